Source: an optimization exercise on an open RTL-to-GDS flow (aim: small area, a short achievable clock period and few clock cycles). Production flows keep margins and buffers that such runs may drop.
RTL that was checked went through simulation tests only; none was proved equivalent to the original.
The runs stand in the order in which they began. Some may have run side by side, so a run need not build on the results above it, and the first need not be the original design.
Not every run is shown, and edits may drop behaviour that the tests do not exercise.
No functional check of the RTL was part of runs 2 to 9, 11, 12, 14, 15, 17, 23, 25, 29 and 31.

File: flow/design.v
module pvc_decode_field (
    input  wire [23:0] bits,      
    input  wire [19:0] desc,
    input  wire [19:0] last,
    output reg  [4:0]  width,
    output reg  [19:0] r
);
    wire [2:0] mode = desc[19:17];
    wire       sg   = desc[16];
    wire [3:0] q    = desc[15:12];
    wire [3:0]  dl    = bits[3:0];
    wire [19:0] draw  = bits[23:4] & ((20'd1 << dl) - 20'd1);
    wire [19:0] dsgn  = 20'd1 << (dl - 4'd1);
    wire [19:0] dext  = (draw & dsgn) != 20'd0 ? (draw | ~((20'd1 << dl) - 20'd1)) : draw;
    wire [19:0] cmask  = (20'd1 << (5'd20 - q)) - 20'd1;
    wire [19:0] c_b    = bits[19:0] & cmask;
    wire [19:0] c_bd   = bits[20:1] & cmask;
    wire [19:0] csgn   = 20'd1 << (5'd19 - q);
    wire [19:0] cx_b   = (sg && (c_b  & csgn) != 20'd0) ? (c_b  | ~cmask) : c_b;
    wire [19:0] cx_bd  = (sg && (c_bd & csgn) != 20'd0) ? (c_bd | ~cmask) : c_bd;
    always @* begin
        width = 5'd20;
        r     = bits[19:0];
        case (mode)
            3'd0: begin                                
                width = 5'd20;
                r     = bits[19:0];
            end
            3'd1: begin                                
                if (dl == 4'd0) begin
                    width = 5'd24;
                    r     = bits[23:4];
                end else begin
                    width = {1'b0, dl} + 5'd4;
                    r     = last + dext;
                end
            end
            3'd2: begin                                
                width = 5'd20 - {1'b0, q};
                r     = cx_b << q;
            end
            3'd3: begin                                
                if (bits[0]) begin
                    width = 5'd21;
                    r     = bits[20:1];
                end else begin
                    width = 5'd1;
                    r     = last;
                end
            end
            default: begin                             
                if (bits[0]) begin
                    width = 5'd21 - {1'b0, q};
                    r     = cx_bd << q;
                end else begin
                    width = 5'd1;
                    r     = last;
                end
            end
        endcase
    end
endmodule
module pvc_decoder (
    input  wire        clk,
    input  wire        rst,
    input  wire        s_valid,
    output wire        s_ready,
    input  wire [19:0] s_last,
    input  wire [19:0] s_desc,
    input  wire        s_eob,
    input  wire [13:0] s_bits,
    input  wire        b_valid,
    output wire        b_ready,
    input  wire [19:0] b_data,
    output reg         r_valid,
    output reg  [19:0] r_value,
    output reg         v_valid,
    output reg         v_ok,
    output reg  [13:0] v_used
);
    localparam ST_IDLE  = 2'd0;    
    localparam ST_DEC   = 2'd1;    
    localparam ST_DRAIN = 2'd2;    
    reg [1:0]         state;
    reg [43:0]        buffer;       
    reg [5:0]         cnt;
    reg signed [15:0] fetch_left;   
    reg [13:0]        blk_bits;
    reg [13:0]        used;
    wire [4:0]  width;
    wire [19:0] r;
    pvc_decode_field u_field (
        .bits(buffer[23:0]), .desc(s_desc), .last(s_last),
        .width(width), .r(r)
    );
    wire more_words = (fetch_left > 16'sd0);
    wire dec_ok  = (state == ST_DEC) && ((cnt >= 6'd24) || !more_words);
    wire decode  = dec_ok && s_valid;
    assign s_ready = dec_ok;
    assign b_ready = more_words &&
                     (((state == ST_DEC) && (cnt <= 6'd23)) || (state == ST_DRAIN));
    wire fetch = b_valid && b_ready;
    wire [43:0] buf_used = decode ? (buffer >> width) : buffer;
    wire [5:0]  cnt_used = decode ? ((width > cnt) ? 6'd0 : cnt - {1'b0, width}) : cnt;
    wire [13:0] used_nxt = used + {9'd0, width};
    always @(posedge clk) begin
        if (rst) begin
            state      <= ST_IDLE;
            buffer     <= 44'd0;
            cnt        <= 6'd0;
            fetch_left <= 16'sd0;
            blk_bits   <= 14'd0;
            used       <= 14'd0;
            r_valid    <= 1'b0;
            r_value    <= 20'd0;
            v_valid    <= 1'b0;
            v_ok       <= 1'b0;
            v_used     <= 14'd0;
        end else begin
            r_valid <= decode;
            if (decode)
                r_value <= r;
            v_valid <= decode && s_eob;
            if (decode && s_eob) begin
                v_ok   <= (used_nxt == blk_bits);
                v_used <= used_nxt;
            end
            if (fetch)
                fetch_left <= fetch_left - 16'sd20;
            case (state)
                ST_IDLE: begin
                    if (s_valid) begin
                        state      <= ST_DEC;
                        fetch_left <= $signed({2'b00, s_bits});
                        blk_bits   <= s_bits;
                        used       <= 14'd0;
                    end
                end
                ST_DEC: begin
                    if (decode && s_eob) begin
                        state  <= ST_DRAIN;
                        buffer <= 44'd0;
                        cnt    <= 6'd0;
                    end else begin
                        if (decode)
                            used <= used_nxt;
                        if (fetch) begin
                            buffer <= buf_used | ({24'd0, b_data} << cnt_used);
                            cnt    <= cnt_used + 6'd20;
                        end else begin
                            buffer <= buf_used;
                            cnt    <= cnt_used;
                        end
                    end
                end
                default: begin                         
                    if (!more_words || (fetch && fetch_left <= 16'sd20))
                        state <= ST_IDLE;
                end
            endcase
        end
    end
endmodule
File: flow/run.sh
#!/bin/bash
# synth_recipe.tcl (not shown) runs the flow's synth.tcl, then flattens the netlist and writes it again
# the make line also repeats each setting of config.mk as NAME=value (left out here)
make -C /OpenROAD-flow-scripts/flow DESIGN_CONFIG=/design/flow/config.mk WORK_HOME=/design/flow/orfs CLKGATE_MAP_FILE= SYNTH_SCRIPT=/design/flow/synth_recipe.tcl finish
File: flow/config.mk
export PLATFORM = sky130hd
export DESIGN_NAME = pvc_decoder
export DESIGN_NICKNAME = pvc_decoder
export VERILOG_FILES = /design/flow/design.v
export SDC_FILE = /design/flow/constraint.sdc
export NUM_CORES = 4
export LEC_CHECK = 0
export CAP_MARGIN = 20
export CORE_MARGIN = 2
export CORE_UTILIZATION = 40
export SLEW_MARGIN = 20
File: flow/constraint.sdc
create_clock -name core_clock -period 12.0 [get_ports {clk}]
set_input_delay 2.4000 -clock core_clock [delete_from_list [all_inputs] [get_ports {clk}]]
set_output_delay 2.4000 -clock core_clock [all_outputs]
set_load 0.01 [all_outputs]
==> impl_metrics.yaml, run 1 <==
yosys:
  yosysTopAreaCell: "dfxtp_1"
  yosys.area_share.simple_pct: 23.77
  synth-edff-count: 0
  postSynthCellCount: 2305
  avgSynthCellArea_sq_um: 7.037
  ys_ff_latch: 133
  ys_seq_area_share_pct: 16.41
  synth_ff_type: "dfxtp_1"
  syn-cell-area_sq_um: 16220
  yosys_warnings: 2
  synthMuxAreaShare_pct: 13.39
  ys_async_sr_fraction_pct: 0
  synth_fa_ha_area_share_pct: 4.613
  yosysTopAreaCellShare_pct: 16.41
  yosysMostFrequentCell: "nand2_1"
  yosys-top-cells-area: "dfxtp_1 16%, mux2i_1 11%, nand2_1 6.8%"
  synth_comb_area_leader: "compound AO/OA/AOI/OAI gates"
  synthesis.nets: 2442
  synth_xor_area_share_pct: 3.348
  synth_cell_types: 92
  synth_compound_area_share_pct: 32.74
  synth_common_cells: "293 x nand2_1, 217 x nor2_1, 172 x mux2i_1"
clock_network:
  htree_levels: 4
  cts.sinks: 133
  cts_tree: "done"
  cts.clk_slew.worst_paths_ns: 0.07
  insertion_delay_ns: 0.46
  cts-resized-gates: 0
  cts_made_buffers: 17
  clockBufferDepth: 2
  postCtsSetupBuffers: 0
  root_buffer: "clkbuf_16"
  cts_hold_buf: 0
global_routing:
  met2_usage_pct: 55.92
  grt_pass1_wl_mm: 112.3
  grt_util_met1_pct: 45.57
  grt_max_degree: 74
  use_met3_pct: 5.797
  grt.busiest_layer: "met2"
  antenna_found_initial: 0
  grt_pass1_vias: 18085
  gr-usage-all-layers_pct: 34.86
  grt_overflow_total: 0
layout:
  area_delta_synth_final_pct: 13.10
  finalNonFillerCells: 2842
  stdcell_area_sq_um: 18350
  drive_above_1_share_pct: 7.855
  final_nets: 2442
  seq_area_sq_um: 2664
  num_antenna_cells: 0
  fill_cells: 4147
  utilization_pct: 45.96
  multi_input_area_sq_um: 12710
detailed_routing:
  viasPerCell: 6.779
  firstDrtPassIters: 7
  drtAntennaViolNets: 0
  drt-total-wl_mm: 75.17
  via_count: 19267
  drtIter0Drc: 2590
  wl_per_cell_um: 26.45
  drc_errors: 0
setup_path:
  reg2reg_from: "buffer[3]"
  crit_path_start_kind: "input port"
  cpMaxStageDelayCell: "a2111oi_0"
  crit_fanout: 25
  worstSetupPathType: "input port to register"
  end_kind: "register"
  rr_endpoint: "buffer[22]"
  worst-r2r-cell-count: 21
  max_stage_delay_ns: 0.89
  r2r_slack_ns: 5.05
  required_ns: 12.31
  worstPathCellList: "clkdlybuf4s50_1, buf_4, inv_1, ha_1, a21oi_1, buf_4, nand4_2, ha_1, o31ai_1, a31oi_1, nand2_1, xor2_1, a221o_1, or3_4, o31ai_4, o2bb2ai_1, o21ai_0, a2111oi_0, o31ai_1"
  worstPathArrival_ns: 9.59
hold_path:
  min_path_cells: 2
  holdCritStartpoint: "v_ok"
  min_to: "v_ok"
  hold_path.class: "register to register"
placed_design:
  portBuffers: 105
  routabilityCongestion: 0.9901
  dp_hpwl_mm: 55.24
  place_inst: 2810
  placedInstanceArea_sq_um: 17740
sta:
  fin_skew_ns: 0.02163
  maxSlewViolCount: 0
  fmax_mhz: 107.8
  relSlewSlack_pct: 21.75
  rsz0062_at_grt: "no"
  final.min_clock_period_ns: 9.279
  setup_viol: 0
  finalHoldViolCount: 0
  setup_tns_ns: 0
  fin_crit_sh_pct: 77.32
  tightest_slew_ns: 1.144
floorplanning:
  num_rows: 73
  die_h_um: 205.4
  core_area_sq_um: 39910
  pin_count: 118
  die_w_um: 205.4
  start_util_pct: 40.64
  dieArea_sq_um: 42180
job:
  maxCapViolCount: 0
status:
  status: "timing/DRC/antenna clean"
[per-stage QoR]
step | hold slack (ns) | setup slack, ns
after global routing | 0.4803 | 2.465
after floorplan | 0.4539 | 2.684
after CTS | 0.4640 | 2.976
after detailed placement | 0.4508 | 2.505
final | 0.4585 | 2.721
after global placement | 0.4461 | 2.589
[worst max-delay path: cells and delay by family]
kind	cells	cell delay, ns
AO/OA/AOI/OAI	9	3.35
XOR/XNOR	1	0.27
buffers and inverters	4	1.44
AND/OR/NAND/NOR	3	0.98
adder cells (fa/ha/maj)	2	1.11
[cell usage in the layout (no fill, tap or decap), types with 40 or more instances in the layout]
cell,n
o21ai_0,161
a31oi_1,40
a211oi_1,49
ha_1,55
nor2_1,214
buf_4,65
inv_1,46
a21oi_1,159
nand2_1,293
dfxtp_1,132
nand3_1,51
nor3_1,76
o211ai_1,48
mux2i_1,170
clkdlybuf4s50_1,101
[flip-flops by register name (all words and copies together), names as in the netlist, 2 cells and up]
| signal | count |
|---|---|
| blk_bits | 14 |
| buffer | 44 |
| cnt | 6 |
| fetch_left | 16 |
| r_value | 20 |
| state | 2 |
| used | 14 |
| v_used | 14 |
[layer usage]
layer,vias up,part of all wire (%)
li1,8735,-
met1,9196,41
met2,1117,45
met3,219,9.2
met4,0,4.8
met5,-,0
[logic make-up after synthesis]
kind of cell	after synthesis
AOI/OAI and AO/OA	776
xor gates and xnor gates	62
adders and majority gates	58
buffers and inverters	241
DFF	133
muxes	209
and+or+nand+nor	826
[how the worst max path moves through the flow]
stage / to / cells past startpoint / start
after floorplan: buffer[35] / 29 / s_desc[13]
after CTS: r_value[14] / 19 / s_desc[15]
final: r_value[14] / 19 / s_desc[15]
after global placement: r_value[14] / 19 / s_desc[15]
after global routing: r_value[14] / 19 / s_desc[15]
after detailed placement: r_value[14] / 19 / s_desc[15]
[cell type report]
type	instances	share of cell area, %
repair buffers	171	8.430
multi-input cells	1931	69.29
well taps	525	3.581
inverters	51	1.044
clock buffers	18	2.394
flip-flops and latches	133	14.52
clock inverters	13	0.7434
Testbench counts, summed over its fixed seeds: cycles 50,947.
Power of run 1 is not shown: the default activity estimate is doubtful for this run.
==> run 2: changes to the inputs <==
==> flow/design.v (replaced) <==
module pvc_decoder (
    input  wire        clk,
    input  wire        rst,
    input  wire        s_valid,
    output wire        s_ready,
    input  wire [19:0] s_last,
    input  wire [19:0] s_desc,
    input  wire        s_eob,
    input  wire [13:0] s_bits,
    input  wire        b_valid,
    output wire        b_ready,
    input  wire [19:0] b_data,
    output reg         r_valid,
    output reg  [19:0] r_value,
    output reg         v_valid,
    output reg         v_ok,
    output wire [13:0] v_used
);
    reg        dfull;           
    reg [2:0]  dmode;
    reg [3:0]  dq;
    reg [19:0] dlast;
    reg        deob;
    reg [13:0] dbits;
    reg        dfirst;          
    reg        nfirst;          
    reg        g;               
    reg [19:0] s0, s1, s2;
    reg [2:0]  v;
    reg [4:0]  p;               
    reg [13:0] brem;            
    reg        past;            
    reg        drain;           
    reg        vvalid;
    reg [23:0] vx;
    reg [2:0]  vmode;
    reg [3:0]  vq;
    reg [19:0] vlast;
    reg        veob;
    reg [4:0]  vw;
    reg        vok;
    reg        vfirst;
    reg [13:0] acc;
    assign s_ready = !dfull || g;
    assign b_ready = !v[2];
    assign v_used  = acc;
    wire take   = s_valid && s_ready;
    wire arrive = b_valid && b_ready;
    wire dec    = dfull && g;
    wire [13:0] bcur = (dfull && dfirst && !drain) ? dbits : brem;
    wire bhi  = |bcur[13:6];
    wire ib0  = bhi || (bcur[5:0] > 6'd0);
    wire ib1  = bhi || (bcur[5:0] > 6'd20);
    wire ib2  = bhi || (bcur[5:0] > 6'd40);
    wire ib3  = bhi || (bcur[5:0] > 6'd60);
    wire [59:0] win = {ib2 ? s2 : 20'd0, ib1 ? s1 : 20'd0, ib0 ? s0 : 20'd0};
    wire [23:0] x   = win[p +: 24];
    wire [3:0] L = x[3:0];
    wire       P = x[0];
    reg  [4:0] w;
    always @* begin
        case (dmode)
            3'd0:    w = 5'd20;
            3'd1:    w = (L == 4'd0) ? 5'd24 : {1'b0, L} + 5'd4;
            3'd2:    w = 5'd20 - {1'b0, dq};
            3'd3:    w = P ? 5'd21 : 5'd1;
            default: w = P ? 5'd21 - {1'b0, dq} : 5'd1;
        endcase
    end
    wire [5:0] s  = {1'b0, p} + {1'b0, w};
    wire [1:0] A  = (s >= 6'd40) ? 2'd2 : (s >= 6'd20) ? 2'd1 : 2'd0;
    wire [5:0] pw = s - {A, 4'd0} - {A, 2'd0};         
    wire [1:0] nib = ib2 ? 2'd3 : ib1 ? 2'd2 : ib0 ? 2'd1 : 2'd0;
    wire       pastc = dfirst ? 1'b0 : past;
    wire       s_eq  = !bhi && (bcur[5:0] == s);
    wire       s_gt  = !bhi && (s > bcur[5:0]);
    reg [1:0] d;
    always @* begin
        d = 2'd0;
        if (drain)
            d = (v[0] && ib0) ? 2'd1 : 2'd0;
        else if (dec) begin
            if (deob)
                d = ib1 ? 2'd2 : ib0 ? 2'd1 : 2'd0;
            else
                d = (A < nib) ? A : nib;
        end
    end
    wire [2:0] v_sh  = (d == 2'd0) ? v : (d == 2'd1) ? {1'b0, v[2:1]} : {2'b00, v[2]};
    wire [2:0] v_nxt = arrive ? {v_sh[1:0], 1'b1} : v_sh;
    wire [13:0] brem_nxt = (d == 2'd0) ? bcur :
                           (d == 2'd1) ? (ib1 ? bcur - 14'd20 : 14'd0) :
                                         (ib2 ? bcur - 14'd40 : 14'd0);
    wire nib0 = (d == 2'd0) ? ib0 : (d == 2'd1) ? ib1 : ib2;
    wire nib1 = (d == 2'd0) ? ib1 : (d == 2'd1) ? ib2 : ib3;
    wire nib2 = (d == 2'd0) ? ib2 : ib3;        
    wire drain_nxt = dec ? (deob && ib2) : (drain && (d == 2'd1 ? ib1 : ib0));
    wire [4:0] p_nxt = dec ? (deob ? 5'd0 : pw[4:0]) : p;
    wire dfull_nxt = take || (dfull && !dec);
    wire first_nxt = take ? nfirst : dfirst;
    wire dib0 = |dbits;
    wire dib1 = dbits > 14'd20;
    wire dib2 = dbits > 14'd40;
    reg  gib0, gib1, gib2;
    always @* begin
        if (take && nfirst) begin
            gib0 = 1'b1; gib1 = 1'b1; gib2 = 1'b1;
        end else if (!take && dfirst && !(dec && deob)) begin
            gib0 = dib0; gib1 = dib1; gib2 = dib2;
        end else begin
            gib0 = nib0; gib1 = nib1; gib2 = nib2;
        end
    end
    wire delta_nxt = take ? 1'b1 : (dmode == 3'd1);
    wire need2     = delta_nxt && (p_nxt >= 5'd17);
    wire g_nxt = !drain_nxt && (v_nxt[0] || !gib0) && (v_nxt[1] || !gib1) &&
                 (!need2 || v_nxt[2] || !gib2);
    wire [19:0] ybase = (vmode == 3'd3 || vmode == 3'd4) ? vx[20:1] : vx[19:0];
    wire [3:0]  sh    = (vmode == 3'd2 || vmode == 3'd4) ? vq : 4'd0;
    wire [19:0] z     = ybase << sh;
    wire [3:0]  vL    = vx[3:0];
    wire [19:0] dmask = (20'd1 << vL) - 20'd1;
    wire        dsgn  = vx[4 + vL - 1];
    wire [19:0] draw  = vx[23:4] & dmask;
    wire [19:0] dext  = dsgn ? (draw | ~dmask) : draw;
    reg  [19:0] r;
    always @* begin
        case (vmode)
            3'd1:    r = (vL == 4'd0) ? vx[23:4] : vlast + dext;
            3'd3,
            3'd4:    r = vx[0] ? z : vlast;
            default: r = z;
        endcase
    end
    always @(posedge clk) begin
        if (rst) begin
            dfull  <= 1'b0;
            nfirst <= 1'b1;
            g      <= 1'b0;
            v      <= 3'd0;
            p      <= 5'd0;
            past   <= 1'b0;
            drain  <= 1'b0;
            vvalid <= 1'b0;
            r_valid <= 1'b0;
            v_valid <= 1'b0;
        end else begin
            dfull  <= dfull_nxt;
            g      <= g_nxt;
            v      <= v_nxt;
            p      <= p_nxt;
            drain  <= drain_nxt;
            if (take)
                nfirst <= s_eob;
            if (dec)
                past <= deob ? 1'b0 : (pastc || s_gt);
            vvalid  <= dec;
            r_valid <= vvalid;
            v_valid <= vvalid && veob;
        end
        if (take) begin
            dmode  <= s_desc[19:17];
            dq     <= s_desc[15:12];
            dlast  <= s_last;
            deob   <= s_eob;
            dbits  <= s_bits;
            dfirst <= nfirst;
        end
        brem <= brem_nxt;
        case (d)
            2'd0: begin
                if (!v[0]) s0 <= b_data;
                if (!v[1]) s1 <= b_data;
                if (!v[2]) s2 <= b_data;
            end
            2'd1: begin
                s0 <= v[1] ? s1 : b_data;
                s1 <= v[2] ? s2 : b_data;
                s2 <= b_data;
            end
            default: begin
                s0 <= v[2] ? s2 : b_data;
                s1 <= b_data;
                s2 <= b_data;
            end
        endcase
        if (dec) begin
            vx     <= x;
            vmode  <= dmode;
            vq     <= dq;
            vlast  <= dlast;
            veob   <= deob;
            vw     <= w;
            vok    <= !pastc && s_eq;
            vfirst <= dfirst;
        end
        if (vvalid) begin
            r_value <= r;
            acc     <= (vfirst ? 14'd0 : acc) + {9'd0, vw};
            if (veob)
                v_ok <= vok;
        end
    end
endmodule
==> run 2 against run 1 <==
- worst setup slack improved by 0.27 ns
- maximum frequency grew 3.0%
- utilization grew 0.68 points
- sequential cell count increased by 94
- sequential share of layout area up 18 points
- global-route usage down 13 points
- die area grew 0.39%
- cell area up 1.5%
- synthesized cell count shrank 23%
- critical endpoint is now s1[4]
==> impl_metrics.yaml, run 2 <==
status:
  status: "timing/DRC/antenna clean"
setup_path:
  r2r_slack_ns: 2.99
  crit_path_start_kind: "register"
  worstPathArrival_ns: 9.50
  cpMaxStageDelayCell: "and3b_1"
  crit_top_cell: "ha_1"
  required_ns: 12.49
  crit_fanout: 29
  max_stage_delay_ns: 0.89
  end_kind: "register"
  worstSetupPathType: "register to register"
placed_design:
  place_ws_ns: 3.120
  dp_hpwl_mm: 34.99
  placedInstanceArea_sq_um: 17690
  portBuffers: 104
  routabilityCongestion: 0.9342
floorplanning:
  dieArea_sq_um: 42340
  start_util_pct: 40.80
  die_w_um: 205.8
  core_area_sq_um: 39910
  die_h_um: 205.8
  num_rows: 73
  pin_count: 118
yosys:
  yosysMostFrequentCell: "nand2_1"
  ys_seq_area_share_pct: 37.55
  synth-edff-count: 157
  yosysTopAreaCell: "edfxtp_1"
  ys_ff_latch: 227
  syn-cell-area_sq_um: 16290
  yosys-top-cells-area: "edfxtp_1 29%, dfxtp_1 8.6%, mux2i_1 6.9%"
  synth_cell_types: 94
  synth_ff_type: "edfxtp_1"
  synthesis.nets: 1913
  avgSynthCellArea_sq_um: 9.180
  synth_common_cells: "239 x nand2_1, 157 x edfxtp_1, 146 x nor2_1"
  postSynthCellCount: 1774
  ys_async_sr_fraction_pct: 0
  yosysTopAreaCellShare_pct: 28.95
  yosys_warnings: 1
detailed_routing:
  firstDrtPassIters: 7
  drt-total-wl_mm: 48.08
  wl_per_cell_um: 20.44
  viasPerCell: 5.946
  drtIter0Drc: 1275
  drtAntennaViolNets: 0
  via_count: 13984
  drc_errors: 0
clock_network:
  postCtsSetupBuffers: 0
  cts_tree: "done"
  clockBufferDepth: 3
  htree_levels: 1
  cts_made_buffers: 26
  root_buffer: "clkbuf_16"
  insertion_delay_ns: 0.57
  cts_hold_buf: 0
  cts.clk_slew.worst_paths_ns: 0.06
  cts-resized-gates: 0
  cts.sinks: 227
sta:
  finalHoldViolCount: 0
  relSlewSlack_pct: 30.32
  rsz0062_at_grt: "no"
  final.min_clock_period_ns: 9.008
  fmax_mhz: 111.0
  setup_tns_ns: 0
  setup_viol: 0
  fin_crit_sh_pct: 75.06
  maxSlewViolCount: 0
  setup_slack_ns: 2.992
  fin_skew_ns: 0.04319
  tightest_slew_ns: 1.037
global_routing:
  grt_pass1_wl_mm: 74.28
  grt_overflow_total: 0
  antenna_found_initial: 1
  grt_pass1_vias: 13148
  grt_max_degree: 70
  gr-usage-all-layers_pct: 22.33
job:
  maxCapViolCount: 0
layout:
  stdcell_area_sq_um: 18620
  final_common_cell: "nand2_1"
  num_antenna_cells: 0
  final_nets: 1946
  largest_register_ffs: 24
  drive_above_1_share_pct: 10.24
  final_cell_mix: "239 x nand2_1, 157 x edfxtp_1, 145 x nor2_1, 113 x o21ai_0, 112 x mux2i_1"
  area_delta_synth_final_pct: 14.32
  regMostFlops: "vx"
hold_path:
  hold_path.class: "register to register"
-- run 2: changes by cell type after synthesis, sizes merged, moves of 27 or more --
cell / previous run / this run
nor3: 78 / 49
o211ai: 48 / 17
nand2: 294 / 239
nor2: 217 / 146
mux2i: 172 / 114
nor4: 33 / 6
a21oi: 159 / 105
edfxtp: 0 / 157
clkbuf: 154 / 92
a211oi: 49 / 18
a22o: 30 / 1
dfxtp: 133 / 70
-- run 2: critical path: cells and delay by family (launching register included) --
kind                     cells  cell delay (ns)
AO/OA/AOI/OAI               12             3.40
adder cells (fa/ha/maj)      4             1.36
buffers and inverters        4             0.71
flip-flops                   1             0.47
multiplexers                 1             0.45
AND/OR/NAND/NOR              7             2.56
-- run 2: kinds of logic after synthesis --
logic type                 Yosys count  share of synthesized area [%]
and+or+nand+nor                    574                          15.87
buffers and inverters              173                          4.172
AOI/OAI and AO/OA                  498                          20.41
muxes                              194                          14.61
xor gates and xnor gates            48                          2.628
adders and majority gates           60                          4.748
DFF                                227                          37.55
-- run 2: area by class of cell --
type                    instances  area (sq um)
fillers                      3789         21300
flip-flops and latches        227          6123
inverters                      54         202.7
clock buffers                  35         747.0
repair buffers                124          1191
clock inverters                13         178.9
well taps                     525         656.9
multi-input cells            1374          9518
-- run 2: through the flow --
stage / cells / utilization, % / hold slack [ns]
2_1_floorplan: 1774 / - / 0.4003
3_3_place_gp: 2304 / 44.31 / 0.4062
3_5_place_dp: 2304 / 44.31 / 0.4052
4_1_cts: 2352 / 46.63 / 0.4197
5_1_grt: 2352 / 46.64 / 0.4245
6_report: 2352 / 46.64 / 0.4184
-- run 2: final timing paths --
path,startpoint,endpoint,cells after the start
max,dfirst,s1[4],28
min reg2reg,dlast[6],vlast[6],0
max reg2reg,dfirst,s1[4],28
min,dlast[6],vlast[6],0
-- run 2: routing by layer --
layer / share of wire, % / GRT usage (%) / vias up / routed length [um]
li1: - / - / 6691 / -
met1: 44 / 30.57 / 6663 / 21340
met2: 46 / 36.53 / 521 / 22140
met3: 6.4 / 2.772 / 109 / 3098
met4: 3.1 / 7.526 / 0 / 1507
met5: 0 / 0 / - / 0
Power of run 2 is not shown: the default activity estimate is doubtful for this run.
==> run 3: changes to the inputs <==
==> flow/design.v (replaced) <==
module pvc_decoder (
    input  wire        clk,
    input  wire        rst,
    input  wire        s_valid,
    output wire        s_ready,
    input  wire [19:0] s_last,
    input  wire [19:0] s_desc,
    input  wire        s_eob,
    input  wire [13:0] s_bits,
    input  wire        b_valid,
    output wire        b_ready,
    input  wire [19:0] b_data,
    output reg         r_valid,
    output reg  [19:0] r_value,
    output reg         v_valid,
    output reg         v_ok,
    output wire [13:0] v_used
);
    reg        dfull;           
    reg [2:0]  dmode;
    reg [3:0]  dq;
    reg [19:0] dlast;
    reg        deob;
    reg        dfirst;          
    reg        nfirst;          
    reg        g;               
    reg        sr;              
    reg [13:0] brem;
    reg [2:0]  ib;
    reg        past;            
    reg        drain;           
    reg [19:0] s0, s1, s2;
    reg [2:0]  v;
    reg [4:0]  p;               
    reg        vvalid;
    reg [19:0] vy;              
    reg [19:0] vlast;
    reg [3:0]  vsh;             
    reg        vadd;            
    reg        vkeep;           
    reg        veob;
    reg [4:0]  vw;
    reg        vok;
    reg        vfirst;
    reg [13:0] acc;
    assign s_ready = sr;
    assign b_ready = !v[2];
    assign v_used  = acc;
    wire take   = s_valid && sr;
    wire arrive = b_valid && !v[2];
    wire dec    = dfull && g;
    wire [59:0] win = {ib[2] ? s2 : 20'd0, ib[1] ? s1 : 20'd0, ib[0] ? s0 : 20'd0};
    wire [38:0] xa = p[4] ? {12'd0, win[42:16]} : win[38:0];
    wire [30:0] xb = p[3] ? xa[38:8] : xa[30:0];
    wire [26:0] xc = p[2] ? xb[30:4] : xb[26:0];
    wire [24:0] xd = p[1] ? xc[26:2] : xc[24:0];
    wire [23:0] x  = p[0] ? xd[24:1] : xd[23:0];
    wire       isd = (dmode == 3'd1);
    wire       isp = (dmode == 3'd3) || (dmode == 3'd4);    
    wire [3:0] L   = x[3:0];
    wire       P   = x[0];
    reg  [4:0] w1, w0;           
    always @* begin
        case (dmode)
            3'd0:    begin w1 = 5'd20;               w0 = 5'd20; end
            3'd2:    begin w1 = 5'd20 - {1'b0, dq};  w0 = w1;    end
            3'd3:    begin w1 = 5'd21;               w0 = 5'd1;  end
            default: begin w1 = 5'd21 - {1'b0, dq};  w0 = 5'd1;  end
        endcase
    end
    wire [4:0] w = isd ? ((L == 4'd0) ? 5'd24 : {1'b0, L} + 5'd4) : (P ? w1 : w0);
    wire [5:0] s  = {1'b0, p} + {1'b0, w};
    wire [1:0] A  = (s >= 6'd40) ? 2'd2 : (s >= 6'd20) ? 2'd1 : 2'd0;
    wire [5:0] pw = s - {A, 4'd0} - {A, 2'd0};         
    wire bhi  = |brem[13:6];
    wire ib3  = bhi || (brem[5:0] > 6'd60);
    wire ib4  = |brem[13:7] || (brem[6:0] > 7'd80);
    wire s_eq = !bhi && (brem[5:0] == s);
    wire s_gt = !bhi && (s > brem[5:0]);
    wire [1:0] nib = ib[2] ? 2'd3 : ib[1] ? 2'd2 : ib[0] ? 2'd1 : 2'd0;
    wire [14:0] dmask;
    genvar gi;
    generate for (gi = 0; gi < 15; gi = gi + 1) begin : g_mask
        assign dmask[gi] = (L > gi);
    end endgenerate
    wire [15:0] dsx  = {x[18:4], 1'b0};
    wire        dsgn = dsx[L];
    wire [19:0] dext = {{5{dsgn}}, (x[18:4] & dmask) | ({15{dsgn}} & ~dmask)};
    wire [19:0] y    = isd ? ((L == 4'd0) ? x[23:4] : dext) : (isp ? x[20:1] : x[19:0]);
    reg [1:0] d;
    always @* begin
        d = 2'd0;
        if (drain)
            d = (v[0] && ib[0]) ? 2'd1 : 2'd0;
        else if (dec) begin
            if (deob)
                d = ib[1] ? 2'd2 : ib[0] ? 2'd1 : 2'd0;
            else
                d = (A < nib) ? A : nib;
        end
    end
    wire [2:0] v_sh  = (d == 2'd0) ? v : (d == 2'd1) ? {1'b0, v[2:1]} : {2'b00, v[2]};
    wire [2:0] v_nxt = arrive ? {v_sh[1:0], 1'b1} : v_sh;
    wire ctx = take && nfirst;                        
    wire [13:0] bsub = (d == 2'd0) ? brem :
                       (d == 2'd1) ? (ib[1] ? brem - 14'd20 : 14'd0) :
                                     (ib[2] ? brem - 14'd40 : 14'd0);
    wire [2:0] ibsub = (d == 2'd0) ? ib : (d == 2'd1) ? {ib3, ib[2:1]} : {ib4, ib3, ib[2]};
    wire [2:0] ibnew = {s_bits > 14'd40, s_bits > 14'd20, s_bits != 14'd0};
    wire [2:0] ib_nxt = ctx ? ibnew : ibsub;
    wire drain_nxt = dec ? (deob && ib[2]) : (drain && (d == 2'd1 ? ib[1] : ib[0]));
    wire [4:0] p_nxt = dec ? (deob ? 5'd0 : pw[4:0]) : p;
    wire dfull_nxt = take || (dfull && !dec);
    wire deob_nxt  = take ? s_eob : deob;
    wire [2:0] gib   = ctx ? 3'b111 : ibsub;
    wire       dlt_n = take ? 1'b1 : isd;
    wire       need2 = dlt_n && (p_nxt >= 5'd17);
    wire g_nxt = !drain_nxt && (v_nxt[0] || !gib[0]) && (v_nxt[1] || !gib[1]) &&
                 (!need2 || v_nxt[2] || !gib[2]);
    wire sr_nxt = !drain_nxt && (!dfull_nxt || (g_nxt && !(deob_nxt && gib[2])));
    wire [19:0] z = vy << vsh;
    wire [19:0] r = vadd ? vlast + vy : vkeep ? vlast : z;
    always @(posedge clk) begin
        if (rst) begin
            dfull   <= 1'b0;
            nfirst  <= 1'b1;
            g       <= 1'b0;
            sr      <= 1'b0;
            v       <= 3'd0;
            p       <= 5'd0;
            drain   <= 1'b0;
            vvalid  <= 1'b0;
            r_valid <= 1'b0;
            v_valid <= 1'b0;
        end else begin
            dfull   <= dfull_nxt;
            g       <= g_nxt;
            sr      <= sr_nxt;
            v       <= v_nxt;
            p       <= p_nxt;
            drain   <= drain_nxt;
            if (take)
                nfirst <= s_eob;
            vvalid  <= dec;
            r_valid <= vvalid;
            v_valid <= vvalid && veob;
        end
        if (take) begin
            dmode  <= s_desc[19:17];
            dq     <= s_desc[15:12];
            dlast  <= s_last;
            deob   <= s_eob;
            dfirst <= nfirst;
        end
        brem <= ctx ? s_bits : bsub;
        ib   <= ib_nxt;
        if (ctx)
            past <= 1'b0;
        else if (dec)
            past <= past || s_gt;
        case (d)
            2'd0: begin
                if (!v[0]) s0 <= b_data;
                if (!v[1]) s1 <= b_data;
                if (!v[2]) s2 <= b_data;
            end
            2'd1: begin
                s0 <= v[1] ? s1 : b_data;
                s1 <= v[2] ? s2 : b_data;
                s2 <= b_data;
            end
            default: begin
                s0 <= v[2] ? s2 : b_data;
                s1 <= b_data;
                s2 <= b_data;
            end
        endcase
        vy     <= y;
        vlast  <= dlast;
        vsh    <= (dmode == 3'd2 || dmode == 3'd4) ? dq : 4'd0;
        vadd   <= isd && (L != 4'd0);
        vkeep  <= isp && !P;
        veob   <= deob;
        vw     <= w;
        vok    <= !past && s_eq;
        vfirst <= dfirst;
        r_value <= r;
        v_ok    <= vok;
        if (vvalid)
            acc <= (vfirst ? 14'd0 : acc) + {9'd0, vw};
    end
endmodule
==> run 3 against run 2 <==
- clock-buffer cell count decreased by 3
- largest cell class unchanged
- first-iteration DRC count decreased by 28%
- via count decreased by 17%
- sequential cell count decreased by 15
- still clean on timing, DRC and antenna
- routed wire length decreased by 24%
==> impl_metrics.yaml, run 3 <==
setup_path:
  crit_start: "p[4]"
  worstSetupPathType: "register to register"
  crit_fanout: 29
  worstPathArrival_ns: 9.29
  reg2reg_from: "p[4]"
  end_kind: "register"
  required_ns: 12.40
  crit_path_start_kind: "register"
sta:
  setup_viol: 0
  rsz0062_at_grt: "no"
  fmax_mhz: 112.5
  setup_slack_ns: 3.111
  final.min_clock_period_ns: 8.889
  maxSlewViolCount: 0
  relSlewSlack_pct: 30.72
  finalHoldViolCount: 0
  tightest_slew_ns: 1.031
  fin_crit_sh_pct: 74.08
  setup_tns_ns: 0
  fin_skew_ns: 0.01441
yosys:
  ys_seq_area_share_pct: 36.49
  postSynthCellCount: 1515
  synth_common_cells: "149 x nand2_1, 145 x nor2_1, 136 x dfxtp_1"
  synth_cell_types: 87
  avgSynthCellArea_sq_um: 9.053
  ys_async_sr_fraction_pct: 0
  yosysMostFrequentCell: "nand2_1"
  syn-cell-area_sq_um: 13720
  yosys_warnings: 1
  synthesis.nets: 1646
  synth_ff_type: "dfxtp_1"
  yosys-top-cells-area: "dfxtp_1 20%, edfxtp_1 17%, mux2i_1 6.3%"
  synth-edff-count: 76
  yosysTopAreaCell: "dfxtp_1"
  yosysTopAreaCellShare_pct: 19.85
  ys_ff_latch: 212
clock_network:
  postCtsSetupBuffers: 0
  cts.sinks: 212
  cts_made_buffers: 24
  clockBufferDepth: 3
  cts_tree: "done"
  cts.clk_slew.worst_paths_ns: 0.06
  htree_levels: 1
  cts-resized-gates: 0
  cts_hold_buf: 0
  insertion_delay_ns: 0.53
  root_buffer: "clkbuf_16"
placed_design:
  portBuffers: 104
  place_inst: 1984
  routabilityCongestion: 0.9185
  place_ws_ns: 3.230
  placedInstanceArea_sq_um: 15010
  dp_hpwl_mm: 26.64
floorplanning:
  num_rows: 67
  core_area_sq_um: 33620
  die_w_um: 189.2
  pin_count: 118
  start_util_pct: 40.80
  dieArea_sq_um: 35790
  die_h_um: 189.2
layout:
  area_delta_synth_final_pct: 15.46
  stdcell_area_sq_um: 15840
  finalNonFillerCells: 2028
  num_antenna_cells: 0
  final_nets: 1693
  final_common_cell: "nand2_1"
  fill_cells: 3247
  drive_above_1_share_pct: 9.747
  final_cell_mix: "148 x nand2_1, 144 x nor2_1, 134 x dfxtp_1, 106 x a21oi_1, 104 x clkdlybuf4s50_1"
hold_path:
  hold_path.class: "register to register"
  holdCritStartpoint: "vok"
detailed_routing:
  drtIter0Drc: 921
  via_count: 11644
  viasPerCell: 5.742
  drt-total-wl_mm: 36.36
  drtAntennaViolNets: 0
  firstDrtPassIters: 5
  drc_errors: 0
  wl_per_cell_um: 17.93
global_routing:
  grt_pass1_vias: 11174
  grt_overflow_total: 0
  grt_max_degree: 65
  grt_pass1_wl_mm: 59.13
  antenna_found_initial: 0
  gr-usage-all-layers_pct: 20.07
job:
  maxCapViolCount: 0
status:
  status: "timing/DRC/antenna clean"
-- run 3: cells by family after synthesis --
| kind of cell | count (synthesis) | share of synthesized area, % |
|---|---|---|
| AND/OR/NAND/NOR | 467 | 15.89 |
| AO/OA/AOI/OAI | 422 | 20.89 |
| flip-flops | 212 | 36.49 |
| multiplexers | 160 | 13.83 |
| buffers and inverters | 151 | 4.735 |
| adder cells (fa/ha/maj) | 52 | 4.908 |
| XOR/XNOR | 51 | 3.257 |
-- run 3: worst paths after layout --
kind                   to  slack (ns)  depth (start not counted)
hold / removal       v_ok        0.33                          0
setup / recovery  brem[7]        3.11                         26
setup reg to reg  brem[7]        3.11                         26
hold reg to reg      v_ok        0.33                          0
-- run 3: layout make-up --
cell class | count | area (sq um) | share of cell area [%]
clock inverter | 12 | 150.1 | 0.9481
multi-input combinational | 1152 | 8079 | 51.02
timing repair buffer | 123 | 1184 | 7.474
sequential | 212 | 5007 | 31.62
clock buffer | 32 | 671.9 | 4.243
inverter | 49 | 183.9 | 1.161
tap | 448 | 560.5 | 3.540
-- run 3: per-layer routing --
layer | vias to the layer above | share of wire (%) | GRT usage (%)
met2 | 284 | 47 | 33.36
met5 | - | 0 | 0
met3 | 56 | 4.4 | 2.576
li1 | 5723 | - | -
met1 | 5581 | 46 | 27.17
met4 | 0 | 2.9 | 6.130
-- run 3: per-stage QoR --
stage	util (%)	hold slack (ns)
6_report	47.11	0.3297
5_1_grt	47.11	0.3458
4_1_cts	47.11	0.3344
3_5_place_dp	44.66	0.3193
3_3_place_gp	44.65	0.3138
2_1_floorplan	-	0.3096
-- run 3: critical path, stage by stage (launching register included) --
cell and delay, ns:
dfxtp_1 0.53, buf_4 0.36, nand2b_1 0.41, o22a_1 0.21, a221o_1 0.33, mux2i_2 0.17
a211oi_1 0.69, nand2_1 0.23, nor2_1 0.69, nor2_1 0.12, a21o_1 0.24, ha_1 0.32
nor2b_1 0.15, o31a_1 0.25, xnor2_1 0.41, nand2_1 0.14, and2_1 0.23, ha_1 0.28
nor2b_1 0.14, o21bai_1 0.21, nand2_1 0.11, a41oi_1 0.29, o211a_1 0.86, nor2_1 0.16
nor3_1 0.83, a211o_1 0.23, a22o_1 0.12
Power of run 3 is not shown: the default activity estimate is doubtful for this run.
==> run 4: changes to the inputs <==
--- a/flow/design.v
+++ b/flow/design.v
@@ -19,11 +19,12 @@
     reg        dfull;           
     reg [2:0]  dmode;
     reg [3:0]  dq;
+    reg        disd;            
     reg [19:0] dlast;
     reg        deob;
     reg        dfirst;          
     reg        nfirst;          
-    reg        g;               
+    reg        gd, gn;          
     reg        sr;              
     reg [13:0] brem;
     reg [2:0]  ib;
@@ -48,6 +49,7 @@
     assign v_used  = acc;
     wire take   = s_valid && sr;
     wire arrive = b_valid && !v[2];
+    wire g      = disd ? gd : gn;
     wire dec    = dfull && g;
     wire [59:0] win = {ib[2] ? s2 : 20'd0, ib[1] ? s1 : 20'd0, ib[0] ? s0 : 20'd0};
     wire [38:0] xa = p[4] ? {12'd0, win[42:16]} : win[38:0];
@@ -55,7 +57,6 @@
     wire [26:0] xc = p[2] ? xb[30:4] : xb[26:0];
     wire [24:0] xd = p[1] ? xc[26:2] : xc[24:0];
     wire [23:0] x  = p[0] ? xd[24:1] : xd[23:0];
-    wire       isd = (dmode == 3'd1);
     wire       isp = (dmode == 3'd3) || (dmode == 3'd4);    
     wire [3:0] L   = x[3:0];
     wire       P   = x[0];
@@ -68,63 +69,98 @@
             default: begin w1 = 5'd21 - {1'b0, dq};  w0 = 5'd1;  end
         endcase
     end
-    wire [4:0] w = isd ? ((L == 4'd0) ? 5'd24 : {1'b0, L} + 5'd4) : (P ? w1 : w0);
-    wire [5:0] s  = {1'b0, p} + {1'b0, w};
-    wire [1:0] A  = (s >= 6'd40) ? 2'd2 : (s >= 6'd20) ? 2'd1 : 2'd0;
-    wire [5:0] pw = s - {A, 4'd0} - {A, 2'd0};         
-    wire bhi  = |brem[13:6];
-    wire ib3  = bhi || (brem[5:0] > 6'd60);
-    wire ib4  = |brem[13:7] || (brem[6:0] > 7'd80);
-    wire s_eq = !bhi && (brem[5:0] == s);
-    wire s_gt = !bhi && (s > brem[5:0]);
-    wire [1:0] nib = ib[2] ? 2'd3 : ib[1] ? 2'd2 : ib[0] ? 2'd1 : 2'd0;
+    wire [4:0] w = disd ? ((L == 4'd0) ? 5'd24 : {1'b0, L} + 5'd4) : (P ? w1 : w0);
+    wire [4:0] cg = p & w, ct = p ^ w;
+    wire c1 = cg[0];
+    wire c2 = cg[1] | ct[1] & cg[0];
+    wire c3 = cg[2] | ct[2] & cg[1] | ct[2] & ct[1] & cg[0];
+    wire c4 = cg[3] | ct[3] & cg[2] | ct[3] & ct[2] & cg[1] | ct[3] & ct[2] & ct[1] & cg[0];
+    wire c5 = cg[4] | ct[4] & c4;
+    wire [5:0] s = {c5, ct ^ {c4, c3, c2, c1, 1'b0}};
+    wire [1:0] A = (s >= 6'd40) ? 2'd2 : (s >= 6'd20) ? 2'd1 : 2'd0;
+    reg  [4:0] pw;
+    always @* begin
+        case (A)
+            2'd0:    pw = s[4:0];
+            2'd1:    pw = s[4:0] + 5'd12;      
+            default: pw = s[4:0] + 5'd24;      
+        endcase
+    end
+    wire phi = (pw >= 5'd17);
+    wire        bhi = |brem[13:6];
+    wire [6:0]  tb  = {1'b0, brem[5:0]} - {2'b0, p};    
+    function gt_w(input [4:0] ww);                        
+        gt_w = !bhi && ($signed(tb) < $signed({2'b0, ww}));
+    endfunction
+    function eq_w(input [4:0] ww);                        
+        eq_w = !bhi && (tb == {2'b0, ww});
+    endfunction
+    wire [15:0] gtd, eqd;
+    genvar gx;
+    generate for (gx = 0; gx < 16; gx = gx + 1) begin : g_cmp
+        assign gtd[gx] = gt_w(gx == 0 ? 5'd24 : 5'(gx + 4));
+        assign eqd[gx] = eq_w(gx == 0 ? 5'd24 : 5'(gx + 4));
+    end endgenerate
+    wire s_gt = disd ? gtd[L] : P ? gt_w(w1) : gt_w(w0);
+    wire s_eq = disd ? eqd[L] : P ? eq_w(w1) : eq_w(w0);
     wire [14:0] dmask;
-    genvar gi;
-    generate for (gi = 0; gi < 15; gi = gi + 1) begin : g_mask
-        assign dmask[gi] = (L > gi);
+    generate for (gx = 0; gx < 15; gx = gx + 1) begin : g_mask
+        assign dmask[gx] = (L > gx);
     end endgenerate
     wire [15:0] dsx  = {x[18:4], 1'b0};
     wire        dsgn = dsx[L];
     wire [19:0] dext = {{5{dsgn}}, (x[18:4] & dmask) | ({15{dsgn}} & ~dmask)};
-    wire [19:0] y    = isd ? ((L == 4'd0) ? x[23:4] : dext) : (isp ? x[20:1] : x[19:0]);
+    wire [19:0] y    = disd ? ((L == 4'd0) ? x[23:4] : dext) : (isp ? x[20:1] : x[19:0]);
+    wire ib3 = bhi || (brem[5:0] > 6'd60);
+    wire ib4 = |brem[13:7] || (brem[6:0] > 7'd80);
+    wire [4:0] ibx = {ib4, ib3, ib};
+    wire [1:0] nib = ib[2] ? 2'd3 : ib[1] ? 2'd2 : ib[0] ? 2'd1 : 2'd0;
+    wire [1:0] deo = ib[1] ? 2'd2 : ib[0] ? 2'd1 : 2'd0;     
     reg [1:0] d;
     always @* begin
         d = 2'd0;
         if (drain)
             d = (v[0] && ib[0]) ? 2'd1 : 2'd0;
-        else if (dec) begin
-            if (deob)
-                d = ib[1] ? 2'd2 : ib[0] ? 2'd1 : 2'd0;
-            else
-                d = (A < nib) ? A : nib;
-        end
+        else if (dec)
+            d = deob ? deo : ((A < nib) ? A : nib);
     end
     wire [2:0] v_sh  = (d == 2'd0) ? v : (d == 2'd1) ? {1'b0, v[2:1]} : {2'b00, v[2]};
     wire [2:0] v_nxt = arrive ? {v_sh[1:0], 1'b1} : v_sh;
-    wire ctx = take && nfirst;                        
+    wire ctx = sr && nfirst;
     wire [13:0] bsub = (d == 2'd0) ? brem :
                        (d == 2'd1) ? (ib[1] ? brem - 14'd20 : 14'd0) :
                                      (ib[2] ? brem - 14'd40 : 14'd0);
-    wire [2:0] ibsub = (d == 2'd0) ? ib : (d == 2'd1) ? {ib3, ib[2:1]} : {ib4, ib3, ib[2]};
+    wire [2:0] ibsub = (d == 2'd0) ? ib : (d == 2'd1) ? ibx[3:1] : ibx[4:2];
     wire [2:0] ibnew = {s_bits > 14'd40, s_bits > 14'd20, s_bits != 14'd0};
-    wire [2:0] ib_nxt = ctx ? ibnew : ibsub;
     wire drain_nxt = dec ? (deob && ib[2]) : (drain && (d == 2'd1 ? ib[1] : ib[0]));
-    wire [4:0] p_nxt = dec ? (deob ? 5'd0 : pw[4:0]) : p;
+    wire [4:0] p_nxt = dec ? (deob ? 5'd0 : pw) : p;
     wire dfull_nxt = take || (dfull && !dec);
-    wire deob_nxt  = take ? s_eob : deob;
-    wire [2:0] gib   = ctx ? 3'b111 : ibsub;
-    wire       dlt_n = take ? 1'b1 : isd;
-    wire       need2 = dlt_n && (p_nxt >= 5'd17);
-    wire g_nxt = !drain_nxt && (v_nxt[0] || !gib[0]) && (v_nxt[1] || !gib[1]) &&
-                 (!need2 || v_nxt[2] || !gib[2]);
-    wire sr_nxt = !drain_nxt && (!dfull_nxt || (g_nxt && !(deob_nxt && gib[2])));
+    wire deob_nxt  = sr ? s_eob : deob;
+    wire [1:0] nva  = v[2] ? 2'd3 : v[1] ? 2'd2 : v[0] ? 2'd1 : 2'd0;
+    wire [2:0] nvb  = {1'b0, nva} + {2'b0, arrive};            
+    wire       n2   = (d == 2'd0) ? (nvb >= 3'd2) : (d == 2'd1) ? (nvb >= 3'd3) : 1'b0;
+    wire       n3   = (d == 2'd0) && (nvb == 3'd3);
+    wire       allk = !ibx[nvb];                                
+    wire       okn  = allk || n2;
+    wire       okd  = allk || n3 || (n2 && !phi);
+    wire       oke  = n2;
+    wire       alls = !ctx && allk;
+    wire       oksn = alls || n2;
+    wire       oksd = alls || n3 || (n2 && p < 5'd17);
+    wire gd_nxt = !drain_nxt && (dec ? (deob ? oke : okd) : oksd);
+    wire gn_nxt = !drain_nxt && (dec ? (deob ? oke : okn) : oksn);
+    wire isd_nxt = sr ? (s_desc[19:17] == 3'd1) : disd;
+    wire [2:0] gib = ctx ? 3'b111 : ibsub;
+    wire blk_nxt = !drain_nxt && !(deob_nxt && gib[2]);
+    wire sr_nxt  = blk_nxt && (!dfull_nxt || (isd_nxt ? gd_nxt : gn_nxt));
     wire [19:0] z = vy << vsh;
     wire [19:0] r = vadd ? vlast + vy : vkeep ? vlast : z;
     always @(posedge clk) begin
         if (rst) begin
             dfull   <= 1'b0;
             nfirst  <= 1'b1;
-            g       <= 1'b0;
+            gd      <= 1'b0;
+            gn      <= 1'b0;
             sr      <= 1'b0;
             v       <= 3'd0;
             p       <= 5'd0;
@@ -134,7 +170,8 @@
             v_valid <= 1'b0;
         end else begin
             dfull   <= dfull_nxt;
-            g       <= g_nxt;
+            gd      <= gd_nxt;
+            gn      <= gn_nxt;
             sr      <= sr_nxt;
             v       <= v_nxt;
             p       <= p_nxt;
@@ -145,15 +182,16 @@
             r_valid <= vvalid;
             v_valid <= vvalid && veob;
         end
-        if (take) begin
+        if (sr) begin
             dmode  <= s_desc[19:17];
+            disd   <= (s_desc[19:17] == 3'd1);
             dq     <= s_desc[15:12];
             dlast  <= s_last;
             deob   <= s_eob;
             dfirst <= nfirst;
         end
         brem <= ctx ? s_bits : bsub;
-        ib   <= ib_nxt;
+        ib   <= ctx ? ibnew : ibsub;
         if (ctx)
             past <= 1'b0;
         else if (dec)
@@ -178,7 +216,7 @@
         vy     <= y;
         vlast  <= dlast;
         vsh    <= (dmode == 3'd2 || dmode == 3'd4) ? dq : 4'd0;
-        vadd   <= isd && (L != 4'd0);
+        vadd   <= disd && (L != 4'd0);
         vkeep  <= isp && !P;
         veob   <= deob;
         vw     <= w;
--- a/flow/config.mk
+++ b/flow/config.mk
@@ -5,6 +5,7 @@
 export SDC_FILE = /design/flow/constraint.sdc
 export NUM_CORES = 4
 export LEC_CHECK = 0
+export ABC_AREA = 1
 export CAP_MARGIN = 20
 export CORE_MARGIN = 2
 export CORE_UTILIZATION = 40
==> run 4 against run 3 <==
- final cell count increased by 31%
- cell area grew 5.4%
- clock skew is 0.0036 ns higher
- routed wire length increased by 17%
- still clean on timing, DRC and antenna
- sequential cell count is 2 higher
- first-iteration DRC count increased by 26%
- critical path type unchanged
==> impl_metrics.yaml, run 4 <==
yosys:
  yosys_warnings: 1
  yosysMostFrequentCell: "nand2_1"
  yosys-top-cells-area: "dfxtp_1 19%, nand2_1 17%, edfxtp_1 16%"
  synthesis.nets: 2261
  postSynthCellCount: 2116
  ys_async_sr_fraction_pct: 0
  synth_common_cells: "675 x nand2_1, 208 x inv_1, 172 x nand3_1"
  ys_seq_area_share_pct: 34.57
  yosysTopAreaCell: "dfxtp_1"
  avgSynthCellArea_sq_um: 6.923
  synth_ff_type: "dfxtp_1"
  syn-cell-area_sq_um: 14650
  yosysTopAreaCellShare_pct: 18.59
  synth_cell_types: 69
  synth-edff-count: 78
  ys_ff_latch: 214
setup_path:
  max_stage_delay_ns: 0.89
  required_ns: 12.42
  crit_top_cell: "nand2_1"
  worstSetupPathType: "register to register"
  crit_fanout: 58
  cpMaxStageDelayCell: "edfxtp_1"
  worstPathArrival_ns: 9.18
  crit_path_start_kind: "register"
  end_kind: "register"
detailed_routing:
  viasPerCell: 5.324
  via_count: 14098
  drtIter0Drc: 1156
  wl_per_cell_um: 16.07
  drt-total-wl_mm: 42.55
  drc_errors: 0
  drtAntennaViolNets: 0
  firstDrtPassIters: 6
floorplanning:
  pin_count: 118
  core_area_sq_um: 36350
  die_w_um: 195.4
  start_util_pct: 40.30
  die_h_um: 195.4
  dieArea_sq_um: 38170
  num_rows: 70
clock_network:
  cts.sinks: 214
  cts-resized-gates: 0
  cts_made_buffers: 25
  insertion_delay_ns: 0.53
  htree_levels: 1
  postCtsSetupBuffers: 0
  clockBufferDepth: 3
  root_buffer: "clkbuf_16"
  cts_tree: "done"
  cts_hold_buf: 0
  cts.clk_slew.worst_paths_ns: 0.06
layout:
  final_common_cell: "nand2_1"
  finalNonFillerCells: 2648
  stdcell_area_sq_um: 16690
  area_delta_synth_final_pct: 13.93
  final_nets: 2307
  drive_above_1_share_pct: 5.275
  num_antenna_cells: 0
  fill_cells: 3721
  final_cell_mix: "675 x nand2_1, 208 x inv_1, 172 x nand3_1, 162 x o21ai_0, 135 x dfxtp_1"
global_routing:
  grt_overflow_total: 0
  grt_pass1_vias: 13179
  antenna_found_initial: 1
  grt_pass1_wl_mm: 68.68
  gr-usage-all-layers_pct: 22.02
  grt_max_degree: 59
job:
  maxCapViolCount: 0
sta:
  setup_tns_ns: 0
  fin_crit_sh_pct: 73.00
  timing.hold.ws_ns: 0.3272
  rsz0062_at_grt: "no"
  fin_skew_ns: 0.01803
  relSlewSlack_pct: 30.96
  maxSlewViolCount: 0
  final.min_clock_period_ns: 8.760
  fmax_mhz: 114.2
  finalHoldViolCount: 0
  setup_viol: 0
  tightest_slew_ns: 1.034
placed_design:
  placedInstanceArea_sq_um: 15880
  dp_hpwl_mm: 31.80
  portBuffers: 104
  place_inst: 2603
  routabilityCongestion: 0.9149
hold_path:
  hold_path.class: "register to register"
  holdCritStartpoint: "vok"
status:
  status: "timing/DRC/antenna clean"
-- run 4: final timing paths --
check	slack, ns	depth (start not counted)	to
min	0.33	0	v_ok
max	3.24	46	v[0]
min reg2reg	0.33	0	v_ok
max reg2reg	3.24	46	v[0]
-- run 4: metal layers --
metal / vias to the layer above / global-route usage (%) / wire length, um
met3: 65 / 3.212 / 2626
li1: 7134 / - / -
met1: 6479 / 30.28 / 19750
met2: 420 / 36.02 / 19180
met4: 0 / 6.248 / 990
met5: - / 0 / 0
-- run 4: final cells by class --
cell class / count / area (sq um) / area share [%]
clock buffer: 34 / 709.4 / 4.251
clock inverter: 11 / 105.1 / 0.6297
inverter: 228 / 863.3 / 5.173
multi-input combinational: 1572 / 8192 / 49.08
sequential: 214 / 5066 / 30.35
tap: 468 / 585.6 / 3.509
timing repair buffer: 121 / 1169 / 7.002
-- run 4: worst max-delay path: cells and delay by family, from the launching register on --
family | cells | cell delay [ns]
flip-flops | 1 | 0.89
AO/OA/AOI/OAI | 9 | 1.53
buffers and inverters | 10 | 1.59
AND/OR/NAND/NOR | 23 | 3.03
adder cells (fa/ha/maj) | 4 | 1.54
-- run 4: kinds of logic (layout without fill, tap and decap cells) --
logic type,Yosys count,after routing,synth area share (%)
adder cells (fa/ha/maj),66,66,5.893
multiplexers,2,2,0.1367
AND/OR/NAND/NOR,1041,1041,30.01
buffers and inverters,330,394,9.506
AO/OA/AOI/OAI,418,418,17.19
flip-flops,214,214,34.57
XOR/XNOR,45,45,2.690
-- run 4: per-stage QoR --
stage	util [%]	worst slack [ns]
5_1_grt	45.92	2.410
2_1_floorplan	-	6.274
3_5_place_dp	43.68	3.328
4_1_cts	45.92	3.325
6_report	45.92	3.240
3_3_place_gp	43.68	3.398
Power of run 4 is not shown: the default activity estimate is doubtful for this run.
==> run 5: changes to the inputs <==
--- a/flow/config.mk
+++ b/flow/config.mk
@@ -9,4 +9,5 @@
 export CAP_MARGIN = 20
 export CORE_MARGIN = 2
 export CORE_UTILIZATION = 40
+export SETUP_SLACK_MARGIN = 5
 export SLEW_MARGIN = 20
==> run 5 against run 4 <==
- clock skew increased by 0.0021 ns
- highest routed layer unchanged
- synthesized cell count unchanged
- final cell count increased by 0.26%
- register-to-register slack improved by 2.3 ns
- sequential cell count unchanged
- utilization increased by 0.61 points
- sequential share of layout area decreased by 0.40 points
- non-clock buffer count increased by 6
- worst hold slack about the same
- global-route usage increased by 0.089 points
- critical path depth decreased by 1
==> impl_metrics.yaml, run 5 <==
status:
  status: "timing/DRC/antenna clean"
clock_network:
  cts.clk_slew.worst_paths_ns: 0.06
  root_buffer: "clkbuf_16"
  cts.sinks: 214
  htree_levels: 1
  cts_tree: "done"
  clockBufferDepth: 3
  insertion_delay_ns: 0.53
  cts_made_buffers: 25
sta:
  relSlewSlack_pct: 30.68
  final.min_clock_period_ns: 6.470
  maxSlewViolCount: 0
  fin_skew_ns: 0.02011
  tightest_slew_ns: 1.038
  setup_viol: 0
  timing.hold.ws_ns: 0.3272
  setup_tns_ns: 0
  fmax_mhz: 154.6
  finalHoldViolCount: 0
  rsz0062_at_grt: "no"
  fin_crit_sh_pct: 53.92
detailed_routing:
  firstDrtPassIters: 7
  drtAntennaViolNets: 0
  wl_per_cell_um: 16.29
  via_count: 14173
  viasPerCell: 5.338
  drt-total-wl_mm: 43.24
  drtIter0Drc: 1126
  drc_errors: 0
hold_path:
  hold_path.class: "register to register"
layout:
  final_common_cell: "nand2_1"
  area_delta_synth_final_pct: 15.44
  drive_above_1_share_pct: 5.898
  final_nets: 2314
  num_antenna_cells: 0
  final_cell_mix: "672 x nand2_1, 207 x inv_1, 172 x nand3_1, 161 x o21ai_0, 135 x dfxtp_1"
  utilization_pct: 46.53
  stdcell_area_sq_um: 16910
yosys:
  postSynthCellCount: 2116
  ys_ff_latch: 214
  synthesis.nets: 2261
  synth_common_cells: "675 x nand2_1, 208 x inv_1, 172 x nand3_1"
  yosysMostFrequentCell: "nand2_1"
  syn-cell-area_sq_um: 14650
  ys_async_sr_fraction_pct: 0
  yosys-top-cells-area: "dfxtp_1 19%, nand2_1 17%, edfxtp_1 16%"
  synth_cell_types: 69
  avgSynthCellArea_sq_um: 6.923
  yosysTopAreaCell: "dfxtp_1"
  ys_seq_area_share_pct: 34.57
  synth_ff_type: "dfxtp_1"
  yosysTopAreaCellShare_pct: 18.59
  synth-edff-count: 78
  yosys_warnings: 1
setup_path:
  crit_top_cell: "nand2_1"
  worstSetupPathType: "register to register"
  r2r_slack_ns: 5.53
  cpMaxStageDelayCell: "fa_1"
  crit_path_start_kind: "register"
  worst-r2r-cell-count: 45
  crit_fanout: 31
  worstPathArrival_ns: 6.89
  required_ns: 12.42
  crit_end: "v[0]"
  end_kind: "register"
  max_stage_delay_ns: 0.49
  rr_endpoint: "v[0]"
floorplanning:
  pin_count: 118
  core_area_sq_um: 36350
  die_w_um: 195.4
  dieArea_sq_um: 38170
  num_rows: 70
  die_h_um: 195.4
  start_util_pct: 40.30
global_routing:
  grt_pass1_vias: 13223
  grt_overflow_total: 0
  gr-usage-all-layers_pct: 22.10
  grt_max_degree: 59
  antenna_found_initial: 1
  grt_pass1_wl_mm: 68.92
placed_design:
  dp_hpwl_mm: 31.80
  routabilityCongestion: 0.9149
  portBuffers: 104
  placedInstanceArea_sq_um: 15880
job:
  maxCapViolCount: 0
run 5: cell types whose count changed in the layout (fill, tap and decap cells not counted), moves of 2 or more:
cell     change
buf_12       +2
nand2_1      -3
inv_6        +2
nor2_4       +3
nand2_8      +2
inv_2        -2
nor2_2       -3
nand2_4      +3
o22ai_1      -2
run 5: routing by layer:
| layer | track usage [%] | wire length [um] |
|---|---|---|
| met1 | 30.35 | 19910 |
| met4 | 6.305 | 1003 |
| met3 | 3.212 | 2712 |
| met5 | 0 | 0 |
| met2 | 36.22 | 19610 |
run 5: timing repair:
item                       4_1_cts  5_1_grt
setup buffers                    4        1
gates cloned                     0        2
setup endpoints to repair      118       99
gates resized for setup         14       25
hold buffers                     0        0
pin swaps                        0        2
run 5: kinds of logic (layout without fill, tap and decap cells):
logic type | after synthesis | count (layout) | share of synthesized area [%]
flops | 214 | 214 | 34.57
compound gates | 418 | 418 | 17.19
buf+inv | 330 | 400 | 9.506
mux | 2 | 2 | 0.1367
fa+ha+maj | 66 | 66 | 5.893
xor+xnor | 45 | 45 | 2.690
simple gates | 1041 | 1042 | 30.01
run 5: worst max-delay path, delay by kind of cell (launching register included):
| family | cells | cell delay (ns) |
|---|---|---|
| compound gates | 9 | 1.19 |
| fa+ha+maj | 4 | 1.34 |
| buf+inv | 10 | 1.30 |
| flops | 1 | 0.36 |
| simple gates | 22 | 2.10 |
run 5: cell type report:
| type | count | area (sq um) |
|---|---|---|
| multi-input cells | 1573 | 8283 |
| clock buffers | 34 | 709.4 |
| inverters | 228 | 894.6 |
| clock inverters | 11 | 105.1 |
| fillers | 3713 | 19440 |
| flip-flops and latches | 214 | 5066 |
| well taps | 468 | 585.6 |
| repair buffers | 127 | 1267 |
run 5: worst min path at each step:
stage / from / depth (start not counted) / slack (ns) / endpoint
global placement: vok / 0 / 0.32 / v_ok
floorplan: vok / 0 / 0.31 / v_ok
detailed placement: vok / 0 / 0.31 / v_ok
global route: dlast[5] / 0 / 0.35 / vlast[5]
CTS: vok / 0 / 0.33 / v_ok
finish: vok / 0 / 0.33 / v_ok
run 5: per-stage QoR:
step                std cells  worst slack [ns]
global placement         2603             3.398
floorplan                2116             6.274
finish                   2655             5.530
detailed placement       2603             3.328
CTS                      2652             5.027
global route             2655             4.985
Power of run 5 is not shown: the default activity estimate is doubtful for this run.
==> run 6: changes to the inputs <==
==> flow/flow/run.sh (new file) <==
#!/bin/bash
set -euo pipefail
export SETUP_SLACK_MARGIN=8.5
bash standard.sh > standard_flow.log 2>&1
==> flow/standard.sh (new file) <==
#!/bin/bash
# synth_recipe.tcl (not shown) runs the flow's synth.tcl, then flattens the netlist and writes it again
# the make line also repeats each setting of config.mk as NAME=value (left out here)
make -C /OpenROAD-flow-scripts/flow DESIGN_CONFIG=/design/flow/config.mk WORK_HOME=/design/flow/orfs CLKGATE_MAP_FILE= SYNTH_SCRIPT=/design/flow/synth_recipe.tcl "${@:-finish}"
--- a/flow/config.mk
+++ b/flow/config.mk
@@ -9,5 +9,4 @@
 export CAP_MARGIN = 20
 export CORE_MARGIN = 2
 export CORE_UTILIZATION = 40
-export SETUP_SLACK_MARGIN = 5
 export SLEW_MARGIN = 20
removed: flow/run.sh
==> run 6 against run 5 <==
- sequential share of layout area down 3.8 points
- critical path depth is 4 lower
- area after synthesis unchanged
- sequential cell count did not move
- synthesized cell count unchanged
- largest cell class unchanged
- first-iteration DRC count is 3.9% higher
- final cell count rose by 5.1%
- die area stayed put
- clock skew is 0.0071 ns lower
- via count increased by 7.8%
- routed wire length grew 13%
- worst setup slack better by 0.95 ns
==> impl_metrics.yaml, run 6 <==
status:
  status: "timing/DRC/antenna clean"
global_routing:
  grt_util_met1_pct: 32.55
  antenna_found_initial: 0
  grt_overflow_total: 0
  grt_pass1_wl_mm: 76.59
  met2_usage_pct: 41.94
  gr-usage-all-layers_pct: 24.75
  grt.busiest_layer: "met2"
  use_met3_pct: 3.472
  grt_pass1_vias: 14559
  grt_max_degree: 45
yosys:
  yosysTopAreaCell: "dfxtp_1"
  syn-cell-area_sq_um: 14650
  yosys-top-cells-area: "dfxtp_1 19%, nand2_1 17%, edfxtp_1 16%"
  ys_ff_latch: 214
  yosys_warnings: 1
  synth-edff-count: 78
  ys_async_sr_fraction_pct: 0
  postSynthCellCount: 2116
  yosysTopAreaCellShare_pct: 18.59
  synthesis.nets: 2261
  ys_seq_area_share_pct: 34.57
  avgSynthCellArea_sq_um: 6.923
  yosysMostFrequentCell: "nand2_1"
  synth_cell_types: 69
  synth_common_cells: "675 x nand2_1, 208 x inv_1, 172 x nand3_1"
  synth_ff_type: "dfxtp_1"
layout:
  drive_above_1_share_pct: 20.93
  final_common_cell: "nand2_1"
  num_antenna_cells: 0
  finalNonFillerCells: 2790
  final_cell_mix: "595 x nand2_1, 198 x inv_1, 146 x o21ai_0, 145 x nand3_1, 133 x dfxtp_1"
  seq_area_sq_um: 5074
  multi_input_area_sq_um: 9343
  fill_cells: 3467
  final_nets: 2449
  area_delta_synth_final_pct: 32.26
  utilization_pct: 53.30
floorplanning:
  start_util_pct: 40.30
  die_w_um: 195.4
  dieArea_sq_um: 38170
  pin_count: 118
  core_area_sq_um: 36350
  num_rows: 70
  die_h_um: 195.4
hold_path:
  holdCritStartpoint: "vok"
  min_to: "v_ok"
  min_path_cells: 0
  hold_path.class: "register to register"
sta:
  fmax_mhz: 181.2
  setup_tns_ns: 0
  maxSlewViolCount: 0
  finalHoldViolCount: 0
  rsz0062_at_grt: "yes"
  fin_crit_sh_pct: 46.00
  setup_slack_ns: 6.480
  tightest_slew_ns: 1.003
  final.min_clock_period_ns: 5.520
  relSlewSlack_pct: 33.01
  setup_viol: 0
  fin_skew_ns: 0.01301
setup_path:
  worstPathArrival_ns: 5.97
  crit_path_start_kind: "register"
  crit_fanout: 13
  crit_top_cell: "nand2_1"
  worst-r2r-cell-count: 41
  max_stage_delay_ns: 0.46
  worstSetupPathType: "register to register"
  rr_endpoint: "sr"
  cpMaxStageDelayCell: "fa_1"
  required_ns: 12.45
  end_kind: "register"
  r2r_slack_ns: 6.48
placed_design:
  routabilityCongestion: 0.9201
  place_ws_ns: 4.421
  dp_hpwl_mm: 31.26
  portBuffers: 104
  place_inst: 2600
detailed_routing:
  viasPerCell: 5.474
  drtAntennaViolNets: 0
  drt-total-wl_mm: 48.92
  drc_errors: 0
  firstDrtPassIters: 5
  wl_per_cell_um: 17.53
  via_count: 15272
  drtIter0Drc: 1170
clock_network:
  cts_tree: "done"
  insertion_delay_ns: 0.55
  cts_hold_buf: 0
  cts_made_buffers: 25
  root_buffer: "clkbuf_16"
  clockBufferDepth: 3
  htree_levels: 1
  cts.sinks: 214
  cts.clk_slew.worst_paths_ns: 0.06
job:
  maxCapViolCount: 0
run 6: cell types whose count changed in the layout (fill, tap and decap cells not counted), sizes merged:
cell,previous run,this run
clkinvlp,1,3
bufinv,2,5
clkinv,13,17
clkdlybuf4s50,104,65
inv,223,225
dlygate4sd2,0,1
buf,22,164
bufbuf,0,4
clkdlybuf4s15,0,5
clkbuf,35,40
nand2,688,694
run 6: kinds of logic (layout without fill, tap and decap cells):
logic type	count (synthesis)	count (layout)	synth area share, %
DFF	214	214	34.57
buffers and inverters	330	529	9.506
muxes	2	2	0.1367
and+or+nand+nor	1041	1048	30.01
xor gates and xnor gates	45	45	2.690
adders and majority gates	66	66	5.893
AOI/OAI and AO/OA	418	418	17.19
run 6: how the worst max path moves through the flow:
stage | from | to | cells past startpoint
global route | register | brem[0] | 42
finish | register | sr | 41
global placement | p[4] | sr | 37
detailed placement | p[4] | sr | 37
CTS | register | brem[0] | 45
floorplan | register | brem[0] | 47
run 6: cell type report:
class	instances	area share (%)
multi-input cells	1579	48.22
flip-flops and latches	214	26.19
repair buffers	250	12.88
inverters	228	4.856
clock buffers	29	3.306
well taps	468	3.022
clock inverters	16	1.085
repair inverters	6	0.4456
run 6: worst max-delay path, delay by kind of cell (launching register included):
family | cells | cell delay, ns
AND/OR/NAND/NOR | 24 | 2.37
adder cells (fa/ha/maj) | 3 | 0.98
AO/OA/AOI/OAI | 6 | 0.90
buffers and inverters | 8 | 0.77
flip-flops | 1 | 0.40
run 6: layer usage:
layer	part of all wire [%]	wire, um
met1	43	21200
met4	3.3	1610
met2	47	22930
met5	0	0
met3	6.5	3176
run 6: per-stage QoR:
stage / area [sq um] / hold slack (ns)
2_1_floorplan: 14790 / 0.3096
3_3_place_gp: 15950 / 0.3163
3_5_place_dp: 15950 / 0.3143
4_1_cts: 18430 / 0.3282
5_1_grt: 19370 / 0.3453
6_report: 19370 / 0.3253
run 6: what timing repair did:
action / 4_1_cts / 5_1_grt
setup endpoints to repair: 185 / 173
setup buffers: 92 / 32
resized for setup: 291 / 188
pin swaps: 42 / 52
gates cloned: 19 / 2
endpoints found under the hold margin: 0 / 0
Power of run 6 is not shown: the default activity estimate is doubtful for this run.
==> run 7: changes to the inputs <==
--- a/flow/design.v
+++ b/flow/design.v
@@ -33,17 +33,7 @@
     reg [19:0] s0, s1, s2;
     reg [2:0]  v;
     reg [4:0]  p;               
-    reg        vvalid;
-    reg [19:0] vy;              
-    reg [19:0] vlast;
-    reg [3:0]  vsh;             
-    reg        vadd;            
-    reg        vkeep;           
-    reg        veob;
-    reg [4:0]  vw;
-    reg        vok;
-    reg        vfirst;
-    reg [13:0] acc;
+    reg [13:0] acc;             
     assign s_ready = sr;
     assign b_ready = !v[2];
     assign v_used  = acc;
@@ -153,8 +143,9 @@
     wire [2:0] gib = ctx ? 3'b111 : ibsub;
     wire blk_nxt = !drain_nxt && !(deob_nxt && gib[2]);
     wire sr_nxt  = blk_nxt && (!dfull_nxt || (isd_nxt ? gd_nxt : gn_nxt));
-    wire [19:0] z = vy << vsh;
-    wire [19:0] r = vadd ? vlast + vy : vkeep ? vlast : z;
+    wire [3:0]  sh = (dmode == 3'd2 || dmode == 3'd4) ? dq : 4'd0;
+    wire [19:0] z  = y << sh;
+    wire [19:0] r  = (disd && L != 4'd0) ? dlast + y : (isp && !P) ? dlast : z;
     always @(posedge clk) begin
         if (rst) begin
             dfull   <= 1'b0;
@@ -165,7 +156,6 @@
             v       <= 3'd0;
             p       <= 5'd0;
             drain   <= 1'b0;
-            vvalid  <= 1'b0;
             r_valid <= 1'b0;
             v_valid <= 1'b0;
         end else begin
@@ -178,9 +168,8 @@
             drain   <= drain_nxt;
             if (take)
                 nfirst <= s_eob;
-            vvalid  <= dec;
-            r_valid <= vvalid;
-            v_valid <= vvalid && veob;
+            r_valid <= dec;
+            v_valid <= dec && deob;
         end
         if (sr) begin
             dmode  <= s_desc[19:17];
@@ -213,18 +202,9 @@
                 s2 <= b_data;
             end
         endcase
-        vy     <= y;
-        vlast  <= dlast;
-        vsh    <= (dmode == 3'd2 || dmode == 3'd4) ? dq : 4'd0;
-        vadd   <= disd && (L != 4'd0);
-        vkeep  <= isp && !P;
-        veob   <= deob;
-        vw     <= w;
-        vok    <= !past && s_eq;
-        vfirst <= dfirst;
         r_value <= r;
-        v_ok    <= vok;
-        if (vvalid)
-            acc <= (vfirst ? 14'd0 : acc) + {9'd0, vw};
+        v_ok    <= !past && s_eq;
+        if (dec)
+            acc <= (dfirst ? 14'd0 : acc) + {9'd0, w};
     end
 endmodule
==> flow/run.sh (new file) <==
#!/bin/bash
# synth_recipe.tcl (not shown) runs the flow's synth.tcl, then flattens the netlist and writes it again
# the make line also repeats each setting of config.mk as NAME=value (left out here)
make -C /OpenROAD-flow-scripts/flow DESIGN_CONFIG=/design/flow/config.mk WORK_HOME=/design/flow/orfs CLKGATE_MAP_FILE= SYNTH_SCRIPT=/design/flow/synth_recipe.tcl finish
--- a/flow/config.mk
+++ b/flow/config.mk
@@ -9,4 +9,5 @@
 export CAP_MARGIN = 20
 export CORE_MARGIN = 2
 export CORE_UTILIZATION = 40
+export SETUP_SLACK_MARGIN = 5
 export SLEW_MARGIN = 20
removed: flow/flow/run.sh
removed: flow/standard.sh
==> run 7 against run 6 <==
- clock skew grew 0.00087 ns
- synthesized cell count shrank 2.1%
- worst setup slack got worse by 0.96 ns
- clock-buffer cell count fell by 11
- non-clock buffer count is 103 lower
- first-iteration DRC count up 7.8%
- area after synthesis down 6.6%
- cell area fell by 18%
- die area fell by 6.4%
- critical path depth shrank 9
==> impl_metrics.yaml, run 7 <==
global_routing:
  gr-usage-all-layers_pct: 23.84
  grt_pass1_wl_mm: 68.78
  grt_overflow_total: 0
  grt_util_met1_pct: 32.56
  use_met3_pct: 3.855
  grt_pass1_vias: 13221
  antenna_found_initial: 0
  grt.busiest_layer: "met2"
  met2_usage_pct: 38.86
  grt_max_degree: 45
setup_path:
  end_kind: "register"
  crit_fanout: 30
  crit_path_start_kind: "register"
  rr_endpoint: "brem[0]"
  max_stage_delay_ns: 0.78
  worstPathArrival_ns: 6.69
  reg2reg_from: "p[1]"
  worst-r2r-cell-count: 32
  r2r_slack_ns: 5.52
  cpMaxStageDelayCell: "o21ai_0"
  crit_top_cell: "nand2_1"
  cp_num_buf_inv: 7
  required_ns: 12.21
  worstSetupPathType: "register to register"
  cp_top_family: "simple AND/OR/NAND/NOR gates"
yosys:
  yosysTopAreaCell: "edfxtp_1"
  synth_common_cells: "602 x nand2_1, 276 x nand3_1, 193 x inv_1"
  ys_ff_latch: 159
  syn-cell-area_sq_um: 13690
  yosys-top-cells-area: "edfxtp_1 17%, nand2_1 17%, dfxtp_1 12%"
  synth_ff_type: "dfxtp_1"
  synth_cell_types: 57
  yosysTopAreaCellShare_pct: 17.11
  yosysMostFrequentCell: "nand2_1"
  ys_seq_area_share_pct: 28.96
  ys_async_sr_fraction_pct: 0
  yosys_warnings: 1
  synthesis.nets: 2217
  avgSynthCellArea_sq_um: 6.608
  synth-edff-count: 78
  postSynthCellCount: 2071
hold_path:
  holdCritStartpoint: "past"
  min_to: "past"
  hold_path.class: "register to register"
  min_path_cells: 2
sta:
  fmax_mhz: 154.3
  setup_tns_ns: 0
  fin_crit_sh_pct: 53.99
  relSlewSlack_pct: 33.43
  maxSlewViolCount: 0
  final.min_clock_period_ns: 6.479
  rsz0062_at_grt: "no"
  setup_viol: 0
  finalHoldViolCount: 0
  tightest_slew_ns: 0.9881
  fin_skew_ns: 0.01387
clock_network:
  cts_hold_buf: 0
  cts.sinks: 159
  insertion_delay_ns: 0.46
  cts.clk_slew.worst_paths_ns: 0.08
  cts_tree: "done"
  clockBufferDepth: 2
  cts_made_buffers: 17
  root_buffer: "clkbuf_16"
  htree_levels: 4
floorplanning:
  die_w_um: 189.0
  num_rows: 67
  die_h_um: 189.0
  pin_count: 118
  core_area_sq_um: 33620
  start_util_pct: 40.71
  dieArea_sq_um: 35710
detailed_routing:
  drt-total-wl_mm: 42.30
  drtIter0Drc: 1261
  drc_errors: 0
  drtAntennaViolNets: 0
  wl_per_cell_um: 16.26
  firstDrtPassIters: 6
  viasPerCell: 5.444
  via_count: 14164
layout:
  final_cell_mix: "598 x nand2_1, 276 x nand3_1, 188 x inv_1, 142 x nor2_1, 135 x o21ai_0"
  area_delta_synth_final_pct: 16.43
  fill_cells: 3435
  drive_above_1_share_pct: 7.335
  final_common_cell: "nand2_1"
  utilization_pct: 47.40
  stdcell_area_sq_um: 15930
  finalNonFillerCells: 2602
  num_antenna_cells: 0
  final_nets: 2288
placed_design:
  portBuffers: 104
  routabilityCongestion: 0.9100
  place_inst: 2548
  placedInstanceArea_sq_um: 14970
  dp_hpwl_mm: 31.28
status:
  status: "timing/DRC/antenna clean"
job:
  maxCapViolCount: 0
## run 7: logic make-up (layout without fill, tap and decap cells)
group                      after synthesis  count (layout)  synth area share (%)
AOI/OAI and AO/OA                      379             379                 16.82
xor gates and xnor gates                51              51                 3.264
adders and majority gates               67              67                 6.400
buffers and inverters                  309             391                 9.590
DFF                                    159             159                 28.96
muxes                                    2               2                0.1463
and+or+nand+nor                       1104            1105                 34.81
## run 7: area by class of cell
class | count | area, sq um | area share (%)
clock buffer | 18 | 450.4 | 2.827
clock inverter | 13 | 137.6 | 0.8638
inverter | 212 | 830.8 | 5.214
multi-input combinational | 1604 | 8523 | 53.49
sequential | 159 | 3969 | 24.91
tap | 448 | 560.5 | 3.518
timing repair buffer | 147 | 1455 | 9.132
timing repair inverter | 1 | 7.507 | 0.04711
## run 7: metrics by stage
| stage | setup slack [ns] | hold slack (ns) |
|---|---|---|
| global placement | 2.626 | 0.4484 |
| finish | 5.521 | 0.4669 |
| global route | 5.045 | 0.5011 |
| CTS | 5.053 | 0.4710 |
| detailed placement | 2.472 | 0.4607 |
| floorplan | 5.747 | 0.4304 |
## run 7: timing repair
item	4_1_cts	5_1_grt
pin swaps	1	2
setup endpoints to repair	118	118
resized for setup	19	26
gates cloned	2	1
setup buffers	7	13
## run 7: metal layers
layer / part of all wire (%) / vias up
li1: - / 7160
met1: 47 / 6523
met2: 46 / 444
met3: 6.1 / 37
met4: 1.4 / 0
met5: 0 / -
## run 7: worst register-to-register path, delay by kind of cell, from the launching register on
kind                       cells  cell delay (ns)
and+or+nand+nor               16             1.85
AOI/OAI and AO/OA              6             1.52
buffers and inverters          7             1.30
adders and majority gates      3             1.24
DFF                            1             0.30
## run 7: how the worst max path moves through the flow
stage | startpoint | end | slack, ns | cells past startpoint
after detailed placement | p[4] | brem[4] | 2.47 | 38
after global routing | register | brem[1] | 5.04 | 37
after floorplan | p[3] | v[1] | 5.75 | 38
final | p[1] | brem[0] | 5.52 | 32
after CTS | p[4] | brem[0] | 5.05 | 37
after global placement | p[4] | brem[4] | 2.63 | 38
Power of run 7 is not shown: the default activity estimate is doubtful for this run.
==> run 8: changes to the inputs <==
--- a/flow/design.v
+++ b/flow/design.v
@@ -33,7 +33,18 @@
     reg [19:0] s0, s1, s2;
     reg [2:0]  v;
     reg [4:0]  p;               
-    reg [13:0] acc;             
+    reg [19:0] ph;              
+    reg        vvalid;
+    reg [19:0] vy;              
+    reg [19:0] vlast;
+    reg [3:0]  vsh;             
+    reg        vadd;            
+    reg        vkeep;           
+    reg        veob;
+    reg [4:0]  vw;
+    reg        vok;
+    reg        vfirst;
+    reg [13:0] acc;
     assign s_ready = sr;
     assign b_ready = !v[2];
     assign v_used  = acc;
@@ -48,35 +59,64 @@
     wire [24:0] xd = p[1] ? xc[26:2] : xc[24:0];
     wire [23:0] x  = p[0] ? xd[24:1] : xd[23:0];
     wire       isp = (dmode == 3'd3) || (dmode == 3'd4);    
-    wire [3:0] L   = x[3:0];
-    wire       P   = x[0];
-    reg  [4:0] w1, w0;           
+    wire [22:0] wl = {s1[2:0] & {3{ib[1]}}, s0};
+    wire [3:0]  L;
+    genvar gx, gj;
+    generate for (gx = 0; gx < 4; gx = gx + 1) begin : g_l
+        wire [19:0] t;
+        for (gj = 0; gj < 20; gj = gj + 1) begin : g_j
+            assign t[gj] = ph[gj] & wl[gj + gx];
+        end
+        assign L[gx] = ib[0] & (|t);
+    end endgenerate
+    wire       P = L[0];
+    wire [4:0] wq = 5'd20 - {1'b0, dq};
+    reg  [4:0] w1, w0;
     always @* begin
         case (dmode)
-            3'd0:    begin w1 = 5'd20;               w0 = 5'd20; end
-            3'd2:    begin w1 = 5'd20 - {1'b0, dq};  w0 = w1;    end
-            3'd3:    begin w1 = 5'd21;               w0 = 5'd1;  end
-            default: begin w1 = 5'd21 - {1'b0, dq};  w0 = 5'd1;  end
+            3'd0:    begin w1 = 5'd20;      w0 = 5'd20; end
+            3'd2:    begin w1 = wq;         w0 = wq;    end
+            3'd3:    begin w1 = 5'd21;      w0 = 5'd1;  end
+            default: begin w1 = wq + 5'd1;  w0 = 5'd1;  end
         endcase
     end
     wire [4:0] w = disd ? ((L == 4'd0) ? 5'd24 : {1'b0, L} + 5'd4) : (P ? w1 : w0);
-    wire [4:0] cg = p & w, ct = p ^ w;
-    wire c1 = cg[0];
-    wire c2 = cg[1] | ct[1] & cg[0];
-    wire c3 = cg[2] | ct[2] & cg[1] | ct[2] & ct[1] & cg[0];
-    wire c4 = cg[3] | ct[3] & cg[2] | ct[3] & ct[2] & cg[1] | ct[3] & ct[2] & ct[1] & cg[0];
-    wire c5 = cg[4] | ct[4] & c4;
-    wire [5:0] s = {c5, ct ^ {c4, c3, c2, c1, 1'b0}};
-    wire [1:0] A = (s >= 6'd40) ? 2'd2 : (s >= 6'd20) ? 2'd1 : 2'd0;
-    reg  [4:0] pw;
-    always @* begin
-        case (A)
-            2'd0:    pw = s[4:0];
-            2'd1:    pw = s[4:0] + 5'd12;      
-            default: pw = s[4:0] + 5'd24;      
-        endcase
-    end
-    wire phi = (pw >= 5'd17);
+    function [7:0] stepv(input [5:0] ss);
+        reg [5:0] t;
+        begin
+            if (ss >= 6'd40)      begin t = ss - 6'd40; stepv = {2'd2, t[4:0], t[4:0] >= 5'd17}; end
+            else if (ss >= 6'd20) begin t = ss - 6'd20; stepv = {2'd1, t[4:0], t[4:0] >= 5'd17}; end
+            else                                        stepv = {2'd0, ss[4:0], ss[4:0] >= 5'd17};
+        end
+    endfunction
+    wire [7:0] st1  = stepv({1'b0, p} + {1'b0, w1});
+    wire [7:0] st0  = stepv({1'b0, p} + {1'b0, w0});
+    wire [7:0] st24 = stepv({1'b0, p} + 6'd24);             
+    wire [4:0] u  = p + 5'd4;                                 
+    wire [4:0] ub = p - 5'd16;                                
+    wire [3:0] ug = u[3:0] & L, ut = u[3:0] ^ L;
+    wire [3:0] bg = ub[3:0] & L, bt = ub[3:0] ^ L;
+    wire ua1 = ug[0];
+    wire ua2 = ug[1] | ut[1] & ug[0];
+    wire ua3 = ug[2] | ut[2] & ug[1] | ut[2] & ut[1] & ug[0];
+    wire ua4 = ug[3] | ut[3] & ug[2] | ut[3] & ut[2] & ug[1] | ut[3] & ut[2] & ut[1] & ug[0];
+    wire ba1 = bg[0];
+    wire ba2 = bg[1] | bt[1] & bg[0];
+    wire ba3 = bg[2] | bt[2] & bg[1] | bt[2] & bt[1] & bg[0];
+    wire ba4 = bg[3] | bt[3] & bg[2] | bt[3] & bt[2] & bg[1] | bt[3] & bt[2] & bt[1] & bg[0];
+    wire [4:0] sa = {u[4] ^ ua4, ut ^ {ua3, ua2, ua1, 1'b0}};        
+    wire [4:0] sb = {ub[4] ^ ba4, bt ^ {ba3, ba2, ba1, 1'b0}};       
+    wire [15:0] gev;
+    generate for (gx = 0; gx < 16; gx = gx + 1) begin : g_ge
+        assign gev[gx] = ({1'b0, u} + gx >= 6'd20);
+    end endgenerate
+    wire ge20 = gev[L];
+    wire [7:0] std = (L == 4'd0) ? st24 :
+                     ge20 ? {2'd1, sb, sb >= 5'd17} : {2'd0, sa, sa >= 5'd17};
+    wire [7:0] st  = disd ? std : (P ? st1 : st0);
+    wire [1:0] A   = st[7:6];
+    wire [4:0] pw  = st[5:1];
+    wire       phi = st[0];
     wire        bhi = |brem[13:6];
     wire [6:0]  tb  = {1'b0, brem[5:0]} - {2'b0, p};    
     function gt_w(input [4:0] ww);                        
@@ -86,7 +126,6 @@
         eq_w = !bhi && (tb == {2'b0, ww});
     endfunction
     wire [15:0] gtd, eqd;
-    genvar gx;
     generate for (gx = 0; gx < 16; gx = gx + 1) begin : g_cmp
         assign gtd[gx] = gt_w(gx == 0 ? 5'd24 : 5'(gx + 4));
         assign eqd[gx] = eq_w(gx == 0 ? 5'd24 : 5'(gx + 4));
@@ -112,7 +151,7 @@
         if (drain)
             d = (v[0] && ib[0]) ? 2'd1 : 2'd0;
         else if (dec)
-            d = deob ? deo : ((A < nib) ? A : nib);
+            d = deob ? deo : (A != 2'd0 && ib[0]) ? ((A == 2'd2 && ib[1]) ? 2'd2 : 2'd1) : 2'd0;
     end
     wire [2:0] v_sh  = (d == 2'd0) ? v : (d == 2'd1) ? {1'b0, v[2:1]} : {2'b00, v[2]};
     wire [2:0] v_nxt = arrive ? {v_sh[1:0], 1'b1} : v_sh;
@@ -124,6 +163,7 @@
     wire [2:0] ibnew = {s_bits > 14'd40, s_bits > 14'd20, s_bits != 14'd0};
     wire drain_nxt = dec ? (deob && ib[2]) : (drain && (d == 2'd1 ? ib[1] : ib[0]));
     wire [4:0] p_nxt = dec ? (deob ? 5'd0 : pw) : p;
+    wire [19:0] ph_nxt = 20'd1 << p_nxt;
     wire dfull_nxt = take || (dfull && !dec);
     wire deob_nxt  = sr ? s_eob : deob;
     wire [1:0] nva  = v[2] ? 2'd3 : v[1] ? 2'd2 : v[0] ? 2'd1 : 2'd0;
@@ -143,9 +183,8 @@
     wire [2:0] gib = ctx ? 3'b111 : ibsub;
     wire blk_nxt = !drain_nxt && !(deob_nxt && gib[2]);
     wire sr_nxt  = blk_nxt && (!dfull_nxt || (isd_nxt ? gd_nxt : gn_nxt));
-    wire [3:0]  sh = (dmode == 3'd2 || dmode == 3'd4) ? dq : 4'd0;
-    wire [19:0] z  = y << sh;
-    wire [19:0] r  = (disd && L != 4'd0) ? dlast + y : (isp && !P) ? dlast : z;
+    wire [19:0] z = vy << vsh;
+    wire [19:0] r = vadd ? vlast + vy : vkeep ? vlast : z;
     always @(posedge clk) begin
         if (rst) begin
             dfull   <= 1'b0;
@@ -155,7 +194,9 @@
             sr      <= 1'b0;
             v       <= 3'd0;
             p       <= 5'd0;
+            ph      <= 20'd1;
             drain   <= 1'b0;
+            vvalid  <= 1'b0;
             r_valid <= 1'b0;
             v_valid <= 1'b0;
         end else begin
@@ -165,11 +206,13 @@
             sr      <= sr_nxt;
             v       <= v_nxt;
             p       <= p_nxt;
+            ph      <= ph_nxt;
             drain   <= drain_nxt;
             if (take)
                 nfirst <= s_eob;
-            r_valid <= dec;
-            v_valid <= dec && deob;
+            vvalid  <= dec;
+            r_valid <= vvalid;
+            v_valid <= vvalid && veob;
         end
         if (sr) begin
             dmode  <= s_desc[19:17];
@@ -202,9 +245,18 @@
                 s2 <= b_data;
             end
         endcase
+        vy     <= y;
+        vlast  <= dlast;
+        vsh    <= (dmode == 3'd2 || dmode == 3'd4) ? dq : 4'd0;
+        vadd   <= disd && (L != 4'd0);
+        vkeep  <= isp && !P;
+        veob   <= deob;
+        vw     <= w;
+        vok    <= !past && s_eq;
+        vfirst <= dfirst;
         r_value <= r;
-        v_ok    <= !past && s_eq;
-        if (dec)
-            acc <= (dfirst ? 14'd0 : acc) + {9'd0, w};
+        v_ok    <= vok;
+        if (vvalid)
+            acc <= (vfirst ? 14'd0 : acc) + {9'd0, vw};
     end
 endmodule
==> flow/flow/run.sh (new file) <==
#!/bin/bash
set -euo pipefail
export SETUP_SLACK_MARGIN=8
bash standard.sh > standard_flow.log 2>&1
==> flow/standard.sh (new file) <==
#!/bin/bash
# synth_recipe.tcl (not shown) runs the flow's synth.tcl, then flattens the netlist and writes it again
# the make line also repeats each setting of config.mk as NAME=value (left out here)
make -C /OpenROAD-flow-scripts/flow DESIGN_CONFIG=/design/flow/config.mk WORK_HOME=/design/flow/orfs CLKGATE_MAP_FILE= SYNTH_SCRIPT=/design/flow/synth_recipe.tcl "${@:-finish}"
--- a/flow/config.mk
+++ b/flow/config.mk
@@ -9,5 +9,4 @@
 export CAP_MARGIN = 20
 export CORE_MARGIN = 2
 export CORE_UTILIZATION = 40
-export SETUP_SLACK_MARGIN = 5
 export SLEW_MARGIN = 20
removed: flow/run.sh
==> run 8 against run 7 <==
- sequential share of layout area up 0.28 points
- cell area grew 36%
- worst hold slack lost 0.14 ns
- routed wire length increased by 45%
- final cell count is 29% higher
- register-to-register slack better by 2.3 ns
- global-route usage increased by 1.8 points
- critical path type unchanged
==> impl_metrics.yaml, run 8 <==
detailed_routing:
  drt-total-wl_mm: 61.17
  firstDrtPassIters: 5
  drtAntennaViolNets: 0
  drc_errors: 0
  via_count: 18508
  wl_per_cell_um: 18.16
  viasPerCell: 5.495
  drtIter0Drc: 1382
placed_design:
  dp_hpwl_mm: 43.20
  place_ws_ns: 5.900
  routabilityCongestion: 0.9210
  placedInstanceArea_sq_um: 19180
  portBuffers: 104
yosys:
  ys_ff_latch: 234
  yosysMostFrequentCell: "nand2_1"
  synth-edff-count: 78
  yosysTopAreaCellShare_pct: 17.67
  yosys_warnings: 1
  yosys-top-cells-area: "dfxtp_1 18%, nand2_1 16%, edfxtp_1 13%"
  synth_xor_area_share_pct: 3.208
  ys_seq_area_share_pct: 30.93
  synth_common_cells: "736 x nand2_1, 259 x inv_1, 259 x o21ai_0"
  postSynthCellCount: 2625
  synth_cell_types: 69
  synth_compound_area_share_pct: 21.62
  synth_comb_area_leader: "simple AND/OR/NAND/NOR gates"
  avgSynthCellArea_sq_um: 6.731
  yosys.area_share.simple_pct: 26.75
  synthMuxAreaShare_pct: 0.6798
  synth_ff_type: "dfxtp_1"
  synthesis.nets: 2818
  ys_async_sr_fraction_pct: 0
  syn-cell-area_sq_um: 17670
  yosysTopAreaCell: "dfxtp_1"
  synth_fa_ha_area_share_pct: 8.327
sta:
  finalHoldViolCount: 0
  fin_crit_sh_pct: 34.85
  rsz0062_at_grt: "yes"
  fmax_mhz: 239.1
  fin_skew_ns: 0.01257
  timing.hold.ws_ns: 0.3255
  maxSlewViolCount: 0
  setup_viol: 0
  final.min_clock_period_ns: 4.182
  setup_slack_ns: 7.818
  relSlewSlack_pct: 32.78
  setup_tns_ns: 0
  tightest_slew_ns: 1.005
status:
  status: "timing/DRC/antenna clean"
setup_path:
  worst-r2r-cell-count: 26
  worstSetupPathType: "register to register"
  end_kind: "register"
  crit_fanout: 5
  required_ns: 12.49
  r2r_slack_ns: 7.82
  worstPathArrival_ns: 4.67
  crit_path_start_kind: "register"
floorplanning:
  dieArea_sq_um: 45870
  start_util_pct: 40.22
  die_w_um: 214.2
  pin_count: 118
  die_h_um: 214.2
  core_area_sq_um: 43930
  num_rows: 77
global_routing:
  grt_pass1_wl_mm: 95.46
  grt_pass1_vias: 17448
  gr-usage-all-layers_pct: 25.62
  grt_max_degree: 49
  antenna_found_initial: 0
  grt_overflow_total: 0
layout:
  area_delta_synth_final_pct: 22.84
  fill_cells: 4509
  stdcell_area_sq_um: 21710
  num_antenna_cells: 0
  drive_above_1_share_pct: 12.32
  final_common_cell: "nand2_1"
  seq_area_sq_um: 5468
  final_cell_mix: "687 x nand2_1, 235 x inv_1, 223 x o21ai_0, 219 x nor2_1, 154 x dfxtp_1"
  final_nets: 2949
  multi_input_area_sq_um: 11530
clock_network:
  cts_hold_buf: 0
  cts.sinks: 234
  htree_levels: 1
  cts_made_buffers: 26
  insertion_delay_ns: 0.56
  root_buffer: "clkbuf_16"
  clockBufferDepth: 3
  cts_tree: "done"
  cts.clk_slew.worst_paths_ns: 0.06
hold_path:
  hold_path.class: "register to register"
  min_path_cells: 0
job:
  maxCapViolCount: 0
## run 8: cell count changes after synthesis, moves of 46 or more
cell,before,now
a21oi_1,93,160
dfxtp_1,81,156
ha_1,62,108
inv_1,193,259
nand2_1,602,736
nand3_1,276,129
nor2_1,149,226
o21ai_0,135,259
## run 8: area by class of cell
type / count / share of cell area [%]
clock inverter: 16 / 0.9165
inverter: 276 / 4.986
sequential: 234 / 25.19
timing repair inverter: 2 / 0.06341
timing repair buffer: 199 / 9.102
clock buffer: 32 / 3.199
multi-input combinational: 2017 / 53.13
tap: 592 / 3.412
## run 8: final timing paths
check,start,endpoint
worst max-delay path,dmode[0],sr
worst min-delay path,vok,v_ok
worst max register to register,dmode[0],sr
worst min register to register,vok,v_ok
## run 8: kinds of logic (layout without fill, tap and decap cells)
kind of cell / after synthesis / in the layout
simple gates: 1159 / 1168
compound gates: 660 / 660
buf+inv: 383 / 525
flops: 234 / 234
fa+ha+maj: 114 / 114
xor+xnor: 63 / 63
mux: 12 / 12
## run 8: through the flow
stage	utilization, %	instances
3_3_place_gp	43.65	3233
5_1_grt	49.41	3368
2_1_floorplan	-	2625
3_5_place_dp	43.65	3233
6_report	49.41	3368
4_1_cts	48.06	3349
## run 8: repair_timing
| item | in CTS | in global routing |
|---|---|---|
| pin swaps | 36 | 47 |
| gates resized for setup | 108 | 146 |
| endpoints found under the hold margin | 0 | 0 |
| cloned | 11 | 2 |
| endpoints found under the setup margin | 143 | 160 |
| setup buffers | 57 | 17 |
## run 8: per-layer routing
metal	global-route usage (%)	wire length, um
met3	2.851	3488
met5	0	0
met2	43.63	28800
met1	33.61	26560
met4	9.167	2324
## run 8: critical path, cell delays in order, from the launching register on
cell and delay (ns):
edfxtp_1 0.44, nor2_2 0.18, inv_1 0.14, nor2_4 0.17, nand2_2 0.10, inv_1 0.12
nor2_2 0.07, inv_2 0.07, fa_2 0.47, nor2_1 0.34, nand2_4 0.10, a31oi_4 0.25
inv_2 0.07, nand2_2 0.08, inv_2 0.04, nand2_1 0.05, o211ai_1 0.14, nand2_2 0.20
nand2_4 0.09, nand2_4 0.10, nand2_8 0.09, nor2_8 0.21, buf_12 0.15, nand4_1 0.09
nand2_1 0.13, nand3_2 0.08, a21oi_2 0.15
Power of run 8 is not shown: the default activity estimate is doubtful for this run.
==> run 9: changes to the inputs <==
==> flow/run.sh (new file) <==
#!/bin/bash
# synth_recipe.tcl (not shown) runs the flow's synth.tcl, then flattens the netlist and writes it again
# the make line also repeats each setting of config.mk as NAME=value (left out here)
make -C /OpenROAD-flow-scripts/flow DESIGN_CONFIG=/design/flow/config.mk WORK_HOME=/design/flow/orfs CLKGATE_MAP_FILE= SYNTH_SCRIPT=/design/flow/synth_recipe.tcl finish
--- a/flow/config.mk
+++ b/flow/config.mk
@@ -9,4 +9,5 @@
 export CAP_MARGIN = 20
 export CORE_MARGIN = 2
 export CORE_UTILIZATION = 40
+export SETUP_SLACK_MARGIN = 5
 export SLEW_MARGIN = 20
removed: flow/flow/run.sh
removed: flow/standard.sh
==> run 9 against run 8 <==
- first-iteration DRC count up 6.4%
- clock skew up 0.022 ns
- sequential cell count unchanged
- still clean
- routed wire length down 6.2%
- synthesized cell count unchanged
- die area unchanged
- cell area down 7.6%
- worst setup slack worse by 1.9 ns
- worst hold slack better by 0.0065 ns
- via count down 3.0%
- highest routed layer unchanged
- critical path depth up 3
- non-clock buffer count down 75
==> impl_metrics.yaml, run 9 <==
setup_path:
  crit_path_start_kind: "register"
  crit_top_cell: "nand2_1"
  rr_endpoint: "v[0]"
  max_stage_delay_ns: 0.64
  cp_num_cells: 29
  r2r_slack_ns: 5.94
  worst-r2r-cell-count: 29
  required_ns: 12.45
  reg2reg_from: "dq[0]"
  cp_num_buf_inv: 5
  cpMaxStageDelayCell: "inv_2"
  crit_fanout: 29
  worstPathArrival_ns: 6.51
  worstSetupPathType: "register to register"
  end_kind: "register"
  cp_top_family: "simple AND/OR/NAND/NOR gates"
sta:
  fin_skew_ns: 0.03428
  setup_slack_ns: 5.944
  tightest_slew_ns: 1.115
  maxSlewViolCount: 0
  finalHoldViolCount: 0
  rsz0062_at_grt: "no"
  fin_crit_sh_pct: 50.47
  fmax_mhz: 165.1
  setup_tns_ns: 0
  setup_viol: 0
  final.min_clock_period_ns: 6.056
  relSlewSlack_pct: 25.22
yosys:
  ys_ff_latch: 234
  yosysTopAreaCell: "dfxtp_1"
  yosys_warnings: 1
  synth-edff-count: 78
  synth_ff_type: "dfxtp_1"
  yosysMostFrequentCell: "nand2_1"
  yosysTopAreaCellShare_pct: 17.67
  ys_async_sr_fraction_pct: 0
  synth_common_cells: "736 x nand2_1, 259 x inv_1, 259 x o21ai_0"
  postSynthCellCount: 2625
  ys_seq_area_share_pct: 30.93
  syn-cell-area_sq_um: 17670
  synth_cell_types: 69
  avgSynthCellArea_sq_um: 6.731
  yosys-top-cells-area: "dfxtp_1 18%, nand2_1 16%, edfxtp_1 13%"
  synthesis.nets: 2818
floorplanning:
  pin_count: 118
  core_area_sq_um: 43930
  die_w_um: 214.2
  num_rows: 77
  dieArea_sq_um: 45870
  start_util_pct: 40.22
  die_h_um: 214.2
layout:
  final_cell_mix: "735 x nand2_1, 259 x inv_1, 259 x o21ai_0, 226 x nor2_1, 160 x a21oi_1"
  drive_above_1_share_pct: 4.274
  area_delta_synth_final_pct: 13.45
  final_nets: 2864
  fill_cells: 4563
  final_common_cell: "nand2_1"
  num_antenna_cells: 0
detailed_routing:
  drt-total-wl_mm: 57.38
  drtAntennaViolNets: 0
  wl_per_cell_um: 17.48
  viasPerCell: 5.469
  drc_errors: 0
  firstDrtPassIters: 6
  drtIter0Drc: 1471
  via_count: 17954
global_routing:
  antenna_found_initial: 0
  grt_pass1_wl_mm: 90.60
  gr-usage-all-layers_pct: 24.19
  grt_max_degree: 55
  grt_pass1_vias: 16718
  grt_overflow_total: 0
hold_path:
  holdCritStartpoint: "vok"
  hold_path.class: "register to register"
  min_to: "v_ok"
  min_path_cells: 0
status:
  status: "timing/DRC/antenna clean"
clock_network:
  root_buffer: "clkbuf_16"
  postCtsSetupBuffers: 0
  cts_tree: "done"
  cts.sinks: 234
  cts-resized-gates: 0
  htree_levels: 1
  insertion_delay_ns: 0.57
  cts.clk_slew.worst_paths_ns: 0.06
  cts_made_buffers: 26
  cts_hold_buf: 0
  clockBufferDepth: 3
placed_design:
  place_ws_ns: 5.378
  portBuffers: 104
  routabilityCongestion: 0.9410
  dp_hpwl_mm: 42.96
job:
  maxCapViolCount: 0
[run 9: cell counts after synthesis]
Identical to the previous run, type by type.
[run 9: per-stage QoR]
| step | cell area, sq um | utilization, % | hold slack, ns | cells |
|---|---|---|---|---|
| after floorplan | 17670 | - | 0.3096 | 2625 |
| after global placement | 19140 | 43.57 | 0.3146 | 3234 |
| after detailed placement | 19140 | 43.57 | 0.3184 | 3234 |
| after CTS | 20030 | 45.60 | 0.3326 | 3282 |
| after global routing | 20050 | 45.63 | 0.3415 | 3283 |
| final | 20050 | 45.63 | 0.3320 | 3283 |
[run 9: logic make-up after synthesis]
family	after synthesis	share of synthesized area, %
fa+ha+maj	114	8.327
buf+inv	383	8.490
simple gates	1159	26.75
mux	12	0.6798
compound gates	660	21.62
xor+xnor	63	3.208
flops	234	30.93
[run 9: worst register-to-register path: cells and delay by family, from the launching register on]
kind,cells,cell delay (ns)
buf+inv,5,1.18
simple gates,15,2.21
xor+xnor,1,0.16
fa+ha+maj,3,0.76
compound gates,5,1.21
flops,1,0.46
[run 9: worst max-delay path by stage]
stage                      from  slack (ns)   end
after floorplan            p[2]        7.57  v[0]
after global routing      dq[0]        5.30  v[1]
final                     dq[0]        5.94  v[0]
after detailed placement  dq[0]        5.38  v[1]
after CTS                 dq[0]        5.34  v[1]
after global placement    dq[0]        5.37  v[1]
[run 9: final cells by class]
class / count / area, sq um / area share [%]
Tap cell: 592 / 740.7 / 3.695
Timing Repair Buffer: 124 / 1191 / 5.942
Clock buffer: 38 / 820.8 / 4.094
Inverter: 276 / 1039 / 5.180
Multi-Input combinational cell: 2009 / 10720 / 53.46
Clock inverter: 10 / 71.32 / 0.3558
Sequential cell: 234 / 5466 / 27.27
[run 9: metal layers]
layer	vias to the layer above	wire length [um]	part of all wire, %	GRT usage (%)
met1	8335	25550	45	32.44
met4	0	1758	3.1	7.662
met5	-	0	0	0
met2	625	26880	47	40.75
li1	8898	-	-	-
met3	96	3196	5.6	2.723
Power of run 9 is not shown: the default activity estimate is doubtful for this run.
==> run 10: changes to the inputs <==
--- a/flow/design.v
+++ b/flow/design.v
@@ -181,7 +181,7 @@
     wire gn_nxt = !drain_nxt && (dec ? (deob ? oke : okn) : oksn);
     wire isd_nxt = sr ? (s_desc[19:17] == 3'd1) : disd;
     wire [2:0] gib = ctx ? 3'b111 : ibsub;
-    wire blk_nxt = !drain_nxt && !(deob_nxt && gib[2]);
+    wire blk_nxt = !drain_nxt && !(dfull_nxt && deob_nxt && gib[2]);
     wire sr_nxt  = blk_nxt && (!dfull_nxt || (isd_nxt ? gd_nxt : gn_nxt));
     wire [19:0] z = vy << vsh;
     wire [19:0] r = vadd ? vlast + vy : vkeep ? vlast : z;
@@ -191,7 +191,7 @@
             nfirst  <= 1'b1;
             gd      <= 1'b0;
             gn      <= 1'b0;
-            sr      <= 1'b0;
+            sr      <= 1'b1;
             v       <= 3'd0;
             p       <= 5'd0;
             ph      <= 20'd1;
==> flow/flow/run.sh (new file) <==
#!/bin/bash
set -euo pipefail
export SETUP_SLACK_MARGIN=8
bash standard.sh > standard_flow.log 2>&1
==> flow/standard.sh (new file) <==
#!/bin/bash
# synth_recipe.tcl (not shown) runs the flow's synth.tcl, then flattens the netlist and writes it again
# the make line also repeats each setting of config.mk as NAME=value (left out here)
make -C /OpenROAD-flow-scripts/flow DESIGN_CONFIG=/design/flow/config.mk WORK_HOME=/design/flow/orfs CLKGATE_MAP_FILE= SYNTH_SCRIPT=/design/flow/synth_recipe.tcl "${@:-finish}"
--- a/flow/config.mk
+++ b/flow/config.mk
@@ -9,5 +9,4 @@
 export CAP_MARGIN = 20
 export CORE_MARGIN = 2
 export CORE_UTILIZATION = 40
-export SETUP_SLACK_MARGIN = 5
 export SLEW_MARGIN = 20
removed: flow/run.sh
==> run 10 against run 9 <==
- clock-buffer cell count is 3 lower
- first-iteration DRC count is 12% higher
- routed wire length is 9.1% higher
- sequential share of layout area is 2.7 points lower
- utilization is 4.5 points higher
- clock skew is 0.022 ns lower
- register-to-register slack better by 1.8 ns
- die area is 2.1% higher
- non-clock buffer count is 81 higher
- critical path type unchanged
- critical endpoint is now s1[6]
==> impl_metrics.yaml, run 10 <==
status:
  status: "timing/DRC/antenna clean"
clock_network:
  cts_hold_buf: 0
  cts_tree: "done"
  root_buffer: "clkbuf_16"
  clockBufferDepth: 3
  htree_levels: 1
  cts.clk_slew.worst_paths_ns: 0.06
  cts_made_buffers: 25
  cts.sinks: 234
  insertion_delay_ns: 0.54
setup_path:
  cpMaxStageDelayCell: "edfxtp_1"
  reg2reg_from: "dq[0]"
  r2r_slack_ns: 7.75
  crit_fanout: 7
  max_stage_delay_ns: 0.42
  crit_start: "dq[0]"
  worstPathArrival_ns: 4.68
  worstSetupPathType: "register to register"
  crit_top_cell: "inv_2"
  end_kind: "register"
  cp_num_buf_inv: 8
  crit_path_start_kind: "register"
  cp_top_family: "simple AND/OR/NAND/NOR gates"
  required_ns: 12.42
floorplanning:
  num_rows: 77
  pin_count: 118
  die_h_um: 216.4
  start_util_pct: 40.64
  core_area_sq_um: 44410
  dieArea_sq_um: 46840
  die_w_um: 216.4
yosys:
  synth_common_cells: "724 x nand2_1, 252 x nor2_1, 252 x o21ai_0"
  yosys-top-cells-area: "dfxtp_1 17%, nand2_1 15%, edfxtp_1 13%"
  yosysTopAreaCell: "dfxtp_1"
  synth_ff_type: "dfxtp_1"
  ys_ff_latch: 234
  synth_compound_area_share_pct: 22.01
  syn-cell-area_sq_um: 18050
  synth_xor_area_share_pct: 2.807
  postSynthCellCount: 2671
  avgSynthCellArea_sq_um: 6.758
  synth_comb_area_leader: "simple AND/OR/NAND/NOR gates"
  ys_async_sr_fraction_pct: 0
  yosys_warnings: 1
  yosysTopAreaCellShare_pct: 17.30
  synthesis.nets: 2864
  synth-edff-count: 78
  yosysMostFrequentCell: "nand2_1"
  synth_fa_ha_area_share_pct: 8.152
  ys_seq_area_share_pct: 30.28
  synthMuxAreaShare_pct: 0.9427
  synth_cell_types: 70
  yosys.area_share.simple_pct: 27.01
layout:
  num_antenna_cells: 0
  final_cell_mix: "689 x nand2_1, 229 x nor2_1, 228 x o21ai_0, 224 x inv_1, 157 x a21oi_1"
  area_delta_synth_final_pct: 23.30
  final_nets: 2999
  fill_cells: 4322
  final_common_cell: "nand2_1"
  multi_input_area_sq_um: 11890
  seq_area_sq_um: 5472
  drive_above_1_share_pct: 13.92
sta:
  rsz0062_at_grt: "yes"
  tightest_slew_ns: 1.066
  setup_slack_ns: 7.749
  maxSlewViolCount: 0
  setup_viol: 0
  finalHoldViolCount: 0
  fmax_mhz: 235.2
  final.min_clock_period_ns: 4.251
  fin_skew_ns: 0.01179
  setup_tns_ns: 0
  fin_crit_sh_pct: 35.43
  relSlewSlack_pct: 28.84
detailed_routing:
  firstDrtPassIters: 5
  drt-total-wl_mm: 62.59
  viasPerCell: 5.506
  drc_errors: 0
  drtIter0Drc: 1647
  drtAntennaViolNets: 0
  wl_per_cell_um: 18.32
  via_count: 18809
global_routing:
  antenna_found_initial: 0
  grt_max_degree: 45
  grt_pass1_wl_mm: 94.61
  grt_pass1_vias: 17436
  grt_overflow_total: 0
  gr-usage-all-layers_pct: 25.11
placed_design:
  place_ws_ns: 5.744
  routabilityCongestion: 0.9422
  portBuffers: 104
  dp_hpwl_mm: 43.30
hold_path:
  hold_path.class: "register to register"
  holdCritStartpoint: "vok"
job:
  maxCapViolCount: 0
-- run 10: path summary, 6_finish.rpt --
check | cells past startpoint | endpoint
max | 30 | s1[6]
min | 0 | v_ok
max reg2reg | 30 | s1[6]
min reg2reg | 0 | v_ok
-- run 10: repair_timing --
| item | CTS | global route |
|---|---|---|
| setup buffers | 45 | 33 |
| gates cloned | 8 | 9 |
| gates resized for setup | 107 | 162 |
| endpoints found under the setup margin | 143 | 147 |
| pin swaps | 35 | 55 |
-- run 10: stage by stage --
| step | area [sq um] | util (%) | hold slack (ns) | cells |
|---|---|---|---|---|
| global route | 22260 | 50.11 | 0.3420 | 3416 |
| global placement | 19510 | 43.93 | 0.3148 | 3276 |
| floorplan | 18100 | - | 0.3096 | 2671 |
| CTS | 21200 | 47.73 | 0.3288 | 3374 |
| detailed placement | 19510 | 43.93 | 0.3146 | 3276 |
| finish | 22260 | 50.11 | 0.3275 | 3416 |
-- run 10: cell families (layout without fill, tap and decap cells) --
group           after synthesis  in the layout
buf+inv                     394            539
flops                       234            234
xor+xnor                     57             57
simple gates               1185           1192
compound gates              670            671
fa+ha+maj                   114            114
mux                          17             17
-- run 10: layout make-up --
class,count,share of cell area [%]
repair buffers,205,9.394
inverters,282,5.037
clock buffers,35,3.204
multi-input cells,2051,53.44
flip-flops and latches,234,24.58
well taps,592,3.328
clock inverters,10,0.4779
repair inverters,7,0.5397
-- run 10: per-layer routing --
| layer | vias to the layer above | routed length (um) | GRT usage [%] |
|---|---|---|---|
| met5 | - | 0 | 0 |
| met4 | 0 | 1852 | 6.804 |
| met3 | 117 | 3894 | 2.639 |
| met2 | 676 | 29980 | 43.39 |
| met1 | 8768 | 26860 | 33.29 |
| li1 | 9248 | - | - |
Testbench counts for the RTL of run 10, summed over its fixed seeds: cycles 31,734.
Power of run 10 is not shown: the default activity estimate is doubtful for this run.
==> run 11: changes to the inputs <==
--- a/flow/design.v
+++ b/flow/design.v
@@ -33,18 +33,7 @@
     reg [19:0] s0, s1, s2;
     reg [2:0]  v;
     reg [4:0]  p;               
-    reg [19:0] ph;              
-    reg        vvalid;
-    reg [19:0] vy;              
-    reg [19:0] vlast;
-    reg [3:0]  vsh;             
-    reg        vadd;            
-    reg        vkeep;           
-    reg        veob;
-    reg [4:0]  vw;
-    reg        vok;
-    reg        vfirst;
-    reg [13:0] acc;
+    reg [13:0] acc;             
     assign s_ready = sr;
     assign b_ready = !v[2];
     assign v_used  = acc;
@@ -59,25 +48,15 @@
     wire [24:0] xd = p[1] ? xc[26:2] : xc[24:0];
     wire [23:0] x  = p[0] ? xd[24:1] : xd[23:0];
     wire       isp = (dmode == 3'd3) || (dmode == 3'd4);    
-    wire [22:0] wl = {s1[2:0] & {3{ib[1]}}, s0};
-    wire [3:0]  L;
-    genvar gx, gj;
-    generate for (gx = 0; gx < 4; gx = gx + 1) begin : g_l
-        wire [19:0] t;
-        for (gj = 0; gj < 20; gj = gj + 1) begin : g_j
-            assign t[gj] = ph[gj] & wl[gj + gx];
-        end
-        assign L[gx] = ib[0] & (|t);
-    end endgenerate
-    wire       P = L[0];
-    wire [4:0] wq = 5'd20 - {1'b0, dq};
-    reg  [4:0] w1, w0;
+    wire [3:0] L   = x[3:0];
+    wire       P   = x[0];
+    reg  [4:0] w1, w0;           
     always @* begin
         case (dmode)
-            3'd0:    begin w1 = 5'd20;      w0 = 5'd20; end
-            3'd2:    begin w1 = wq;         w0 = wq;    end
-            3'd3:    begin w1 = 5'd21;      w0 = 5'd1;  end
-            default: begin w1 = wq + 5'd1;  w0 = 5'd1;  end
+            3'd0:    begin w1 = 5'd20;               w0 = 5'd20; end
+            3'd2:    begin w1 = 5'd20 - {1'b0, dq};  w0 = w1;    end
+            3'd3:    begin w1 = 5'd21;               w0 = 5'd1;  end
+            default: begin w1 = 5'd21 - {1'b0, dq};  w0 = 5'd1;  end
         endcase
     end
     wire [4:0] w = disd ? ((L == 4'd0) ? 5'd24 : {1'b0, L} + 5'd4) : (P ? w1 : w0);
@@ -89,8 +68,8 @@
             else                                        stepv = {2'd0, ss[4:0], ss[4:0] >= 5'd17};
         end
     endfunction
-    wire [7:0] st1  = stepv({1'b0, p} + {1'b0, w1});
-    wire [7:0] st0  = stepv({1'b0, p} + {1'b0, w0});
+    wire [7:0] st1 = stepv({1'b0, p} + {1'b0, w1});
+    wire [7:0] st0 = stepv({1'b0, p} + {1'b0, w0});
     wire [7:0] st24 = stepv({1'b0, p} + 6'd24);             
     wire [4:0] u  = p + 5'd4;                                 
     wire [4:0] ub = p - 5'd16;                                
@@ -106,17 +85,13 @@
     wire ba4 = bg[3] | bt[3] & bg[2] | bt[3] & bt[2] & bg[1] | bt[3] & bt[2] & bt[1] & bg[0];
     wire [4:0] sa = {u[4] ^ ua4, ut ^ {ua3, ua2, ua1, 1'b0}};        
     wire [4:0] sb = {ub[4] ^ ba4, bt ^ {ba3, ba2, ba1, 1'b0}};       
-    wire [15:0] gev;
-    generate for (gx = 0; gx < 16; gx = gx + 1) begin : g_ge
-        assign gev[gx] = ({1'b0, u} + gx >= 6'd20);
-    end endgenerate
-    wire ge20 = gev[L];
+    wire ge20 = (u[4] & ua4) | (sa[4] & (sa[3] | sa[2]));
     wire [7:0] std = (L == 4'd0) ? st24 :
                      ge20 ? {2'd1, sb, sb >= 5'd17} : {2'd0, sa, sa >= 5'd17};
     wire [7:0] st  = disd ? std : (P ? st1 : st0);
     wire [1:0] A   = st[7:6];
     wire [4:0] pw  = st[5:1];
-    wire       phi = st[0];
+    wire phi = st[0];
     wire        bhi = |brem[13:6];
     wire [6:0]  tb  = {1'b0, brem[5:0]} - {2'b0, p};    
     function gt_w(input [4:0] ww);                        
@@ -126,6 +101,7 @@
         eq_w = !bhi && (tb == {2'b0, ww});
     endfunction
     wire [15:0] gtd, eqd;
+    genvar gx;
     generate for (gx = 0; gx < 16; gx = gx + 1) begin : g_cmp
         assign gtd[gx] = gt_w(gx == 0 ? 5'd24 : 5'(gx + 4));
         assign eqd[gx] = eq_w(gx == 0 ? 5'd24 : 5'(gx + 4));
@@ -151,7 +127,7 @@
         if (drain)
             d = (v[0] && ib[0]) ? 2'd1 : 2'd0;
         else if (dec)
-            d = deob ? deo : (A != 2'd0 && ib[0]) ? ((A == 2'd2 && ib[1]) ? 2'd2 : 2'd1) : 2'd0;
+            d = deob ? deo : ((A < nib) ? A : nib);
     end
     wire [2:0] v_sh  = (d == 2'd0) ? v : (d == 2'd1) ? {1'b0, v[2:1]} : {2'b00, v[2]};
     wire [2:0] v_nxt = arrive ? {v_sh[1:0], 1'b1} : v_sh;
@@ -163,7 +139,6 @@
     wire [2:0] ibnew = {s_bits > 14'd40, s_bits > 14'd20, s_bits != 14'd0};
     wire drain_nxt = dec ? (deob && ib[2]) : (drain && (d == 2'd1 ? ib[1] : ib[0]));
     wire [4:0] p_nxt = dec ? (deob ? 5'd0 : pw) : p;
-    wire [19:0] ph_nxt = 20'd1 << p_nxt;
     wire dfull_nxt = take || (dfull && !dec);
     wire deob_nxt  = sr ? s_eob : deob;
     wire [1:0] nva  = v[2] ? 2'd3 : v[1] ? 2'd2 : v[0] ? 2'd1 : 2'd0;
@@ -183,8 +158,9 @@
     wire [2:0] gib = ctx ? 3'b111 : ibsub;
     wire blk_nxt = !drain_nxt && !(dfull_nxt && deob_nxt && gib[2]);
     wire sr_nxt  = blk_nxt && (!dfull_nxt || (isd_nxt ? gd_nxt : gn_nxt));
-    wire [19:0] z = vy << vsh;
-    wire [19:0] r = vadd ? vlast + vy : vkeep ? vlast : z;
+    wire [3:0]  sh = (dmode == 3'd2 || dmode == 3'd4) ? dq : 4'd0;
+    wire [19:0] z  = y << sh;
+    wire [19:0] r  = (disd && L != 4'd0) ? dlast + y : (isp && !P) ? dlast : z;
     always @(posedge clk) begin
         if (rst) begin
             dfull   <= 1'b0;
@@ -194,9 +170,7 @@
             sr      <= 1'b1;
             v       <= 3'd0;
             p       <= 5'd0;
-            ph      <= 20'd1;
             drain   <= 1'b0;
-            vvalid  <= 1'b0;
             r_valid <= 1'b0;
             v_valid <= 1'b0;
         end else begin
@@ -206,13 +180,11 @@
             sr      <= sr_nxt;
             v       <= v_nxt;
             p       <= p_nxt;
-            ph      <= ph_nxt;
             drain   <= drain_nxt;
             if (take)
                 nfirst <= s_eob;
-            vvalid  <= dec;
-            r_valid <= vvalid;
-            v_valid <= vvalid && veob;
+            r_valid <= dec;
+            v_valid <= dec && deob;
         end
         if (sr) begin
             dmode  <= s_desc[19:17];
@@ -245,18 +217,9 @@
                 s2 <= b_data;
             end
         endcase
-        vy     <= y;
-        vlast  <= dlast;
-        vsh    <= (dmode == 3'd2 || dmode == 3'd4) ? dq : 4'd0;
-        vadd   <= disd && (L != 4'd0);
-        vkeep  <= isp && !P;
-        veob   <= deob;
-        vw     <= w;
-        vok    <= !past && s_eq;
-        vfirst <= dfirst;
         r_value <= r;
-        v_ok    <= vok;
-        if (vvalid)
-            acc <= (vfirst ? 14'd0 : acc) + {9'd0, vw};
+        v_ok    <= !past && s_eq;
+        if (dec)
+            acc <= (dfirst ? 14'd0 : acc) + {9'd0, w};
     end
 endmodule
==> run 11 against run 10 <==
- die area is 17% lower
- critical endpoint is now r_value[3]
- utilization grew 9.2 points
- worst setup slack got worse by 0.40 ns
- still clean on timing, DRC and antenna
- routed wire length is 7.7% lower
- sequential share of layout area decreased by 6.3 points
- non-clock buffer count is 128 higher
- synthesized cell count shrank 15%
- cell area decreased by 2.2%
- highest routed layer unchanged
- worst hold slack gained 0.14 ns
- final cell count down 12%
==> impl_metrics.yaml, run 11 <==
layout:
  num_antenna_cells: 0
  final_common_cell: "nand2_1"
  stdcell_area_sq_um: 21770
  final_cell_mix: "485 x nand2_1, 228 x nand3_1, 209 x inv_1, 163 x buf_4, 123 x nand2_2"
  final_nets: 2721
  area_delta_synth_final_pct: 46.07
  utilization_pct: 59.34
  drive_above_1_share_pct: 29.46
yosys:
  synthesis.nets: 2454
  synth-edff-count: 78
  synth_ff_type: "dfxtp_1"
  postSynthCellCount: 2273
  yosysMostFrequentCell: "nand2_1"
  yosysTopAreaCell: "nand2_1"
  yosysTopAreaCellShare_pct: 16.01
  ys_seq_area_share_pct: 26.59
  syn-cell-area_sq_um: 14910
  synth_cell_types: 59
  yosys_warnings: 1
  yosys-top-cells-area: "nand2_1 16%, edfxtp_1 16%, dfxtp_1 11%"
  ys_async_sr_fraction_pct: 0
  ys_ff_latch: 159
  synth_common_cells: "636 x nand2_1, 305 x nand3_1, 242 x inv_1"
  avgSynthCellArea_sq_um: 6.558
detailed_routing:
  drt-total-wl_mm: 57.75
  drc_errors: 0
  wl_per_cell_um: 19.12
  viasPerCell: 5.815
  drtIter0Drc: 1591
  drtAntennaViolNets: 0
  via_count: 17567
  firstDrtPassIters: 6
floorplanning:
  die_w_um: 197.0
  dieArea_sq_um: 38830
  core_area_sq_um: 36700
  die_h_um: 197.0
  start_util_pct: 40.62
  num_rows: 70
  pin_count: 118
setup_path:
  worstSetupPathType: "register to register"
  cpMaxStageDelayCell: "edfxtp_1"
  max_stage_delay_ns: 0.38
  reg2reg_from: "ib[1]"
  worst-r2r-cell-count: 34
  end_kind: "register"
  crit_fanout: 13
  crit_top_cell: "buf_4"
  worstPathArrival_ns: 5.02
  required_ns: 12.37
  crit_path_start_kind: "register"
  r2r_slack_ns: 7.35
  rr_endpoint: "r_value[3]"
hold_path:
  holdCritStartpoint: "past"
  min_to: "past"
  hold_path.class: "register to register"
  min_path_cells: 2
clock_network:
  htree_levels: 4
  cts.clk_slew.worst_paths_ns: 0.07
  root_buffer: "clkbuf_16"
  cts_made_buffers: 17
  cts_hold_buf: 0
  insertion_delay_ns: 0.46
  cts_tree: "done"
  cts.sinks: 159
  clockBufferDepth: 2
global_routing:
  grt_pass1_vias: 16402
  grt_pass1_wl_mm: 87.58
  gr-usage-all-layers_pct: 28.43
  grt_overflow_total: 0
  grt_max_degree: 45
  antenna_found_initial: 0
placed_design:
  dp_hpwl_mm: 35.78
  placedInstanceArea_sq_um: 16460
  portBuffers: 104
  routabilityCongestion: 0.9337
job:
  maxCapViolCount: 0
sta:
  timing.hold.ws_ns: 0.4628
  final.min_clock_period_ns: 4.648
  tightest_slew_ns: 1.091
  relSlewSlack_pct: 27.05
  finalHoldViolCount: 0
  setup_tns_ns: 0
  fin_skew_ns: 0.01316
  fin_crit_sh_pct: 38.73
  maxSlewViolCount: 0
  setup_viol: 0
  rsz0062_at_grt: "yes"
  fmax_mhz: 215.1
status:
  status: "timing/DRC/antenna clean"
==> run 11: changes by cell type in the layout (fill, tap and decap cells not counted), sizes merged, moves of 16 or more <==
cell and change:
dfxtp -75, a21oi -46, clkbuf -16, o21ai -142, o221ai +39, buf +127
nor2 -137, nand3 +187, mux2i -17, o22ai -25, inv -24, nand2 -87
==> run 11: metrics by stage <==
step                      cells  setup slack, ns
after floorplan            2273            7.828
after global placement     2757            5.810
after detailed placement   2757            5.801
after CTS                  2953            7.616
after global routing       3021            7.199
final                      3021            7.352
==> run 11: critical path: cells and delay by family, from the launching register on <==
kind,cells,cell delay (ns)
flops,1,0.38
compound gates,4,0.67
xor+xnor,1,0.12
buf+inv,16,1.88
fa+ha+maj,2,0.44
simple gates,11,1.05
==> run 11: what timing repair did <==
item,in CTS,in global routing
gates resized for setup,373,265
pin swaps,133,133
gates cloned,19,8
setup buffers,145,60
setup endpoints to repair,158,140
==> run 11: cell type report <==
cell class	instances	area, sq um
fillers	3246	14920
multi-input cells	1768	12160
flip-flops and latches	159	3976
repair buffers	333	3311
inverters	256	1086
well taps	468	585.6
clock buffers	19	452.9
clock inverters	13	135.1
repair inverters	5	63.81
==> run 11: per-layer routing <==
layer  GRT usage [%]  up-vias  wire length, um
li1                -     8288                -
met1           37.95     8363            24710
met2           47.09      789            26920
met3           4.934      127             4595
met4           8.410        0             1526
met5               0        -                0
==> run 11: cell families (layout without fill, tap and decap cells) <==
group | Yosys count | count (layout) | synth area share [%]
AND/OR/NAND/NOR | 1147 | 1161 | 32.94
flip-flops | 159 | 159 | 26.59
AO/OA/AOI/OAI | 444 | 444 | 17.90
XOR/XNOR | 61 | 61 | 3.634
adder cells (fa/ha/maj) | 102 | 102 | 8.864
buffers and inverters | 360 | 626 | 10.07
==> run 11: how the worst max path moves through the flow <==
stage / cells after the start / slack, ns / end / from
after floorplan: 30 / 7.83 / s0[12] / dq[2]
after global routing: 33 / 7.20 / r_value[19] / ib[1]
final: 34 / 7.35 / r_value[3] / ib[1]
after detailed placement: 25 / 5.80 / v[1] / p[2]
after global placement: 25 / 5.81 / v[1] / p[2]
after CTS: 35 / 7.62 / r_value[16] / ib[0]
Power of run 11 is not shown: the default activity estimate is doubtful for this run.
==> run 12: changes to the inputs <==
--- a/flow/design.v
+++ b/flow/design.v
@@ -33,6 +33,7 @@
     reg [19:0] s0, s1, s2;
     reg [2:0]  v;
     reg [4:0]  p;               
+    reg [19:0] ph;              
     reg [13:0] acc;             
     assign s_ready = sr;
     assign b_ready = !v[2];
@@ -48,15 +49,25 @@
     wire [24:0] xd = p[1] ? xc[26:2] : xc[24:0];
     wire [23:0] x  = p[0] ? xd[24:1] : xd[23:0];
     wire       isp = (dmode == 3'd3) || (dmode == 3'd4);    
-    wire [3:0] L   = x[3:0];
-    wire       P   = x[0];
-    reg  [4:0] w1, w0;           
+    wire [22:0] wl = {s1[2:0] & {3{ib[1]}}, s0};
+    wire [3:0]  L;
+    genvar gx, gj;
+    generate for (gx = 0; gx < 4; gx = gx + 1) begin : g_l
+        wire [19:0] t;
+        for (gj = 0; gj < 20; gj = gj + 1) begin : g_j
+            assign t[gj] = ph[gj] & wl[gj + gx];
+        end
+        assign L[gx] = ib[0] & (|t);
+    end endgenerate
+    wire       P = L[0];
+    wire [4:0] wq = 5'd20 - {1'b0, dq};
+    reg  [4:0] w1, w0;
     always @* begin
         case (dmode)
-            3'd0:    begin w1 = 5'd20;               w0 = 5'd20; end
-            3'd2:    begin w1 = 5'd20 - {1'b0, dq};  w0 = w1;    end
-            3'd3:    begin w1 = 5'd21;               w0 = 5'd1;  end
-            default: begin w1 = 5'd21 - {1'b0, dq};  w0 = 5'd1;  end
+            3'd0:    begin w1 = 5'd20;      w0 = 5'd20; end
+            3'd2:    begin w1 = wq;         w0 = wq;    end
+            3'd3:    begin w1 = 5'd21;      w0 = 5'd1;  end
+            default: begin w1 = wq + 5'd1;  w0 = 5'd1;  end
         endcase
     end
     wire [4:0] w = disd ? ((L == 4'd0) ? 5'd24 : {1'b0, L} + 5'd4) : (P ? w1 : w0);
@@ -68,8 +79,25 @@
             else                                        stepv = {2'd0, ss[4:0], ss[4:0] >= 5'd17};
         end
     endfunction
-    wire [7:0] st1 = stepv({1'b0, p} + {1'b0, w1});
-    wire [7:0] st0 = stepv({1'b0, p} + {1'b0, w0});
+    wire [7:0] stx  = {2'd1, p, p >= 5'd17};
+    wire [7:0] sti  = (p == 5'd19) ? 8'b01_00000_0 : {2'd0, p + 5'd1, p >= 5'd16};
+    wire [7:0] stdb = {sti[7:6] + 2'd1, sti[5:0]};
+    wire [5:0] pq   = {1'b0, p} - {2'b0, dq};                 
+    wire [5:0] pq1  = pq + 6'd1;                              
+    wire [5:0] pqw  = pq + 6'd20;
+    wire [5:0] pq1w = pq1 + 6'd20;
+    wire [7:0] stb  = pq[5]  ? {2'd0, pqw[4:0],  pqw[4:0] >= 5'd17} : {2'd1, pq[4:0], pq[4:0] >= 5'd17};
+    wire [7:0] stbb = pq1[5] ? {2'd0, pq1w[4:0], pq1w[4:0] >= 5'd17} :
+                      (pq1 == 6'd20) ? 8'b10_00000_0 : {2'd1, pq1[4:0], pq1[4:0] >= 5'd17};
+    reg  [7:0] st1, st0;
+    always @* begin
+        case (dmode)
+            3'd0:    begin st1 = stx;  st0 = stx; end
+            3'd2:    begin st1 = stb;  st0 = stb; end
+            3'd3:    begin st1 = stdb; st0 = sti; end
+            default: begin st1 = stbb; st0 = sti; end
+        endcase
+    end
     wire [7:0] st24 = stepv({1'b0, p} + 6'd24);             
     wire [4:0] u  = p + 5'd4;                                 
     wire [4:0] ub = p - 5'd16;                                
@@ -85,13 +113,17 @@
     wire ba4 = bg[3] | bt[3] & bg[2] | bt[3] & bt[2] & bg[1] | bt[3] & bt[2] & bt[1] & bg[0];
     wire [4:0] sa = {u[4] ^ ua4, ut ^ {ua3, ua2, ua1, 1'b0}};        
     wire [4:0] sb = {ub[4] ^ ba4, bt ^ {ba3, ba2, ba1, 1'b0}};       
-    wire ge20 = (u[4] & ua4) | (sa[4] & (sa[3] | sa[2]));
+    wire [15:0] gev;
+    generate for (gx = 0; gx < 16; gx = gx + 1) begin : g_ge
+        assign gev[gx] = ({1'b0, u} + gx >= 6'd20);
+    end endgenerate
+    wire ge20 = gev[L];
     wire [7:0] std = (L == 4'd0) ? st24 :
                      ge20 ? {2'd1, sb, sb >= 5'd17} : {2'd0, sa, sa >= 5'd17};
     wire [7:0] st  = disd ? std : (P ? st1 : st0);
     wire [1:0] A   = st[7:6];
     wire [4:0] pw  = st[5:1];
-    wire phi = st[0];
+    wire       phi = st[0];
     wire        bhi = |brem[13:6];
     wire [6:0]  tb  = {1'b0, brem[5:0]} - {2'b0, p};    
     function gt_w(input [4:0] ww);                        
@@ -101,7 +133,6 @@
         eq_w = !bhi && (tb == {2'b0, ww});
     endfunction
     wire [15:0] gtd, eqd;
-    genvar gx;
     generate for (gx = 0; gx < 16; gx = gx + 1) begin : g_cmp
         assign gtd[gx] = gt_w(gx == 0 ? 5'd24 : 5'(gx + 4));
         assign eqd[gx] = eq_w(gx == 0 ? 5'd24 : 5'(gx + 4));
@@ -127,7 +158,7 @@
         if (drain)
             d = (v[0] && ib[0]) ? 2'd1 : 2'd0;
         else if (dec)
-            d = deob ? deo : ((A < nib) ? A : nib);
+            d = deob ? deo : (A != 2'd0 && ib[0]) ? ((A == 2'd2 && ib[1]) ? 2'd2 : 2'd1) : 2'd0;
     end
     wire [2:0] v_sh  = (d == 2'd0) ? v : (d == 2'd1) ? {1'b0, v[2:1]} : {2'b00, v[2]};
     wire [2:0] v_nxt = arrive ? {v_sh[1:0], 1'b1} : v_sh;
@@ -139,6 +170,7 @@
     wire [2:0] ibnew = {s_bits > 14'd40, s_bits > 14'd20, s_bits != 14'd0};
     wire drain_nxt = dec ? (deob && ib[2]) : (drain && (d == 2'd1 ? ib[1] : ib[0]));
     wire [4:0] p_nxt = dec ? (deob ? 5'd0 : pw) : p;
+    wire [19:0] ph_nxt = 20'd1 << p_nxt;
     wire dfull_nxt = take || (dfull && !dec);
     wire deob_nxt  = sr ? s_eob : deob;
     wire [1:0] nva  = v[2] ? 2'd3 : v[1] ? 2'd2 : v[0] ? 2'd1 : 2'd0;
@@ -170,6 +202,7 @@
             sr      <= 1'b1;
             v       <= 3'd0;
             p       <= 5'd0;
+            ph      <= 20'd1;
             drain   <= 1'b0;
             r_valid <= 1'b0;
             v_valid <= 1'b0;
@@ -180,6 +213,7 @@
             sr      <= sr_nxt;
             v       <= v_nxt;
             p       <= p_nxt;
+            ph      <= ph_nxt;
             drain   <= drain_nxt;
             if (take)
                 nfirst <= s_eob;
--- a/flow/config.mk
+++ b/flow/config.mk
@@ -8,5 +8,7 @@
 export ABC_AREA = 1
 export CAP_MARGIN = 20
 export CORE_MARGIN = 2
-export CORE_UTILIZATION = 40
+export CORE_UTILIZATION = 60
+export CTS_BUF_LIST = sky130_fd_sc_hd__clkbuf_8
 export SLEW_MARGIN = 20
+export TNS_END_PERCENT = 5
==> run 12 against run 11 <==
- sequential share of layout area rose by 2.6 points
- largest cell class unchanged
- global-route usage rose by 13 points
- still clean on timing, DRC and antenna
- cell area fell by 3.6%
- final cell count rose by 7.6%
- routed wire length rose by 9.9%
- first-iteration DRC count rose by 84%
==> impl_metrics.yaml, run 12 <==
status:
  status: "timing/DRC/antenna clean"
layout:
  final_cell_mix: "731 x nand2_1, 345 x nand3_1, 228 x nor2_1, 200 x inv_1, 173 x o21ai_0"
  seq_area_sq_um: 4380
  final_common_cell: "nand2_1"
  fill_cells: 2203
  multi_input_area_sq_um: 12010
  drive_above_1_share_pct: 14.76
  area_delta_synth_final_pct: 23.82
  final_nets: 3044
  num_antenna_cells: 0
clock_network:
  cts_hold_buf: 0
  htree_levels: 4
  cts_made_buffers: 17
  root_buffer: "clkbuf_8"
  insertion_delay_ns: 0.54
  cts.clk_slew.worst_paths_ns: 0.11
  cts.sinks: 179
  cts_tree: "done"
  clockBufferDepth: 2
global_routing:
  grt_pass1_vias: 18491
  gr-usage-all-layers_pct: 41.46
  antenna_found_initial: 0
  grt_max_degree: 45
  grt_overflow_total: 0
  grt_pass1_wl_mm: 96.26
yosys:
  synthesis.nets: 2862
  ys_ff_latch: 179
  avgSynthCellArea_sq_um: 6.333
  syn-cell-area_sq_um: 16950
  synth_ff_type: "dfxtp_1"
  yosysTopAreaCell: "nand2_1"
  yosys-top-cells-area: "nand2_1 17%, edfxtp_1 14%, dfxtp_1 12%"
  ys_seq_area_share_pct: 25.74
  synth_cell_types: 64
  yosysMostFrequentCell: "nand2_1"
  ys_async_sr_fraction_pct: 0
  yosysTopAreaCellShare_pct: 16.87
  postSynthCellCount: 2677
  yosys_warnings: 1
  synth-edff-count: 78
  synth_common_cells: "762 x nand2_1, 372 x nand3_1, 242 x nor2_1"
sta:
  relSlewSlack_pct: 26.20
  timing.hold.ws_ns: 0.5037
  fin_crit_sh_pct: 38.74
  setup_tns_ns: 0
  setup_viol: 0
  maxSlewViolCount: 0
  rsz0062_at_grt: "yes"
  tightest_slew_ns: 1.103
  final.min_clock_period_ns: 4.649
  finalHoldViolCount: 0
  fin_skew_ns: 0.02106
  fmax_mhz: 215.1
detailed_routing:
  via_count: 20611
  firstDrtPassIters: 6
  drc_errors: 0
  drtIter0Drc: 2925
  drtAntennaViolNets: 0
  viasPerCell: 6.342
  drt-total-wl_mm: 63.48
  wl_per_cell_um: 19.53
floorplanning:
  pin_count: 118
  start_util_pct: 61.03
  die_h_um: 172.1
  num_rows: 61
  dieArea_sq_um: 29620
  core_area_sq_um: 27780
  die_w_um: 172.1
setup_path:
  worstPathArrival_ns: 5.10
  max_stage_delay_ns: 0.52
  required_ns: 12.45
  cp_top_family: "simple AND/OR/NAND/NOR gates"
  cp_num_buf_inv: 5
  reg2reg_from: "s0[16]"
  cp_num_cells: 33
  crit_fanout: 4
  crit_end: "r_value[14]"
  crit_start: "s0[16]"
  worst-r2r-cell-count: 33
  worstSetupPathType: "register to register"
  crit_path_start_kind: "register"
  r2r_slack_ns: 7.35
  rr_endpoint: "r_value[14]"
  end_kind: "register"
  cpMaxStageDelayCell: "edfxtp_1"
  crit_top_cell: "nor2_1"
job:
  maxCapViolCount: 0
hold_path:
  hold_path.class: "register to register"
placed_design:
  portBuffers: 104
  dp_hpwl_mm: 40.91
  routabilityCongestion: 1.047
-- run 12: changes by cell type after synthesis, sizes merged, moves of 21 or more --
cell and change:
a21oi +26, inv -21, nand3 +75, nand2 +121
nor2 +120, o21ai +36, o221ai -37
-- run 12: kinds of logic (layout without fill, tap and decap cells) --
kind of cell,count (synthesis),count (layout),synth area share [%]
AO/OA/AOI/OAI,504,504,17.19
XOR/XNOR,59,59,3.137
adder cells (fa/ha/maj),106,106,8.044
buffers and inverters,359,550,8.797
flip-flops,179,179,25.74
multiplexers,2,2,0.1181
AND/OR/NAND/NOR,1468,1472,36.97
-- run 12: final cells by class --
cell class,count,share of cell area [%]
well taps,378,2.253
inverters,233,4.643
repair inverters,5,0.2027
clock buffers,17,1.115
clock inverters,15,0.8822
flip-flops and latches,179,20.87
multi-input cells,2143,57.20
repair buffers,280,12.84
-- run 12: metal layers --
layer / GRT usage, % / vias to the layer above / share of wire, %
met2: 67.73 / 1390 / 45
met1: 51.16 / 9452 / 38
met4: 23.16 / 0 / 6.4
li1: - / 9432 / -
met3: 8.423 / 337 / 11
met5: 0 / - / 0
-- run 12: repair_timing --
action | in CTS | in global routing
gates cloned | 14 | 1
setup buffers | 107 | 42
endpoints found under the setup margin | 177 | 164
gates resized for setup | 148 | 103
pin swaps | 70 | 59
-- run 12: worst min path at each step --
stage                     depth (start not counted)   start     end
after global routing                              2    past    past
final                                             2    past    past
after detailed placement                          2    past    past
after global placement                            2    past    past
after floorplan                                   0  nfirst  dfirst
after CTS                                         2    past    past
-- run 12: worst register-to-register path: cells and delay by family (launching register included) --
kind / cells / cell delay [ns]
simple gates: 15 / 1.48
compound gates: 10 / 1.34
buf+inv: 5 / 0.61
flops: 1 / 0.52
fa+ha+maj: 2 / 0.45
xor+xnor: 1 / 0.15
-- run 12: metrics by stage --
step / utilization (%) / worst slack, ns / instances / cell area [sq um]
after floorplan: - / 7.986 / 2677 / 17130
after global placement: 65.34 / 5.669 / 3054 / 18150
after detailed placement: 65.34 / 5.642 / 3054 / 18150
after CTS: 72.82 / 7.592 / 3207 / 20230
after global routing: 75.56 / 7.084 / 3250 / 20990
final: 75.56 / 7.351 / 3250 / 20990
Power of run 12 is not shown: the default activity estimate is doubtful for this run.
==> run 13: changes to the inputs <==
--- a/flow/design.v
+++ b/flow/design.v
@@ -34,7 +34,17 @@
     reg [2:0]  v;
     reg [4:0]  p;               
     reg [19:0] ph;              
-    reg [13:0] acc;             
+    reg        vvalid;
+    reg [19:0] vy;              
+    reg [19:0] vlast;
+    reg [3:0]  vsh;             
+    reg        vadd;            
+    reg        vkeep;           
+    reg        veob;
+    reg [4:0]  vw;
+    reg        vok;
+    reg        vfirst;
+    reg [13:0] acc;
     assign s_ready = sr;
     assign b_ready = !v[2];
     assign v_used  = acc;
@@ -190,9 +200,8 @@
     wire [2:0] gib = ctx ? 3'b111 : ibsub;
     wire blk_nxt = !drain_nxt && !(dfull_nxt && deob_nxt && gib[2]);
     wire sr_nxt  = blk_nxt && (!dfull_nxt || (isd_nxt ? gd_nxt : gn_nxt));
-    wire [3:0]  sh = (dmode == 3'd2 || dmode == 3'd4) ? dq : 4'd0;
-    wire [19:0] z  = y << sh;
-    wire [19:0] r  = (disd && L != 4'd0) ? dlast + y : (isp && !P) ? dlast : z;
+    wire [19:0] z = vy << vsh;
+    wire [19:0] r = vadd ? vlast + vy : vkeep ? vlast : z;
     always @(posedge clk) begin
         if (rst) begin
             dfull   <= 1'b0;
@@ -204,6 +213,7 @@
             p       <= 5'd0;
             ph      <= 20'd1;
             drain   <= 1'b0;
+            vvalid  <= 1'b0;
             r_valid <= 1'b0;
             v_valid <= 1'b0;
         end else begin
@@ -217,8 +227,9 @@
             drain   <= drain_nxt;
             if (take)
                 nfirst <= s_eob;
-            r_valid <= dec;
-            v_valid <= dec && deob;
+            vvalid  <= dec;
+            r_valid <= vvalid;
+            v_valid <= vvalid && veob;
         end
         if (sr) begin
             dmode  <= s_desc[19:17];
@@ -251,9 +262,18 @@
                 s2 <= b_data;
             end
         endcase
+        vy     <= y;
+        vlast  <= dlast;
+        vsh    <= (dmode == 3'd2 || dmode == 3'd4) ? dq : 4'd0;
+        vadd   <= disd && (L != 4'd0);
+        vkeep  <= isp && !P;
+        veob   <= deob;
+        vw     <= w;
+        vok    <= !past && s_eq;
+        vfirst <= dfirst;
         r_value <= r;
-        v_ok    <= !past && s_eq;
-        if (dec)
-            acc <= (dfirst ? 14'd0 : acc) + {9'd0, w};
+        v_ok    <= vok;
+        if (vvalid)
+            acc <= (vfirst ? 14'd0 : acc) + {9'd0, vw};
     end
 endmodule
==> run 13 against run 12 <==
- still clean
- synthesized cell count fell by 2.4%
- cell area up 0.54%
- maximum frequency is 15% higher
- die area is 4.8% higher
- critical path depth shrank 6
- final cell count down 2.7%
- first-iteration DRC count shrank 19%
- critical endpoint is now s1[11]
- highest routed layer unchanged
==> impl_metrics.yaml, run 13 <==
sta:
  fin_skew_ns: 0.05775
  fmax_mhz: 247.0
  setup_tns_ns: 0
  fin_crit_sh_pct: 33.74
  relSlewSlack_pct: 27.85
  final.min_clock_period_ns: 4.048
  maxSlewViolCount: 0
  rsz0062_at_grt: "yes"
  setup_viol: 0
  finalHoldViolCount: 0
  tightest_slew_ns: 1.079
detailed_routing:
  firstDrtPassIters: 8
  viasPerCell: 6.102
  wl_per_cell_um: 19.54
  drtIter0Drc: 2377
  via_count: 19293
  drt-total-wl_mm: 61.79
  drc_errors: 0
  drtAntennaViolNets: 0
layout:
  fill_cells: 2299
  multi_input_area_sq_um: 11280
  final_common_cell: "nand2_1"
  utilization_pct: 71.78
  stdcell_area_sq_um: 21100
  final_nets: 2924
  num_antenna_cells: 0
  area_delta_synth_final_pct: 18.71
  finalNonFillerCells: 3162
  drive_above_1_share_pct: 10.68
  seq_area_sq_um: 5474
  final_cell_mix: "715 x nand2_1, 244 x nor2_1, 241 x o21ai_0, 232 x inv_1, 153 x dfxtp_1"
yosys:
  ys_ff_latch: 234
  avgSynthCellArea_sq_um: 6.801
  syn-cell-area_sq_um: 17780
  synth_common_cells: "729 x nand2_1, 247 x nor2_1, 247 x o21ai_0"
  synth-edff-count: 78
  yosys-top-cells-area: "dfxtp_1 18%, nand2_1 15%, edfxtp_1 13%"
  synth_cell_types: 73
  ys_async_sr_fraction_pct: 0
  yosys_warnings: 1
  yosysMostFrequentCell: "nand2_1"
  yosysTopAreaCell: "dfxtp_1"
  synthesis.nets: 2796
  yosysTopAreaCellShare_pct: 17.57
  synth_ff_type: "dfxtp_1"
  postSynthCellCount: 2614
  ys_seq_area_share_pct: 30.74
setup_path:
  worst-r2r-cell-count: 27
  rr_endpoint: "s1[11]"
  worstPathArrival_ns: 4.53
  r2r_slack_ns: 7.95
  crit_path_start_kind: "register"
  required_ns: 12.48
  reg2reg_from: "p[0]"
  crit_fanout: 17
  worstSetupPathType: "register to register"
  max_stage_delay_ns: 0.57
  cpMaxStageDelayCell: "fa_2"
  end_kind: "register"
placed_design:
  placedInstanceArea_sq_um: 18980
  routabilityCongestion: 0.9683
  place_inst: 3014
  dp_hpwl_mm: 41.04
  portBuffers: 104
clock_network:
  htree_levels: 2
  cts_hold_buf: 0
  cts_made_buffers: 40
  cts_tree: "done"
  insertion_delay_ns: 0.58
  root_buffer: "clkbuf_8"
  cts.sinks: 234
  cts.clk_slew.worst_paths_ns: 0.08
  clockBufferDepth: 3
hold_path:
  min_to: "v_ok"
  min_path_cells: 0
  holdCritStartpoint: "vok"
  hold_path.class: "register to register"
status:
  status: "timing/DRC/antenna clean"
global_routing:
  grt_max_degree: 46
  grt.busiest_layer: "met2"
  grt_util_met1_pct: 46.82
  grt_pass1_vias: 17153
  grt_pass1_wl_mm: 90.64
  grt_overflow_total: 0
  gr-usage-all-layers_pct: 36.57
  antenna_found_initial: 0
  met2_usage_pct: 60.25
  use_met3_pct: 4.953
floorplanning:
  die_h_um: 176.1
  die_w_um: 176.1
  pin_count: 118
  core_area_sq_um: 29400
  start_util_pct: 60.47
  num_rows: 63
  dieArea_sq_um: 31020
job:
  maxCapViolCount: 0
[run 13: metal layers]
layer | routed length [um] | part of all wire [%]
met3 | 5379 | 8.7
met4 | 4065 | 6.6
met2 | 28430 | 46
met5 | 0 | 0
met1 | 23920 | 39
[run 13: cell families after synthesis]
kind of cell    synth area share (%)
mux                           0.9571
buf+inv                        8.417
compound gates                 22.12
flops                          30.74
simple gates                   27.50
xor+xnor                       2.801
fa+ha+maj                      7.460
[run 13: what timing repair did]
action | CTS | global route
cloned | 10 | 6
pin swaps | 9 | 29
resized for setup | 48 | 98
setup buffers | 19 | 41
setup endpoints to repair | 143 | 146
[run 13: area by class of cell]
cell class,instances,share of cell area [%]
well taps,390,2.312
inverters,254,5.028
repair inverters,5,0.2668
repair buffers,186,9.480
flip-flops and latches,234,25.94
clock buffers,44,2.870
multi-input cells,2021,53.47
clock inverters,28,0.6403
[run 13: critical path, delay by kind of cell, from the launching register on]
kind                       cells  cell delay (ns)
and+or+nand+nor               15             1.75
xor gates and xnor gates       1             0.14
DFF                            1             0.35
buffers and inverters          8             0.81
adders and majority gates      3             0.85
[run 13: worst max-delay path by stage]
stage	startpoint	end	slack [ns]	cells past startpoint
final	p[0]	s1[11]	7.95	27
after global routing	p[0]	s1[11]	7.81	27
after CTS	b_valid	sr	7.81	18
after detailed placement	p[0]	v[0]	6.25	26
after global placement	p[0]	v[0]	6.39	26
after floorplan	b_valid	sr	7.98	17
[run 13: stage by stage]
step | setup WS [ns] | hold slack [ns]
3_5_place_dp | 6.252 | 0.3147
2_1_floorplan | 7.978 | 0.3096
4_1_cts | 7.812 | 0.3278
5_1_grt | 7.806 | 0.3392
6_report | 7.952 | 0.3258
3_3_place_gp | 6.385 | 0.3259
Testbench counts for the RTL of run 13, summed over its fixed seeds: cycles 31,734.
Power of run 13 is not shown: the default activity estimate is doubtful for this run.
==> run 14: changes to the inputs <==
--- a/flow/design.v
+++ b/flow/design.v
@@ -1,3 +1,11 @@
+module pvc_sel #(parameter W = 1) (
+    input  wire         s,
+    input  wire [W-1:0] a,       
+    input  wire [W-1:0] b,       
+    output wire [W-1:0] y
+);
+    assign y = s ? a : b;
+endmodule
 module pvc_decoder (
     input  wire        clk,
     input  wire        rst,
@@ -20,6 +28,8 @@
     reg [2:0]  dmode;
     reg [3:0]  dq;
     reg        disd;            
+    reg [4:0]  dw1;             
+    reg [5:0]  dkb;             
     reg [19:0] dlast;
     reg        deob;
     reg        dfirst;          
@@ -70,16 +80,9 @@
         assign L[gx] = ib[0] & (|t);
     end endgenerate
     wire       P = L[0];
-    wire [4:0] wq = 5'd20 - {1'b0, dq};
-    reg  [4:0] w1, w0;
-    always @* begin
-        case (dmode)
-            3'd0:    begin w1 = 5'd20;      w0 = 5'd20; end
-            3'd2:    begin w1 = wq;         w0 = wq;    end
-            3'd3:    begin w1 = 5'd21;      w0 = 5'd1;  end
-            default: begin w1 = wq + 5'd1;  w0 = 5'd1;  end
-        endcase
-    end
+    wire       isp0 = (dmode == 3'd3) || (dmode == 3'd4);
+    wire [4:0] w1 = dw1;
+    wire [4:0] w0 = isp0 ? 5'd1 : dw1;
     wire [4:0] w = disd ? ((L == 4'd0) ? 5'd24 : {1'b0, L} + 5'd4) : (P ? w1 : w0);
     function [7:0] stepv(input [5:0] ss);
         reg [5:0] t;
@@ -92,27 +95,24 @@
     wire [7:0] stx  = {2'd1, p, p >= 5'd17};
     wire [7:0] sti  = (p == 5'd19) ? 8'b01_00000_0 : {2'd0, p + 5'd1, p >= 5'd16};
     wire [7:0] stdb = {sti[7:6] + 2'd1, sti[5:0]};
-    wire [5:0] pq   = {1'b0, p} - {2'b0, dq};                 
-    wire [5:0] pq1  = pq + 6'd1;                              
-    wire [5:0] pqw  = pq + 6'd20;
-    wire [5:0] pq1w = pq1 + 6'd20;
-    wire [7:0] stb  = pq[5]  ? {2'd0, pqw[4:0],  pqw[4:0] >= 5'd17} : {2'd1, pq[4:0], pq[4:0] >= 5'd17};
-    wire [7:0] stbb = pq1[5] ? {2'd0, pq1w[4:0], pq1w[4:0] >= 5'd17} :
-                      (pq1 == 6'd20) ? 8'b10_00000_0 : {2'd1, pq1[4:0], pq1[4:0] >= 5'd17};
+    wire [5:0] swa  = {1'b0, p} + {1'b0, dw1};
+    wire [5:0] swb  = {1'b0, p} + dkb;
+    wire [7:0] stw  = (dw1 == 5'd21 && p == 5'd19) ? 8'b10_00000_0 :
+                      swb[5] ? {2'd1, swb[4:0], swb[4:0] >= 5'd17} : {2'd0, swa[4:0], swa[4:0] >= 5'd17};
     reg  [7:0] st1, st0;
     always @* begin
         case (dmode)
             3'd0:    begin st1 = stx;  st0 = stx; end
-            3'd2:    begin st1 = stb;  st0 = stb; end
+            3'd2:    begin st1 = stw;  st0 = stw; end
             3'd3:    begin st1 = stdb; st0 = sti; end
-            default: begin st1 = stbb; st0 = sti; end
+            default: begin st1 = stw;  st0 = sti; end
         endcase
     end
-    wire [7:0] st24 = stepv({1'b0, p} + 6'd24);             
-    wire [4:0] u  = p + 5'd4;                                 
-    wire [4:0] ub = p - 5'd16;                                
+    wire [4:0] u    = p + 5'd4;                               
+    wire [7:0] st24 = p[4] ? {2'd2, 1'b0, p[3:0], 1'b0} : {2'd1, u, p >= 5'd13};
+    wire [4:0] ub = {~p[4], p[3:0]};
     wire [3:0] ug = u[3:0] & L, ut = u[3:0] ^ L;
-    wire [3:0] bg = ub[3:0] & L, bt = ub[3:0] ^ L;
+    wire [3:0] bg = p[3:0] & L, bt = p[3:0] ^ L;
     wire ua1 = ug[0];
     wire ua2 = ug[1] | ut[1] & ug[0];
     wire ua3 = ug[2] | ut[2] & ug[1] | ut[2] & ut[1] & ug[0];
@@ -123,11 +123,7 @@
     wire ba4 = bg[3] | bt[3] & bg[2] | bt[3] & bt[2] & bg[1] | bt[3] & bt[2] & bt[1] & bg[0];
     wire [4:0] sa = {u[4] ^ ua4, ut ^ {ua3, ua2, ua1, 1'b0}};        
     wire [4:0] sb = {ub[4] ^ ba4, bt ^ {ba3, ba2, ba1, 1'b0}};       
-    wire [15:0] gev;
-    generate for (gx = 0; gx < 16; gx = gx + 1) begin : g_ge
-        assign gev[gx] = ({1'b0, u} + gx >= 6'd20);
-    end endgenerate
-    wire ge20 = gev[L];
+    wire ge20 = p[4] | ba4;                                           
     wire [7:0] std = (L == 4'd0) ? st24 :
                      ge20 ? {2'd1, sb, sb >= 5'd17} : {2'd0, sa, sa >= 5'd17};
     wire [7:0] st  = disd ? std : (P ? st1 : st0);
@@ -157,6 +153,15 @@
     wire        dsgn = dsx[L];
     wire [19:0] dext = {{5{dsgn}}, (x[18:4] & dmask) | ({15{dsgn}} & ~dmask)};
     wire [19:0] y    = disd ? ((L == 4'd0) ? x[23:4] : dext) : (isp ? x[20:1] : x[19:0]);
+    reg [4:0] w1_in;
+    always @* begin
+        case (s_desc[19:17])
+            3'd0:    w1_in = 5'd20;
+            3'd2:    w1_in = 5'd20 - {1'b0, s_desc[15:12]};
+            3'd3:    w1_in = 5'd21;
+            default: w1_in = 5'd21 - {1'b0, s_desc[15:12]};
+        endcase
+    end
     wire ib3 = bhi || (brem[5:0] > 6'd60);
     wire ib4 = |brem[13:7] || (brem[6:0] > 7'd80);
     wire [4:0] ibx = {ib4, ib3, ib};
@@ -171,7 +176,8 @@
             d = deob ? deo : (A != 2'd0 && ib[0]) ? ((A == 2'd2 && ib[1]) ? 2'd2 : 2'd1) : 2'd0;
     end
     wire [2:0] v_sh  = (d == 2'd0) ? v : (d == 2'd1) ? {1'b0, v[2:1]} : {2'b00, v[2]};
-    wire [2:0] v_nxt = arrive ? {v_sh[1:0], 1'b1} : v_sh;
+    wire [2:0] v_nxt;
+    pvc_sel #(3) u_v (.s(arrive), .a({v_sh[1:0], 1'b1}), .b(v_sh), .y(v_nxt));
     wire ctx = sr && nfirst;
     wire [13:0] bsub = (d == 2'd0) ? brem :
                        (d == 2'd1) ? (ib[1] ? brem - 14'd20 : 14'd0) :
@@ -183,23 +189,41 @@
     wire [19:0] ph_nxt = 20'd1 << p_nxt;
     wire dfull_nxt = take || (dfull && !dec);
     wire deob_nxt  = sr ? s_eob : deob;
-    wire [1:0] nva  = v[2] ? 2'd3 : v[1] ? 2'd2 : v[0] ? 2'd1 : 2'd0;
-    wire [2:0] nvb  = {1'b0, nva} + {2'b0, arrive};            
-    wire       n2   = (d == 2'd0) ? (nvb >= 3'd2) : (d == 2'd1) ? (nvb >= 3'd3) : 1'b0;
-    wire       n3   = (d == 2'd0) && (nvb == 3'd3);
-    wire       allk = !ibx[nvb];                                
-    wire       okn  = allk || n2;
-    wire       okd  = allk || n3 || (n2 && !phi);
-    wire       oke  = n2;
-    wire       alls = !ctx && allk;
-    wire       oksn = alls || n2;
-    wire       oksd = alls || n3 || (n2 && p < 5'd17);
-    wire gd_nxt = !drain_nxt && (dec ? (deob ? oke : okd) : oksd);
-    wire gn_nxt = !drain_nxt && (dec ? (deob ? oke : okn) : oksn);
-    wire isd_nxt = sr ? (s_desc[19:17] == 3'd1) : disd;
-    wire [2:0] gib = ctx ? 3'b111 : ibsub;
-    wire blk_nxt = !drain_nxt && !(dfull_nxt && deob_nxt && gib[2]);
-    wire sr_nxt  = blk_nxt && (!dfull_nxt || (isd_nxt ? gd_nxt : gn_nxt));
+    wire [2:0] vs0 = v_sh;
+    wire [2:0] vs1 = (d == 2'd0) ? {v[1:0], 1'b1} : (d == 2'd1) ? {1'b0, v[1], 1'b1} : 3'b001;
+    wire [1:0] nva   = v[2] ? 2'd3 : v[1] ? 2'd2 : v[0] ? 2'd1 : 2'd0;
+    wire       allk0 = !ibx[{1'b0, nva}];
+    wire       allk1 = !ibx[{1'b0, nva} + 3'd1];
+    function [1:0] gnext(input [2:0] vn, input allk);    
+        reg alls;
+        begin
+            alls = !ctx && allk;
+            if (drain_nxt)
+                gnext = 2'b00;
+            else if (dec && deob)                         
+                gnext = {vn[1], vn[1]};
+            else if (dec)
+                gnext = {allk || vn[2] || (vn[1] && !phi), allk || vn[1]};
+            else
+                gnext = {alls || vn[2] || (vn[1] && p < 5'd17), alls || vn[1]};
+        end
+    endfunction
+    wire [1:0] g0 = gnext(vs0, allk0);
+    wire [1:0] g1 = gnext(vs1, allk1);
+    wire [1:0] g_nxt;
+    pvc_sel #(2) u_g (.s(arrive), .a(g1), .b(g0), .y(g_nxt));
+    wire gd_nxt = g_nxt[1];
+    wire gn_nxt = g_nxt[0];
+    wire [2:0] gib  = ctx ? 3'b111 : ibsub;
+    wire isd_new    = (s_desc[19:17] == 3'd1);
+    wire g_new, g_old;
+    pvc_sel u_gnew (.s(isd_new), .a(gd_nxt), .b(gn_nxt), .y(g_new));
+    pvc_sel u_gold (.s(disd),    .a(gd_nxt), .b(gn_nxt), .y(g_old));
+    wire dstay  = dfull && !dec;
+    wire sr_t1  = !drain_nxt && !(s_eob && gib[2]) && g_new;
+    wire sr_t0  = !drain_nxt && !(dstay && deob && gib[2]) && (!dstay || g_old);
+    wire sr_nxt;
+    pvc_sel u_sr (.s(take), .a(sr_t1), .b(sr_t0), .y(sr_nxt));
     wire [19:0] z = vy << vsh;
     wire [19:0] r = vadd ? vlast + vy : vkeep ? vlast : z;
     always @(posedge clk) begin
@@ -234,6 +258,8 @@
         if (sr) begin
             dmode  <= s_desc[19:17];
             disd   <= (s_desc[19:17] == 3'd1);
+            dw1    <= w1_in;
+            dkb    <= {1'b0, w1_in} + 6'd12;
             dq     <= s_desc[15:12];
             dlast  <= s_last;
             deob   <= s_eob;
--- a/flow/config.mk
+++ b/flow/config.mk
@@ -11,4 +11,5 @@
 export CORE_UTILIZATION = 60
 export CTS_BUF_LIST = sky130_fd_sc_hd__clkbuf_8
 export SLEW_MARGIN = 20
+export SYNTH_HIERARCHICAL = 1
 export TNS_END_PERCENT = 5
==> run 14 against run 13 <==
- synthesized cell count is 4.4% lower
- critical endpoint is now sr
- critical path type unchanged
- first-iteration DRC count down 25%
- final cell count decreased by 4.6%
- sequential share of layout area grew 3.2 points
==> impl_metrics.yaml, run 14 <==
clock_network:
  cts_made_buffers: 41
  cts_hold_buf: 0
  cts.sinks: 243
  insertion_delay_ns: 0.57
  root_buffer: "clkbuf_8"
  htree_levels: 2
  clockBufferDepth: 3
  cts.clk_slew.worst_paths_ns: 0.06
  cts_tree: "done"
global_routing:
  antenna_found_initial: 1
  grt_pass1_wl_mm: 85.25
  grt.busiest_layer: "met2"
  met2_usage_pct: 60.64
  grt_max_degree: 55
  use_met3_pct: 6.592
  grt_pass1_vias: 16332
  gr-usage-all-layers_pct: 36.59
  grt_util_met1_pct: 45.46
  grt_overflow_total: 0
floorplanning:
  die_w_um: 172.0
  num_rows: 61
  pin_count: 118
  dieArea_sq_um: 29590
  start_util_pct: 60.98
  core_area_sq_um: 27780
  die_h_um: 172.0
detailed_routing:
  drtAntennaViolNets: 0
  drc_errors: 0
  wl_per_cell_um: 18.26
  drt-total-wl_mm: 55.09
  drtIter0Drc: 1788
  firstDrtPassIters: 6
  viasPerCell: 5.942
  via_count: 17928
layout:
  drive_above_1_share_pct: 8.753
  utilization_pct: 71.28
  num_antenna_cells: 0
  final_cell_mix: "690 x nand2_1, 244 x inv_1, 243 x o21ai_0, 237 x nor2_1, 152 x dfxtp_1"
  final_nets: 2762
  fill_cells: 2407
  stdcell_area_sq_um: 19800
  area_delta_synth_final_pct: 16.90
  final_common_cell: "nand2_1"
yosys:
  synthesis.nets: 2655
  yosys-top-cells-area: "dfxtp_1 18%, edfxtp_1 16%, nand2_1 16%"
  yosysTopAreaCellShare_pct: 18.20
  avgSynthCellArea_sq_um: 6.776
  synth_cell_types: 62
  syn-cell-area_sq_um: 16940
  ys_seq_area_share_pct: 33.98
  yosysTopAreaCell: "dfxtp_1"
  yosys_warnings: 7
  synth_ff_type: "dfxtp_1"
  ys_ff_latch: 243
  synth-edff-count: 89
  ys_async_sr_fraction_pct: 0
  postSynthCellCount: 2500
  synth_common_cells: "704 x nand2_1, 245 x o21ai_0, 241 x nor2_1"
  yosysMostFrequentCell: "nand2_1"
setup_path:
  worstPathArrival_ns: 4.62
  cp_num_buf_inv: 4
  cpMaxStageDelayCell: "edfxtp_1"
  worst-r2r-cell-count: 30
  cp_top_family: "simple AND/OR/NAND/NOR gates"
  rr_endpoint: "sr"
  crit_path_start_kind: "register"
  required_ns: 12.43
  r2r_slack_ns: 7.81
  reg2reg_from: "s0[14]"
  worstSetupPathType: "register to register"
  crit_end: "sr"
  crit_fanout: 5
  crit_start: "s0[14]"
  crit_top_cell: "nand2_1"
  cp_num_cells: 30
  max_stage_delay_ns: 0.48
  end_kind: "register"
placed_design:
  place_ws_ns: 6.224
  placedInstanceArea_sq_um: 18150
  portBuffers: 104
  dp_hpwl_mm: 38.85
  routabilityCongestion: 0.9712
sta:
  setup_viol: 0
  maxSlewViolCount: 0
  tightest_slew_ns: 1.042
  fin_crit_sh_pct: 34.94
  fmax_mhz: 238.5
  fin_skew_ns: 0.02994
  finalHoldViolCount: 0
  final.min_clock_period_ns: 4.193
  setup_tns_ns: 0
  setup_slack_ns: 7.807
  rsz0062_at_grt: "yes"
  relSlewSlack_pct: 30.43
job:
  maxCapViolCount: 0
hold_path:
  hold_path.class: "register to register"
  min_path_cells: 0
status:
  status: "timing/DRC/antenna clean"
-- run 14: changes by cell type in the layout (fill, tap and decap cells not counted), moves of 16 or more --
cell,change
ha_1,-20
o22ai_1,+17
nand2_1,-25
a21oi_1,-19
o21ai_1,-22
a31oi_1,-16
-- run 14: layout make-up --
type / instances / area, sq um / area share (%)
Sequential cell: 243 / 5761 / 29.09
Inverter: 254 / 984.7 / 4.973
Timing Repair Buffer: 167 / 1619 / 8.176
Clock inverter: 27 / 225.2 / 1.137
Clock buffer: 48 / 660.6 / 3.336
Multi-Input combinational cell: 1900 / 10080 / 50.90
Tap cell: 378 / 473.0 / 2.388
-- run 14: timing repair --
item                       in CTS  in global routing
pin swaps                      21                 19
setup endpoints to repair     141                100
setup buffers                  32                 13
cloned                          6                  0
gates resized for setup        51                 20
-- run 14: worst min path at each step --
| stage | startpoint | endpoint | slack [ns] |
|---|---|---|---|
| after floorplan | vok | v_ok | 0.31 |
| after global routing | dlast[9] | vlast[9] | 0.34 |
| after CTS | dlast[15] | vlast[15] | 0.34 |
| after detailed placement | dlast[18] | vlast[18] | 0.33 |
| final | dlast[14] | vlast[14] | 0.34 |
| after global placement | vok | v_ok | 0.31 |
-- run 14: metrics by stage --
| step | hold WS (ns) | cells |
|---|---|---|
| 6_report | 0.3418 | 3017 |
| 5_1_grt | 0.3438 | 3017 |
| 4_1_cts | 0.3431 | 3004 |
| 3_5_place_dp | 0.3278 | 2891 |
| 3_3_place_gp | 0.3135 | 2891 |
| 2_1_floorplan | 0.3096 | 2500 |
-- run 14: kinds of logic (layout without fill, tap and decap cells) --
group,Yosys count,after routing,synth area share [%]
and+or+nand+nor,1191,1195,29.13
AOI/OAI and AO/OA,576,576,19.83
buffers and inverters,361,496,8.464
DFF,243,243,33.98
adders and majority gates,76,76,5.835
xor gates and xnor gates,45,45,2.327
muxes,7,7,0.4136
other,1,1,0.02214
-- run 14: routing by layer --
metal / vias to the layer above / part of all wire (%)
met3: 204 / 8.9
met1: 8125 / 39
met4: 2 / 5.7
met2: 973 / 46
met5: - / 0.027
li1: 8624 / -
-- run 14: per-module statistics from Yosys, one instance, submodules excluded, a selection --
module	area, sq um	cells inside	flops+latches	times used
pvc_decoder	16830	2471	243	1
pvc_sel	15.01	4	0	3
Power of run 14 is not shown: the default activity estimate is doubtful for this run.
==> run 15: changes to the inputs <==
--- a/flow/design.v
+++ b/flow/design.v
@@ -6,6 +6,48 @@
 );
     assign y = s ? a : b;
 endmodule
+module pvc_step (
+    input  wire [19:0] ph,
+    input  wire [4:0]  p,
+    input  wire [19:0] s0,
+    input  wire [2:0]  s1lo,
+    input  wire        ib0,       
+    input  wire        ib1,       
+    input  wire        disd,
+    input  wire [7:0]  st1,
+    input  wire [7:0]  st0,
+    output wire [3:0]  L,
+    output wire [7:0]  st
+);
+    wire [22:0] wl = {s1lo & {3{ib1}}, s0};
+    genvar gx, gj;
+    generate for (gx = 0; gx < 4; gx = gx + 1) begin : g_l
+        wire [19:0] t;
+        for (gj = 0; gj < 20; gj = gj + 1) begin : g_j
+            assign t[gj] = ph[gj] & wl[gj + gx];
+        end
+        assign L[gx] = ib0 & (|t);
+    end endgenerate
+    wire [4:0] u    = p + 5'd4;                               
+    wire [7:0] st24 = p[4] ? {2'd2, 1'b0, p[3:0], 1'b0} : {2'd1, u, p >= 5'd13};
+    wire [4:0] ub = {~p[4], p[3:0]};
+    wire [3:0] ug = u[3:0] & L, ut = u[3:0] ^ L;
+    wire [3:0] bg = p[3:0] & L, bt = p[3:0] ^ L;
+    wire ua1 = ug[0];
+    wire ua2 = ug[1] | ut[1] & ug[0];
+    wire ua3 = ug[2] | ut[2] & ug[1] | ut[2] & ut[1] & ug[0];
+    wire ua4 = ug[3] | ut[3] & ug[2] | ut[3] & ut[2] & ug[1] | ut[3] & ut[2] & ut[1] & ug[0];
+    wire ba1 = bg[0];
+    wire ba2 = bg[1] | bt[1] & bg[0];
+    wire ba3 = bg[2] | bt[2] & bg[1] | bt[2] & bt[1] & bg[0];
+    wire ba4 = bg[3] | bt[3] & bg[2] | bt[3] & bt[2] & bg[1] | bt[3] & bt[2] & bt[1] & bg[0];
+    wire [4:0] sa = {u[4] ^ ua4, ut ^ {ua3, ua2, ua1, 1'b0}};        
+    wire [4:0] sb = {ub[4] ^ ba4, bt ^ {ba3, ba2, ba1, 1'b0}};       
+    wire ge20 = p[4] | ba4;                                           
+    wire [7:0] std = (L == 4'd0) ? st24 :
+                     ge20 ? {2'd1, sb, sb >= 5'd17} : {2'd0, sa, sa >= 5'd17};
+    assign st = disd ? std : (L[0] ? st1 : st0);
+endmodule
 module pvc_decoder (
     input  wire        clk,
     input  wire        rst,
@@ -69,16 +111,9 @@
     wire [24:0] xd = p[1] ? xc[26:2] : xc[24:0];
     wire [23:0] x  = p[0] ? xd[24:1] : xd[23:0];
     wire       isp = (dmode == 3'd3) || (dmode == 3'd4);    
-    wire [22:0] wl = {s1[2:0] & {3{ib[1]}}, s0};
-    wire [3:0]  L;
+    wire [3:0] L;
+    wire [7:0] st;
     genvar gx, gj;
-    generate for (gx = 0; gx < 4; gx = gx + 1) begin : g_l
-        wire [19:0] t;
-        for (gj = 0; gj < 20; gj = gj + 1) begin : g_j
-            assign t[gj] = ph[gj] & wl[gj + gx];
-        end
-        assign L[gx] = ib[0] & (|t);
-    end endgenerate
     wire       P = L[0];
     wire       isp0 = (dmode == 3'd3) || (dmode == 3'd4);
     wire [4:0] w1 = dw1;
@@ -108,43 +143,17 @@
             default: begin st1 = stw;  st0 = sti; end
         endcase
     end
-    wire [4:0] u    = p + 5'd4;                               
-    wire [7:0] st24 = p[4] ? {2'd2, 1'b0, p[3:0], 1'b0} : {2'd1, u, p >= 5'd13};
-    wire [4:0] ub = {~p[4], p[3:0]};
-    wire [3:0] ug = u[3:0] & L, ut = u[3:0] ^ L;
-    wire [3:0] bg = p[3:0] & L, bt = p[3:0] ^ L;
-    wire ua1 = ug[0];
-    wire ua2 = ug[1] | ut[1] & ug[0];
-    wire ua3 = ug[2] | ut[2] & ug[1] | ut[2] & ut[1] & ug[0];
-    wire ua4 = ug[3] | ut[3] & ug[2] | ut[3] & ut[2] & ug[1] | ut[3] & ut[2] & ut[1] & ug[0];
-    wire ba1 = bg[0];
-    wire ba2 = bg[1] | bt[1] & bg[0];
-    wire ba3 = bg[2] | bt[2] & bg[1] | bt[2] & bt[1] & bg[0];
-    wire ba4 = bg[3] | bt[3] & bg[2] | bt[3] & bt[2] & bg[1] | bt[3] & bt[2] & bt[1] & bg[0];
-    wire [4:0] sa = {u[4] ^ ua4, ut ^ {ua3, ua2, ua1, 1'b0}};        
-    wire [4:0] sb = {ub[4] ^ ba4, bt ^ {ba3, ba2, ba1, 1'b0}};       
-    wire ge20 = p[4] | ba4;                                           
-    wire [7:0] std = (L == 4'd0) ? st24 :
-                     ge20 ? {2'd1, sb, sb >= 5'd17} : {2'd0, sa, sa >= 5'd17};
-    wire [7:0] st  = disd ? std : (P ? st1 : st0);
+    pvc_step u_step (
+        .ph(ph), .p(p), .s0(s0), .s1lo(s1[2:0]), .ib0(ib[0]), .ib1(ib[1]),
+        .disd(disd), .st1(st1), .st0(st0), .L(L), .st(st)
+    );
     wire [1:0] A   = st[7:6];
     wire [4:0] pw  = st[5:1];
     wire       phi = st[0];
     wire        bhi = |brem[13:6];
     wire [6:0]  tb  = {1'b0, brem[5:0]} - {2'b0, p};    
-    function gt_w(input [4:0] ww);                        
-        gt_w = !bhi && ($signed(tb) < $signed({2'b0, ww}));
-    endfunction
-    function eq_w(input [4:0] ww);                        
-        eq_w = !bhi && (tb == {2'b0, ww});
-    endfunction
-    wire [15:0] gtd, eqd;
-    generate for (gx = 0; gx < 16; gx = gx + 1) begin : g_cmp
-        assign gtd[gx] = gt_w(gx == 0 ? 5'd24 : 5'(gx + 4));
-        assign eqd[gx] = eq_w(gx == 0 ? 5'd24 : 5'(gx + 4));
-    end endgenerate
-    wire s_gt = disd ? gtd[L] : P ? gt_w(w1) : gt_w(w0);
-    wire s_eq = disd ? eqd[L] : P ? eq_w(w1) : eq_w(w0);
+    wire s_gt = !bhi && ($signed(tb) < $signed({2'b0, w}));
+    wire s_eq = !bhi && (tb == {2'b0, w});
     wire [14:0] dmask;
     generate for (gx = 0; gx < 15; gx = gx + 1) begin : g_mask
         assign dmask[gx] = (L > gx);
@@ -299,7 +308,6 @@
         vfirst <= dfirst;
         r_value <= r;
         v_ok    <= vok;
-        if (vvalid)
-            acc <= (vfirst ? 14'd0 : acc) + {9'd0, vw};
+        acc <= ((vvalid && vfirst) ? 14'd0 : acc) + {9'd0, vw & {5{vvalid}}};
     end
 endmodule
--- a/flow/config.mk
+++ b/flow/config.mk
@@ -8,8 +8,6 @@
 export ABC_AREA = 1
 export CAP_MARGIN = 20
 export CORE_MARGIN = 2
-export CORE_UTILIZATION = 60
-export CTS_BUF_LIST = sky130_fd_sc_hd__clkbuf_8
+export CORE_UTILIZATION = 40
 export SLEW_MARGIN = 20
 export SYNTH_HIERARCHICAL = 1
-export TNS_END_PERCENT = 5
==> run 15 against run 14 <==
- synthesized cell count fell by 3.7%
- cell area rose by 2.1%
- sequential cell count did not move
- clock-buffer cell count fell by 13
- critical path depth rose by 7
- clock skew fell by 0.0068 ns
- worst setup slack got worse by 0.26 ns
- worst hold slack got worse by 0.0022 ns
- via count fell by 5.0%
- register-to-register slack got worse by 0.26 ns
==> impl_metrics.yaml, run 15 <==
hold_path:
  hold_path.class: "register to register"
yosys:
  ys_async_sr_fraction_pct: 0
  synth_common_cells: "664 x nand2_1, 271 x nand3_1, 243 x inv_1"
  syn-cell-area_sq_um: 16440
  yosysTopAreaCell: "dfxtp_1"
  avgSynthCellArea_sq_um: 6.830
  synth_ff_type: "dfxtp_1"
  synth_cell_types: 60
  postSynthCellCount: 2407
  yosysTopAreaCellShare_pct: 20.46
  synth-edff-count: 75
  yosys_warnings: 7
  ys_ff_latch: 243
  yosysMostFrequentCell: "nand2_1"
  ys_seq_area_share_pct: 34.16
  yosys-top-cells-area: "dfxtp_1 20%, nand2_1 15%, edfxtp_1 14%"
  synthesis.nets: 2557
global_routing:
  grt_pass1_vias: 15772
  antenna_found_initial: 1
  grt_overflow_total: 0
  grt_max_degree: 45
  grt_pass1_wl_mm: 86.69
  gr-usage-all-layers_pct: 25.83
placed_design:
  dp_hpwl_mm: 39.37
  routabilityCongestion: 0.9422
  portBuffers: 104
clock_network:
  insertion_delay_ns: 0.57
  cts.sinks: 243
  cts_made_buffers: 28
  root_buffer: "clkbuf_16"
  htree_levels: 1
  cts_tree: "done"
  cts_hold_buf: 0
  clockBufferDepth: 3
  cts.clk_slew.worst_paths_ns: 0.06
sta:
  relSlewSlack_pct: 43.13
  final.min_clock_period_ns: 4.458
  fmax_mhz: 224.3
  fin_skew_ns: 0.02309
  setup_viol: 0
  setup_tns_ns: 0
  rsz0062_at_grt: "yes"
  maxSlewViolCount: 0
  tightest_slew_ns: 0.8478
  fin_crit_sh_pct: 37.15
  finalHoldViolCount: 0
setup_path:
  cpMaxStageDelayCell: "edfxtp_1"
  max_stage_delay_ns: 0.46
  crit_fanout: 8
  end_kind: "register"
  crit_path_start_kind: "register"
  required_ns: 12.52
  worstPathArrival_ns: 4.98
  worstSetupPathType: "register to register"
detailed_routing:
  firstDrtPassIters: 5
  drtAntennaViolNets: 0
  wl_per_cell_um: 18.16
  drc_errors: 0
  drtIter0Drc: 1581
  viasPerCell: 5.502
  via_count: 17035
  drt-total-wl_mm: 56.21
floorplanning:
  num_rows: 74
  core_area_sq_um: 40740
  pin_count: 118
  die_h_um: 206.7
  start_util_pct: 40.36
  die_w_um: 206.7
  dieArea_sq_um: 42740
layout:
  num_antenna_cells: 0
  seq_area_sq_um: 5627
  multi_input_area_sq_um: 9742
  final_cell_mix: "647 x nand2_1, 269 x nand3_1, 231 x inv_1, 201 x o21ai_0, 179 x nor2_1"
  final_nets: 2692
  drive_above_1_share_pct: 10.80
  area_delta_synth_final_pct: 23.03
  final_common_cell: "nand2_1"
  fill_cells: 4074
status:
  status: "timing/DRC/antenna clean"
job:
  maxCapViolCount: 0
## run 15: logic make-up (layout without fill, tap and decap cells)
group                    after synthesis  in the layout  synth area share [%]
AND/OR/NAND/NOR                     1201           1202                 31.24
AO/OA/AOI/OAI                        484            484                 17.17
buffers and inverters                349            505                 8.676
flip-flops                           243            243                 34.16
adder cells (fa/ha/maj)               71             71                 5.632
XOR/XNOR                              56             56                 2.983
multiplexers                           2              2                0.1218
other                                  1              1               0.02281
## run 15: Yosys stat by module, one instance, submodules excluded, excerpt
module | cells | area (sq um) | flip-flops and latches | times used
pvc_decoder | 2091 | 14980 | 243 | 1
pvc_sel | 4 | 15.01 | 0 | 3
pvc_step | 287 | 1354 | 0 | 1
## run 15: area by class of cell
class	instances	share of cell area (%)
clock buffer	35	3.798
clock inverter	17	1.064
inverter	256	5.060
multi-input combinational	1816	48.16
sequential	243	27.82
tap	532	3.291
timing repair buffer	194	10.71
timing repair inverter	3	0.09897
## run 15: worst max-delay path, delay by kind of cell (launching register included)
| kind | cells | cell delay (ns) |
|---|---|---|
| AO/OA/AOI/OAI | 9 | 1.06 |
| adder cells (fa/ha/maj) | 2 | 0.47 |
| buffers and inverters | 6 | 0.73 |
| flip-flops | 1 | 0.46 |
| AND/OR/NAND/NOR | 20 | 1.65 |
## run 15: stage by stage
step	worst slack [ns]	instances	hold WS [ns]	util, %	area (sq um)
global placement	6.137	2967	0.3177	43.85	17860
finish	7.542	3096	0.3396	49.65	20230
detailed placement	6.047	2967	0.3247	43.85	17860
CTS	7.685	3072	0.3413	48.47	19750
floorplan	8.003	2407	0.3096	-	16490
global route	7.300	3096	0.3481	49.65	20230
## run 15: repair_timing
item                                    4_1_cts  5_1_grt
pin swaps                                    22       38
setup buffers                                41       20
cloned                                       12        4
endpoints found under the setup margin      141      107
gates resized for setup                      87       66
## run 15: path summary, 6_finish.rpt
path / start / end / slack [ns] / cells past startpoint
max reg2reg: ib[1] / sr / 7.54 / 37
min reg2reg: dlast[4] / vlast[4] / 0.34 / 0
min: dlast[4] / vlast[4] / 0.34 / 0
max: ib[1] / sr / 7.54 / 37
## run 15: per-layer routing
metal | global-route usage [%] | part of all wire [%] | up-vias
li1 | - | - | 8340
met1 | 35.00 | 44 | 7992
met2 | 42.98 | 46 | 615
met3 | 3.438 | 6.9 | 88
met4 | 7.573 | 2.6 | 0
met5 | 0 | 0 | -
Power of run 15 is not shown: the default activity estimate is doubtful for this run.
==> run 16: changes to the inputs <==
==> flow/design.v: back to that of run 13 <==
--- a/flow/config.mk
+++ b/flow/config.mk
@@ -10,4 +10,3 @@
 export CORE_MARGIN = 2
 export CORE_UTILIZATION = 40
 export SLEW_MARGIN = 20
-export SYNTH_HIERARCHICAL = 1
==> run 16 against run 15 <==
- register-to-register slack gained 0.57 ns
- still clean on timing, DRC and antenna
- critical path type is now register to output pin
- highest routed layer unchanged
- maximum frequency grew 13%
- routed wire length grew 10%
- die area grew 8.0%
- worst hold slack lost 0.0042 ns
- global-route usage shrank 0.18 points
==> impl_metrics.yaml, run 16 <==
sta:
  maxSlewViolCount: 0
  fin_crit_sh_pct: 32.86
  fmax_mhz: 253.6
  setup_tns_ns: 0
  fin_skew_ns: 0.03558
  setup_viol: 0
  relSlewSlack_pct: 44.29
  rsz0062_at_grt: "yes"
  final.min_clock_period_ns: 3.943
  finalHoldViolCount: 0
  tightest_slew_ns: 0.8345
clock_network:
  cts_made_buffers: 27
  cts.sinks: 234
  cts_tree: "done"
  cts.clk_slew.worst_paths_ns: 0.06
  clockBufferDepth: 3
  root_buffer: "clkbuf_16"
  insertion_delay_ns: 0.58
  htree_levels: 1
setup_path:
  cpMaxStageDelayCell: "clkdlybuf4s50_1"
  worstPathCellList: "clkdlybuf4s50_1"
  worstPathArrival_ns: 1.54
  cp_num_buf_inv: 1
  crit_fanout: 3
  required_ns: 9.60
  end_kind: "output pin"
  worstSetupPathType: "register to output pin"
  cp_top_family: "buffers and inverters"
  crit_path_start_kind: "register"
  max_stage_delay_ns: 0.56
yosys:
  synth_fa_ha_area_share_pct: 7.460
  synthMuxAreaShare_pct: 0.9571
  synth_common_cells: "729 x nand2_1, 247 x nor2_1, 247 x o21ai_0"
  yosysMostFrequentCell: "nand2_1"
  avgSynthCellArea_sq_um: 6.801
  synth_ff_type: "dfxtp_1"
  synthesis.nets: 2796
  yosysTopAreaCellShare_pct: 17.57
  ys_seq_area_share_pct: 30.74
  ys_async_sr_fraction_pct: 0
  synth-edff-count: 78
  yosys_warnings: 1
  ys_ff_latch: 234
  postSynthCellCount: 2614
  synth_comb_area_leader: "simple AND/OR/NAND/NOR gates"
  yosys.area_share.simple_pct: 27.50
  synth_xor_area_share_pct: 2.801
  yosysTopAreaCell: "dfxtp_1"
  synth_cell_types: 73
  yosys-top-cells-area: "dfxtp_1 18%, nand2_1 15%, edfxtp_1 13%"
  synth_compound_area_share_pct: 22.12
  syn-cell-area_sq_um: 17780
global_routing:
  gr-usage-all-layers_pct: 25.65
  grt_overflow_total: 0
  grt_max_degree: 44
  antenna_found_initial: 1
  grt_pass1_wl_mm: 95.60
  grt_pass1_vias: 17121
floorplanning:
  start_util_pct: 40.38
  num_rows: 77
  dieArea_sq_um: 46150
  pin_count: 118
  die_w_um: 214.8
  core_area_sq_um: 44030
  die_h_um: 214.8
layout:
  final_cell_mix: "717 x nand2_1, 240 x nor2_1, 240 x o21ai_0, 221 x inv_1, 152 x dfxtp_1"
  drive_above_1_share_pct: 11.21
  utilization_pct: 49.06
  fill_cells: 4432
  area_delta_synth_final_pct: 21.50
  final_nets: 2926
  final_common_cell: "nand2_1"
job:
  maxCapViolCount: 0
status:
  status: "timing/DRC/antenna clean"
hold_path:
  hold_path.class: "register to register"
detailed_routing:
  viasPerCell: 5.547
  drt-total-wl_mm: 62.08
  drtAntennaViolNets: 0
  firstDrtPassIters: 6
  drc_errors: 0
  drtIter0Drc: 1767
  via_count: 18627
  wl_per_cell_um: 18.49
placed_design:
  portBuffers: 104
  routabilityCongestion: 0.9719
  dp_hpwl_mm: 43.26
[run 16: repair_timing]
item                       in CTS  in global routing
pin swaps                      13                 32
setup buffers                  26                 44
setup endpoints to repair     146                141
resized for setup              56                 77
hold endpoints to repair        0                  0
hold buffers                    0                  0
gates cloned                   10                  6
[run 16: logic make-up after synthesis]
kind of cell,count (synthesis)
simple gates,1193
compound gates,648
buf+inv,366
flops,234
fa+ha+maj,103
xor+xnor,53
mux,17
[run 16: final cells by class]
type	count	area [sq um]	share of cell area, %
Timing Repair inverter	5	43.79	0.2027
Timing Repair Buffer	201	2019	9.349
Multi-Input combinational cell	2021	11310	52.37
Inverter	254	1039	4.808
Antenna cell	1	2.502	0.01158
Clock inverter	11	101.3	0.4692
Sequential cell	234	5475	25.35
Tap cell	592	740.7	3.429
Clock buffer	39	867.1	4.014
[run 16: metal layers]
| layer | global-route usage (%) | routed length [um] | vias up |
|---|---|---|---|
| li1 | - | - | 9087 |
| met3 | 2.803 | 4141 | 106 |
| met2 | 42.87 | 29010 | 760 |
| met1 | 34.92 | 27330 | 8674 |
| met5 | 0 | 0 | - |
| met4 | 7.500 | 1601 | 0 |
[run 16: path summary, 6_finish.rpt]
path | startpoint | end | slack (ns) | depth (start not counted)
setup / recovery | sr | s_ready | 8.06 | 1
hold / removal | vok | v_ok | 0.34 | 0
setup reg to reg | p[0] | s0[2] | 8.11 | 24
hold reg to reg | vok | v_ok | 0.34 | 0
[run 16: per-stage QoR]
stage,hold WS (ns),worst slack (ns),instance area [sq um],std cells
floorplan,0.3096,8.001,17920,2614
global placement,0.3142,6.167,19300,3221
detailed placement,0.3261,6.145,19300,3221
CTS,0.3405,8.002,20790,3307
global route,0.3436,7.911,21600,3358
finish,0.3355,8.057,21600,3358
Testbench counts for the RTL of run 16, summed over its fixed seeds: cycles 31,734.
Power of run 16 is not shown: the default activity estimate is doubtful for this run.
==> run 17: changes to the inputs <==
==> flow/design.v: back to that of run 14 <==
--- a/flow/config.mk
+++ b/flow/config.mk
@@ -10,3 +10,4 @@
 export CORE_MARGIN = 2
 export CORE_UTILIZATION = 40
 export SLEW_MARGIN = 20
+export SYNTH_HIERARCHICAL = 1
==> run 17 against run 16 <==
- still clean on timing, DRC and antenna
- utilization fell by 1.1 points
- final cell count fell by 5.9%
- die area fell by 4.6%
- critical path depth rose by 31
- clock skew fell by 0.014 ns
- register-to-register slack got worse by 0.23 ns
==> impl_metrics.yaml, run 17 <==
status:
  status: "timing/DRC/antenna clean"
layout:
  final_common_cell: "nand2_1"
  final_nets: 2756
  area_delta_synth_final_pct: 18.42
  final_cell_mix: "689 x nand2_1, 240 x o21ai_0, 238 x nor2_1, 234 x inv_1, 152 x dfxtp_1"
  num_antenna_cells: 0
  drive_above_1_share_pct: 8.432
setup_path:
  required_ns: 12.45
  end_kind: "register"
  cp_num_buf_inv: 2
  cpMaxStageDelayCell: "edfxtp_1"
  worstPathArrival_ns: 4.57
  cp_top_family: "simple AND/OR/NAND/NOR gates"
  crit_path_start_kind: "register"
  worstSetupPathType: "register to register"
  crit_fanout: 5
  max_stage_delay_ns: 0.54
  crit_top_cell: "nand2_1"
detailed_routing:
  drt-total-wl_mm: 56.84
  viasPerCell: 5.556
  drc_errors: 0
  wl_per_cell_um: 17.99
  via_count: 17557
  drtAntennaViolNets: 0
  drtIter0Drc: 1622
  firstDrtPassIters: 6
clock_network:
  clockBufferDepth: 3
  cts.sinks: 243
  htree_levels: 1
  insertion_delay_ns: 0.56
  root_buffer: "clkbuf_16"
  cts_tree: "done"
  cts_made_buffers: 27
  cts.clk_slew.worst_paths_ns: 0.06
global_routing:
  grt_max_degree: 55
  grt_overflow_total: 0
  grt_pass1_wl_mm: 88.10
  grt_pass1_vias: 16354
  antenna_found_initial: 0
  gr-usage-all-layers_pct: 25.16
floorplanning:
  pin_count: 118
  dieArea_sq_um: 44010
  die_h_um: 209.8
  core_area_sq_um: 41850
  start_util_pct: 40.48
  num_rows: 75
  die_w_um: 209.8
yosys:
  yosysTopAreaCellShare_pct: 18.20
  yosys-top-cells-area: "dfxtp_1 18%, edfxtp_1 16%, nand2_1 16%"
  syn-cell-area_sq_um: 16940
  yosys_warnings: 7
  avgSynthCellArea_sq_um: 6.776
  synth-edff-count: 89
  synth_ff_type: "dfxtp_1"
  synth_common_cells: "704 x nand2_1, 245 x o21ai_0, 241 x nor2_1"
  ys_ff_latch: 243
  synth_cell_types: 62
  synthesis.nets: 2655
  yosysTopAreaCell: "dfxtp_1"
  postSynthCellCount: 2500
  ys_async_sr_fraction_pct: 0
  ys_seq_area_share_pct: 33.98
  yosysMostFrequentCell: "nand2_1"
placed_design:
  dp_hpwl_mm: 40.74
  portBuffers: 104
  routabilityCongestion: 0.9354
sta:
  timing.hold.ws_ns: 0.3375
  fin_crit_sh_pct: 34.30
  maxSlewViolCount: 0
  final.min_clock_period_ns: 4.116
  fin_skew_ns: 0.02121
  finalHoldViolCount: 0
  setup_tns_ns: 0
  rsz0062_at_grt: "yes"
  fmax_mhz: 243.0
  tightest_slew_ns: 1.065
  relSlewSlack_pct: 28.95
  setup_viol: 0
hold_path:
  hold_path.class: "register to register"
job:
  maxCapViolCount: 0
-- run 17: cell count changes after synthesis, moves of 8 or more --
cell / before / now
ha_1: 98 / 71
nand2_1: 729 / 704
o21ai_1: 42 / 20
o22ai_1: 21 / 38
a31oi_1: 30 / 14
a21oi_1: 150 / 136
nand4_1: 17 / 30
edfxtp_1: 78 / 89
mux2i_1: 17 / 7
nand3_1: 138 / 148
o211ai_2: 19 / 10
nor3_1: 25 / 17
-- run 17: Yosys stat by module (local to each module, per instance), excerpt --
module       area, sq um  cells  flops+latches  copies in the design
pvc_sel            15.01      4              0                     3
pvc_decoder        16830   2471            243                     1
-- run 17: cells by family after synthesis --
family          count (synthesis)  synth area share (%)
compound gates                576                 19.83
flops                         243                 33.98
buf+inv                       361                 8.464
other cells                     1               0.02214
fa+ha+maj                      76                 5.835
xor+xnor                       45                 2.327
simple gates                 1191                 29.13
mux                             7                0.4136
-- run 17: through the flow --
step | std cells | area (sq um) | util, % | worst slack, ns
after CTS | 3154 | 19980 | 47.74 | 8.007
final | 3160 | 20060 | 47.93 | 7.884
after global routing | 3160 | 20060 | 47.93 | 7.603
after detailed placement | 3054 | 18370 | 43.90 | 6.474
after floorplan | 2500 | 17010 | - | 7.679
after global placement | 3054 | 18370 | 43.90 | 6.501
-- run 17: worst paths after layout --
kind	from	to	slack, ns	cells after the start
setup / recovery	s0[17]	sr	7.88	32
hold / removal	dlast[8]	vlast[8]	0.34	0
setup reg to reg	s0[17]	sr	7.88	32
hold reg to reg	dlast[8]	vlast[8]	0.34	0
-- run 17: routing by layer --
metal / track usage, % / up-vias / share of wire (%)
li1: - / 8602 / -
met1: 33.93 / 8164 / 45
met2: 41.54 / 672 / 45
met3: 3.606 / 119 / 6.6
met4: 8.144 / 0 / 3.1
met5: 0 / - / 0
-- run 17: area by class of cell --
| cell class | count | area (sq um) |
|---|---|---|
| fillers | 4228 | 21790 |
| inverters | 254 | 1006 |
| clock buffers | 42 | 813.3 |
| repair buffers | 172 | 1658 |
| multi-input cells | 1903 | 10110 |
| flip-flops and latches | 243 | 5758 |
| clock inverters | 7 | 43.79 |
| well taps | 539 | 674.4 |
-- run 17: repair_timing --
item,CTS,global route
cloned,7,2
hold buffers,0,0
resized for setup,62,13
endpoints found under the setup margin,140,64
pin swaps,29,6
setup buffers,44,4
-- run 17: worst register-to-register path: cells and delay by family (launching register included) --
family                   cells  cell delay [ns]
buffers and inverters        2             0.31
flip-flops                   1             0.54
AND/OR/NAND/NOR             24             2.17
adder cells (fa/ha/maj)      2             0.45
AO/OA/AOI/OAI                4             0.53
Power of run 17 is not shown: the default activity estimate is doubtful for this run.
==> run 18: changes to the inputs <==
--- a/flow/design.v
+++ b/flow/design.v
@@ -132,19 +132,8 @@
     wire       phi = st[0];
     wire        bhi = |brem[13:6];
     wire [6:0]  tb  = {1'b0, brem[5:0]} - {2'b0, p};    
-    function gt_w(input [4:0] ww);                        
-        gt_w = !bhi && ($signed(tb) < $signed({2'b0, ww}));
-    endfunction
-    function eq_w(input [4:0] ww);                        
-        eq_w = !bhi && (tb == {2'b0, ww});
-    endfunction
-    wire [15:0] gtd, eqd;
-    generate for (gx = 0; gx < 16; gx = gx + 1) begin : g_cmp
-        assign gtd[gx] = gt_w(gx == 0 ? 5'd24 : 5'(gx + 4));
-        assign eqd[gx] = eq_w(gx == 0 ? 5'd24 : 5'(gx + 4));
-    end endgenerate
-    wire s_gt = disd ? gtd[L] : P ? gt_w(w1) : gt_w(w0);
-    wire s_eq = disd ? eqd[L] : P ? eq_w(w1) : eq_w(w0);
+    wire s_gt = !bhi && ($signed(tb) < $signed({2'b0, w}));
+    wire s_eq = !bhi && (tb == {2'b0, w});
     wire [14:0] dmask;
     generate for (gx = 0; gx < 15; gx = gx + 1) begin : g_mask
         assign dmask[gx] = (L > gx);
@@ -299,7 +288,6 @@
         vfirst <= dfirst;
         r_value <= r;
         v_ok    <= vok;
-        if (vvalid)
-            acc <= (vfirst ? 14'd0 : acc) + {9'd0, vw};
+        acc <= ((vvalid && vfirst) ? 14'd0 : acc) + {9'd0, vw & {5{vvalid}}};
     end
 endmodule
==> run 18 against run 17 <==
- die area shrank 3.4%
- non-clock buffer count up 9
- largest cell class unchanged
- routed wire length down 3.6%
- critical path type unchanged
- via count down 4.9%
- sequential cell count unchanged
- clock-buffer cell count is 5 lower
- worst setup slack got worse by 0.088 ns
- critical path depth grew 2
- maximum frequency fell by 2.1%
- synthesized cell count shrank 4.6%
- worst hold slack got worse by 0.0069 ns
==> impl_metrics.yaml, run 18 <==
floorplanning:
  die_h_um: 206.2
  pin_count: 118
  start_util_pct: 40.33
  die_w_um: 206.2
  core_area_sq_um: 40550
  dieArea_sq_um: 42530
  num_rows: 74
yosys:
  yosysTopAreaCellShare_pct: 20.56
  yosysTopAreaCell: "dfxtp_1"
  yosys.area_share.simple_pct: 27.47
  synth-edff-count: 75
  syn-cell-area_sq_um: 16360
  synth_ff_type: "dfxtp_1"
  yosysMostFrequentCell: "nand2_1"
  postSynthCellCount: 2386
  ys_seq_area_share_pct: 34.33
  synth_common_cells: "721 x nand2_1, 234 x inv_1, 216 x o21ai_0"
  ys_async_sr_fraction_pct: 0
  ys_ff_latch: 243
  synthesis.nets: 2538
  yosys_warnings: 7
  synth_compound_area_share_pct: 20.35
  yosys-top-cells-area: "dfxtp_1 21%, nand2_1 17%, edfxtp_1 14%"
  synthMuxAreaShare_pct: 0.5508
  synth_comb_area_leader: "simple AND/OR/NAND/NOR gates"
  synth_cell_types: 66
  avgSynthCellArea_sq_um: 6.855
  synth_xor_area_share_pct: 2.570
  synth_fa_ha_area_share_pct: 5.814
setup_path:
  r2r_slack_ns: 7.80
  worstSetupPathType: "register to register"
  cp_top_family: "simple AND/OR/NAND/NOR gates"
  worstPathArrival_ns: 4.70
  crit_fanout: 6
  rr_endpoint: "sr"
  cp_num_buf_inv: 3
  cpMaxStageDelayCell: "edfxtp_1"
  required_ns: 12.50
  end_kind: "register"
  worst-r2r-cell-count: 34
  crit_path_start_kind: "register"
  crit_top_cell: "nand2_1"
  max_stage_delay_ns: 0.53
  reg2reg_from: "s0[9]"
detailed_routing:
  drtIter0Drc: 1377
  drtAntennaViolNets: 0
  drc_errors: 0
  drt-total-wl_mm: 54.79
  via_count: 16689
  firstDrtPassIters: 6
  viasPerCell: 5.457
  wl_per_cell_um: 17.92
clock_network:
  clockBufferDepth: 3
  root_buffer: "clkbuf_16"
  insertion_delay_ns: 0.56
  cts.clk_slew.worst_paths_ns: 0.06
  cts_made_buffers: 28
  htree_levels: 1
  cts.sinks: 243
  cts_tree: "done"
  cts_hold_buf: 0
layout:
  seq_area_sq_um: 5618
  final_common_cell: "nand2_1"
  area_delta_synth_final_pct: 20.64
  final_nets: 2656
  multi_input_area_sq_um: 9706
  finalNonFillerCells: 3058
  num_antenna_cells: 0
  fill_cells: 4088
  final_cell_mix: "701 x nand2_1, 227 x inv_1, 214 x o21ai_0, 198 x nor2_1, 166 x dfxtp_1"
  drive_above_1_share_pct: 9.897
sta:
  finalHoldViolCount: 0
  fin_crit_sh_pct: 35.03
  setup_viol: 0
  setup_tns_ns: 0
  setup_slack_ns: 7.796
  final.min_clock_period_ns: 4.204
  maxSlewViolCount: 0
  fmax_mhz: 237.9
  fin_skew_ns: 0.01245
  relSlewSlack_pct: 35.61
  rsz0062_at_grt: "yes"
  tightest_slew_ns: 0.9629
placed_design:
  place_ws_ns: 5.985
  place_inst: 2937
  portBuffers: 104
  dp_hpwl_mm: 38.29
  routabilityCongestion: 0.9312
global_routing:
  grt_max_degree: 46
  grt_pass1_vias: 15445
  gr-usage-all-layers_pct: 25.41
  antenna_found_initial: 1
  grt_pass1_wl_mm: 84.69
  grt_overflow_total: 0
job:
  maxCapViolCount: 0
hold_path:
  hold_path.class: "register to register"
  min_path_cells: 0
  holdCritStartpoint: "vok"
  min_to: "v_ok"
status:
  status: "timing/DRC/antenna clean"
## run 18: changes by cell type in the layout (fill, tap and decap cells not counted), moves of 12 or more
cell / previous run / this run
nand3_1: 144 / 97
dfxtp_1: 152 / 166
o21ai_1: 23 / 51
nor2_1: 238 / 198
edfxtp_1: 89 / 75
nand4_1: 30 / 17
o21ai_0: 240 / 214
nand2_1: 689 / 701
## run 18: worst max-delay path by stage
stage	from	end	slack [ns]	cells after the start
floorplan	s0[9]	sr	7.66	34
global placement	ib[1]	sr	5.98	29
detailed placement	ib[1]	sr	5.99	29
CTS	s0[13]	s0[8]	7.84	17
global route	s0[9]	sr	7.54	34
finish	s0[9]	sr	7.80	34
## run 18: modules after synthesis (local to each module, per instance), excerpt
module	flip-flops and latches	times used	area [sq um]
pvc_decoder	243	1	16250
pvc_sel	0	3	15.01
## run 18: stage by stage
stage          hold WS, ns  area, sq um  utilization, %
6_report            0.3306        19730           48.66
5_1_grt             0.3380        19730           48.66
4_1_cts             0.3270        19400           47.84
3_5_place_dp        0.3222        17740           43.75
3_3_place_gp        0.3135        17740           43.75
2_1_floorplan       0.3096        16440               -
## run 18: cell families (layout without fill, tap and decap cells)
group	after synthesis	count (layout)
and+or+nand+nor	1102	1109
AOI/OAI and AO/OA	558	559
buffers and inverters	352	484
DFF	243	243
adders and majority gates	73	73
xor gates and xnor gates	48	48
muxes	9	9
other	1	1
## run 18: worst reg2reg max path, delay by kind of cell, from the launching register on
kind | cells | cell delay (ns)
AOI/OAI and AO/OA | 6 | 0.91
adders and majority gates | 2 | 0.39
buffers and inverters | 3 | 0.51
DFF | 1 | 0.53
and+or+nand+nor | 23 | 1.79
## run 18: timing repair
action                     CTS  global route
pin swaps                   22            25
resized for setup           60            40
setup endpoints to repair  143            96
cloned                      10             2
setup buffers               39            17
## run 18: area by class of cell
cell class / instances / area share (%)
multi-input combinational: 1799 / 49.19
timing repair buffer: 181 / 9.150
clock buffer: 37 / 4.033
tap: 532 / 3.373
inverter: 251 / 4.971
clock inverter: 15 / 0.8180
sequential: 243 / 28.47
## run 18: metal layers
metal  global-route usage (%)  vias to the layer above  share of wire, %  wire length (um)
li1                         -                     8197                 -                 -
met2                    41.13                      654                45             24720
met4                    9.643                        2               4.1              2232
met5                        0                        -             0.022                12
met3                    4.100                      133               7.2              3942
met1                    33.98                     7703                44             23880
Testbench counts for the RTL of run 18, summed over its fixed seeds: cycles 31,734.
Power of run 18 is not shown: the default activity estimate is doubtful for this run.
==> run 19: changes to the inputs <==
--- a/flow/config.mk
+++ b/flow/config.mk
@@ -6,8 +6,9 @@
 export NUM_CORES = 4
 export LEC_CHECK = 0
 export ABC_AREA = 1
-export CAP_MARGIN = 20
+export CAP_MARGIN = 10
 export CORE_MARGIN = 2
 export CORE_UTILIZATION = 40
-export SLEW_MARGIN = 20
+export CTS_BUF_LIST = sky130_fd_sc_hd__clkbuf_8
+export SLEW_MARGIN = 10
 export SYNTH_HIERARCHICAL = 1
==> run 19 against run 18 <==
- cell area is 0.15% lower
- still clean
- sequential share of layout area is essentially flat
- non-clock buffer count rose by 5
- clock skew up 0.016 ns
==> impl_metrics.yaml, run 19 <==
global_routing:
  grt_overflow_total: 0
  grt_pass1_vias: 15659
  grt_pass1_wl_mm: 85.22
  antenna_found_initial: 0
  gr-usage-all-layers_pct: 25.77
  grt_max_degree: 45
yosys:
  synth_compound_area_share_pct: 20.35
  yosys_warnings: 7
  ys_async_sr_fraction_pct: 0
  yosysTopAreaCellShare_pct: 20.56
  yosys.area_share.simple_pct: 27.47
  synthMuxAreaShare_pct: 0.5508
  yosys-top-cells-area: "dfxtp_1 21%, nand2_1 17%, edfxtp_1 14%"
  synthesis.nets: 2538
  synth_xor_area_share_pct: 2.570
  avgSynthCellArea_sq_um: 6.855
  synth-edff-count: 75
  synth_common_cells: "721 x nand2_1, 234 x inv_1, 216 x o21ai_0"
  ys_seq_area_share_pct: 34.33
  synth_ff_type: "dfxtp_1"
  synth_fa_ha_area_share_pct: 5.814
  ys_ff_latch: 243
  syn-cell-area_sq_um: 16360
  yosysMostFrequentCell: "nand2_1"
  synth_cell_types: 66
  synth_comb_area_leader: "simple AND/OR/NAND/NOR gates"
  postSynthCellCount: 2386
  yosysTopAreaCell: "dfxtp_1"
sta:
  setup_viol: 0
  final.min_clock_period_ns: 4.221
  relSlewSlack_pct: 19.48
  tightest_slew_ns: 1.199
  maxSlewViolCount: 0
  finalHoldViolCount: 0
  timing.hold.ws_ns: 0.3296
  fmax_mhz: 236.9
  fin_skew_ns: 0.02847
  setup_slack_ns: 7.779
  setup_tns_ns: 0
  fin_crit_sh_pct: 35.18
  rsz0062_at_grt: "yes"
layout:
  stdcell_area_sq_um: 19700
  final_nets: 2678
  final_cell_mix: "704 x nand2_1, 243 x inv_1, 214 x o21ai_0, 199 x nor2_1, 165 x dfxtp_1"
  area_delta_synth_final_pct: 20.46
  final_common_cell: "nand2_1"
  num_antenna_cells: 0
  drive_above_1_share_pct: 10.38
detailed_routing:
  drc_errors: 0
  wl_per_cell_um: 17.85
  viasPerCell: 5.423
  wl_met1_mm: 24.03
  wl_met2_mm: 24.66
  via_count: 16778
  drtIter0Drc: 1462
  firstDrtPassIters: 6
  wl_met3_mm: 3.993
  drt-total-wl_mm: 55.24
  drtAntennaViolNets: 0
  top_layer: "met4"
status:
  status: "timing/DRC/antenna clean"
clock_network:
  cts_hold_buf: 0
  cts_tree: "done"
  insertion_delay_ns: 0.62
  root_buffer: "clkbuf_8"
  clockBufferDepth: 3
  cts_made_buffers: 44
  htree_levels: 2
  cts.clk_slew.worst_paths_ns: 0.06
  cts.sinks: 243
floorplanning:
  die_w_um: 206.2
  core_area_sq_um: 40550
  pin_count: 118
  num_rows: 74
  dieArea_sq_um: 42530
  start_util_pct: 40.33
  die_h_um: 206.2
placed_design:
  routabilityCongestion: 0.9312
  portBuffers: 104
  placedInstanceArea_sq_um: 17740
  dp_hpwl_mm: 38.29
  place_ws_ns: 5.985
setup_path:
  crit_top_cell: "nand2_1"
  end_kind: "register"
  max_stage_delay_ns: 0.47
  cpMaxStageDelayCell: "edfxtp_1"
  crit_fanout: 6
  crit_path_start_kind: "register"
  worstPathArrival_ns: 4.76
  required_ns: 12.54
  worstSetupPathType: "register to register"
hold_path:
  hold_path.class: "register to register"
job:
  maxCapViolCount: 0
==> run 19: cell counts after synthesis <==
No cell type changed its count.
==> run 19: timing repair <==
item | in CTS | in global routing
gates resized for setup | 74 | 33
endpoints found under the setup margin | 144 | 96
setup buffers | 45 | 17
pin swaps | 31 | 21
gates cloned | 12 | 1
==> run 19: path summary, 6_finish.rpt <==
path | startpoint | to | slack [ns] | cells past startpoint
worst min register to register | vok | v_ok | 0.33 | 0
worst max register to register | s0[14] | sr | 7.78 | 31
worst min-delay path | vok | v_ok | 0.33 | 0
worst max-delay path | s0[14] | sr | 7.78 | 31
==> run 19: final cells by class <==
class,count,area (sq um)
timing repair inverter,1,5.005
clock inverter,31,158.9
timing repair buffer,186,1826
inverter,251,1001
sequential,243,5619
tap,532,665.6
multi-input combinational,1799,9727
fill,4116,20850
clock buffer,51,701.9
==> run 19: kinds of logic after synthesis <==
family	after synthesis
flops	243
other cells	1
mux	9
fa+ha+maj	73
compound gates	558
xor+xnor	48
buf+inv	352
simple gates	1102
==> run 19: through the flow <==
step / util [%] / cells
floorplan: - / 2386
global route: 48.59 / 3094
finish: 48.59 / 3094
CTS: 47.95 / 3076
global placement: 43.75 / 2937
detailed placement: 43.75 / 2937
==> run 19: per-module statistics from Yosys (local to each module, per instance), a selection <==
module       cell area (sq um)  flops+latches  cells inside
pvc_decoder              16250            243          2357
pvc_sel                  15.01              0             4
==> run 19: routing by layer <==
layer	up-vias	GRT usage (%)
li1	8244	-
met1	7743	33.72
met2	641	40.38
met3	150	5.550
met4	0	12.30
met5	-	0
==> run 19: critical path, delay by kind of cell (launching register included) <==
family,cells,cell delay (ns)
AOI/OAI and AO/OA,8,0.97
and+or+nand+nor,16,1.71
buffers and inverters,5,0.52
DFF,1,0.47
adders and majority gates,2,0.48
Power of run 19 is not shown: the default activity estimate is doubtful for this run.
==> run 20: changes to the inputs <==
==> flow/flow/run.sh (replaced) <==
#!/bin/bash
set -euo pipefail
export SETUP_SLACK_MARGIN=8.5
bash standard.sh > standard_flow.log 2>&1
--- a/flow/config.mk
+++ b/flow/config.mk
@@ -6,9 +6,8 @@
 export NUM_CORES = 4
 export LEC_CHECK = 0
 export ABC_AREA = 1
-export CAP_MARGIN = 10
+export CAP_MARGIN = 20
 export CORE_MARGIN = 2
 export CORE_UTILIZATION = 40
-export CTS_BUF_LIST = sky130_fd_sc_hd__clkbuf_8
-export SLEW_MARGIN = 10
+export SLEW_MARGIN = 20
 export SYNTH_HIERARCHICAL = 1
==> run 20 against run 19 <==
- critical path depth is 1 higher
- die area unchanged
- worst setup slack improved by 0.064 ns
- via count is essentially flat
- first-iteration DRC count shrank 9.2%
- utilization increased by 1.0 points
- worst hold slack better by 0.0089 ns
- area after synthesis is the same
- clock-buffer cell count down 7
- synthesized cell count did not move
- sequential share of layout area shrank 0.54 points
- largest cell class unchanged
- critical endpoint unchanged
==> impl_metrics.yaml, run 20 <==
yosys:
  yosysTopAreaCellShare_pct: 20.56
  syn-cell-area_sq_um: 16360
  ys_ff_latch: 243
  ys_async_sr_fraction_pct: 0
  yosysMostFrequentCell: "nand2_1"
  postSynthCellCount: 2386
  synth_cell_types: 66
  ys_seq_area_share_pct: 34.33
  yosysTopAreaCell: "dfxtp_1"
  synth_ff_type: "dfxtp_1"
  synth_common_cells: "721 x nand2_1, 234 x inv_1, 216 x o21ai_0"
  synth-edff-count: 75
  yosys-top-cells-area: "dfxtp_1 21%, nand2_1 17%, edfxtp_1 14%"
  yosys_warnings: 7
  avgSynthCellArea_sq_um: 6.855
  synthesis.nets: 2538
clock_network:
  clockBufferDepth: 3
  cts.sinks: 243
  root_buffer: "clkbuf_16"
  cts_hold_buf: 0
  cts_tree: "done"
  cts.clk_slew.worst_paths_ns: 0.06
  insertion_delay_ns: 0.57
  htree_levels: 1
  cts_made_buffers: 28
detailed_routing:
  drtIter0Drc: 1327
  wl_per_cell_um: 17.97
  drt-total-wl_mm: 55.47
  via_count: 16762
  firstDrtPassIters: 7
  viasPerCell: 5.432
  drtAntennaViolNets: 0
  drc_errors: 0
floorplanning:
  num_rows: 74
  die_h_um: 206.2
  dieArea_sq_um: 42530
  start_util_pct: 40.33
  die_w_um: 206.2
  pin_count: 118
  core_area_sq_um: 40550
sta:
  setup_viol: 0
  fin_skew_ns: 0.01112
  relSlewSlack_pct: 34.59
  setup_tns_ns: 0
  finalHoldViolCount: 0
  maxSlewViolCount: 0
  fmax_mhz: 240.5
  rsz0062_at_grt: "yes"
  final.min_clock_period_ns: 4.157
  tightest_slew_ns: 0.9709
  fin_crit_sh_pct: 34.64
setup_path:
  max_stage_delay_ns: 0.48
  crit_path_start_kind: "register"
  end_kind: "register"
  worstSetupPathType: "register to register"
  cpMaxStageDelayCell: "edfxtp_1"
  crit_fanout: 5
  required_ns: 12.52
  crit_top_cell: "nand2_1"
  worstPathArrival_ns: 4.68
global_routing:
  use_met3_pct: 2.775
  grt_util_met1_pct: 35.25
  grt_max_degree: 44
  grt_pass1_vias: 15655
  grt.busiest_layer: "met2"
  grt_overflow_total: 0
  met2_usage_pct: 42.71
  gr-usage-all-layers_pct: 25.85
  grt_pass1_wl_mm: 86.28
  antenna_found_initial: 1
layout:
  drive_above_1_share_pct: 13.39
  final_nets: 2684
  final_cell_mix: "702 x nand2_1, 222 x inv_1, 207 x o21ai_0, 197 x nor2_1, 159 x dfxtp_1"
  num_antenna_cells: 0
  fill_cells: 4064
  final_common_cell: "nand2_1"
  area_delta_synth_final_pct: 23.02
status:
  status: "timing/DRC/antenna clean"
placed_design:
  dp_hpwl_mm: 38.14
  routabilityCongestion: 0.9283
  portBuffers: 104
job:
  maxCapViolCount: 0
hold_path:
  hold_path.class: "register to register"
[run 20: changes by cell type in the layout (fill, tap and decap cells not counted), sizes merged]
| cell | previous run | this run |
|---|---|---|
| clkbuf | 51 | 45 |
| dlygate4sd2 | 2 | 3 |
| clkdlybuf4s50 | 101 | 61 |
| clkinvlp | 3 | 0 |
| buf | 78 | 138 |
| clkinv | 18 | 12 |
| inv | 261 | 247 |
[run 20: critical path: cells and delay by family (launching register included)]
| kind | cells | cell delay (ns) |
|---|---|---|
| adders and majority gates | 2 | 0.44 |
| DFF | 1 | 0.48 |
| and+or+nand+nor | 22 | 2.18 |
| AOI/OAI and AO/OA | 4 | 0.48 |
| buffers and inverters | 4 | 0.52 |
[run 20: kinds of logic (layout without fill, tap and decap cells)]
logic type      Yosys count  after routing  synth area share [%]
compound gates          558            559                 20.35
xor+xnor                 48             48                 2.570
fa+ha+maj                73             73                 5.814
buf+inv                 352            512                 8.896
flops                   243            243                 34.33
mux                       9              9                0.5508
other cells               1              1               0.02293
simple gates           1102           1109                 27.47
[run 20: layer usage]
metal / vias to the layer above / routed length, um
met4: 2 / 1647
met3: 112 / 3426
met1: 7770 / 24650
li1: 8270 / -
met5: - / 42
met2: 608 / 25700
[run 20: modules after synthesis (local to each module, per instance), excerpt]
module / cells inside / copies in the design / area [sq um] / flip-flops and latches
pvc_decoder: 2357 / 1 / 16250 / 243
pvc_sel: 4 / 3 / 15.01 / 0
[run 20: stage by stage]
| step | cell area (sq um) | worst slack [ns] | std cells | hold WS, ns | util (%) |
|---|---|---|---|---|---|
| floorplan | 16490 | 7.657 | 2386 | 0.3096 | - |
| global placement | 17800 | 5.488 | 2939 | 0.3197 | 43.90 |
| detailed placement | 17800 | 5.525 | 2939 | 0.3187 | 43.90 |
| CTS | 19780 | 7.933 | 3071 | 0.3408 | 48.78 |
| global route | 20120 | 7.593 | 3086 | 0.3432 | 49.62 |
| finish | 20120 | 7.843 | 3086 | 0.3385 | 49.62 |
[run 20: repair_timing]
| item | CTS | global route |
|---|---|---|
| cloned | 14 | 1 |
| setup buffers | 66 | 14 |
| endpoints found under the hold margin | 0 | 0 |
| pin swaps | 37 | 24 |
| setup endpoints to repair | 196 | 170 |
| gates resized for setup | 284 | 50 |
[run 20: area by class of cell]
type                            count  area (sq um)  share of cell area, %
Clock buffer                       44         874.6                  4.346
Sequential cell                   243          5629                  27.97
Inverter                          251          1036                  5.148
Timing Repair inverter              1         8.758                0.04352
Multi-Input combinational cell   1799          9896                  49.18
Clock inverter                      8         73.82                 0.3668
Tap cell                          532         665.6                  3.308
Timing Repair Buffer              208          1939                  9.638
[run 20: final timing paths]
path,depth (start not counted),endpoint,from,slack [ns]
worst max-delay path,32,sr,s0[15],7.84
worst min-delay path,0,v_ok,vok,0.34
worst max register to register,32,sr,s0[15],7.84
worst min register to register,0,v_ok,vok,0.34
Power of run 20 is not shown: the default activity estimate is doubtful for this run.
==> run 21: changes to the inputs <==
==> flow/flow/run.sh (replaced) <==
#!/bin/bash
set -euo pipefail
export SETUP_SLACK_MARGIN=8
bash standard.sh > standard_flow.log 2>&1
--- a/flow/config.mk
+++ b/flow/config.mk
@@ -9,5 +9,7 @@
 export CAP_MARGIN = 20
 export CORE_MARGIN = 2
 export CORE_UTILIZATION = 40
+export CTS_CLUSTER_SIZE = 24
 export SLEW_MARGIN = 20
 export SYNTH_HIERARCHICAL = 1
+export TNS_END_PERCENT = 5
==> run 21 against run 20 <==
- worst setup slack improved by 0.031 ns
- critical endpoint unchanged
- clock-buffer cell count decreased by 4
- synthesized cell count is the same
- area after synthesis is the same
- sequential share of layout area is 0.81 points higher
- first-iteration DRC count rose by 13%
- largest cell class unchanged
- critical path depth up 1
- clock skew grew 0.023 ns
- utilization down 1.5 points
- via count down 1.3%
==> impl_metrics.yaml, run 21 <==
detailed_routing:
  wl_per_cell_um: 17.37
  drt-total-wl_mm: 53.01
  via_count: 16552
  viasPerCell: 5.425
  drtIter0Drc: 1500
  drc_errors: 0
  drtAntennaViolNets: 0
  firstDrtPassIters: 5
yosys:
  syn-cell-area_sq_um: 16360
  synth_common_cells: "721 x nand2_1, 234 x inv_1, 216 x o21ai_0"
  yosysTopAreaCellShare_pct: 20.56
  yosysMostFrequentCell: "nand2_1"
  ys_async_sr_fraction_pct: 0
  ys_seq_area_share_pct: 34.33
  synth-edff-count: 75
  synth_xor_area_share_pct: 2.570
  synth_comb_area_leader: "simple AND/OR/NAND/NOR gates"
  synth_cell_types: 66
  ys_ff_latch: 243
  synth_ff_type: "dfxtp_1"
  yosysTopAreaCell: "dfxtp_1"
  synthMuxAreaShare_pct: 0.5508
  synthesis.nets: 2538
  synth_compound_area_share_pct: 20.35
  yosys_warnings: 7
  yosys.area_share.simple_pct: 27.47
  postSynthCellCount: 2386
  avgSynthCellArea_sq_um: 6.855
  yosys-top-cells-area: "dfxtp_1 21%, nand2_1 17%, edfxtp_1 14%"
  synth_fa_ha_area_share_pct: 5.814
setup_path:
  end_kind: "register"
  crit_fanout: 7
  crit_path_start_kind: "register"
  cpMaxStageDelayCell: "edfxtp_1"
  required_ns: 12.47
  worstSetupPathType: "register to register"
  max_stage_delay_ns: 0.36
  crit_top_cell: "nand2_1"
  worstPathArrival_ns: 4.59
floorplanning:
  num_rows: 74
  start_util_pct: 40.33
  die_w_um: 206.2
  core_area_sq_um: 40550
  dieArea_sq_um: 42530
  pin_count: 118
  die_h_um: 206.2
sta:
  finalHoldViolCount: 0
  timing.hold.ws_ns: 0.3272
  rsz0062_at_grt: "yes"
  final.min_clock_period_ns: 4.127
  maxSlewViolCount: 0
  fmax_mhz: 242.3
  tightest_slew_ns: 0.9992
  fin_crit_sh_pct: 34.39
  setup_tns_ns: 0
  fin_skew_ns: 0.03420
  relSlewSlack_pct: 32.87
  setup_viol: 0
  setup_slack_ns: 7.873
hold_path:
  hold_path.class: "register to register"
clock_network:
  cts_made_buffers: 29
  cts_tree: "done"
  root_buffer: "clkbuf_16"
  cts.sinks: 243
  clockBufferDepth: 3
  cts_hold_buf: 0
  cts.clk_slew.worst_paths_ns: 0.06
  htree_levels: 1
  insertion_delay_ns: 0.59
placed_design:
  routabilityCongestion: 0.9287
  dp_hpwl_mm: 37.94
  place_ws_ns: 6.200
  portBuffers: 104
layout:
  utilization_pct: 48.13
  num_antenna_cells: 0
  final_cell_mix: "705 x nand2_1, 227 x inv_1, 214 x o21ai_0, 199 x nor2_1, 167 x dfxtp_1"
  drive_above_1_share_pct: 9.210
  final_nets: 2648
  final_common_cell: "nand2_1"
  area_delta_synth_final_pct: 19.34
global_routing:
  antenna_found_initial: 1
  grt_pass1_vias: 15298
  grt_overflow_total: 0
  grt_max_degree: 45
  grt_pass1_wl_mm: 83.14
  gr-usage-all-layers_pct: 24.94
status:
  status: "timing/DRC/antenna clean"
job:
  maxCapViolCount: 0
## run 21: cell counts after synthesis
No cell type changed its count.
## run 21: worst max-delay path: cells and delay by family, from the launching register on
| family | cells | cell delay [ns] |
|---|---|---|
| and+or+nand+nor | 24 | 2.18 |
| DFF | 1 | 0.36 |
| adders and majority gates | 2 | 0.42 |
| AOI/OAI and AO/OA | 5 | 0.73 |
| buffers and inverters | 2 | 0.29 |
## run 21: logic make-up (layout without fill, tap and decap cells)
| group | count (synthesis) | in the layout |
|---|---|---|
| AND/OR/NAND/NOR | 1102 | 1107 |
| AO/OA/AOI/OAI | 558 | 559 |
| buffers and inverters | 352 | 479 |
| flip-flops | 243 | 243 |
| adder cells (fa/ha/maj) | 73 | 73 |
| XOR/XNOR | 48 | 48 |
| multiplexers | 9 | 9 |
| other | 1 | 1 |
## run 21: per-module statistics from Yosys, one instance, submodules excluded, excerpt
module       flip-flops and latches  copies in the design  area (sq um)  cells
pvc_sel                           0                     3         15.01      4
pvc_decoder                     243                     1         16250   2357
## run 21: cell type report
cell class	count	area [sq um]
Fill cell	4072	21030
Sequential cell	243	5619
Tap cell	532	665.6
Inverter	251	987.2
Timing Repair Buffer	174	1672
Multi-Input combinational cell	1797	9560
Clock buffer	40	848.3
Clock inverter	14	167.7
## run 21: metrics by stage
step,instances,instance area [sq um]
6_report,3051,19520
5_1_grt,3051,19520
4_1_cts,3044,19390
3_5_place_dp,2939,17710
3_3_place_gp,2939,17710
2_1_floorplan,2386,16390
## run 21: metal layers
metal | up-vias | wire [um] | track usage (%)
li1 | 8183 | - | -
met2 | 601 | 23800 | 39.65
met3 | 114 | 3703 | 3.705
met5 | - | 13 | 0
met4 | 2 | 1749 | 8.495
met1 | 7652 | 23740 | 34.51
## run 21: repair_timing
item | 4_1_cts | 5_1_grt
cloned | 7 | 0
setup buffers | 44 | 7
gates resized for setup | 58 | 22
pin swaps | 32 | 20
endpoints found under the setup margin | 144 | 116
## run 21: worst paths after layout
| check | startpoint | end | slack [ns] | depth (start not counted) |
|---|---|---|---|---|
| max | ib[1] | sr | 7.87 | 33 |
| min reg2reg | vok | v_ok | 0.33 | 0 |
| max reg2reg | ib[1] | sr | 7.87 | 33 |
| min | vok | v_ok | 0.33 | 0 |
Power of run 21 is not shown: the default activity estimate is doubtful for this run.
==> run 22: changes to the inputs <==
==> flow/config.mk (replaced) <==
export PLATFORM = sky130hd
export DESIGN_NAME = pvc_decoder
export DESIGN_NICKNAME = pvc_decoder
export VERILOG_FILES = /design/flow/design.v
export SDC_FILE = /design/flow/constraint.sdc
export NUM_CORES = 4
export LEC_CHECK = 0
export ABC_AREA = 0
export CAP_MARGIN = 20
export CORE_MARGIN = 2
export CORE_UTILIZATION = 40
export SLEW_MARGIN = 20
export SYNTH_HIERARCHICAL = 1
==> run 22 against run 21 <==
- first-iteration DRC count is 19% higher
- highest routed layer unchanged
- routed wire length rose by 9.7%
- worst hold slack improved by 0.012 ns
==> impl_metrics.yaml, run 22 <==
status:
  status: "timing/DRC/antenna clean"
detailed_routing:
  firstDrtPassIters: 6
  drt-total-wl_mm: 58.15
  via_count: 16339
  drtIter0Drc: 1782
  wl_per_cell_um: 22.14
  drc_errors: 0
  viasPerCell: 6.220
  drtAntennaViolNets: 0
floorplanning:
  core_area_sq_um: 42790
  num_rows: 76
  dieArea_sq_um: 44730
  die_h_um: 211.5
  die_w_um: 211.5
  start_util_pct: 40.25
  pin_count: 118
hold_path:
  hold_path.class: "register to register"
setup_path:
  cp_top_family: "simple AND/OR/NAND/NOR gates"
  worstPathArrival_ns: 5.51
  crit_path_start_kind: "register"
  cp_num_buf_inv: 3
  worstSetupPathType: "register to register"
  cpMaxStageDelayCell: "or4_4"
  max_stage_delay_ns: 0.48
  crit_top_cell: "mux2_4"
  crit_fanout: 3
  end_kind: "register"
  required_ns: 12.47
  worstPathCellList: "buf_6, a222oi_1, nand3_1, or3_4, nand2_4, inv_8, ha_4, buf_4, a21o_1, nor2_1, xnor2_1, nor3b_1, or4_4, nand4_1, a41oi_2, o21a_1, o21ai_2, a31oi_1, mux2_4, mux2_4, o21ai_2, a31oi_1, mux2_4, or2_4"
yosys:
  synth_cell_types: 102
  yosys-top-cells-area: "dfxtp_1 20%, edfxtp_1 13%, mux2i_1 6.4%"
  ys_ff_latch: 243
  postSynthCellCount: 1966
  synth_common_cells: "188 x nand2_1, 181 x nor2_1, 168 x dfxtp_1"
  syn-cell-area_sq_um: 17220
  ys_seq_area_share_pct: 32.60
  yosys_warnings: 7
  yosysTopAreaCellShare_pct: 19.53
  avgSynthCellArea_sq_um: 8.760
  synthesis.nets: 2118
  yosysMostFrequentCell: "nand2_1"
  synth-edff-count: 75
  yosysTopAreaCell: "dfxtp_1"
  synth_ff_type: "dfxtp_1"
  ys_async_sr_fraction_pct: 0
sta:
  maxSlewViolCount: 0
  relSlewSlack_pct: 29.84
  fin_crit_sh_pct: 42.02
  final.min_clock_period_ns: 5.043
  tightest_slew_ns: 1.051
  rsz0062_at_grt: "yes"
  setup_tns_ns: 0
  finalHoldViolCount: 0
  fmax_mhz: 198.3
  fin_skew_ns: 0.02480
  setup_viol: 0
clock_network:
  root_buffer: "clkbuf_16"
  cts.clk_slew.worst_paths_ns: 0.06
  clockBufferDepth: 3
  cts_tree: "done"
  cts.sinks: 243
  cts_hold_buf: 0
  htree_levels: 1
  insertion_delay_ns: 0.58
  cts_made_buffers: 29
layout:
  num_antenna_cells: 0
  fill_cells: 4105
  final_common_cell: "nand2_1"
  area_delta_synth_final_pct: 19.41
  final_cell_mix: "182 x nand2_1, 178 x nor2_1, 162 x dfxtp_1, 115 x a21oi_1, 110 x mux2i_1"
  stdcell_area_sq_um: 20570
  utilization_pct: 48.06
  final_nets: 2210
  drive_above_1_share_pct: 15.04
global_routing:
  grt_max_degree: 61
  grt_overflow_total: 0
  gr-usage-all-layers_pct: 25.63
  antenna_found_initial: 1
  grt_pass1_wl_mm: 90.20
  grt_pass1_vias: 15541
placed_design:
  placedInstanceArea_sq_um: 18610
  routabilityCongestion: 0.9424
  portBuffers: 104
  dp_hpwl_mm: 40.22
job:
  maxCapViolCount: 0
## run 22: cell families (layout without fill, tap and decap cells)
logic type	Yosys count	count (layout)	synth area share, %
xor gates and xnor gates	50	50	2.543
adders and majority gates	73	73	5.521
other	1	1	0.02177
DFF	243	243	32.60
and+or+nand+nor	636	638	17.78
muxes	156	156	11.30
AOI/OAI and AO/OA	599	603	24.96
buffers and inverters	208	317	5.274
## run 22: timing repair
action                     CTS  global route
setup endpoints to repair  161           154
pin swaps                   37            17
resized for setup           71            19
cloned                       7             0
setup buffers               56             8
## run 22: modules after synthesis (local to each module, per instance), a selection
module / flip-flops and latches / area [sq um] / times used / cells
pvc_sel: 0 / 15.01 / 3 / 1
pvc_decoder: 243 / 17120 / 1 / 1958
## run 22: metrics by stage
step	hold slack [ns]	setup slack [ns]	instances
floorplan	0.3096	7.322	1966
CTS	0.3395	6.944	2619
finish	0.3395	6.957	2627
global placement	0.3206	6.209	2502
global route	0.3453	6.730	2627
detailed placement	0.3215	6.187	2502
## run 22: worst reg2reg max path: stages, from the launching register on
cell and delay, ns:
edfxtp_1 0.42, buf_6 0.16, a222oi_1 0.30, nand3_1 0.17
or3_4 0.43, nand2_4 0.12, inv_8 0.04, ha_4 0.22
buf_4 0.14, a21o_1 0.20, nor2_1 0.12, xnor2_1 0.13
nor3b_1 0.07, or4_4 0.48, nand4_1 0.16, a41oi_2 0.13
o21a_1 0.22, o21ai_2 0.15, a31oi_1 0.09, mux2_4 0.30
mux2_4 0.27, o21ai_2 0.05, a31oi_1 0.09, mux2_4 0.28
or2_4 0.22
## run 22: final timing paths
kind | slack [ns] | start | cells after the start | end
worst max-delay path | 6.96 | s0[15] | 24 | sr
worst min register to register | 0.34 | dlast[7] | 0 | vlast[7]
worst max register to register | 6.96 | s0[15] | 24 | sr
worst min-delay path | 0.34 | dlast[7] | 0 | vlast[7]
## run 22: final cells by class
cell class	count	area [sq um]	area share, %
clock buffer	34	754.5	3.669
clock inverter	20	246.5	1.199
inverter	75	306.5	1.491
multi-input combinational	1521	11220	54.56
sequential	243	5625	27.35
tap	546	683.2	3.322
timing repair buffer	188	1729	8.408
## run 22: layer usage
layer | vias up | global-route usage, % | share of wire, %
met5 | - | 0 | 0.014
met4 | 2 | 9.641 | 3.4
met3 | 137 | 5.044 | 7.9
met2 | 711 | 40.91 | 46
met1 | 7893 | 34.29 | 43
li1 | 7596 | - | -
Power of run 22 is not shown: the default activity estimate is doubtful for this run.
==> run 23: changes to the inputs <==
--- a/flow/design.v
+++ b/flow/design.v
@@ -63,11 +63,12 @@
     wire g      = disd ? gd : gn;
     wire dec    = dfull && g;
     wire [59:0] win = {ib[2] ? s2 : 20'd0, ib[1] ? s1 : 20'd0, ib[0] ? s0 : 20'd0};
-    wire [38:0] xa = p[4] ? {12'd0, win[42:16]} : win[38:0];
-    wire [30:0] xb = p[3] ? xa[38:8] : xa[30:0];
-    wire [26:0] xc = p[2] ? xb[30:4] : xb[26:0];
-    wire [24:0] xd = p[1] ? xc[26:2] : xc[24:0];
-    wire [23:0] x  = p[0] ? xd[24:1] : xd[23:0];
+    wire [4:0]  pk = p + (disd ? 5'd4 : (dmode == 3'd3 || dmode == 3'd4) ? 5'd1 : 5'd0);
+    wire [34:0] xa = pk[4] ? {8'd0, win[42:16]} : win[34:0];
+    wire [26:0] xb = pk[3] ? xa[34:8] : xa[26:0];
+    wire [22:0] xc = pk[2] ? xb[26:4] : xb[22:0];
+    wire [20:0] xd = pk[1] ? xc[22:2] : xc[20:0];
+    wire [19:0] x  = pk[0] ? xd[20:1] : xd[19:0];
     wire       isp = (dmode == 3'd3) || (dmode == 3'd4);    
     wire [22:0] wl = {s1[2:0] & {3{ib[1]}}, s0};
     wire [3:0]  L;
@@ -138,10 +139,10 @@
     generate for (gx = 0; gx < 15; gx = gx + 1) begin : g_mask
         assign dmask[gx] = (L > gx);
     end endgenerate
-    wire [15:0] dsx  = {x[18:4], 1'b0};
+    wire [15:0] dsx  = {x[14:0], 1'b0};
     wire        dsgn = dsx[L];
-    wire [19:0] dext = {{5{dsgn}}, (x[18:4] & dmask) | ({15{dsgn}} & ~dmask)};
-    wire [19:0] y    = disd ? ((L == 4'd0) ? x[23:4] : dext) : (isp ? x[20:1] : x[19:0]);
+    wire [19:0] dext = {{5{dsgn}}, (x[14:0] & dmask) | ({15{dsgn}} & ~dmask)};
+    wire [19:0] y    = (disd && L != 4'd0) ? dext : x;
     reg [4:0] w1_in;
     always @* begin
         case (s_desc[19:17])
--- a/flow/config.mk
+++ b/flow/config.mk
@@ -5,9 +5,11 @@
 export SDC_FILE = /design/flow/constraint.sdc
 export NUM_CORES = 4
 export LEC_CHECK = 0
-export ABC_AREA = 0
+export ABC_AREA = 1
 export CAP_MARGIN = 20
 export CORE_MARGIN = 2
 export CORE_UTILIZATION = 40
+export CTS_CLUSTER_SIZE = 24
 export SLEW_MARGIN = 20
 export SYNTH_HIERARCHICAL = 1
+export TNS_END_PERCENT = 5
==> run 23 against run 22 <==
- sequential share of layout area rose by 1.4 points
- still clean on timing, DRC and antenna
- area after synthesis shrank 6.4%
- worst setup slack gained 0.80 ns
- via count up 0.64%
- maximum frequency rose by 19%
- critical path depth is 6 lower
- clock-buffer cell count is 2 higher
- clock skew fell by 0.0025 ns
==> impl_metrics.yaml, run 23 <==
status:
  status: "timing/DRC/antenna clean"
setup_path:
  required_ns: 12.39
  max_stage_delay_ns: 0.49
  cpMaxStageDelayCell: "edfxtp_1"
  worst-r2r-cell-count: 18
  worstPathCellList: "buf_4, a22o_1, inv_1, nand4_1, nor3b_4, nor2_4, ha_4, o21bai_4, a21oi_2, ha_2, buf_4, xnor2_1, o211ai_1, nand3_1, o21ai_0, inv_2, nand3_1, o21ai_0"
  crit_fanout: 7
  worstSetupPathType: "register to register"
  end_kind: "register"
  worstPathArrival_ns: 4.64
  crit_path_start_kind: "register"
global_routing:
  grt_pass1_wl_mm: 83.75
  grt_overflow_total: 0
  antenna_found_initial: 1
  gr-usage-all-layers_pct: 25.31
  grt_max_degree: 44
  grt_pass1_vias: 15545
yosys:
  yosysTopAreaCellShare_pct: 20.86
  synth-edff-count: 75
  yosysMostFrequentCell: "nand2_1"
  yosysTopAreaCell: "dfxtp_1"
  avgSynthCellArea_sq_um: 6.900
  synthesis.nets: 2492
  yosys_warnings: 7
  ys_ff_latch: 243
  postSynthCellCount: 2337
  ys_async_sr_fraction_pct: 0
  synth_cell_types: 67
  synth_ff_type: "dfxtp_1"
  yosys-top-cells-area: "dfxtp_1 21%, nand2_1 16%, edfxtp_1 14%"
  syn-cell-area_sq_um: 16130
  ys_seq_area_share_pct: 34.82
  synth_common_cells: "667 x nand2_1, 244 x inv_1, 216 x nor2_1"
clock_network:
  htree_levels: 1
  clockBufferDepth: 3
  cts_tree: "done"
  cts.sinks: 243
  root_buffer: "clkbuf_16"
  insertion_delay_ns: 0.57
  cts_hold_buf: 0
  cts_made_buffers: 28
  cts.clk_slew.worst_paths_ns: 0.06
sta:
  timing.hold.ws_ns: 0.3301
  fmax_mhz: 235.4
  final.min_clock_period_ns: 4.248
  relSlewSlack_pct: 28.71
  rsz0062_at_grt: "yes"
  fin_crit_sh_pct: 35.40
  finalHoldViolCount: 0
  maxSlewViolCount: 0
  setup_viol: 0
  setup_slack_ns: 7.752
  tightest_slew_ns: 1.058
  fin_skew_ns: 0.02228
  setup_tns_ns: 0
detailed_routing:
  drtIter0Drc: 1480
  wl_per_cell_um: 17.82
  drt-total-wl_mm: 53.75
  via_count: 16443
  drc_errors: 0
  firstDrtPassIters: 6
  viasPerCell: 5.450
  drtAntennaViolNets: 0
floorplanning:
  die_w_um: 204.8
  die_h_um: 204.8
  core_area_sq_um: 39730
  start_util_pct: 40.59
  dieArea_sq_um: 41930
  pin_count: 118
  num_rows: 73
placed_design:
  portBuffers: 104
  place_inst: 2885
  place_ws_ns: 6.602
  dp_hpwl_mm: 37.15
  routabilityCongestion: 0.9068
layout:
  area_delta_synth_final_pct: 21.24
  finalNonFillerCells: 3017
  final_cell_mix: "653 x nand2_1, 235 x inv_1, 214 x nor2_1, 202 x nand3_1, 171 x o21ai_0"
  final_nets: 2625
  drive_above_1_share_pct: 9.270
  final_common_cell: "nand2_1"
  num_antenna_cells: 0
hold_path:
  hold_path.class: "register to register"
  min_path_cells: 0
job:
  maxCapViolCount: 0
## run 23: cell types whose count changed after synthesis, sizes merged, moves of 86 or more
cell   previous run  this run
mux2i           110         6
nand2           191       681
o21ai           108       194
nand3            46       212
inv              74       254
## run 23: metrics by stage
step,area (sq um),util (%)
final,19550,49.20
after global routing,19550,49.20
after CTS,19330,48.65
after detailed placement,17470,43.97
after global placement,17470,43.97
after floorplan,16180,-
## run 23: path summary, 6_finish.rpt
check          from  endpoint  slack [ns]
min reg2reg     vok      v_ok        0.33
max reg2reg  s0[10]     ph[0]        7.75
min             vok      v_ok        0.33
max          s0[10]     ph[0]        7.75
## run 23: layout make-up
cell class                      instances  area [sq um]
Fill cell                            3989         20180
Multi-Input combinational cell       1752          9383
Sequential cell                       243          5620
Timing Repair Buffer                  186          1846
Inverter                              258          1016
Clock buffer                           36         772.0
Tap cell                              525         656.9
Clock inverter                         16         247.7
Timing Repair inverter                  1         8.758
## run 23: Yosys stat by module, one instance, submodules excluded, excerpt
| module | cells inside | flops+latches | times used |
|---|---|---|---|
| pvc_decoder | 2308 | 243 | 1 |
| pvc_sel | 4 | 0 | 3 |
## run 23: cells by family after synthesis
family / Yosys count / synth area share [%]
other cells: 1 / 0.02326
fa+ha+maj: 76 / 6.130
compound gates: 445 / 16.52
buf+inv: 350 / 9.039
flops: 243 / 34.82
xor+xnor: 47 / 2.669
mux: 6 / 0.3725
simple gates: 1169 / 30.42
## run 23: routing by layer
metal  vias to the layer above  wire [um]  global-route usage (%)
met1                      7629      23330                   33.28
met2                       622      24390                   41.70
met5                         -          0                       0
met3                       127       4225                   4.725
met4                         0       1800                   8.411
li1                       8065          -                       -
## run 23: worst max-delay path: cells and delay by family, from the launching register on
family	cells	cell delay [ns]
DFF	1	0.49
AOI/OAI and AO/OA	6	1.43
and+or+nand+nor	5	0.78
buffers and inverters	4	0.69
adders and majority gates	2	0.53
xor gates and xnor gates	1	0.14
## run 23: repair_timing
action	in CTS	in global routing
setup buffers	51	16
pin swaps	38	15
setup endpoints to repair	162	114
gates cloned	11	2
resized for setup	70	20
Power of run 23 is not shown: the default activity estimate is doubtful for this run.
==> run 24: changes to the inputs <==
--- a/flow/design.v
+++ b/flow/design.v
@@ -63,12 +63,11 @@
     wire g      = disd ? gd : gn;
     wire dec    = dfull && g;
     wire [59:0] win = {ib[2] ? s2 : 20'd0, ib[1] ? s1 : 20'd0, ib[0] ? s0 : 20'd0};
-    wire [4:0]  pk = p + (disd ? 5'd4 : (dmode == 3'd3 || dmode == 3'd4) ? 5'd1 : 5'd0);
-    wire [34:0] xa = pk[4] ? {8'd0, win[42:16]} : win[34:0];
-    wire [26:0] xb = pk[3] ? xa[34:8] : xa[26:0];
-    wire [22:0] xc = pk[2] ? xb[26:4] : xb[22:0];
-    wire [20:0] xd = pk[1] ? xc[22:2] : xc[20:0];
-    wire [19:0] x  = pk[0] ? xd[20:1] : xd[19:0];
+    wire [38:0] xa = p[4] ? {12'd0, win[42:16]} : win[38:0];
+    wire [30:0] xb = p[3] ? xa[38:8] : xa[30:0];
+    wire [26:0] xc = p[2] ? xb[30:4] : xb[26:0];
+    wire [24:0] xd = p[1] ? xc[26:2] : xc[24:0];
+    wire [23:0] x  = p[0] ? xd[24:1] : xd[23:0];
     wire       isp = (dmode == 3'd3) || (dmode == 3'd4);    
     wire [22:0] wl = {s1[2:0] & {3{ib[1]}}, s0};
     wire [3:0]  L;
@@ -139,10 +138,10 @@
     generate for (gx = 0; gx < 15; gx = gx + 1) begin : g_mask
         assign dmask[gx] = (L > gx);
     end endgenerate
-    wire [15:0] dsx  = {x[14:0], 1'b0};
+    wire [15:0] dsx  = {x[18:4], 1'b0};
     wire        dsgn = dsx[L];
-    wire [19:0] dext = {{5{dsgn}}, (x[14:0] & dmask) | ({15{dsgn}} & ~dmask)};
-    wire [19:0] y    = (disd && L != 4'd0) ? dext : x;
+    wire [19:0] dext = {{5{dsgn}}, (x[18:4] & dmask) | ({15{dsgn}} & ~dmask)};
+    wire [19:0] y    = disd ? ((L == 4'd0) ? x[23:4] : dext) : (isp ? x[20:1] : x[19:0]);
     reg [4:0] w1_in;
     always @* begin
         case (s_desc[19:17])
--- a/flow/config.mk
+++ b/flow/config.mk
@@ -9,7 +9,8 @@
 export CAP_MARGIN = 20
 export CORE_MARGIN = 2
 export CORE_UTILIZATION = 40
-export CTS_CLUSTER_SIZE = 24
+export CTS_CLUSTER_DIAMETER = 250
+export CTS_CLUSTER_SIZE = 30
 export SLEW_MARGIN = 20
 export SYNTH_HIERARCHICAL = 1
 export TNS_END_PERCENT = 5
==> run 24 against run 23 <==
- still clean on timing, DRC and antenna
- maximum frequency rose by 3.2%
- synthesized cell count rose by 2.1%
- die area rose by 1.4%
- clock-buffer cell count fell by 17
- global-route usage fell by 0.38 points
- sequential share of layout area rose by 0.69 points
- worst hold slack improved by 0.0093 ns
- critical path depth rose by 14
- critical path type unchanged
- critical endpoint is now sr
==> impl_metrics.yaml, run 24 <==
detailed_routing:
  firstDrtPassIters: 6
  drc_errors: 0
  wl_per_cell_um: 17.54
  drt-total-wl_mm: 53.05
  viasPerCell: 5.450
  drtAntennaViolNets: 0
  via_count: 16486
  drtIter0Drc: 1402
yosys:
  yosysMostFrequentCell: "nand2_1"
  yosysTopAreaCell: "dfxtp_1"
  yosys-top-cells-area: "dfxtp_1 21%, nand2_1 17%, edfxtp_1 14%"
  syn-cell-area_sq_um: 16360
  yosys_warnings: 7
  synth_ff_type: "dfxtp_1"
  ys_seq_area_share_pct: 34.33
  yosysTopAreaCellShare_pct: 20.56
  ys_async_sr_fraction_pct: 0
  synthesis.nets: 2538
  synth_cell_types: 66
  synth-edff-count: 75
  postSynthCellCount: 2386
  ys_ff_latch: 243
  avgSynthCellArea_sq_um: 6.855
  synth_common_cells: "721 x nand2_1, 234 x inv_1, 216 x o21ai_0"
layout:
  num_antenna_cells: 0
  final_nets: 2639
  drive_above_1_share_pct: 8.865
  area_delta_synth_final_pct: 16.69
  final_cell_mix: "705 x nand2_1, 228 x inv_1, 210 x o21ai_0, 199 x nor2_1, 167 x dfxtp_1"
  final_common_cell: "nand2_1"
placed_design:
  portBuffers: 104
  dp_hpwl_mm: 37.94
  routabilityCongestion: 0.9287
setup_path:
  crit_fanout: 5
  cp_top_family: "simple AND/OR/NAND/NOR gates"
  worstSetupPathType: "register to register"
  crit_start: "s0[17]"
  crit_path_start_kind: "register"
  worstPathArrival_ns: 4.55
  required_ns: 12.43
  crit_end: "sr"
  cpMaxStageDelayCell: "edfxtp_1"
  max_stage_delay_ns: 0.55
  cp_num_buf_inv: 1
  cp_num_cells: 32
  crit_top_cell: "nand2_1"
  reg2reg_from: "s0[17]"
  r2r_slack_ns: 7.88
  worst-r2r-cell-count: 32
  end_kind: "register"
  rr_endpoint: "sr"
sta:
  relSlewSlack_pct: 34.91
  final.min_clock_period_ns: 4.115
  rsz0062_at_grt: "yes"
  setup_viol: 0
  fin_skew_ns: 0.05668
  fin_crit_sh_pct: 34.29
  tightest_slew_ns: 0.9661
  setup_tns_ns: 0
  maxSlewViolCount: 0
  fmax_mhz: 243.0
  finalHoldViolCount: 0
global_routing:
  grt_util_met1_pct: 34.56
  grt_max_degree: 45
  grt_pass1_wl_mm: 83.38
  antenna_found_initial: 1
  grt_overflow_total: 0
  use_met3_pct: 3.280
  met2_usage_pct: 40.63
  grt_pass1_vias: 15243
  gr-usage-all-layers_pct: 24.94
  grt.busiest_layer: "met2"
clock_network:
  cts_made_buffers: 12
  root_buffer: "clkbuf_16"
  htree_levels: 1
  cts.clk_slew.worst_paths_ns: 0.12
  insertion_delay_ns: 0.53
  cts_tree: "done"
  clockBufferDepth: 3
  cts.sinks: 243
  cts_hold_buf: 0
job:
  maxCapViolCount: 0
floorplanning:
  die_h_um: 206.2
  die_w_um: 206.2
  core_area_sq_um: 40550
  num_rows: 74
  start_util_pct: 40.33
  pin_count: 118
  dieArea_sq_um: 42530
hold_path:
  hold_path.class: "register to register"
status:
  status: "timing/DRC/antenna clean"
-- run 24: changes by cell type after synthesis, sizes merged, moves of 13 or more --
cell / change
o21ai: +74
a21oi: +28
nand2: +48
clkbuf: +13
nand3: -110
nor2: -14
-- run 24: final cells by class --
type / count / area [sq um]
fillers: 4113 / 21470
clock buffers: 19 / 347.8
flip-flops and latches: 243 / 5619
repair buffers: 181 / 1727
multi-input cells: 1798 / 9693
well taps: 532 / 665.6
inverters: 251 / 1005
clock inverters: 1 / 30.03
-- run 24: metal layers --
metal / vias up / routed length (um)
li1: 8135 / -
met1: 7686 / 23690
met2: 581 / 24180
met3: 82 / 3780
met4: 2 / 1395
met5: - / 13
-- run 24: how the worst min path moves through the flow --
stage,startpoint,endpoint,slack (ns),cells after the start
6_report,vok,v_ok,0.34,0
3_3_place_gp,vok,v_ok,0.31,0
5_1_grt,vok,v_ok,0.35,0
4_1_cts,vok,v_ok,0.34,0
2_1_floorplan,vok,v_ok,0.31,0
3_5_place_dp,vok,v_ok,0.32,0
-- run 24: cells by family after synthesis --
| family | count (synthesis) | synth area share, % |
|---|---|---|
| adders and majority gates | 73 | 5.814 |
| xor gates and xnor gates | 48 | 2.570 |
| AOI/OAI and AO/OA | 558 | 20.35 |
| muxes | 9 | 0.5508 |
| DFF | 243 | 34.33 |
| other | 1 | 0.02293 |
| and+or+nand+nor | 1102 | 27.47 |
| buffers and inverters | 352 | 8.896 |
-- run 24: metrics by stage --
| stage | instances | hold WS (ns) | worst slack, ns | cell area [sq um] | utilization (%) |
|---|---|---|---|---|---|
| 2_1_floorplan | 2386 | 0.3096 | 7.622 | 16390 | - |
| 3_3_place_gp | 2939 | 0.3106 | 6.215 | 17710 | 43.68 |
| 3_5_place_dp | 2939 | 0.3171 | 6.200 | 17710 | 43.68 |
| 4_1_cts | 3023 | 0.3440 | 7.908 | 18950 | 46.74 |
| 5_1_grt | 3025 | 0.3527 | 7.677 | 19090 | 47.07 |
| 6_report | 3025 | 0.3393 | 7.885 | 19090 | 47.07 |
-- run 24: worst reg2reg max path, delay by kind of cell, from the launching register on --
kind            cells  cell delay [ns]
compound gates      4             0.35
fa+ha+maj           2             0.49
buf+inv             1             0.06
flops               1             0.55
simple gates       25             2.58
-- run 24: Yosys stat by module (local to each module, per instance), a selection --
module	times used	cells inside	area [sq um]	flops+latches
pvc_decoder	1	2357	16250	243
pvc_sel	3	4	15.01	0
-- run 24: timing repair --
action                                 4_1_cts  5_1_grt
gates resized for setup                     73       35
setup buffers                               57        1
cloned                                       7        1
endpoints found under the hold margin        0        0
setup endpoints to repair                  143      119
pin swaps                                   33       23
Testbench counts for the RTL of run 24, summed over its fixed seeds: cycles 31,734.
Power of run 24 is not shown: the default activity estimate is doubtful for this run.
==> run 25: changes to the inputs <==
--- a/flow/design.v
+++ b/flow/design.v
@@ -63,11 +63,12 @@
     wire g      = disd ? gd : gn;
     wire dec    = dfull && g;
     wire [59:0] win = {ib[2] ? s2 : 20'd0, ib[1] ? s1 : 20'd0, ib[0] ? s0 : 20'd0};
-    wire [38:0] xa = p[4] ? {12'd0, win[42:16]} : win[38:0];
-    wire [30:0] xb = p[3] ? xa[38:8] : xa[30:0];
-    wire [26:0] xc = p[2] ? xb[30:4] : xb[26:0];
-    wire [24:0] xd = p[1] ? xc[26:2] : xc[24:0];
-    wire [23:0] x  = p[0] ? xd[24:1] : xd[23:0];
+    wire [4:0]  pk = p + (disd ? 5'd4 : (dmode == 3'd3 || dmode == 3'd4) ? 5'd1 : 5'd0);
+    wire [34:0] xa = pk[4] ? {8'd0, win[42:16]} : win[34:0];
+    wire [26:0] xb = pk[3] ? xa[34:8] : xa[26:0];
+    wire [22:0] xc = pk[2] ? xb[26:4] : xb[22:0];
+    wire [20:0] xd = pk[1] ? xc[22:2] : xc[20:0];
+    wire [19:0] x  = pk[0] ? xd[20:1] : xd[19:0];
     wire       isp = (dmode == 3'd3) || (dmode == 3'd4);    
     wire [22:0] wl = {s1[2:0] & {3{ib[1]}}, s0};
     wire [3:0]  L;
@@ -138,10 +139,10 @@
     generate for (gx = 0; gx < 15; gx = gx + 1) begin : g_mask
         assign dmask[gx] = (L > gx);
     end endgenerate
-    wire [15:0] dsx  = {x[18:4], 1'b0};
+    wire [15:0] dsx  = {x[14:0], 1'b0};
     wire        dsgn = dsx[L];
-    wire [19:0] dext = {{5{dsgn}}, (x[18:4] & dmask) | ({15{dsgn}} & ~dmask)};
-    wire [19:0] y    = disd ? ((L == 4'd0) ? x[23:4] : dext) : (isp ? x[20:1] : x[19:0]);
+    wire [19:0] dext = {{5{dsgn}}, (x[14:0] & dmask) | ({15{dsgn}} & ~dmask)};
+    wire [19:0] y    = (disd && L != 4'd0) ? dext : x;
     reg [4:0] w1_in;
     always @* begin
         case (s_desc[19:17])
--- a/flow/config.mk
+++ b/flow/config.mk
@@ -10,7 +10,7 @@
 export CORE_MARGIN = 2
 export CORE_UTILIZATION = 40
 export CTS_CLUSTER_DIAMETER = 250
-export CTS_CLUSTER_SIZE = 30
+export CTS_CLUSTER_SIZE = 18
 export SLEW_MARGIN = 20
 export SYNTH_HIERARCHICAL = 1
 export TNS_END_PERCENT = 5
==> run 25 against run 24 <==
- area after synthesis decreased by 1.4%
- worst setup slack got worse by 0.081 ns
- die area decreased by 1.4%
- maximum frequency decreased by 1.9%
==> impl_metrics.yaml, run 25 <==
yosys:
  synthesis.nets: 2492
  avgSynthCellArea_sq_um: 6.900
  synth-edff-count: 75
  yosysTopAreaCellShare_pct: 20.86
  yosys-top-cells-area: "dfxtp_1 21%, nand2_1 16%, edfxtp_1 14%"
  synth_cell_types: 67
  synth_common_cells: "667 x nand2_1, 244 x inv_1, 216 x nor2_1"
  ys_seq_area_share_pct: 34.82
  synth_ff_type: "dfxtp_1"
  syn-cell-area_sq_um: 16130
  yosys_warnings: 7
  ys_async_sr_fraction_pct: 0
  postSynthCellCount: 2337
  yosysMostFrequentCell: "nand2_1"
  ys_ff_latch: 243
  yosysTopAreaCell: "dfxtp_1"
global_routing:
  grt_util_met1_pct: 33.10
  grt_max_degree: 44
  use_met3_pct: 4.136
  antenna_found_initial: 1
  grt_pass1_vias: 15331
  met2_usage_pct: 41.41
  grt_pass1_wl_mm: 82.86
  grt.busiest_layer: "met2"
  grt_overflow_total: 0
  gr-usage-all-layers_pct: 25.06
hold_path:
  min_path_cells: 0
  holdCritStartpoint: "vok"
  hold_path.class: "register to register"
  min_to: "v_ok"
layout:
  final_nets: 2611
  final_common_cell: "nand2_1"
  seq_area_sq_um: 5622
  area_delta_synth_final_pct: 17.71
  final_cell_mix: "655 x nand2_1, 235 x inv_1, 213 x nor2_1, 202 x nand3_1, 171 x o21ai_0"
  num_antenna_cells: 0
  multi_input_area_sq_um: 9359
  fill_cells: 4093
  drive_above_1_share_pct: 8.357
floorplanning:
  pin_count: 118
  core_area_sq_um: 39730
  dieArea_sq_um: 41930
  die_w_um: 204.8
  start_util_pct: 40.59
  num_rows: 73
  die_h_um: 204.8
clock_network:
  cts_tree: "done"
  insertion_delay_ns: 0.55
  cts.clk_slew.worst_paths_ns: 0.09
  htree_levels: 1
  cts_made_buffers: 17
  cts.sinks: 243
  cts_hold_buf: 0
  clockBufferDepth: 3
  root_buffer: "clkbuf_16"
setup_path:
  r2r_slack_ns: 7.80
  crit_fanout: 7
  rr_endpoint: "ph[0]"
  end_kind: "register"
  reg2reg_from: "s0[17]"
  required_ns: 12.40
  worstPathCellList: "a22o_1, a221oi_2, nand4_1, nor3b_4, nor2_4, ha_4, o21bai_4, a21oi_2, ha_2, buf_4, xnor2_1, o211ai_1, nand3_1, o21ai_0, inv_2, nand3_1, o21ai_0"
  worstSetupPathType: "register to register"
  worstPathArrival_ns: 4.60
  cpMaxStageDelayCell: "edfxtp_1"
  worst-r2r-cell-count: 17
  max_stage_delay_ns: 0.53
  crit_path_start_kind: "register"
detailed_routing:
  wl_per_cell_um: 17.72
  via_count: 16221
  firstDrtPassIters: 8
  viasPerCell: 5.425
  drtAntennaViolNets: 0
  drtIter0Drc: 1452
  drt-total-wl_mm: 52.98
  drc_errors: 0
placed_design:
  portBuffers: 104
  routabilityCongestion: 0.9068
  dp_hpwl_mm: 37.15
sta:
  rsz0062_at_grt: "yes"
  fin_skew_ns: 0.05317
  tightest_slew_ns: 1.066
  setup_tns_ns: 0
  setup_viol: 0
  final.min_clock_period_ns: 4.196
  fin_crit_sh_pct: 34.97
  relSlewSlack_pct: 28.16
  finalHoldViolCount: 0
  fmax_mhz: 238.3
  maxSlewViolCount: 0
status:
  status: "timing/DRC/antenna clean"
job:
  maxCapViolCount: 0
run 25: cell types whose count changed after synthesis, moves of 9 or more:
cell      delta
buf_4        -9
nand3_1    +106
o21ai_0     -39
a21oi_1     -29
nor2_1      +16
inv_1       +10
o21ai_1     -35
buf_2       +12
clkbuf_1    -13
o211ai_1    +13
nand2_1     -54
o211ai_2    -18
run 25: how the worst max path moves through the flow:
stage,start,endpoint,depth (start not counted)
after floorplan,s0[17],sr,31
after global placement,s0[12],sr,32
after detailed placement,s0[12],sr,32
after CTS,s0[17],sr,31
after global routing,s0[4],sr,37
final,s0[17],ph[0],17
run 25: modules after synthesis, one instance, submodules excluded, a selection:
module | area [sq um] | times used
pvc_decoder | 16020 | 1
pvc_sel | 15.01 | 3
run 25: cell families after synthesis:
group | after synthesis | share of synthesized area (%)
AND/OR/NAND/NOR | 1169 | 30.42
AO/OA/AOI/OAI | 445 | 16.52
buffers and inverters | 350 | 9.039
flip-flops | 243 | 34.82
adder cells (fa/ha/maj) | 76 | 6.130
XOR/XNOR | 47 | 2.669
multiplexers | 6 | 0.3725
other | 1 | 0.02326
run 25: what timing repair did:
action	CTS	global route
pin swaps	38	9
cloned	11	1
hold endpoints to repair	0	0
setup buffers	49	16
resized for setup	68	22
setup endpoints to repair	162	115
run 25: per-stage QoR:
| step | setup slack, ns | util [%] | cells | hold WS, ns | cell area, sq um |
|---|---|---|---|---|---|
| after CTS | 7.871 | 47.23 | 2973 | 0.3439 | 18760 |
| after global placement | 6.648 | 43.97 | 2885 | 0.3220 | 17470 |
| after floorplan | 7.702 | - | 2337 | 0.3096 | 16180 |
| final | 7.804 | 47.77 | 2990 | 0.3370 | 18980 |
| after detailed placement | 6.602 | 43.97 | 2885 | 0.3161 | 17470 |
| after global routing | 7.586 | 47.77 | 2990 | 0.3496 | 18980 |
run 25: final cells by class:
cell class                 count  share of cell area, %
multi-input combinational   1751                  49.31
sequential                   243                  29.62
timing repair buffer         184                  9.664
inverter                     258                  5.379
tap                          525                  3.461
clock buffer                  26                  2.419
clock inverter                 2                 0.1055
timing repair inverter         1                0.04614
run 25: critical path: cells and delay by family (launching register included):
family,cells,cell delay (ns)
fa+ha+maj,2,0.45
buf+inv,2,0.46
compound gates,7,1.57
xor+xnor,1,0.22
flops,1,0.53
simple gates,5,0.81
run 25: routing by layer:
layer | share of wire (%) | wire (um)
met2 | 46 | 24170
met1 | 44 | 23100
met4 | 3.4 | 1796
met5 | 0 | 0
met3 | 7.4 | 3917
Power of run 25 is not shown: the default activity estimate is doubtful for this run.
==> run 26: changes to the inputs <==
--- a/flow/design.v
+++ b/flow/design.v
@@ -63,12 +63,11 @@
     wire g      = disd ? gd : gn;
     wire dec    = dfull && g;
     wire [59:0] win = {ib[2] ? s2 : 20'd0, ib[1] ? s1 : 20'd0, ib[0] ? s0 : 20'd0};
-    wire [4:0]  pk = p + (disd ? 5'd4 : (dmode == 3'd3 || dmode == 3'd4) ? 5'd1 : 5'd0);
-    wire [34:0] xa = pk[4] ? {8'd0, win[42:16]} : win[34:0];
-    wire [26:0] xb = pk[3] ? xa[34:8] : xa[26:0];
-    wire [22:0] xc = pk[2] ? xb[26:4] : xb[22:0];
-    wire [20:0] xd = pk[1] ? xc[22:2] : xc[20:0];
-    wire [19:0] x  = pk[0] ? xd[20:1] : xd[19:0];
+    wire [38:0] xa = p[4] ? {12'd0, win[42:16]} : win[38:0];
+    wire [30:0] xb = p[3] ? xa[38:8] : xa[30:0];
+    wire [26:0] xc = p[2] ? xb[30:4] : xb[26:0];
+    wire [24:0] xd = p[1] ? xc[26:2] : xc[24:0];
+    wire [23:0] x  = p[0] ? xd[24:1] : xd[23:0];
     wire       isp = (dmode == 3'd3) || (dmode == 3'd4);    
     wire [22:0] wl = {s1[2:0] & {3{ib[1]}}, s0};
     wire [3:0]  L;
@@ -139,10 +138,10 @@
     generate for (gx = 0; gx < 15; gx = gx + 1) begin : g_mask
         assign dmask[gx] = (L > gx);
     end endgenerate
-    wire [15:0] dsx  = {x[14:0], 1'b0};
+    wire [15:0] dsx  = {x[18:4], 1'b0};
     wire        dsgn = dsx[L];
-    wire [19:0] dext = {{5{dsgn}}, (x[14:0] & dmask) | ({15{dsgn}} & ~dmask)};
-    wire [19:0] y    = (disd && L != 4'd0) ? dext : x;
+    wire [19:0] dext = {{5{dsgn}}, (x[18:4] & dmask) | ({15{dsgn}} & ~dmask)};
+    wire [19:0] y    = disd ? ((L == 4'd0) ? x[23:4] : dext) : (isp ? x[20:1] : x[19:0]);
     reg [4:0] w1_in;
     always @* begin
         case (s_desc[19:17])
==> run 26 against run 25 <==
- die area increased by 1.4%
- worst hold slack got worse by 0.0051 ns
- largest cell class unchanged
- critical endpoint is now sr
- utilization fell by 1.0 points
- via count up 1.6%
- first-iteration DRC count fell by 4.8%
- cell area fell by 0.13%
- synthesized cell count rose by 2.1%
==> impl_metrics.yaml, run 26 <==
status:
  status: "timing/DRC/antenna clean"
detailed_routing:
  via_count: 16473
  firstDrtPassIters: 5
  drtIter0Drc: 1383
  drtAntennaViolNets: 0
  wl_per_cell_um: 17.44
  drc_errors: 0
  viasPerCell: 5.458
  drt-total-wl_mm: 52.62
layout:
  area_delta_synth_final_pct: 15.89
  fill_cells: 4130
  final_common_cell: "nand2_1"
  drive_above_1_share_pct: 8.045
  num_antenna_cells: 0
  final_nets: 2629
  final_cell_mix: "701 x nand2_1, 226 x inv_1, 213 x o21ai_0, 199 x nor2_1, 167 x dfxtp_1"
yosys:
  synth_comb_area_leader: "simple AND/OR/NAND/NOR gates"
  yosys_warnings: 7
  yosysTopAreaCell: "dfxtp_1"
  ys_ff_latch: 243
  ys_seq_area_share_pct: 34.33
  syn-cell-area_sq_um: 16360
  yosysTopAreaCellShare_pct: 20.56
  synth_common_cells: "721 x nand2_1, 234 x inv_1, 216 x o21ai_0"
  avgSynthCellArea_sq_um: 6.855
  ys_async_sr_fraction_pct: 0
  yosys.area_share.simple_pct: 27.47
  synth_xor_area_share_pct: 2.570
  yosysMostFrequentCell: "nand2_1"
  synth_ff_type: "dfxtp_1"
  synth_fa_ha_area_share_pct: 5.814
  synth_compound_area_share_pct: 20.35
  yosys-top-cells-area: "dfxtp_1 21%, nand2_1 17%, edfxtp_1 14%"
  synth-edff-count: 75
  synthMuxAreaShare_pct: 0.5508
  synthesis.nets: 2538
  synth_cell_types: 66
  postSynthCellCount: 2386
sta:
  final.min_clock_period_ns: 4.118
  setup_tns_ns: 0
  finalHoldViolCount: 0
  fin_skew_ns: 0.03414
  maxSlewViolCount: 0
  fin_crit_sh_pct: 34.31
  tightest_slew_ns: 1.006
  setup_viol: 0
  fmax_mhz: 242.9
  rsz0062_at_grt: "yes"
  relSlewSlack_pct: 32.43
clock_network:
  root_buffer: "clkbuf_16"
  clockBufferDepth: 3
  htree_levels: 1
  insertion_delay_ns: 0.54
  cts.sinks: 243
  cts_made_buffers: 17
  cts_tree: "done"
  cts.clk_slew.worst_paths_ns: 0.09
job:
  maxCapViolCount: 0
global_routing:
  grt_overflow_total: 0
  grt_pass1_wl_mm: 82.76
  grt_pass1_vias: 15293
  antenna_found_initial: 2
  gr-usage-all-layers_pct: 24.84
  grt_max_degree: 45
setup_path:
  crit_top_cell: "nand2_1"
  required_ns: 12.49
  crit_path_start_kind: "register"
  max_stage_delay_ns: 0.51
  crit_fanout: 5
  worstSetupPathType: "register to register"
  reg2reg_from: "s0[18]"
  rr_endpoint: "sr"
  worstPathArrival_ns: 4.60
  worst-r2r-cell-count: 32
  cpMaxStageDelayCell: "edfxtp_1"
  end_kind: "register"
  r2r_slack_ns: 7.88
floorplanning:
  dieArea_sq_um: 42530
  die_w_um: 206.2
  pin_count: 118
  core_area_sq_um: 40550
  num_rows: 74
  start_util_pct: 40.33
  die_h_um: 206.2
placed_design:
  routabilityCongestion: 0.9287
  dp_hpwl_mm: 37.94
  portBuffers: 104
hold_path:
  hold_path.class: "register to register"
  min_path_cells: 0
  min_to: "v_ok"
  holdCritStartpoint: "vok"
run 26: cell count changes after synthesis, sizes merged, moves of 13 or more:
cell    previous run  this run
nand3            212       102
o21ai            194       268
nand2            681       729
a21oi             99       127
nor2             218       204
clkbuf            48        61
run 26: worst max path at each step:
stage,to,start,slack [ns]
after floorplan,sr,ib[1],7.62
after global placement,ib[0],p[2],6.22
after detailed placement,ib[0],p[2],6.20
after CTS,sr,s0[14],7.92
after global routing,sr,s0[14],7.64
final,sr,s0[18],7.88
run 26: repair_timing:
item	4_1_cts	5_1_grt
resized for setup	59	28
pin swaps	33	27
hold buffers	0	0
setup endpoints to repair	143	113
setup buffers	39	5
gates cloned	7	0
run 26: layer usage:
layer	vias up	GRT usage, %	routed length (um)
met4	4	9.362	1971
met2	629	39.18	23370
met1	7590	33.96	23240
li1	8131	-	-
met5	-	0	30
met3	119	4.194	4014
run 26: final cells by class:
type	instances	area, sq um	share of cell area [%]
Clock buffer	27	462.9	2.442
Timing Repair Buffer	167	1605	8.469
Sequential cell	243	5619	29.64
Clock inverter	1	11.26	0.05941
Inverter	251	997.2	5.261
Multi-Input combinational cell	1797	9594	50.61
Tap cell	532	665.6	3.512
run 26: through the flow:
stage                     utilization, %  area [sq um]  worst slack [ns]  std cells  hold WS [ns]
final                              46.74         18960             7.882       3018        0.3318
after global routing               46.74         18960             7.641       3018        0.3466
after CTS                          46.44         18830             7.915       3013        0.3367
after detailed placement           43.68         17710             6.200       2939        0.3171
after global placement             43.68         17710             6.215       2939        0.3106
after floorplan                        -         16390             7.622       2386        0.3096
run 26: per-module statistics from Yosys (local to each module, per instance), excerpt:
module,cells,copies in the design,flip-flops and latches
pvc_decoder,2357,1,243
pvc_sel,4,3,0
run 26: cells by family (layout without fill, tap and decap cells):
group | Yosys count | in the layout
compound gates | 558 | 559
flops | 243 | 243
mux | 9 | 9
simple gates | 1102 | 1107
buf+inv | 352 | 446
other cells | 1 | 1
fa+ha+maj | 73 | 73
xor+xnor | 48 | 48
run 26: critical path: cells and delay by family (launching register included):
family	cells	cell delay (ns)
compound gates	3	0.31
flops	1	0.51
buf+inv	2	0.33
simple gates	25	2.40
fa+ha+maj	2	0.48
Testbench counts for the RTL of run 26, summed over its fixed seeds: cycles 31,734.
Power of run 26 is not shown: the default activity estimate is doubtful for this run.
==> run 27: changes to the inputs <==
--- a/flow/design.v
+++ b/flow/design.v
@@ -36,6 +36,7 @@
     reg        nfirst;          
     reg        gd, gn;          
     reg        sr;              
+    reg        blk;             
     reg [13:0] brem;
     reg [2:0]  ib;
     reg        past;            
@@ -55,10 +56,10 @@
     reg        vok;
     reg        vfirst;
     reg [13:0] acc;
-    assign s_ready = sr;
+    assign s_ready = sr && blk;
     assign b_ready = !v[2];
     assign v_used  = acc;
-    wire take   = s_valid && sr;
+    wire take   = s_valid && s_ready;
     wire arrive = b_valid && !v[2];
     wire g      = disd ? gd : gn;
     wire dec    = dfull && g;
@@ -167,7 +168,7 @@
     wire [2:0] v_sh  = (d == 2'd0) ? v : (d == 2'd1) ? {1'b0, v[2:1]} : {2'b00, v[2]};
     wire [2:0] v_nxt;
     pvc_sel #(3) u_v (.s(arrive), .a({v_sh[1:0], 1'b1}), .b(v_sh), .y(v_nxt));
-    wire ctx = sr && nfirst;
+    wire ctx = s_ready && nfirst;
     wire [13:0] bsub = (d == 2'd0) ? brem :
                        (d == 2'd1) ? (ib[1] ? brem - 14'd20 : 14'd0) :
                                      (ib[2] ? brem - 14'd40 : 14'd0);
@@ -209,8 +210,9 @@
     pvc_sel u_gnew (.s(isd_new), .a(gd_nxt), .b(gn_nxt), .y(g_new));
     pvc_sel u_gold (.s(disd),    .a(gd_nxt), .b(gn_nxt), .y(g_old));
     wire dstay  = dfull && !dec;
-    wire sr_t1  = !drain_nxt && !(s_eob && gib[2]) && g_new;
-    wire sr_t0  = !drain_nxt && !(dstay && deob && gib[2]) && (!dstay || g_old);
+    wire sr_t1  = g_new;
+    wire sr_t0  = !dstay || g_old;
+    wire blk_nxt = !drain_nxt && !(take ? s_eob && gib[2] : dstay && deob && gib[2]);
     wire sr_nxt;
     pvc_sel u_sr (.s(take), .a(sr_t1), .b(sr_t0), .y(sr_nxt));
     wire [19:0] z = vy << vsh;
@@ -222,6 +224,7 @@
             gd      <= 1'b0;
             gn      <= 1'b0;
             sr      <= 1'b1;
+            blk     <= 1'b1;
             v       <= 3'd0;
             p       <= 5'd0;
             ph      <= 20'd1;
@@ -234,6 +237,7 @@
             gd      <= gd_nxt;
             gn      <= gn_nxt;
             sr      <= sr_nxt;
+            blk     <= blk_nxt;
             v       <= v_nxt;
             p       <= p_nxt;
             ph      <= ph_nxt;
@@ -244,7 +248,7 @@
             r_valid <= vvalid;
             v_valid <= vvalid && veob;
         end
-        if (sr) begin
+        if (s_ready) begin
             dmode  <= s_desc[19:17];
             disd   <= (s_desc[19:17] == 3'd1);
             dw1    <= w1_in;
==> flow/flow/run.sh (replaced) <==
#!/bin/bash
set -euo pipefail
export SETUP_SLACK_MARGIN=8
export BUFFER_PORTS_ARGS="-buffer_cell sky130_fd_sc_hd__buf_4"
bash standard.sh > standard_flow.log 2>&1
==> run 27 against run 26 <==
- global-route usage shrank 1.2 points
- routed wire length shrank 3.9%
- die area shrank 0.15%
- synthesized cell count grew 0.46%
- cell area shrank 2.6%
- worst setup slack gained 0.037 ns
- critical endpoint unchanged
- largest cell class unchanged
- area after synthesis shrank 0.15%
- final cell count shrank 0.17%
- first-iteration DRC count grew 4.0%
- clock-buffer cell count shrank 2
- maximum frequency grew 0.91%
==> impl_metrics.yaml, run 27 <==
status:
  status: "timing/DRC/antenna clean"
hold_path:
  hold_path.class: "register to register"
sta:
  relSlewSlack_pct: 39.18
  final.min_clock_period_ns: 4.080
  finalHoldViolCount: 0
  maxSlewViolCount: 0
  setup_viol: 0
  tightest_slew_ns: 0.9110
  setup_tns_ns: 0
  fin_crit_sh_pct: 34.00
  fmax_mhz: 245.1
  fin_skew_ns: 0.02293
  rsz0062_at_grt: "yes"
layout:
  area_delta_synth_final_pct: 13.01
  final_cell_mix: "698 x nand2_1, 242 x inv_1, 206 x o21ai_0, 203 x nor2_1, 169 x dfxtp_1"
  final_common_cell: "nand2_1"
  num_antenna_cells: 0
  drive_above_1_share_pct: 11.53
  stdcell_area_sq_um: 18460
  final_nets: 2626
floorplanning:
  die_h_um: 206.1
  dieArea_sq_um: 42460
  start_util_pct: 40.27
  die_w_um: 206.1
  core_area_sq_um: 40550
  pin_count: 118
  num_rows: 74
detailed_routing:
  drc_errors: 0
  wl_per_cell_um: 16.78
  drtIter0Drc: 1438
  via_count: 16098
  firstDrtPassIters: 5
  viasPerCell: 5.343
  drtAntennaViolNets: 0
  drt-total-wl_mm: 50.57
clock_network:
  cts_tree: "done"
  cts_made_buffers: 17
  cts.clk_slew.worst_paths_ns: 0.09
  root_buffer: "clkbuf_16"
  cts.sinks: 244
  htree_levels: 1
  clockBufferDepth: 3
  cts_hold_buf: 0
  insertion_delay_ns: 0.53
yosys:
  yosys_warnings: 7
  synthesis.nets: 2549
  ys_async_sr_fraction_pct: 0
  yosys-top-cells-area: "dfxtp_1 21%, nand2_1 16%, edfxtp_1 14%"
  yosysTopAreaCell: "dfxtp_1"
  postSynthCellCount: 2397
  synth_ff_type: "dfxtp_1"
  ys_ff_latch: 244
  yosysMostFrequentCell: "nand2_1"
  ys_seq_area_share_pct: 34.51
  synth_common_cells: "707 x nand2_1, 247 x inv_1, 206 x o21ai_0"
  synth_cell_types: 69
  yosysTopAreaCellShare_pct: 20.72
  syn-cell-area_sq_um: 16330
  synth-edff-count: 75
  avgSynthCellArea_sq_um: 6.813
setup_path:
  crit_path_start_kind: "register"
  crit_start: "s0[3]"
  reg2reg_from: "s0[3]"
  r2r_slack_ns: 7.92
  worstPathArrival_ns: 4.50
  crit_top_cell: "nand2_1"
  cp_top_family: "simple AND/OR/NAND/NOR gates"
  cp_num_buf_inv: 1
  rr_endpoint: "sr"
  worstSetupPathType: "register to register"
  max_stage_delay_ns: 0.53
  worst-r2r-cell-count: 31
  crit_fanout: 6
  crit_end: "sr"
  cp_num_cells: 31
  required_ns: 12.42
  end_kind: "register"
  cpMaxStageDelayCell: "edfxtp_1"
placed_design:
  placedInstanceArea_sq_um: 17440
  routabilityCongestion: 0.9126
  dp_hpwl_mm: 37.06
  portBuffers: 104
global_routing:
  grt_pass1_wl_mm: 80.16
  grt_max_degree: 46
  gr-usage-all-layers_pct: 23.65
  grt_overflow_total: 0
  grt_pass1_vias: 14938
  antenna_found_initial: 0
job:
  maxCapViolCount: 0
## run 27: cell count changes after synthesis, sizes merged, moves of 4 or more
cell / before / now
a22o: 5 / 1
buf: 40 / 45
clkinv: 6 / 2
inv: 245 / 264
mux2i: 9 / 3
nand2: 729 / 715
nand3: 102 / 106
nor2: 204 / 208
o211ai: 49 / 38
o21ai: 268 / 288
or2: 12 / 18
## run 27: logic make-up after synthesis
logic type / Yosys count / synth area share [%]
buffers and inverters: 370 / 9.331
other: 1 / 0.02296
and+or+nand+nor: 1092 / 27.11
AOI/OAI and AO/OA: 567 / 20.50
xor gates and xnor gates: 47 / 2.521
muxes: 3 / 0.1839
DFF: 244 / 34.51
adders and majority gates: 73 / 5.822
## run 27: worst min path at each step
stage / start / to / slack [ns] / depth (start not counted)
4_1_cts: vok / v_ok / 0.34 / 0
6_report: vok / v_ok / 0.34 / 0
3_5_place_dp: vok / v_ok / 0.31 / 0
3_3_place_gp: vok / v_ok / 0.32 / 0
2_1_floorplan: vok / v_ok / 0.31 / 0
5_1_grt: dlast[0] / vlast[0] / 0.35 / 0
## run 27: final cells by class
class	count	area [sq um]
fillers	4280	22100
multi-input cells	1786	9400
flip-flops and latches	244	5635
repair buffers	156	1206
inverters	266	1062
well taps	532	665.6
clock buffers	25	455.4
repair inverters	3	22.52
clock inverters	1	8.758
## run 27: timing repair
action | 4_1_cts | 5_1_grt
setup buffers | 22 | 12
pin swaps | 9 | 21
gates cloned | 6 | 0
resized for setup | 41 | 20
endpoints found under the setup margin | 141 | 100
## run 27: through the flow
stage	util, %	hold slack (ns)	std cells	setup WS (ns)
after floorplan	-	0.3096	2397	7.752
after global placement	43.00	0.3182	2947	6.623
after detailed placement	43.00	0.3132	2947	6.641
after CTS	45.10	0.3398	3001	7.899
after global routing	45.51	0.3489	3013	7.684
final	45.51	0.3374	3013	7.920
## run 27: routing by layer
metal  track usage, %  share of wire (%)  vias up  wire, um
met4            6.071                2.3        0      1178
li1                 -                  -     8090         -
met3            2.507                5.5       66      2757
met2            38.94                 46      461     23200
met5                0                  0        -         0
met1            33.02                 46     7481     23440
## run 27: per-module statistics from Yosys, one instance, submodules excluded, excerpt
module,flops+latches,cell area (sq um)
pvc_decoder,244,16220
pvc_sel,0,15.01
Testbench counts for the RTL of run 27, summed over its fixed seeds: cycles 31,734.
Power of run 27 is not shown: the default activity estimate is doubtful for this run.
==> run 28: changes to the inputs <==
==> flow/flow/run.sh (replaced) <==
#!/bin/bash
set -euo pipefail
export SETUP_SLACK_MARGIN=8
bash standard.sh > standard_flow.log 2>&1
==> run 28 against run 27 <==
- still clean
- routed wire length grew 0.74%
- clock-buffer cell count grew 1
- critical path depth grew 3
==> impl_metrics.yaml, run 28 <==
layout:
  seq_area_sq_um: 5635
  drive_above_1_share_pct: 6.785
  finalNonFillerCells: 3008
  utilization_pct: 45.99
  multi_input_area_sq_um: 9382
  final_common_cell: "nand2_1"
  final_cell_mix: "701 x nand2_1, 244 x inv_1, 205 x o21ai_0, 202 x nor2_1, 169 x dfxtp_1"
  num_antenna_cells: 0
  final_nets: 2620
  area_delta_synth_final_pct: 14.20
  fill_cells: 4205
yosys:
  yosys_warnings: 7
  ys_ff_latch: 244
  yosysTopAreaCellShare_pct: 20.72
  yosysMostFrequentCell: "nand2_1"
  yosys-top-cells-area: "dfxtp_1 21%, nand2_1 16%, edfxtp_1 14%"
  ys_async_sr_fraction_pct: 0
  synthesis.nets: 2549
  synth_common_cells: "707 x nand2_1, 247 x inv_1, 206 x o21ai_0"
  syn-cell-area_sq_um: 16330
  synth_cell_types: 69
  avgSynthCellArea_sq_um: 6.813
  yosysTopAreaCell: "dfxtp_1"
  postSynthCellCount: 2397
  synth-edff-count: 75
  ys_seq_area_share_pct: 34.51
  synth_ff_type: "dfxtp_1"
sta:
  setup_viol: 0
  final.min_clock_period_ns: 4.000
  fin_crit_sh_pct: 33.33
  relSlewSlack_pct: 36.81
  finalHoldViolCount: 0
  fin_skew_ns: 0.02198
  tightest_slew_ns: 0.9379
  maxSlewViolCount: 0
  setup_tns_ns: 0
  fmax_mhz: 250.0
  rsz0062_at_grt: "yes"
detailed_routing:
  wl_per_cell_um: 16.94
  drtIter0Drc: 1324
  drt-total-wl_mm: 50.94
  wl_met3_mm: 3.634
  wl_met2_mm: 23.12
  wl_met1_mm: 22.93
  firstDrtPassIters: 6
  drc_errors: 0
  drtAntennaViolNets: 0
  via_count: 16039
  viasPerCell: 5.332
  top_layer: "met4"
setup_path:
  worstSetupPathType: "register to register"
  max_stage_delay_ns: 0.55
  crit_start: "s0[19]"
  crit_fanout: 6
  crit_top_cell: "nand2_1"
  end_kind: "register"
  required_ns: 12.42
  crit_path_start_kind: "register"
  cp_top_family: "simple AND/OR/NAND/NOR gates"
  cp_num_buf_inv: 2
  worstPathArrival_ns: 4.42
  reg2reg_from: "s0[19]"
  cpMaxStageDelayCell: "edfxtp_1"
placed_design:
  routabilityCongestion: 0.8985
  dp_hpwl_mm: 37.54
  portBuffers: 104
  place_inst: 2948
status:
  status: "timing/DRC/antenna clean"
floorplanning:
  dieArea_sq_um: 42460
  start_util_pct: 40.27
  die_w_um: 206.1
  pin_count: 118
  die_h_um: 206.1
  num_rows: 74
  core_area_sq_um: 40550
global_routing:
  grt_pass1_vias: 15168
  antenna_found_initial: 0
  grt_max_degree: 46
  gr-usage-all-layers_pct: 24.05
  grt_overflow_total: 0
  grt_pass1_wl_mm: 81.15
clock_network:
  clockBufferDepth: 3
  root_buffer: "clkbuf_16"
  cts.sinks: 244
  htree_levels: 1
  cts_tree: "done"
  cts.clk_slew.worst_paths_ns: 0.08
  insertion_delay_ns: 0.53
  cts_hold_buf: 0
  cts_made_buffers: 17
job:
  maxCapViolCount: 0
hold_path:
  hold_path.class: "register to register"
  holdCritStartpoint: "vok"
==> run 28: cell counts after synthesis <==
Identical to the previous run, type by type.
==> run 28: final timing paths <==
check        endpoint  slack, ns  depth (start not counted)
min              v_ok       0.34                          0
min reg2reg      v_ok       0.34                          0
max                sr       8.00                         34
max reg2reg        sr       8.00                         34
==> run 28: layout make-up <==
type | instances | area share (%)
repair inverters | 2 | 0.09392
multi-input cells | 1786 | 50.30
inverters | 266 | 5.682
repair buffers | 151 | 7.634
well taps | 532 | 3.569
flip-flops and latches | 244 | 30.21
clock inverters | 1 | 0.04696
clock buffers | 26 | 2.462
==> run 28: per-stage QoR <==
step / worst slack (ns) / area [sq um] / hold slack, ns
2_1_floorplan: 7.752 / 16390 / 0.3096
3_3_place_gp: 6.530 / 17700 / 0.3196
3_5_place_dp: 6.547 / 17700 / 0.3150
4_1_cts: 7.942 / 18530 / 0.3421
5_1_grt: 7.692 / 18650 / 0.3475
6_report: 8.000 / 18650 / 0.3364
==> run 28: modules after synthesis (local to each module, per instance), excerpt <==
module       cells  flops+latches  cell area (sq um)
pvc_decoder   2368            244              16220
pvc_sel          4              0              15.01
==> run 28: what timing repair did <==
action	in CTS	in global routing
setup buffers	20	8
cloned	5	0
pin swaps	15	8
gates resized for setup	41	16
setup endpoints to repair	143	99
==> run 28: logic make-up after synthesis <==
group / after synthesis / synth area share [%]
and+or+nand+nor: 1092 / 27.11
adders and majority gates: 73 / 5.822
other: 1 / 0.02296
xor gates and xnor gates: 47 / 2.521
muxes: 3 / 0.1839
AOI/OAI and AO/OA: 567 / 20.50
buffers and inverters: 370 / 9.331
DFF: 244 / 34.51
==> run 28: layer usage <==
metal / GRT usage (%) / up-vias
met3: 3.769 / 89
met1: 33.13 / 7365
li1: - / 8080
met2: 39.02 / 505
met5: 0 / -
met4: 6.582 / 0
Power of run 28 is not shown: the default activity estimate is doubtful for this run.
==> run 29: changes to the inputs <==
--- a/flow/design.v
+++ b/flow/design.v
@@ -206,15 +206,13 @@
     wire gn_nxt = g_nxt[0];
     wire [2:0] gib  = ctx ? 3'b111 : ibsub;
     wire isd_new    = (s_desc[19:17] == 3'd1);
-    wire g_new, g_old;
-    pvc_sel u_gnew (.s(isd_new), .a(gd_nxt), .b(gn_nxt), .y(g_new));
-    pvc_sel u_gold (.s(disd),    .a(gd_nxt), .b(gn_nxt), .y(g_old));
-    wire dstay  = dfull && !dec;
-    wire sr_t1  = g_new;
-    wire sr_t0  = !dstay || g_old;
+    wire dstay      = dfull && !dec;
+    wire seld;                        
+    pvc_sel u_seld (.s(take), .a(isd_new), .b(disd), .y(seld));
+    wire g_sel;
+    pvc_sel u_gsel (.s(seld), .a(gd_nxt), .b(gn_nxt), .y(g_sel));
+    wire sr_nxt  = g_sel || (!take && !dstay);
     wire blk_nxt = !drain_nxt && !(take ? s_eob && gib[2] : dstay && deob && gib[2]);
-    wire sr_nxt;
-    pvc_sel u_sr (.s(take), .a(sr_t1), .b(sr_t0), .y(sr_nxt));
     wire [19:0] z = vy << vsh;
     wire [19:0] r = vadd ? vlast + vy : vkeep ? vlast : z;
     always @(posedge clk) begin
==> run 29 against run 28 <==
- highest routed layer unchanged
- via count is 2.5% higher
- first-iteration DRC count up 11%
- worst setup slack got worse by 0.039 ns
- sequential share of layout area is 0.29 points lower
- clock skew increased by 0.0070 ns
- final cell count increased by 0.20%
- die area grew 0.47%
==> impl_metrics.yaml, run 29 <==
status:
  status: "timing/DRC/antenna clean"
clock_network:
  clockBufferDepth: 3
  cts.clk_slew.worst_paths_ns: 0.09
  htree_levels: 1
  root_buffer: "clkbuf_16"
  cts_tree: "done"
  cts_made_buffers: 17
  cts_hold_buf: 0
  cts.sinks: 244
  insertion_delay_ns: 0.52
layout:
  num_antenna_cells: 0
  drive_above_1_share_pct: 7.131
  final_cell_mix: "706 x nand2_1, 230 x inv_1, 206 x o21ai_0, 200 x nor2_1, 168 x dfxtp_1"
  final_common_cell: "nand2_1"
  final_nets: 2626
  area_delta_synth_final_pct: 14.77
detailed_routing:
  drc_errors: 0
  via_count: 16443
  viasPerCell: 5.456
  drtAntennaViolNets: 0
  wl_per_cell_um: 17.74
  drt-total-wl_mm: 53.46
  firstDrtPassIters: 6
  drtIter0Drc: 1473
yosys:
  yosys-top-cells-area: "dfxtp_1 21%, nand2_1 16%, edfxtp_1 14%"
  synth_ff_type: "dfxtp_1"
  yosysMostFrequentCell: "nand2_1"
  ys_ff_latch: 244
  yosysTopAreaCellShare_pct: 20.62
  synth_cell_types: 62
  synth_common_cells: "713 x nand2_1, 237 x inv_1, 207 x o21ai_0"
  yosysTopAreaCell: "dfxtp_1"
  syn-cell-area_sq_um: 16410
  synthesis.nets: 2548
  yosys_warnings: 7
  ys_seq_area_share_pct: 34.34
  avgSynthCellArea_sq_um: 6.849
  ys_async_sr_fraction_pct: 0
  synth-edff-count: 75
  postSynthCellCount: 2396
sta:
  finalHoldViolCount: 0
  final.min_clock_period_ns: 4.039
  setup_slack_ns: 7.961
  rsz0062_at_grt: "yes"
  fin_crit_sh_pct: 33.66
  relSlewSlack_pct: 40.73
  setup_viol: 0
  fmax_mhz: 247.6
  maxSlewViolCount: 0
  setup_tns_ns: 0
  tightest_slew_ns: 0.8881
  fin_skew_ns: 0.02898
placed_design:
  routabilityCongestion: 0.9667
  place_ws_ns: 5.358
  dp_hpwl_mm: 38.59
  portBuffers: 104
setup_path:
  cp_top_family: "simple AND/OR/NAND/NOR gates"
  max_stage_delay_ns: 0.36
  crit_path_start_kind: "register"
  cpMaxStageDelayCell: "edfxtp_1"
  required_ns: 12.41
  worstPathArrival_ns: 4.45
  crit_fanout: 9
  cp_num_buf_inv: 3
  end_kind: "register"
  worstSetupPathType: "register to register"
  crit_top_cell: "nand2_1"
floorplanning:
  start_util_pct: 40.37
  pin_count: 118
  die_h_um: 206.6
  dieArea_sq_um: 42660
  die_w_um: 206.6
  num_rows: 74
  core_area_sq_um: 40650
global_routing:
  grt_pass1_wl_mm: 82.67
  grt_overflow_total: 0
  antenna_found_initial: 0
  grt_pass1_vias: 15101
  gr-usage-all-layers_pct: 24.67
  grt_max_degree: 46
job:
  maxCapViolCount: 0
hold_path:
  hold_path.class: "register to register"
==> run 29: cell count changes after synthesis, moves of 5 or more <==
| cell | change |
|---|---|
| inv_2 | -5 |
| o211ai_1 | +15 |
| inv_1 | -10 |
| o21ai_1 | -20 |
| nand2_1 | +6 |
| mux2i_1 | +7 |
| nand2_2 | +5 |
| a21oi_1 | -5 |
==> run 29: worst register-to-register path, cell delays in order (launching register included) <==
cell	delay, ns
edfxtp_1	0.36
buf_4	0.18
nand2_1	0.19
o22ai_1	0.10
a221oi_1	0.22
nand3_1	0.23
nand2_4	0.21
clkinvlp_4	0.18
ha_1	0.33
a21oi_1	0.14
ha_2	0.21
nand3_1	0.08
nand3_1	0.12
nand2_1	0.06
nand2_1	0.05
nand2_1	0.08
nand2_4	0.11
nand2_8	0.12
inv_16	0.10
o21ai_2	0.09
a21oi_1	0.19
nor2_1	0.06
nand2_1	0.06
nand2_1	0.07
nand2_1	0.06
nand2_1	0.04
or2_2	0.28
==> run 29: timing repair <==
action | 4_1_cts | 5_1_grt
setup endpoints to repair | 141 | 113
endpoints found under the hold margin | 0 | 0
setup buffers | 15 | 17
pin swaps | 6 | 8
cloned | 7 | 5
resized for setup | 33 | 16
==> run 29: routing by layer <==
layer	global-route usage [%]	wire, um
met5	0	0
met4	6.429	1268
met3	2.653	3347
met2	40.89	24540
met1	34.21	24310
==> run 29: Yosys stat by module, one instance, submodules excluded, excerpt <==
module | flip-flops and latches | cells | area (sq um)
pvc_decoder | 244 | 2371 | 16320
pvc_sel | 0 | 4 | 15.01
==> run 29: area by class of cell <==
class	count	area, sq um
clock buffers	26	459.2
clock inverters	1	8.758
fillers	4172	21810
inverters	251	1001
multi-input cells	1802	9522
flip-flops and latches	244	5637
well taps	532	665.6
repair buffers	155	1519
repair inverters	3	22.52
==> run 29: stage by stage <==
step / instances / util, % / cell area [sq um] / hold slack [ns]
2_1_floorplan: 2396 / - / 16480 / 0.3096
3_3_place_gp: 2943 / 43.73 / 17770 / 0.3159
3_5_place_dp: 2943 / 43.73 / 17770 / 0.3198
4_1_cts: 2992 / 45.69 / 18570 / 0.3396
5_1_grt: 3014 / 46.34 / 18830 / 0.3430
6_report: 3014 / 46.34 / 18830 / 0.3348
==> run 29: worst paths after layout <==
path	slack [ns]	to	startpoint	depth (start not counted)
setup / recovery	7.96	sr	ib[1]	26
hold / removal	0.33	v_ok	vok	0
setup reg to reg	7.96	sr	ib[1]	26
hold reg to reg	0.33	v_ok	vok	0
==> run 29: cell families after synthesis <==
logic type / synth area share, %
simple gates: 27.39
xor+xnor: 2.615
compound gates: 20.36
fa+ha+maj: 5.794
mux: 0.6100
flops: 34.34
other cells: 0.02285
buf+inv: 8.875
Power of run 29 is not shown: the default activity estimate is doubtful for this run.
==> run 30: changes to the inputs <==
--- a/flow/design.v
+++ b/flow/design.v
@@ -206,13 +206,15 @@
     wire gn_nxt = g_nxt[0];
     wire [2:0] gib  = ctx ? 3'b111 : ibsub;
     wire isd_new    = (s_desc[19:17] == 3'd1);
-    wire dstay      = dfull && !dec;
-    wire seld;                        
-    pvc_sel u_seld (.s(take), .a(isd_new), .b(disd), .y(seld));
-    wire g_sel;
-    pvc_sel u_gsel (.s(seld), .a(gd_nxt), .b(gn_nxt), .y(g_sel));
-    wire sr_nxt  = g_sel || (!take && !dstay);
+    wire g_new, g_old;
+    pvc_sel u_gnew (.s(isd_new), .a(gd_nxt), .b(gn_nxt), .y(g_new));
+    pvc_sel u_gold (.s(disd),    .a(gd_nxt), .b(gn_nxt), .y(g_old));
+    wire dstay  = dfull && !dec;
+    wire sr_t1  = g_new;
+    wire sr_t0  = !dstay || g_old;
     wire blk_nxt = !drain_nxt && !(take ? s_eob && gib[2] : dstay && deob && gib[2]);
+    wire sr_nxt;
+    pvc_sel u_sr (.s(take), .a(sr_t1), .b(sr_t0), .y(sr_nxt));
     wire [19:0] z = vy << vsh;
     wire [19:0] r = vadd ? vlast + vy : vkeep ? vlast : z;
     always @(posedge clk) begin
--- a/flow/config.mk
+++ b/flow/config.mk
@@ -8,7 +8,7 @@
 export ABC_AREA = 1
 export CAP_MARGIN = 20
 export CORE_MARGIN = 2
-export CORE_UTILIZATION = 40
+export CORE_UTILIZATION = 50
 export CTS_CLUSTER_DIAMETER = 250
 export CTS_CLUSTER_SIZE = 18
 export SLEW_MARGIN = 20
==> run 30 against run 29 <==
- utilization up 12 points
- clock-buffer cell count is 1 higher
- area after synthesis down 0.48%
- worst hold slack got worse by 0.0046 ns
- synthesized cell count about the same
- final cell count fell by 2.6%
- first-iteration DRC count increased by 16%
==> impl_metrics.yaml, run 30 <==
status:
  status: "timing/DRC/antenna clean"
yosys:
  ys_async_sr_fraction_pct: 0
  synth_common_cells: "707 x nand2_1, 247 x inv_1, 206 x o21ai_0"
  postSynthCellCount: 2397
  synth_ff_type: "dfxtp_1"
  synthesis.nets: 2549
  yosys_warnings: 7
  yosysMostFrequentCell: "nand2_1"
  yosys-top-cells-area: "dfxtp_1 21%, nand2_1 16%, edfxtp_1 14%"
  synth_cell_types: 69
  avgSynthCellArea_sq_um: 6.813
  synth-edff-count: 75
  yosysTopAreaCell: "dfxtp_1"
  ys_seq_area_share_pct: 34.51
  syn-cell-area_sq_um: 16330
  ys_ff_latch: 244
  yosysTopAreaCellShare_pct: 20.72
floorplanning:
  num_rows: 66
  core_area_sq_um: 32370
  die_h_um: 184.7
  pin_count: 118
  dieArea_sq_um: 34130
  start_util_pct: 50.45
  die_w_um: 184.7
hold_path:
  min_to: "v_ok"
  min_path_cells: 0
  holdCritStartpoint: "vok"
  hold_path.class: "register to register"
global_routing:
  gr-usage-all-layers_pct: 30.29
  grt_overflow_total: 0
  grt_pass1_vias: 14927
  grt_max_degree: 47
  grt_pass1_wl_mm: 80.99
  antenna_found_initial: 1
setup_path:
  crit_path_start_kind: "register"
  worst-r2r-cell-count: 35
  worstSetupPathType: "register to output pin"
  r2r_slack_ns: 7.89
  required_ns: 9.60
  crit_fanout: 46
  end_kind: "output pin"
  reg2reg_from: "s0[3]"
  worstPathArrival_ns: 1.75
  rr_endpoint: "sr"
detailed_routing:
  drc_errors: 0
  drtIter0Drc: 1711
  via_count: 16394
  wl_per_cell_um: 17.74
  firstDrtPassIters: 7
  drt-total-wl_mm: 52.08
  drtAntennaViolNets: 0
  viasPerCell: 5.586
layout:
  final_common_cell: "nand2_1"
  final_nets: 2635
  drive_above_1_share_pct: 7.785
  area_delta_synth_final_pct: 15.02
  final_cell_mix: "696 x nand2_1, 242 x inv_1, 204 x o21ai_0, 202 x nor2_1, 168 x dfxtp_1"
sta:
  final.min_clock_period_ns: 4.148
  tightest_slew_ns: 0.9489
  finalHoldViolCount: 0
  fin_crit_sh_pct: 34.57
  fin_skew_ns: 0.02789
  rsz0062_at_grt: "yes"
  setup_viol: 0
  fmax_mhz: 241.1
  relSlewSlack_pct: 36.65
  setup_tns_ns: 0
  maxSlewViolCount: 0
clock_network:
  root_buffer: "clkbuf_16"
  insertion_delay_ns: 0.52
  cts.clk_slew.worst_paths_ns: 0.08
  cts.sinks: 244
  cts_tree: "done"
  cts_made_buffers: 17
  clockBufferDepth: 3
  htree_levels: 1
placed_design:
  portBuffers: 104
  dp_hpwl_mm: 37.16
  routabilityCongestion: 0.9579
job:
  maxCapViolCount: 0
## run 30: critical path: stages (launching register included)
cell and delay (ns):
dfxtp_1 0.33, buf_12 0.17, inv_1 0.17, clkdlybuf4s50_1 0.56
## run 30: Yosys stat by module (local to each module, per instance), a selection
module	flops+latches	cell area [sq um]
pvc_decoder	244	16220
pvc_sel	0	15.01
## run 30: final cells by class
class                           instances  area, sq um
Clock buffer                           27        462.9
Multi-Input combinational cell       1789         9473
Sequential cell                       244         5637
Fill cell                            3203        13590
Clock inverter                          1        8.758
Tap cell                              442        553.0
Inverter                              266         1059
Timing Repair inverter                  1        8.758
Antenna cell                            1        2.502
Timing Repair Buffer                  164         1580
## run 30: what timing repair did
| action | 4_1_cts | 5_1_grt |
|---|---|---|
| setup endpoints to repair | 143 | 106 |
| hold buffers | 0 | 0 |
| pin swaps | 8 | 22 |
| gates cloned | 7 | 1 |
| gates resized for setup | 42 | 33 |
| setup buffers | 26 | 13 |
## run 30: logic make-up after synthesis
logic type / count (synthesis) / synth area share (%)
adders and majority gates: 73 / 5.822
AOI/OAI and AO/OA: 567 / 20.50
DFF: 244 / 34.51
xor gates and xnor gates: 47 / 2.521
other: 1 / 0.02296
and+or+nand+nor: 1092 / 27.11
buffers and inverters: 370 / 9.331
muxes: 3 / 0.1839
## run 30: worst max-delay path by stage
stage / from / end / slack [ns] / cells past startpoint
final: v[2] / b_ready / 7.85 / 3
after global routing: s0[3] / sr / 7.67 / 35
after CTS: ib[1] / sr / 7.81 / 33
after detailed placement: ib[1] / s0[6] / 5.32 / 18
after global placement: ib[1] / s0[11] / 5.34 / 18
after floorplan: ib[1] / sr / 7.75 / 31
## run 30: through the flow
step           hold slack, ns  setup slack [ns]  util [%]  instances  area [sq um]
6_report               0.3301             7.852     58.03       2935         18780
5_1_grt                0.3454             7.668     58.02       2934         18780
4_1_cts                0.3298             7.806     57.23       2919         18530
3_5_place_dp           0.3147             5.315     54.34       2858         17590
3_3_place_gp           0.3143             5.342     54.34       2858         17590
2_1_floorplan          0.3096             7.752         -       2397         16390
## run 30: layer usage
metal,wire [um],GRT usage [%],up-vias
met1,23160,42.53,7518
met5,0,0,-
li1,-,-,8118
met2,22960,48.02,662
met3,4274,4.643,96
met4,1674,9.175,0
Testbench counts for the RTL of run 30, summed over its fixed seeds: cycles 31,734.
Power of run 30 is not shown: the default activity estimate is doubtful for this run.
==> run 31: changes to the inputs <==
--- a/flow/design.v
+++ b/flow/design.v
@@ -206,15 +206,13 @@
     wire gn_nxt = g_nxt[0];
     wire [2:0] gib  = ctx ? 3'b111 : ibsub;
     wire isd_new    = (s_desc[19:17] == 3'd1);
-    wire g_new, g_old;
-    pvc_sel u_gnew (.s(isd_new), .a(gd_nxt), .b(gn_nxt), .y(g_new));
-    pvc_sel u_gold (.s(disd),    .a(gd_nxt), .b(gn_nxt), .y(g_old));
-    wire dstay  = dfull && !dec;
-    wire sr_t1  = g_new;
-    wire sr_t0  = !dstay || g_old;
+    wire dstay      = dfull && !dec;
+    wire seld;                        
+    pvc_sel u_seld (.s(take), .a(isd_new), .b(disd), .y(seld));
+    wire g_sel;
+    pvc_sel u_gsel (.s(seld), .a(gd_nxt), .b(gn_nxt), .y(g_sel));
+    wire sr_nxt  = g_sel || (!take && !dstay);
     wire blk_nxt = !drain_nxt && !(take ? s_eob && gib[2] : dstay && deob && gib[2]);
-    wire sr_nxt;
-    pvc_sel u_sr (.s(take), .a(sr_t1), .b(sr_t0), .y(sr_nxt));
     wire [19:0] z = vy << vsh;
     wire [19:0] r = vadd ? vlast + vy : vkeep ? vlast : z;
     always @(posedge clk) begin
==> run 31 against run 30 <==
- cell area grew 1.6%
- critical path depth grew 24
- utilization grew 0.77 points
- area after synthesis grew 0.48%
- non-clock buffer count grew 13
- final cell count grew 0.31%
- largest cell class unchanged
==> impl_metrics.yaml, run 31 <==
sta:
  finalHoldViolCount: 0
  tightest_slew_ns: 0.9234
  setup_viol: 0
  fin_skew_ns: 0.04326
  final.min_clock_period_ns: 4.024
  rsz0062_at_grt: "yes"
  setup_tns_ns: 0
  relSlewSlack_pct: 38.21
  fmax_mhz: 248.5
  fin_crit_sh_pct: 33.53
  maxSlewViolCount: 0
yosys:
  synth-edff-count: 75
  ys_ff_latch: 244
  yosysTopAreaCellShare_pct: 20.62
  avgSynthCellArea_sq_um: 6.849
  ys_async_sr_fraction_pct: 0
  postSynthCellCount: 2396
  yosys_warnings: 7
  yosysMostFrequentCell: "nand2_1"
  synth_cell_types: 62
  syn-cell-area_sq_um: 16410
  synth_common_cells: "713 x nand2_1, 237 x inv_1, 207 x o21ai_0"
  yosysTopAreaCell: "dfxtp_1"
  synth_ff_type: "dfxtp_1"
  synthesis.nets: 2548
  yosys-top-cells-area: "dfxtp_1 21%, nand2_1 16%, edfxtp_1 14%"
  ys_seq_area_share_pct: 34.34
placed_design:
  portBuffers: 104
  dp_hpwl_mm: 38.32
  place_inst: 2857
  placedInstanceArea_sq_um: 17690
  routabilityCongestion: 0.9570
detailed_routing:
  viasPerCell: 5.654
  wl_per_cell_um: 18.12
  via_count: 16646
  drtIter0Drc: 1369
  firstDrtPassIters: 6
  drc_errors: 0
  drtAntennaViolNets: 0
  drt-total-wl_mm: 53.34
job:
  maxCapViolCount: 0
clock_network:
  clockBufferDepth: 3
  root_buffer: "clkbuf_16"
  htree_levels: 1
  cts_tree: "done"
  cts.sinks: 244
  insertion_delay_ns: 0.53
  cts.clk_slew.worst_paths_ns: 0.09
  cts_hold_buf: 0
  cts_made_buffers: 17
setup_path:
  worst-r2r-cell-count: 27
  crit_path_start_kind: "register"
  worstPathArrival_ns: 4.51
  crit_fanout: 6
  end_kind: "register"
  worstSetupPathType: "register to register"
  required_ns: 12.48
status:
  status: "timing/DRC/antenna clean"
floorplanning:
  die_h_um: 185.2
  core_area_sq_um: 32450
  num_rows: 66
  start_util_pct: 50.57
  pin_count: 118
  dieArea_sq_um: 34290
  die_w_um: 185.2
global_routing:
  grt_max_degree: 46
  gr-usage-all-layers_pct: 30.40
  antenna_found_initial: 0
  grt_pass1_wl_mm: 82.23
  grt_overflow_total: 0
  grt_pass1_vias: 15121
layout:
  final_cell_mix: "700 x nand2_1, 229 x inv_1, 203 x o21ai_0, 200 x nor2_1, 168 x dfxtp_1"
  finalNonFillerCells: 2944
  area_delta_synth_final_pct: 16.28
  num_antenna_cells: 0
  drive_above_1_share_pct: 8.473
  final_nets: 2643
  stdcell_area_sq_um: 19080
  final_common_cell: "nand2_1"
hold_path:
  hold_path.class: "register to register"
  min_path_cells: 0
run 31: cell types whose count changed after synthesis, moves of 6 or more:
cell and delta:
o21ai_1 -20, o211ai_1 +15, inv_1 -10, mux2i_1 +7, nand2_1 +6
run 31: what timing repair did:
item | in CTS | in global routing
setup endpoints to repair | 143 | 101
setup buffers | 30 | 17
gates cloned | 8 | 2
pin swaps | 8 | 24
gates resized for setup | 51 | 36
run 31: layout make-up:
| class | count | area (sq um) |
|---|---|---|
| Sequential cell | 244 | 5637 |
| Clock buffer | 28 | 466.7 |
| Timing Repair inverter | 2 | 13.76 |
| Tap cell | 442 | 553.0 |
| Inverter | 251 | 1017 |
| Multi-Input combinational cell | 1798 | 9594 |
| Clock inverter | 2 | 17.52 |
| Fill cell | 3088 | 13370 |
| Timing Repair Buffer | 177 | 1783 |
run 31: layer usage:
metal | global-route usage, % | vias up | routed length, um | share of wire (%)
met4 | 10.83 | 0 | 2162 | 4.1
met3 | 3.067 | 117 | 3116 | 5.8
met1 | 40.08 | 7725 | 22980 | 43
met2 | 51.78 | 625 | 25080 | 47
li1 | - | 8179 | - | -
met5 | 0 | - | 0 | 0
run 31: path summary, 6_finish.rpt:
kind,endpoint,start,slack (ns)
max,sr,s0[2],7.98
max reg2reg,sr,s0[2],7.98
min,v_ok,vok,0.34
min reg2reg,v_ok,vok,0.34
run 31: worst max-delay path, stage by stage, from the launching register on:
cell and delay (ns):
edfxtp_1 0.52, a22o_1 0.28, a221oi_1 0.36, nand4_1 0.25, nand2_4 0.18, inv_8 0.06, ha_4 0.27, o21bai_4 0.08
a21oi_2 0.13, ha_2 0.20, nand3_2 0.06, nand3_2 0.10, nand2_1 0.06, nand2_2 0.06, nand2_2 0.07, nand2_4 0.10
nand4_1 0.18, buf_12 0.20, nand2_4 0.06, nand2_2 0.05, nand2_2 0.10, nand2_2 0.06, a21oi_2 0.16, nand2_1 0.06
nand2_1 0.11, nand2_1 0.05, nand2_1 0.05, or2_4 0.10
run 31: cells by family (layout without fill, tap and decap cells):
group	count (synthesis)	after routing	synth area share [%]
AO/OA/AOI/OAI	559	559	20.36
XOR/XNOR	49	49	2.615
adder cells (fa/ha/maj)	73	73	5.794
buffers and inverters	357	460	8.875
flip-flops	244	244	34.34
multiplexers	10	10	0.6100
other	1	1	0.02285
AND/OR/NAND/NOR	1103	1106	27.39
run 31: through the flow:
stage	utilization (%)	setup slack, ns	hold WS, ns
after floorplan	-	8.009	0.3096
after global placement	54.51	6.095	0.3133
after detailed placement	54.51	6.091	0.3200
after CTS	57.86	7.928	0.3414
after global routing	58.80	7.808	0.3449
final	58.80	7.976	0.3356
run 31: modules after synthesis, one instance, submodules excluded, a selection:
module / cells / flops+latches / times used
pvc_sel: 4 / 0 / 2
pvc_decoder: 2371 / 244 / 1
Power of run 31 is not shown: the default activity estimate is doubtful for this run.
==> run 32: changes to the inputs <==
--- a/flow/design.v
+++ b/flow/design.v
@@ -206,13 +206,15 @@
     wire gn_nxt = g_nxt[0];
     wire [2:0] gib  = ctx ? 3'b111 : ibsub;
     wire isd_new    = (s_desc[19:17] == 3'd1);
-    wire dstay      = dfull && !dec;
-    wire seld;                        
-    pvc_sel u_seld (.s(take), .a(isd_new), .b(disd), .y(seld));
-    wire g_sel;
-    pvc_sel u_gsel (.s(seld), .a(gd_nxt), .b(gn_nxt), .y(g_sel));
-    wire sr_nxt  = g_sel || (!take && !dstay);
+    wire g_new, g_old;
+    pvc_sel u_gnew (.s(isd_new), .a(gd_nxt), .b(gn_nxt), .y(g_new));
+    pvc_sel u_gold (.s(disd),    .a(gd_nxt), .b(gn_nxt), .y(g_old));
+    wire dstay  = dfull && !dec;
+    wire sr_t1  = g_new;
+    wire sr_t0  = !dstay || g_old;
     wire blk_nxt = !drain_nxt && !(take ? s_eob && gib[2] : dstay && deob && gib[2]);
+    wire sr_nxt;
+    pvc_sel u_sr (.s(take), .a(sr_t1), .b(sr_t0), .y(sr_nxt));
     wire [19:0] z = vy << vsh;
     wire [19:0] r = vadd ? vlast + vy : vkeep ? vlast : z;
     always @(posedge clk) begin
==> flow/flow/run.sh (replaced) <==
#!/bin/bash
set -euo pipefail
export SETUP_SLACK_MARGIN=8
export BUFFER_PORTS_ARGS="-buffer_cell sky130_fd_sc_hd__buf_4"
bash standard.sh > standard_flow.log 2>&1
--- a/flow/config.mk
+++ b/flow/config.mk
@@ -8,9 +8,9 @@
 export ABC_AREA = 1
 export CAP_MARGIN = 20
 export CORE_MARGIN = 2
-export CORE_UTILIZATION = 50
+export CORE_UTILIZATION = 40
 export CTS_CLUSTER_DIAMETER = 250
 export CTS_CLUSTER_SIZE = 18
 export SLEW_MARGIN = 20
 export SYNTH_HIERARCHICAL = 1
-export TNS_END_PERCENT = 5
+export TNS_END_PERCENT = 1
==> run 32 against run 31 <==
- maximum frequency down 1.2%
- via count down 3.4%
- routed wire length down 5.4%
- final cell count up 2.3%
- cell area down 3.3%
- register-to-register slack worse by 0.05 ns
- largest cell class unchanged
- highest routed layer unchanged
==> impl_metrics.yaml, run 32 <==
status:
  status: "timing/DRC/antenna clean"
yosys:
  synth_cell_types: 69
  yosysTopAreaCellShare_pct: 20.72
  synth_ff_type: "dfxtp_1"
  ys_seq_area_share_pct: 34.51
  ys_ff_latch: 244
  yosysTopAreaCell: "dfxtp_1"
  synth_common_cells: "707 x nand2_1, 247 x inv_1, 206 x o21ai_0"
  ys_async_sr_fraction_pct: 0
  avgSynthCellArea_sq_um: 6.813
  syn-cell-area_sq_um: 16330
  postSynthCellCount: 2397
  synth-edff-count: 75
  yosys_warnings: 7
  yosys-top-cells-area: "dfxtp_1 21%, nand2_1 16%, edfxtp_1 14%"
  synthesis.nets: 2549
  yosysMostFrequentCell: "nand2_1"
setup_path:
  cpMaxStageDelayCell: "edfxtp_1"
  reg2reg_from: "s0[3]"
  crit_path_start_kind: "register"
  crit_fanout: 6
  worstPathArrival_ns: 4.50
  worstSetupPathType: "register to register"
  required_ns: 12.42
  worst-r2r-cell-count: 31
  crit_end: "sr"
  r2r_slack_ns: 7.93
  crit_top_cell: "nand2_1"
  crit_start: "s0[3]"
  end_kind: "register"
  max_stage_delay_ns: 0.53
  rr_endpoint: "sr"
detailed_routing:
  wl_met2_mm: 23.17
  drt-total-wl_mm: 50.48
  via_count: 16074
  wl_met3_mm: 2.827
  drtAntennaViolNets: 0
  wl_per_cell_um: 16.75
  firstDrtPassIters: 6
  top_layer: "met4"
  drtIter0Drc: 1445
  viasPerCell: 5.335
  wl_met1_mm: 23.30
  drc_errors: 0
global_routing:
  grt_pass1_vias: 14938
  gr-usage-all-layers_pct: 23.65
  grt_pass1_wl_mm: 80.16
  grt_max_degree: 46
  grt_overflow_total: 0
  antenna_found_initial: 0
clock_network:
  cts_hold_buf: 0
  cts_made_buffers: 17
  cts_tree: "done"
  htree_levels: 1
  cts.sinks: 244
  cts.clk_slew.worst_paths_ns: 0.09
  clockBufferDepth: 3
  insertion_delay_ns: 0.52
  root_buffer: "clkbuf_16"
sta:
  fmax_mhz: 245.5
  tightest_slew_ns: 0.9022
  maxSlewViolCount: 0
  timing.hold.ws_ns: 0.3374
  rsz0062_at_grt: "yes"
  setup_tns_ns: 0
  fin_skew_ns: 0.02349
  finalHoldViolCount: 0
  setup_viol: 0
  relSlewSlack_pct: 39.77
  fin_crit_sh_pct: 33.94
  final.min_clock_period_ns: 4.073
floorplanning:
  die_w_um: 206.1
  num_rows: 74
  core_area_sq_um: 40550
  dieArea_sq_um: 42460
  die_h_um: 206.1
  pin_count: 118
  start_util_pct: 40.27
placed_design:
  portBuffers: 104
  routabilityCongestion: 0.9126
  dp_hpwl_mm: 37.06
job:
  maxCapViolCount: 0
layout:
  num_antenna_cells: 0
  final_common_cell: "nand2_1"
  final_nets: 2626
  area_delta_synth_final_pct: 12.99
  drive_above_1_share_pct: 11.53
  final_cell_mix: "698 x nand2_1, 242 x inv_1, 206 x o21ai_0, 203 x nor2_1, 169 x dfxtp_1"
hold_path:
  hold_path.class: "register to register"
[run 32: Yosys stat by module, one instance, submodules excluded, excerpt]
module | times used | flops+latches | cells | area (sq um)
pvc_decoder | 1 | 244 | 2368 | 16220
pvc_sel | 3 | 0 | 4 | 15.01
[run 32: metrics by stage]
step	setup slack [ns]	instances	instance area (sq um)	utilization [%]
after CTS	7.899	3001	18290	45.10
after detailed placement	6.641	2947	17440	43.00
after floorplan	7.752	2397	16390	-
final	7.927	3013	18450	45.50
after global placement	6.623	2947	17440	43.00
after global routing	7.684	3013	18450	45.50
[run 32: how the worst min path moves through the flow]
stage	startpoint	endpoint	slack [ns]	depth (start not counted)
after detailed placement	vok	v_ok	0.31	0
after global placement	vok	v_ok	0.32	0
after global routing	dlast[0]	vlast[0]	0.35	0
final	vok	v_ok	0.34	0
after CTS	vok	v_ok	0.34	0
after floorplan	vok	v_ok	0.31	0
[run 32: what timing repair did]
item,CTS,global route
gates cloned,6,0
endpoints found under the setup margin,141,100
pin swaps,9,21
gates resized for setup,41,18
setup buffers,22,12
[run 32: cell families (layout without fill, tap and decap cells)]
| family | Yosys count | in the layout | share of synthesized area [%] |
|---|---|---|---|
| AND/OR/NAND/NOR | 1092 | 1095 | 27.11 |
| AO/OA/AOI/OAI | 567 | 567 | 20.50 |
| buffers and inverters | 370 | 451 | 9.331 |
| flip-flops | 244 | 244 | 34.51 |
| adder cells (fa/ha/maj) | 73 | 73 | 5.822 |
| XOR/XNOR | 47 | 47 | 2.521 |
| multiplexers | 3 | 3 | 0.1839 |
| other | 1 | 1 | 0.02296 |
[run 32: worst max-delay path: cells and delay by family (launching register included)]
family / cells / cell delay, ns
fa+ha+maj: 2 / 0.49
flops: 1 / 0.53
buf+inv: 1 / 0.15
simple gates: 23 / 2.10
compound gates: 5 / 0.67
[run 32: per-layer routing]
layer	up-vias	GRT usage, %
li1	8087	-
met1	7451	33.02
met2	470	38.94
met3	66	2.507
met4	0	6.071
met5	-	0
[run 32: layout make-up]
class                      count  area [sq um]
clock inverter                 1         8.758
sequential                   244          5635
fill                        4277         22100
timing repair inverter         3         22.52
tap                          532         665.6
multi-input combinational   1786          9400
timing repair buffer         156          1206
clock buffer                  25         455.4
inverter                     266          1060
Testbench counts for the RTL of run 32, summed over its fixed seeds: cycles 31,734.
Power of run 32 is not shown: the default activity estimate is doubtful for this run.
==> run 33: changes to the inputs <==
==> flow/flow/run.sh (replaced) <==
#!/bin/bash
set -euo pipefail
export SETUP_SLACK_MARGIN=8
bash standard.sh > standard_flow.log 2>&1
==> run 33 against run 32 <==
- still clean on timing, DRC and antenna
- global-route usage increased by 0.40 points
- cell area grew 0.88%
- via count is 0.26% lower
- critical path depth fell by 12
- clock-buffer cell count up 1
- worst hold slack lost 0.0012 ns
- maximum frequency is 1.6% higher
- clock skew shrank 0.0017 ns
- synthesized cell count is the same
- sequential share of layout area down 0.26 points
- register-to-register slack improved by 0.06 ns
- worst setup slack improved by 0.063 ns
- critical path type unchanged
==> impl_metrics.yaml, run 33 <==
sta:
  fin_crit_sh_pct: 33.42
  maxSlewViolCount: 0
  relSlewSlack_pct: 35.39
  tightest_slew_ns: 0.9590
  finalHoldViolCount: 0
  setup_tns_ns: 0
  setup_viol: 0
  fin_skew_ns: 0.02179
  final.min_clock_period_ns: 4.010
  rsz0062_at_grt: "yes"
  fmax_mhz: 249.4
clock_network:
  cts_tree: "done"
  cts.clk_slew.worst_paths_ns: 0.09
  root_buffer: "clkbuf_16"
  cts.sinks: 244
  clockBufferDepth: 3
  htree_levels: 1
  insertion_delay_ns: 0.52
  cts_made_buffers: 17
yosys:
  synth_compound_area_share_pct: 20.50
  synth_cell_types: 69
  synth_common_cells: "707 x nand2_1, 247 x inv_1, 206 x o21ai_0"
  ys_seq_area_share_pct: 34.51
  yosys.area_share.simple_pct: 27.11
  ys_ff_latch: 244
  synth_xor_area_share_pct: 2.520
  yosysTopAreaCell: "dfxtp_1"
  synth_ff_type: "dfxtp_1"
  postSynthCellCount: 2397
  synth_comb_area_leader: "simple AND/OR/NAND/NOR gates"
  syn-cell-area_sq_um: 16330
  synth-edff-count: 75
  ys_async_sr_fraction_pct: 0
  yosysMostFrequentCell: "nand2_1"
  yosys_warnings: 7
  synthesis.nets: 2549
  yosysTopAreaCellShare_pct: 20.72
  yosys-top-cells-area: "dfxtp_1 21%, nand2_1 16%, edfxtp_1 14%"
  synthMuxAreaShare_pct: 0.1839
  synth_fa_ha_area_share_pct: 5.822
  avgSynthCellArea_sq_um: 6.813
floorplanning:
  die_w_um: 206.1
  core_area_sq_um: 40550
  dieArea_sq_um: 42460
  num_rows: 74
  pin_count: 118
  die_h_um: 206.1
  start_util_pct: 40.27
hold_path:
  min_path_cells: 0
  holdCritStartpoint: "vok"
  min_to: "v_ok"
  hold_path.class: "register to register"
layout:
  final_common_cell: "nand2_1"
  num_antenna_cells: 0
  final_cell_mix: "701 x nand2_1, 244 x inv_1, 205 x o21ai_0, 202 x nor2_1, 169 x dfxtp_1"
  drive_above_1_share_pct: 6.634
  area_delta_synth_final_pct: 13.98
  final_nets: 2616
setup_path:
  r2r_slack_ns: 7.99
  crit_path_start_kind: "register"
  required_ns: 12.33
  rr_endpoint: "s0[6]"
  worst-r2r-cell-count: 19
  end_kind: "register"
  reg2reg_from: "p[2]"
  worstPathArrival_ns: 4.35
  worstSetupPathType: "register to register"
  crit_fanout: 38
global_routing:
  grt_pass1_vias: 15168
  gr-usage-all-layers_pct: 24.05
  antenna_found_initial: 0
  grt_max_degree: 46
  grt_overflow_total: 0
  grt_pass1_wl_mm: 81.15
placed_design:
  dp_hpwl_mm: 37.54
  portBuffers: 104
  routabilityCongestion: 0.8985
detailed_routing:
  drt-total-wl_mm: 50.92
  firstDrtPassIters: 5
  drc_errors: 0
  drtAntennaViolNets: 0
  viasPerCell: 5.337
  wl_per_cell_um: 16.95
  via_count: 16032
  drtIter0Drc: 1277
job:
  maxCapViolCount: 0
status:
  status: "timing/DRC/antenna clean"
==> run 33: per-module statistics from Yosys, one instance, submodules excluded, excerpt <==
module | cells inside | flip-flops and latches
pvc_decoder | 2368 | 244
pvc_sel | 4 | 0
==> run 33: per-layer routing <==
layer | part of all wire, % | vias up | global-route usage, %
met4 | 2.4 | 0 | 6.582
met5 | 0 | - | 0
met1 | 45 | 7396 | 33.13
met2 | 45 | 477 | 39.02
li1 | - | 8073 | -
met3 | 6.9 | 86 | 3.769
==> run 33: cell type report <==
type / instances / area [sq um]
sequential: 244 / 5635
inverter: 266 / 1057
clock buffer: 26 / 459.2
tap: 532 / 665.6
clock inverter: 1 / 8.758
timing repair buffer: 147 / 1390
fill: 4204 / 21940
multi-input combinational: 1786 / 9382
timing repair inverter: 2 / 17.52
==> run 33: cells by family (layout without fill, tap and decap cells) <==
kind of cell / count (synthesis) / after routing
simple gates: 1092 / 1095
fa+ha+maj: 73 / 73
other cells: 1 / 1
compound gates: 567 / 567
xor+xnor: 47 / 47
flops: 244 / 244
mux: 3 / 3
buf+inv: 370 / 442
==> run 33: what timing repair did <==
item / CTS / global route
setup endpoints to repair: 143 / 99
setup buffers: 20 / 4
hold buffers: 0 / 0
cloned: 5 / 0
pin swaps: 15 / 8
resized for setup: 41 / 13
==> run 33: per-stage QoR <==
stage	hold slack, ns	area, sq um	utilization, %	setup WS, ns	cells
4_1_cts	0.3421	18530	45.70	7.942	3000
3_3_place_gp	0.3196	17700	43.66	6.530	2948
6_report	0.3362	18620	45.90	7.990	3004
5_1_grt	0.3475	18620	45.90	7.692	3004
2_1_floorplan	0.3096	16390	-	7.752	2397
3_5_place_dp	0.3150	17700	43.66	6.547	2948
==> run 33: worst max path at each step <==
stage | from | end | slack (ns) | cells past startpoint
5_1_grt | s0[18] | sr | 7.69 | 33
2_1_floorplan | ib[1] | sr | 7.75 | 31
4_1_cts | s0[5] | sr | 7.94 | 30
6_report | p[2] | s0[6] | 7.99 | 19
3_3_place_gp | s0[3] | sr | 6.53 | 30
3_5_place_dp | s0[3] | sr | 6.55 | 30
==> run 33: worst max-delay path, stage by stage (launching register included) <==
cell and delay, ns:
dfxtp_1 0.33, buf_6 0.30, inv_8 0.15, ha_1 0.28
nand3_2 0.13, inv_1 0.10, nand2_1 0.22, inv_1 0.13
a21oi_1 0.14, nand2_1 0.07, nand3_1 0.11, nand2_1 0.09
nand3_1 0.07, nand2_1 0.05, nand2_1 0.05, buf_4 0.36
inv_12 0.09, nor2_4 0.31, inv_2 0.40, o211ai_2 0.36
Power of run 33 is not shown: the default activity estimate is doubtful for this run.
==> run 34: changes to the inputs <==
==> flow/flow/run.sh (replaced) <==
#!/bin/bash
set -euo pipefail
export SETUP_SLACK_MARGIN=7.6
bash standard.sh > standard_flow.log 2>&1
--- a/flow/config.mk
+++ b/flow/config.mk
@@ -13,4 +13,4 @@
 export CTS_CLUSTER_SIZE = 18
 export SLEW_MARGIN = 20
 export SYNTH_HIERARCHICAL = 1
-export TNS_END_PERCENT = 1
+export TNS_END_PERCENT = 5
==> run 34 against run 33 <==
- still clean on timing, DRC and antenna
- first-iteration DRC count increased by 9.0%
- worst hold slack improved by 0.0053 ns
- area after synthesis unchanged
- sequential cell count unchanged
- routed wire length decreased by 0.80%
==> impl_metrics.yaml, run 34 <==
global_routing:
  grt_pass1_wl_mm: 78.99
  gr-usage-all-layers_pct: 23.44
  grt_max_degree: 46
  grt_pass1_vias: 14765
  grt_overflow_total: 0
  antenna_found_initial: 1
setup_path:
  cp_top_family: "buffers and inverters"
  worstPathArrival_ns: 1.88
  end_kind: "output pin"
  max_stage_delay_ns: 0.63
  worstSetupPathType: "register to output pin"
  cpMaxStageDelayCell: "clkdlybuf4s50_1"
  crit_path_start_kind: "register"
  cp_num_buf_inv: 2
  crit_fanout: 16
  worstPathCellList: "nand2_1, inv_2, clkdlybuf4s50_1"
  required_ns: 9.60
clock_network:
  cts_made_buffers: 17
  root_buffer: "clkbuf_16"
  cts_hold_buf: 0
  cts.sinks: 244
  cts.clk_slew.worst_paths_ns: 0.09
  cts_tree: "done"
  htree_levels: 1
  clockBufferDepth: 3
  insertion_delay_ns: 0.52
floorplanning:
  pin_count: 118
  dieArea_sq_um: 42460
  die_h_um: 206.1
  start_util_pct: 40.27
  num_rows: 74
  die_w_um: 206.1
  core_area_sq_um: 40550
job:
  maxCapViolCount: 0
yosys:
  synth-edff-count: 75
  yosysTopAreaCell: "dfxtp_1"
  postSynthCellCount: 2397
  ys_ff_latch: 244
  ys_seq_area_share_pct: 34.51
  yosys-top-cells-area: "dfxtp_1 21%, nand2_1 16%, edfxtp_1 14%"
  syn-cell-area_sq_um: 16330
  yosysMostFrequentCell: "nand2_1"
  yosys_warnings: 7
  synth_common_cells: "707 x nand2_1, 247 x inv_1, 206 x o21ai_0"
  synth_cell_types: 69
  ys_async_sr_fraction_pct: 0
  yosysTopAreaCellShare_pct: 20.72
  synth_ff_type: "dfxtp_1"
  synthesis.nets: 2549
  avgSynthCellArea_sq_um: 6.813
placed_design:
  dp_hpwl_mm: 37.09
  routabilityCongestion: 0.9020
  portBuffers: 104
  place_ws_ns: 6.338
detailed_routing:
  firstDrtPassIters: 5
  viasPerCell: 5.328
  drt-total-wl_mm: 50.51
  drtIter0Drc: 1392
  drtAntennaViolNets: 0
  drc_errors: 0
  via_count: 16038
  wl_per_cell_um: 16.78
layout:
  final_cell_mix: "697 x nand2_1, 242 x inv_1, 205 x o21ai_0, 204 x nor2_1, 169 x dfxtp_1"
  area_delta_synth_final_pct: 14.36
  fill_cells: 4213
  final_common_cell: "nand2_1"
  final_nets: 2623
  drive_above_1_share_pct: 7.022
  num_antenna_cells: 0
sta:
  rsz0062_at_grt: "yes"
  fin_crit_sh_pct: 35.65
  relSlewSlack_pct: 35.57
  tightest_slew_ns: 0.9634
  setup_slack_ns: 7.722
  final.min_clock_period_ns: 4.278
  setup_viol: 0
  fmax_mhz: 233.8
  maxSlewViolCount: 0
  fin_skew_ns: 0.03047
  timing.hold.ws_ns: 0.3415
  finalHoldViolCount: 0
  setup_tns_ns: 0
hold_path:
  hold_path.class: "register to register"
status:
  status: "timing/DRC/antenna clean"
run 34: kinds of logic (layout without fill, tap and decap cells):
group	Yosys count	in the layout	share of synthesized area, %
AOI/OAI and AO/OA	567	567	20.50
xor gates and xnor gates	47	47	2.521
adders and majority gates	73	73	5.822
buffers and inverters	370	448	9.331
DFF	244	244	34.51
muxes	3	3	0.1839
other	1	1	0.02296
and+or+nand+nor	1092	1095	27.11
run 34: path summary, 6_finish.rpt:
check	depth (start not counted)	to	startpoint	slack (ns)
worst min register to register	0	vlast[15]	dlast[15]	0.34
worst min-delay path	0	vlast[15]	dlast[15]	0.34
worst max-delay path	3	s_ready	sr	7.72
worst max register to register	33	sr	ib[1]	7.86
run 34: cell type report:
class | count | area (sq um) | area share [%]
repair inverters | 2 | 17.52 | 0.09379
flip-flops and latches | 244 | 5635 | 30.17
clock inverters | 1 | 8.758 | 0.04689
clock buffers | 25 | 455.4 | 2.439
multi-input cells | 1786 | 9373 | 50.18
inverters | 266 | 1060 | 5.674
well taps | 532 | 665.6 | 3.564
repair buffers | 154 | 1461 | 7.825
run 34: per-module statistics from Yosys, one instance, submodules excluded, excerpt:
| module | area (sq um) | times used |
|---|---|---|
| pvc_decoder | 16220 | 1 |
| pvc_sel | 15.01 | 3 |
run 34: timing repair:
item,4_1_cts,5_1_grt
endpoints found under the setup margin,93,7
pin swaps,5,23
cloned,5,1
endpoints found under the hold margin,0,0
setup buffers,14,15
gates resized for setup,27,36
run 34: per-stage QoR:
| step | std cells | cell area, sq um | util (%) |
|---|---|---|---|
| after CTS | 2994 | 18420 | 45.41 |
| after floorplan | 2397 | 16340 | - |
| after detailed placement | 2949 | 17670 | 43.58 |
| after global placement | 2949 | 17670 | 43.58 |
| after global routing | 3010 | 18680 | 46.05 |
| final | 3010 | 18680 | 46.05 |
run 34: routing by layer:
metal	vias up	global-route usage (%)	wire [um]
met5	-	0	12
met4	2	7.092	1337
met3	73	3.769	3260
met2	503	37.63	22540
met1	7371	32.30	23360
li1	8089	-	-
run 34: worst register-to-register path: cells and delay by family (launching register included):
kind            cells  cell delay [ns]
flops               1             0.44
fa+ha+maj           2             0.52
compound gates      4             0.48
buf+inv             2             0.27
simple gates       25             2.33
Power of run 34 is not shown: the default activity estimate is doubtful for this run.
==> run 35: changes to the inputs <==
==> flow/flow/run.sh (replaced) <==
#!/bin/bash
set -euo pipefail
export SETUP_SLACK_MARGIN=8.2
bash standard.sh > standard_flow.log 2>&1
==> run 35 against run 34 <==
- largest cell class unchanged
- worst hold slack got worse by 0.0047 ns
- still clean on timing, DRC and antenna
- critical endpoint is now sr
- non-clock buffer count decreased by 4
- cell area increased by 0.13%
==> impl_metrics.yaml, run 35 <==
status:
  status: "timing/DRC/antenna clean"
sta:
  setup_tns_ns: 0
  tightest_slew_ns: 0.9164
  finalHoldViolCount: 0
  relSlewSlack_pct: 38.71
  setup_viol: 0
  maxSlewViolCount: 0
  fin_crit_sh_pct: 33.31
  final.min_clock_period_ns: 3.997
  fmax_mhz: 250.2
  timing.hold.ws_ns: 0.3369
  rsz0062_at_grt: "yes"
  fin_skew_ns: 0.02223
yosys:
  synth_common_cells: "707 x nand2_1, 247 x inv_1, 206 x o21ai_0"
  postSynthCellCount: 2397
  yosys-top-cells-area: "dfxtp_1 21%, nand2_1 16%, edfxtp_1 14%"
  syn-cell-area_sq_um: 16330
  synth_ff_type: "dfxtp_1"
  yosysTopAreaCellShare_pct: 20.72
  synthesis.nets: 2549
  ys_async_sr_fraction_pct: 0
  yosysMostFrequentCell: "nand2_1"
  yosys_warnings: 7
  ys_seq_area_share_pct: 34.51
  synth_cell_types: 69
  avgSynthCellArea_sq_um: 6.813
  synth-edff-count: 75
  ys_ff_latch: 244
  yosysTopAreaCell: "dfxtp_1"
floorplanning:
  die_h_um: 206.1
  core_area_sq_um: 40550
  die_w_um: 206.1
  pin_count: 118
  dieArea_sq_um: 42460
  start_util_pct: 40.27
  num_rows: 74
clock_network:
  cts.clk_slew.worst_paths_ns: 0.08
  htree_levels: 1
  clockBufferDepth: 3
  insertion_delay_ns: 0.53
  cts_tree: "done"
  cts.sinks: 244
  cts_hold_buf: 0
  root_buffer: "clkbuf_16"
  cts_made_buffers: 17
global_routing:
  grt.busiest_layer: "met2"
  grt_pass1_vias: 15178
  grt_max_degree: 46
  grt_overflow_total: 0
  gr-usage-all-layers_pct: 24.05
  use_met3_pct: 3.816
  grt_util_met1_pct: 32.98
  met2_usage_pct: 39.18
  antenna_found_initial: 0
  grt_pass1_wl_mm: 81.17
setup_path:
  worst-r2r-cell-count: 31
  cpMaxStageDelayCell: "edfxtp_1"
  crit_path_start_kind: "register"
  max_stage_delay_ns: 0.55
  crit_fanout: 6
  worstPathArrival_ns: 4.41
  required_ns: 12.42
  crit_top_cell: "nand2_1"
  worstSetupPathType: "register to register"
  end_kind: "register"
placed_design:
  placedInstanceArea_sq_um: 17700
  place_inst: 2948
  dp_hpwl_mm: 37.54
  routabilityCongestion: 0.8985
  portBuffers: 104
layout:
  final_cell_mix: "700 x nand2_1, 244 x inv_1, 202 x o21ai_0, 200 x nor2_1, 169 x dfxtp_1"
  num_antenna_cells: 0
  finalNonFillerCells: 3007
  final_common_cell: "nand2_1"
  area_delta_synth_final_pct: 14.50
  stdcell_area_sq_um: 18700
  drive_above_1_share_pct: 7.071
  final_nets: 2619
detailed_routing:
  firstDrtPassIters: 8
  drt-total-wl_mm: 51.06
  viasPerCell: 5.357
  drc_errors: 0
  wl_per_cell_um: 16.98
  via_count: 16107
  drtAntennaViolNets: 0
  drtIter0Drc: 1328
hold_path:
  hold_path.class: "register to register"
  min_path_cells: 0
job:
  maxCapViolCount: 0
-- run 35: cell counts after synthesis --
No cell type changed its count.
-- run 35: cells by family (layout without fill, tap and decap cells) --
family                   after synthesis  after routing  synth area share [%]
XOR/XNOR                              47             47                 2.521
multiplexers                           3              3                0.1839
other                                  1              1               0.02296
flip-flops                           244            244                 34.51
adder cells (fa/ha/maj)               73             73                 5.822
AND/OR/NAND/NOR                     1092           1095                 27.11
AO/OA/AOI/OAI                        567            567                 20.50
buffers and inverters                370            445                 9.331
-- run 35: metal layers --
metal  vias up  part of all wire [%]
met5         -                     0
met4         0                   2.4
met3        77                   6.8
met2       502                    46
met1      7453                    45
li1       8075                     -
-- run 35: final timing paths --
kind	startpoint	end	slack (ns)
max	s0[3]	sr	8.00
min	vok	v_ok	0.34
max reg2reg	s0[3]	sr	8.00
min reg2reg	vok	v_ok	0.34
-- run 35: repair_timing --
item                                    CTS  global route
setup buffers                            22             5
gates cloned                              5             0
endpoints found under the setup margin  159           138
resized for setup                        43            29
pin swaps                                15             8
-- run 35: Yosys stat by module (local to each module, per instance), excerpt --
module | times used | cells
pvc_decoder | 1 | 2368
pvc_sel | 3 | 4
-- run 35: area by class of cell --
class	instances	area (sq um)
inverter	266	1062
fill	4203	21850
clock inverter	1	8.758
timing repair inverter	2	17.52
clock buffer	26	459.2
tap	532	665.6
multi-input combinational	1786	9420
sequential	244	5635
timing repair buffer	150	1431
-- run 35: critical path, delay by kind of cell, from the launching register on --
kind | cells | cell delay [ns]
adders and majority gates | 2 | 0.46
buffers and inverters | 1 | 0.15
and+or+nand+nor | 23 | 2.08
DFF | 1 | 0.55
AOI/OAI and AO/OA | 5 | 0.65
-- run 35: metrics by stage --
step	setup WS, ns	utilization (%)
floorplan	7.752	-
global placement	6.530	43.66
detailed placement	6.547	43.66
CTS	7.942	45.75
global route	7.693	46.11
finish	8.003	46.11
Power of run 35 is not shown: the default activity estimate is doubtful for this run.

## static timing again, ports no longer ideal
The flow's constraints put no driver on any port. The routed layouts listed below were extracted and timed again, unchanged, in two steps. Step 1, drivers: a clkbuf_16 drives clk and a buf_2 each remaining input, both assumed. Step 2, shift: input delay + t, output delay - t, t = (earliest + latest rising clock arrival at the registers) / 2. This alone moves slack from input paths to output paths. a / b / c = ideal / step 1 / step 2; a / b = the first two.
run	t, ns	slack for setup (ns)	slew at the worst register clock pin (ns)	worst data-port slew with drivers (ns)	pins driven straight from the clock port
run 1	0.499	2.721 / 2.753 / 2.254	0.07 / 0.07	0.06	1
run 2	0.601	2.992 / 2.992 / 2.992	0.07 / 0.07	0.05	1
run 3	0.579	3.111 / 3.111 / 3.111	0.06 / 0.06	0.05	1
run 4	0.577	3.240 / 3.240 / 3.240	0.07 / 0.07	0.05	1
run 5	0.577	5.530 / 5.530 / 5.530	0.07 / 0.07	0.05	1
run 6	0.595	6.480 / 6.480 / 6.480	0.06 / 0.06	0.04	1
run 7	0.503	5.521 / 5.521 / 5.521	0.08 / 0.08	0.04	1
run 8	0.607	7.818 / 7.818 / 7.269	0.06 / 0.06	0.06	1
run 9	0.605	5.944 / 5.944 / 5.944	0.07 / 0.07	0.06	1
run 10	0.589	7.749 / 7.749 / 7.423	0.07 / 0.07	0.05	1
run 11	0.512	7.352 / 7.352 / 7.097	0.08 / 0.08	0.06	1
run 12	0.583	7.351 / 7.351 / 7.160	0.12 / 0.12	0.05	1
run 13	0.607	7.952 / 7.907 / 7.581	0.08 / 0.08	0.05	1
run 14	0.603	7.807 / 7.807 / 7.598	0.07 / 0.07	0.10	1
run 15	0.619	7.542 / 7.542 / 7.542	0.06 / 0.06	0.04	1
run 16	0.621	8.057 / 7.999 / 7.691	0.07 / 0.07	0.08	1
run 17	0.612	7.884 / 7.884 / 7.606	0.06 / 0.06	0.05	1
run 18	0.611	7.796 / 7.796 / 7.649	0.06 / 0.06	0.04	1
run 19	0.653	7.779 / 7.779 / 7.651	0.06 / 0.06	0.04	1
run 20	0.623	7.843 / 7.843 / 7.660	0.06 / 0.06	0.04	1
run 21	0.625	7.873 / 7.873 / 7.597	0.07 / 0.07	0.04	1
run 22	0.621	6.957 / 6.957 / 6.957	0.06 / 0.06	0.04	1
run 23	0.617	7.752 / 7.752 / 7.537	0.07 / 0.07	0.04	1
run 24	0.560	7.885 / 7.885 / 7.646	0.12 / 0.12	0.04	1
run 25	0.580	7.804 / 7.804 / 7.551	0.09 / 0.09	0.04	1
run 26	0.577	7.882 / 7.882 / 7.606	0.09 / 0.09	0.04	1
run 27	0.564	7.920 / 7.920 / 7.920	0.09 / 0.09	0.04	1
run 28	0.571	8.000 / 7.947 / 7.569	0.09 / 0.09	0.04	1
run 29	0.566	7.961 / 7.908 / 7.591	0.10 / 0.10	0.05	1
run 30	0.558	7.852 / 7.801 / 7.594	0.09 / 0.09	0.04	1
run 31	0.565	7.976 / 7.925 / 7.653	0.09 / 0.09	0.04	1
run 32	0.563	7.927 / 7.927 / 7.927	0.09 / 0.09	0.04	1
run 33	0.568	7.990 / 7.952 / 7.589	0.09 / 0.09	0.04	1
run 34	0.556	7.722 / 7.670 / 7.578	0.09 / 0.09	0.04	1
run 35	0.574	8.003 / 7.954 / 7.567	0.09 / 0.09	0.04	1
After both steps every run listed still meets setup and hold. For run 8, which loses most, drivers alone change the setup slack by 0.000 ns; drivers and shift together by -0.549 ns.
